From an optimization exercise on the open Yosys and OpenROAD flow, aimed at small area and a short achievable clock period; shortcuts taken in it are not production practice.
Where RTL was checked, it was by simulation tests only, not by an equivalence proof against the original.
Runs are listed by start time; runs that overlapped did not see each other's results, and the first one shown may already differ from the original design.
Some runs may be left out. An edit can pass the tests and still lose a function that they never use.
Only the layout flow was run in runs 2 and 3; the RTL was not checked for function there.
Power and IR drop assume default switching activity.

==> flow/design.v <==
module red_ew_alu (
    input  wire        clk,
    input  wire        rst,        
    input  wire        in_valid,
    input  wire [7:0]  op,
    input  wire [23:0] p0,
    input  wire [23:0] p1,
    input  wire [23:0] p2,
    input  wire [23:0] a,
    input  wire        a_ok,
    input  wire [23:0] b,
    input  wire        b_ok,
    input  wire [23:0] c,
    input  wire        c_ok,
    output reg         out_valid,
    output reg  [23:0] y,
    output reg         y_ok,
    output reg         nsat
);
    localparam [7:0] OP_ADD    = 8'h10;
    localparam [7:0] OP_SUB    = 8'h11;
    localparam [7:0] OP_SCALE  = 8'h12;
    localparam [7:0] OP_MUL    = 8'h13;
    localparam [7:0] OP_ABS    = 8'h14;
    localparam [7:0] OP_CLAMP  = 8'h15;
    localparam [7:0] OP_MIN2   = 8'h16;
    localparam [7:0] OP_MAX2   = 8'h17;
    localparam [7:0] OP_SELECT = 8'h18;
    localparam [7:0] OP_CMP    = 8'h19;
    localparam [7:0] OP_AND    = 8'h1A;
    localparam [7:0] OP_OR     = 8'h1B;
    localparam [7:0] OP_NOT    = 8'h1C;
    localparam signed [47:0] Y_MAX = 48'sd8388607;
    localparam signed [47:0] Y_MIN = -48'sd8388608;
    reg        s1_valid;
    reg [7:0]  s1_op;
    reg [23:0] s1_p0, s1_p1, s1_p2;
    reg [23:0] s1_a, s1_b, s1_c;
    reg        s1_aok, s1_bok, s1_cok;
    always @(posedge clk) begin
        if (rst)
            s1_valid <= 1'b0;
        else
            s1_valid <= in_valid;
        s1_op  <= op;
        s1_p0  <= p0;
        s1_p1  <= p1;
        s1_p2  <= p2;
        s1_a   <= a;
        s1_b   <= b;
        s1_c   <= c;
        s1_aok <= a_ok;
        s1_bok <= b_ok;
        s1_cok <= c_ok;
    end
    wire signed [23:0] sa  = s1_a;
    wire signed [23:0] sb  = s1_b;
    wire signed [23:0] sc  = s1_c;
    wire signed [23:0] sp0 = s1_p0;
    wire signed [23:0] sp1 = s1_p1;
    wire signed [47:0] a48  = {{24{sa[23]}}, sa};
    wire signed [47:0] b48  = {{24{sb[23]}}, sb};
    wire signed [47:0] p148 = {{24{sp1[23]}}, sp1};
    wire signed [47:0] prod_scale = sa * sp0;
    wire signed [47:0] prod_mul   = sa * sb;
    reg signed [47:0] acc;
    reg        [4:0]  sh;
    always @(*) begin
        acc = 48'sd0;
        sh  = 5'd0;
        case (s1_op)
            OP_ADD:   acc = a48 + b48;
            OP_SUB:   acc = a48 - b48;
            OP_SCALE: begin
                sh  = s1_p2[4:0];
                acc = prod_scale + (p148 <<< sh);
            end
            OP_MUL: begin
                sh  = s1_p0[4:0];
                acc = prod_mul;
            end
            OP_ABS:   acc = sa[23] ? -a48 : a48;
            default:  acc = 48'sd0;
        endcase
    end
    wire signed [47:0] q_fl   = acc >>> sh;
    wire        [47:0] mask   = (48'd1 << sh) - 48'd1;
    wire        [47:0] rem    = acc & mask;
    wire        [47:0] half   = (sh == 5'd0) ? 48'd0 : (48'd1 << (sh - 5'd1));
    wire               rnd_up = (sh != 5'd0) &&
                                ((rem > half) || ((rem == half) && q_fl[0]));
    wire signed [47:0] q      = q_fl + {47'd0, rnd_up};
    wire               q_hi   = q > Y_MAX;
    wire               q_lo   = q < Y_MIN;
    wire        [23:0] narrowed = q_hi ? 24'h7FFFFF : q_lo ? 24'h800000 : q[23:0];
    wire a_lt_b  = sa < sb;
    wire a_eq_b  = sa == sb;
    wire a_nz    = |s1_a;
    wire b_nz    = |s1_b;
    wire c_nz    = |s1_c;
    reg cmp_res;
    always @(*) begin
        case (s1_p0[2:0])
            3'd0:    cmp_res = a_eq_b;
            3'd1:    cmp_res = !a_eq_b;
            3'd2:    cmp_res = a_lt_b;
            3'd3:    cmp_res = a_lt_b || a_eq_b;
            3'd4:    cmp_res = !(a_lt_b || a_eq_b);
            3'd5:    cmp_res = !a_lt_b;
            default: cmp_res = 1'b0;
        endcase
    end
    reg [23:0] res;
    reg        res_ok;
    reg        res_sat;
    always @(*) begin
        res     = 24'd0;
        res_ok  = s1_aok;
        res_sat = 1'b0;
        case (s1_op)
            OP_ADD, OP_SUB, OP_MUL: begin
                res     = narrowed;
                res_ok  = s1_aok && s1_bok;
                res_sat = q_hi || q_lo;
            end
            OP_SCALE, OP_ABS: begin
                res     = narrowed;
                res_sat = q_hi || q_lo;
            end
            OP_CLAMP: begin
                if (sa < sp0)
                    res = s1_p0;
                else if (sa > sp1)
                    res = s1_p1;
                else
                    res = s1_a;
            end
            OP_MIN2: begin
                res    = a_lt_b ? s1_a : s1_b;
                res_ok = s1_aok && s1_bok;
            end
            OP_MAX2: begin
                res    = a_lt_b ? s1_b : s1_a;
                res_ok = s1_aok && s1_bok;
            end
            OP_SELECT: begin
                res    = c_nz ? s1_a : s1_b;
                res_ok = s1_cok && (c_nz ? s1_aok : s1_bok);
            end
            OP_CMP: begin
                res    = {23'd0, cmp_res};
                res_ok = s1_aok && s1_bok;
            end
            OP_AND: begin
                res    = {23'd0, a_nz && b_nz};
                res_ok = s1_aok && s1_bok;
            end
            OP_OR: begin
                res    = {23'd0, a_nz || b_nz};
                res_ok = s1_aok && s1_bok;
            end
            OP_NOT: begin
                res    = {23'd0, !a_nz};
            end
            default: begin
                res    = 24'd0;
                res_ok = 1'b0;
            end
        endcase
        if (!res_ok) begin
            res     = 24'd0;
            res_sat = 1'b0;
        end
    end
    always @(posedge clk) begin
        if (rst)
            out_valid <= 1'b0;
        else
            out_valid <= s1_valid;
        y    <= res;
        y_ok <= res_ok;
        nsat <= res_sat;
    end
endmodule
==> flow/run.sh <==
#!/bin/bash
# synth_recipe.tcl (not shown) runs the flow's synth.tcl, then flattens the netlist and writes it again
# the make line also repeats each setting of config.mk as NAME=value (left out here)
make -C /OpenROAD-flow-scripts/flow DESIGN_CONFIG=/design/flow/config.mk WORK_HOME=/design/flow/orfs CLKGATE_MAP_FILE= SYNTH_SCRIPT=/design/flow/synth_recipe.tcl finish
==> flow/config.mk <==
export PLATFORM = sky130hd
export DESIGN_NAME = red_ew_alu
export DESIGN_NICKNAME = red_ew_alu
export VERILOG_FILES = /design/flow/design.v
export SDC_FILE = /design/flow/constraint.sdc
export NUM_CORES = 4
export LEC_CHECK = 0
export CAP_MARGIN = 20
export CORE_MARGIN = 2
export CORE_UTILIZATION = 40
export SLEW_MARGIN = 20
==> flow/constraint.sdc <==
create_clock -name core_clock -period 13.0 [get_ports {clk}]
set_input_delay 2.6000 -clock core_clock [delete_from_list [all_inputs] [get_ports {clk}]]
set_output_delay 2.6000 -clock core_clock [all_outputs]
set_load 0.01 [all_outputs]
==> impl_metrics.py, run 1 <==
metrics = {
    "yosys": {
        "synth_mux_area_share_pct": 2.35,
        "ys_seq_area_share_pct": 4.71,
        "synth_xor_area_share_pct": 1.79,
        "avgSynthCellArea_um2": 8.15,
        "synthAdderAreaFrac_pct": 44.3,
        "netlist_area_mm2": 0.0696,
        "synthArstFlopShare_pct": 0,
        "netlist_instances": 8541,
        "yosys.area_share.simple_pct": 21.0,
        "synth_flop_cell": "dfxtp_1",
        "synth-seq-cells": 164,
        "synth_comb_area_leader": "adder cells",
        "synth-compound-area-share_pct": 15.3,
        "synth_edf_count": 0,
        "synth_fp_nets": 10400,
        "synth_cell_types": 119,
        "synth_warnings": 1,
    },
    "layout": {
        "layout-drive-gt1-share_pct": 9.10,
        "num-nets-final": 10600,
        "fill_cells": 17600,
        "layout.cells.non_filler": 11100,
        "seqCellArea_mm2": 0.00334,
        "area_delta_synth_final_pct": 11.2,
        "multi_input_area_mm2": 0.0593,
        "final_cell_mix": "inv_1, fa_1, nand2_1",
        "final_common_cell": "inv_1",
        "final_cell_area_mm2": 0.0774,
    },
    "timing": {
        "slew_headroom_pct": 13.1,
        "slew_violations": 0,
        "fin_hold_ws_ns": 0.464,
        "tightest_slew_ns": 1.29,
        "setup_violations": 0,
        "finalClockSkew_ns": 0.0468,
        "fmax_mhz": 79.6,
        "fin_crit_sh_pct": 96.7,
        "fin_crit_ns": 12.57,
        "hold_viol": 0,
    },
    "floorplanning": {
        "floorplan.initialDensity_pct": 40.2,
        "io_pins": 185,
        "row_count": 153,
        "fp.dieArea_mm2": 0.177,
        "chipHeight_um": 421,
        "die_w_um": 421,
        "core-area_mm2": 0.173,
    },
    "critical_path": {
        "crit_buf_inv": 9,
        "cpMostUsedCell": "fa_1",
        "cp_top_family": "adder cells",
        "critPathLaunchType": "flop",
        "regToRegStartpoint": "s1_a[18]",
        "slowest_delay_ns": 0.63,
        "cp_max_fo": 21,
        "crit_start": "s1_a[18]",
        "cp.required_ns": 13.50,
        "crit_type": "flop to flop",
        "worstPathArrival_ns": 13.07,
        "crit_path_end_kind": "flop",
        "critPathSlowestCell": "dfxtp_2",
    },
    "global_routing": {
        "antenna_found_initial": 21,
        "grt_pass1_vias": 68400,
        "grt_pass1_wl_um": 490000,
        "grt_max_degree": 61,
        "grt_util_all_layers_pct": 38.1,
        "overflow": 0,
    },
    "routing": {
        "wl_um": 339000,
        "wl_met3_um": 35500,
        "via_count": 67700,
        "viasPerCell": 6.09,
        "dr.pass1.iters": 7,
        "wire_per_inst_um": 30.5,
        "wl_met1_um": 137000,
        "top_layer": "met5",
        "drc_errors": 0,
        "ant_nets": 0,
        "first_iter_violations": 8038,
        "wl_met2_um": 142000,
    },
    "clocking": {
        "path_clk_slew_ns": 0.11,
        "cts_tree": "done",
        "clock-sinks": 164,
        "worstSkewPairLatency_ns": 0.61,
        "cts_root_buffer": "clkbuf_16",
        "cts_made_buffers": 17,
        "clock_path_buffers": 2,
        "cts_htree_levels": 4,
    },
    "placement": {
        "gp_congestion": 1.07,
        "dp.cells": 11000,
        "dp_hpwl_um": 282000,
        "place_area_mm2": 0.0765,
        "portBuffers": 165,
    },
    "outcome": {
        "outcome": "timing/DRC/antenna clean",
    },
    "worst_hold_path": {
        "hp-class": "flop to flop",
        "hold_start": "s1_valid",
    },
    "run": {
        "cap_violations": 0,
    },
}
-- per-layer routing --
layer,track usage [%],vias up
met5,0,-
li1,-,28700
met4,22.7,8
met1,51.5,34300
met3,8.71,806
met2,55.7,3829
-- synth_stat cells, types with 21 or more instances --
library cell  count  share of area (%)
nor2_1          650                3.5
nor2b_1          61               0.55
nand3_1         152                1.1
xnor2_1          86                1.1
o21a_1           50               0.54
a211oi_1         93                1.0
inv_1          1352                7.3
a222oi_1         23               0.33
xor2_1           49               0.62
buf_2            67               0.48
nand2b_1         61               0.55
clkinv_1         21               0.11
o31ai_1          39               0.42
o21ai_1          27               0.19
fa_1           1260                 36
clkbuf_1        389                2.1
dfxtp_1         164                4.7
or4_1            33               0.36
a21oi_1         377                2.7
a221oi_1         31               0.39
nand4_1         127                1.1
nor4_1           71               0.64
ha_1            448                8.0
and4_1           24               0.30
a211o_1          47               0.59
a2111oi_0        27               0.34
a21o_1           60               0.65
a31oi_1          66               0.59
o211ai_1         72               0.78
or3_1            55               0.49
o2111ai_1        32               0.40
nand2_1         830                4.5
o21ai_0         270                1.9
mux2i_1          96                1.4
buf_1            59               0.32
nor3_1          165                1.2
or2_2            26               0.23
and2_1          503                4.5
o22ai_1          26               0.23
and3_1           76               0.68
-- path summary, 6_finish.rpt --
path | endpoint | slack, ns | cells past startpoint
worst min-delay path | out_valid | 0.46 | 1
worst max-delay path | y[9] | 0.43 | 46
worst min register to register | out_valid | 0.46 | 1
worst max register to register | y[9] | 0.43 | 46
-- final cells by class --
type                       count  share of cell area, %
antenna                       19                 0.0614
clock buffer                  17                  0.550
clock inverter                15                  0.212
inverter                    1373                   6.68
multi-input combinational   6476                   76.6
sequential                   164                   4.32
tap                         2325                   3.76
timing repair buffer         722                   7.82
-- sequential cells by signal, summed over array words and instances (netlist names) --
register and flops:
s1_aok 1, y_ok 1, s1_p2 5, s1_op 8
s1_bok 1, s1_p0 24, s1_a 24, s1_c 24
s1_valid 1, y 24, nsat 1, s1_b 24
s1_cok 1, s1_p1 24, out_valid 1
-- per-stage QoR --
stage	util (%)	worst slack, ns	TNS, ns
after floorplan	-	1.46	0
after global placement	44.1	0.0996	0
after detailed placement	44.1	0.0658	0
after CTS	44.5	0.172	0
after global routing	44.6	-0.00690	-0.0106
final	44.6	0.435	0
-- cell families (layout without fill, tap and decap cells) --
family,Yosys count,in the layout
AND/OR/NAND/NOR,2937,2937
multiplexers,136,136
AO/OA/AOI/OAI,1554,1554
XOR/XNOR,138,138
adder cells (fa/ha/maj),1709,1709
other,2,21
buffers and inverters,1901,2127
flip-flops,164,164
-- timing repair --
action                                  in CTS  in global routing
resized for setup                            2                 29
endpoints found under the setup margin      18                 25
hold buffers                                 0                  0
gates cloned                                 0                  0
pin swaps                                    0                  0
setup buffers                                0                 14
hold endpoints to repair                     0                  0
Power of run 1 is left out: the tool's default activity adds up to more than one toggle a clock period on the data nets, which glitch-free logic cannot reach.
==> run 2, diff against run 1 <==
==> flow/design.v (replaced) <==
module red_ew_alu (
    input  wire        clk,
    input  wire        rst,        
    input  wire        in_valid,
    input  wire [7:0]  op,
    input  wire [23:0] p0,
    input  wire [23:0] p1,
    input  wire [23:0] p2,
    input  wire [23:0] a,
    input  wire        a_ok,
    input  wire [23:0] b,
    input  wire        b_ok,
    input  wire [23:0] c,
    input  wire        c_ok,
    output reg         out_valid,
    output reg  [23:0] y,
    output reg         y_ok,
    output reg         nsat
);
    wire [3:0] opc = op[3:0];
    wire is_add   = opc == 4'h0;
    wire is_sub   = opc == 4'h1;
    wire is_scale = opc == 4'h2;
    wire is_mul   = opc == 4'h3;
    wire is_abs   = opc == 4'h4;
    wire is_clamp = opc == 4'h5;
    wire is_min   = opc == 4'h6;
    wire is_max   = opc == 4'h7;
    wire is_sel   = opc == 4'h8;
    wire is_cmp   = opc == 4'h9;
    wire is_and   = opc == 4'hA;
    wire is_or    = opc == 4'hB;
    wire is_not   = opc == 4'hC;
    wire a_nz = |a;
    wire b_nz = |b;
    wire c_nz = |c;
    wire [23:0] cmp_rhs = is_clamp ? p0 : b;
    wire lt_x  = $signed(a) < $signed(cmp_rhs);
    wire gt_hi = $signed(a) > $signed(p1);
    wire eq_ab = a == b;
    reg cmp_res;
    always @(*) begin
        case (p0[2:0])
            3'd0:    cmp_res = eq_ab;
            3'd1:    cmp_res = !eq_ab;
            3'd2:    cmp_res = lt_x;
            3'd3:    cmp_res = lt_x || eq_ab;
            3'd4:    cmp_res = !(lt_x || eq_ab);
            default: cmp_res = !lt_x;
        endcase
    end
    wire ok_ab = a_ok & b_ok;
    reg        s0_ok;
    reg [23:0] s0_m, s0_y;
    reg [4:0]  s0_sh;
    reg        s0_cin;
    always @(*) begin
        s0_ok  = ok_ab;
        s0_m   = 24'd0;
        s0_y   = 24'd0;
        s0_sh  = 5'd0;
        s0_cin = 1'b0;
        case (opc)
            4'h0: begin s0_m = 24'd1; s0_y = b; end
            4'h1: begin s0_m = 24'd1; s0_y = ~b; s0_cin = 1'b1; end
            4'h2: begin s0_ok = a_ok; s0_m = p0; s0_y = p1; s0_sh = p2[4:0]; end
            4'h3: begin s0_m = b; s0_sh = p0[4:0]; end
            4'h4: begin s0_ok = a_ok; s0_m = {{23{a[23]}}, 1'b1}; end
            4'h5: begin s0_ok = a_ok; s0_y = lt_x ? p0 : gt_hi ? p1 : a; end
            4'h6: s0_y = lt_x ? a : b;
            4'h7: s0_y = lt_x ? b : a;
            4'h8: begin s0_ok = c_ok & (c_nz ? a_ok : b_ok); s0_y = c_nz ? a : b; end
            4'h9: s0_y = {23'd0, cmp_res};
            4'hA: s0_y = {23'd0, a_nz & b_nz};
            4'hB: s0_y = {23'd0, a_nz | b_nz};
            default: begin s0_ok = a_ok; s0_y = {23'd0, !a_nz}; end
        endcase
        if (!s0_ok) begin
            s0_m   = 24'd0;
            s0_y   = 24'd0;
            s0_cin = 1'b0;
        end
    end
    wire [23:0] s0_x = a;
    wire [23:0] x_0 = s0_x;
    wire [23:0] m_0 = s0_m;
    wire [23:0] yy_0 = s0_y;
    wire [4:0]  sh_0 = s0_sh;
    wire        cin_0 = s0_cin;
    wire        ok_0 = s0_ok;
    reg  [23:0] x_1;
    reg  [23:0] m_1;
    reg  [23:0] yy_1;
    reg  [4:0] sh_1;
    reg  cin_1;
    reg  ok_1;
    always @(posedge clk) begin
        x_1 <= x_0;
        m_1 <= m_0;
        yy_1 <= yy_0;
        sh_1 <= sh_0;
        cin_1 <= cin_0;
        ok_1 <= ok_0;
    end
    wire [24:0] xe = {x_1[23], x_1};
    wire [11:0] bneg, bone, btwo;
    wire [24:0] pp0;
    assign bneg[0] = m_1[1];
    assign bone[0] = m_1[0] ^ 1'b0;
    assign btwo[0] = (m_1[1] & ~m_1[0] & ~1'b0) | (~m_1[1] & m_1[0] & 1'b0);
    assign pp0 = (({25{bone[0]}} & xe) | ({25{btwo[0]}} & {xe[23:0], 1'b0})) ^ {25{bneg[0]}};
    wire [24:0] pp1;
    assign bneg[1] = m_1[3];
    assign bone[1] = m_1[2] ^ m_1[1];
    assign btwo[1] = (m_1[3] & ~m_1[2] & ~m_1[1]) | (~m_1[3] & m_1[2] & m_1[1]);
    assign pp1 = (({25{bone[1]}} & xe) | ({25{btwo[1]}} & {xe[23:0], 1'b0})) ^ {25{bneg[1]}};
    wire [24:0] pp2;
    assign bneg[2] = m_1[5];
    assign bone[2] = m_1[4] ^ m_1[3];
    assign btwo[2] = (m_1[5] & ~m_1[4] & ~m_1[3]) | (~m_1[5] & m_1[4] & m_1[3]);
    assign pp2 = (({25{bone[2]}} & xe) | ({25{btwo[2]}} & {xe[23:0], 1'b0})) ^ {25{bneg[2]}};
    wire [24:0] pp3;
    assign bneg[3] = m_1[7];
    assign bone[3] = m_1[6] ^ m_1[5];
    assign btwo[3] = (m_1[7] & ~m_1[6] & ~m_1[5]) | (~m_1[7] & m_1[6] & m_1[5]);
    assign pp3 = (({25{bone[3]}} & xe) | ({25{btwo[3]}} & {xe[23:0], 1'b0})) ^ {25{bneg[3]}};
    wire [24:0] pp4;
    assign bneg[4] = m_1[9];
    assign bone[4] = m_1[8] ^ m_1[7];
    assign btwo[4] = (m_1[9] & ~m_1[8] & ~m_1[7]) | (~m_1[9] & m_1[8] & m_1[7]);
    assign pp4 = (({25{bone[4]}} & xe) | ({25{btwo[4]}} & {xe[23:0], 1'b0})) ^ {25{bneg[4]}};
    wire [24:0] pp5;
    assign bneg[5] = m_1[11];
    assign bone[5] = m_1[10] ^ m_1[9];
    assign btwo[5] = (m_1[11] & ~m_1[10] & ~m_1[9]) | (~m_1[11] & m_1[10] & m_1[9]);
    assign pp5 = (({25{bone[5]}} & xe) | ({25{btwo[5]}} & {xe[23:0], 1'b0})) ^ {25{bneg[5]}};
    wire [24:0] pp6;
    assign bneg[6] = m_1[13];
    assign bone[6] = m_1[12] ^ m_1[11];
    assign btwo[6] = (m_1[13] & ~m_1[12] & ~m_1[11]) | (~m_1[13] & m_1[12] & m_1[11]);
    assign pp6 = (({25{bone[6]}} & xe) | ({25{btwo[6]}} & {xe[23:0], 1'b0})) ^ {25{bneg[6]}};
    wire [24:0] pp7;
    assign bneg[7] = m_1[15];
    assign bone[7] = m_1[14] ^ m_1[13];
    assign btwo[7] = (m_1[15] & ~m_1[14] & ~m_1[13]) | (~m_1[15] & m_1[14] & m_1[13]);
    assign pp7 = (({25{bone[7]}} & xe) | ({25{btwo[7]}} & {xe[23:0], 1'b0})) ^ {25{bneg[7]}};
    wire [24:0] pp8;
    assign bneg[8] = m_1[17];
    assign bone[8] = m_1[16] ^ m_1[15];
    assign btwo[8] = (m_1[17] & ~m_1[16] & ~m_1[15]) | (~m_1[17] & m_1[16] & m_1[15]);
    assign pp8 = (({25{bone[8]}} & xe) | ({25{btwo[8]}} & {xe[23:0], 1'b0})) ^ {25{bneg[8]}};
    wire [24:0] pp9;
    assign bneg[9] = m_1[19];
    assign bone[9] = m_1[18] ^ m_1[17];
    assign btwo[9] = (m_1[19] & ~m_1[18] & ~m_1[17]) | (~m_1[19] & m_1[18] & m_1[17]);
    assign pp9 = (({25{bone[9]}} & xe) | ({25{btwo[9]}} & {xe[23:0], 1'b0})) ^ {25{bneg[9]}};
    wire [24:0] pp10;
    assign bneg[10] = m_1[21];
    assign bone[10] = m_1[20] ^ m_1[19];
    assign btwo[10] = (m_1[21] & ~m_1[20] & ~m_1[19]) | (~m_1[21] & m_1[20] & m_1[19]);
    assign pp10 = (({25{bone[10]}} & xe) | ({25{btwo[10]}} & {xe[23:0], 1'b0})) ^ {25{bneg[10]}};
    wire [24:0] pp11;
    assign bneg[11] = m_1[23];
    assign bone[11] = m_1[22] ^ m_1[21];
    assign btwo[11] = (m_1[23] & ~m_1[22] & ~m_1[21]) | (~m_1[23] & m_1[22] & m_1[21]);
    assign pp11 = (({25{bone[11]}} & xe) | ({25{btwo[11]}} & {xe[23:0], 1'b0})) ^ {25{bneg[11]}};
    wire hs1, hc2, hs3, hc4, fs5, fc6, hs7, hc8, fs9, fc10, hs11, hc12, fs13, fc14, fs15, fc16, hs17, hc18, fs19, fc20, fs21, fc22, hs23, hc24, fs25, fc26, fs27, fc28, fs29, fc30, hs31, hc32, fs33, fc34, fs35, fc36, fs37, fc38, hs39, hc40, fs41, fc42, fs43, fc44, fs45, fc46, fs47, fc48, fs49, fc50, fs51, fc52, fs53, fc54, hs55, hc56, fs57, fc58, fs59, fc60, fs61, fc62, fs63, fc64, fs65, fc66, hs67, hc68, fs69, fc70, fs71, fc72, fs73, fc74, hs75, hc76, fs77, fc78, hs79, hc80, hs81, hc82, hs83, hc84, fs85, fc86, hs87, hc88, fs89, fc90, hs91, hc92, fs93, fc94, fs95, fc96, hs97, hc98, fs99, fc100, fs101, fc102, hs103, hc104, fs105, fc106, fs107, fc108, fs109, fc110, fs111, fc112, fs113, fc114, fs115, fc116, fs117, fc118, fs119, fc120, fs121, fc122, fs123, fc124, fs125, fc126, fs127, fc128, fs129, fc130, fs131, fc132, fs133, fc134, fs135, fc136, fs137, fc138, fs139, fc140, fs141, fc142, fs143, fc144, fs145, fc146, fs147, fc148, fs149, fc150, fs151, fc152, fs153, fc154, fs155, fc156, fs157, fc158, fs159, fc160, fs161, fc162, fs163, fc164, fs165, fc166, fs167, fc168, fs169, fc170, fs171, fc172, fs173, fc174, fs175, fc176, fs177, fc178, fs179, fc180, fs181, fc182, fs183, fc184, fs185, fc186, fs187, fc188, fs189, fc190, fs191, fc192, fs193, fc194, fs195, fc196, fs197, fc198, fs199, fc200, fs201, fc202, fs203, fc204, fs205, fc206, fs207, fc208, fs209, fc210, hs211, hc212, fs213, fc214, fs215, fc216, fs217, fc218, hs219, hc220, fs221, fc222, hs223, hc224, hs225, hc226, hs227, hc228, fs229, fc230, hs231, hc232, fs233, fc234, hs235, hc236, fs237, fc238, fs239, fc240, fs241, fc242, fs243, fc244, fs245, fc246, fs247, fc248, fs249, fc250, fs251, fc252, fs253, fc254, fs255, fc256, fs257, fc258, fs259, fc260, fs261, fc262, fs263, fc264, fs265, fc266, fs267, fc268, fs269, fc270, fs271, fc272, fs273, fc274, fs275, fc276, fs277, fc278, fs279, fc280, fs281, fc282, fs283, fc284, fs285, fc286, fs287, fc288, fs289, fc290, fs291, fc292, fs293, fc294, fs295, fc296, fs297, fc298, fs299, fc300, fs301, fc302, fs303, fc304, fs305, fc306, fs307, fc308, fs309, fc310, fs311, fc312, fs313, fc314, fs315, fc316, fs317, fc318, fs319, fc320, fs321, fc322, fs323, fc324, fs325, fc326, fs327, fc328, fs329, fc330, fs331, fc332, fs333, fc334, fs335, fc336, fs337, fc338, fs339, fc340, fs341, fc342, fs343, fc344, fs345, fc346, fs347, fc348, fs349, fc350, fs351, fc352, fs353, fc354, hs355, hc356, fs357, fc358, hs359, hc360, hs361, hc362, hs363, hc364, fs365, fc366, fs367, fc368, fs369, fc370, fs371, fc372, fs373, fc374, fs375, fc376, fs377, fc378, fs379, fc380, fs381, fc382, fs383, fc384, fs385, fc386, fs387, fc388, fs389, fc390, fs391, fc392, fs393, fc394, fs395, fc396, fs397, fc398, fs399, fc400, fs401, fc402, fs403, fc404, fs405, fc406, fs407, fc408, fs409, fc410, fs411, fc412, fs413, fc414, fs415, fc416, fs417, fc418, fs419, fc420, fs421, fc422, fs423, fc424, fs425, fc426, fs427, fc428, fs429, fc430, fs431, fc432, fs433, fc434, fs435, fc436, fs437, fc438, hs439, hc440, hs441, hc442, hs443, hc444, fs445, fc446, fs447, fc448, fs449, fc450, fs451, fc452, fs453, fc454, fs455, fc456, fs457, fc458, fs459, fc460, fs461, fc462, fs463, fc464, fs465, fc466, fs467, fc468, fs469, fc470, fs471, fc472, fs473, fc474, fs475, fc476, fs477, fc478, fs479, fc480, fs481, fc482, fs483, fc484, fs485, fc486, fs487, fc488, fs489, fc490, fs491, fc492, fs493, fc494, fs495, fc496, fs497, fc498, fs499, fc500, fs501, fc502, fs503, fc504, fs505, fc506, fs507, fc508, fs509, fc510, fs511, fc512, fs513, fc514, fs515, fc516, fs517, fc518, fs519, fc520, fs521, fc522, fs523, fc524, fs525, fc526, hs527, hc528;
    assign hs1 = pp0[16] ^ pp1[14];
    assign hc2 = pp0[16] & pp1[14];
    assign hs3 = pp0[17] ^ pp1[15];
    assign hc4 = pp0[17] & pp1[15];
    assign fs5 = pp0[18] ^ pp1[16] ^ pp2[14];
    assign fc6 = (pp0[18] & pp1[16]) | (pp0[18] & pp2[14]) | (pp1[16] & pp2[14]);
    assign hs7 = pp3[12] ^ pp4[10];
    assign hc8 = pp3[12] & pp4[10];
    assign fs9 = pp0[19] ^ pp1[17] ^ pp2[15];
    assign fc10 = (pp0[19] & pp1[17]) | (pp0[19] & pp2[15]) | (pp1[17] & pp2[15]);
    assign hs11 = pp3[13] ^ pp4[11];
    assign hc12 = pp3[13] & pp4[11];
    assign fs13 = pp0[20] ^ pp1[18] ^ pp2[16];
    assign fc14 = (pp0[20] & pp1[18]) | (pp0[20] & pp2[16]) | (pp1[18] & pp2[16]);
    assign fs15 = pp3[14] ^ pp4[12] ^ pp5[10];
    assign fc16 = (pp3[14] & pp4[12]) | (pp3[14] & pp5[10]) | (pp4[12] & pp5[10]);
    assign hs17 = pp6[8] ^ pp7[6];
    assign hc18 = pp6[8] & pp7[6];
    assign fs19 = pp0[21] ^ pp1[19] ^ pp2[17];
    assign fc20 = (pp0[21] & pp1[19]) | (pp0[21] & pp2[17]) | (pp1[19] & pp2[17]);
    assign fs21 = pp3[15] ^ pp4[13] ^ pp5[11];
    assign fc22 = (pp3[15] & pp4[13]) | (pp3[15] & pp5[11]) | (pp4[13] & pp5[11]);
    assign hs23 = pp6[9] ^ pp7[7];
    assign hc24 = pp6[9] & pp7[7];
    assign fs25 = pp0[22] ^ pp1[20] ^ pp2[18];
    assign fc26 = (pp0[22] & pp1[20]) | (pp0[22] & pp2[18]) | (pp1[20] & pp2[18]);
    assign fs27 = pp3[16] ^ pp4[14] ^ pp5[12];
    assign fc28 = (pp3[16] & pp4[14]) | (pp3[16] & pp5[12]) | (pp4[14] & pp5[12]);
    assign fs29 = pp6[10] ^ pp7[8] ^ pp8[6];
    assign fc30 = (pp6[10] & pp7[8]) | (pp6[10] & pp8[6]) | (pp7[8] & pp8[6]);
    assign hs31 = pp9[4] ^ pp10[2];
    assign hc32 = pp9[4] & pp10[2];
    assign fs33 = pp0[23] ^ pp1[21] ^ pp2[19];
    assign fc34 = (pp0[23] & pp1[21]) | (pp0[23] & pp2[19]) | (pp1[21] & pp2[19]);
    assign fs35 = pp3[17] ^ pp4[15] ^ pp5[13];
    assign fc36 = (pp3[17] & pp4[15]) | (pp3[17] & pp5[13]) | (pp4[15] & pp5[13]);
    assign fs37 = pp6[11] ^ pp7[9] ^ pp8[7];
    assign fc38 = (pp6[11] & pp7[9]) | (pp6[11] & pp8[7]) | (pp7[9] & pp8[7]);
    assign hs39 = pp9[5] ^ pp10[3];
    assign hc40 = pp9[5] & pp10[3];
    assign fs41 = ~pp0[24] ^ pp1[22] ^ pp2[20];
    assign fc42 = (~pp0[24] & pp1[22]) | (~pp0[24] & pp2[20]) | (pp1[22] & pp2[20]);
    assign fs43 = pp3[18] ^ pp4[16] ^ pp5[14];
    assign fc44 = (pp3[18] & pp4[16]) | (pp3[18] & pp5[14]) | (pp4[16] & pp5[14]);
    assign fs45 = pp6[12] ^ pp7[10] ^ pp8[8];
    assign fc46 = (pp6[12] & pp7[10]) | (pp6[12] & pp8[8]) | (pp7[10] & pp8[8]);
    assign fs47 = pp9[6] ^ pp10[4] ^ pp11[2];
    assign fc48 = (pp9[6] & pp10[4]) | (pp9[6] & pp11[2]) | (pp10[4] & pp11[2]);
    assign fs49 = pp1[23] ^ pp2[21] ^ pp3[19];
    assign fc50 = (pp1[23] & pp2[21]) | (pp1[23] & pp3[19]) | (pp2[21] & pp3[19]);
    assign fs51 = pp4[17] ^ pp5[15] ^ pp6[13];
    assign fc52 = (pp4[17] & pp5[15]) | (pp4[17] & pp6[13]) | (pp5[15] & pp6[13]);
    assign fs53 = pp7[11] ^ pp8[9] ^ pp9[7];
    assign fc54 = (pp7[11] & pp8[9]) | (pp7[11] & pp9[7]) | (pp8[9] & pp9[7]);
    assign hs55 = pp10[5] ^ pp11[3];
    assign hc56 = pp10[5] & pp11[3];
    assign fs57 = ~pp1[24] ^ pp2[22] ^ pp3[20];
    assign fc58 = (~pp1[24] & pp2[22]) | (~pp1[24] & pp3[20]) | (pp2[22] & pp3[20]);
    assign fs59 = pp4[18] ^ pp5[16] ^ pp6[14];
    assign fc60 = (pp4[18] & pp5[16]) | (pp4[18] & pp6[14]) | (pp5[16] & pp6[14]);
    assign fs61 = pp7[12] ^ pp8[10] ^ pp9[8];
    assign fc62 = (pp7[12] & pp8[10]) | (pp7[12] & pp9[8]) | (pp8[10] & pp9[8]);
    assign fs63 = pp2[23] ^ pp3[21] ^ pp4[19];
    assign fc64 = (pp2[23] & pp3[21]) | (pp2[23] & pp4[19]) | (pp3[21] & pp4[19]);
    assign fs65 = pp5[17] ^ pp6[15] ^ pp7[13];
    assign fc66 = (pp5[17] & pp6[15]) | (pp5[17] & pp7[13]) | (pp6[15] & pp7[13]);
    assign hs67 = pp8[11] ^ pp9[9];
    assign hc68 = pp8[11] & pp9[9];
    assign fs69 = ~pp2[24] ^ pp3[22] ^ pp4[20];
    assign fc70 = (~pp2[24] & pp3[22]) | (~pp2[24] & pp4[20]) | (pp3[22] & pp4[20]);
    assign fs71 = pp5[18] ^ pp6[16] ^ pp7[14];
    assign fc72 = (pp5[18] & pp6[16]) | (pp5[18] & pp7[14]) | (pp6[16] & pp7[14]);
    assign fs73 = pp3[23] ^ pp4[21] ^ pp5[19];
    assign fc74 = (pp3[23] & pp4[21]) | (pp3[23] & pp5[19]) | (pp4[21] & pp5[19]);
    assign hs75 = pp6[17] ^ pp7[15];
    assign hc76 = pp6[17] & pp7[15];
    assign fs77 = ~pp3[24] ^ pp4[22] ^ pp5[20];
    assign fc78 = (~pp3[24] & pp4[22]) | (~pp3[24] & pp5[20]) | (pp4[22] & pp5[20]);
    assign hs79 = pp4[23] ^ pp5[21];
    assign hc80 = pp4[23] & pp5[21];
    assign hs81 = pp0[10] ^ pp1[8];
    assign hc82 = pp0[10] & pp1[8];
    assign hs83 = pp0[11] ^ pp1[9];
    assign hc84 = pp0[11] & pp1[9];
    assign fs85 = pp0[12] ^ pp1[10] ^ pp2[8];
    assign fc86 = (pp0[12] & pp1[10]) | (pp0[12] & pp2[8]) | (pp1[10] & pp2[8]);
    assign hs87 = pp3[6] ^ pp4[4];
    assign hc88 = pp3[6] & pp4[4];
    assign fs89 = pp0[13] ^ pp1[11] ^ pp2[9];
    assign fc90 = (pp0[13] & pp1[11]) | (pp0[13] & pp2[9]) | (pp1[11] & pp2[9]);
    assign hs91 = pp3[7] ^ pp4[5];
    assign hc92 = pp3[7] & pp4[5];
    assign fs93 = pp0[14] ^ pp1[12] ^ pp2[10];
    assign fc94 = (pp0[14] & pp1[12]) | (pp0[14] & pp2[10]) | (pp1[12] & pp2[10]);
    assign fs95 = pp3[8] ^ pp4[6] ^ pp5[4];
    assign fc96 = (pp3[8] & pp4[6]) | (pp3[8] & pp5[4]) | (pp4[6] & pp5[4]);
    assign hs97 = pp6[2] ^ pp7[0];
    assign hc98 = pp6[2] & pp7[0];
    assign fs99 = pp0[15] ^ pp1[13] ^ pp2[11];
    assign fc100 = (pp0[15] & pp1[13]) | (pp0[15] & pp2[11]) | (pp1[13] & pp2[11]);
    assign fs101 = pp3[9] ^ pp4[7] ^ pp5[5];
    assign fc102 = (pp3[9] & pp4[7]) | (pp3[9] & pp5[5]) | (pp4[7] & pp5[5]);
    assign hs103 = pp6[3] ^ pp7[1];
    assign hc104 = pp6[3] & pp7[1];
    assign fs105 = pp2[12] ^ pp3[10] ^ pp4[8];
    assign fc106 = (pp2[12] & pp3[10]) | (pp2[12] & pp4[8]) | (pp3[10] & pp4[8]);
    assign fs107 = pp5[6] ^ pp6[4] ^ pp7[2];
    assign fc108 = (pp5[6] & pp6[4]) | (pp5[6] & pp7[2]) | (pp6[4] & pp7[2]);
    assign fs109 = pp8[0] ^ bneg[8] ^ hs1;
    assign fc110 = (pp8[0] & bneg[8]) | (pp8[0] & hs1) | (bneg[8] & hs1);
    assign fs111 = pp2[13] ^ pp3[11] ^ pp4[9];
    assign fc112 = (pp2[13] & pp3[11]) | (pp2[13] & pp4[9]) | (pp3[11] & pp4[9]);
    assign fs113 = pp5[7] ^ pp6[5] ^ pp7[3];
    assign fc114 = (pp5[7] & pp6[5]) | (pp5[7] & pp7[3]) | (pp6[5] & pp7[3]);
    assign fs115 = pp8[1] ^ hs3 ^ hc2;
    assign fc116 = (pp8[1] & hs3) | (pp8[1] & hc2) | (hs3 & hc2);
    assign fs117 = pp5[8] ^ pp6[6] ^ pp7[4];
    assign fc118 = (pp5[8] & pp6[6]) | (pp5[8] & pp7[4]) | (pp6[6] & pp7[4]);
    assign fs119 = pp8[2] ^ pp9[0] ^ bneg[9];
    assign fc120 = (pp8[2] & pp9[0]) | (pp8[2] & bneg[9]) | (pp9[0] & bneg[9]);
    assign fs121 = fs5 ^ hs7 ^ hc4;
    assign fc122 = (fs5 & hs7) | (fs5 & hc4) | (hs7 & hc4);
    assign fs123 = pp5[9] ^ pp6[7] ^ pp7[5];
    assign fc124 = (pp5[9] & pp6[7]) | (pp5[9] & pp7[5]) | (pp6[7] & pp7[5]);
    assign fs125 = pp8[3] ^ pp9[1] ^ fs9;
    assign fc126 = (pp8[3] & pp9[1]) | (pp8[3] & fs9) | (pp9[1] & fs9);
    assign fs127 = hs11 ^ fc6 ^ hc8;
    assign fc128 = (hs11 & fc6) | (hs11 & hc8) | (fc6 & hc8);
    assign fs129 = pp8[4] ^ pp9[2] ^ pp10[0];
    assign fc130 = (pp8[4] & pp9[2]) | (pp8[4] & pp10[0]) | (pp9[2] & pp10[0]);
    assign fs131 = bneg[10] ^ fs13 ^ fs15;
    assign fc132 = (bneg[10] & fs13) | (bneg[10] & fs15) | (fs13 & fs15);
    assign fs133 = hs17 ^ fc10 ^ hc12;
    assign fc134 = (hs17 & fc10) | (hs17 & hc12) | (fc10 & hc12);
    assign fs135 = pp8[5] ^ pp9[3] ^ pp10[1];
    assign fc136 = (pp8[5] & pp9[3]) | (pp8[5] & pp10[1]) | (pp9[3] & pp10[1]);
    assign fs137 = fs19 ^ fs21 ^ hs23;
    assign fc138 = (fs19 & fs21) | (fs19 & hs23) | (fs21 & hs23);
    assign fs139 = fc14 ^ fc16 ^ hc18;
    assign fc140 = (fc14 & fc16) | (fc14 & hc18) | (fc16 & hc18);
    assign fs141 = pp11[0] ^ bneg[11] ^ fs25;
    assign fc142 = (pp11[0] & bneg[11]) | (pp11[0] & fs25) | (bneg[11] & fs25);
    assign fs143 = fs27 ^ fs29 ^ hs31;
    assign fc144 = (fs27 & fs29) | (fs27 & hs31) | (fs29 & hs31);
    assign fs145 = fc20 ^ fc22 ^ hc24;
    assign fc146 = (fc20 & fc22) | (fc20 & hc24) | (fc22 & hc24);
    assign fs147 = pp11[1] ^ fs33 ^ fs35;
    assign fc148 = (pp11[1] & fs33) | (pp11[1] & fs35) | (fs33 & fs35);
    assign fs149 = fs37 ^ hs39 ^ fc26;
    assign fc150 = (fs37 & hs39) | (fs37 & fc26) | (hs39 & fc26);
    assign fs151 = fc28 ^ fc30 ^ hc32;
    assign fc152 = (fc28 & fc30) | (fc28 & hc32) | (fc30 & hc32);
    assign fs153 = 1'b1 ^ fs41 ^ fs43;
    assign fc154 = (1'b1 & fs41) | (1'b1 & fs43) | (fs41 & fs43);
    assign fs155 = fs45 ^ fs47 ^ fc34;
    assign fc156 = (fs45 & fs47) | (fs45 & fc34) | (fs47 & fc34);
    assign fs157 = fc36 ^ fc38 ^ hc40;
    assign fc158 = (fc36 & fc38) | (fc36 & hc40) | (fc38 & hc40);
    assign fs159 = 1'b1 ^ fs49 ^ fs51;
    assign fc160 = (1'b1 & fs49) | (1'b1 & fs51) | (fs49 & fs51);
    assign fs161 = fs53 ^ hs55 ^ fc42;
    assign fc162 = (fs53 & hs55) | (fs53 & fc42) | (hs55 & fc42);
    assign fs163 = fc44 ^ fc46 ^ fc48;
    assign fc164 = (fc44 & fc46) | (fc44 & fc48) | (fc46 & fc48);
    assign fs165 = pp10[6] ^ pp11[4] ^ fs57;
    assign fc166 = (pp10[6] & pp11[4]) | (pp10[6] & fs57) | (pp11[4] & fs57);
    assign fs167 = fs59 ^ fs61 ^ fc50;
    assign fc168 = (fs59 & fs61) | (fs59 & fc50) | (fs61 & fc50);
    assign fs169 = fc52 ^ fc54 ^ hc56;
    assign fc170 = (fc52 & fc54) | (fc52 & hc56) | (fc54 & hc56);
    assign fs171 = pp10[7] ^ pp11[5] ^ 1'b1;
    assign fc172 = (pp10[7] & pp11[5]) | (pp10[7] & 1'b1) | (pp11[5] & 1'b1);
    assign fs173 = fs63 ^ fs65 ^ hs67;
    assign fc174 = (fs63 & fs65) | (fs63 & hs67) | (fs65 & hs67);
    assign fs175 = fc58 ^ fc60 ^ fc62;
    assign fc176 = (fc58 & fc60) | (fc58 & fc62) | (fc60 & fc62);
    assign fs177 = pp8[12] ^ pp9[10] ^ pp10[8];
    assign fc178 = (pp8[12] & pp9[10]) | (pp8[12] & pp10[8]) | (pp9[10] & pp10[8]);
    assign fs179 = pp11[6] ^ fs69 ^ fs71;
    assign fc180 = (pp11[6] & fs69) | (pp11[6] & fs71) | (fs69 & fs71);
    assign fs181 = fc64 ^ fc66 ^ hc68;
    assign fc182 = (fc64 & fc66) | (fc64 & hc68) | (fc66 & hc68);
    assign fs183 = pp8[13] ^ pp9[11] ^ pp10[9];
    assign fc184 = (pp8[13] & pp9[11]) | (pp8[13] & pp10[9]) | (pp9[11] & pp10[9]);
    assign fs185 = pp11[7] ^ 1'b1 ^ fs73;
    assign fc186 = (pp11[7] & 1'b1) | (pp11[7] & fs73) | (1'b1 & fs73);
    assign fs187 = hs75 ^ fc70 ^ fc72;
    assign fc188 = (hs75 & fc70) | (hs75 & fc72) | (fc70 & fc72);
    assign fs189 = pp6[18] ^ pp7[16] ^ pp8[14];
    assign fc190 = (pp6[18] & pp7[16]) | (pp6[18] & pp8[14]) | (pp7[16] & pp8[14]);
    assign fs191 = pp9[12] ^ pp10[10] ^ pp11[8];
    assign fc192 = (pp9[12] & pp10[10]) | (pp9[12] & pp11[8]) | (pp10[10] & pp11[8]);
    assign fs193 = fs77 ^ fc74 ^ hc76;
    assign fc194 = (fs77 & fc74) | (fs77 & hc76) | (fc74 & hc76);
    assign fs195 = pp6[19] ^ pp7[17] ^ pp8[15];
    assign fc196 = (pp6[19] & pp7[17]) | (pp6[19] & pp8[15]) | (pp7[17] & pp8[15]);
    assign fs197 = pp9[13] ^ pp10[11] ^ pp11[9];
    assign fc198 = (pp9[13] & pp10[11]) | (pp9[13] & pp11[9]) | (pp10[11] & pp11[9]);
    assign fs199 = 1'b1 ^ hs79 ^ fc78;
    assign fc200 = (1'b1 & hs79) | (1'b1 & fc78) | (hs79 & fc78);
    assign fs201 = ~pp4[24] ^ pp5[22] ^ pp6[20];
    assign fc202 = (~pp4[24] & pp5[22]) | (~pp4[24] & pp6[20]) | (pp5[22] & pp6[20]);
    assign fs203 = pp7[18] ^ pp8[16] ^ pp9[14];
    assign fc204 = (pp7[18] & pp8[16]) | (pp7[18] & pp9[14]) | (pp8[16] & pp9[14]);
    assign fs205 = pp10[12] ^ pp11[10] ^ hc80;
    assign fc206 = (pp10[12] & pp11[10]) | (pp10[12] & hc80) | (pp11[10] & hc80);
    assign fs207 = pp5[23] ^ pp6[21] ^ pp7[19];
    assign fc208 = (pp5[23] & pp6[21]) | (pp5[23] & pp7[19]) | (pp6[21] & pp7[19]);
    assign fs209 = pp8[17] ^ pp9[15] ^ pp10[13];
    assign fc210 = (pp8[17] & pp9[15]) | (pp8[17] & pp10[13]) | (pp9[15] & pp10[13]);
    assign hs211 = pp11[11] ^ 1'b1;
    assign hc212 = pp11[11] & 1'b1;
    assign fs213 = ~pp5[24] ^ pp6[22] ^ pp7[20];
    assign fc214 = (~pp5[24] & pp6[22]) | (~pp5[24] & pp7[20]) | (pp6[22] & pp7[20]);
    assign fs215 = pp8[18] ^ pp9[16] ^ pp10[14];
    assign fc216 = (pp8[18] & pp9[16]) | (pp8[18] & pp10[14]) | (pp9[16] & pp10[14]);
    assign fs217 = pp6[23] ^ pp7[21] ^ pp8[19];
    assign fc218 = (pp6[23] & pp7[21]) | (pp6[23] & pp8[19]) | (pp7[21] & pp8[19]);
    assign hs219 = pp9[17] ^ pp10[15];
    assign hc220 = pp9[17] & pp10[15];
    assign fs221 = ~pp6[24] ^ pp7[22] ^ pp8[20];
    assign fc222 = (~pp6[24] & pp7[22]) | (~pp6[24] & pp8[20]) | (pp7[22] & pp8[20]);
    assign hs223 = pp7[23] ^ pp8[21];
    assign hc224 = pp7[23] & pp8[21];
    assign hs225 = pp0[6] ^ pp1[4];
    assign hc226 = pp0[6] & pp1[4];
    assign hs227 = pp0[7] ^ pp1[5];
    assign hc228 = pp0[7] & pp1[5];
    assign fs229 = pp0[8] ^ pp1[6] ^ pp2[4];
    assign fc230 = (pp0[8] & pp1[6]) | (pp0[8] & pp2[4]) | (pp1[6] & pp2[4]);
    assign hs231 = pp3[2] ^ pp4[0];
    assign hc232 = pp3[2] & pp4[0];
    assign fs233 = pp0[9] ^ pp1[7] ^ pp2[5];
    assign fc234 = (pp0[9] & pp1[7]) | (pp0[9] & pp2[5]) | (pp1[7] & pp2[5]);
    assign hs235 = pp3[3] ^ pp4[1];
    assign hc236 = pp3[3] & pp4[1];
    assign fs237 = pp2[6] ^ pp3[4] ^ pp4[2];
    assign fc238 = (pp2[6] & pp3[4]) | (pp2[6] & pp4[2]) | (pp3[4] & pp4[2]);
    assign fs239 = pp5[0] ^ bneg[5] ^ hs81;
    assign fc240 = (pp5[0] & bneg[5]) | (pp5[0] & hs81) | (bneg[5] & hs81);
    assign fs241 = pp2[7] ^ pp3[5] ^ pp4[3];
    assign fc242 = (pp2[7] & pp3[5]) | (pp2[7] & pp4[3]) | (pp3[5] & pp4[3]);
    assign fs243 = pp5[1] ^ hs83 ^ hc82;
    assign fc244 = (pp5[1] & hs83) | (pp5[1] & hc82) | (hs83 & hc82);
    assign fs245 = pp5[2] ^ pp6[0] ^ bneg[6];
    assign fc246 = (pp5[2] & pp6[0]) | (pp5[2] & bneg[6]) | (pp6[0] & bneg[6]);
    assign fs247 = fs85 ^ hs87 ^ hc84;
    assign fc248 = (fs85 & hs87) | (fs85 & hc84) | (hs87 & hc84);
    assign fs249 = pp5[3] ^ pp6[1] ^ fs89;
    assign fc250 = (pp5[3] & pp6[1]) | (pp5[3] & fs89) | (pp6[1] & fs89);
    assign fs251 = hs91 ^ fc86 ^ hc88;
    assign fc252 = (hs91 & fc86) | (hs91 & hc88) | (fc86 & hc88);
    assign fs253 = bneg[7] ^ fs93 ^ fs95;
    assign fc254 = (bneg[7] & fs93) | (bneg[7] & fs95) | (fs93 & fs95);
    assign fs255 = hs97 ^ fc90 ^ hc92;
    assign fc256 = (hs97 & fc90) | (hs97 & hc92) | (fc90 & hc92);
    assign fs257 = fs99 ^ fs101 ^ hs103;
    assign fc258 = (fs99 & fs101) | (fs99 & hs103) | (fs101 & hs103);
    assign fs259 = fc94 ^ fc96 ^ hc98;
    assign fc260 = (fc94 & fc96) | (fc94 & hc98) | (fc96 & hc98);
    assign fs261 = fs105 ^ fs107 ^ fs109;
    assign fc262 = (fs105 & fs107) | (fs105 & fs109) | (fs107 & fs109);
    assign fs263 = fc100 ^ fc102 ^ hc104;
    assign fc264 = (fc100 & fc102) | (fc100 & hc104) | (fc102 & hc104);
    assign fs265 = fs111 ^ fs113 ^ fs115;
    assign fc266 = (fs111 & fs113) | (fs111 & fs115) | (fs113 & fs115);
    assign fs267 = fc106 ^ fc108 ^ fc110;
    assign fc268 = (fc106 & fc108) | (fc106 & fc110) | (fc108 & fc110);
    assign fs269 = fs117 ^ fs119 ^ fs121;
    assign fc270 = (fs117 & fs119) | (fs117 & fs121) | (fs119 & fs121);
    assign fs271 = fc112 ^ fc114 ^ fc116;
    assign fc272 = (fc112 & fc114) | (fc112 & fc116) | (fc114 & fc116);
    assign fs273 = fs123 ^ fs125 ^ fs127;
    assign fc274 = (fs123 & fs125) | (fs123 & fs127) | (fs125 & fs127);
    assign fs275 = fc118 ^ fc120 ^ fc122;
    assign fc276 = (fc118 & fc120) | (fc118 & fc122) | (fc120 & fc122);
    assign fs277 = fs129 ^ fs131 ^ fs133;
    assign fc278 = (fs129 & fs131) | (fs129 & fs133) | (fs131 & fs133);
    assign fs279 = fc124 ^ fc126 ^ fc128;
    assign fc280 = (fc124 & fc126) | (fc124 & fc128) | (fc126 & fc128);
    assign fs281 = fs135 ^ fs137 ^ fs139;
    assign fc282 = (fs135 & fs137) | (fs135 & fs139) | (fs137 & fs139);
    assign fs283 = fc130 ^ fc132 ^ fc134;
    assign fc284 = (fc130 & fc132) | (fc130 & fc134) | (fc132 & fc134);
    assign fs285 = fs141 ^ fs143 ^ fs145;
    assign fc286 = (fs141 & fs143) | (fs141 & fs145) | (fs143 & fs145);
    assign fs287 = fc136 ^ fc138 ^ fc140;
    assign fc288 = (fc136 & fc138) | (fc136 & fc140) | (fc138 & fc140);
    assign fs289 = fs147 ^ fs149 ^ fs151;
    assign fc290 = (fs147 & fs149) | (fs147 & fs151) | (fs149 & fs151);
    assign fs291 = fc142 ^ fc144 ^ fc146;
    assign fc292 = (fc142 & fc144) | (fc142 & fc146) | (fc144 & fc146);
    assign fs293 = fs153 ^ fs155 ^ fs157;
    assign fc294 = (fs153 & fs155) | (fs153 & fs157) | (fs155 & fs157);
    assign fs295 = fc148 ^ fc150 ^ fc152;
    assign fc296 = (fc148 & fc150) | (fc148 & fc152) | (fc150 & fc152);
    assign fs297 = fs159 ^ fs161 ^ fs163;
    assign fc298 = (fs159 & fs161) | (fs159 & fs163) | (fs161 & fs163);
    assign fs299 = fc154 ^ fc156 ^ fc158;
    assign fc300 = (fc154 & fc156) | (fc154 & fc158) | (fc156 & fc158);
    assign fs301 = fs165 ^ fs167 ^ fs169;
    assign fc302 = (fs165 & fs167) | (fs165 & fs169) | (fs167 & fs169);
    assign fs303 = fc160 ^ fc162 ^ fc164;
    assign fc304 = (fc160 & fc162) | (fc160 & fc164) | (fc162 & fc164);
    assign fs305 = fs171 ^ fs173 ^ fs175;
    assign fc306 = (fs171 & fs173) | (fs171 & fs175) | (fs173 & fs175);
    assign fs307 = fc166 ^ fc168 ^ fc170;
    assign fc308 = (fc166 & fc168) | (fc166 & fc170) | (fc168 & fc170);
    assign fs309 = fs177 ^ fs179 ^ fs181;
    assign fc310 = (fs177 & fs179) | (fs177 & fs181) | (fs179 & fs181);
    assign fs311 = fc172 ^ fc174 ^ fc176;
    assign fc312 = (fc172 & fc174) | (fc172 & fc176) | (fc174 & fc176);
    assign fs313 = fs183 ^ fs185 ^ fs187;
    assign fc314 = (fs183 & fs185) | (fs183 & fs187) | (fs185 & fs187);
    assign fs315 = fc178 ^ fc180 ^ fc182;
    assign fc316 = (fc178 & fc180) | (fc178 & fc182) | (fc180 & fc182);
    assign fs317 = fs189 ^ fs191 ^ fs193;
    assign fc318 = (fs189 & fs191) | (fs189 & fs193) | (fs191 & fs193);
    assign fs319 = fc184 ^ fc186 ^ fc188;
    assign fc320 = (fc184 & fc186) | (fc184 & fc188) | (fc186 & fc188);
    assign fs321 = fs195 ^ fs197 ^ fs199;
    assign fc322 = (fs195 & fs197) | (fs195 & fs199) | (fs197 & fs199);
    assign fs323 = fc190 ^ fc192 ^ fc194;
    assign fc324 = (fc190 & fc192) | (fc190 & fc194) | (fc192 & fc194);
    assign fs325 = fs201 ^ fs203 ^ fs205;
    assign fc326 = (fs201 & fs203) | (fs201 & fs205) | (fs203 & fs205);
    assign fs327 = fc196 ^ fc198 ^ fc200;
    assign fc328 = (fc196 & fc198) | (fc196 & fc200) | (fc198 & fc200);
    assign fs329 = fs207 ^ fs209 ^ hs211;
    assign fc330 = (fs207 & fs209) | (fs207 & hs211) | (fs209 & hs211);
    assign fs331 = fc202 ^ fc204 ^ fc206;
    assign fc332 = (fc202 & fc204) | (fc202 & fc206) | (fc204 & fc206);
    assign fs333 = pp11[12] ^ fs213 ^ fs215;
    assign fc334 = (pp11[12] & fs213) | (pp11[12] & fs215) | (fs213 & fs215);
    assign fs335 = fc208 ^ fc210 ^ hc212;
    assign fc336 = (fc208 & fc210) | (fc208 & hc212) | (fc210 & hc212);
    assign fs337 = pp11[13] ^ 1'b1 ^ fs217;
    assign fc338 = (pp11[13] & 1'b1) | (pp11[13] & fs217) | (1'b1 & fs217);
    assign fs339 = hs219 ^ fc214 ^ fc216;
    assign fc340 = (hs219 & fc214) | (hs219 & fc216) | (fc214 & fc216);
    assign fs341 = pp9[18] ^ pp10[16] ^ pp11[14];
    assign fc342 = (pp9[18] & pp10[16]) | (pp9[18] & pp11[14]) | (pp10[16] & pp11[14]);
    assign fs343 = fs221 ^ fc218 ^ hc220;
    assign fc344 = (fs221 & fc218) | (fs221 & hc220) | (fc218 & hc220);
    assign fs345 = pp9[19] ^ pp10[17] ^ pp11[15];
    assign fc346 = (pp9[19] & pp10[17]) | (pp9[19] & pp11[15]) | (pp10[17] & pp11[15]);
    assign fs347 = 1'b1 ^ hs223 ^ fc222;
    assign fc348 = (1'b1 & hs223) | (1'b1 & fc222) | (hs223 & fc222);
    assign fs349 = ~pp7[24] ^ pp8[22] ^ pp9[20];
    assign fc350 = (~pp7[24] & pp8[22]) | (~pp7[24] & pp9[20]) | (pp8[22] & pp9[20]);
    assign fs351 = pp10[18] ^ pp11[16] ^ hc224;
    assign fc352 = (pp10[18] & pp11[16]) | (pp10[18] & hc224) | (pp11[16] & hc224);
    assign fs353 = pp8[23] ^ pp9[21] ^ pp10[19];
    assign fc354 = (pp8[23] & pp9[21]) | (pp8[23] & pp10[19]) | (pp9[21] & pp10[19]);
    assign hs355 = pp11[17] ^ 1'b1;
    assign hc356 = pp11[17] & 1'b1;
    assign fs357 = ~pp8[24] ^ pp9[22] ^ pp10[20];
    assign fc358 = (~pp8[24] & pp9[22]) | (~pp8[24] & pp10[20]) | (pp9[22] & pp10[20]);
    assign hs359 = pp9[23] ^ pp10[21];
    assign hc360 = pp9[23] & pp10[21];
    assign hs361 = pp0[4] ^ pp1[2];
    assign hc362 = pp0[4] & pp1[2];
    assign hs363 = pp0[5] ^ pp1[3];
    assign hc364 = pp0[5] & pp1[3];
    assign fs365 = pp2[2] ^ pp3[0] ^ bneg[3];
    assign fc366 = (pp2[2] & pp3[0]) | (pp2[2] & bneg[3]) | (pp3[0] & bneg[3]);
    assign fs367 = pp2[3] ^ pp3[1] ^ hs227;
    assign fc368 = (pp2[3] & pp3[1]) | (pp2[3] & hs227) | (pp3[1] & hs227);
    assign fs369 = bneg[4] ^ fs229 ^ hs231;
    assign fc370 = (bneg[4] & fs229) | (bneg[4] & hs231) | (fs229 & hs231);
    assign fs371 = fs233 ^ hs235 ^ fc230;
    assign fc372 = (fs233 & hs235) | (fs233 & fc230) | (hs235 & fc230);
    assign fs373 = fs237 ^ fs239 ^ fc234;
    assign fc374 = (fs237 & fs239) | (fs237 & fc234) | (fs239 & fc234);
    assign fs375 = fs241 ^ fs243 ^ fc238;
    assign fc376 = (fs241 & fs243) | (fs241 & fc238) | (fs243 & fc238);
    assign fs377 = fs245 ^ fs247 ^ fc242;
    assign fc378 = (fs245 & fs247) | (fs245 & fc242) | (fs247 & fc242);
    assign fs379 = fs249 ^ fs251 ^ fc246;
    assign fc380 = (fs249 & fs251) | (fs249 & fc246) | (fs251 & fc246);
    assign fs381 = fs253 ^ fs255 ^ fc250;
    assign fc382 = (fs253 & fs255) | (fs253 & fc250) | (fs255 & fc250);
    assign fs383 = fs257 ^ fs259 ^ fc254;
    assign fc384 = (fs257 & fs259) | (fs257 & fc254) | (fs259 & fc254);
    assign fs385 = fs261 ^ fs263 ^ fc258;
    assign fc386 = (fs261 & fs263) | (fs261 & fc258) | (fs263 & fc258);
    assign fs387 = fs265 ^ fs267 ^ fc262;
    assign fc388 = (fs265 & fs267) | (fs265 & fc262) | (fs267 & fc262);
    assign fs389 = fs269 ^ fs271 ^ fc266;
    assign fc390 = (fs269 & fs271) | (fs269 & fc266) | (fs271 & fc266);
    assign fs391 = fs273 ^ fs275 ^ fc270;
    assign fc392 = (fs273 & fs275) | (fs273 & fc270) | (fs275 & fc270);
    assign fs393 = fs277 ^ fs279 ^ fc274;
    assign fc394 = (fs277 & fs279) | (fs277 & fc274) | (fs279 & fc274);
    assign fs395 = fs281 ^ fs283 ^ fc278;
    assign fc396 = (fs281 & fs283) | (fs281 & fc278) | (fs283 & fc278);
    assign fs397 = fs285 ^ fs287 ^ fc282;
    assign fc398 = (fs285 & fs287) | (fs285 & fc282) | (fs287 & fc282);
    assign fs399 = fs289 ^ fs291 ^ fc286;
    assign fc400 = (fs289 & fs291) | (fs289 & fc286) | (fs291 & fc286);
    assign fs401 = fs293 ^ fs295 ^ fc290;
    assign fc402 = (fs293 & fs295) | (fs293 & fc290) | (fs295 & fc290);
    assign fs403 = fs297 ^ fs299 ^ fc294;
    assign fc404 = (fs297 & fs299) | (fs297 & fc294) | (fs299 & fc294);
    assign fs405 = fs301 ^ fs303 ^ fc298;
    assign fc406 = (fs301 & fs303) | (fs301 & fc298) | (fs303 & fc298);
    assign fs407 = fs305 ^ fs307 ^ fc302;
    assign fc408 = (fs305 & fs307) | (fs305 & fc302) | (fs307 & fc302);
    assign fs409 = fs309 ^ fs311 ^ fc306;
    assign fc410 = (fs309 & fs311) | (fs309 & fc306) | (fs311 & fc306);
    assign fs411 = fs313 ^ fs315 ^ fc310;
    assign fc412 = (fs313 & fs315) | (fs313 & fc310) | (fs315 & fc310);
    assign fs413 = fs317 ^ fs319 ^ fc314;
    assign fc414 = (fs317 & fs319) | (fs317 & fc314) | (fs319 & fc314);
    assign fs415 = fs321 ^ fs323 ^ fc318;
    assign fc416 = (fs321 & fs323) | (fs321 & fc318) | (fs323 & fc318);
    assign fs417 = fs325 ^ fs327 ^ fc322;
    assign fc418 = (fs325 & fs327) | (fs325 & fc322) | (fs327 & fc322);
    assign fs419 = fs329 ^ fs331 ^ fc326;
    assign fc420 = (fs329 & fs331) | (fs329 & fc326) | (fs331 & fc326);
    assign fs421 = fs333 ^ fs335 ^ fc330;
    assign fc422 = (fs333 & fs335) | (fs333 & fc330) | (fs335 & fc330);
    assign fs423 = fs337 ^ fs339 ^ fc334;
    assign fc424 = (fs337 & fs339) | (fs337 & fc334) | (fs339 & fc334);
    assign fs425 = fs341 ^ fs343 ^ fc338;
    assign fc426 = (fs341 & fs343) | (fs341 & fc338) | (fs343 & fc338);
    assign fs427 = fs345 ^ fs347 ^ fc342;
    assign fc428 = (fs345 & fs347) | (fs345 & fc342) | (fs347 & fc342);
    assign fs429 = fs349 ^ fs351 ^ fc346;
    assign fc430 = (fs349 & fs351) | (fs349 & fc346) | (fs351 & fc346);
    assign fs431 = fs353 ^ hs355 ^ fc350;
    assign fc432 = (fs353 & hs355) | (fs353 & fc350) | (hs355 & fc350);
    assign fs433 = pp11[18] ^ fs357 ^ fc354;
    assign fc434 = (pp11[18] & fs357) | (pp11[18] & fc354) | (fs357 & fc354);
    assign fs435 = pp11[19] ^ 1'b1 ^ hs359;
    assign fc436 = (pp11[19] & 1'b1) | (pp11[19] & hs359) | (1'b1 & hs359);
    assign fs437 = ~pp9[24] ^ pp10[22] ^ pp11[20];
    assign fc438 = (~pp9[24] & pp10[22]) | (~pp9[24] & pp11[20]) | (pp10[22] & pp11[20]);
    assign hs439 = pp10[23] ^ pp11[21];
    assign hc440 = pp10[23] & pp11[21];
    assign hs441 = pp0[2] ^ pp1[0];
    assign hc442 = pp0[2] & pp1[0];
    assign hs443 = pp0[3] ^ pp1[1];
    assign hc444 = pp0[3] & pp1[1];
    assign fs445 = pp2[0] ^ bneg[2] ^ hs361;
    assign fc446 = (pp2[0] & bneg[2]) | (pp2[0] & hs361) | (bneg[2] & hs361);
    assign fs447 = pp2[1] ^ hs363 ^ hc362;
    assign fc448 = (pp2[1] & hs363) | (pp2[1] & hc362) | (hs363 & hc362);
    assign fs449 = hs225 ^ fs365 ^ hc364;
    assign fc450 = (hs225 & fs365) | (hs225 & hc364) | (fs365 & hc364);
    assign fs451 = hc226 ^ fs367 ^ fc366;
    assign fc452 = (hc226 & fs367) | (hc226 & fc366) | (fs367 & fc366);
    assign fs453 = hc228 ^ fs369 ^ fc368;
    assign fc454 = (hc228 & fs369) | (hc228 & fc368) | (fs369 & fc368);
    assign fs455 = hc232 ^ fs371 ^ fc370;
    assign fc456 = (hc232 & fs371) | (hc232 & fc370) | (fs371 & fc370);
    assign fs457 = hc236 ^ fs373 ^ fc372;
    assign fc458 = (hc236 & fs373) | (hc236 & fc372) | (fs373 & fc372);
    assign fs459 = fc240 ^ fs375 ^ fc374;
    assign fc460 = (fc240 & fs375) | (fc240 & fc374) | (fs375 & fc374);
    assign fs461 = fc244 ^ fs377 ^ fc376;
    assign fc462 = (fc244 & fs377) | (fc244 & fc376) | (fs377 & fc376);
    assign fs463 = fc248 ^ fs379 ^ fc378;
    assign fc464 = (fc248 & fs379) | (fc248 & fc378) | (fs379 & fc378);
    assign fs465 = fc252 ^ fs381 ^ fc380;
    assign fc466 = (fc252 & fs381) | (fc252 & fc380) | (fs381 & fc380);
    assign fs467 = fc256 ^ fs383 ^ fc382;
    assign fc468 = (fc256 & fs383) | (fc256 & fc382) | (fs383 & fc382);
    assign fs469 = fc260 ^ fs385 ^ fc384;
    assign fc470 = (fc260 & fs385) | (fc260 & fc384) | (fs385 & fc384);
    assign fs471 = fc264 ^ fs387 ^ fc386;
    assign fc472 = (fc264 & fs387) | (fc264 & fc386) | (fs387 & fc386);
    assign fs473 = fc268 ^ fs389 ^ fc388;
    assign fc474 = (fc268 & fs389) | (fc268 & fc388) | (fs389 & fc388);
    assign fs475 = fc272 ^ fs391 ^ fc390;
    assign fc476 = (fc272 & fs391) | (fc272 & fc390) | (fs391 & fc390);
    assign fs477 = fc276 ^ fs393 ^ fc392;
    assign fc478 = (fc276 & fs393) | (fc276 & fc392) | (fs393 & fc392);
    assign fs479 = fc280 ^ fs395 ^ fc394;
    assign fc480 = (fc280 & fs395) | (fc280 & fc394) | (fs395 & fc394);
    assign fs481 = fc284 ^ fs397 ^ fc396;
    assign fc482 = (fc284 & fs397) | (fc284 & fc396) | (fs397 & fc396);
    assign fs483 = fc288 ^ fs399 ^ fc398;
    assign fc484 = (fc288 & fs399) | (fc288 & fc398) | (fs399 & fc398);
    assign fs485 = fc292 ^ fs401 ^ fc400;
    assign fc486 = (fc292 & fs401) | (fc292 & fc400) | (fs401 & fc400);
    assign fs487 = fc296 ^ fs403 ^ fc402;
    assign fc488 = (fc296 & fs403) | (fc296 & fc402) | (fs403 & fc402);
    assign fs489 = fc300 ^ fs405 ^ fc404;
    assign fc490 = (fc300 & fs405) | (fc300 & fc404) | (fs405 & fc404);
    assign fs491 = fc304 ^ fs407 ^ fc406;
    assign fc492 = (fc304 & fs407) | (fc304 & fc406) | (fs407 & fc406);
    assign fs493 = fc308 ^ fs409 ^ fc408;
    assign fc494 = (fc308 & fs409) | (fc308 & fc408) | (fs409 & fc408);
    assign fs495 = fc312 ^ fs411 ^ fc410;
    assign fc496 = (fc312 & fs411) | (fc312 & fc410) | (fs411 & fc410);
    assign fs497 = fc316 ^ fs413 ^ fc412;
    assign fc498 = (fc316 & fs413) | (fc316 & fc412) | (fs413 & fc412);
    assign fs499 = fc320 ^ fs415 ^ fc414;
    assign fc500 = (fc320 & fs415) | (fc320 & fc414) | (fs415 & fc414);
    assign fs501 = fc324 ^ fs417 ^ fc416;
    assign fc502 = (fc324 & fs417) | (fc324 & fc416) | (fs417 & fc416);
    assign fs503 = fc328 ^ fs419 ^ fc418;
    assign fc504 = (fc328 & fs419) | (fc328 & fc418) | (fs419 & fc418);
    assign fs505 = fc332 ^ fs421 ^ fc420;
    assign fc506 = (fc332 & fs421) | (fc332 & fc420) | (fs421 & fc420);
    assign fs507 = fc336 ^ fs423 ^ fc422;
    assign fc508 = (fc336 & fs423) | (fc336 & fc422) | (fs423 & fc422);
    assign fs509 = fc340 ^ fs425 ^ fc424;
    assign fc510 = (fc340 & fs425) | (fc340 & fc424) | (fs425 & fc424);
    assign fs511 = fc344 ^ fs427 ^ fc426;
    assign fc512 = (fc344 & fs427) | (fc344 & fc426) | (fs427 & fc426);
    assign fs513 = fc348 ^ fs429 ^ fc428;
    assign fc514 = (fc348 & fs429) | (fc348 & fc428) | (fs429 & fc428);
    assign fs515 = fc352 ^ fs431 ^ fc430;
    assign fc516 = (fc352 & fs431) | (fc352 & fc430) | (fs431 & fc430);
    assign fs517 = hc356 ^ fs433 ^ fc432;
    assign fc518 = (hc356 & fs433) | (hc356 & fc432) | (fs433 & fc432);
    assign fs519 = fc358 ^ fs435 ^ fc434;
    assign fc520 = (fc358 & fs435) | (fc358 & fc434) | (fs435 & fc434);
    assign fs521 = hc360 ^ fs437 ^ fc436;
    assign fc522 = (hc360 & fs437) | (hc360 & fc436) | (fs437 & fc436);
    assign fs523 = 1'b1 ^ hs439 ^ fc438;
    assign fc524 = (1'b1 & hs439) | (1'b1 & fc438) | (hs439 & fc438);
    assign fs525 = ~pp10[24] ^ pp11[22] ^ hc440;
    assign fc526 = (~pp10[24] & pp11[22]) | (~pp10[24] & hc440) | (pp11[22] & hc440);
    assign hs527 = pp11[23] ^ 1'b1;
    assign hc528 = pp11[23] & 1'b1;
    wire [47:0] csa_s_1 = {1'b1, ~pp11[24], hs527, fs525, fs523, fs521, fs519, fs517, fs515, fs513, fs511, fs509, fs507, fs505, fs503, fs501, fs499, fs497, fs495, fs493, fs491, fs489, fs487, fs485, fs483, fs481, fs479, fs477, fs475, fs473, fs471, fs469, fs467, fs465, fs463, fs461, fs459, fs457, fs455, fs453, fs451, fs449, fs447, fs445, hs443, bneg[1], pp0[1], pp0[0]};
    wire [47:0] csa_c_1 = {1'b0, hc528, fc526, fc524, fc522, fc520, fc518, fc516, fc514, fc512, fc510, fc508, fc506, fc504, fc502, fc500, fc498, fc496, fc494, fc492, fc490, fc488, fc486, fc484, fc482, fc480, fc478, fc476, fc474, fc472, fc470, fc468, fc466, fc464, fc462, fc460, fc458, fc456, fc454, fc452, fc450, fc448, fc446, hc444, hc442, hs441, 1'b0, bneg[0]};
    wire [23:0] yy_1b = yy_1;
    wire [47:0] csa_s_1x = csa_s_1;
    wire [47:0] csa_s_2 = csa_s_1;
    wire [47:0] csa_c_2 = csa_c_1;
    wire [23:0] yy_2 = yy_1;
    wire [4:0] sh_2 = sh_1;
    wire cin_2 = cin_1;
    wire ok_2 = ok_1;
    wire [47:0] prod_2 = csa_s_2 + csa_c_2;
    wire [47:0] prod_3x;
    wire [47:0] prod_2x = prod_2;
    reg  [47:0] prod_3;
    reg  [23:0] yy_3;
    reg  [4:0] sh_3;
    reg  cin_3;
    reg  ok_3;
    always @(posedge clk) begin
        prod_3 <= prod_2;
        yy_3 <= yy_2;
        sh_3 <= sh_2;
        cin_3 <= cin_2;
        ok_3 <= ok_2;
    end
    assign prod_3x = prod_3;
    wire signed [47:0] ps_3 = $signed(prod_3) >>> sh_3;
    wire [23:0] lo_3  = ps_3[23:0];
    wire [23:0] hi_3  = ps_3[47:24];
    wire hz_3   = hi_3 == 24'h000000;
    wire hm1_3  = hi_3 == 24'hFFFFFF;
    wire h1_3   = hi_3 == 24'h000001;
    wire hm2_3  = hi_3 == 24'hFFFFFE;
    wire hneg_3 = hi_3[23];
    wire [22:0] below_3 = prod_3[22:0];
    wire [23:0] g_vec_3 = {below_3, 1'b0} >> sh_3;     
    wire gd_3 = (sh_3 == 5'd0) ? 1'b0 : prod_3[sh_3 - 5'd1];
    wire [21:0] stmask_3;
    genvar gi;
    generate for (gi = 0; gi < 22; gi = gi + 1) begin : g_st
        assign stmask_3[gi] = (gi + 2) <= sh_3;
    end endgenerate
    wire st_3 = |(prod_3[21:0] & stmask_3);
    wire [23:0] lo_4 = lo_3;
    wire hz_4 = hz_3;
    wire hm1_4 = hm1_3;
    wire h1_4 = h1_3;
    wire hm2_4 = hm2_3;
    wire hneg_4 = hneg_3;
    wire gd_4 = gd_3;
    wire st_4 = st_3;
    wire [23:0] yy_4 = yy_3;
    wire cin_4 = cin_3;
    wire ok_4 = ok_3;
    wire rnd_4 = gd_4 & (st_4 | (lo_4[0] ^ yy_4[0]));
    wire signed [25:0] t_4 = $signed({2'b00, lo_4}) + $signed({{2{yy_4[23]}}, yy_4}) + $signed({25'd0, rnd_4 | cin_4});
    wire tm1_4 = t_4[25];                     
    wire tp1_4 = ~t_4[25] & t_4[24];          
    wire t0_4  = ~t_4[25] & ~t_4[24];
    wire qz_4  = (t0_4 & hz_4)  | (tp1_4 & hm1_4) | (tm1_4 & h1_4);    
    wire qm1_4 = (t0_4 & hm1_4) | (tp1_4 & hm2_4) | (tm1_4 & hz_4);    
    wire fits_4 = t_4[23] ? qm1_4 : qz_4;
    wire qneg_4 = t0_4 ? hneg_4 : tp1_4 ? (hneg_4 & ~hm1_4) : (hneg_4 | hz_4);
    wire [23:0] res_4 = fits_4 ? t_4[23:0] : (qneg_4 ? 24'h800000 : 24'h7FFFFF);
    reg [1:0] vpipe;
    always @(posedge clk) begin
        if (rst)
            vpipe <= 2'd0;
        else
            vpipe <= {vpipe[0:0], in_valid};
    end
    always @(posedge clk) begin
        if (rst)
            out_valid <= 1'b0;
        else
            out_valid <= vpipe[1];
        y    <= res_4;
        y_ok <= ok_4;
        nsat <= ~fits_4;
    end
endmodule
==> run 2 against run 1 <==
Net effect:
- still clean on timing, DRC and antenna
- die area shrank 53%
- routed wire length shrank 67%
- synthesized cell count down 50%
- count of clock-buffer cells in the layout is the same
- register-to-register slack better by 4.7 ns
- non-clock buffer count is 466 lower
- maximum frequency up 59%
- critical path depth decreased by 20
- synthesized area down 54%
- hold slack got worse by 0.14 ns
- cell count fell by 54%
- critical path type unchanged
- largest cell class unchanged
==> impl_metrics.py, run 2 <==
metrics = {
    "yosys": {
        "synth_warnings": 1,
        "synth_fp_nets": 4819,
        "yosys.area_share.simple_pct": 15.4,
        "synth_flop_cell": "dfxtp_1",
        "synth_top_area_share_pct": 13.4,
        "avgSynthCellArea_um2": 7.52,
        "ys_top_cells_by_area": "fa_1, dfxtp_1, a21oi_1",
        "ys_seq_area_share_pct": 11.6,
        "netlist_area_mm2": 0.0322,
        "synth-compound-area-share_pct": 28.6,
        "synthArstFlopShare_pct": 0,
        "synth_common_cells": "a21oi_1, clkbuf_1, nor2_1",
        "synth_mux_area_share_pct": 9.06,
        "synth-seq-cells": 187,
        "synth_xor_area_share_pct": 3.70,
        "synth_comb_area_leader": "compound AO/OA/AOI/OAI gates",
        "netlist_instances": 4282,
        "synth.most_common_cell": "a21oi_1",
        "synth_cell_types": 95,
        "synth_edf_count": 0,
        "synth_top_area_cell": "fa_1",
        "synthAdderAreaFrac_pct": 22.1,
    },
    "clocking": {
        "cts_htree_levels": 4,
        "cts_tree": "done",
        "cts-resized-gates": 0,
        "cts_made_buffers": 17,
        "post_cts_buffers": 0,
        "cts_root_buffer": "clkbuf_16",
        "clock-sinks": 187,
        "worstSkewPairLatency_ns": 0.48,
        "path_clk_slew_ns": 0.08,
        "clock_path_buffers": 2,
        "postCtsHoldBufs": 0,
    },
    "routing": {
        "ant_nets": 0,
        "viasPerCell": 6.22,
        "first_iter_violations": 4253,
        "drc_errors": 0,
        "wl_um": 113000,
        "via_count": 32000,
        "dr.pass1.iters": 9,
        "wire_per_inst_um": 22.0,
    },
    "layout": {
        "seqCellArea_mm2": 0.00380,
        "final_common_cell": "a21oi_1",
        "top_register": "prod_3",
        "layout.cells.non_filler": 5138,
        "layout-drive-gt1-share_pct": 6.70,
        "final_cell_area_mm2": 0.0346,
        "post-route-util_pct": 43.2,
        "largest_register_ffs": 48,
        "fill_cells": 8216,
        "multi_input_area_mm2": 0.0255,
        "num-nets-final": 4601,
        "area_delta_synth_final_pct": 7.55,
        "final_cell_mix": "a21oi_1, nand2_1, nor2_1",
    },
    "critical_path": {
        "crit_path_end_kind": "flop",
        "cp.required_ns": 13.39,
        "worstPathArrival_ns": 8.30,
        "cp_max_fo": 36,
        "critPathLaunchType": "flop",
        "crit_type": "flop to flop",
    },
    "timing": {
        "setup_ws_ns": 5.09,
        "slew_headroom_pct": 27.9,
        "grt_setup_unrepaired": "no",
        "tns_ns": 0,
        "fin_crit_ns": 7.91,
        "finalClockSkew_ns": 0.0118,
        "setup_violations": 0,
        "fmax_mhz": 126,
        "fin_crit_sh_pct": 60.8,
        "hold_viol": 0,
        "tightest_slew_ns": 1.08,
        "slew_violations": 0,
    },
    "global_routing": {
        "grt_pass1_wl_um": 175000,
        "grt_util_all_layers_pct": 26.6,
        "overflow": 0,
        "antenna_found_initial": 7,
        "grt_max_degree": 100,
        "grt_pass1_vias": 28900,
    },
    "outcome": {
        "outcome": "timing/DRC/antenna clean",
    },
    "placement": {
        "dp_hpwl_um": 80300,
        "portBuffers": 161,
        "dpl_worst_slack_ns": 5.18,
        "place_area_mm2": 0.0340,
        "dp.cells": 5105,
        "gp_congestion": 0.924,
    },
    "worst_hold_path": {
        "hp-class": "flop to flop",
    },
    "run": {
        "cap_violations": 0,
    },
    "floorplanning": {
        "floorplan.initialDensity_pct": 40.2,
        "chipHeight_um": 288,
        "die_w_um": 288,
        "core-area_mm2": 0.0802,
        "row_count": 104,
        "io_pins": 185,
        "fp.dieArea_mm2": 0.0828,
    },
    "power_and_ir_drop": {
        "peakVddDrop_mv": 0.106,
        "power.density_mw_per_mm2": 101,
        "p_leak_nw": 13.8,
    },
}
## run 2: per-stage QoR
step	power, W	hold slack, ns
floorplan	0.00227	0.310
global placement	0.00292	0.312
detailed placement	0.00294	0.312
CTS	0.00350	0.330
global route	0.00376	0.333
finish	0.00350	0.325
## run 2: worst paths after layout
path / from / end / slack [ns] / cells after the start
min reg2reg: yy_1[22] / yy_3[22] / 0.33 / 0
min: yy_1[22] / yy_3[22] / 0.33 / 0
max reg2reg: m_1[15] / prod_3[38] / 5.09 / 26
max: m_1[15] / prod_3[38] / 5.09 / 26
## run 2: power by group
| part | internal, W | switching (W) |
|---|---|---|
| Sequential | 0.000699 | 0.000118 |
| Clock | 0.000280 | 0.000268 |
| Combinational | 0.000899 | 0.00124 |
## run 2: routing by layer
layer | track usage [%] | vias up | share of wire (%)
met3 | 4.86 | 161 | 8.5
met5 | 0 | - | 0.021
met4 | 6.81 | 4 | 2.6
li1 | - | 15000 | -
met2 | 41.1 | 1414 | 45
met1 | 38.2 | 15400 | 44
## run 2: final cells by class
type / count / share of cell area, %
flip-flops and latches: 187 / 11.0
inverters: 289 / 3.13
well taps: 1060 / 3.83
clock buffers: 17 / 1.23
clock inverters: 15 / 0.621
multi-input cells: 3313 / 73.5
diodes: 1 / 0.00722
repair buffers: 256 / 6.70
## run 2: cell families (layout without fill, tap and decap cells)
group                    count (synthesis)  in the layout
AO/OA/AOI/OAI                         1400           1400
XOR/XNOR                               136            136
adder cells (fa/ha/maj)                455            455
buffers and inverters                  782            577
flip-flops                             187            187
multiplexers                           221            221
other                                    0              1
AND/OR/NAND/NOR                       1101           1101
## run 2: worst max-delay path, cell delays in order, from the launching register on
cell and delay [ns]:
dfxtp_4 0.61, clkinv_1 0.45, nor2_1 0.69, buf_4 0.35, a21oi_1 0.10, o22ai_1 0.16, a21oi_1 0.10, fa_1 0.57
inv_1 0.09, fa_1 0.48, inv_1 0.05, fa_1 0.49, inv_1 0.05, fa_1 0.45, fa_1 0.51, inv_1 0.04
ha_1 0.36, a21o_1 0.22, a21o_1 0.18, a21o_1 0.19, a21o_1 0.18, a21oi_1 0.14, o31a_1 0.22, o21ai_1 0.23
a31oi_1 0.50, o21ai_0 0.17, xor2_1 0.23
==> run 3, diff against run 2 <==
==> flow/design.v (replaced) <==
module red_ew_alu (
    input  wire        clk,
    input  wire        rst,        
    input  wire        in_valid,
    input  wire [7:0]  op,
    input  wire [23:0] p0,
    input  wire [23:0] p1,
    input  wire [23:0] p2,
    input  wire [23:0] a,
    input  wire        a_ok,
    input  wire [23:0] b,
    input  wire        b_ok,
    input  wire [23:0] c,
    input  wire        c_ok,
    output reg         out_valid,
    output reg  [23:0] y,
    output reg         y_ok,
    output reg         nsat
);
    wire [3:0] opc = op[3:0];
    wire is_add   = opc == 4'h0;
    wire is_sub   = opc == 4'h1;
    wire is_scale = opc == 4'h2;
    wire is_mul   = opc == 4'h3;
    wire is_abs   = opc == 4'h4;
    wire is_clamp = opc == 4'h5;
    wire is_min   = opc == 4'h6;
    wire is_max   = opc == 4'h7;
    wire is_sel   = opc == 4'h8;
    wire is_cmp   = opc == 4'h9;
    wire is_and   = opc == 4'hA;
    wire is_or    = opc == 4'hB;
    wire is_not   = opc == 4'hC;
    wire c_nz = |c;
    wire [23:0] x_0 = a;
    reg  [23:0] m_0, yy_0;
    reg  [4:0]  sh_0;
    reg         ok_0;
    always @(*) begin
        ok_0 = a_ok & b_ok;
        if (is_scale | is_abs | is_clamp | is_not)
            ok_0 = a_ok;
        if (is_sel)
            ok_0 = c_ok & (c_nz ? a_ok : b_ok);
        m_0 = (is_scale | is_clamp) ? p0 : is_mul ? b : {{23{is_abs & a[23]}}, 1'b1};
        yy_0 = (is_scale | is_clamp) ? p1 : (is_mul | is_abs) ? 24'd0 : b;
        sh_0 = is_scale ? p2[4:0] : is_mul ? p0[4:0] : 5'd0;
    end
    wire en_0   = is_add | is_sub | is_scale | is_mul | is_abs;   
    wire inv_0  = is_sub;                    
    wire selx_0 = is_sel & c_nz;             
    wire cl_0   = is_clamp;
    wire cv_0   = is_min | is_max | is_cmp;  
    wire bl_0   = is_and | is_or | is_not;   
    reg  [5:0] ct_0;
    always @(*) begin
        ct_0 = 6'd0;
        if (is_min)      ct_0 = {2'd2, 2'd3, 2'd3};
        else if (is_max) ct_0 = {2'd3, 2'd2, 2'd2};
        else if (is_and) ct_0 = 6'b00_1000;
        else if (is_or)  ct_0 = 6'b00_1110;
        else if (is_not) ct_0 = 6'b00_0011;
        else case (p0[2:0])
            3'd0:    ct_0 = {2'd0, 2'd1, 2'd0};
            3'd1:    ct_0 = {2'd1, 2'd0, 2'd1};
            3'd2:    ct_0 = {2'd1, 2'd0, 2'd0};
            3'd3:    ct_0 = {2'd1, 2'd1, 2'd0};
            3'd4:    ct_0 = {2'd0, 2'd0, 2'd1};
            default: ct_0 = {2'd0, 2'd1, 2'd1};
        endcase
    end
    reg  [23:0] x_1;
    reg  [23:0] m_1;
    reg  [23:0] yy_1;
    reg  [4:0] sh_1;
    reg  ok_1;
    reg  en_1;
    reg  inv_1;
    reg  selx_1;
    reg  cl_1;
    reg  cv_1;
    reg  bl_1;
    reg  [5:0] ct_1;
    always @(posedge clk) begin
        x_1 <= x_0;
        m_1 <= m_0;
        yy_1 <= yy_0;
        sh_1 <= sh_0;
        ok_1 <= ok_0;
        en_1 <= en_0;
        inv_1 <= inv_0;
        selx_1 <= selx_0;
        cl_1 <= cl_0;
        cv_1 <= cv_0;
        bl_1 <= bl_0;
        ct_1 <= ct_0;
    end
    wire lt_lo = $signed(x_1) < $signed(m_1);     
    wire lt_ab = $signed(x_1) < $signed(yy_1);    
    wire eq_ab = x_1 == yy_1;
    wire [1:0] cc = lt_ab ? ct_1[5:4] : eq_ab ? ct_1[3:2] : ct_1[1:0];
    wire bt = ct_1[{|x_1, |yy_1}];
    reg  [23:0] yp_1;
    always @(*) begin
        if (cl_1)
            yp_1 = lt_lo ? m_1 : (!lt_ab && !eq_ab) ? yy_1 : x_1;
        else if (cv_1)
            yp_1 = cc[1] ? (cc[0] ? yy_1 : x_1) : {23'd0, cc[0]};
        else if (bl_1)
            yp_1 = {23'd0, bt};
        else if (selx_1)
            yp_1 = x_1;
        else
            yp_1 = yy_1 ^ {24{inv_1}};
    end
    wire [23:0] xg = x_1 & {24{en_1}};
    wire [24:0] xe = {xg[23], xg};
    wire [11:0] bneg, bone, btwo;
    wire [24:0] pp0;
    assign bneg[0] = m_1[1];
    assign bone[0] = m_1[0] ^ 1'b0;
    assign btwo[0] = (m_1[1] & ~m_1[0] & ~1'b0) | (~m_1[1] & m_1[0] & 1'b0);
    assign pp0 = (({25{bone[0]}} & xe) | ({25{btwo[0]}} & {xe[23:0], 1'b0})) ^ {25{bneg[0]}};
    wire [24:0] pp1;
    assign bneg[1] = m_1[3];
    assign bone[1] = m_1[2] ^ m_1[1];
    assign btwo[1] = (m_1[3] & ~m_1[2] & ~m_1[1]) | (~m_1[3] & m_1[2] & m_1[1]);
    assign pp1 = (({25{bone[1]}} & xe) | ({25{btwo[1]}} & {xe[23:0], 1'b0})) ^ {25{bneg[1]}};
    wire [24:0] pp2;
    assign bneg[2] = m_1[5];
    assign bone[2] = m_1[4] ^ m_1[3];
    assign btwo[2] = (m_1[5] & ~m_1[4] & ~m_1[3]) | (~m_1[5] & m_1[4] & m_1[3]);
    assign pp2 = (({25{bone[2]}} & xe) | ({25{btwo[2]}} & {xe[23:0], 1'b0})) ^ {25{bneg[2]}};
    wire [24:0] pp3;
    assign bneg[3] = m_1[7];
    assign bone[3] = m_1[6] ^ m_1[5];
    assign btwo[3] = (m_1[7] & ~m_1[6] & ~m_1[5]) | (~m_1[7] & m_1[6] & m_1[5]);
    assign pp3 = (({25{bone[3]}} & xe) | ({25{btwo[3]}} & {xe[23:0], 1'b0})) ^ {25{bneg[3]}};
    wire [24:0] pp4;
    assign bneg[4] = m_1[9];
    assign bone[4] = m_1[8] ^ m_1[7];
    assign btwo[4] = (m_1[9] & ~m_1[8] & ~m_1[7]) | (~m_1[9] & m_1[8] & m_1[7]);
    assign pp4 = (({25{bone[4]}} & xe) | ({25{btwo[4]}} & {xe[23:0], 1'b0})) ^ {25{bneg[4]}};
    wire [24:0] pp5;
    assign bneg[5] = m_1[11];
    assign bone[5] = m_1[10] ^ m_1[9];
    assign btwo[5] = (m_1[11] & ~m_1[10] & ~m_1[9]) | (~m_1[11] & m_1[10] & m_1[9]);
    assign pp5 = (({25{bone[5]}} & xe) | ({25{btwo[5]}} & {xe[23:0], 1'b0})) ^ {25{bneg[5]}};
    wire [24:0] pp6;
    assign bneg[6] = m_1[13];
    assign bone[6] = m_1[12] ^ m_1[11];
    assign btwo[6] = (m_1[13] & ~m_1[12] & ~m_1[11]) | (~m_1[13] & m_1[12] & m_1[11]);
    assign pp6 = (({25{bone[6]}} & xe) | ({25{btwo[6]}} & {xe[23:0], 1'b0})) ^ {25{bneg[6]}};
    wire [24:0] pp7;
    assign bneg[7] = m_1[15];
    assign bone[7] = m_1[14] ^ m_1[13];
    assign btwo[7] = (m_1[15] & ~m_1[14] & ~m_1[13]) | (~m_1[15] & m_1[14] & m_1[13]);
    assign pp7 = (({25{bone[7]}} & xe) | ({25{btwo[7]}} & {xe[23:0], 1'b0})) ^ {25{bneg[7]}};
    wire [24:0] pp8;
    assign bneg[8] = m_1[17];
    assign bone[8] = m_1[16] ^ m_1[15];
    assign btwo[8] = (m_1[17] & ~m_1[16] & ~m_1[15]) | (~m_1[17] & m_1[16] & m_1[15]);
    assign pp8 = (({25{bone[8]}} & xe) | ({25{btwo[8]}} & {xe[23:0], 1'b0})) ^ {25{bneg[8]}};
    wire [24:0] pp9;
    assign bneg[9] = m_1[19];
    assign bone[9] = m_1[18] ^ m_1[17];
    assign btwo[9] = (m_1[19] & ~m_1[18] & ~m_1[17]) | (~m_1[19] & m_1[18] & m_1[17]);
    assign pp9 = (({25{bone[9]}} & xe) | ({25{btwo[9]}} & {xe[23:0], 1'b0})) ^ {25{bneg[9]}};
    wire [24:0] pp10;
    assign bneg[10] = m_1[21];
    assign bone[10] = m_1[20] ^ m_1[19];
    assign btwo[10] = (m_1[21] & ~m_1[20] & ~m_1[19]) | (~m_1[21] & m_1[20] & m_1[19]);
    assign pp10 = (({25{bone[10]}} & xe) | ({25{btwo[10]}} & {xe[23:0], 1'b0})) ^ {25{bneg[10]}};
    wire [24:0] pp11;
    assign bneg[11] = m_1[23];
    assign bone[11] = m_1[22] ^ m_1[21];
    assign btwo[11] = (m_1[23] & ~m_1[22] & ~m_1[21]) | (~m_1[23] & m_1[22] & m_1[21]);
    assign pp11 = (({25{bone[11]}} & xe) | ({25{btwo[11]}} & {xe[23:0], 1'b0})) ^ {25{bneg[11]}};
    wire hs1, hc2, hs3, hc4, fs5, fc6, hs7, hc8, fs9, fc10, hs11, hc12, fs13, fc14, fs15, fc16;
    wire hs17, hc18, fs19, fc20, fs21, fc22, hs23, hc24, fs25, fc26, fs27, fc28, fs29, fc30, hs31, hc32;
    wire fs33, fc34, fs35, fc36, fs37, fc38, hs39, hc40, fs41, fc42, fs43, fc44, fs45, fc46, hs47, hc48;
    wire fs49, fc50, fs51, fc52, fs53, fc54, hs55, hc56, fs57, fc58, fs59, fc60, fs61, fc62, hs63, hc64;
    wire fs65, fc66, fs67, fc68, fs69, fc70, fs71, fc72, fs73, fc74, fs75, fc76, hs77, hc78, fs79, fc80;
    wire hs81, hc82, hs83, hc84, hs85, hc86, fs87, fc88, hs89, hc90, fs91, fc92, hs93, hc94, fs95, fc96;
    wire fs97, fc98, hs99, hc100, fs101, fc102, fs103, fc104, hs105, hc106, fs107, fc108, fs109, fc110, fs111, fc112;
    wire fs113, fc114, fs115, fc116, fs117, fc118, fs119, fc120, fs121, fc122, fs123, fc124, fs125, fc126, fs127, fc128;
    wire fs129, fc130, fs131, fc132, fs133, fc134, fs135, fc136, fs137, fc138, fs139, fc140, fs141, fc142, fs143, fc144;
    wire fs145, fc146, fs147, fc148, fs149, fc150, fs151, fc152, fs153, fc154, fs155, fc156, fs157, fc158, fs159, fc160;
    wire fs161, fc162, fs163, fc164, fs165, fc166, fs167, fc168, fs169, fc170, fs171, fc172, fs173, fc174, fs175, fc176;
    wire fs177, fc178, fs179, fc180, fs181, fc182, fs183, fc184, fs185, fc186, fs187, fc188, fs189, fc190, fs191, fc192;
    wire fs193, fc194, fs195, fc196, fs197, fc198, fs199, fc200, fs201, fc202, fs203, fc204, fs205, fc206, fs207, fc208;
    wire fs209, fc210, fs211, fc212, hs213, hc214, fs215, fc216, fs217, fc218, fs219, fc220, hs221, hc222, fs223, fc224;
    wire hs225, hc226, hs227, hc228, hs229, hc230, fs231, fc232, hs233, hc234, fs235, fc236, hs237, hc238, fs239, fc240;
    wire fs241, fc242, fs243, fc244, fs245, fc246, fs247, fc248, fs249, fc250, fs251, fc252, fs253, fc254, fs255, fc256;
    wire fs257, fc258, fs259, fc260, fs261, fc262, fs263, fc264, fs265, fc266, fs267, fc268, fs269, fc270, fs271, fc272;
    wire fs273, fc274, fs275, fc276, fs277, fc278, fs279, fc280, fs281, fc282, fs283, fc284, fs285, fc286, fs287, fc288;
    wire fs289, fc290, fs291, fc292, fs293, fc294, fs295, fc296, fs297, fc298, fs299, fc300, fs301, fc302, fs303, fc304;
    wire fs305, fc306, fs307, fc308, fs309, fc310, fs311, fc312, fs313, fc314, fs315, fc316, fs317, fc318, fs319, fc320;
    wire fs321, fc322, fs323, fc324, fs325, fc326, fs327, fc328, fs329, fc330, fs331, fc332, fs333, fc334, fs335, fc336;
    wire fs337, fc338, fs339, fc340, fs341, fc342, fs343, fc344, fs345, fc346, fs347, fc348, fs349, fc350, fs351, fc352;
    wire fs353, fc354, fs355, fc356, hs357, hc358, fs359, fc360, hs361, hc362, hs363, hc364, hs365, hc366, fs367, fc368;
    wire fs369, fc370, fs371, fc372, fs373, fc374, fs375, fc376, fs377, fc378, fs379, fc380, fs381, fc382, fs383, fc384;
    wire fs385, fc386, fs387, fc388, fs389, fc390, fs391, fc392, fs393, fc394, fs395, fc396, fs397, fc398, fs399, fc400;
    wire fs401, fc402, fs403, fc404, fs405, fc406, fs407, fc408, fs409, fc410, fs411, fc412, fs413, fc414, fs415, fc416;
    wire fs417, fc418, fs419, fc420, fs421, fc422, fs423, fc424, fs425, fc426, fs427, fc428, fs429, fc430, fs431, fc432;
    wire fs433, fc434, fs435, fc436, fs437, fc438, fs439, fc440, hs441, hc442, hs443, hc444, hs445, hc446, hs447, hc448;
    wire fs449, fc450, fs451, fc452, fs453, fc454, fs455, fc456, fs457, fc458, fs459, fc460, fs461, fc462, fs463, fc464;
    wire fs465, fc466, fs467, fc468, fs469, fc470, fs471, fc472, fs473, fc474, fs475, fc476, fs477, fc478, fs479, fc480;
    wire fs481, fc482, fs483, fc484, fs485, fc486, fs487, fc488, fs489, fc490, fs491, fc492, fs493, fc494, fs495, fc496;
    wire fs497, fc498, fs499, fc500, fs501, fc502, fs503, fc504, fs505, fc506, fs507, fc508, fs509, fc510, fs511, fc512;
    wire fs513, fc514, fs515, fc516, fs517, fc518, fs519, fc520, fs521, fc522, fs523, fc524, fs525, fc526, fs527, fc528;
    wire fs529, fc530, hs531, hc532;
    assign hs1 = bneg[8] ^ pp0[16];
    assign hc2 = bneg[8] & pp0[16];
    assign hs3 = pp0[17] ^ pp1[15];
    assign hc4 = pp0[17] & pp1[15];
    assign fs5 = bneg[9] ^ pp0[18] ^ pp1[16];
    assign fc6 = (bneg[9] & pp0[18]) | (bneg[9] & pp1[16]) | (pp0[18] & pp1[16]);
    assign hs7 = pp2[14] ^ pp3[12];
    assign hc8 = pp2[14] & pp3[12];
    assign fs9 = pp0[19] ^ pp1[17] ^ pp2[15];
    assign fc10 = (pp0[19] & pp1[17]) | (pp0[19] & pp2[15]) | (pp1[17] & pp2[15]);
    assign hs11 = pp3[13] ^ pp4[11];
    assign hc12 = pp3[13] & pp4[11];
    assign fs13 = bneg[10] ^ pp0[20] ^ pp1[18];
    assign fc14 = (bneg[10] & pp0[20]) | (bneg[10] & pp1[18]) | (pp0[20] & pp1[18]);
    assign fs15 = pp2[16] ^ pp3[14] ^ pp4[12];
    assign fc16 = (pp2[16] & pp3[14]) | (pp2[16] & pp4[12]) | (pp3[14] & pp4[12]);
    assign hs17 = pp5[10] ^ pp6[8];
    assign hc18 = pp5[10] & pp6[8];
    assign fs19 = pp0[21] ^ pp1[19] ^ pp2[17];
    assign fc20 = (pp0[21] & pp1[19]) | (pp0[21] & pp2[17]) | (pp1[19] & pp2[17]);
    assign fs21 = pp3[15] ^ pp4[13] ^ pp5[11];
    assign fc22 = (pp3[15] & pp4[13]) | (pp3[15] & pp5[11]) | (pp4[13] & pp5[11]);
    assign hs23 = pp6[9] ^ pp7[7];
    assign hc24 = pp6[9] & pp7[7];
    assign fs25 = bneg[11] ^ pp0[22] ^ pp1[20];
    assign fc26 = (bneg[11] & pp0[22]) | (bneg[11] & pp1[20]) | (pp0[22] & pp1[20]);
    assign fs27 = pp2[18] ^ pp3[16] ^ pp4[14];
    assign fc28 = (pp2[18] & pp3[16]) | (pp2[18] & pp4[14]) | (pp3[16] & pp4[14]);
    assign fs29 = pp5[12] ^ pp6[10] ^ pp7[8];
    assign fc30 = (pp5[12] & pp6[10]) | (pp5[12] & pp7[8]) | (pp6[10] & pp7[8]);
    assign hs31 = pp8[6] ^ pp9[4];
    assign hc32 = pp8[6] & pp9[4];
    assign fs33 = pp0[23] ^ pp1[21] ^ pp2[19];
    assign fc34 = (pp0[23] & pp1[21]) | (pp0[23] & pp2[19]) | (pp1[21] & pp2[19]);
    assign fs35 = pp3[17] ^ pp4[15] ^ pp5[13];
    assign fc36 = (pp3[17] & pp4[15]) | (pp3[17] & pp5[13]) | (pp4[15] & pp5[13]);
    assign fs37 = pp6[11] ^ pp7[9] ^ pp8[7];
    assign fc38 = (pp6[11] & pp7[9]) | (pp6[11] & pp8[7]) | (pp7[9] & pp8[7]);
    assign hs39 = pp9[5] ^ pp10[3];
    assign hc40 = pp9[5] & pp10[3];
    assign fs41 = pp0[24] ^ pp1[22] ^ pp2[20];
    assign fc42 = (pp0[24] & pp1[22]) | (pp0[24] & pp2[20]) | (pp1[22] & pp2[20]);
    assign fs43 = pp3[18] ^ pp4[16] ^ pp5[14];
    assign fc44 = (pp3[18] & pp4[16]) | (pp3[18] & pp5[14]) | (pp4[16] & pp5[14]);
    assign fs45 = pp6[12] ^ pp7[10] ^ pp8[8];
    assign fc46 = (pp6[12] & pp7[10]) | (pp6[12] & pp8[8]) | (pp7[10] & pp8[8]);
    assign hs47 = pp9[6] ^ pp10[4];
    assign hc48 = pp9[6] & pp10[4];
    assign fs49 = pp0[24] ^ pp1[23] ^ pp2[21];
    assign fc50 = (pp0[24] & pp1[23]) | (pp0[24] & pp2[21]) | (pp1[23] & pp2[21]);
    assign fs51 = pp3[19] ^ pp4[17] ^ pp5[15];
    assign fc52 = (pp3[19] & pp4[17]) | (pp3[19] & pp5[15]) | (pp4[17] & pp5[15]);
    assign fs53 = pp6[13] ^ pp7[11] ^ pp8[9];
    assign fc54 = (pp6[13] & pp7[11]) | (pp6[13] & pp8[9]) | (pp7[11] & pp8[9]);
    assign hs55 = pp9[7] ^ pp10[5];
    assign hc56 = pp9[7] & pp10[5];
    assign fs57 = ~pp0[24] ^ ~pp1[24] ^ pp2[22];
    assign fc58 = (~pp0[24] & ~pp1[24]) | (~pp0[24] & pp2[22]) | (~pp1[24] & pp2[22]);
    assign fs59 = pp3[20] ^ pp4[18] ^ pp5[16];
    assign fc60 = (pp3[20] & pp4[18]) | (pp3[20] & pp5[16]) | (pp4[18] & pp5[16]);
    assign fs61 = pp6[14] ^ pp7[12] ^ pp8[10];
    assign fc62 = (pp6[14] & pp7[12]) | (pp6[14] & pp8[10]) | (pp7[12] & pp8[10]);
    assign hs63 = pp9[8] ^ pp10[6];
    assign hc64 = pp9[8] & pp10[6];
    assign fs65 = 1'b1 ^ pp2[23] ^ pp3[21];
    assign fc66 = (1'b1 & pp2[23]) | (1'b1 & pp3[21]) | (pp2[23] & pp3[21]);
    assign fs67 = pp4[19] ^ pp5[17] ^ pp6[15];
    assign fc68 = (pp4[19] & pp5[17]) | (pp4[19] & pp6[15]) | (pp5[17] & pp6[15]);
    assign fs69 = pp7[13] ^ pp8[11] ^ pp9[9];
    assign fc70 = (pp7[13] & pp8[11]) | (pp7[13] & pp9[9]) | (pp8[11] & pp9[9]);
    assign fs71 = ~pp2[24] ^ pp3[22] ^ pp4[20];
    assign fc72 = (~pp2[24] & pp3[22]) | (~pp2[24] & pp4[20]) | (pp3[22] & pp4[20]);
    assign fs73 = pp5[18] ^ pp6[16] ^ pp7[14];
    assign fc74 = (pp5[18] & pp6[16]) | (pp5[18] & pp7[14]) | (pp6[16] & pp7[14]);
    assign fs75 = 1'b1 ^ pp3[23] ^ pp4[21];
    assign fc76 = (1'b1 & pp3[23]) | (1'b1 & pp4[21]) | (pp3[23] & pp4[21]);
    assign hs77 = pp5[19] ^ pp6[17];
    assign hc78 = pp5[19] & pp6[17];
    assign fs79 = ~pp3[24] ^ pp4[22] ^ pp5[20];
    assign fc80 = (~pp3[24] & pp4[22]) | (~pp3[24] & pp5[20]) | (pp4[22] & pp5[20]);
    assign hs81 = 1'b1 ^ pp4[23];
    assign hc82 = 1'b1 & pp4[23];
    assign hs83 = bneg[5] ^ pp0[10];
    assign hc84 = bneg[5] & pp0[10];
    assign hs85 = pp0[11] ^ pp1[9];
    assign hc86 = pp0[11] & pp1[9];
    assign fs87 = bneg[6] ^ pp0[12] ^ pp1[10];
    assign fc88 = (bneg[6] & pp0[12]) | (bneg[6] & pp1[10]) | (pp0[12] & pp1[10]);
    assign hs89 = pp2[8] ^ pp3[6];
    assign hc90 = pp2[8] & pp3[6];
    assign fs91 = pp0[13] ^ pp1[11] ^ pp2[9];
    assign fc92 = (pp0[13] & pp1[11]) | (pp0[13] & pp2[9]) | (pp1[11] & pp2[9]);
    assign hs93 = pp3[7] ^ pp4[5];
    assign hc94 = pp3[7] & pp4[5];
    assign fs95 = bneg[7] ^ pp0[14] ^ pp1[12];
    assign fc96 = (bneg[7] & pp0[14]) | (bneg[7] & pp1[12]) | (pp0[14] & pp1[12]);
    assign fs97 = pp2[10] ^ pp3[8] ^ pp4[6];
    assign fc98 = (pp2[10] & pp3[8]) | (pp2[10] & pp4[6]) | (pp3[8] & pp4[6]);
    assign hs99 = pp5[4] ^ pp6[2];
    assign hc100 = pp5[4] & pp6[2];
    assign fs101 = pp0[15] ^ pp1[13] ^ pp2[11];
    assign fc102 = (pp0[15] & pp1[13]) | (pp0[15] & pp2[11]) | (pp1[13] & pp2[11]);
    assign fs103 = pp3[9] ^ pp4[7] ^ pp5[5];
    assign fc104 = (pp3[9] & pp4[7]) | (pp3[9] & pp5[5]) | (pp4[7] & pp5[5]);
    assign hs105 = pp6[3] ^ pp7[1];
    assign hc106 = pp6[3] & pp7[1];
    assign fs107 = pp1[14] ^ pp2[12] ^ pp3[10];
    assign fc108 = (pp1[14] & pp2[12]) | (pp1[14] & pp3[10]) | (pp2[12] & pp3[10]);
    assign fs109 = pp4[8] ^ pp5[6] ^ pp6[4];
    assign fc110 = (pp4[8] & pp5[6]) | (pp4[8] & pp6[4]) | (pp5[6] & pp6[4]);
    assign fs111 = pp7[2] ^ pp8[0] ^ hs1;
    assign fc112 = (pp7[2] & pp8[0]) | (pp7[2] & hs1) | (pp8[0] & hs1);
    assign fs113 = pp2[13] ^ pp3[11] ^ pp4[9];
    assign fc114 = (pp2[13] & pp3[11]) | (pp2[13] & pp4[9]) | (pp3[11] & pp4[9]);
    assign fs115 = pp5[7] ^ pp6[5] ^ pp7[3];
    assign fc116 = (pp5[7] & pp6[5]) | (pp5[7] & pp7[3]) | (pp6[5] & pp7[3]);
    assign fs117 = pp8[1] ^ hc2 ^ hs3;
    assign fc118 = (pp8[1] & hc2) | (pp8[1] & hs3) | (hc2 & hs3);
    assign fs119 = pp4[10] ^ pp5[8] ^ pp6[6];
    assign fc120 = (pp4[10] & pp5[8]) | (pp4[10] & pp6[6]) | (pp5[8] & pp6[6]);
    assign fs121 = pp7[4] ^ pp8[2] ^ pp9[0];
    assign fc122 = (pp7[4] & pp8[2]) | (pp7[4] & pp9[0]) | (pp8[2] & pp9[0]);
    assign fs123 = hc4 ^ hs7 ^ fs5;
    assign fc124 = (hc4 & hs7) | (hc4 & fs5) | (hs7 & fs5);
    assign fs125 = pp5[9] ^ pp6[7] ^ pp7[5];
    assign fc126 = (pp5[9] & pp6[7]) | (pp5[9] & pp7[5]) | (pp6[7] & pp7[5]);
    assign fs127 = pp8[3] ^ pp9[1] ^ hc8;
    assign fc128 = (pp8[3] & pp9[1]) | (pp8[3] & hc8) | (pp9[1] & hc8);
    assign fs129 = hs11 ^ fc6 ^ fs9;
    assign fc130 = (hs11 & fc6) | (hs11 & fs9) | (fc6 & fs9);
    assign fs131 = pp7[6] ^ pp8[4] ^ pp9[2];
    assign fc132 = (pp7[6] & pp8[4]) | (pp7[6] & pp9[2]) | (pp8[4] & pp9[2]);
    assign fs133 = pp10[0] ^ hc12 ^ hs17;
    assign fc134 = (pp10[0] & hc12) | (pp10[0] & hs17) | (hc12 & hs17);
    assign fs135 = fc10 ^ fs13 ^ fs15;
    assign fc136 = (fc10 & fs13) | (fc10 & fs15) | (fs13 & fs15);
    assign fs137 = pp8[5] ^ pp9[3] ^ pp10[1];
    assign fc138 = (pp8[5] & pp9[3]) | (pp8[5] & pp10[1]) | (pp9[3] & pp10[1]);
    assign fs139 = hc18 ^ hs23 ^ fc14;
    assign fc140 = (hc18 & hs23) | (hc18 & fc14) | (hs23 & fc14);
    assign fs141 = fc16 ^ fs19 ^ fs21;
    assign fc142 = (fc16 & fs19) | (fc16 & fs21) | (fs19 & fs21);
    assign fs143 = pp10[2] ^ pp11[0] ^ hc24;
    assign fc144 = (pp10[2] & pp11[0]) | (pp10[2] & hc24) | (pp11[0] & hc24);
    assign fs145 = hs31 ^ fc20 ^ fc22;
    assign fc146 = (hs31 & fc20) | (hs31 & fc22) | (fc20 & fc22);
    assign fs147 = fs25 ^ fs27 ^ fs29;
    assign fc148 = (fs25 & fs27) | (fs25 & fs29) | (fs27 & fs29);
    assign fs149 = pp11[1] ^ hc32 ^ hs39;
    assign fc150 = (pp11[1] & hc32) | (pp11[1] & hs39) | (hc32 & hs39);
    assign fs151 = fc26 ^ fc28 ^ fc30;
    assign fc152 = (fc26 & fc28) | (fc26 & fc30) | (fc28 & fc30);
    assign fs153 = fs33 ^ fs35 ^ fs37;
    assign fc154 = (fs33 & fs35) | (fs33 & fs37) | (fs35 & fs37);
    assign fs155 = pp11[2] ^ hc40 ^ hs47;
    assign fc156 = (pp11[2] & hc40) | (pp11[2] & hs47) | (hc40 & hs47);
    assign fs157 = fc34 ^ fc36 ^ fc38;
    assign fc158 = (fc34 & fc36) | (fc34 & fc38) | (fc36 & fc38);
    assign fs159 = fs41 ^ fs43 ^ fs45;
    assign fc160 = (fs41 & fs43) | (fs41 & fs45) | (fs43 & fs45);
    assign fs161 = pp11[3] ^ hc48 ^ hs55;
    assign fc162 = (pp11[3] & hc48) | (pp11[3] & hs55) | (hc48 & hs55);
    assign fs163 = fc42 ^ fc44 ^ fc46;
    assign fc164 = (fc42 & fc44) | (fc42 & fc46) | (fc44 & fc46);
    assign fs165 = fs49 ^ fs51 ^ fs53;
    assign fc166 = (fs49 & fs51) | (fs49 & fs53) | (fs51 & fs53);
    assign fs167 = pp11[4] ^ hc56 ^ hs63;
    assign fc168 = (pp11[4] & hc56) | (pp11[4] & hs63) | (hc56 & hs63);
    assign fs169 = fc50 ^ fc52 ^ fc54;
    assign fc170 = (fc50 & fc52) | (fc50 & fc54) | (fc52 & fc54);
    assign fs171 = fs57 ^ fs59 ^ fs61;
    assign fc172 = (fs57 & fs59) | (fs57 & fs61) | (fs59 & fs61);
    assign fs173 = pp10[7] ^ pp11[5] ^ hc64;
    assign fc174 = (pp10[7] & pp11[5]) | (pp10[7] & hc64) | (pp11[5] & hc64);
    assign fs175 = fc58 ^ fc60 ^ fc62;
    assign fc176 = (fc58 & fc60) | (fc58 & fc62) | (fc60 & fc62);
    assign fs177 = fs65 ^ fs67 ^ fs69;
    assign fc178 = (fs65 & fs67) | (fs65 & fs69) | (fs67 & fs69);
    assign fs179 = pp8[12] ^ pp9[10] ^ pp10[8];
    assign fc180 = (pp8[12] & pp9[10]) | (pp8[12] & pp10[8]) | (pp9[10] & pp10[8]);
    assign fs181 = pp11[6] ^ fc66 ^ fc68;
    assign fc182 = (pp11[6] & fc66) | (pp11[6] & fc68) | (fc66 & fc68);
    assign fs183 = fc70 ^ fs71 ^ fs73;
    assign fc184 = (fc70 & fs71) | (fc70 & fs73) | (fs71 & fs73);
    assign fs185 = pp7[15] ^ pp8[13] ^ pp9[11];
    assign fc186 = (pp7[15] & pp8[13]) | (pp7[15] & pp9[11]) | (pp8[13] & pp9[11]);
    assign fs187 = pp10[9] ^ pp11[7] ^ hs77;
    assign fc188 = (pp10[9] & pp11[7]) | (pp10[9] & hs77) | (pp11[7] & hs77);
    assign fs189 = fc72 ^ fc74 ^ fs75;
    assign fc190 = (fc72 & fc74) | (fc72 & fs75) | (fc74 & fs75);
    assign fs191 = pp6[18] ^ pp7[16] ^ pp8[14];
    assign fc192 = (pp6[18] & pp7[16]) | (pp6[18] & pp8[14]) | (pp7[16] & pp8[14]);
    assign fs193 = pp9[12] ^ pp10[10] ^ pp11[8];
    assign fc194 = (pp9[12] & pp10[10]) | (pp9[12] & pp11[8]) | (pp10[10] & pp11[8]);
    assign fs195 = hc78 ^ fc76 ^ fs79;
    assign fc196 = (hc78 & fc76) | (hc78 & fs79) | (fc76 & fs79);
    assign fs197 = pp5[21] ^ pp6[19] ^ pp7[17];
    assign fc198 = (pp5[21] & pp6[19]) | (pp5[21] & pp7[17]) | (pp6[19] & pp7[17]);
    assign fs199 = pp8[15] ^ pp9[13] ^ pp10[11];
    assign fc200 = (pp8[15] & pp9[13]) | (pp8[15] & pp10[11]) | (pp9[13] & pp10[11]);
    assign fs201 = pp11[9] ^ hs81 ^ fc80;
    assign fc202 = (pp11[9] & hs81) | (pp11[9] & fc80) | (hs81 & fc80);
    assign fs203 = ~pp4[24] ^ pp5[22] ^ pp6[20];
    assign fc204 = (~pp4[24] & pp5[22]) | (~pp4[24] & pp6[20]) | (pp5[22] & pp6[20]);
    assign fs205 = pp7[18] ^ pp8[16] ^ pp9[14];
    assign fc206 = (pp7[18] & pp8[16]) | (pp7[18] & pp9[14]) | (pp8[16] & pp9[14]);
    assign fs207 = pp10[12] ^ pp11[10] ^ hc82;
    assign fc208 = (pp10[12] & pp11[10]) | (pp10[12] & hc82) | (pp11[10] & hc82);
    assign fs209 = 1'b1 ^ pp5[23] ^ pp6[21];
    assign fc210 = (1'b1 & pp5[23]) | (1'b1 & pp6[21]) | (pp5[23] & pp6[21]);
    assign fs211 = pp7[19] ^ pp8[17] ^ pp9[15];
    assign fc212 = (pp7[19] & pp8[17]) | (pp7[19] & pp9[15]) | (pp8[17] & pp9[15]);
    assign hs213 = pp10[13] ^ pp11[11];
    assign hc214 = pp10[13] & pp11[11];
    assign fs215 = ~pp5[24] ^ pp6[22] ^ pp7[20];
    assign fc216 = (~pp5[24] & pp6[22]) | (~pp5[24] & pp7[20]) | (pp6[22] & pp7[20]);
    assign fs217 = pp8[18] ^ pp9[16] ^ pp10[14];
    assign fc218 = (pp8[18] & pp9[16]) | (pp8[18] & pp10[14]) | (pp9[16] & pp10[14]);
    assign fs219 = 1'b1 ^ pp6[23] ^ pp7[21];
    assign fc220 = (1'b1 & pp6[23]) | (1'b1 & pp7[21]) | (pp6[23] & pp7[21]);
    assign hs221 = pp8[19] ^ pp9[17];
    assign hc222 = pp8[19] & pp9[17];
    assign fs223 = ~pp6[24] ^ pp7[22] ^ pp8[20];
    assign fc224 = (~pp6[24] & pp7[22]) | (~pp6[24] & pp8[20]) | (pp7[22] & pp8[20]);
    assign hs225 = 1'b1 ^ pp7[23];
    assign hc226 = 1'b1 & pp7[23];
    assign hs227 = bneg[3] ^ pp0[6];
    assign hc228 = bneg[3] & pp0[6];
    assign hs229 = pp0[7] ^ pp1[5];
    assign hc230 = pp0[7] & pp1[5];
    assign fs231 = bneg[4] ^ pp0[8] ^ pp1[6];
    assign fc232 = (bneg[4] & pp0[8]) | (bneg[4] & pp1[6]) | (pp0[8] & pp1[6]);
    assign hs233 = pp2[4] ^ pp3[2];
    assign hc234 = pp2[4] & pp3[2];
    assign fs235 = pp0[9] ^ pp1[7] ^ pp2[5];
    assign fc236 = (pp0[9] & pp1[7]) | (pp0[9] & pp2[5]) | (pp1[7] & pp2[5]);
    assign hs237 = pp3[3] ^ pp4[1];
    assign hc238 = pp3[3] & pp4[1];
    assign fs239 = pp1[8] ^ pp2[6] ^ pp3[4];
    assign fc240 = (pp1[8] & pp2[6]) | (pp1[8] & pp3[4]) | (pp2[6] & pp3[4]);
    assign fs241 = pp4[2] ^ pp5[0] ^ hs83;
    assign fc242 = (pp4[2] & pp5[0]) | (pp4[2] & hs83) | (pp5[0] & hs83);
    assign fs243 = pp2[7] ^ pp3[5] ^ pp4[3];
    assign fc244 = (pp2[7] & pp3[5]) | (pp2[7] & pp4[3]) | (pp3[5] & pp4[3]);
    assign fs245 = pp5[1] ^ hc84 ^ hs85;
    assign fc246 = (pp5[1] & hc84) | (pp5[1] & hs85) | (hc84 & hs85);
    assign fs247 = pp4[4] ^ pp5[2] ^ pp6[0];
    assign fc248 = (pp4[4] & pp5[2]) | (pp4[4] & pp6[0]) | (pp5[2] & pp6[0]);
    assign fs249 = hc86 ^ hs89 ^ fs87;
    assign fc250 = (hc86 & hs89) | (hc86 & fs87) | (hs89 & fs87);
    assign fs251 = pp5[3] ^ pp6[1] ^ hc90;
    assign fc252 = (pp5[3] & pp6[1]) | (pp5[3] & hc90) | (pp6[1] & hc90);
    assign fs253 = hs93 ^ fc88 ^ fs91;
    assign fc254 = (hs93 & fc88) | (hs93 & fs91) | (fc88 & fs91);
    assign fs255 = pp7[0] ^ hc94 ^ hs99;
    assign fc256 = (pp7[0] & hc94) | (pp7[0] & hs99) | (hc94 & hs99);
    assign fs257 = fc92 ^ fs95 ^ fs97;
    assign fc258 = (fc92 & fs95) | (fc92 & fs97) | (fs95 & fs97);
    assign fs259 = hc100 ^ hs105 ^ fc96;
    assign fc260 = (hc100 & hs105) | (hc100 & fc96) | (hs105 & fc96);
    assign fs261 = fc98 ^ fs101 ^ fs103;
    assign fc262 = (fc98 & fs101) | (fc98 & fs103) | (fs101 & fs103);
    assign fs263 = hc106 ^ fc102 ^ fc104;
    assign fc264 = (hc106 & fc102) | (hc106 & fc104) | (fc102 & fc104);
    assign fs265 = fs107 ^ fs109 ^ fs111;
    assign fc266 = (fs107 & fs109) | (fs107 & fs111) | (fs109 & fs111);
    assign fs267 = fc108 ^ fc110 ^ fs113;
    assign fc268 = (fc108 & fc110) | (fc108 & fs113) | (fc110 & fs113);
    assign fs269 = fs115 ^ fc112 ^ fs117;
    assign fc270 = (fs115 & fc112) | (fs115 & fs117) | (fc112 & fs117);
    assign fs271 = fc114 ^ fc116 ^ fs119;
    assign fc272 = (fc114 & fc116) | (fc114 & fs119) | (fc116 & fs119);
    assign fs273 = fs121 ^ fc118 ^ fs123;
    assign fc274 = (fs121 & fc118) | (fs121 & fs123) | (fc118 & fs123);
    assign fs275 = fc120 ^ fc122 ^ fs125;
    assign fc276 = (fc120 & fc122) | (fc120 & fs125) | (fc122 & fs125);
    assign fs277 = fs127 ^ fc124 ^ fs129;
    assign fc278 = (fs127 & fc124) | (fs127 & fs129) | (fc124 & fs129);
    assign fs279 = fc126 ^ fs131 ^ fc128;
    assign fc280 = (fc126 & fs131) | (fc126 & fc128) | (fs131 & fc128);
    assign fs281 = fs133 ^ fc130 ^ fs135;
    assign fc282 = (fs133 & fc130) | (fs133 & fs135) | (fc130 & fs135);
    assign fs283 = fc132 ^ fs137 ^ fc134;
    assign fc284 = (fc132 & fs137) | (fc132 & fc134) | (fs137 & fc134);
    assign fs285 = fs139 ^ fc136 ^ fs141;
    assign fc286 = (fs139 & fc136) | (fs139 & fs141) | (fc136 & fs141);
    assign fs287 = fc138 ^ fs143 ^ fc140;
    assign fc288 = (fc138 & fs143) | (fc138 & fc140) | (fs143 & fc140);
    assign fs289 = fs145 ^ fc142 ^ fs147;
    assign fc290 = (fs145 & fc142) | (fs145 & fs147) | (fc142 & fs147);
    assign fs291 = fc144 ^ fs149 ^ fc146;
    assign fc292 = (fc144 & fs149) | (fc144 & fc146) | (fs149 & fc146);
    assign fs293 = fs151 ^ fc148 ^ fs153;
    assign fc294 = (fs151 & fc148) | (fs151 & fs153) | (fc148 & fs153);
    assign fs295 = fc150 ^ fs155 ^ fc152;
    assign fc296 = (fc150 & fs155) | (fc150 & fc152) | (fs155 & fc152);
    assign fs297 = fs157 ^ fc154 ^ fs159;
    assign fc298 = (fs157 & fc154) | (fs157 & fs159) | (fc154 & fs159);
    assign fs299 = fc156 ^ fs161 ^ fc158;
    assign fc300 = (fc156 & fs161) | (fc156 & fc158) | (fs161 & fc158);
    assign fs301 = fs163 ^ fc160 ^ fs165;
    assign fc302 = (fs163 & fc160) | (fs163 & fs165) | (fc160 & fs165);
    assign fs303 = fc162 ^ fs167 ^ fc164;
    assign fc304 = (fc162 & fs167) | (fc162 & fc164) | (fs167 & fc164);
    assign fs305 = fs169 ^ fc166 ^ fs171;
    assign fc306 = (fs169 & fc166) | (fs169 & fs171) | (fc166 & fs171);
    assign fs307 = fc168 ^ fs173 ^ fc170;
    assign fc308 = (fc168 & fs173) | (fc168 & fc170) | (fs173 & fc170);
    assign fs309 = fs175 ^ fc172 ^ fs177;
    assign fc310 = (fs175 & fc172) | (fs175 & fs177) | (fc172 & fs177);
    assign fs311 = fs179 ^ fc174 ^ fc176;
    assign fc312 = (fs179 & fc174) | (fs179 & fc176) | (fc174 & fc176);
    assign fs313 = fs181 ^ fc178 ^ fs183;
    assign fc314 = (fs181 & fc178) | (fs181 & fs183) | (fc178 & fs183);
    assign fs315 = fc180 ^ fs185 ^ fs187;
    assign fc316 = (fc180 & fs185) | (fc180 & fs187) | (fs185 & fs187);
    assign fs317 = fc182 ^ fc184 ^ fs189;
    assign fc318 = (fc182 & fc184) | (fc182 & fs189) | (fc184 & fs189);
    assign fs319 = fc186 ^ fs191 ^ fs193;
    assign fc320 = (fc186 & fs191) | (fc186 & fs193) | (fs191 & fs193);
    assign fs321 = fc188 ^ fc190 ^ fs195;
    assign fc322 = (fc188 & fc190) | (fc188 & fs195) | (fc190 & fs195);
    assign fs323 = fc192 ^ fc194 ^ fs197;
    assign fc324 = (fc192 & fc194) | (fc192 & fs197) | (fc194 & fs197);
    assign fs325 = fs199 ^ fs201 ^ fc196;
    assign fc326 = (fs199 & fs201) | (fs199 & fc196) | (fs201 & fc196);
    assign fs327 = fc198 ^ fc200 ^ fs203;
    assign fc328 = (fc198 & fc200) | (fc198 & fs203) | (fc200 & fs203);
    assign fs329 = fs205 ^ fs207 ^ fc202;
    assign fc330 = (fs205 & fs207) | (fs205 & fc202) | (fs207 & fc202);
    assign fs331 = hs213 ^ fc204 ^ fc206;
    assign fc332 = (hs213 & fc204) | (hs213 & fc206) | (fc204 & fc206);
    assign fs333 = fs209 ^ fs211 ^ fc208;
    assign fc334 = (fs209 & fs211) | (fs209 & fc208) | (fs211 & fc208);
    assign fs335 = pp11[12] ^ hc214 ^ fc210;
    assign fc336 = (pp11[12] & hc214) | (pp11[12] & fc210) | (hc214 & fc210);
    assign fs337 = fc212 ^ fs215 ^ fs217;
    assign fc338 = (fc212 & fs215) | (fc212 & fs217) | (fs215 & fs217);
    assign fs339 = pp10[15] ^ pp11[13] ^ hs221;
    assign fc340 = (pp10[15] & pp11[13]) | (pp10[15] & hs221) | (pp11[13] & hs221);
    assign fs341 = fc216 ^ fc218 ^ fs219;
    assign fc342 = (fc216 & fc218) | (fc216 & fs219) | (fc218 & fs219);
    assign fs343 = pp9[18] ^ pp10[16] ^ pp11[14];
    assign fc344 = (pp9[18] & pp10[16]) | (pp9[18] & pp11[14]) | (pp10[16] & pp11[14]);
    assign fs345 = hc222 ^ fc220 ^ fs223;
    assign fc346 = (hc222 & fc220) | (hc222 & fs223) | (fc220 & fs223);
    assign fs347 = pp8[21] ^ pp9[19] ^ pp10[17];
    assign fc348 = (pp8[21] & pp9[19]) | (pp8[21] & pp10[17]) | (pp9[19] & pp10[17]);
    assign fs349 = pp11[15] ^ hs225 ^ fc224;
    assign fc350 = (pp11[15] & hs225) | (pp11[15] & fc224) | (hs225 & fc224);
    assign fs351 = ~pp7[24] ^ pp8[22] ^ pp9[20];
    assign fc352 = (~pp7[24] & pp8[22]) | (~pp7[24] & pp9[20]) | (pp8[22] & pp9[20]);
    assign fs353 = pp10[18] ^ pp11[16] ^ hc226;
    assign fc354 = (pp10[18] & pp11[16]) | (pp10[18] & hc226) | (pp11[16] & hc226);
    assign fs355 = 1'b1 ^ pp8[23] ^ pp9[21];
    assign fc356 = (1'b1 & pp8[23]) | (1'b1 & pp9[21]) | (pp8[23] & pp9[21]);
    assign hs357 = pp10[19] ^ pp11[17];
    assign hc358 = pp10[19] & pp11[17];
    assign fs359 = ~pp8[24] ^ pp9[22] ^ pp10[20];
    assign fc360 = (~pp8[24] & pp9[22]) | (~pp8[24] & pp10[20]) | (pp9[22] & pp10[20]);
    assign hs361 = 1'b1 ^ pp9[23];
    assign hc362 = 1'b1 & pp9[23];
    assign hs363 = bneg[2] ^ pp0[4];
    assign hc364 = bneg[2] & pp0[4];
    assign hs365 = pp0[5] ^ pp1[3];
    assign hc366 = pp0[5] & pp1[3];
    assign fs367 = pp1[4] ^ pp2[2] ^ pp3[0];
    assign fc368 = (pp1[4] & pp2[2]) | (pp1[4] & pp3[0]) | (pp2[2] & pp3[0]);
    assign fs369 = pp2[3] ^ pp3[1] ^ hc228;
    assign fc370 = (pp2[3] & pp3[1]) | (pp2[3] & hc228) | (pp3[1] & hc228);
    assign fs371 = pp4[0] ^ hc230 ^ hs233;
    assign fc372 = (pp4[0] & hc230) | (pp4[0] & hs233) | (hc230 & hs233);
    assign fs373 = hc234 ^ hs237 ^ fc232;
    assign fc374 = (hc234 & hs237) | (hc234 & fc232) | (hs237 & fc232);
    assign fs375 = hc238 ^ fc236 ^ fs239;
    assign fc376 = (hc238 & fc236) | (hc238 & fs239) | (fc236 & fs239);
    assign fs377 = fc240 ^ fs243 ^ fc242;
    assign fc378 = (fc240 & fs243) | (fc240 & fc242) | (fs243 & fc242);
    assign fs379 = fc244 ^ fs247 ^ fc246;
    assign fc380 = (fc244 & fs247) | (fc244 & fc246) | (fs247 & fc246);
    assign fs381 = fc248 ^ fs251 ^ fc250;
    assign fc382 = (fc248 & fs251) | (fc248 & fc250) | (fs251 & fc250);
    assign fs383 = fc252 ^ fs255 ^ fc254;
    assign fc384 = (fc252 & fs255) | (fc252 & fc254) | (fs255 & fc254);
    assign fs385 = fc256 ^ fs259 ^ fc258;
    assign fc386 = (fc256 & fs259) | (fc256 & fc258) | (fs259 & fc258);
    assign fs387 = fc260 ^ fs263 ^ fc262;
    assign fc388 = (fc260 & fs263) | (fc260 & fc262) | (fs263 & fc262);
    assign fs389 = fc264 ^ fs267 ^ fc266;
    assign fc390 = (fc264 & fs267) | (fc264 & fc266) | (fs267 & fc266);
    assign fs391 = fc268 ^ fs271 ^ fc270;
    assign fc392 = (fc268 & fs271) | (fc268 & fc270) | (fs271 & fc270);
    assign fs393 = fc272 ^ fs275 ^ fc274;
    assign fc394 = (fc272 & fs275) | (fc272 & fc274) | (fs275 & fc274);
    assign fs395 = fc276 ^ fs279 ^ fc278;
    assign fc396 = (fc276 & fs279) | (fc276 & fc278) | (fs279 & fc278);
    assign fs397 = fc280 ^ fs283 ^ fc282;
    assign fc398 = (fc280 & fs283) | (fc280 & fc282) | (fs283 & fc282);
    assign fs399 = fc284 ^ fs287 ^ fc286;
    assign fc400 = (fc284 & fs287) | (fc284 & fc286) | (fs287 & fc286);
    assign fs401 = fc288 ^ fs291 ^ fc290;
    assign fc402 = (fc288 & fs291) | (fc288 & fc290) | (fs291 & fc290);
    assign fs403 = fc292 ^ fs295 ^ fc294;
    assign fc404 = (fc292 & fs295) | (fc292 & fc294) | (fs295 & fc294);
    assign fs405 = fc296 ^ fs299 ^ fc298;
    assign fc406 = (fc296 & fs299) | (fc296 & fc298) | (fs299 & fc298);
    assign fs407 = fc300 ^ fs303 ^ fc302;
    assign fc408 = (fc300 & fs303) | (fc300 & fc302) | (fs303 & fc302);
    assign fs409 = fc304 ^ fs307 ^ fc306;
    assign fc410 = (fc304 & fs307) | (fc304 & fc306) | (fs307 & fc306);
    assign fs411 = fc308 ^ fs311 ^ fc310;
    assign fc412 = (fc308 & fs311) | (fc308 & fc310) | (fs311 & fc310);
    assign fs413 = fs315 ^ fc312 ^ fc314;
    assign fc414 = (fs315 & fc312) | (fs315 & fc314) | (fc312 & fc314);
    assign fs415 = fs319 ^ fc316 ^ fc318;
    assign fc416 = (fs319 & fc316) | (fs319 & fc318) | (fc316 & fc318);
    assign fs417 = fc320 ^ fs323 ^ fc322;
    assign fc418 = (fc320 & fs323) | (fc320 & fc322) | (fs323 & fc322);
    assign fs419 = fc324 ^ fs327 ^ fs329;
    assign fc420 = (fc324 & fs327) | (fc324 & fs329) | (fs327 & fs329);
    assign fs421 = fs331 ^ fc328 ^ fs333;
    assign fc422 = (fs331 & fc328) | (fs331 & fs333) | (fc328 & fs333);
    assign fs423 = fc332 ^ fs335 ^ fs337;
    assign fc424 = (fc332 & fs335) | (fc332 & fs337) | (fs335 & fs337);
    assign fs425 = fs339 ^ fc336 ^ fc338;
    assign fc426 = (fs339 & fc336) | (fs339 & fc338) | (fc336 & fc338);
    assign fs427 = fs343 ^ fc340 ^ fc342;
    assign fc428 = (fs343 & fc340) | (fs343 & fc342) | (fc340 & fc342);
    assign fs429 = fc344 ^ fs347 ^ fs349;
    assign fc430 = (fc344 & fs347) | (fc344 & fs349) | (fs347 & fs349);
    assign fs431 = fc348 ^ fs351 ^ fs353;
    assign fc432 = (fc348 & fs351) | (fc348 & fs353) | (fs351 & fs353);
    assign fs433 = hs357 ^ fc352 ^ fs355;
    assign fc434 = (hs357 & fc352) | (hs357 & fs355) | (fc352 & fs355);
    assign fs435 = pp11[18] ^ hc358 ^ fc356;
    assign fc436 = (pp11[18] & hc358) | (pp11[18] & fc356) | (hc358 & fc356);
    assign fs437 = pp10[21] ^ pp11[19] ^ hs361;
    assign fc438 = (pp10[21] & pp11[19]) | (pp10[21] & hs361) | (pp11[19] & hs361);
    assign fs439 = ~pp9[24] ^ pp10[22] ^ pp11[20];
    assign fc440 = (~pp9[24] & pp10[22]) | (~pp9[24] & pp11[20]) | (pp10[22] & pp11[20]);
    assign hs441 = 1'b1 ^ pp10[23];
    assign hc442 = 1'b1 & pp10[23];
    assign hs443 = inv_1 ^ bneg[0];
    assign hc444 = inv_1 & bneg[0];
    assign hs445 = bneg[1] ^ pp0[2];
    assign hc446 = bneg[1] & pp0[2];
    assign hs447 = pp0[3] ^ pp1[1];
    assign hc448 = pp0[3] & pp1[1];
    assign fs449 = pp1[2] ^ pp2[0] ^ hs363;
    assign fc450 = (pp1[2] & pp2[0]) | (pp1[2] & hs363) | (pp2[0] & hs363);
    assign fs451 = pp2[1] ^ hc364 ^ hs365;
    assign fc452 = (pp2[1] & hc364) | (pp2[1] & hs365) | (hc364 & hs365);
    assign fs453 = hc366 ^ hs227 ^ fs367;
    assign fc454 = (hc366 & hs227) | (hc366 & fs367) | (hs227 & fs367);
    assign fs455 = hs229 ^ fc368 ^ fs369;
    assign fc456 = (hs229 & fc368) | (hs229 & fs369) | (fc368 & fs369);
    assign fs457 = fs231 ^ fc370 ^ fs371;
    assign fc458 = (fs231 & fc370) | (fs231 & fs371) | (fc370 & fs371);
    assign fs459 = fs235 ^ fc372 ^ fs373;
    assign fc460 = (fs235 & fc372) | (fs235 & fs373) | (fc372 & fs373);
    assign fs461 = fs241 ^ fc374 ^ fs375;
    assign fc462 = (fs241 & fc374) | (fs241 & fs375) | (fc374 & fs375);
    assign fs463 = fs245 ^ fc376 ^ fs377;
    assign fc464 = (fs245 & fc376) | (fs245 & fs377) | (fc376 & fs377);
    assign fs465 = fs249 ^ fc378 ^ fs379;
    assign fc466 = (fs249 & fc378) | (fs249 & fs379) | (fc378 & fs379);
    assign fs467 = fs253 ^ fc380 ^ fs381;
    assign fc468 = (fs253 & fc380) | (fs253 & fs381) | (fc380 & fs381);
    assign fs469 = fs257 ^ fc382 ^ fs383;
    assign fc470 = (fs257 & fc382) | (fs257 & fs383) | (fc382 & fs383);
    assign fs471 = fs261 ^ fc384 ^ fs385;
    assign fc472 = (fs261 & fc384) | (fs261 & fs385) | (fc384 & fs385);
    assign fs473 = fs265 ^ fc386 ^ fs387;
    assign fc474 = (fs265 & fc386) | (fs265 & fs387) | (fc386 & fs387);
    assign fs475 = fs269 ^ fc388 ^ fs389;
    assign fc476 = (fs269 & fc388) | (fs269 & fs389) | (fc388 & fs389);
    assign fs477 = fs273 ^ fc390 ^ fs391;
    assign fc478 = (fs273 & fc390) | (fs273 & fs391) | (fc390 & fs391);
    assign fs479 = fs277 ^ fc392 ^ fs393;
    assign fc480 = (fs277 & fc392) | (fs277 & fs393) | (fc392 & fs393);
    assign fs481 = fs281 ^ fc394 ^ fs395;
    assign fc482 = (fs281 & fc394) | (fs281 & fs395) | (fc394 & fs395);
    assign fs483 = fs285 ^ fc396 ^ fs397;
    assign fc484 = (fs285 & fc396) | (fs285 & fs397) | (fc396 & fs397);
    assign fs485 = fs289 ^ fc398 ^ fs399;
    assign fc486 = (fs289 & fc398) | (fs289 & fs399) | (fc398 & fs399);
    assign fs487 = fs293 ^ fc400 ^ fs401;
    assign fc488 = (fs293 & fc400) | (fs293 & fs401) | (fc400 & fs401);
    assign fs489 = fs297 ^ fc402 ^ fs403;
    assign fc490 = (fs297 & fc402) | (fs297 & fs403) | (fc402 & fs403);
    assign fs491 = fs301 ^ fc404 ^ fs405;
    assign fc492 = (fs301 & fc404) | (fs301 & fs405) | (fc404 & fs405);
    assign fs493 = fs305 ^ fc406 ^ fs407;
    assign fc494 = (fs305 & fc406) | (fs305 & fs407) | (fc406 & fs407);
    assign fs495 = fs309 ^ fc408 ^ fs409;
    assign fc496 = (fs309 & fc408) | (fs309 & fs409) | (fc408 & fs409);
    assign fs497 = fs313 ^ fc410 ^ fs411;
    assign fc498 = (fs313 & fc410) | (fs313 & fs411) | (fc410 & fs411);
    assign fs499 = fs317 ^ fc412 ^ fs413;
    assign fc500 = (fs317 & fc412) | (fs317 & fs413) | (fc412 & fs413);
    assign fs501 = fs321 ^ fc414 ^ fs415;
    assign fc502 = (fs321 & fc414) | (fs321 & fs415) | (fc414 & fs415);
    assign fs503 = fs325 ^ fc416 ^ fs417;
    assign fc504 = (fs325 & fc416) | (fs325 & fs417) | (fc416 & fs417);
    assign fs505 = fc326 ^ fs419 ^ fc418;
    assign fc506 = (fc326 & fs419) | (fc326 & fc418) | (fs419 & fc418);
    assign fs507 = fc330 ^ fs421 ^ fc420;
    assign fc508 = (fc330 & fs421) | (fc330 & fc420) | (fs421 & fc420);
    assign fs509 = fc334 ^ fs423 ^ fc422;
    assign fc510 = (fc334 & fs423) | (fc334 & fc422) | (fs423 & fc422);
    assign fs511 = fs341 ^ fc424 ^ fs425;
    assign fc512 = (fs341 & fc424) | (fs341 & fs425) | (fc424 & fs425);
    assign fs513 = fs345 ^ fc426 ^ fs427;
    assign fc514 = (fs345 & fc426) | (fs345 & fs427) | (fc426 & fs427);
    assign fs515 = fc346 ^ fc428 ^ fs429;
    assign fc516 = (fc346 & fc428) | (fc346 & fs429) | (fc428 & fs429);
    assign fs517 = fc350 ^ fs431 ^ fc430;
    assign fc518 = (fc350 & fs431) | (fc350 & fc430) | (fs431 & fc430);
    assign fs519 = fc354 ^ fs433 ^ fc432;
    assign fc520 = (fc354 & fs433) | (fc354 & fc432) | (fs433 & fc432);
    assign fs521 = fs359 ^ fs435 ^ fc434;
    assign fc522 = (fs359 & fs435) | (fs359 & fc434) | (fs435 & fc434);
    assign fs523 = fc360 ^ fs437 ^ fc436;
    assign fc524 = (fc360 & fs437) | (fc360 & fc436) | (fs437 & fc436);
    assign fs525 = hc362 ^ fs439 ^ fc438;
    assign fc526 = (hc362 & fs439) | (hc362 & fc438) | (fs439 & fc438);
    assign fs527 = pp11[21] ^ hs441 ^ fc440;
    assign fc528 = (pp11[21] & hs441) | (pp11[21] & fc440) | (hs441 & fc440);
    assign fs529 = ~pp10[24] ^ pp11[22] ^ hc442;
    assign fc530 = (~pp10[24] & pp11[22]) | (~pp10[24] & hc442) | (pp11[22] & hc442);
    assign hs531 = 1'b1 ^ pp11[23];
    assign hc532 = 1'b1 & pp11[23];
    wire [47:0] csa_s_1 = {1'b1, ~pp11[24], hs531, fs529, fs527, fs525, fs523, fs521, fs519, fs517, fs515, fs513, fs511, fs509, fs507, fs505, fs503, fs501, fs499, fs497, fs495, fs493, fs491, fs489, fs487, fs485, fs483, fs481, fs479, fs477, fs475, fs473, fs471, fs469, fs467, fs465, fs463, fs461, fs459, fs457, fs455, fs453, fs451, fs449, hs447, pp1[0], pp0[1], pp0[0]};
    wire [47:0] csa_c_1 = {1'b0, hc532, fc530, fc528, fc526, fc524, fc522, fc520, fc518, fc516, fc514, fc512, fc510, fc508, fc506, fc504, fc502, fc500, fc498, fc496, fc494, fc492, fc490, fc488, fc486, fc484, fc482, fc480, fc478, fc476, fc474, fc472, fc470, fc468, fc466, fc464, fc462, fc460, fc458, fc456, fc454, fc452, fc450, hc448, hc446, hs445, hc444, hs443};
    reg  [47:0] csa_s_2;
    reg  [47:0] csa_c_2;
    reg  [23:0] yp_2;
    reg  [4:0] sh_2;
    reg  ok_2;
    always @(posedge clk) begin
        csa_s_2 <= csa_s_1;
        csa_c_2 <= csa_c_1;
        yp_2 <= yp_1;
        sh_2 <= sh_1;
        ok_2 <= ok_1;
    end
    wire [47:0] sum_2 = csa_s_2 + csa_c_2;
    wire [47:0] sum_3 = sum_2;
    wire [23:0] yp_3 = yp_2;
    wire [4:0] sh_3 = sh_2;
    wire ok_3 = ok_2;
    wire [48:0] ext = $signed({sum_3, 1'b0}) >>> sh_3;
    wire [23:0] lo_3  = ext[24:1];
    wire [23:0] hi    = ext[48:25];
    wire hz_3   = hi == 24'h000000;
    wire hm1_3  = hi == 24'hFFFFFF;
    wire h1_3   = hi == 24'h000001;
    wire hm2_3  = hi == 24'hFFFFFE;
    wire hneg_3 = sum_3[47];
    wire gd_3   = ext[0];
    wire [21:0] stmask;
    genvar gi;
    generate for (gi = 0; gi < 22; gi = gi + 1) begin : g_st
        assign stmask[gi] = (gi + 2) <= sh_3;
    end endgenerate
    wire st_3 = |(sum_3[21:0] & stmask);
    reg  [23:0] lo_4;
    reg  hz_4;
    reg  hm1_4;
    reg  h1_4;
    reg  hm2_4;
    reg  hneg_4;
    reg  gd_4;
    reg  st_4;
    reg  [23:0] yp_4;
    reg  ok_4;
    always @(posedge clk) begin
        lo_4 <= lo_3;
        hz_4 <= hz_3;
        hm1_4 <= hm1_3;
        h1_4 <= h1_3;
        hm2_4 <= hm2_3;
        hneg_4 <= hneg_3;
        gd_4 <= gd_3;
        st_4 <= st_3;
        yp_4 <= yp_3;
        ok_4 <= ok_3;
    end
    wire signed [25:0] t = $signed({2'b00, lo_4}) + $signed({{2{yp_4[23]}}, yp_4}) + $signed({25'd0, gd_4});
    wire tm1  = t[25];                 
    wire tp1  = ~t[25] & t[24];        
    wire t0   = ~t[25] & ~t[24];
    wire qz   = (t0 & hz_4)  | (tp1 & hm1_4) | (tm1 & h1_4);    
    wire qm1  = (t0 & hm1_4) | (tp1 & hm2_4) | (tm1 & hz_4);    
    wire fits = t[23] ? qm1 : qz;
    wire qneg = t0 ? hneg_4 : tp1 ? (hneg_4 & ~hm1_4) : (hneg_4 | hz_4);
    wire tie  = gd_4 & ~st_4;
    wire [23:0] res = fits ? {t[23:1], t[0] & ~tie} : (qneg ? 24'h800000 : 24'h7FFFFF);
    reg [2:0] vpipe;
    always @(posedge clk) begin
        if (rst)
            vpipe <= 3'd0;
        else
            vpipe <= {vpipe[1:0], in_valid};
    end
    always @(posedge clk) begin
        if (rst)
            out_valid <= 1'b0;
        else
            out_valid <= vpipe[2];
        y    <= ok_4 ? res : 24'd0;
        y_ok <= ok_4;
        nsat <= ok_4 & ~fits;
    end
endmodule
==> flow/flow/run.sh (new file) <==
#!/bin/bash
set -euo pipefail
bash standard.sh SETUP_SLACK_MARGIN=9 finish > standard.log 2>&1
==> flow/standard.sh (new file) <==
#!/bin/bash
# synth_recipe.tcl (not shown) runs the flow's synth.tcl, then flattens the netlist and writes it again
# the make line also repeats each setting of config.mk as NAME=value (left out here)
make -C /OpenROAD-flow-scripts/flow DESIGN_CONFIG=/design/flow/config.mk WORK_HOME=/design/flow/orfs CLKGATE_MAP_FILE= SYNTH_SCRIPT=/design/flow/synth_recipe.tcl "${@:-finish}"
--- a/flow/config.mk
+++ b/flow/config.mk
@@ -6,4 +6,5 @@
 export NUM_CORES = 4
 export LEC_CHECK = 0
+export ABC_AREA = 1
 export CAP_MARGIN = 20
 export CORE_MARGIN = 2
removed: flow/run.sh
==> run 3 against run 2 <==
Net effect:
- hold slack got worse by 0.017 ns
- global-route usage increased by 1.5 points
- first-iteration DRC count decreased by 32%
- design area up 3.8%
- clock power rose by 84%
- non-clock buffer count is 66 higher
- register-to-register slack gained 3.9 ns
- worst setup slack better by 3.9 ns
- sequential share of layout area rose by 5.9 points
- synthesized area down 6.3%
- core utilization rose by 5.0 points
- critical endpoint is now csa_s_2[26]
- largest power group unchanged
==> impl_metrics.py, run 3 <==
metrics = {
    "run": {
        "cap_violations": 0,
    },
    "critical_path": {
        "crit_path_end_kind": "flop",
        "cp_top_family": "adder cells",
        "crit_chain": "buf_12 > inv_12 > o21ai_4 > clkbuf_16 > o22ai_1 > xor2_1 > fa_1 > fa_2 > fa_2 > fa_1 > inv_2 > fa_2",
        "cp.required_ns": 13.45,
        "r2r-end": "csa_s_2[26]",
        "path_depth": 12,
        "cpMostUsedCell": "fa_2",
        "cp_max_fo": 17,
        "critPathSlowestCell": "fa_2",
        "crit_buf_inv": 4,
        "crit_start": "m_1[15]",
        "slowest_delay_ns": 0.65,
        "crit_type": "flop to flop",
        "regToRegStartpoint": "m_1[15]",
        "critPathLaunchType": "flop",
        "worstPathArrival_ns": 4.48,
        "worst_r2r_path_depth": 12,
        "critPathCapture": "csa_s_2[26]",
        "r2r_setup_slack_ns": 8.97,
    },
    "routing": {
        "wl_um": 114000,
        "first_iter_violations": 2897,
        "wire_per_inst_um": 21.4,
        "via_count": 29600,
        "viasPerCell": 5.56,
        "ant_nets": 0,
        "dr.pass1.iters": 6,
        "drc_errors": 0,
    },
    "power_and_ir_drop": {
        "peakVddDrop_mv": 0.109,
        "design_power_total_w": 0.00714,
        "power.density_mw_per_mm2": 198,
        "p_leak_nw": 17.4,
    },
    "global_routing": {
        "grt_util_met2_pct": 44.8,
        "grt_pass1_wl_um": 169000,
        "grt_util_all_layers_pct": 28.2,
        "antenna_found_initial": 8,
        "overflow": 0,
        "grt_pass1_vias": 28300,
        "grtUsageMet3_pct": 4.31,
        "grtUsageMet1_pct": 38.1,
        "grt_max_degree": 63,
        "grt_busiest_layer": "met2",
    },
    "layout": {
        "num-nets-final": 4872,
        "area_delta_synth_final_pct": 19.2,
        "layout-drive-gt1-share_pct": 10.5,
        "reg_top3": "csa_c_2 x47, csa_s_2 x47",
        "final_cell_mix": "nand2_1, inv_1, xor2_1",
        "final_common_cell": "nand2_1",
        "post-route-util_pct": 48.2,
    },
    "placement": {
        "gp_congestion": 0.985,
        "portBuffers": 161,
        "dp_hpwl_um": 80100,
    },
    "timing": {
        "finalClockSkew_ns": 0.0319,
        "slew_violations": 0,
        "hold_viol": 0,
        "fmax_mhz": 248,
        "fin_crit_sh_pct": 31.0,
        "grt_setup_unrepaired": "yes",
        "setup_violations": 0,
        "tns_ns": 0,
        "tightest_slew_ns": 0.905,
        "slew_headroom_pct": 39.5,
        "fin_crit_ns": 4.03,
    },
    "yosys": {
        "synth_common_cells": "nand2_1, inv_1, xor2_1",
        "synth-compound-area-share_pct": 15.0,
        "synth_top_area_share_pct": 19.9,
        "synth.most_common_cell": "nand2_1",
        "synth_warnings": 1,
        "synth_edf_count": 0,
        "synthAdderAreaFrac_pct": 21.5,
        "avgSynthCellArea_um2": 7.17,
        "ys_top_cells_by_area": "dfxtp_1, fa_1, nand2_1",
        "synth_cell_types": 60,
        "netlist_instances": 4208,
        "synth-seq-cells": 300,
        "synth_fp_nets": 4748,
        "synth_mux_area_share_pct": 0.170,
        "synth_xor_area_share_pct": 10.7,
        "ys_seq_area_share_pct": 19.9,
        "yosys.area_share.simple_pct": 22.0,
        "synthArstFlopShare_pct": 0,
        "synth_top_area_cell": "dfxtp_1",
        "netlist_area_mm2": 0.0302,
        "synth_flop_cell": "dfxtp_1",
        "synth_comb_area_leader": "simple AND/OR/NAND/NOR gates",
    },
    "clocking": {
        "cts_made_buffers": 34,
        "cts_htree_levels": 2,
        "cts_root_buffer": "clkbuf_16",
        "postCtsHoldBufs": 0,
        "cts_tree": "done",
        "clock-sinks": 300,
        "worstSkewPairLatency_ns": 0.56,
        "clock_path_buffers": 3,
        "path_clk_slew_ns": 0.07,
    },
    "floorplanning": {
        "floorplan.initialDensity_pct": 40.5,
        "io_pins": 185,
        "chipHeight_um": 279,
        "core-area_mm2": 0.0746,
        "die_w_um": 279,
        "fp.dieArea_mm2": 0.0777,
        "row_count": 100,
    },
    "worst_hold_path": {
        "hp-class": "flop to flop",
    },
    "outcome": {
        "outcome": "timing/DRC/antenna clean",
    },
}
## run 3: cell families after synthesis
group | after synthesis
AO/OA/AOI/OAI | 752
adder cells (fa/ha/maj) | 382
XOR/XNOR | 367
AND/OR/NAND/NOR | 1551
buffers and inverters | 851
multiplexers | 5
flip-flops | 300
## run 3: worst min-delay path by stage
stage             from  endpoint  cells past startpoint
5_1_grt        sh_1[0]   sh_2[0]                      0
4_1_cts        sh_1[0]   sh_2[0]                      0
2_1_floorplan     ok_1      ok_2                      0
3_3_place_gp   yp_2[8]   yp_4[8]                      0
3_5_place_dp   sh_1[4]   sh_2[4]                      0
6_report       sh_1[0]   sh_2[0]                      0
## run 3: through the flow
step	worst slack [ns]	instances	hold slack [ns]	instance area (um2)
6_report	8.97	5329	0.309	36000
5_1_grt	8.87	5326	0.307	36000
4_1_cts	8.96	5289	0.304	35000
3_5_place_dp	6.99	5178	0.312	32600
3_3_place_gp	7.00	5178	0.311	32600
2_1_floorplan	9.00	4208	0.310	30200
## run 3: metal layers
layer / vias to the layer above / wire, um
met5: - / 9
met4: 2 / 5930
met3: 308 / 10200
met2: 1477 / 50200
met1: 13900 / 47600
li1: 13900 / -
## run 3: timing repair
item,4_1_cts,5_1_grt
resized for setup,228,125
gates cloned,17,13
pin swaps,21,64
endpoints found under the setup margin,148,84
setup buffers,33,24
## run 3: final cells by class
type / count / area (um2)
Fill cell: 7404 / 38600
Multi-Input combinational cell: 3058 / 21500
Sequential cell: 300 / 6060
Timing Repair Buffer: 322 / 3570
Inverter: 614 / 2430
Tap cell: 969 / 1210
Clock buffer: 43 / 915
Clock inverter: 18 / 284
Timing Repair inverter: 2 / 10.0
Antenna cell: 3 / 7.51
## run 3: worst register-to-register path, stage by stage, from the launching register on
cell and delay, ns:
dfxtp_2 0.34, buf_12 0.14, inv_12 0.10, o21ai_4 0.32, clkbuf_16 0.23, o22ai_1 0.07, xor2_1 0.17, fa_1 0.56
fa_2 0.46, fa_2 0.35, fa_1 0.50, inv_2 0.04, fa_2 0.65
## run 3: report_power, final
part / switching (W) / internal, W
Combinational: 0.00316 / 0.00165
Clock: 0.000405 / 0.000610
Sequential: 0.000114 / 0.00119
Total: 0.00368 / 0.00345
==> run 4, diff against run 3 <==
--- a/flow/design.v
+++ b/flow/design.v
@@ -96,6 +96,9 @@
         ct_1 <= ct_0;
     end
-    wire lt_lo = $signed(x_1) < $signed(m_1);     
-    wire lt_ab = $signed(x_1) < $signed(yy_1);    
+    wire signed [23:0] xs_1 = x_1;
+    wire signed [23:0] ms_1 = m_1;
+    wire signed [23:0] ys_1 = yy_1;
+    wire lt_lo = xs_1 < ms_1;     
+    wire lt_ab = xs_1 < ys_1;     
     wire eq_ab = x_1 == yy_1;
     wire [1:0] cc = lt_ab ? ct_1[5:4] : eq_ab ? ct_1[3:2] : ct_1[1:0];
@@ -762,5 +765,6 @@
     wire [4:0] sh_3 = sh_2;
     wire ok_3 = ok_2;
-    wire [48:0] ext = $signed({sum_3, 1'b0}) >>> sh_3;
+    wire signed [48:0] sum_ext = {sum_3, 1'b0};
+    wire signed [48:0] ext = sum_ext >>> sh_3;
     wire [23:0] lo_3  = ext[24:1];
     wire [23:0] hi    = ext[48:25];
@@ -799,5 +803,5 @@
         ok_4 <= ok_3;
     end
-    wire signed [25:0] t = $signed({2'b00, lo_4}) + $signed({{2{yp_4[23]}}, yp_4}) + $signed({25'd0, gd_4});
+    wire [25:0] t = {2'b00, lo_4} + {{2{yp_4[23]}}, yp_4} + {25'd0, gd_4};
     wire tm1  = t[25];                 
     wire tp1  = ~t[25] & t[24];        
==> run 4 against run 3 <==
Net effect:
- count of clock-buffer cells in the layout unchanged
- clock skew up 0.0031 ns
- hold slack better by 0.016 ns
- global-route usage down 1.1 points
- largest power group unchanged
- flip-flop and latch count unchanged
- still clean on timing, DRC and antenna
==> impl_metrics.py, run 4 <==
metrics = {
    "timing": {
        "hold_viol": 0,
        "fmax_mhz": 250,
        "slew_headroom_pct": 32.2,
        "tightest_slew_ns": 1.02,
        "slew_violations": 0,
        "setup_ws_ns": 9.00,
        "setup_violations": 0,
        "finalClockSkew_ns": 0.0350,
        "grt_setup_unrepaired": "yes",
        "fin_crit_sh_pct": 30.8,
        "tns_ns": 0,
        "fin_crit_ns": 4.00,
    },
    "critical_path": {
        "cp_max_fo": 22,
        "worst_r2r_path_depth": 14,
        "worstPathArrival_ns": 4.41,
        "crit_type": "primary input to flop",
        "slowest_delay_ns": 0.56,
        "crit_buf_inv": 4,
        "r2r-end": "csa_s_2[23]",
        "regToRegStartpoint": "m_1[15]",
        "cp_top_family": "buffers and inverters",
        "critPathLaunchType": "primary input",
        "crit_start": "op[3]",
        "crit_path_end_kind": "flop",
        "critPathCapture": "m_1[5]",
        "crit_chain": "clkdlybuf4s50_1 > nor2_1 > inv_1 > nor2_4 > nor2_4 > inv_2 > buf_12 > nand2_1 > o211ai_1",
        "cp.required_ns": 13.41,
        "cpMostUsedCell": "nor2_4",
        "critPathSlowestCell": "clkdlybuf4s50_1",
        "r2r_setup_slack_ns": 9.04,
        "path_depth": 9,
    },
    "floorplanning": {
        "chipHeight_um": 279,
        "die_w_um": 279,
        "floorplan.initialDensity_pct": 40.4,
        "io_pins": 185,
        "core-area_mm2": 0.0746,
        "row_count": 100,
        "fp.dieArea_mm2": 0.0776,
    },
    "layout": {
        "fill_cells": 7467,
        "layout.cells.non_filler": 5333,
        "final_common_cell": "nand2_1",
        "seqCellArea_mm2": 0.00605,
        "num-nets-final": 4880,
        "reg_top3": "csa_c_2 x47, csa_s_2 x47",
        "final_cell_mix": "nand2_1, inv_1, xor2_1",
        "post-route-util_pct": 48.0,
        "area_delta_synth_final_pct": 18.6,
        "diodes": 0,
        "multi_input_area_mm2": 0.0215,
        "layout-drive-gt1-share_pct": 9.78,
    },
    "yosys": {
        "ys_top_cells_by_area": "dfxtp_1, fa_1, nand2_1",
        "ys_seq_area_share_pct": 19.9,
        "synth_common_cells": "nand2_1, inv_1, xor2_1",
        "synthArstFlopShare_pct": 0,
        "synth_warnings": 1,
        "netlist_instances": 4227,
        "netlist_area_mm2": 0.0302,
        "avgSynthCellArea_um2": 7.14,
        "synth-seq-cells": 300,
        "synth_top_area_cell": "dfxtp_1",
        "synth_edf_count": 0,
        "synth_flop_cell": "dfxtp_1",
        "synth_cell_types": 62,
        "synth.most_common_cell": "nand2_1",
        "synth_fp_nets": 4767,
        "synth_top_area_share_pct": 19.9,
    },
    "power_and_ir_drop": {
        "internal_power_w": 0.00338,
        "swShare_pct": 51.3,
        "p_leak_nw": 17.3,
        "power.density_mw_per_mm2": 194,
        "power_frac_seq_pct": 18.8,
        "p_sw_w": 0.00356,
        "p_clk_share_pct": 14.8,
        "combPwrFrac_pct": 66.4,
        "peakVddDrop_mv": 0.0967,
    },
    "clocking": {
        "postCtsHoldBufs": 0,
        "cts_tree": "done",
        "path_clk_slew_ns": 0.06,
        "cts_htree_levels": 2,
        "clock_path_buffers": 3,
        "clock-sinks": 300,
        "worstSkewPairLatency_ns": 0.56,
        "cts_root_buffer": "clkbuf_16",
        "cts_made_buffers": 34,
    },
    "routing": {
        "dr.pass1.iters": 5,
        "wl_um": 111000,
        "viasPerCell": 5.50,
        "via_count": 29300,
        "ant_nets": 0,
        "wire_per_inst_um": 20.8,
        "drc_errors": 0,
        "first_iter_violations": 3185,
    },
    "global_routing": {
        "antenna_found_initial": 0,
        "grt_util_all_layers_pct": 27.1,
        "grt_max_degree": 59,
        "grt_pass1_vias": 27800,
        "overflow": 0,
        "grt_pass1_wl_um": 163000,
    },
    "placement": {
        "dp.cells": 5192,
        "portBuffers": 161,
        "dpl_worst_slack_ns": 7.02,
        "gp_congestion": 0.966,
        "dp_hpwl_um": 78400,
    },
    "worst_hold_path": {
        "hp-class": "flop to flop",
    },
    "run": {
        "cap_violations": 0,
    },
    "outcome": {
        "outcome": "timing/DRC/antenna clean",
    },
}
run 4: cell types whose count changed after synthesis, sizes merged, moves of 17 or more:
cell / delta
a21oi: +20
inv: +17
nand2: -31
nor2: +38
o211ai: -46
o21ai: +40
run 4: how the worst min path moves through the flow:
stage	slack [ns]	endpoint	cells after the start	from
floorplan	0.31	ok_2	0	ok_1
global placement	0.31	ok_4	0	ok_2
global route	0.32	yp_4[17]	0	yp_2[17]
finish	0.32	yp_4[7]	0	yp_2[7]
detailed placement	0.31	ok_4	0	ok_2
CTS	0.32	yp_4[9]	0	yp_2[9]
run 4: final cells by class:
cell class	count	area share, %
well taps	969	3.39
flip-flops and latches	300	16.9
clock buffers	43	2.67
repair buffers	308	9.24
clock inverters	17	0.671
repair inverters	1	0.0210
inverters	631	7.05
multi-input cells	3064	60.1
run 4: stage by stage:
stage / hold slack (ns) / power [W] / area, um2
after floorplan: 0.310 / 0.00439 / 30200
after global placement: 0.310 / 0.00570 / 32600
after detailed placement: 0.312 / 0.00573 / 32600
after CTS: 0.317 / 0.00679 / 34500
after global routing: 0.323 / 0.00756 / 35800
final: 0.324 / 0.00693 / 35800
run 4: per-layer routing:
layer,share of wire (%),global-route usage (%)
met2,45,43.4
met4,5.0,11.4
met5,0,0
met3,8.8,4.41
met1,41,36.2
run 4: cell families after synthesis:
group | Yosys count | share of synthesized area [%]
adders and majority gates | 382 | 21.5
AOI/OAI and AO/OA | 763 | 15.1
buffers and inverters | 867 | 11.0
and+or+nand+nor | 1552 | 21.8
DFF | 300 | 19.9
muxes | 3 | 0.0996
xor gates and xnor gates | 360 | 10.5
run 4: repair_timing:
action                                  4_1_cts  5_1_grt
setup buffers                                14       36
pin swaps                                     2       48
gates resized for setup                     167      177
endpoints found under the setup margin      147      120
gates cloned                                  9       21
run 4: power groups by stage:
stage                     Sequential, W  Clock [W]  Combinational (W)
final                           0.00130    0.00103            0.00460
after global routing            0.00133    0.00108            0.00515
after CTS                       0.00131    0.00105            0.00443
after detailed placement        0.00132          0            0.00441
after global placement          0.00132          0            0.00438
after floorplan                 0.00130          0            0.00310
==> run 5, diff against run 4 <==
==> flow/flow/run.sh (replaced) <==
#!/bin/bash
set -euo pipefail
DU=$(make -s -C "$FLOW_HOME" DESIGN_CONFIG="$PWD/config.mk" print-DONT_USE_CELLS 2>make_print.log | sed -n 's/^DONT_USE_CELLS: //p')
case "$DU" in
  *sky130_fd_sc_hd__probe_p_8*) ;;
  *) echo "could not read the platform's DONT_USE_CELLS" >&2; exit 1 ;;
esac
DU="$DU sky130_fd_sc_hd__clkdlybuf4s15_1 sky130_fd_sc_hd__clkdlybuf4s15_2 sky130_fd_sc_hd__clkdlybuf4s18_1 sky130_fd_sc_hd__clkdlybuf4s18_2 sky130_fd_sc_hd__clkdlybuf4s25_1 sky130_fd_sc_hd__clkdlybuf4s25_2 sky130_fd_sc_hd__clkdlybuf4s50_1 sky130_fd_sc_hd__clkdlybuf4s50_2"
echo "DONT_USE_CELLS=$DU" > dont_use.txt
bash standard.sh SETUP_SLACK_MARGIN=9 "DONT_USE_CELLS=$DU" finish > standard.log 2>&1
--- a/flow/config.mk
+++ b/flow/config.mk
@@ -10,3 +10,5 @@
 export CORE_MARGIN = 2
 export CORE_UTILIZATION = 40
+export CTS_CLUSTER_DIAMETER = 80
+export CTS_CLUSTER_SIZE = 20
 export SLEW_MARGIN = 20
==> run 5 against run 4 <==
Net effect:
- via count grew 0.44%
- routed wire length shrank 2.1%
- critical path type is now flop to flop
- sequential power about the same
- power shrank 4.9%
- combinational power decreased by 1%
- first-iteration DRC count fell by 9.4%
- still clean on timing, DRC and antenna
- die area increased by 0.26%
- flip-flop and latch count unchanged
- sequential share of layout area rose by 0.90 points
- synthesized cell count did not move
==> impl_metrics.py, run 5 <==
metrics = {
    "clocking": {
        "postCtsHoldBufs": 0,
        "cts_tree": "done",
        "clock_path_buffers": 3,
        "cts_root_buffer": "clkbuf_16",
        "worstSkewPairLatency_ns": 0.58,
        "cts_htree_levels": 1,
        "cts_made_buffers": 24,
        "clock-sinks": 300,
        "path_clk_slew_ns": 0.08,
    },
    "timing": {
        "fin_crit_ns": 4.08,
        "tightest_slew_ns": 1.10,
        "slew_headroom_pct": 26.6,
        "fin_crit_sh_pct": 31.4,
        "fmax_mhz": 245,
        "grt_setup_unrepaired": "yes",
        "slew_violations": 0,
        "hold_viol": 0,
        "finalClockSkew_ns": 0.0395,
        "fin_hold_ws_ns": 0.314,
        "tns_ns": 0,
        "setup_violations": 0,
    },
    "outcome": {
        "outcome": "timing/DRC/antenna clean",
    },
    "floorplanning": {
        "floorplan.initialDensity_pct": 40.5,
        "io_pins": 185,
        "row_count": 100,
        "chipHeight_um": 279,
        "die_w_um": 279,
        "core-area_mm2": 0.0747,
        "fp.dieArea_mm2": 0.0778,
    },
    "yosys": {
        "ys_top_cells_by_area": "dfxtp_1, fa_1, nand2_1",
        "ys_seq_area_share_pct": 19.9,
        "synth_top_area_cell": "dfxtp_1",
        "synthArstFlopShare_pct": 0,
        "avgSynthCellArea_um2": 7.15,
        "synth-seq-cells": 300,
        "synth.most_common_cell": "nand2_1",
        "synth_fp_nets": 4767,
        "netlist_area_mm2": 0.0302,
        "netlist_instances": 4227,
        "synth_warnings": 1,
        "synth_flop_cell": "dfxtp_1",
        "synth_top_area_share_pct": 19.9,
        "synth_edf_count": 0,
        "synth_common_cells": "nand2_1, inv_1, xor2_1",
        "synth_cell_types": 64,
    },
    "power_and_ir_drop": {
        "peakVddDrop_mv": 0.114,
        "power.density_mw_per_mm2": 193,
        "design_power_total_w": 0.00659,
        "p_leak_nw": 16.3,
    },
    "critical_path": {
        "worstPathArrival_ns": 4.50,
        "cp_top_family": "adder cells",
        "critPathSlowestCell": "fa_1",
        "crit_buf_inv": 2,
        "cp_max_fo": 12,
        "r2r_setup_slack_ns": 8.92,
        "r2r-end": "csa_s_2[27]",
        "slowest_delay_ns": 0.59,
        "critPathLaunchType": "flop",
        "worst_r2r_path_depth": 12,
        "cpMostUsedCell": "fa_1",
        "cp.required_ns": 13.42,
        "crit_type": "flop to flop",
        "crit_chain": "nand2_1 > nand2_1 > o21ai_4 > buf_6 > o22ai_2 > xor2_2 > fa_1 > fa_1 > fa_1 > fa_1 > inv_1 > fa_1",
        "crit_start": "m_1[11]",
        "regToRegStartpoint": "m_1[11]",
        "crit_path_end_kind": "flop",
    },
    "routing": {
        "dr.pass1.iters": 6,
        "drc_errors": 0,
        "wire_per_inst_um": 20.4,
        "viasPerCell": 5.51,
        "wl_um": 109000,
        "via_count": 29500,
        "ant_nets": 0,
        "first_iter_violations": 2886,
    },
    "global_routing": {
        "grt_pass1_wl_um": 162000,
        "grt_pass1_vias": 27600,
        "overflow": 0,
        "grt_max_degree": 49,
        "grt_util_all_layers_pct": 26.8,
        "antenna_found_initial": 1,
    },
    "placement": {
        "dp_hpwl_um": 81300,
        "portBuffers": 161,
        "gp_congestion": 0.966,
    },
    "layout": {
        "layout-drive-gt1-share_pct": 9.90,
        "seqCellArea_mm2": 0.00609,
        "area_delta_synth_final_pct": 13.1,
        "multi_input_area_mm2": 0.0217,
        "fill_cells": 7512,
        "reg_top3": "csa_c_2 x47, csa_s_2 x47",
        "final_cell_mix": "nand2_1, inv_1, xor2_1",
        "post-route-util_pct": 45.8,
        "num-nets-final": 4904,
        "final_common_cell": "nand2_1",
    },
    "worst_hold_path": {
        "hold_end": "yp_4[15]",
        "hp-class": "flop to flop",
        "hold_start": "yp_2[15]",
        "hold_path_depth": 0,
    },
    "run": {
        "cap_violations": 0,
    },
}
[run 5: timing repair]
item / CTS / global route
pin swaps: 8 / 23
cloned: 3 / 5
endpoints found under the setup margin: 142 / 129
setup buffers: 33 / 75
gates resized for setup: 249 / 161
[run 5: metrics by stage]
step           instances  setup slack [ns]  cell area, um2
2_1_floorplan       4227              9.00           30300
4_1_cts             5263              8.98           33100
3_5_place_dp        5191              7.10           31400
5_1_grt             5343              8.90           34200
3_3_place_gp        5190              7.08           31400
6_report            5344              8.92           34200
[run 5: layer usage]
layer  global-route usage [%]  vias to the layer above  share of wire (%)
met2                     42.6                     1410                 44
met3                     4.23                      327                8.9
met5                        0                        -                  0
li1                         -                    13900                  -
met4                     11.5                        0                5.2
met1                     35.9                    13800                 42
[run 5: cells by family (layout without fill, tap and decap cells)]
kind of cell    count (synthesis)  after routing  share of synthesized area, %
fa+ha+maj                     382            382                          21.5
other cells                     0              1                             0
xor+xnor                      360            360                          10.5
simple gates                 1552           1554                          22.0
compound gates                763            763                          15.1
flops                         300            300                          19.9
buf+inv                       867           1012                          11.0
mux                             3              3                        0.0993
[run 5: worst register-to-register path: stages (launching register included)]
cell     delay [ns]
dfxtp_4        0.39
nand2_1        0.15
nand2_1        0.15
o21ai_4        0.15
buf_6          0.25
o22ai_2        0.11
xor2_2         0.17
fa_1           0.59
fa_1           0.46
fa_1           0.40
fa_1           0.55
inv_1          0.08
fa_1           0.48
[run 5: final cells by class]
type | count | share of cell area, %
timing repair buffer | 344 | 5.63
timing repair inverter | 1 | 0.0220
inverter | 631 | 7.25
sequential | 300 | 17.8
clock inverter | 12 | 0.476
tap | 969 | 3.55
clock buffer | 24 | 1.76
multi-input combinational | 3062 | 63.5
antenna | 1 | 0.00732
[run 5: worst max path at each step]
stage                  endpoint  cells after the start
floorplan           csa_s_2[24]                     12
global placement    csa_s_2[28]                     11
detailed placement  csa_s_2[28]                     11
CTS                 csa_s_2[27]                     12
global route        csa_s_2[21]                     15
finish              csa_s_2[27]                     12
[run 5: report_power, final]
part | internal, W | switching [W] | leakage [nW]
combinational | 0.00153 | 0.00301 | 13.4
clock | 0.000355 | 0.000377 | 0.364
sequential | 0.00119 | 0.000128 | 2.51
==> run 6, diff against run 5 <==
--- a/flow/design.v
+++ b/flow/design.v
@@ -656,108 +656,241 @@
     assign hs441 = 1'b1 ^ pp10[23];
     assign hc442 = 1'b1 & pp10[23];
-    assign hs443 = inv_1 ^ bneg[0];
-    assign hc444 = inv_1 & bneg[0];
-    assign hs445 = bneg[1] ^ pp0[2];
-    assign hc446 = bneg[1] & pp0[2];
-    assign hs447 = pp0[3] ^ pp1[1];
-    assign hc448 = pp0[3] & pp1[1];
-    assign fs449 = pp1[2] ^ pp2[0] ^ hs363;
-    assign fc450 = (pp1[2] & pp2[0]) | (pp1[2] & hs363) | (pp2[0] & hs363);
-    assign fs451 = pp2[1] ^ hc364 ^ hs365;
-    assign fc452 = (pp2[1] & hc364) | (pp2[1] & hs365) | (hc364 & hs365);
-    assign fs453 = hc366 ^ hs227 ^ fs367;
-    assign fc454 = (hc366 & hs227) | (hc366 & fs367) | (hs227 & fs367);
-    assign fs455 = hs229 ^ fc368 ^ fs369;
-    assign fc456 = (hs229 & fc368) | (hs229 & fs369) | (fc368 & fs369);
-    assign fs457 = fs231 ^ fc370 ^ fs371;
-    assign fc458 = (fs231 & fc370) | (fs231 & fs371) | (fc370 & fs371);
-    assign fs459 = fs235 ^ fc372 ^ fs373;
-    assign fc460 = (fs235 & fc372) | (fs235 & fs373) | (fc372 & fs373);
-    assign fs461 = fs241 ^ fc374 ^ fs375;
-    assign fc462 = (fs241 & fc374) | (fs241 & fs375) | (fc374 & fs375);
-    assign fs463 = fs245 ^ fc376 ^ fs377;
-    assign fc464 = (fs245 & fc376) | (fs245 & fs377) | (fc376 & fs377);
-    assign fs465 = fs249 ^ fc378 ^ fs379;
-    assign fc466 = (fs249 & fc378) | (fs249 & fs379) | (fc378 & fs379);
-    assign fs467 = fs253 ^ fc380 ^ fs381;
-    assign fc468 = (fs253 & fc380) | (fs253 & fs381) | (fc380 & fs381);
-    assign fs469 = fs257 ^ fc382 ^ fs383;
-    assign fc470 = (fs257 & fc382) | (fs257 & fs383) | (fc382 & fs383);
-    assign fs471 = fs261 ^ fc384 ^ fs385;
-    assign fc472 = (fs261 & fc384) | (fs261 & fs385) | (fc384 & fs385);
-    assign fs473 = fs265 ^ fc386 ^ fs387;
-    assign fc474 = (fs265 & fc386) | (fs265 & fs387) | (fc386 & fs387);
-    assign fs475 = fs269 ^ fc388 ^ fs389;
-    assign fc476 = (fs269 & fc388) | (fs269 & fs389) | (fc388 & fs389);
-    assign fs477 = fs273 ^ fc390 ^ fs391;
-    assign fc478 = (fs273 & fc390) | (fs273 & fs391) | (fc390 & fs391);
-    assign fs479 = fs277 ^ fc392 ^ fs393;
-    assign fc480 = (fs277 & fc392) | (fs277 & fs393) | (fc392 & fs393);
-    assign fs481 = fs281 ^ fc394 ^ fs395;
-    assign fc482 = (fs281 & fc394) | (fs281 & fs395) | (fc394 & fs395);
-    assign fs483 = fs285 ^ fc396 ^ fs397;
-    assign fc484 = (fs285 & fc396) | (fs285 & fs397) | (fc396 & fs397);
-    assign fs485 = fs289 ^ fc398 ^ fs399;
-    assign fc486 = (fs289 & fc398) | (fs289 & fs399) | (fc398 & fs399);
-    assign fs487 = fs293 ^ fc400 ^ fs401;
-    assign fc488 = (fs293 & fc400) | (fs293 & fs401) | (fc400 & fs401);
-    assign fs489 = fs297 ^ fc402 ^ fs403;
-    assign fc490 = (fs297 & fc402) | (fs297 & fs403) | (fc402 & fs403);
-    assign fs491 = fs301 ^ fc404 ^ fs405;
-    assign fc492 = (fs301 & fc404) | (fs301 & fs405) | (fc404 & fs405);
-    assign fs493 = fs305 ^ fc406 ^ fs407;
-    assign fc494 = (fs305 & fc406) | (fs305 & fs407) | (fc406 & fs407);
-    assign fs495 = fs309 ^ fc408 ^ fs409;
-    assign fc496 = (fs309 & fc408) | (fs309 & fs409) | (fc408 & fs409);
-    assign fs497 = fs313 ^ fc410 ^ fs411;
-    assign fc498 = (fs313 & fc410) | (fs313 & fs411) | (fc410 & fs411);
-    assign fs499 = fs317 ^ fc412 ^ fs413;
-    assign fc500 = (fs317 & fc412) | (fs317 & fs413) | (fc412 & fs413);
-    assign fs501 = fs321 ^ fc414 ^ fs415;
-    assign fc502 = (fs321 & fc414) | (fs321 & fs415) | (fc414 & fs415);
-    assign fs503 = fs325 ^ fc416 ^ fs417;
-    assign fc504 = (fs325 & fc416) | (fs325 & fs417) | (fc416 & fs417);
-    assign fs505 = fc326 ^ fs419 ^ fc418;
-    assign fc506 = (fc326 & fs419) | (fc326 & fc418) | (fs419 & fc418);
-    assign fs507 = fc330 ^ fs421 ^ fc420;
-    assign fc508 = (fc330 & fs421) | (fc330 & fc420) | (fs421 & fc420);
-    assign fs509 = fc334 ^ fs423 ^ fc422;
-    assign fc510 = (fc334 & fs423) | (fc334 & fc422) | (fs423 & fc422);
-    assign fs511 = fs341 ^ fc424 ^ fs425;
-    assign fc512 = (fs341 & fc424) | (fs341 & fs425) | (fc424 & fs425);
-    assign fs513 = fs345 ^ fc426 ^ fs427;
-    assign fc514 = (fs345 & fc426) | (fs345 & fs427) | (fc426 & fs427);
-    assign fs515 = fc346 ^ fc428 ^ fs429;
-    assign fc516 = (fc346 & fc428) | (fc346 & fs429) | (fc428 & fs429);
-    assign fs517 = fc350 ^ fs431 ^ fc430;
-    assign fc518 = (fc350 & fs431) | (fc350 & fc430) | (fs431 & fc430);
-    assign fs519 = fc354 ^ fs433 ^ fc432;
-    assign fc520 = (fc354 & fs433) | (fc354 & fc432) | (fs433 & fc432);
-    assign fs521 = fs359 ^ fs435 ^ fc434;
-    assign fc522 = (fs359 & fs435) | (fs359 & fc434) | (fs435 & fc434);
-    assign fs523 = fc360 ^ fs437 ^ fc436;
-    assign fc524 = (fc360 & fs437) | (fc360 & fc436) | (fs437 & fc436);
-    assign fs525 = hc362 ^ fs439 ^ fc438;
-    assign fc526 = (hc362 & fs439) | (hc362 & fc438) | (fs439 & fc438);
-    assign fs527 = pp11[21] ^ hs441 ^ fc440;
-    assign fc528 = (pp11[21] & hs441) | (pp11[21] & fc440) | (hs441 & fc440);
-    assign fs529 = ~pp10[24] ^ pp11[22] ^ hc442;
-    assign fc530 = (~pp10[24] & pp11[22]) | (~pp10[24] & hc442) | (pp11[22] & hc442);
-    assign hs531 = 1'b1 ^ pp11[23];
-    assign hc532 = 1'b1 & pp11[23];
-    wire [47:0] csa_s_1 = {1'b1, ~pp11[24], hs531, fs529, fs527, fs525, fs523, fs521, fs519, fs517, fs515, fs513, fs511, fs509, fs507, fs505, fs503, fs501, fs499, fs497, fs495, fs493, fs491, fs489, fs487, fs485, fs483, fs481, fs479, fs477, fs475, fs473, fs471, fs469, fs467, fs465, fs463, fs461, fs459, fs457, fs455, fs453, fs451, fs449, hs447, pp1[0], pp0[1], pp0[0]};
-    wire [47:0] csa_c_1 = {1'b0, hc532, fc530, fc528, fc526, fc524, fc522, fc520, fc518, fc516, fc514, fc512, fc510, fc508, fc506, fc504, fc502, fc500, fc498, fc496, fc494, fc492, fc490, fc488, fc486, fc484, fc482, fc480, fc478, fc476, fc474, fc472, fc470, fc468, fc466, fc464, fc462, fc460, fc458, fc456, fc454, fc452, fc450, hc448, hc446, hs445, hc444, hs443};
-    reg  [47:0] csa_s_2;
-    reg  [47:0] csa_c_2;
+    wire [133:0] tb_1;
+    assign tb_1[0] = inv_1;
+    assign tb_1[1] = bneg[0];
+    assign tb_1[2] = pp0[0];
+    assign tb_1[3] = pp0[1];
+    assign tb_1[4] = bneg[1];
+    assign tb_1[5] = pp0[2];
+    assign tb_1[6] = pp1[0];
+    assign tb_1[7] = pp0[3];
+    assign tb_1[8] = pp1[1];
+    assign tb_1[9] = pp1[2];
+    assign tb_1[10] = pp2[0];
+    assign tb_1[11] = hs363;
+    assign tb_1[12] = pp2[1];
+    assign tb_1[13] = hs365;
+    assign tb_1[14] = hc364;
+    assign tb_1[15] = hs227;
+    assign tb_1[16] = fs367;
+    assign tb_1[17] = hc366;
+    assign tb_1[18] = hs229;
+    assign tb_1[19] = fs369;
+    assign tb_1[20] = fc368;
+    assign tb_1[21] = fs231;
+    assign tb_1[22] = fs371;
+    assign tb_1[23] = fc370;
+    assign tb_1[24] = fs235;
+    assign tb_1[25] = fs373;
+    assign tb_1[26] = fc372;
+    assign tb_1[27] = fs241;
+    assign tb_1[28] = fs375;
+    assign tb_1[29] = fc374;
+    assign tb_1[30] = fs245;
+    assign tb_1[31] = fs377;
+    assign tb_1[32] = fc376;
+    assign tb_1[33] = fs249;
+    assign tb_1[34] = fs379;
+    assign tb_1[35] = fc378;
+    assign tb_1[36] = fs253;
+    assign tb_1[37] = fs381;
+    assign tb_1[38] = fc380;
+    assign tb_1[39] = fs257;
+    assign tb_1[40] = fs383;
+    assign tb_1[41] = fc382;
+    assign tb_1[42] = fs261;
+    assign tb_1[43] = fs385;
+    assign tb_1[44] = fc384;
+    assign tb_1[45] = fs265;
+    assign tb_1[46] = fs387;
+    assign tb_1[47] = fc386;
+    assign tb_1[48] = fs269;
+    assign tb_1[49] = fs389;
+    assign tb_1[50] = fc388;
+    assign tb_1[51] = fs273;
+    assign tb_1[52] = fs391;
+    assign tb_1[53] = fc390;
+    assign tb_1[54] = fs277;
+    assign tb_1[55] = fs393;
+    assign tb_1[56] = fc392;
+    assign tb_1[57] = fs281;
+    assign tb_1[58] = fs395;
+    assign tb_1[59] = fc394;
+    assign tb_1[60] = fs285;
+    assign tb_1[61] = fs397;
+    assign tb_1[62] = fc396;
+    assign tb_1[63] = fs289;
+    assign tb_1[64] = fs399;
+    assign tb_1[65] = fc398;
+    assign tb_1[66] = fs293;
+    assign tb_1[67] = fs401;
+    assign tb_1[68] = fc400;
+    assign tb_1[69] = fs297;
+    assign tb_1[70] = fs403;
+    assign tb_1[71] = fc402;
+    assign tb_1[72] = fs301;
+    assign tb_1[73] = fs405;
+    assign tb_1[74] = fc404;
+    assign tb_1[75] = fs305;
+    assign tb_1[76] = fs407;
+    assign tb_1[77] = fc406;
+    assign tb_1[78] = fs309;
+    assign tb_1[79] = fs409;
+    assign tb_1[80] = fc408;
+    assign tb_1[81] = fs313;
+    assign tb_1[82] = fs411;
+    assign tb_1[83] = fc410;
+    assign tb_1[84] = fs317;
+    assign tb_1[85] = fs413;
+    assign tb_1[86] = fc412;
+    assign tb_1[87] = fs321;
+    assign tb_1[88] = fs415;
+    assign tb_1[89] = fc414;
+    assign tb_1[90] = fs325;
+    assign tb_1[91] = fs417;
+    assign tb_1[92] = fc416;
+    assign tb_1[93] = fc326;
+    assign tb_1[94] = fs419;
+    assign tb_1[95] = fc418;
+    assign tb_1[96] = fc330;
+    assign tb_1[97] = fs421;
+    assign tb_1[98] = fc420;
+    assign tb_1[99] = fc334;
+    assign tb_1[100] = fs423;
+    assign tb_1[101] = fc422;
+    assign tb_1[102] = fs341;
+    assign tb_1[103] = fs425;
+    assign tb_1[104] = fc424;
+    assign tb_1[105] = fs345;
+    assign tb_1[106] = fs427;
+    assign tb_1[107] = fc426;
+    assign tb_1[108] = fc346;
+    assign tb_1[109] = fs429;
+    assign tb_1[110] = fc428;
+    assign tb_1[111] = fc350;
+    assign tb_1[112] = fs431;
+    assign tb_1[113] = fc430;
+    assign tb_1[114] = fc354;
+    assign tb_1[115] = fs433;
+    assign tb_1[116] = fc432;
+    assign tb_1[117] = fs359;
+    assign tb_1[118] = fs435;
+    assign tb_1[119] = fc434;
+    assign tb_1[120] = fc360;
+    assign tb_1[121] = fs437;
+    assign tb_1[122] = fc436;
+    assign tb_1[123] = hc362;
+    assign tb_1[124] = fs439;
+    assign tb_1[125] = fc438;
+    assign tb_1[126] = pp11[21];
+    assign tb_1[127] = hs441;
+    assign tb_1[128] = fc440;
+    assign tb_1[129] = ~pp10[24];
+    assign tb_1[130] = pp11[22];
+    assign tb_1[131] = hc442;
+    assign tb_1[132] = pp11[23];
+    assign tb_1[133] = ~pp11[24];
+    reg  [133:0] tb_2;
     reg  [23:0] yp_2;
     reg  [4:0] sh_2;
     reg  ok_2;
     always @(posedge clk) begin
-        csa_s_2 <= csa_s_1;
-        csa_c_2 <= csa_c_1;
+        tb_2 <= tb_1;
         yp_2 <= yp_1;
         sh_2 <= sh_1;
         ok_2 <= ok_1;
     end
+    assign hs443 = tb_2[0] ^ tb_2[1];
+    assign hc444 = tb_2[0] & tb_2[1];
+    assign hs445 = tb_2[4] ^ tb_2[5];
+    assign hc446 = tb_2[4] & tb_2[5];
+    assign hs447 = tb_2[7] ^ tb_2[8];
+    assign hc448 = tb_2[7] & tb_2[8];
+    assign fs449 = tb_2[9] ^ tb_2[10] ^ tb_2[11];
+    assign fc450 = (tb_2[9] & tb_2[10]) | (tb_2[9] & tb_2[11]) | (tb_2[10] & tb_2[11]);
+    assign fs451 = tb_2[12] ^ tb_2[13] ^ tb_2[14];
+    assign fc452 = (tb_2[12] & tb_2[13]) | (tb_2[12] & tb_2[14]) | (tb_2[13] & tb_2[14]);
+    assign fs453 = tb_2[15] ^ tb_2[16] ^ tb_2[17];
+    assign fc454 = (tb_2[15] & tb_2[16]) | (tb_2[15] & tb_2[17]) | (tb_2[16] & tb_2[17]);
+    assign fs455 = tb_2[18] ^ tb_2[19] ^ tb_2[20];
+    assign fc456 = (tb_2[18] & tb_2[19]) | (tb_2[18] & tb_2[20]) | (tb_2[19] & tb_2[20]);
+    assign fs457 = tb_2[21] ^ tb_2[22] ^ tb_2[23];
+    assign fc458 = (tb_2[21] & tb_2[22]) | (tb_2[21] & tb_2[23]) | (tb_2[22] & tb_2[23]);
+    assign fs459 = tb_2[24] ^ tb_2[25] ^ tb_2[26];
+    assign fc460 = (tb_2[24] & tb_2[25]) | (tb_2[24] & tb_2[26]) | (tb_2[25] & tb_2[26]);
+    assign fs461 = tb_2[27] ^ tb_2[28] ^ tb_2[29];
+    assign fc462 = (tb_2[27] & tb_2[28]) | (tb_2[27] & tb_2[29]) | (tb_2[28] & tb_2[29]);
+    assign fs463 = tb_2[30] ^ tb_2[31] ^ tb_2[32];
+    assign fc464 = (tb_2[30] & tb_2[31]) | (tb_2[30] & tb_2[32]) | (tb_2[31] & tb_2[32]);
+    assign fs465 = tb_2[33] ^ tb_2[34] ^ tb_2[35];
+    assign fc466 = (tb_2[33] & tb_2[34]) | (tb_2[33] & tb_2[35]) | (tb_2[34] & tb_2[35]);
+    assign fs467 = tb_2[36] ^ tb_2[37] ^ tb_2[38];
+    assign fc468 = (tb_2[36] & tb_2[37]) | (tb_2[36] & tb_2[38]) | (tb_2[37] & tb_2[38]);
+    assign fs469 = tb_2[39] ^ tb_2[40] ^ tb_2[41];
+    assign fc470 = (tb_2[39] & tb_2[40]) | (tb_2[39] & tb_2[41]) | (tb_2[40] & tb_2[41]);
+    assign fs471 = tb_2[42] ^ tb_2[43] ^ tb_2[44];
+    assign fc472 = (tb_2[42] & tb_2[43]) | (tb_2[42] & tb_2[44]) | (tb_2[43] & tb_2[44]);
+    assign fs473 = tb_2[45] ^ tb_2[46] ^ tb_2[47];
+    assign fc474 = (tb_2[45] & tb_2[46]) | (tb_2[45] & tb_2[47]) | (tb_2[46] & tb_2[47]);
+    assign fs475 = tb_2[48] ^ tb_2[49] ^ tb_2[50];
+    assign fc476 = (tb_2[48] & tb_2[49]) | (tb_2[48] & tb_2[50]) | (tb_2[49] & tb_2[50]);
+    assign fs477 = tb_2[51] ^ tb_2[52] ^ tb_2[53];
+    assign fc478 = (tb_2[51] & tb_2[52]) | (tb_2[51] & tb_2[53]) | (tb_2[52] & tb_2[53]);
+    assign fs479 = tb_2[54] ^ tb_2[55] ^ tb_2[56];
+    assign fc480 = (tb_2[54] & tb_2[55]) | (tb_2[54] & tb_2[56]) | (tb_2[55] & tb_2[56]);
+    assign fs481 = tb_2[57] ^ tb_2[58] ^ tb_2[59];
+    assign fc482 = (tb_2[57] & tb_2[58]) | (tb_2[57] & tb_2[59]) | (tb_2[58] & tb_2[59]);
+    assign fs483 = tb_2[60] ^ tb_2[61] ^ tb_2[62];
+    assign fc484 = (tb_2[60] & tb_2[61]) | (tb_2[60] & tb_2[62]) | (tb_2[61] & tb_2[62]);
+    assign fs485 = tb_2[63] ^ tb_2[64] ^ tb_2[65];
+    assign fc486 = (tb_2[63] & tb_2[64]) | (tb_2[63] & tb_2[65]) | (tb_2[64] & tb_2[65]);
+    assign fs487 = tb_2[66] ^ tb_2[67] ^ tb_2[68];
+    assign fc488 = (tb_2[66] & tb_2[67]) | (tb_2[66] & tb_2[68]) | (tb_2[67] & tb_2[68]);
+    assign fs489 = tb_2[69] ^ tb_2[70] ^ tb_2[71];
+    assign fc490 = (tb_2[69] & tb_2[70]) | (tb_2[69] & tb_2[71]) | (tb_2[70] & tb_2[71]);
+    assign fs491 = tb_2[72] ^ tb_2[73] ^ tb_2[74];
+    assign fc492 = (tb_2[72] & tb_2[73]) | (tb_2[72] & tb_2[74]) | (tb_2[73] & tb_2[74]);
+    assign fs493 = tb_2[75] ^ tb_2[76] ^ tb_2[77];
+    assign fc494 = (tb_2[75] & tb_2[76]) | (tb_2[75] & tb_2[77]) | (tb_2[76] & tb_2[77]);
+    assign fs495 = tb_2[78] ^ tb_2[79] ^ tb_2[80];
+    assign fc496 = (tb_2[78] & tb_2[79]) | (tb_2[78] & tb_2[80]) | (tb_2[79] & tb_2[80]);
+    assign fs497 = tb_2[81] ^ tb_2[82] ^ tb_2[83];
+    assign fc498 = (tb_2[81] & tb_2[82]) | (tb_2[81] & tb_2[83]) | (tb_2[82] & tb_2[83]);
+    assign fs499 = tb_2[84] ^ tb_2[85] ^ tb_2[86];
+    assign fc500 = (tb_2[84] & tb_2[85]) | (tb_2[84] & tb_2[86]) | (tb_2[85] & tb_2[86]);
+    assign fs501 = tb_2[87] ^ tb_2[88] ^ tb_2[89];
+    assign fc502 = (tb_2[87] & tb_2[88]) | (tb_2[87] & tb_2[89]) | (tb_2[88] & tb_2[89]);
+    assign fs503 = tb_2[90] ^ tb_2[91] ^ tb_2[92];
+    assign fc504 = (tb_2[90] & tb_2[91]) | (tb_2[90] & tb_2[92]) | (tb_2[91] & tb_2[92]);
+    assign fs505 = tb_2[93] ^ tb_2[94] ^ tb_2[95];
+    assign fc506 = (tb_2[93] & tb_2[94]) | (tb_2[93] & tb_2[95]) | (tb_2[94] & tb_2[95]);
+    assign fs507 = tb_2[96] ^ tb_2[97] ^ tb_2[98];
+    assign fc508 = (tb_2[96] & tb_2[97]) | (tb_2[96] & tb_2[98]) | (tb_2[97] & tb_2[98]);
+    assign fs509 = tb_2[99] ^ tb_2[100] ^ tb_2[101];
+    assign fc510 = (tb_2[99] & tb_2[100]) | (tb_2[99] & tb_2[101]) | (tb_2[100] & tb_2[101]);
+    assign fs511 = tb_2[102] ^ tb_2[103] ^ tb_2[104];
+    assign fc512 = (tb_2[102] & tb_2[103]) | (tb_2[102] & tb_2[104]) | (tb_2[103] & tb_2[104]);
+    assign fs513 = tb_2[105] ^ tb_2[106] ^ tb_2[107];
+    assign fc514 = (tb_2[105] & tb_2[106]) | (tb_2[105] & tb_2[107]) | (tb_2[106] & tb_2[107]);
+    assign fs515 = tb_2[108] ^ tb_2[109] ^ tb_2[110];
+    assign fc516 = (tb_2[108] & tb_2[109]) | (tb_2[108] & tb_2[110]) | (tb_2[109] & tb_2[110]);
+    assign fs517 = tb_2[111] ^ tb_2[112] ^ tb_2[113];
+    assign fc518 = (tb_2[111] & tb_2[112]) | (tb_2[111] & tb_2[113]) | (tb_2[112] & tb_2[113]);
+    assign fs519 = tb_2[114] ^ tb_2[115] ^ tb_2[116];
+    assign fc520 = (tb_2[114] & tb_2[115]) | (tb_2[114] & tb_2[116]) | (tb_2[115] & tb_2[116]);
+    assign fs521 = tb_2[117] ^ tb_2[118] ^ tb_2[119];
+    assign fc522 = (tb_2[117] & tb_2[118]) | (tb_2[117] & tb_2[119]) | (tb_2[118] & tb_2[119]);
+    assign fs523 = tb_2[120] ^ tb_2[121] ^ tb_2[122];
+    assign fc524 = (tb_2[120] & tb_2[121]) | (tb_2[120] & tb_2[122]) | (tb_2[121] & tb_2[122]);
+    assign fs525 = tb_2[123] ^ tb_2[124] ^ tb_2[125];
+    assign fc526 = (tb_2[123] & tb_2[124]) | (tb_2[123] & tb_2[125]) | (tb_2[124] & tb_2[125]);
+    assign fs527 = tb_2[126] ^ tb_2[127] ^ tb_2[128];
+    assign fc528 = (tb_2[126] & tb_2[127]) | (tb_2[126] & tb_2[128]) | (tb_2[127] & tb_2[128]);
+    assign fs529 = tb_2[129] ^ tb_2[130] ^ tb_2[131];
+    assign fc530 = (tb_2[129] & tb_2[130]) | (tb_2[129] & tb_2[131]) | (tb_2[130] & tb_2[131]);
+    assign hs531 = 1'b1 ^ tb_2[132];
+    assign hc532 = 1'b1 & tb_2[132];
+    wire [47:0] csa_s_2 = {1'b1, tb_2[133], hs531, fs529, fs527, fs525, fs523, fs521, fs519, fs517, fs515, fs513, fs511, fs509, fs507, fs505, fs503, fs501, fs499, fs497, fs495, fs493, fs491, fs489, fs487, fs485, fs483, fs481, fs479, fs477, fs475, fs473, fs471, fs469, fs467, fs465, fs463, fs461, fs459, fs457, fs455, fs453, fs451, fs449, hs447, tb_2[6], tb_2[3], tb_2[2]};
+    wire [47:0] csa_c_2 = {1'b0, hc532, fc530, fc528, fc526, fc524, fc522, fc520, fc518, fc516, fc514, fc512, fc510, fc508, fc506, fc504, fc502, fc500, fc498, fc496, fc494, fc492, fc490, fc488, fc486, fc484, fc482, fc480, fc478, fc476, fc474, fc472, fc470, fc468, fc466, fc464, fc462, fc460, fc458, fc456, fc454, fc452, fc450, hc448, hc446, hs445, hc444, hs443};
     wire [47:0] sum_2 = csa_s_2 + csa_c_2;
     wire [47:0] sum_3 = sum_2;
--- a/flow/flow/run.sh
+++ b/flow/flow/run.sh
@@ -8,3 +8,3 @@
 DU="$DU sky130_fd_sc_hd__clkdlybuf4s15_1 sky130_fd_sc_hd__clkdlybuf4s15_2 sky130_fd_sc_hd__clkdlybuf4s18_1 sky130_fd_sc_hd__clkdlybuf4s18_2 sky130_fd_sc_hd__clkdlybuf4s25_1 sky130_fd_sc_hd__clkdlybuf4s25_2 sky130_fd_sc_hd__clkdlybuf4s50_1 sky130_fd_sc_hd__clkdlybuf4s50_2"
 echo "DONT_USE_CELLS=$DU" > dont_use.txt
-bash standard.sh SETUP_SLACK_MARGIN=9 "DONT_USE_CELLS=$DU" finish > standard.log 2>&1
+bash standard.sh SETUP_SLACK_MARGIN=9.5 "DONT_USE_CELLS=$DU" finish > standard.log 2>&1
==> run 6 against run 5 <==
Net effect:
- highest routed layer unchanged
- critical path type is now flop to primary output
- register-to-register slack gained 0.49 ns
- critical path depth fell by 11
- synthesized area up 0.83%
- sequential share of layout area up 0.35 points
- via count is 4.0% higher
- hold slack better by 0.0096 ns
==> impl_metrics.py, run 6 <==
metrics = {
    "worst_hold_path": {
        "hp-class": "flop to flop",
    },
    "yosys": {
        "synth.most_common_cell": "nand2_1",
        "synth_flop_cell": "dfxtp_1",
        "ys_seq_area_share_pct": 22.3,
        "synthArstFlopShare_pct": 0,
        "netlist_instances": 4201,
        "synthAdderAreaFrac_pct": 21.3,
        "netlist_area_mm2": 0.0305,
        "synth_fp_nets": 4741,
        "synth_top_area_cell": "dfxtp_1",
        "synth_cell_types": 54,
        "synth_warnings": 1,
        "synth-seq-cells": 340,
        "synth_common_cells": "nand2_1, inv_1, dfxtp_1",
        "synth_xor_area_share_pct": 10.4,
        "synth_mux_area_share_pct": 0.197,
        "ys_top_cells_by_area": "dfxtp_1, fa_1, nand2_1",
        "yosys.area_share.simple_pct": 20.6,
        "synth-compound-area-share_pct": 15.2,
        "synth_comb_area_leader": "adder cells",
        "avgSynthCellArea_um2": 7.26,
        "synth_top_area_share_pct": 22.3,
        "synth_edf_count": 0,
    },
    "global_routing": {
        "grt_pass1_wl_um": 170000,
        "grt_util_all_layers_pct": 28.1,
        "grt_max_degree": 59,
        "grt_pass1_vias": 28700,
        "antenna_found_initial": 3,
        "overflow": 0,
    },
    "critical_path": {
        "r2r_setup_slack_ns": 9.41,
        "crit_chain": "buf_6",
        "critPathLaunchType": "flop",
        "crit_type": "flop to primary output",
        "slowest_delay_ns": 0.33,
        "critPathSlowestCell": "dfxtp_2",
        "cp_top_family": "flip-flops",
        "worstPathArrival_ns": 1.05,
        "crit_buf_inv": 1,
        "cp.required_ns": 10.40,
        "cp_max_fo": 1,
        "crit_path_end_kind": "primary output",
    },
    "routing": {
        "wl_met3_um": 10400,
        "wl_um": 117000,
        "viasPerCell": 5.61,
        "drc_errors": 0,
        "wl_met2_um": 51000,
        "via_count": 30600,
        "top_layer": "met4",
        "wire_per_inst_um": 21.3,
        "dr.pass1.iters": 8,
        "wl_met1_um": 46400,
        "ant_nets": 0,
        "first_iter_violations": 2836,
    },
    "clocking": {
        "path_clk_slew_ns": 0.08,
        "clock_path_buffers": 3,
        "worstSkewPairLatency_ns": 0.61,
        "cts_root_buffer": "clkbuf_16",
        "cts_htree_levels": 1,
        "cts_made_buffers": 27,
        "cts_tree": "done",
        "clock-sinks": 340,
    },
    "layout": {
        "area_delta_synth_final_pct": 25.0,
        "final_common_cell": "nand2_1",
        "largest_register_ffs": 134,
        "num-nets-final": 5008,
        "top_register": "tb_2",
        "diodes": 0,
        "fill_cells": 7196,
        "layout-drive-gt1-share_pct": 21.3,
        "final_cell_area_mm2": 0.0381,
        "final_cell_mix": "nand2_1, inv_1, xor2_1",
    },
    "floorplanning": {
        "floorplan.initialDensity_pct": 40.3,
        "core-area_mm2": 0.0757,
        "die_w_um": 280,
        "chipHeight_um": 280,
        "fp.dieArea_mm2": 0.0785,
        "row_count": 101,
        "io_pins": 185,
    },
    "timing": {
        "fin_crit_ns": 3.65,
        "grt_setup_unrepaired": "yes",
        "fmax_mhz": 274,
        "tns_ns": 0,
        "hold_viol": 0,
        "slew_violations": 0,
        "finalClockSkew_ns": 0.0194,
        "slew_headroom_pct": 24.4,
        "setup_violations": 0,
        "fin_crit_sh_pct": 28.1,
        "setup_ws_ns": 9.35,
        "tightest_slew_ns": 1.13,
    },
    "run": {
        "cap_violations": 0,
    },
    "placement": {
        "dp_hpwl_um": 82600,
        "gp_congestion": 1.00,
        "place_area_mm2": 0.0318,
        "dpl_worst_slack_ns": 7.68,
        "portBuffers": 161,
    },
    "outcome": {
        "outcome": "timing/DRC/antenna clean",
    },
}
-- run 6: changes by cell type in the layout (fill, tap and decap cells not counted), moves of 30 or more --
cell	before	now
dfxtp_2	17	56
nand3_2	17	81
nand2_2	30	133
ha_4	0	43
nand2_1	874	808
ha_1	153	110
nand3_1	302	148
buf_2	59	108
inv_1	591	525
fa_1	225	195
nor2_1	189	129
fa_2	4	34
-- run 6: routing by layer --
| layer | GRT usage (%) | up-vias |
|---|---|---|
| met5 | 0 | - |
| met4 | 14.6 | 0 |
| met3 | 3.96 | 504 |
| met2 | 45.1 | 1603 |
| met1 | 36.7 | 14300 |
| li1 | - | 14200 |
-- run 6: final cells by class --
cell class / instances / area (um2) / area share, %
clock inverter: 16 / 269 / 0.706
inverter: 564 / 2240 / 5.88
timing repair buffer: 459 / 2830 / 7.42
sequential: 340 / 6920 / 18.2
timing repair inverter: 3 / 20.0 / 0.0525
tap: 978 / 1220 / 3.21
clock buffer: 28 / 689 / 1.81
multi-input combinational: 3073 / 23900 / 62.8
-- run 6: worst paths after layout --
check                 from       end  cells past startpoint
setup / recovery     y[11]     y[11]                      1
hold / removal    yp_2[20]  yp_4[20]                      0
setup reg to reg  tb_2[57]     hm1_4                     21
hold reg to reg   yp_2[20]  yp_4[20]                      0
-- run 6: stage by stage --
step                      utilization [%]  cells  hold slack, ns
after global placement               42.0   5170           0.312
after detailed placement             42.0   5172           0.312
after global routing                 50.3   5461           0.330
after CTS                            46.4   5299           0.324
after floorplan                         -   4201           0.310
final                                50.3   5461           0.324
-- run 6: cells by family (layout without fill, tap and decap cells) --
| logic type | count (synthesis) | after routing |
|---|---|---|
| simple gates | 1508 | 1518 |
| fa+ha+maj | 382 | 382 |
| buf+inv | 800 | 1070 |
| flops | 340 | 340 |
| compound gates | 803 | 805 |
| xor+xnor | 362 | 362 |
| mux | 6 | 6 |
-- run 6: timing repair --
action / CTS / global route
setup endpoints to repair: 236 / 135
hold buffers: 0 / 0
pin swaps: 58 / 193
resized for setup: 544 / 524
hold endpoints to repair: 0 / 0
cloned: 9 / 11
setup buffers: 74 / 151
Power of run 6 is not shown: the default activity estimate is doubtful for this run.
==> run 7, diff against run 6 <==
--- a/flow/design.v
+++ b/flow/design.v
@@ -44,5 +44,5 @@
             ok_0 = c_ok & (c_nz ? a_ok : b_ok);
         m_0 = (is_scale | is_clamp) ? p0 : is_mul ? b : {{23{is_abs & a[23]}}, 1'b1};
-        yy_0 = (is_scale | is_clamp) ? p1 : (is_mul | is_abs) ? 24'd0 : b;
+        yy_0 = (is_scale | is_clamp) ? p1 : b;
         sh_0 = is_scale ? p2[4:0] : is_mul ? p0[4:0] : 5'd0;
     end
@@ -50,24 +50,7 @@
     wire inv_0  = is_sub;                    
     wire selx_0 = is_sel & c_nz;             
-    wire cl_0   = is_clamp;
-    wire cv_0   = is_min | is_max | is_cmp;  
-    wire bl_0   = is_and | is_or | is_not;   
-    reg  [5:0] ct_0;
-    always @(*) begin
-        ct_0 = 6'd0;
-        if (is_min)      ct_0 = {2'd2, 2'd3, 2'd3};
-        else if (is_max) ct_0 = {2'd3, 2'd2, 2'd2};
-        else if (is_and) ct_0 = 6'b00_1000;
-        else if (is_or)  ct_0 = 6'b00_1110;
-        else if (is_not) ct_0 = 6'b00_0011;
-        else case (p0[2:0])
-            3'd0:    ct_0 = {2'd0, 2'd1, 2'd0};
-            3'd1:    ct_0 = {2'd1, 2'd0, 2'd1};
-            3'd2:    ct_0 = {2'd1, 2'd0, 2'd0};
-            3'd3:    ct_0 = {2'd1, 2'd1, 2'd0};
-            3'd4:    ct_0 = {2'd0, 2'd0, 2'd1};
-            default: ct_0 = {2'd0, 2'd1, 2'd1};
-        endcase
-    end
+    wire yz_0   = is_mul | is_abs;           
+    wire [3:0] opc_0 = opc;                  
+    wire [2:0] rel_0 = p0[2:0];              
     reg  [23:0] x_1;
     reg  [23:0] m_1;
@@ -77,9 +60,8 @@
     reg  en_1;
     reg  inv_1;
+    reg  yz_1;
     reg  selx_1;
-    reg  cl_1;
-    reg  cv_1;
-    reg  bl_1;
-    reg  [5:0] ct_1;
+    reg  [3:0] opc_1;
+    reg  [2:0] rel_1;
     always @(posedge clk) begin
         x_1 <= x_0;
@@ -90,9 +72,29 @@
         en_1 <= en_0;
         inv_1 <= inv_0;
+        yz_1 <= yz_0;
         selx_1 <= selx_0;
-        cl_1 <= cl_0;
-        cv_1 <= cv_0;
-        bl_1 <= bl_0;
-        ct_1 <= ct_0;
+        opc_1 <= opc_0;
+        rel_1 <= rel_0;
+    end
+    wire cl_1 = opc_1 == 4'h5;                                     
+    wire cv_1 = (opc_1 == 4'h6) | (opc_1 == 4'h7) | (opc_1 == 4'h9);    
+    wire bl_1 = (opc_1 == 4'hA) | (opc_1 == 4'hB) | (opc_1 == 4'hC);    
+    reg  [5:0] ct_1;
+    always @(*) begin
+        case (opc_1)
+            4'h6:    ct_1 = {2'd2, 2'd3, 2'd3};
+            4'h7:    ct_1 = {2'd3, 2'd2, 2'd2};
+            4'hA:    ct_1 = 6'b00_1000;
+            4'hB:    ct_1 = 6'b00_1110;
+            4'hC:    ct_1 = 6'b00_0011;
+            default: case (rel_1)
+                3'd0:    ct_1 = {2'd0, 2'd1, 2'd0};
+                3'd1:    ct_1 = {2'd1, 2'd0, 2'd1};
+                3'd2:    ct_1 = {2'd1, 2'd0, 2'd0};
+                3'd3:    ct_1 = {2'd1, 2'd1, 2'd0};
+                3'd4:    ct_1 = {2'd0, 2'd0, 2'd1};
+                default: ct_1 = {2'd0, 2'd1, 2'd1};
+            endcase
+        endcase
     end
     wire signed [23:0] xs_1 = x_1;
@@ -115,5 +117,5 @@
             yp_1 = x_1;
         else
-            yp_1 = yy_1 ^ {24{inv_1}};
+            yp_1 = (yy_1 & {24{~yz_1}}) ^ {24{inv_1}};
     end
     wire [23:0] xg = x_1 & {24{en_1}};
--- a/flow/flow/run.sh
+++ b/flow/flow/run.sh
@@ -8,3 +8,3 @@
 DU="$DU sky130_fd_sc_hd__clkdlybuf4s15_1 sky130_fd_sc_hd__clkdlybuf4s15_2 sky130_fd_sc_hd__clkdlybuf4s18_1 sky130_fd_sc_hd__clkdlybuf4s18_2 sky130_fd_sc_hd__clkdlybuf4s25_1 sky130_fd_sc_hd__clkdlybuf4s25_2 sky130_fd_sc_hd__clkdlybuf4s50_1 sky130_fd_sc_hd__clkdlybuf4s50_2"
 echo "DONT_USE_CELLS=$DU" > dont_use.txt
-bash standard.sh SETUP_SLACK_MARGIN=9.5 "DONT_USE_CELLS=$DU" finish > standard.log 2>&1
+bash standard.sh SETUP_SLACK_MARGIN=9.25 "DONT_USE_CELLS=$DU" finish > standard.log 2>&1
==> run 7 against run 6 <==
Net effect:
- sequential share of layout area rose by 1.3 points
- critical path type is now flop to flop
- still clean on timing, DRC and antenna
- design area fell by 8.0%
- worst setup slack got worse by 0.090 ns
- largest cell class unchanged
==> impl_metrics.py, run 7 <==
metrics = {
    "outcome": {
        "outcome": "timing/DRC/antenna clean",
    },
    "yosys": {
        "ys_top_cells_by_area": "dfxtp_1, fa_1, nand2_1",
        "synth_fp_nets": 4714,
        "synth_common_cells": "nand2_1, inv_1, dfxtp_1",
        "synth_cell_types": 67,
        "synthArstFlopShare_pct": 0,
        "netlist_instances": 4174,
        "synth_top_area_share_pct": 22.0,
        "ys_seq_area_share_pct": 22.0,
        "synth_edf_count": 0,
        "synth_top_area_cell": "dfxtp_1",
        "synth_flop_cell": "dfxtp_1",
        "synth.most_common_cell": "nand2_1",
        "netlist_area_mm2": 0.0309,
        "synth_warnings": 1,
        "avgSynthCellArea_um2": 7.40,
        "synth-seq-cells": 339,
    },
    "worst_hold_path": {
        "hold_start": "sh_1[0]",
        "hold_end": "sh_2[0]",
        "hp-class": "flop to flop",
        "hold_path_depth": 0,
    },
    "timing": {
        "slew_headroom_pct": 16.3,
        "fin_crit_sh_pct": 28.8,
        "setup_violations": 0,
        "finalClockSkew_ns": 0.0311,
        "grt_setup_unrepaired": "yes",
        "fin_crit_ns": 3.74,
        "tightest_slew_ns": 1.26,
        "slew_violations": 0,
        "hold_viol": 0,
        "fmax_mhz": 267,
        "tns_ns": 0,
    },
    "global_routing": {
        "grt_pass1_wl_um": 163000,
        "overflow": 0,
        "grt_pass1_vias": 27700,
        "antenna_found_initial": 2,
        "grt_util_all_layers_pct": 26.6,
        "grt_max_degree": 51,
    },
    "power_and_ir_drop": {
        "peakVddDrop_mv": 0.135,
        "power.density_mw_per_mm2": 264,
        "p_leak_nw": 16.1,
        "design_power_total_w": 0.00924,
    },
    "layout": {
        "area_delta_synth_final_pct": 13.4,
        "diodes": 0,
        "layout-drive-gt1-share_pct": 13.1,
        "layout.cells.non_filler": 5307,
        "final_cell_area_mm2": 0.0350,
        "final_cell_mix": "nand2_1, inv_1, dfxtp_1",
        "final_common_cell": "nand2_1",
        "fill_cells": 7652,
        "top_register": "tb_2",
        "post-route-util_pct": 46.0,
        "largest_register_ffs": 134,
        "num-nets-final": 4809,
    },
    "placement": {
        "dp.cells": 5190,
        "gp_congestion": 0.962,
        "portBuffers": 161,
        "dp_hpwl_um": 81800,
        "place_area_mm2": 0.0321,
    },
    "clocking": {
        "clock-sinks": 339,
        "path_clk_slew_ns": 0.09,
        "worstSkewPairLatency_ns": 0.58,
        "clock_path_buffers": 3,
        "cts_htree_levels": 1,
        "cts_tree": "done",
        "cts_made_buffers": 24,
        "cts_root_buffer": "clkbuf_16",
    },
    "critical_path": {
        "crit_path_end_kind": "flop",
        "critPathLaunchType": "flop",
        "crit_chain": "buf_2 > nand2_2 > o22ai_1 > xor2_1 > fa_1 > fa_1 > inv_1 > fa_1 > fa_1",
        "cp.required_ns": 13.44,
        "cp_max_fo": 24,
        "cpMostUsedCell": "fa_1",
        "regToRegStartpoint": "en_1",
        "r2r_setup_slack_ns": 9.26,
        "crit_type": "flop to flop",
        "worstPathArrival_ns": 4.18,
        "critPathSlowestCell": "fa_1",
        "r2r-end": "tb_2[73]",
        "slowest_delay_ns": 0.56,
        "worst_r2r_path_depth": 9,
    },
    "routing": {
        "first_iter_violations": 3077,
        "drc_errors": 0,
        "top_layer": "met5",
        "wl_met1_um": 47000,
        "wl_um": 109000,
        "ant_nets": 0,
        "viasPerCell": 5.54,
        "wire_per_inst_um": 20.6,
        "dr.pass1.iters": 6,
        "wl_met3_um": 8950,
        "wl_met2_um": 48400,
        "via_count": 29400,
    },
    "floorplanning": {
        "core-area_mm2": 0.0762,
        "row_count": 101,
        "floorplan.initialDensity_pct": 40.5,
        "fp.dieArea_mm2": 0.0795,
        "chipHeight_um": 282,
        "io_pins": 185,
        "die_w_um": 282,
    },
    "run": {
        "cap_violations": 0,
    },
}
[run 7: repair_timing]
item,in CTS,in global routing
pin swaps,7,40
setup endpoints to repair,173,131
resized for setup,164,304
hold buffers,0,0
cloned,4,7
setup buffers,40,32
[run 7: cells by family after synthesis]
group | share of synthesized area, %
buf+inv | 9.50
simple gates | 22.4
mux | 0.166
flops | 22.0
xor+xnor | 9.49
compound gates | 15.4
fa+ha+maj | 21.0
[run 7: power by group]
group | total (W) | switching, W | internal (W)
sequential | 0.00150 | 0.000172 | 0.00132
clock | 0.000754 | 0.000387 | 0.000366
combinational | 0.00699 | 0.00454 | 0.00245
total | 0.00924 | 0.00510 | 0.00414
[run 7: critical path: cells and delay by family (launching register included)]
kind	cells	cell delay, ns
xor+xnor	1	0.23
compound gates	1	0.34
flops	1	0.45
simple gates	1	0.36
fa+ha+maj	4	1.97
buf+inv	2	0.24
[run 7: worst max path at each step]
| stage | from | slack (ns) | cells past startpoint | to |
|---|---|---|---|---|
| 6_report | en_1 | 9.26 | 9 | tb_2[73] |
| 5_1_grt | tb_2[15] | 9.14 | 22 | hm1_4 |
| 4_1_cts | tb_2[54] | 9.17 | 17 | lo_4[17] |
| 3_5_place_dp | m_1[13] | 7.75 | 11 | tb_2[76] |
| 3_3_place_gp | m_1[13] | 7.77 | 11 | tb_2[79] |
| 2_1_floorplan | m_1[7] | 9.26 | 12 | tb_2[85] |
[run 7: layer usage]
layer / vias up / GRT usage, %
met5: - / 0
met4: 4 / 10.9
met3: 324 / 4.09
met2: 1375 / 42.4
met1: 13800 / 35.8
li1: 13900 / -
[run 7: cell type report]
class | count | area [um2] | area share (%)
repair buffers | 299 | 1450 | 4.13
well taps | 1030 | 1290 | 3.68
repair inverters | 6 | 37.5 | 0.107
multi-input cells | 3079 | 22700 | 64.8
inverters | 520 | 2020 | 5.77
flip-flops and latches | 339 | 6820 | 19.5
clock buffers | 24 | 601 | 1.71
clock inverters | 10 | 135 | 0.386
[run 7: metrics by stage]
stage / setup WS [ns] / hold slack (ns)
after floorplan: 9.26 / 0.310
after global placement: 7.77 / 0.311
after detailed placement: 7.75 / 0.312
after CTS: 9.17 / 0.330
after global routing: 9.14 / 0.335
final: 9.26 / 0.329
==> run 8, diff against run 7 <==
--- a/flow/design.v
+++ b/flow/design.v
@@ -658,241 +658,108 @@
     assign hs441 = 1'b1 ^ pp10[23];
     assign hc442 = 1'b1 & pp10[23];
-    wire [133:0] tb_1;
-    assign tb_1[0] = inv_1;
-    assign tb_1[1] = bneg[0];
-    assign tb_1[2] = pp0[0];
-    assign tb_1[3] = pp0[1];
-    assign tb_1[4] = bneg[1];
-    assign tb_1[5] = pp0[2];
-    assign tb_1[6] = pp1[0];
-    assign tb_1[7] = pp0[3];
-    assign tb_1[8] = pp1[1];
-    assign tb_1[9] = pp1[2];
-    assign tb_1[10] = pp2[0];
-    assign tb_1[11] = hs363;
-    assign tb_1[12] = pp2[1];
-    assign tb_1[13] = hs365;
-    assign tb_1[14] = hc364;
-    assign tb_1[15] = hs227;
-    assign tb_1[16] = fs367;
-    assign tb_1[17] = hc366;
-    assign tb_1[18] = hs229;
-    assign tb_1[19] = fs369;
-    assign tb_1[20] = fc368;
-    assign tb_1[21] = fs231;
-    assign tb_1[22] = fs371;
-    assign tb_1[23] = fc370;
-    assign tb_1[24] = fs235;
-    assign tb_1[25] = fs373;
-    assign tb_1[26] = fc372;
-    assign tb_1[27] = fs241;
-    assign tb_1[28] = fs375;
-    assign tb_1[29] = fc374;
-    assign tb_1[30] = fs245;
-    assign tb_1[31] = fs377;
-    assign tb_1[32] = fc376;
-    assign tb_1[33] = fs249;
-    assign tb_1[34] = fs379;
-    assign tb_1[35] = fc378;
-    assign tb_1[36] = fs253;
-    assign tb_1[37] = fs381;
-    assign tb_1[38] = fc380;
-    assign tb_1[39] = fs257;
-    assign tb_1[40] = fs383;
-    assign tb_1[41] = fc382;
-    assign tb_1[42] = fs261;
-    assign tb_1[43] = fs385;
-    assign tb_1[44] = fc384;
-    assign tb_1[45] = fs265;
-    assign tb_1[46] = fs387;
-    assign tb_1[47] = fc386;
-    assign tb_1[48] = fs269;
-    assign tb_1[49] = fs389;
-    assign tb_1[50] = fc388;
-    assign tb_1[51] = fs273;
-    assign tb_1[52] = fs391;
-    assign tb_1[53] = fc390;
-    assign tb_1[54] = fs277;
-    assign tb_1[55] = fs393;
-    assign tb_1[56] = fc392;
-    assign tb_1[57] = fs281;
-    assign tb_1[58] = fs395;
-    assign tb_1[59] = fc394;
-    assign tb_1[60] = fs285;
-    assign tb_1[61] = fs397;
-    assign tb_1[62] = fc396;
-    assign tb_1[63] = fs289;
-    assign tb_1[64] = fs399;
-    assign tb_1[65] = fc398;
-    assign tb_1[66] = fs293;
-    assign tb_1[67] = fs401;
-    assign tb_1[68] = fc400;
-    assign tb_1[69] = fs297;
-    assign tb_1[70] = fs403;
-    assign tb_1[71] = fc402;
-    assign tb_1[72] = fs301;
-    assign tb_1[73] = fs405;
-    assign tb_1[74] = fc404;
-    assign tb_1[75] = fs305;
-    assign tb_1[76] = fs407;
-    assign tb_1[77] = fc406;
-    assign tb_1[78] = fs309;
-    assign tb_1[79] = fs409;
-    assign tb_1[80] = fc408;
-    assign tb_1[81] = fs313;
-    assign tb_1[82] = fs411;
-    assign tb_1[83] = fc410;
-    assign tb_1[84] = fs317;
-    assign tb_1[85] = fs413;
-    assign tb_1[86] = fc412;
-    assign tb_1[87] = fs321;
-    assign tb_1[88] = fs415;
-    assign tb_1[89] = fc414;
-    assign tb_1[90] = fs325;
-    assign tb_1[91] = fs417;
-    assign tb_1[92] = fc416;
-    assign tb_1[93] = fc326;
-    assign tb_1[94] = fs419;
-    assign tb_1[95] = fc418;
-    assign tb_1[96] = fc330;
-    assign tb_1[97] = fs421;
-    assign tb_1[98] = fc420;
-    assign tb_1[99] = fc334;
-    assign tb_1[100] = fs423;
-    assign tb_1[101] = fc422;
-    assign tb_1[102] = fs341;
-    assign tb_1[103] = fs425;
-    assign tb_1[104] = fc424;
-    assign tb_1[105] = fs345;
-    assign tb_1[106] = fs427;
-    assign tb_1[107] = fc426;
-    assign tb_1[108] = fc346;
-    assign tb_1[109] = fs429;
-    assign tb_1[110] = fc428;
-    assign tb_1[111] = fc350;
-    assign tb_1[112] = fs431;
-    assign tb_1[113] = fc430;
-    assign tb_1[114] = fc354;
-    assign tb_1[115] = fs433;
-    assign tb_1[116] = fc432;
-    assign tb_1[117] = fs359;
-    assign tb_1[118] = fs435;
-    assign tb_1[119] = fc434;
-    assign tb_1[120] = fc360;
-    assign tb_1[121] = fs437;
-    assign tb_1[122] = fc436;
-    assign tb_1[123] = hc362;
-    assign tb_1[124] = fs439;
-    assign tb_1[125] = fc438;
-    assign tb_1[126] = pp11[21];
-    assign tb_1[127] = hs441;
-    assign tb_1[128] = fc440;
-    assign tb_1[129] = ~pp10[24];
-    assign tb_1[130] = pp11[22];
-    assign tb_1[131] = hc442;
-    assign tb_1[132] = pp11[23];
-    assign tb_1[133] = ~pp11[24];
-    reg  [133:0] tb_2;
+    assign hs443 = inv_1 ^ bneg[0];
+    assign hc444 = inv_1 & bneg[0];
+    assign hs445 = bneg[1] ^ pp0[2];
+    assign hc446 = bneg[1] & pp0[2];
+    assign hs447 = pp0[3] ^ pp1[1];
+    assign hc448 = pp0[3] & pp1[1];
+    assign fs449 = pp1[2] ^ pp2[0] ^ hs363;
+    assign fc450 = (pp1[2] & pp2[0]) | (pp1[2] & hs363) | (pp2[0] & hs363);
+    assign fs451 = pp2[1] ^ hc364 ^ hs365;
+    assign fc452 = (pp2[1] & hc364) | (pp2[1] & hs365) | (hc364 & hs365);
+    assign fs453 = hc366 ^ hs227 ^ fs367;
+    assign fc454 = (hc366 & hs227) | (hc366 & fs367) | (hs227 & fs367);
+    assign fs455 = hs229 ^ fc368 ^ fs369;
+    assign fc456 = (hs229 & fc368) | (hs229 & fs369) | (fc368 & fs369);
+    assign fs457 = fs231 ^ fc370 ^ fs371;
+    assign fc458 = (fs231 & fc370) | (fs231 & fs371) | (fc370 & fs371);
+    assign fs459 = fs235 ^ fc372 ^ fs373;
+    assign fc460 = (fs235 & fc372) | (fs235 & fs373) | (fc372 & fs373);
+    assign fs461 = fs241 ^ fc374 ^ fs375;
+    assign fc462 = (fs241 & fc374) | (fs241 & fs375) | (fc374 & fs375);
+    assign fs463 = fs245 ^ fc376 ^ fs377;
+    assign fc464 = (fs245 & fc376) | (fs245 & fs377) | (fc376 & fs377);
+    assign fs465 = fs249 ^ fc378 ^ fs379;
+    assign fc466 = (fs249 & fc378) | (fs249 & fs379) | (fc378 & fs379);
+    assign fs467 = fs253 ^ fc380 ^ fs381;
+    assign fc468 = (fs253 & fc380) | (fs253 & fs381) | (fc380 & fs381);
+    assign fs469 = fs257 ^ fc382 ^ fs383;
+    assign fc470 = (fs257 & fc382) | (fs257 & fs383) | (fc382 & fs383);
+    assign fs471 = fs261 ^ fc384 ^ fs385;
+    assign fc472 = (fs261 & fc384) | (fs261 & fs385) | (fc384 & fs385);
+    assign fs473 = fs265 ^ fc386 ^ fs387;
+    assign fc474 = (fs265 & fc386) | (fs265 & fs387) | (fc386 & fs387);
+    assign fs475 = fs269 ^ fc388 ^ fs389;
+    assign fc476 = (fs269 & fc388) | (fs269 & fs389) | (fc388 & fs389);
+    assign fs477 = fs273 ^ fc390 ^ fs391;
+    assign fc478 = (fs273 & fc390) | (fs273 & fs391) | (fc390 & fs391);
+    assign fs479 = fs277 ^ fc392 ^ fs393;
+    assign fc480 = (fs277 & fc392) | (fs277 & fs393) | (fc392 & fs393);
+    assign fs481 = fs281 ^ fc394 ^ fs395;
+    assign fc482 = (fs281 & fc394) | (fs281 & fs395) | (fc394 & fs395);
+    assign fs483 = fs285 ^ fc396 ^ fs397;
+    assign fc484 = (fs285 & fc396) | (fs285 & fs397) | (fc396 & fs397);
+    assign fs485 = fs289 ^ fc398 ^ fs399;
+    assign fc486 = (fs289 & fc398) | (fs289 & fs399) | (fc398 & fs399);
+    assign fs487 = fs293 ^ fc400 ^ fs401;
+    assign fc488 = (fs293 & fc400) | (fs293 & fs401) | (fc400 & fs401);
+    assign fs489 = fs297 ^ fc402 ^ fs403;
+    assign fc490 = (fs297 & fc402) | (fs297 & fs403) | (fc402 & fs403);
+    assign fs491 = fs301 ^ fc404 ^ fs405;
+    assign fc492 = (fs301 & fc404) | (fs301 & fs405) | (fc404 & fs405);
+    assign fs493 = fs305 ^ fc406 ^ fs407;
+    assign fc494 = (fs305 & fc406) | (fs305 & fs407) | (fc406 & fs407);
+    assign fs495 = fs309 ^ fc408 ^ fs409;
+    assign fc496 = (fs309 & fc408) | (fs309 & fs409) | (fc408 & fs409);
+    assign fs497 = fs313 ^ fc410 ^ fs411;
+    assign fc498 = (fs313 & fc410) | (fs313 & fs411) | (fc410 & fs411);
+    assign fs499 = fs317 ^ fc412 ^ fs413;
+    assign fc500 = (fs317 & fc412) | (fs317 & fs413) | (fc412 & fs413);
+    assign fs501 = fs321 ^ fc414 ^ fs415;
+    assign fc502 = (fs321 & fc414) | (fs321 & fs415) | (fc414 & fs415);
+    assign fs503 = fs325 ^ fc416 ^ fs417;
+    assign fc504 = (fs325 & fc416) | (fs325 & fs417) | (fc416 & fs417);
+    assign fs505 = fc326 ^ fs419 ^ fc418;
+    assign fc506 = (fc326 & fs419) | (fc326 & fc418) | (fs419 & fc418);
+    assign fs507 = fc330 ^ fs421 ^ fc420;
+    assign fc508 = (fc330 & fs421) | (fc330 & fc420) | (fs421 & fc420);
+    assign fs509 = fc334 ^ fs423 ^ fc422;
+    assign fc510 = (fc334 & fs423) | (fc334 & fc422) | (fs423 & fc422);
+    assign fs511 = fs341 ^ fc424 ^ fs425;
+    assign fc512 = (fs341 & fc424) | (fs341 & fs425) | (fc424 & fs425);
+    assign fs513 = fs345 ^ fc426 ^ fs427;
+    assign fc514 = (fs345 & fc426) | (fs345 & fs427) | (fc426 & fs427);
+    assign fs515 = fc346 ^ fc428 ^ fs429;
+    assign fc516 = (fc346 & fc428) | (fc346 & fs429) | (fc428 & fs429);
+    assign fs517 = fc350 ^ fs431 ^ fc430;
+    assign fc518 = (fc350 & fs431) | (fc350 & fc430) | (fs431 & fc430);
+    assign fs519 = fc354 ^ fs433 ^ fc432;
+    assign fc520 = (fc354 & fs433) | (fc354 & fc432) | (fs433 & fc432);
+    assign fs521 = fs359 ^ fs435 ^ fc434;
+    assign fc522 = (fs359 & fs435) | (fs359 & fc434) | (fs435 & fc434);
+    assign fs523 = fc360 ^ fs437 ^ fc436;
+    assign fc524 = (fc360 & fs437) | (fc360 & fc436) | (fs437 & fc436);
+    assign fs525 = hc362 ^ fs439 ^ fc438;
+    assign fc526 = (hc362 & fs439) | (hc362 & fc438) | (fs439 & fc438);
+    assign fs527 = pp11[21] ^ hs441 ^ fc440;
+    assign fc528 = (pp11[21] & hs441) | (pp11[21] & fc440) | (hs441 & fc440);
+    assign fs529 = ~pp10[24] ^ pp11[22] ^ hc442;
+    assign fc530 = (~pp10[24] & pp11[22]) | (~pp10[24] & hc442) | (pp11[22] & hc442);
+    assign hs531 = 1'b1 ^ pp11[23];
+    assign hc532 = 1'b1 & pp11[23];
+    wire [47:0] csa_s_1 = {1'b1, ~pp11[24], hs531, fs529, fs527, fs525, fs523, fs521, fs519, fs517, fs515, fs513, fs511, fs509, fs507, fs505, fs503, fs501, fs499, fs497, fs495, fs493, fs491, fs489, fs487, fs485, fs483, fs481, fs479, fs477, fs475, fs473, fs471, fs469, fs467, fs465, fs463, fs461, fs459, fs457, fs455, fs453, fs451, fs449, hs447, pp1[0], pp0[1], pp0[0]};
+    wire [47:0] csa_c_1 = {1'b0, hc532, fc530, fc528, fc526, fc524, fc522, fc520, fc518, fc516, fc514, fc512, fc510, fc508, fc506, fc504, fc502, fc500, fc498, fc496, fc494, fc492, fc490, fc488, fc486, fc484, fc482, fc480, fc478, fc476, fc474, fc472, fc470, fc468, fc466, fc464, fc462, fc460, fc458, fc456, fc454, fc452, fc450, hc448, hc446, hs445, hc444, hs443};
+    reg  [47:0] csa_s_2;
+    reg  [47:0] csa_c_2;
     reg  [23:0] yp_2;
     reg  [4:0] sh_2;
     reg  ok_2;
     always @(posedge clk) begin
-        tb_2 <= tb_1;
+        csa_s_2 <= csa_s_1;
+        csa_c_2 <= csa_c_1;
         yp_2 <= yp_1;
         sh_2 <= sh_1;
         ok_2 <= ok_1;
     end
-    assign hs443 = tb_2[0] ^ tb_2[1];
-    assign hc444 = tb_2[0] & tb_2[1];
-    assign hs445 = tb_2[4] ^ tb_2[5];
-    assign hc446 = tb_2[4] & tb_2[5];
-    assign hs447 = tb_2[7] ^ tb_2[8];
-    assign hc448 = tb_2[7] & tb_2[8];
-    assign fs449 = tb_2[9] ^ tb_2[10] ^ tb_2[11];
-    assign fc450 = (tb_2[9] & tb_2[10]) | (tb_2[9] & tb_2[11]) | (tb_2[10] & tb_2[11]);
-    assign fs451 = tb_2[12] ^ tb_2[13] ^ tb_2[14];
-    assign fc452 = (tb_2[12] & tb_2[13]) | (tb_2[12] & tb_2[14]) | (tb_2[13] & tb_2[14]);
-    assign fs453 = tb_2[15] ^ tb_2[16] ^ tb_2[17];
-    assign fc454 = (tb_2[15] & tb_2[16]) | (tb_2[15] & tb_2[17]) | (tb_2[16] & tb_2[17]);
-    assign fs455 = tb_2[18] ^ tb_2[19] ^ tb_2[20];
-    assign fc456 = (tb_2[18] & tb_2[19]) | (tb_2[18] & tb_2[20]) | (tb_2[19] & tb_2[20]);
-    assign fs457 = tb_2[21] ^ tb_2[22] ^ tb_2[23];
-    assign fc458 = (tb_2[21] & tb_2[22]) | (tb_2[21] & tb_2[23]) | (tb_2[22] & tb_2[23]);
-    assign fs459 = tb_2[24] ^ tb_2[25] ^ tb_2[26];
-    assign fc460 = (tb_2[24] & tb_2[25]) | (tb_2[24] & tb_2[26]) | (tb_2[25] & tb_2[26]);
-    assign fs461 = tb_2[27] ^ tb_2[28] ^ tb_2[29];
-    assign fc462 = (tb_2[27] & tb_2[28]) | (tb_2[27] & tb_2[29]) | (tb_2[28] & tb_2[29]);
-    assign fs463 = tb_2[30] ^ tb_2[31] ^ tb_2[32];
-    assign fc464 = (tb_2[30] & tb_2[31]) | (tb_2[30] & tb_2[32]) | (tb_2[31] & tb_2[32]);
-    assign fs465 = tb_2[33] ^ tb_2[34] ^ tb_2[35];
-    assign fc466 = (tb_2[33] & tb_2[34]) | (tb_2[33] & tb_2[35]) | (tb_2[34] & tb_2[35]);
-    assign fs467 = tb_2[36] ^ tb_2[37] ^ tb_2[38];
-    assign fc468 = (tb_2[36] & tb_2[37]) | (tb_2[36] & tb_2[38]) | (tb_2[37] & tb_2[38]);
-    assign fs469 = tb_2[39] ^ tb_2[40] ^ tb_2[41];
-    assign fc470 = (tb_2[39] & tb_2[40]) | (tb_2[39] & tb_2[41]) | (tb_2[40] & tb_2[41]);
-    assign fs471 = tb_2[42] ^ tb_2[43] ^ tb_2[44];
-    assign fc472 = (tb_2[42] & tb_2[43]) | (tb_2[42] & tb_2[44]) | (tb_2[43] & tb_2[44]);
-    assign fs473 = tb_2[45] ^ tb_2[46] ^ tb_2[47];
-    assign fc474 = (tb_2[45] & tb_2[46]) | (tb_2[45] & tb_2[47]) | (tb_2[46] & tb_2[47]);
-    assign fs475 = tb_2[48] ^ tb_2[49] ^ tb_2[50];
-    assign fc476 = (tb_2[48] & tb_2[49]) | (tb_2[48] & tb_2[50]) | (tb_2[49] & tb_2[50]);
-    assign fs477 = tb_2[51] ^ tb_2[52] ^ tb_2[53];
-    assign fc478 = (tb_2[51] & tb_2[52]) | (tb_2[51] & tb_2[53]) | (tb_2[52] & tb_2[53]);
-    assign fs479 = tb_2[54] ^ tb_2[55] ^ tb_2[56];
-    assign fc480 = (tb_2[54] & tb_2[55]) | (tb_2[54] & tb_2[56]) | (tb_2[55] & tb_2[56]);
-    assign fs481 = tb_2[57] ^ tb_2[58] ^ tb_2[59];
-    assign fc482 = (tb_2[57] & tb_2[58]) | (tb_2[57] & tb_2[59]) | (tb_2[58] & tb_2[59]);
-    assign fs483 = tb_2[60] ^ tb_2[61] ^ tb_2[62];
-    assign fc484 = (tb_2[60] & tb_2[61]) | (tb_2[60] & tb_2[62]) | (tb_2[61] & tb_2[62]);
-    assign fs485 = tb_2[63] ^ tb_2[64] ^ tb_2[65];
-    assign fc486 = (tb_2[63] & tb_2[64]) | (tb_2[63] & tb_2[65]) | (tb_2[64] & tb_2[65]);
-    assign fs487 = tb_2[66] ^ tb_2[67] ^ tb_2[68];
-    assign fc488 = (tb_2[66] & tb_2[67]) | (tb_2[66] & tb_2[68]) | (tb_2[67] & tb_2[68]);
-    assign fs489 = tb_2[69] ^ tb_2[70] ^ tb_2[71];
-    assign fc490 = (tb_2[69] & tb_2[70]) | (tb_2[69] & tb_2[71]) | (tb_2[70] & tb_2[71]);
-    assign fs491 = tb_2[72] ^ tb_2[73] ^ tb_2[74];
-    assign fc492 = (tb_2[72] & tb_2[73]) | (tb_2[72] & tb_2[74]) | (tb_2[73] & tb_2[74]);
-    assign fs493 = tb_2[75] ^ tb_2[76] ^ tb_2[77];
-    assign fc494 = (tb_2[75] & tb_2[76]) | (tb_2[75] & tb_2[77]) | (tb_2[76] & tb_2[77]);
-    assign fs495 = tb_2[78] ^ tb_2[79] ^ tb_2[80];
-    assign fc496 = (tb_2[78] & tb_2[79]) | (tb_2[78] & tb_2[80]) | (tb_2[79] & tb_2[80]);
-    assign fs497 = tb_2[81] ^ tb_2[82] ^ tb_2[83];
-    assign fc498 = (tb_2[81] & tb_2[82]) | (tb_2[81] & tb_2[83]) | (tb_2[82] & tb_2[83]);
-    assign fs499 = tb_2[84] ^ tb_2[85] ^ tb_2[86];
-    assign fc500 = (tb_2[84] & tb_2[85]) | (tb_2[84] & tb_2[86]) | (tb_2[85] & tb_2[86]);
-    assign fs501 = tb_2[87] ^ tb_2[88] ^ tb_2[89];
-    assign fc502 = (tb_2[87] & tb_2[88]) | (tb_2[87] & tb_2[89]) | (tb_2[88] & tb_2[89]);
-    assign fs503 = tb_2[90] ^ tb_2[91] ^ tb_2[92];
-    assign fc504 = (tb_2[90] & tb_2[91]) | (tb_2[90] & tb_2[92]) | (tb_2[91] & tb_2[92]);
-    assign fs505 = tb_2[93] ^ tb_2[94] ^ tb_2[95];
-    assign fc506 = (tb_2[93] & tb_2[94]) | (tb_2[93] & tb_2[95]) | (tb_2[94] & tb_2[95]);
-    assign fs507 = tb_2[96] ^ tb_2[97] ^ tb_2[98];
-    assign fc508 = (tb_2[96] & tb_2[97]) | (tb_2[96] & tb_2[98]) | (tb_2[97] & tb_2[98]);
-    assign fs509 = tb_2[99] ^ tb_2[100] ^ tb_2[101];
-    assign fc510 = (tb_2[99] & tb_2[100]) | (tb_2[99] & tb_2[101]) | (tb_2[100] & tb_2[101]);
-    assign fs511 = tb_2[102] ^ tb_2[103] ^ tb_2[104];
-    assign fc512 = (tb_2[102] & tb_2[103]) | (tb_2[102] & tb_2[104]) | (tb_2[103] & tb_2[104]);
-    assign fs513 = tb_2[105] ^ tb_2[106] ^ tb_2[107];
-    assign fc514 = (tb_2[105] & tb_2[106]) | (tb_2[105] & tb_2[107]) | (tb_2[106] & tb_2[107]);
-    assign fs515 = tb_2[108] ^ tb_2[109] ^ tb_2[110];
-    assign fc516 = (tb_2[108] & tb_2[109]) | (tb_2[108] & tb_2[110]) | (tb_2[109] & tb_2[110]);
-    assign fs517 = tb_2[111] ^ tb_2[112] ^ tb_2[113];
-    assign fc518 = (tb_2[111] & tb_2[112]) | (tb_2[111] & tb_2[113]) | (tb_2[112] & tb_2[113]);
-    assign fs519 = tb_2[114] ^ tb_2[115] ^ tb_2[116];
-    assign fc520 = (tb_2[114] & tb_2[115]) | (tb_2[114] & tb_2[116]) | (tb_2[115] & tb_2[116]);
-    assign fs521 = tb_2[117] ^ tb_2[118] ^ tb_2[119];
-    assign fc522 = (tb_2[117] & tb_2[118]) | (tb_2[117] & tb_2[119]) | (tb_2[118] & tb_2[119]);
-    assign fs523 = tb_2[120] ^ tb_2[121] ^ tb_2[122];
-    assign fc524 = (tb_2[120] & tb_2[121]) | (tb_2[120] & tb_2[122]) | (tb_2[121] & tb_2[122]);
-    assign fs525 = tb_2[123] ^ tb_2[124] ^ tb_2[125];
-    assign fc526 = (tb_2[123] & tb_2[124]) | (tb_2[123] & tb_2[125]) | (tb_2[124] & tb_2[125]);
-    assign fs527 = tb_2[126] ^ tb_2[127] ^ tb_2[128];
-    assign fc528 = (tb_2[126] & tb_2[127]) | (tb_2[126] & tb_2[128]) | (tb_2[127] & tb_2[128]);
-    assign fs529 = tb_2[129] ^ tb_2[130] ^ tb_2[131];
-    assign fc530 = (tb_2[129] & tb_2[130]) | (tb_2[129] & tb_2[131]) | (tb_2[130] & tb_2[131]);
-    assign hs531 = 1'b1 ^ tb_2[132];
-    assign hc532 = 1'b1 & tb_2[132];
-    wire [47:0] csa_s_2 = {1'b1, tb_2[133], hs531, fs529, fs527, fs525, fs523, fs521, fs519, fs517, fs515, fs513, fs511, fs509, fs507, fs505, fs503, fs501, fs499, fs497, fs495, fs493, fs491, fs489, fs487, fs485, fs483, fs481, fs479, fs477, fs475, fs473, fs471, fs469, fs467, fs465, fs463, fs461, fs459, fs457, fs455, fs453, fs451, fs449, hs447, tb_2[6], tb_2[3], tb_2[2]};
-    wire [47:0] csa_c_2 = {1'b0, hc532, fc530, fc528, fc526, fc524, fc522, fc520, fc518, fc516, fc514, fc512, fc510, fc508, fc506, fc504, fc502, fc500, fc498, fc496, fc494, fc492, fc490, fc488, fc486, fc484, fc482, fc480, fc478, fc476, fc474, fc472, fc470, fc468, fc466, fc464, fc462, fc460, fc458, fc456, fc454, fc452, fc450, hc448, hc446, hs445, hc444, hs443};
     wire [47:0] sum_2 = csa_s_2 + csa_c_2;
     wire [47:0] sum_3 = sum_2;
--- a/flow/flow/run.sh
+++ b/flow/flow/run.sh
@@ -8,3 +8,3 @@
 DU="$DU sky130_fd_sc_hd__clkdlybuf4s15_1 sky130_fd_sc_hd__clkdlybuf4s15_2 sky130_fd_sc_hd__clkdlybuf4s18_1 sky130_fd_sc_hd__clkdlybuf4s18_2 sky130_fd_sc_hd__clkdlybuf4s25_1 sky130_fd_sc_hd__clkdlybuf4s25_2 sky130_fd_sc_hd__clkdlybuf4s50_1 sky130_fd_sc_hd__clkdlybuf4s50_2"
 echo "DONT_USE_CELLS=$DU" > dont_use.txt
-bash standard.sh SETUP_SLACK_MARGIN=9.25 "DONT_USE_CELLS=$DU" finish > standard.log 2>&1
+bash standard.sh SETUP_SLACK_MARGIN=9 "DONT_USE_CELLS=$DU" finish > standard.log 2>&1
==> run 8 against run 7 <==
Net effect:
- sequential power shrank 13%
- maximum frequency fell by 7.8%
- largest cell class unchanged
- synthesized area fell by 1.7%
- register-to-register slack got worse by 0.32 ns
- still clean on timing, DRC and antenna
- design area down 1.6%
- hold slack gained 0.0027 ns
- routed wire length grew 1.6%
- via count increased by 1.1%
- global-route usage increased by 0.70 points
- synthesized cell count is 1.3% higher
==> impl_metrics.py, run 8 <==
metrics = {
    "routing": {
        "via_count": 29700,
        "wire_per_inst_um": 20.7,
        "dr.pass1.iters": 8,
        "ant_nets": 0,
        "viasPerCell": 5.54,
        "wl_um": 111000,
        "first_iter_violations": 3131,
        "drc_errors": 0,
    },
    "power_and_ir_drop": {
        "power_frac_seq_pct": 19.5,
        "combPwrFrac_pct": 68.7,
        "power.density_mw_per_mm2": 193,
        "p_leak_nw": 16.4,
        "p_sw_w": 0.00354,
        "swShare_pct": 53.1,
        "p_clk_share_pct": 11.8,
        "internal_power_w": 0.00313,
        "peakVddDrop_mv": 0.122,
    },
    "critical_path": {
        "cp_top_family": "adder cells",
        "slowest_delay_ns": 0.57,
        "regToRegStartpoint": "m_1[1]",
        "path_depth": 13,
        "crit_path_end_kind": "flop",
        "critPathCapture": "csa_s_2[27]",
        "cp_max_fo": 12,
        "cpMostUsedCell": "fa_1",
        "crit_chain": "buf_12 > nand2_2 > nand2_1 > o21ai_4 > buf_2 > o22ai_1 > xor2_1 > fa_1 > fa_1 > fa_1 > fa_1 > inv_1 > fa_2",
        "critPathSlowestCell": "fa_2",
        "worst_r2r_path_depth": 13,
        "r2r_setup_slack_ns": 8.94,
        "r2r-end": "csa_s_2[27]",
        "crit_type": "flop to flop",
        "cp.required_ns": 13.49,
        "crit_start": "m_1[1]",
        "critPathLaunchType": "flop",
        "worstPathArrival_ns": 4.54,
        "crit_buf_inv": 3,
    },
    "layout": {
        "area_delta_synth_final_pct": 13.6,
        "layout-drive-gt1-share_pct": 10.3,
        "final_cell_mix": "nand2_1, inv_1, nand3_1",
        "post-route-util_pct": 45.6,
        "num-nets-final": 4916,
        "layout.cells.non_filler": 5368,
        "final_common_cell": "nand2_1",
        "reg_top3": "csa_c_2 x47, csa_s_2 x47",
    },
    "timing": {
        "fin_crit_sh_pct": 31.2,
        "hold_viol": 0,
        "grt_setup_unrepaired": "yes",
        "setup_violations": 0,
        "tns_ns": 0,
        "slew_violations": 0,
        "finalClockSkew_ns": 0.0326,
        "tightest_slew_ns": 1.19,
        "slew_headroom_pct": 20.6,
        "fmax_mhz": 247,
        "fin_crit_ns": 4.06,
    },
    "worst_hold_path": {
        "hp-class": "flop to flop",
    },
    "floorplanning": {
        "die_w_um": 280,
        "floorplan.initialDensity_pct": 40.2,
        "io_pins": 185,
        "row_count": 101,
        "fp.dieArea_mm2": 0.0781,
        "chipHeight_um": 280,
        "core-area_mm2": 0.0756,
    },
    "clocking": {
        "postCtsHoldBufs": 0,
        "clock-sinks": 299,
        "cts_root_buffer": "clkbuf_16",
        "cts_tree": "done",
        "cts_htree_levels": 1,
        "path_clk_slew_ns": 0.07,
        "worstSkewPairLatency_ns": 0.58,
        "clock_path_buffers": 3,
        "cts_made_buffers": 24,
    },
    "yosys": {
        "netlist_area_mm2": 0.0304,
        "synth_flop_cell": "dfxtp_1",
        "synth_warnings": 1,
        "synth_cell_types": 64,
        "synth_top_area_cell": "dfxtp_1",
        "synth_edf_count": 0,
        "netlist_instances": 4230,
        "ys_seq_area_share_pct": 19.7,
        "synthArstFlopShare_pct": 0,
        "ys_top_cells_by_area": "dfxtp_1, fa_1, nand2_1",
        "synth-seq-cells": 299,
        "synth.most_common_cell": "nand2_1",
        "synth_top_area_share_pct": 19.7,
        "synth_common_cells": "nand2_1, inv_1, nand3_1",
        "synth_fp_nets": 4770,
        "avgSynthCellArea_um2": 7.18,
    },
    "placement": {
        "dp.cells": 5205,
        "gp_congestion": 1.00,
        "dp_hpwl_um": 83700,
        "portBuffers": 161,
    },
    "global_routing": {
        "antenna_found_initial": 7,
        "grt_pass1_wl_um": 165000,
        "grt_pass1_vias": 28000,
        "overflow": 0,
        "grt_max_degree": 50,
        "grt_util_all_layers_pct": 27.3,
    },
    "outcome": {
        "outcome": "timing/DRC/antenna clean",
    },
    "run": {
        "cap_violations": 0,
    },
}
-- run 8: cell types whose count changed after synthesis, sizes merged, moves of 4 or more --
cell / delta
inv: +64
o21ai: +34
a21oi: +13
dfxtp: -40
nand2: -19
nor3: -8
xnor2: +7
nand3b: -5
nand3: -4
o21bai: +5
nor2: +19
o2111ai: +4
o211ai: -21
-- run 8: cells by family (layout without fill, tap and decap cells) --
group | count (synthesis) | after routing | share of synthesized area, %
AO/OA/AOI/OAI | 803 | 803 | 15.9
XOR/XNOR | 342 | 343 | 9.93
adder cells (fa/ha/maj) | 382 | 382 | 21.4
buffers and inverters | 828 | 983 | 10.5
flip-flops | 299 | 299 | 19.7
multiplexers | 6 | 6 | 0.198
other | 0 | 1 | 0
AND/OR/NAND/NOR | 1570 | 1573 | 22.3
-- run 8: worst min-delay path by stage --
| stage | cells past startpoint | slack, ns | from | end |
|---|---|---|---|---|
| detailed placement | 0 | 0.31 | sh_1[0] | sh_2[0] |
| finish | 0 | 0.33 | yp_2[17] | yp_4[17] |
| CTS | 0 | 0.33 | yp_2[23] | yp_4[23] |
| global route | 0 | 0.34 | yp_2[7] | yp_4[7] |
| global placement | 0 | 0.31 | yp_2[21] | yp_4[21] |
| floorplan | 0 | 0.31 | ok_1 | ok_2 |
-- run 8: area by class of cell --
type                            count  area (um2)
Inverter                          586        2280
Clock buffer                       26         628
Timing Repair Buffer              357        2110
Multi-Input combinational cell   3107       22000
Sequential cell                   299        6050
Fill cell                        7642       41100
Timing Repair inverter              1        7.51
Antenna cell                        1        2.50
Clock inverter                     13         203
Tap cell                          978        1220
-- run 8: through the flow --
step | worst slack [ns] | instance area [um2] | hold slack (ns) | power (W)
finish | 8.94 | 34500 | 0.331 | 0.00667
global route | 8.88 | 34500 | 0.338 | 0.00730
CTS | 8.96 | 33500 | 0.331 | 0.00656
detailed placement | 7.42 | 31600 | 0.312 | 0.00571
global placement | 7.38 | 31500 | 0.312 | 0.00568
floorplan | 9.00 | 30400 | 0.310 | 0.00440
-- run 8: power by group through the flow --
stage          Combinational (W)  Sequential [W]  Clock (W)
3_5_place_dp             0.00439         0.00132          0
4_1_cts                  0.00445         0.00130   0.000809
2_1_floorplan            0.00312         0.00129          0
3_3_place_gp             0.00436         0.00132          0
5_1_grt                  0.00513         0.00132   0.000841
6_report                 0.00458         0.00130   0.000788
-- run 8: worst reg2reg max path, stage by stage (launching register included) --
cell and delay, ns:
dfxtp_4 0.41, buf_12 0.18, nand2_2 0.12, nand2_1 0.12, o21ai_4 0.12, buf_2 0.14
o22ai_1 0.16, xor2_1 0.23, fa_1 0.49, fa_1 0.47, fa_1 0.44, fa_1 0.49
inv_1 0.05, fa_2 0.57
-- run 8: timing repair --
item,4_1_cts,5_1_grt
pin swaps,10,36
setup buffers,37,73
resized for setup,258,148
cloned,5,8
setup endpoints to repair,145,70
-- run 8: per-layer routing --
metal	routed length, um	global-route usage, %
met1	46600	36.2
met2	48800	43.9
met3	9540	4.51
met4	6090	11.5
met5	96	0.500
==> run 9, diff against run 8 <==
--- a/flow/design.v
+++ b/flow/design.v
@@ -47,6 +47,6 @@
         sh_0 = is_scale ? p2[4:0] : is_mul ? p0[4:0] : 5'd0;
     end
-    wire en_0   = is_add | is_sub | is_scale | is_mul | is_abs;   
-    wire inv_0  = is_sub;                    
+    wire en_0   = (is_add | is_sub | is_scale | is_mul | is_abs) & ok_0;   
+    wire inv_0  = is_sub & ok_0;             
     wire selx_0 = is_sel & c_nz;             
     wire yz_0   = is_mul | is_abs;           
@@ -108,5 +108,7 @@
     reg  [23:0] yp_1;
     always @(*) begin
-        if (cl_1)
+        if (!ok_1)
+            yp_1 = 24'd0;
+        else if (cl_1)
             yp_1 = lt_lo ? m_1 : (!lt_ab && !eq_ab) ? yy_1 : x_1;
         else if (cv_1)
@@ -658,108 +660,241 @@
     assign hs441 = 1'b1 ^ pp10[23];
     assign hc442 = 1'b1 & pp10[23];
-    assign hs443 = inv_1 ^ bneg[0];
-    assign hc444 = inv_1 & bneg[0];
-    assign hs445 = bneg[1] ^ pp0[2];
-    assign hc446 = bneg[1] & pp0[2];
-    assign hs447 = pp0[3] ^ pp1[1];
-    assign hc448 = pp0[3] & pp1[1];
-    assign fs449 = pp1[2] ^ pp2[0] ^ hs363;
-    assign fc450 = (pp1[2] & pp2[0]) | (pp1[2] & hs363) | (pp2[0] & hs363);
-    assign fs451 = pp2[1] ^ hc364 ^ hs365;
-    assign fc452 = (pp2[1] & hc364) | (pp2[1] & hs365) | (hc364 & hs365);
-    assign fs453 = hc366 ^ hs227 ^ fs367;
-    assign fc454 = (hc366 & hs227) | (hc366 & fs367) | (hs227 & fs367);
-    assign fs455 = hs229 ^ fc368 ^ fs369;
-    assign fc456 = (hs229 & fc368) | (hs229 & fs369) | (fc368 & fs369);
-    assign fs457 = fs231 ^ fc370 ^ fs371;
-    assign fc458 = (fs231 & fc370) | (fs231 & fs371) | (fc370 & fs371);
-    assign fs459 = fs235 ^ fc372 ^ fs373;
-    assign fc460 = (fs235 & fc372) | (fs235 & fs373) | (fc372 & fs373);
-    assign fs461 = fs241 ^ fc374 ^ fs375;
-    assign fc462 = (fs241 & fc374) | (fs241 & fs375) | (fc374 & fs375);
-    assign fs463 = fs245 ^ fc376 ^ fs377;
-    assign fc464 = (fs245 & fc376) | (fs245 & fs377) | (fc376 & fs377);
-    assign fs465 = fs249 ^ fc378 ^ fs379;
-    assign fc466 = (fs249 & fc378) | (fs249 & fs379) | (fc378 & fs379);
-    assign fs467 = fs253 ^ fc380 ^ fs381;
-    assign fc468 = (fs253 & fc380) | (fs253 & fs381) | (fc380 & fs381);
-    assign fs469 = fs257 ^ fc382 ^ fs383;
-    assign fc470 = (fs257 & fc382) | (fs257 & fs383) | (fc382 & fs383);
-    assign fs471 = fs261 ^ fc384 ^ fs385;
-    assign fc472 = (fs261 & fc384) | (fs261 & fs385) | (fc384 & fs385);
-    assign fs473 = fs265 ^ fc386 ^ fs387;
-    assign fc474 = (fs265 & fc386) | (fs265 & fs387) | (fc386 & fs387);
-    assign fs475 = fs269 ^ fc388 ^ fs389;
-    assign fc476 = (fs269 & fc388) | (fs269 & fs389) | (fc388 & fs389);
-    assign fs477 = fs273 ^ fc390 ^ fs391;
-    assign fc478 = (fs273 & fc390) | (fs273 & fs391) | (fc390 & fs391);
-    assign fs479 = fs277 ^ fc392 ^ fs393;
-    assign fc480 = (fs277 & fc392) | (fs277 & fs393) | (fc392 & fs393);
-    assign fs481 = fs281 ^ fc394 ^ fs395;
-    assign fc482 = (fs281 & fc394) | (fs281 & fs395) | (fc394 & fs395);
-    assign fs483 = fs285 ^ fc396 ^ fs397;
-    assign fc484 = (fs285 & fc396) | (fs285 & fs397) | (fc396 & fs397);
-    assign fs485 = fs289 ^ fc398 ^ fs399;
-    assign fc486 = (fs289 & fc398) | (fs289 & fs399) | (fc398 & fs399);
-    assign fs487 = fs293 ^ fc400 ^ fs401;
-    assign fc488 = (fs293 & fc400) | (fs293 & fs401) | (fc400 & fs401);
-    assign fs489 = fs297 ^ fc402 ^ fs403;
-    assign fc490 = (fs297 & fc402) | (fs297 & fs403) | (fc402 & fs403);
-    assign fs491 = fs301 ^ fc404 ^ fs405;
-    assign fc492 = (fs301 & fc404) | (fs301 & fs405) | (fc404 & fs405);
-    assign fs493 = fs305 ^ fc406 ^ fs407;
-    assign fc494 = (fs305 & fc406) | (fs305 & fs407) | (fc406 & fs407);
-    assign fs495 = fs309 ^ fc408 ^ fs409;
-    assign fc496 = (fs309 & fc408) | (fs309 & fs409) | (fc408 & fs409);
-    assign fs497 = fs313 ^ fc410 ^ fs411;
-    assign fc498 = (fs313 & fc410) | (fs313 & fs411) | (fc410 & fs411);
-    assign fs499 = fs317 ^ fc412 ^ fs413;
-    assign fc500 = (fs317 & fc412) | (fs317 & fs413) | (fc412 & fs413);
-    assign fs501 = fs321 ^ fc414 ^ fs415;
-    assign fc502 = (fs321 & fc414) | (fs321 & fs415) | (fc414 & fs415);
-    assign fs503 = fs325 ^ fc416 ^ fs417;
-    assign fc504 = (fs325 & fc416) | (fs325 & fs417) | (fc416 & fs417);
-    assign fs505 = fc326 ^ fs419 ^ fc418;
-    assign fc506 = (fc326 & fs419) | (fc326 & fc418) | (fs419 & fc418);
-    assign fs507 = fc330 ^ fs421 ^ fc420;
-    assign fc508 = (fc330 & fs421) | (fc330 & fc420) | (fs421 & fc420);
-    assign fs509 = fc334 ^ fs423 ^ fc422;
-    assign fc510 = (fc334 & fs423) | (fc334 & fc422) | (fs423 & fc422);
-    assign fs511 = fs341 ^ fc424 ^ fs425;
-    assign fc512 = (fs341 & fc424) | (fs341 & fs425) | (fc424 & fs425);
-    assign fs513 = fs345 ^ fc426 ^ fs427;
-    assign fc514 = (fs345 & fc426) | (fs345 & fs427) | (fc426 & fs427);
-    assign fs515 = fc346 ^ fc428 ^ fs429;
-    assign fc516 = (fc346 & fc428) | (fc346 & fs429) | (fc428 & fs429);
-    assign fs517 = fc350 ^ fs431 ^ fc430;
-    assign fc518 = (fc350 & fs431) | (fc350 & fc430) | (fs431 & fc430);
-    assign fs519 = fc354 ^ fs433 ^ fc432;
-    assign fc520 = (fc354 & fs433) | (fc354 & fc432) | (fs433 & fc432);
-    assign fs521 = fs359 ^ fs435 ^ fc434;
-    assign fc522 = (fs359 & fs435) | (fs359 & fc434) | (fs435 & fc434);
-    assign fs523 = fc360 ^ fs437 ^ fc436;
-    assign fc524 = (fc360 & fs437) | (fc360 & fc436) | (fs437 & fc436);
-    assign fs525 = hc362 ^ fs439 ^ fc438;
-    assign fc526 = (hc362 & fs439) | (hc362 & fc438) | (fs439 & fc438);
-    assign fs527 = pp11[21] ^ hs441 ^ fc440;
-    assign fc528 = (pp11[21] & hs441) | (pp11[21] & fc440) | (hs441 & fc440);
-    assign fs529 = ~pp10[24] ^ pp11[22] ^ hc442;
-    assign fc530 = (~pp10[24] & pp11[22]) | (~pp10[24] & hc442) | (pp11[22] & hc442);
-    assign hs531 = 1'b1 ^ pp11[23];
-    assign hc532 = 1'b1 & pp11[23];
-    wire [47:0] csa_s_1 = {1'b1, ~pp11[24], hs531, fs529, fs527, fs525, fs523, fs521, fs519, fs517, fs515, fs513, fs511, fs509, fs507, fs505, fs503, fs501, fs499, fs497, fs495, fs493, fs491, fs489, fs487, fs485, fs483, fs481, fs479, fs477, fs475, fs473, fs471, fs469, fs467, fs465, fs463, fs461, fs459, fs457, fs455, fs453, fs451, fs449, hs447, pp1[0], pp0[1], pp0[0]};
-    wire [47:0] csa_c_1 = {1'b0, hc532, fc530, fc528, fc526, fc524, fc522, fc520, fc518, fc516, fc514, fc512, fc510, fc508, fc506, fc504, fc502, fc500, fc498, fc496, fc494, fc492, fc490, fc488, fc486, fc484, fc482, fc480, fc478, fc476, fc474, fc472, fc470, fc468, fc466, fc464, fc462, fc460, fc458, fc456, fc454, fc452, fc450, hc448, hc446, hs445, hc444, hs443};
-    reg  [47:0] csa_s_2;
-    reg  [47:0] csa_c_2;
+    wire [133:0] tb_1;
+    assign tb_1[0] = inv_1;
+    assign tb_1[1] = bneg[0];
+    assign tb_1[2] = pp0[0];
+    assign tb_1[3] = pp0[1];
+    assign tb_1[4] = bneg[1];
+    assign tb_1[5] = pp0[2];
+    assign tb_1[6] = pp1[0];
+    assign tb_1[7] = pp0[3];
+    assign tb_1[8] = pp1[1];
+    assign tb_1[9] = pp1[2];
+    assign tb_1[10] = pp2[0];
+    assign tb_1[11] = hs363;
+    assign tb_1[12] = pp2[1];
+    assign tb_1[13] = hs365;
+    assign tb_1[14] = hc364;
+    assign tb_1[15] = hs227;
+    assign tb_1[16] = fs367;
+    assign tb_1[17] = hc366;
+    assign tb_1[18] = hs229;
+    assign tb_1[19] = fs369;
+    assign tb_1[20] = fc368;
+    assign tb_1[21] = fs231;
+    assign tb_1[22] = fs371;
+    assign tb_1[23] = fc370;
+    assign tb_1[24] = fs235;
+    assign tb_1[25] = fs373;
+    assign tb_1[26] = fc372;
+    assign tb_1[27] = fs241;
+    assign tb_1[28] = fs375;
+    assign tb_1[29] = fc374;
+    assign tb_1[30] = fs245;
+    assign tb_1[31] = fs377;
+    assign tb_1[32] = fc376;
+    assign tb_1[33] = fs249;
+    assign tb_1[34] = fs379;
+    assign tb_1[35] = fc378;
+    assign tb_1[36] = fs253;
+    assign tb_1[37] = fs381;
+    assign tb_1[38] = fc380;
+    assign tb_1[39] = fs257;
+    assign tb_1[40] = fs383;
+    assign tb_1[41] = fc382;
+    assign tb_1[42] = fs261;
+    assign tb_1[43] = fs385;
+    assign tb_1[44] = fc384;
+    assign tb_1[45] = fs265;
+    assign tb_1[46] = fs387;
+    assign tb_1[47] = fc386;
+    assign tb_1[48] = fs269;
+    assign tb_1[49] = fs389;
+    assign tb_1[50] = fc388;
+    assign tb_1[51] = fs273;
+    assign tb_1[52] = fs391;
+    assign tb_1[53] = fc390;
+    assign tb_1[54] = fs277;
+    assign tb_1[55] = fs393;
+    assign tb_1[56] = fc392;
+    assign tb_1[57] = fs281;
+    assign tb_1[58] = fs395;
+    assign tb_1[59] = fc394;
+    assign tb_1[60] = fs285;
+    assign tb_1[61] = fs397;
+    assign tb_1[62] = fc396;
+    assign tb_1[63] = fs289;
+    assign tb_1[64] = fs399;
+    assign tb_1[65] = fc398;
+    assign tb_1[66] = fs293;
+    assign tb_1[67] = fs401;
+    assign tb_1[68] = fc400;
+    assign tb_1[69] = fs297;
+    assign tb_1[70] = fs403;
+    assign tb_1[71] = fc402;
+    assign tb_1[72] = fs301;
+    assign tb_1[73] = fs405;
+    assign tb_1[74] = fc404;
+    assign tb_1[75] = fs305;
+    assign tb_1[76] = fs407;
+    assign tb_1[77] = fc406;
+    assign tb_1[78] = fs309;
+    assign tb_1[79] = fs409;
+    assign tb_1[80] = fc408;
+    assign tb_1[81] = fs313;
+    assign tb_1[82] = fs411;
+    assign tb_1[83] = fc410;
+    assign tb_1[84] = fs317;
+    assign tb_1[85] = fs413;
+    assign tb_1[86] = fc412;
+    assign tb_1[87] = fs321;
+    assign tb_1[88] = fs415;
+    assign tb_1[89] = fc414;
+    assign tb_1[90] = fs325;
+    assign tb_1[91] = fs417;
+    assign tb_1[92] = fc416;
+    assign tb_1[93] = fc326;
+    assign tb_1[94] = fs419;
+    assign tb_1[95] = fc418;
+    assign tb_1[96] = fc330;
+    assign tb_1[97] = fs421;
+    assign tb_1[98] = fc420;
+    assign tb_1[99] = fc334;
+    assign tb_1[100] = fs423;
+    assign tb_1[101] = fc422;
+    assign tb_1[102] = fs341;
+    assign tb_1[103] = fs425;
+    assign tb_1[104] = fc424;
+    assign tb_1[105] = fs345;
+    assign tb_1[106] = fs427;
+    assign tb_1[107] = fc426;
+    assign tb_1[108] = fc346;
+    assign tb_1[109] = fs429;
+    assign tb_1[110] = fc428;
+    assign tb_1[111] = fc350;
+    assign tb_1[112] = fs431;
+    assign tb_1[113] = fc430;
+    assign tb_1[114] = fc354;
+    assign tb_1[115] = fs433;
+    assign tb_1[116] = fc432;
+    assign tb_1[117] = fs359;
+    assign tb_1[118] = fs435;
+    assign tb_1[119] = fc434;
+    assign tb_1[120] = fc360;
+    assign tb_1[121] = fs437;
+    assign tb_1[122] = fc436;
+    assign tb_1[123] = hc362;
+    assign tb_1[124] = fs439;
+    assign tb_1[125] = fc438;
+    assign tb_1[126] = pp11[21];
+    assign tb_1[127] = hs441;
+    assign tb_1[128] = fc440;
+    assign tb_1[129] = ~pp10[24];
+    assign tb_1[130] = pp11[22];
+    assign tb_1[131] = hc442;
+    assign tb_1[132] = pp11[23];
+    assign tb_1[133] = ~pp11[24];
+    reg  [133:0] tb_2;
     reg  [23:0] yp_2;
     reg  [4:0] sh_2;
     reg  ok_2;
     always @(posedge clk) begin
-        csa_s_2 <= csa_s_1;
-        csa_c_2 <= csa_c_1;
+        tb_2 <= tb_1;
         yp_2 <= yp_1;
         sh_2 <= sh_1;
         ok_2 <= ok_1;
     end
+    assign hs443 = tb_2[0] ^ tb_2[1];
+    assign hc444 = tb_2[0] & tb_2[1];
+    assign hs445 = tb_2[4] ^ tb_2[5];
+    assign hc446 = tb_2[4] & tb_2[5];
+    assign hs447 = tb_2[7] ^ tb_2[8];
+    assign hc448 = tb_2[7] & tb_2[8];
+    assign fs449 = tb_2[9] ^ tb_2[10] ^ tb_2[11];
+    assign fc450 = (tb_2[9] & tb_2[10]) | (tb_2[9] & tb_2[11]) | (tb_2[10] & tb_2[11]);
+    assign fs451 = tb_2[12] ^ tb_2[13] ^ tb_2[14];
+    assign fc452 = (tb_2[12] & tb_2[13]) | (tb_2[12] & tb_2[14]) | (tb_2[13] & tb_2[14]);
+    assign fs453 = tb_2[15] ^ tb_2[16] ^ tb_2[17];
+    assign fc454 = (tb_2[15] & tb_2[16]) | (tb_2[15] & tb_2[17]) | (tb_2[16] & tb_2[17]);
+    assign fs455 = tb_2[18] ^ tb_2[19] ^ tb_2[20];
+    assign fc456 = (tb_2[18] & tb_2[19]) | (tb_2[18] & tb_2[20]) | (tb_2[19] & tb_2[20]);
+    assign fs457 = tb_2[21] ^ tb_2[22] ^ tb_2[23];
+    assign fc458 = (tb_2[21] & tb_2[22]) | (tb_2[21] & tb_2[23]) | (tb_2[22] & tb_2[23]);
+    assign fs459 = tb_2[24] ^ tb_2[25] ^ tb_2[26];
+    assign fc460 = (tb_2[24] & tb_2[25]) | (tb_2[24] & tb_2[26]) | (tb_2[25] & tb_2[26]);
+    assign fs461 = tb_2[27] ^ tb_2[28] ^ tb_2[29];
+    assign fc462 = (tb_2[27] & tb_2[28]) | (tb_2[27] & tb_2[29]) | (tb_2[28] & tb_2[29]);
+    assign fs463 = tb_2[30] ^ tb_2[31] ^ tb_2[32];
+    assign fc464 = (tb_2[30] & tb_2[31]) | (tb_2[30] & tb_2[32]) | (tb_2[31] & tb_2[32]);
+    assign fs465 = tb_2[33] ^ tb_2[34] ^ tb_2[35];
+    assign fc466 = (tb_2[33] & tb_2[34]) | (tb_2[33] & tb_2[35]) | (tb_2[34] & tb_2[35]);
+    assign fs467 = tb_2[36] ^ tb_2[37] ^ tb_2[38];
+    assign fc468 = (tb_2[36] & tb_2[37]) | (tb_2[36] & tb_2[38]) | (tb_2[37] & tb_2[38]);
+    assign fs469 = tb_2[39] ^ tb_2[40] ^ tb_2[41];
+    assign fc470 = (tb_2[39] & tb_2[40]) | (tb_2[39] & tb_2[41]) | (tb_2[40] & tb_2[41]);
+    assign fs471 = tb_2[42] ^ tb_2[43] ^ tb_2[44];
+    assign fc472 = (tb_2[42] & tb_2[43]) | (tb_2[42] & tb_2[44]) | (tb_2[43] & tb_2[44]);
+    assign fs473 = tb_2[45] ^ tb_2[46] ^ tb_2[47];
+    assign fc474 = (tb_2[45] & tb_2[46]) | (tb_2[45] & tb_2[47]) | (tb_2[46] & tb_2[47]);
+    assign fs475 = tb_2[48] ^ tb_2[49] ^ tb_2[50];
+    assign fc476 = (tb_2[48] & tb_2[49]) | (tb_2[48] & tb_2[50]) | (tb_2[49] & tb_2[50]);
+    assign fs477 = tb_2[51] ^ tb_2[52] ^ tb_2[53];
+    assign fc478 = (tb_2[51] & tb_2[52]) | (tb_2[51] & tb_2[53]) | (tb_2[52] & tb_2[53]);
+    assign fs479 = tb_2[54] ^ tb_2[55] ^ tb_2[56];
+    assign fc480 = (tb_2[54] & tb_2[55]) | (tb_2[54] & tb_2[56]) | (tb_2[55] & tb_2[56]);
+    assign fs481 = tb_2[57] ^ tb_2[58] ^ tb_2[59];
+    assign fc482 = (tb_2[57] & tb_2[58]) | (tb_2[57] & tb_2[59]) | (tb_2[58] & tb_2[59]);
+    assign fs483 = tb_2[60] ^ tb_2[61] ^ tb_2[62];
+    assign fc484 = (tb_2[60] & tb_2[61]) | (tb_2[60] & tb_2[62]) | (tb_2[61] & tb_2[62]);
+    assign fs485 = tb_2[63] ^ tb_2[64] ^ tb_2[65];
+    assign fc486 = (tb_2[63] & tb_2[64]) | (tb_2[63] & tb_2[65]) | (tb_2[64] & tb_2[65]);
+    assign fs487 = tb_2[66] ^ tb_2[67] ^ tb_2[68];
+    assign fc488 = (tb_2[66] & tb_2[67]) | (tb_2[66] & tb_2[68]) | (tb_2[67] & tb_2[68]);
+    assign fs489 = tb_2[69] ^ tb_2[70] ^ tb_2[71];
+    assign fc490 = (tb_2[69] & tb_2[70]) | (tb_2[69] & tb_2[71]) | (tb_2[70] & tb_2[71]);
+    assign fs491 = tb_2[72] ^ tb_2[73] ^ tb_2[74];
+    assign fc492 = (tb_2[72] & tb_2[73]) | (tb_2[72] & tb_2[74]) | (tb_2[73] & tb_2[74]);
+    assign fs493 = tb_2[75] ^ tb_2[76] ^ tb_2[77];
+    assign fc494 = (tb_2[75] & tb_2[76]) | (tb_2[75] & tb_2[77]) | (tb_2[76] & tb_2[77]);
+    assign fs495 = tb_2[78] ^ tb_2[79] ^ tb_2[80];
+    assign fc496 = (tb_2[78] & tb_2[79]) | (tb_2[78] & tb_2[80]) | (tb_2[79] & tb_2[80]);
+    assign fs497 = tb_2[81] ^ tb_2[82] ^ tb_2[83];
+    assign fc498 = (tb_2[81] & tb_2[82]) | (tb_2[81] & tb_2[83]) | (tb_2[82] & tb_2[83]);
+    assign fs499 = tb_2[84] ^ tb_2[85] ^ tb_2[86];
+    assign fc500 = (tb_2[84] & tb_2[85]) | (tb_2[84] & tb_2[86]) | (tb_2[85] & tb_2[86]);
+    assign fs501 = tb_2[87] ^ tb_2[88] ^ tb_2[89];
+    assign fc502 = (tb_2[87] & tb_2[88]) | (tb_2[87] & tb_2[89]) | (tb_2[88] & tb_2[89]);
+    assign fs503 = tb_2[90] ^ tb_2[91] ^ tb_2[92];
+    assign fc504 = (tb_2[90] & tb_2[91]) | (tb_2[90] & tb_2[92]) | (tb_2[91] & tb_2[92]);
+    assign fs505 = tb_2[93] ^ tb_2[94] ^ tb_2[95];
+    assign fc506 = (tb_2[93] & tb_2[94]) | (tb_2[93] & tb_2[95]) | (tb_2[94] & tb_2[95]);
+    assign fs507 = tb_2[96] ^ tb_2[97] ^ tb_2[98];
+    assign fc508 = (tb_2[96] & tb_2[97]) | (tb_2[96] & tb_2[98]) | (tb_2[97] & tb_2[98]);
+    assign fs509 = tb_2[99] ^ tb_2[100] ^ tb_2[101];
+    assign fc510 = (tb_2[99] & tb_2[100]) | (tb_2[99] & tb_2[101]) | (tb_2[100] & tb_2[101]);
+    assign fs511 = tb_2[102] ^ tb_2[103] ^ tb_2[104];
+    assign fc512 = (tb_2[102] & tb_2[103]) | (tb_2[102] & tb_2[104]) | (tb_2[103] & tb_2[104]);
+    assign fs513 = tb_2[105] ^ tb_2[106] ^ tb_2[107];
+    assign fc514 = (tb_2[105] & tb_2[106]) | (tb_2[105] & tb_2[107]) | (tb_2[106] & tb_2[107]);
+    assign fs515 = tb_2[108] ^ tb_2[109] ^ tb_2[110];
+    assign fc516 = (tb_2[108] & tb_2[109]) | (tb_2[108] & tb_2[110]) | (tb_2[109] & tb_2[110]);
+    assign fs517 = tb_2[111] ^ tb_2[112] ^ tb_2[113];
+    assign fc518 = (tb_2[111] & tb_2[112]) | (tb_2[111] & tb_2[113]) | (tb_2[112] & tb_2[113]);
+    assign fs519 = tb_2[114] ^ tb_2[115] ^ tb_2[116];
+    assign fc520 = (tb_2[114] & tb_2[115]) | (tb_2[114] & tb_2[116]) | (tb_2[115] & tb_2[116]);
+    assign fs521 = tb_2[117] ^ tb_2[118] ^ tb_2[119];
+    assign fc522 = (tb_2[117] & tb_2[118]) | (tb_2[117] & tb_2[119]) | (tb_2[118] & tb_2[119]);
+    assign fs523 = tb_2[120] ^ tb_2[121] ^ tb_2[122];
+    assign fc524 = (tb_2[120] & tb_2[121]) | (tb_2[120] & tb_2[122]) | (tb_2[121] & tb_2[122]);
+    assign fs525 = tb_2[123] ^ tb_2[124] ^ tb_2[125];
+    assign fc526 = (tb_2[123] & tb_2[124]) | (tb_2[123] & tb_2[125]) | (tb_2[124] & tb_2[125]);
+    assign fs527 = tb_2[126] ^ tb_2[127] ^ tb_2[128];
+    assign fc528 = (tb_2[126] & tb_2[127]) | (tb_2[126] & tb_2[128]) | (tb_2[127] & tb_2[128]);
+    assign fs529 = tb_2[129] ^ tb_2[130] ^ tb_2[131];
+    assign fc530 = (tb_2[129] & tb_2[130]) | (tb_2[129] & tb_2[131]) | (tb_2[130] & tb_2[131]);
+    assign hs531 = 1'b1 ^ tb_2[132];
+    assign hc532 = 1'b1 & tb_2[132];
+    wire [47:0] csa_s_2 = {1'b1, tb_2[133], hs531, fs529, fs527, fs525, fs523, fs521, fs519, fs517, fs515, fs513, fs511, fs509, fs507, fs505, fs503, fs501, fs499, fs497, fs495, fs493, fs491, fs489, fs487, fs485, fs483, fs481, fs479, fs477, fs475, fs473, fs471, fs469, fs467, fs465, fs463, fs461, fs459, fs457, fs455, fs453, fs451, fs449, hs447, tb_2[6], tb_2[3], tb_2[2]};
+    wire [47:0] csa_c_2 = {1'b0, hc532, fc530, fc528, fc526, fc524, fc522, fc520, fc518, fc516, fc514, fc512, fc510, fc508, fc506, fc504, fc502, fc500, fc498, fc496, fc494, fc492, fc490, fc488, fc486, fc484, fc482, fc480, fc478, fc476, fc474, fc472, fc470, fc468, fc466, fc464, fc462, fc460, fc458, fc456, fc454, fc452, fc450, hc448, hc446, hs445, hc444, hs443};
     wire [47:0] sum_2 = csa_s_2 + csa_c_2;
     wire [47:0] sum_3 = sum_2;
@@ -827,7 +962,7 @@
         else
             out_valid <= vpipe[2];
-        y    <= ok_4 ? res : 24'd0;
+        y    <= res;
         y_ok <= ok_4;
-        nsat <= ok_4 & ~fits;
+        nsat <= ~fits;
     end
 endmodule
--- a/flow/flow/run.sh
+++ b/flow/flow/run.sh
@@ -8,3 +8,3 @@
 DU="$DU sky130_fd_sc_hd__clkdlybuf4s15_1 sky130_fd_sc_hd__clkdlybuf4s15_2 sky130_fd_sc_hd__clkdlybuf4s18_1 sky130_fd_sc_hd__clkdlybuf4s18_2 sky130_fd_sc_hd__clkdlybuf4s25_1 sky130_fd_sc_hd__clkdlybuf4s25_2 sky130_fd_sc_hd__clkdlybuf4s50_1 sky130_fd_sc_hd__clkdlybuf4s50_2"
 echo "DONT_USE_CELLS=$DU" > dont_use.txt
-bash standard.sh SETUP_SLACK_MARGIN=9 "DONT_USE_CELLS=$DU" finish > standard.log 2>&1
+bash standard.sh SETUP_SLACK_MARGIN=9.25 "DONT_USE_CELLS=$DU" finish > standard.log 2>&1
==> run 9 against run 8 <==
Net effect:
- non-clock buffer count down 74
- sequential power up 15%
- power up 39%
- count of clock-buffer cells in the layout up 1
- critical path depth down 5
- design area up 1.4%
- cell count down 3.3%
- clock skew up 0.0069 ns
==> impl_metrics.py, run 9 <==
metrics = {
    "placement": {
        "portBuffers": 161,
        "dpl_worst_slack_ns": 7.29,
        "gp_congestion": 0.957,
        "place_area_mm2": 0.0317,
        "dp_hpwl_um": 80400,
    },
    "worst_hold_path": {
        "hold_end": "yp_4[11]",
        "hold_start": "yp_2[11]",
        "hold_path_depth": 0,
        "hp-class": "flop to flop",
    },
    "layout": {
        "layout-drive-gt1-share_pct": 12.6,
        "area_delta_synth_final_pct": 14.7,
        "final_cell_area_mm2": 0.0350,
        "num-nets-final": 4740,
        "final_common_cell": "nand2_1",
        "top_register": "tb_2",
        "post-route-util_pct": 46.2,
        "final_cell_mix": "nand2_1, inv_1, dfxtp_1",
        "largest_register_ffs": 134,
    },
    "power_and_ir_drop": {
        "peakVddDrop_mv": 0.144,
        "power.density_mw_per_mm2": 264,
        "p_leak_nw": 16.1,
    },
    "floorplanning": {
        "chipHeight_um": 280,
        "io_pins": 185,
        "fp.dieArea_mm2": 0.0784,
        "floorplan.initialDensity_pct": 40.3,
        "row_count": 101,
        "core-area_mm2": 0.0757,
        "die_w_um": 280,
    },
    "timing": {
        "fin_crit_ns": 3.75,
        "slew_headroom_pct": 23.2,
        "slew_violations": 0,
        "finalClockSkew_ns": 0.0395,
        "hold_viol": 0,
        "setup_ws_ns": 9.25,
        "tightest_slew_ns": 1.15,
        "fin_hold_ws_ns": 0.326,
        "fin_crit_sh_pct": 28.8,
        "setup_violations": 0,
        "tns_ns": 0,
        "grt_setup_unrepaired": "yes",
        "fmax_mhz": 267,
    },
    "routing": {
        "via_count": 29300,
        "wl_um": 109000,
        "dr.pass1.iters": 6,
        "drc_errors": 0,
        "wire_per_inst_um": 21.0,
        "viasPerCell": 5.64,
        "first_iter_violations": 2938,
        "ant_nets": 0,
    },
    "global_routing": {
        "grt_max_degree": 47,
        "grt_pass1_vias": 28000,
        "overflow": 0,
        "grtUsageMet3_pct": 4.82,
        "grt_util_met2_pct": 43.5,
        "grt_pass1_wl_um": 164000,
        "antenna_found_initial": 1,
        "grt_busiest_layer": "met2",
        "grtUsageMet1_pct": 35.3,
        "grt_util_all_layers_pct": 26.8,
    },
    "critical_path": {
        "cp.required_ns": 13.47,
        "cp_max_fo": 24,
        "r2r-end": "tb_2[70]",
        "worstPathArrival_ns": 4.22,
        "crit_path_end_kind": "flop",
        "crit_type": "flop to flop",
        "r2r_setup_slack_ns": 9.25,
        "regToRegStartpoint": "x_1[21]",
        "worst_r2r_path_depth": 8,
        "critPathLaunchType": "flop",
    },
    "yosys": {
        "avgSynthCellArea_um2": 7.40,
        "ys_seq_area_share_pct": 22.3,
        "ys_top_cells_by_area": "dfxtp_1, fa_1, nand2_1",
        "synth.most_common_cell": "nand2_1",
        "netlist_area_mm2": 0.0305,
        "synth_top_area_share_pct": 22.3,
        "synth_cell_types": 62,
        "synth_fp_nets": 4661,
        "synth_common_cells": "nand2_1, inv_1, dfxtp_1",
        "synth_warnings": 1,
        "synthArstFlopShare_pct": 0,
        "netlist_instances": 4121,
        "synth-seq-cells": 339,
        "synth_top_area_cell": "dfxtp_1",
        "synth_edf_count": 0,
        "synth_flop_cell": "dfxtp_1",
    },
    "clocking": {
        "postCtsHoldBufs": 0,
        "clock_path_buffers": 3,
        "path_clk_slew_ns": 0.08,
        "cts_root_buffer": "clkbuf_16",
        "clock-sinks": 339,
        "cts_made_buffers": 26,
        "worstSkewPairLatency_ns": 0.62,
        "cts_tree": "done",
        "cts_htree_levels": 1,
    },
    "outcome": {
        "outcome": "timing/DRC/antenna clean",
    },
    "run": {
        "cap_violations": 0,
    },
}
[run 9: changes by cell type after synthesis, moves of 22 or more]
cell / delta
nand2_1: -79
nand3_1: -66
o21ai_0: -44
a21oi_1: +41
dfxtp_1: +40
nor3_1: +24
o22ai_1: +22
[run 9: final cells by class]
cell class                 count  area (um2)
antenna                        1        2.50
clock buffer                  27         664
clock inverter                13         204
fill                        7586       40700
inverter                     561        2180
multi-input combinational   2986       22300
sequential                   339        6840
tap                          978        1220
timing repair buffer         283        1490
timing repair inverter         3        17.5
[run 9: kinds of logic after synthesis]
logic type | Yosys count | share of synthesized area, %
XOR/XNOR | 343 | 9.88
buffers and inverters | 801 | 10.1
flip-flops | 339 | 22.3
multiplexers | 7 | 0.234
adder cells (fa/ha/maj) | 382 | 21.3
AO/OA/AOI/OAI | 840 | 16.7
AND/OR/NAND/NOR | 1409 | 19.6
[run 9: what timing repair did]
| action | CTS | global route |
|---|---|---|
| gates resized for setup | 183 | 366 |
| cloned | 2 | 6 |
| endpoints found under the setup margin | 187 | 143 |
| pin swaps | 7 | 47 |
| setup buffers | 19 | 35 |
[run 9: worst max-delay path by stage]
stage | from | to | slack [ns] | cells past startpoint
after floorplan | c[1] | inv_1 | 9.12 | 6
after detailed placement | m_1[7] | tb_2[70] | 7.29 | 10
final | x_1[21] | tb_2[70] | 9.25 | 8
after global routing | tb_2[0] | hz_4 | 9.16 | 24
after global placement | op[3] | m_1[22] | 7.34 | 9
after CTS | op[0] | m_1[22] | 9.18 | 5
[run 9: critical path, stage by stage, from the launching register on]
cell	delay (ns)
dfxtp_1	0.59
nand2_2	0.51
o22ai_1	0.37
xor2_1	0.22
fa_1	0.47
fa_1	0.55
inv_1	0.06
fa_1	0.41
fa_1	0.44
[run 9: stage by stage]
step                total power, W  instances
finish                     0.00924       5191
global route                0.0101       5190
CTS                        0.00828       5149
detailed placement         0.00730       5088
global placement           0.00728       5087
floorplan                  0.00560       4121
[run 9: power breakdown]
group / internal (W) / switching, W / total, W / leakage (nW)
combinational: 0.00245 / 0.00445 / 0.00690 / 12.9
sequential: 0.00132 / 0.000168 / 0.00149 / 2.83
clock: 0.000427 / 0.000429 / 0.000855 / 0.427
[run 9: routing by layer]
metal  share of wire, %  vias to the layer above  wire length (um)
li1                   -                    13700                 -
met1                 41                    13900             45000
met2                 45                     1407             49500
met3                8.9                      291              9720
met4                4.3                        0              4680
met5                  0                        -                 0
==> run 10, diff against run 9 <==
--- a/flow/flow/run.sh
+++ b/flow/flow/run.sh
@@ -8,3 +8,3 @@
 DU="$DU sky130_fd_sc_hd__clkdlybuf4s15_1 sky130_fd_sc_hd__clkdlybuf4s15_2 sky130_fd_sc_hd__clkdlybuf4s18_1 sky130_fd_sc_hd__clkdlybuf4s18_2 sky130_fd_sc_hd__clkdlybuf4s25_1 sky130_fd_sc_hd__clkdlybuf4s25_2 sky130_fd_sc_hd__clkdlybuf4s50_1 sky130_fd_sc_hd__clkdlybuf4s50_2"
 echo "DONT_USE_CELLS=$DU" > dont_use.txt
-bash standard.sh SETUP_SLACK_MARGIN=9.25 "DONT_USE_CELLS=$DU" finish > standard.log 2>&1
+bash standard.sh SETUP_SLACK_MARGIN=9.25 "DONT_USE_CELLS=$DU" "SYNTH_OPERATIONS_ARGS=-extra-map $FLOW_HOME/platforms/common/lcu_kogge_stone.v -noabc" finish > standard.log 2>&1
==> run 10 against run 9 <==
Net effect:
- die area decreased by 1.5%
- routed wire length decreased by 5.4%
- largest cell class unchanged
- flip-flop and latch count unchanged
- combinational power decreased by 9.1%
- clock power increased by 6.9%
- register-to-register slack improved by 0.08 ns
- sequential power about the same
- highest routed layer is now met5
- sequential share of layout area increased by 0.58 points
- clock skew increased by 0.020 ns
==> impl_metrics.py, run 10 <==
metrics = {
    "outcome": {
        "outcome": "timing/DRC/antenna clean",
    },
    "critical_path": {
        "critPathSlowestCell": "dfxtp_1",
        "r2r_setup_slack_ns": 9.33,
        "crit_buf_inv": 1,
        "cp_top_family": "flip-flops",
        "path_depth": 1,
        "crit_start": "y[21]",
        "regToRegStartpoint": "m_1[15]",
        "crit_type": "flop to primary output",
        "worstPathArrival_ns": 1.09,
        "worst_r2r_path_depth": 9,
        "slowest_delay_ns": 0.32,
        "crit_path_end_kind": "primary output",
        "r2r-end": "tb_2[73]",
        "critPathCapture": "y[21]",
        "cp.required_ns": 10.40,
        "critPathLaunchType": "flop",
        "cp_max_fo": 1,
        "crit_chain": "buf_1",
    },
    "timing": {
        "setup_violations": 0,
        "finalClockSkew_ns": 0.0600,
        "setup_ws_ns": 9.31,
        "tns_ns": 0,
        "fmax_mhz": 271,
        "slew_violations": 0,
        "hold_viol": 0,
        "fin_crit_sh_pct": 28.4,
        "fin_crit_ns": 3.69,
        "fin_hold_ws_ns": 0.324,
        "slew_headroom_pct": 29.1,
        "tightest_slew_ns": 1.06,
        "grt_setup_unrepaired": "yes",
    },
    "global_routing": {
        "antenna_found_initial": 1,
        "grt_pass1_wl_um": 156000,
        "grt_util_all_layers_pct": 25.7,
        "overflow": 0,
        "grt_max_degree": 51,
        "grt_pass1_vias": 26900,
    },
    "floorplanning": {
        "floorplan.initialDensity_pct": 40.3,
        "die_w_um": 278,
        "fp.dieArea_mm2": 0.0773,
        "chipHeight_um": 278,
        "row_count": 100,
        "io_pins": 185,
        "core-area_mm2": 0.0744,
    },
    "power_and_ir_drop": {
        "p_leak_nw": 16.3,
        "peakVddDrop_mv": 0.139,
        "power.density_mw_per_mm2": 255,
    },
    "placement": {
        "dp.cells": 5002,
        "dp_hpwl_um": 79400,
        "gp_congestion": 0.961,
        "dpl_worst_slack_ns": 7.69,
        "portBuffers": 161,
    },
    "yosys": {
        "yosys.area_share.simple_pct": 21.9,
        "ys_seq_area_share_pct": 22.6,
        "synth_warnings": 1,
        "synth_common_cells": "nand2_1, inv_1, dfxtp_1",
        "avgSynthCellArea_um2": 7.46,
        "synthAdderAreaFrac_pct": 21.7,
        "synth_xor_area_share_pct": 9.74,
        "synth_edf_count": 0,
        "synthArstFlopShare_pct": 0,
        "synth_top_area_share_pct": 22.6,
        "netlist_area_mm2": 0.0300,
        "synth_fp_nets": 4569,
        "synth_comb_area_leader": "simple AND/OR/NAND/NOR gates",
        "synth_top_area_cell": "dfxtp_1",
        "synth-seq-cells": 339,
        "synth_cell_types": 58,
        "synth-compound-area-share_pct": 16.0,
        "synth_mux_area_share_pct": 0.133,
        "ys_top_cells_by_area": "dfxtp_1, fa_1, nand2_1",
        "synth_flop_cell": "dfxtp_1",
        "synth.most_common_cell": "nand2_1",
        "netlist_instances": 4028,
    },
    "clocking": {
        "cts_made_buffers": 28,
        "path_clk_slew_ns": 0.08,
        "clock_path_buffers": 3,
        "worstSkewPairLatency_ns": 0.62,
        "clock-sinks": 339,
        "cts_root_buffer": "clkbuf_16",
        "cts_htree_levels": 1,
        "cts_tree": "done",
    },
    "routing": {
        "ant_nets": 0,
        "first_iter_violations": 2618,
        "via_count": 28300,
        "wire_per_inst_um": 20.1,
        "drc_errors": 0,
        "wl_um": 103000,
        "viasPerCell": 5.53,
        "dr.pass1.iters": 6,
    },
    "layout": {
        "final_common_cell": "nand2_1",
        "layout.cells.non_filler": 5113,
        "top_register": "tb_2",
        "layout-drive-gt1-share_pct": 11.2,
        "final_cell_mix": "nand2_1, inv_1, dfxtp_1",
        "area_delta_synth_final_pct": 13.0,
        "largest_register_ffs": 134,
        "num-nets-final": 4668,
    },
    "worst_hold_path": {
        "hp-class": "flop to flop",
    },
    "run": {
        "cap_violations": 0,
    },
}
[run 10: worst min-delay path by stage]
| stage | from | endpoint | slack, ns | cells past startpoint |
|---|---|---|---|---|
| finish | yp_2[20] | yp_4[20] | 0.32 | 0 |
| global route | yp_2[0] | yp_4[0] | 0.33 | 0 |
| CTS | yp_2[20] | yp_4[20] | 0.32 | 0 |
| detailed placement | yp_2[23] | yp_4[23] | 0.31 | 0 |
| global placement | yp_2[2] | yp_4[2] | 0.31 | 0 |
| floorplan | ok_2 | ok_4 | 0.31 | 0 |
[run 10: kinds of logic after synthesis]
kind of cell	Yosys count
simple gates	1531
buf+inv	626
mux	4
xor+xnor	334
fa+ha+maj	383
flops	339
compound gates	811
[run 10: area by class of cell]
class | count | area, um2
repair buffers | 300 | 1480
flip-flops and latches | 339 | 6830
well taps | 969 | 1210
clock buffers | 31 | 722
diodes | 1 | 2.50
fillers | 7464 | 40500
clock inverters | 15 | 264
inverters | 392 | 1490
repair inverters | 1 | 7.51
multi-input cells | 3065 | 21900
[run 10: timing repair]
item | CTS | global route
gates resized for setup | 149 | 219
endpoints found under the setup margin | 178 | 135
setup buffers | 19 | 42
hold buffers | 0 | 0
gates cloned | 2 | 1
pin swaps | 1 | 15
[run 10: metal layers]
| metal | global-route usage, % | up-vias | part of all wire [%] |
|---|---|---|---|
| met1 | 34.5 | 13300 | 43 |
| met3 | 4.06 | 221 | 7.6 |
| met4 | 10.7 | 2 | 4.2 |
| li1 | - | 13600 | - |
| met2 | 41.3 | 1166 | 45 |
| met5 | 0 | - | 0.013 |
[run 10: power breakdown]
group          internal [W]  switching [W]  total, W
clock network      0.000467       0.000447  0.000914
logic               0.00218        0.00410   0.00627
registers           0.00132       0.000167   0.00148
total               0.00396        0.00471   0.00867
[run 10: per-stage QoR]
step	area, um2	total power [W]	util [%]
after floorplan	30100	0.00543	-
after global placement	31300	0.00710	42.0
after detailed placement	31300	0.00710	42.1
after CTS	32800	0.00811	44.1
after global routing	33900	0.00944	45.6
final	33900	0.00867	45.6
==> run 11, diff against run 10 <==
--- a/flow/flow/run.sh
+++ b/flow/flow/run.sh
@@ -8,3 +8,3 @@
 DU="$DU sky130_fd_sc_hd__clkdlybuf4s15_1 sky130_fd_sc_hd__clkdlybuf4s15_2 sky130_fd_sc_hd__clkdlybuf4s18_1 sky130_fd_sc_hd__clkdlybuf4s18_2 sky130_fd_sc_hd__clkdlybuf4s25_1 sky130_fd_sc_hd__clkdlybuf4s25_2 sky130_fd_sc_hd__clkdlybuf4s50_1 sky130_fd_sc_hd__clkdlybuf4s50_2"
 echo "DONT_USE_CELLS=$DU" > dont_use.txt
-bash standard.sh SETUP_SLACK_MARGIN=9.25 "DONT_USE_CELLS=$DU" "SYNTH_OPERATIONS_ARGS=-extra-map $FLOW_HOME/platforms/common/lcu_kogge_stone.v -noabc" finish > standard.log 2>&1
+bash standard.sh SETUP_SLACK_MARGIN=9.5 "DONT_USE_CELLS=$DU" "SYNTH_OPERATIONS_ARGS=-extra-map $FLOW_HOME/platforms/common/lcu_kogge_stone.v -noabc" finish > standard.log 2>&1
==> run 11 against run 10 <==
Net effect:
- register-to-register slack improved by 0.20 ns
- critical path depth unchanged
- flip-flop and latch count unchanged
- sequential share of layout area decreased by 1.5 points
- via count up 4.5%
- worst setup slack improved by 0.055 ns
- synthesized cell count did not move
- clock skew is 0.028 ns lower
- design area is 9.3% higher
==> impl_metrics.py, run 11 <==
metrics = {
    "outcome": {
        "outcome": "timing/DRC/antenna clean",
    },
    "yosys": {
        "synthArstFlopShare_pct": 0,
        "avgSynthCellArea_um2": 7.46,
        "netlist_area_mm2": 0.0300,
        "synth-seq-cells": 339,
        "synth_top_area_cell": "dfxtp_1",
        "synth_flop_cell": "dfxtp_1",
        "synth_cell_types": 58,
        "synth_top_area_share_pct": 22.6,
        "ys_top_cells_by_area": "dfxtp_1, fa_1, nand2_1",
        "synth.most_common_cell": "nand2_1",
        "synth_edf_count": 0,
        "netlist_instances": 4028,
        "synth_warnings": 1,
        "ys_seq_area_share_pct": 22.6,
        "synth_fp_nets": 4569,
        "synth_common_cells": "nand2_1, inv_1, dfxtp_1",
    },
    "routing": {
        "via_count": 29500,
        "viasPerCell": 5.69,
        "drc_errors": 0,
        "dr.pass1.iters": 6,
        "ant_nets": 0,
        "wl_um": 108000,
        "first_iter_violations": 2756,
        "wire_per_inst_um": 20.9,
    },
    "worst_hold_path": {
        "hp-class": "flop to flop",
        "hold_start": "yp_2[0]",
    },
    "timing": {
        "slew_headroom_pct": 21.3,
        "fin_crit_sh_pct": 27.9,
        "hold_viol": 0,
        "setup_violations": 0,
        "fin_crit_ns": 3.63,
        "tns_ns": 0,
        "setup_ws_ns": 9.37,
        "tightest_slew_ns": 1.18,
        "slew_violations": 0,
        "grt_setup_unrepaired": "yes",
        "fmax_mhz": 275,
        "finalClockSkew_ns": 0.0316,
    },
    "layout": {
        "largest_register_ffs": 134,
        "layout-drive-gt1-share_pct": 22.5,
        "diodes": 0,
        "final_cell_mix": "nand2_1, inv_1, xor2_1",
        "num-nets-final": 4753,
        "top_register": "tb_2",
        "final_common_cell": "nand2_1",
        "area_delta_synth_final_pct": 23.5,
    },
    "clocking": {
        "postCtsHoldBufs": 0,
        "cts_made_buffers": 26,
        "clock-sinks": 339,
        "clock_path_buffers": 3,
        "path_clk_slew_ns": 0.08,
        "worstSkewPairLatency_ns": 0.59,
        "cts_root_buffer": "clkbuf_16",
        "cts_htree_levels": 1,
        "cts_tree": "done",
    },
    "critical_path": {
        "critPathSlowestCell": "dfxtp_2",
        "critPathLaunchType": "flop",
        "regToRegStartpoint": "tb_2[59]",
        "crit_type": "flop to primary output",
        "cp_top_family": "flip-flops",
        "slowest_delay_ns": 0.33,
        "crit_start": "y[23]",
        "cp_max_fo": 1,
        "crit_buf_inv": 1,
        "crit_path_end_kind": "primary output",
        "crit_chain": "buf_6",
        "worstPathArrival_ns": 1.03,
        "cp.required_ns": 10.40,
    },
    "floorplanning": {
        "die_w_um": 278,
        "row_count": 100,
        "floorplan.initialDensity_pct": 40.3,
        "io_pins": 185,
        "fp.dieArea_mm2": 0.0773,
        "chipHeight_um": 278,
        "core-area_mm2": 0.0744,
    },
    "run": {
        "cap_violations": 0,
    },
    "global_routing": {
        "grt_util_all_layers_pct": 26.6,
        "overflow": 0,
        "grt_pass1_vias": 27900,
        "grt_max_degree": 50,
        "antenna_found_initial": 2,
        "grt_pass1_wl_um": 162000,
    },
    "placement": {
        "gp_congestion": 0.949,
        "portBuffers": 161,
        "dpl_worst_slack_ns": 7.50,
        "dp_hpwl_um": 79100,
    },
}
==> run 11: path summary, 6_finish.rpt <==
| kind | endpoint | slack (ns) | cells past startpoint |
|---|---|---|---|
| worst min-delay path | yp_4[0] | 0.33 | 0 |
| worst max register to register | hm2_4 | 9.53 | 23 |
| worst min register to register | yp_4[0] | 0.33 | 0 |
| worst max-delay path | y[23] | 9.37 | 1 |
==> run 11: per-stage QoR <==
stage | area, um2 | instances | hold WS [ns] | util (%)
final | 37100 | 5194 | 0.328 | 49.8
after global routing | 37100 | 5194 | 0.334 | 49.8
after CTS | 33700 | 5084 | 0.330 | 45.3
after floorplan | 30200 | 4028 | 0.310 | -
after global placement | 31200 | 4991 | 0.310 | 42.0
after detailed placement | 31300 | 4992 | 0.313 | 42.0
==> run 11: cells by family after synthesis <==
family,Yosys count,share of synthesized area [%]
AND/OR/NAND/NOR,1531,21.9
AO/OA/AOI/OAI,811,16.0
buffers and inverters,626,8.00
adder cells (fa/ha/maj),383,21.7
flip-flops,339,22.6
XOR/XNOR,334,9.74
multiplexers,4,0.133
==> run 11: what timing repair did <==
action | CTS | global route
endpoints found under the setup margin | 256 | 141
pin swaps | 23 | 224
setup buffers | 45 | 107
gates resized for setup | 378 | 682
cloned | 6 | 3
==> run 11: layout make-up <==
class	count	area (um2)
Tap cell	969	1210
Inverter	392	1520
Timing Repair Buffer	385	2320
Sequential cell	339	6900
Multi-Input combinational cell	3066	24300
Fill cell	7097	37400
Timing Repair inverter	2	13.8
Clock inverter	12	175
Clock buffer	29	682
==> run 11: layer usage <==
layer	share of wire, %	up-vias	track usage, %
met1	42	14000	35.6
met3	7.6	336	3.95
met2	45	1425	43.1
met4	4.8	2	10.8
met5	0.011	-	0.188
li1	-	13700	-
Power of run 11 is not shown: the default activity estimate is doubtful for this run.
==> run 12, diff against run 11 <==
--- a/flow/design.v
+++ b/flow/design.v
@@ -660,241 +660,108 @@
     assign hs441 = 1'b1 ^ pp10[23];
     assign hc442 = 1'b1 & pp10[23];
-    wire [133:0] tb_1;
-    assign tb_1[0] = inv_1;
-    assign tb_1[1] = bneg[0];
-    assign tb_1[2] = pp0[0];
-    assign tb_1[3] = pp0[1];
-    assign tb_1[4] = bneg[1];
-    assign tb_1[5] = pp0[2];
-    assign tb_1[6] = pp1[0];
-    assign tb_1[7] = pp0[3];
-    assign tb_1[8] = pp1[1];
-    assign tb_1[9] = pp1[2];
-    assign tb_1[10] = pp2[0];
-    assign tb_1[11] = hs363;
-    assign tb_1[12] = pp2[1];
-    assign tb_1[13] = hs365;
-    assign tb_1[14] = hc364;
-    assign tb_1[15] = hs227;
-    assign tb_1[16] = fs367;
-    assign tb_1[17] = hc366;
-    assign tb_1[18] = hs229;
-    assign tb_1[19] = fs369;
-    assign tb_1[20] = fc368;
-    assign tb_1[21] = fs231;
-    assign tb_1[22] = fs371;
-    assign tb_1[23] = fc370;
-    assign tb_1[24] = fs235;
-    assign tb_1[25] = fs373;
-    assign tb_1[26] = fc372;
-    assign tb_1[27] = fs241;
-    assign tb_1[28] = fs375;
-    assign tb_1[29] = fc374;
-    assign tb_1[30] = fs245;
-    assign tb_1[31] = fs377;
-    assign tb_1[32] = fc376;
-    assign tb_1[33] = fs249;
-    assign tb_1[34] = fs379;
-    assign tb_1[35] = fc378;
-    assign tb_1[36] = fs253;
-    assign tb_1[37] = fs381;
-    assign tb_1[38] = fc380;
-    assign tb_1[39] = fs257;
-    assign tb_1[40] = fs383;
-    assign tb_1[41] = fc382;
-    assign tb_1[42] = fs261;
-    assign tb_1[43] = fs385;
-    assign tb_1[44] = fc384;
-    assign tb_1[45] = fs265;
-    assign tb_1[46] = fs387;
-    assign tb_1[47] = fc386;
-    assign tb_1[48] = fs269;
-    assign tb_1[49] = fs389;
-    assign tb_1[50] = fc388;
-    assign tb_1[51] = fs273;
-    assign tb_1[52] = fs391;
-    assign tb_1[53] = fc390;
-    assign tb_1[54] = fs277;
-    assign tb_1[55] = fs393;
-    assign tb_1[56] = fc392;
-    assign tb_1[57] = fs281;
-    assign tb_1[58] = fs395;
-    assign tb_1[59] = fc394;
-    assign tb_1[60] = fs285;
-    assign tb_1[61] = fs397;
-    assign tb_1[62] = fc396;
-    assign tb_1[63] = fs289;
-    assign tb_1[64] = fs399;
-    assign tb_1[65] = fc398;
-    assign tb_1[66] = fs293;
-    assign tb_1[67] = fs401;
-    assign tb_1[68] = fc400;
-    assign tb_1[69] = fs297;
-    assign tb_1[70] = fs403;
-    assign tb_1[71] = fc402;
-    assign tb_1[72] = fs301;
-    assign tb_1[73] = fs405;
-    assign tb_1[74] = fc404;
-    assign tb_1[75] = fs305;
-    assign tb_1[76] = fs407;
-    assign tb_1[77] = fc406;
-    assign tb_1[78] = fs309;
-    assign tb_1[79] = fs409;
-    assign tb_1[80] = fc408;
-    assign tb_1[81] = fs313;
-    assign tb_1[82] = fs411;
-    assign tb_1[83] = fc410;
-    assign tb_1[84] = fs317;
-    assign tb_1[85] = fs413;
-    assign tb_1[86] = fc412;
-    assign tb_1[87] = fs321;
-    assign tb_1[88] = fs415;
-    assign tb_1[89] = fc414;
-    assign tb_1[90] = fs325;
-    assign tb_1[91] = fs417;
-    assign tb_1[92] = fc416;
-    assign tb_1[93] = fc326;
-    assign tb_1[94] = fs419;
-    assign tb_1[95] = fc418;
-    assign tb_1[96] = fc330;
-    assign tb_1[97] = fs421;
-    assign tb_1[98] = fc420;
-    assign tb_1[99] = fc334;
-    assign tb_1[100] = fs423;
-    assign tb_1[101] = fc422;
-    assign tb_1[102] = fs341;
-    assign tb_1[103] = fs425;
-    assign tb_1[104] = fc424;
-    assign tb_1[105] = fs345;
-    assign tb_1[106] = fs427;
-    assign tb_1[107] = fc426;
-    assign tb_1[108] = fc346;
-    assign tb_1[109] = fs429;
-    assign tb_1[110] = fc428;
-    assign tb_1[111] = fc350;
-    assign tb_1[112] = fs431;
-    assign tb_1[113] = fc430;
-    assign tb_1[114] = fc354;
-    assign tb_1[115] = fs433;
-    assign tb_1[116] = fc432;
-    assign tb_1[117] = fs359;
-    assign tb_1[118] = fs435;
-    assign tb_1[119] = fc434;
-    assign tb_1[120] = fc360;
-    assign tb_1[121] = fs437;
-    assign tb_1[122] = fc436;
-    assign tb_1[123] = hc362;
-    assign tb_1[124] = fs439;
-    assign tb_1[125] = fc438;
-    assign tb_1[126] = pp11[21];
-    assign tb_1[127] = hs441;
-    assign tb_1[128] = fc440;
-    assign tb_1[129] = ~pp10[24];
-    assign tb_1[130] = pp11[22];
-    assign tb_1[131] = hc442;
-    assign tb_1[132] = pp11[23];
-    assign tb_1[133] = ~pp11[24];
-    reg  [133:0] tb_2;
+    assign hs443 = inv_1 ^ bneg[0];
+    assign hc444 = inv_1 & bneg[0];
+    assign hs445 = bneg[1] ^ pp0[2];
+    assign hc446 = bneg[1] & pp0[2];
+    assign hs447 = pp0[3] ^ pp1[1];
+    assign hc448 = pp0[3] & pp1[1];
+    assign fs449 = pp1[2] ^ pp2[0] ^ hs363;
+    assign fc450 = (pp1[2] & pp2[0]) | (pp1[2] & hs363) | (pp2[0] & hs363);
+    assign fs451 = pp2[1] ^ hc364 ^ hs365;
+    assign fc452 = (pp2[1] & hc364) | (pp2[1] & hs365) | (hc364 & hs365);
+    assign fs453 = hc366 ^ hs227 ^ fs367;
+    assign fc454 = (hc366 & hs227) | (hc366 & fs367) | (hs227 & fs367);
+    assign fs455 = hs229 ^ fc368 ^ fs369;
+    assign fc456 = (hs229 & fc368) | (hs229 & fs369) | (fc368 & fs369);
+    assign fs457 = fs231 ^ fc370 ^ fs371;
+    assign fc458 = (fs231 & fc370) | (fs231 & fs371) | (fc370 & fs371);
+    assign fs459 = fs235 ^ fc372 ^ fs373;
+    assign fc460 = (fs235 & fc372) | (fs235 & fs373) | (fc372 & fs373);
+    assign fs461 = fs241 ^ fc374 ^ fs375;
+    assign fc462 = (fs241 & fc374) | (fs241 & fs375) | (fc374 & fs375);
+    assign fs463 = fs245 ^ fc376 ^ fs377;
+    assign fc464 = (fs245 & fc376) | (fs245 & fs377) | (fc376 & fs377);
+    assign fs465 = fs249 ^ fc378 ^ fs379;
+    assign fc466 = (fs249 & fc378) | (fs249 & fs379) | (fc378 & fs379);
+    assign fs467 = fs253 ^ fc380 ^ fs381;
+    assign fc468 = (fs253 & fc380) | (fs253 & fs381) | (fc380 & fs381);
+    assign fs469 = fs257 ^ fc382 ^ fs383;
+    assign fc470 = (fs257 & fc382) | (fs257 & fs383) | (fc382 & fs383);
+    assign fs471 = fs261 ^ fc384 ^ fs385;
+    assign fc472 = (fs261 & fc384) | (fs261 & fs385) | (fc384 & fs385);
+    assign fs473 = fs265 ^ fc386 ^ fs387;
+    assign fc474 = (fs265 & fc386) | (fs265 & fs387) | (fc386 & fs387);
+    assign fs475 = fs269 ^ fc388 ^ fs389;
+    assign fc476 = (fs269 & fc388) | (fs269 & fs389) | (fc388 & fs389);
+    assign fs477 = fs273 ^ fc390 ^ fs391;
+    assign fc478 = (fs273 & fc390) | (fs273 & fs391) | (fc390 & fs391);
+    assign fs479 = fs277 ^ fc392 ^ fs393;
+    assign fc480 = (fs277 & fc392) | (fs277 & fs393) | (fc392 & fs393);
+    assign fs481 = fs281 ^ fc394 ^ fs395;
+    assign fc482 = (fs281 & fc394) | (fs281 & fs395) | (fc394 & fs395);
+    assign fs483 = fs285 ^ fc396 ^ fs397;
+    assign fc484 = (fs285 & fc396) | (fs285 & fs397) | (fc396 & fs397);
+    assign fs485 = fs289 ^ fc398 ^ fs399;
+    assign fc486 = (fs289 & fc398) | (fs289 & fs399) | (fc398 & fs399);
+    assign fs487 = fs293 ^ fc400 ^ fs401;
+    assign fc488 = (fs293 & fc400) | (fs293 & fs401) | (fc400 & fs401);
+    assign fs489 = fs297 ^ fc402 ^ fs403;
+    assign fc490 = (fs297 & fc402) | (fs297 & fs403) | (fc402 & fs403);
+    assign fs491 = fs301 ^ fc404 ^ fs405;
+    assign fc492 = (fs301 & fc404) | (fs301 & fs405) | (fc404 & fs405);
+    assign fs493 = fs305 ^ fc406 ^ fs407;
+    assign fc494 = (fs305 & fc406) | (fs305 & fs407) | (fc406 & fs407);
+    assign fs495 = fs309 ^ fc408 ^ fs409;
+    assign fc496 = (fs309 & fc408) | (fs309 & fs409) | (fc408 & fs409);
+    assign fs497 = fs313 ^ fc410 ^ fs411;
+    assign fc498 = (fs313 & fc410) | (fs313 & fs411) | (fc410 & fs411);
+    assign fs499 = fs317 ^ fc412 ^ fs413;
+    assign fc500 = (fs317 & fc412) | (fs317 & fs413) | (fc412 & fs413);
+    assign fs501 = fs321 ^ fc414 ^ fs415;
+    assign fc502 = (fs321 & fc414) | (fs321 & fs415) | (fc414 & fs415);
+    assign fs503 = fs325 ^ fc416 ^ fs417;
+    assign fc504 = (fs325 & fc416) | (fs325 & fs417) | (fc416 & fs417);
+    assign fs505 = fc326 ^ fs419 ^ fc418;
+    assign fc506 = (fc326 & fs419) | (fc326 & fc418) | (fs419 & fc418);
+    assign fs507 = fc330 ^ fs421 ^ fc420;
+    assign fc508 = (fc330 & fs421) | (fc330 & fc420) | (fs421 & fc420);
+    assign fs509 = fc334 ^ fs423 ^ fc422;
+    assign fc510 = (fc334 & fs423) | (fc334 & fc422) | (fs423 & fc422);
+    assign fs511 = fs341 ^ fc424 ^ fs425;
+    assign fc512 = (fs341 & fc424) | (fs341 & fs425) | (fc424 & fs425);
+    assign fs513 = fs345 ^ fc426 ^ fs427;
+    assign fc514 = (fs345 & fc426) | (fs345 & fs427) | (fc426 & fs427);
+    assign fs515 = fc346 ^ fc428 ^ fs429;
+    assign fc516 = (fc346 & fc428) | (fc346 & fs429) | (fc428 & fs429);
+    assign fs517 = fc350 ^ fs431 ^ fc430;
+    assign fc518 = (fc350 & fs431) | (fc350 & fc430) | (fs431 & fc430);
+    assign fs519 = fc354 ^ fs433 ^ fc432;
+    assign fc520 = (fc354 & fs433) | (fc354 & fc432) | (fs433 & fc432);
+    assign fs521 = fs359 ^ fs435 ^ fc434;
+    assign fc522 = (fs359 & fs435) | (fs359 & fc434) | (fs435 & fc434);
+    assign fs523 = fc360 ^ fs437 ^ fc436;
+    assign fc524 = (fc360 & fs437) | (fc360 & fc436) | (fs437 & fc436);
+    assign fs525 = hc362 ^ fs439 ^ fc438;
+    assign fc526 = (hc362 & fs439) | (hc362 & fc438) | (fs439 & fc438);
+    assign fs527 = pp11[21] ^ hs441 ^ fc440;
+    assign fc528 = (pp11[21] & hs441) | (pp11[21] & fc440) | (hs441 & fc440);
+    assign fs529 = ~pp10[24] ^ pp11[22] ^ hc442;
+    assign fc530 = (~pp10[24] & pp11[22]) | (~pp10[24] & hc442) | (pp11[22] & hc442);
+    assign hs531 = 1'b1 ^ pp11[23];
+    assign hc532 = 1'b1 & pp11[23];
+    wire [47:0] csa_s_1 = {1'b1, ~pp11[24], hs531, fs529, fs527, fs525, fs523, fs521, fs519, fs517, fs515, fs513, fs511, fs509, fs507, fs505, fs503, fs501, fs499, fs497, fs495, fs493, fs491, fs489, fs487, fs485, fs483, fs481, fs479, fs477, fs475, fs473, fs471, fs469, fs467, fs465, fs463, fs461, fs459, fs457, fs455, fs453, fs451, fs449, hs447, pp1[0], pp0[1], pp0[0]};
+    wire [47:0] csa_c_1 = {1'b0, hc532, fc530, fc528, fc526, fc524, fc522, fc520, fc518, fc516, fc514, fc512, fc510, fc508, fc506, fc504, fc502, fc500, fc498, fc496, fc494, fc492, fc490, fc488, fc486, fc484, fc482, fc480, fc478, fc476, fc474, fc472, fc470, fc468, fc466, fc464, fc462, fc460, fc458, fc456, fc454, fc452, fc450, hc448, hc446, hs445, hc444, hs443};
+    reg  [47:0] csa_s_2;
+    reg  [47:0] csa_c_2;
     reg  [23:0] yp_2;
     reg  [4:0] sh_2;
     reg  ok_2;
     always @(posedge clk) begin
-        tb_2 <= tb_1;
+        csa_s_2 <= csa_s_1;
+        csa_c_2 <= csa_c_1;
         yp_2 <= yp_1;
         sh_2 <= sh_1;
         ok_2 <= ok_1;
     end
-    assign hs443 = tb_2[0] ^ tb_2[1];
-    assign hc444 = tb_2[0] & tb_2[1];
-    assign hs445 = tb_2[4] ^ tb_2[5];
-    assign hc446 = tb_2[4] & tb_2[5];
-    assign hs447 = tb_2[7] ^ tb_2[8];
-    assign hc448 = tb_2[7] & tb_2[8];
-    assign fs449 = tb_2[9] ^ tb_2[10] ^ tb_2[11];
-    assign fc450 = (tb_2[9] & tb_2[10]) | (tb_2[9] & tb_2[11]) | (tb_2[10] & tb_2[11]);
-    assign fs451 = tb_2[12] ^ tb_2[13] ^ tb_2[14];
-    assign fc452 = (tb_2[12] & tb_2[13]) | (tb_2[12] & tb_2[14]) | (tb_2[13] & tb_2[14]);
-    assign fs453 = tb_2[15] ^ tb_2[16] ^ tb_2[17];
-    assign fc454 = (tb_2[15] & tb_2[16]) | (tb_2[15] & tb_2[17]) | (tb_2[16] & tb_2[17]);
-    assign fs455 = tb_2[18] ^ tb_2[19] ^ tb_2[20];
-    assign fc456 = (tb_2[18] & tb_2[19]) | (tb_2[18] & tb_2[20]) | (tb_2[19] & tb_2[20]);
-    assign fs457 = tb_2[21] ^ tb_2[22] ^ tb_2[23];
-    assign fc458 = (tb_2[21] & tb_2[22]) | (tb_2[21] & tb_2[23]) | (tb_2[22] & tb_2[23]);
-    assign fs459 = tb_2[24] ^ tb_2[25] ^ tb_2[26];
-    assign fc460 = (tb_2[24] & tb_2[25]) | (tb_2[24] & tb_2[26]) | (tb_2[25] & tb_2[26]);
-    assign fs461 = tb_2[27] ^ tb_2[28] ^ tb_2[29];
-    assign fc462 = (tb_2[27] & tb_2[28]) | (tb_2[27] & tb_2[29]) | (tb_2[28] & tb_2[29]);
-    assign fs463 = tb_2[30] ^ tb_2[31] ^ tb_2[32];
-    assign fc464 = (tb_2[30] & tb_2[31]) | (tb_2[30] & tb_2[32]) | (tb_2[31] & tb_2[32]);
-    assign fs465 = tb_2[33] ^ tb_2[34] ^ tb_2[35];
-    assign fc466 = (tb_2[33] & tb_2[34]) | (tb_2[33] & tb_2[35]) | (tb_2[34] & tb_2[35]);
-    assign fs467 = tb_2[36] ^ tb_2[37] ^ tb_2[38];
-    assign fc468 = (tb_2[36] & tb_2[37]) | (tb_2[36] & tb_2[38]) | (tb_2[37] & tb_2[38]);
-    assign fs469 = tb_2[39] ^ tb_2[40] ^ tb_2[41];
-    assign fc470 = (tb_2[39] & tb_2[40]) | (tb_2[39] & tb_2[41]) | (tb_2[40] & tb_2[41]);
-    assign fs471 = tb_2[42] ^ tb_2[43] ^ tb_2[44];
-    assign fc472 = (tb_2[42] & tb_2[43]) | (tb_2[42] & tb_2[44]) | (tb_2[43] & tb_2[44]);
-    assign fs473 = tb_2[45] ^ tb_2[46] ^ tb_2[47];
-    assign fc474 = (tb_2[45] & tb_2[46]) | (tb_2[45] & tb_2[47]) | (tb_2[46] & tb_2[47]);
-    assign fs475 = tb_2[48] ^ tb_2[49] ^ tb_2[50];
-    assign fc476 = (tb_2[48] & tb_2[49]) | (tb_2[48] & tb_2[50]) | (tb_2[49] & tb_2[50]);
-    assign fs477 = tb_2[51] ^ tb_2[52] ^ tb_2[53];
-    assign fc478 = (tb_2[51] & tb_2[52]) | (tb_2[51] & tb_2[53]) | (tb_2[52] & tb_2[53]);
-    assign fs479 = tb_2[54] ^ tb_2[55] ^ tb_2[56];
-    assign fc480 = (tb_2[54] & tb_2[55]) | (tb_2[54] & tb_2[56]) | (tb_2[55] & tb_2[56]);
-    assign fs481 = tb_2[57] ^ tb_2[58] ^ tb_2[59];
-    assign fc482 = (tb_2[57] & tb_2[58]) | (tb_2[57] & tb_2[59]) | (tb_2[58] & tb_2[59]);
-    assign fs483 = tb_2[60] ^ tb_2[61] ^ tb_2[62];
-    assign fc484 = (tb_2[60] & tb_2[61]) | (tb_2[60] & tb_2[62]) | (tb_2[61] & tb_2[62]);
-    assign fs485 = tb_2[63] ^ tb_2[64] ^ tb_2[65];
-    assign fc486 = (tb_2[63] & tb_2[64]) | (tb_2[63] & tb_2[65]) | (tb_2[64] & tb_2[65]);
-    assign fs487 = tb_2[66] ^ tb_2[67] ^ tb_2[68];
-    assign fc488 = (tb_2[66] & tb_2[67]) | (tb_2[66] & tb_2[68]) | (tb_2[67] & tb_2[68]);
-    assign fs489 = tb_2[69] ^ tb_2[70] ^ tb_2[71];
-    assign fc490 = (tb_2[69] & tb_2[70]) | (tb_2[69] & tb_2[71]) | (tb_2[70] & tb_2[71]);
-    assign fs491 = tb_2[72] ^ tb_2[73] ^ tb_2[74];
-    assign fc492 = (tb_2[72] & tb_2[73]) | (tb_2[72] & tb_2[74]) | (tb_2[73] & tb_2[74]);
-    assign fs493 = tb_2[75] ^ tb_2[76] ^ tb_2[77];
-    assign fc494 = (tb_2[75] & tb_2[76]) | (tb_2[75] & tb_2[77]) | (tb_2[76] & tb_2[77]);
-    assign fs495 = tb_2[78] ^ tb_2[79] ^ tb_2[80];
-    assign fc496 = (tb_2[78] & tb_2[79]) | (tb_2[78] & tb_2[80]) | (tb_2[79] & tb_2[80]);
-    assign fs497 = tb_2[81] ^ tb_2[82] ^ tb_2[83];
-    assign fc498 = (tb_2[81] & tb_2[82]) | (tb_2[81] & tb_2[83]) | (tb_2[82] & tb_2[83]);
-    assign fs499 = tb_2[84] ^ tb_2[85] ^ tb_2[86];
-    assign fc500 = (tb_2[84] & tb_2[85]) | (tb_2[84] & tb_2[86]) | (tb_2[85] & tb_2[86]);
-    assign fs501 = tb_2[87] ^ tb_2[88] ^ tb_2[89];
-    assign fc502 = (tb_2[87] & tb_2[88]) | (tb_2[87] & tb_2[89]) | (tb_2[88] & tb_2[89]);
-    assign fs503 = tb_2[90] ^ tb_2[91] ^ tb_2[92];
-    assign fc504 = (tb_2[90] & tb_2[91]) | (tb_2[90] & tb_2[92]) | (tb_2[91] & tb_2[92]);
-    assign fs505 = tb_2[93] ^ tb_2[94] ^ tb_2[95];
-    assign fc506 = (tb_2[93] & tb_2[94]) | (tb_2[93] & tb_2[95]) | (tb_2[94] & tb_2[95]);
-    assign fs507 = tb_2[96] ^ tb_2[97] ^ tb_2[98];
-    assign fc508 = (tb_2[96] & tb_2[97]) | (tb_2[96] & tb_2[98]) | (tb_2[97] & tb_2[98]);
-    assign fs509 = tb_2[99] ^ tb_2[100] ^ tb_2[101];
-    assign fc510 = (tb_2[99] & tb_2[100]) | (tb_2[99] & tb_2[101]) | (tb_2[100] & tb_2[101]);
-    assign fs511 = tb_2[102] ^ tb_2[103] ^ tb_2[104];
-    assign fc512 = (tb_2[102] & tb_2[103]) | (tb_2[102] & tb_2[104]) | (tb_2[103] & tb_2[104]);
-    assign fs513 = tb_2[105] ^ tb_2[106] ^ tb_2[107];
-    assign fc514 = (tb_2[105] & tb_2[106]) | (tb_2[105] & tb_2[107]) | (tb_2[106] & tb_2[107]);
-    assign fs515 = tb_2[108] ^ tb_2[109] ^ tb_2[110];
-    assign fc516 = (tb_2[108] & tb_2[109]) | (tb_2[108] & tb_2[110]) | (tb_2[109] & tb_2[110]);
-    assign fs517 = tb_2[111] ^ tb_2[112] ^ tb_2[113];
-    assign fc518 = (tb_2[111] & tb_2[112]) | (tb_2[111] & tb_2[113]) | (tb_2[112] & tb_2[113]);
-    assign fs519 = tb_2[114] ^ tb_2[115] ^ tb_2[116];
-    assign fc520 = (tb_2[114] & tb_2[115]) | (tb_2[114] & tb_2[116]) | (tb_2[115] & tb_2[116]);
-    assign fs521 = tb_2[117] ^ tb_2[118] ^ tb_2[119];
-    assign fc522 = (tb_2[117] & tb_2[118]) | (tb_2[117] & tb_2[119]) | (tb_2[118] & tb_2[119]);
-    assign fs523 = tb_2[120] ^ tb_2[121] ^ tb_2[122];
-    assign fc524 = (tb_2[120] & tb_2[121]) | (tb_2[120] & tb_2[122]) | (tb_2[121] & tb_2[122]);
-    assign fs525 = tb_2[123] ^ tb_2[124] ^ tb_2[125];
-    assign fc526 = (tb_2[123] & tb_2[124]) | (tb_2[123] & tb_2[125]) | (tb_2[124] & tb_2[125]);
-    assign fs527 = tb_2[126] ^ tb_2[127] ^ tb_2[128];
-    assign fc528 = (tb_2[126] & tb_2[127]) | (tb_2[126] & tb_2[128]) | (tb_2[127] & tb_2[128]);
-    assign fs529 = tb_2[129] ^ tb_2[130] ^ tb_2[131];
-    assign fc530 = (tb_2[129] & tb_2[130]) | (tb_2[129] & tb_2[131]) | (tb_2[130] & tb_2[131]);
-    assign hs531 = 1'b1 ^ tb_2[132];
-    assign hc532 = 1'b1 & tb_2[132];
-    wire [47:0] csa_s_2 = {1'b1, tb_2[133], hs531, fs529, fs527, fs525, fs523, fs521, fs519, fs517, fs515, fs513, fs511, fs509, fs507, fs505, fs503, fs501, fs499, fs497, fs495, fs493, fs491, fs489, fs487, fs485, fs483, fs481, fs479, fs477, fs475, fs473, fs471, fs469, fs467, fs465, fs463, fs461, fs459, fs457, fs455, fs453, fs451, fs449, hs447, tb_2[6], tb_2[3], tb_2[2]};
-    wire [47:0] csa_c_2 = {1'b0, hc532, fc530, fc528, fc526, fc524, fc522, fc520, fc518, fc516, fc514, fc512, fc510, fc508, fc506, fc504, fc502, fc500, fc498, fc496, fc494, fc492, fc490, fc488, fc486, fc484, fc482, fc480, fc478, fc476, fc474, fc472, fc470, fc468, fc466, fc464, fc462, fc460, fc458, fc456, fc454, fc452, fc450, hc448, hc446, hs445, hc444, hs443};
     wire [47:0] sum_2 = csa_s_2 + csa_c_2;
     wire [47:0] sum_3 = sum_2;
--- a/flow/flow/run.sh
+++ b/flow/flow/run.sh
@@ -8,3 +8,3 @@
 DU="$DU sky130_fd_sc_hd__clkdlybuf4s15_1 sky130_fd_sc_hd__clkdlybuf4s15_2 sky130_fd_sc_hd__clkdlybuf4s18_1 sky130_fd_sc_hd__clkdlybuf4s18_2 sky130_fd_sc_hd__clkdlybuf4s25_1 sky130_fd_sc_hd__clkdlybuf4s25_2 sky130_fd_sc_hd__clkdlybuf4s50_1 sky130_fd_sc_hd__clkdlybuf4s50_2"
 echo "DONT_USE_CELLS=$DU" > dont_use.txt
-bash standard.sh SETUP_SLACK_MARGIN=9.5 "DONT_USE_CELLS=$DU" "SYNTH_OPERATIONS_ARGS=-extra-map $FLOW_HOME/platforms/common/lcu_kogge_stone.v -noabc" finish > standard.log 2>&1
+bash standard.sh SETUP_SLACK_MARGIN=9 "DONT_USE_CELLS=$DU" "SYNTH_OPERATIONS_ARGS=-extra-map $FLOW_HOME/platforms/common/lcu_kogge_stone.v -noabc" finish > standard.log 2>&1
==> run 12 against run 11 <==
Net effect:
- still clean
- die area down 1.8%
- via count down 2.3%
- worst setup slack worse by 0.35 ns
==> impl_metrics.py, run 12 <==
metrics = {
    "global_routing": {
        "grt_util_all_layers_pct": 27.7,
        "antenna_found_initial": 4,
        "overflow": 0,
        "grt_max_degree": 49,
        "grt_pass1_vias": 27600,
        "grt_pass1_wl_um": 163000,
    },
    "timing": {
        "setup_ws_ns": 9.02,
        "slew_headroom_pct": 21.0,
        "grt_setup_unrepaired": "yes",
        "hold_viol": 0,
        "fmax_mhz": 251,
        "fin_hold_ws_ns": 0.329,
        "tightest_slew_ns": 1.18,
        "fin_crit_sh_pct": 30.6,
        "tns_ns": 0,
        "setup_violations": 0,
        "slew_violations": 0,
        "finalClockSkew_ns": 0.0259,
        "fin_crit_ns": 3.98,
    },
    "routing": {
        "drc_errors": 0,
        "wire_per_inst_um": 20.8,
        "via_count": 28900,
        "viasPerCell": 5.60,
        "dr.pass1.iters": 8,
        "wl_um": 107000,
        "ant_nets": 0,
        "first_iter_violations": 3034,
    },
    "floorplanning": {
        "fp.dieArea_mm2": 0.0759,
        "core-area_mm2": 0.0730,
        "io_pins": 185,
        "die_w_um": 275,
        "chipHeight_um": 275,
        "row_count": 99,
        "floorplan.initialDensity_pct": 40.4,
    },
    "yosys": {
        "synth_warnings": 1,
        "avgSynthCellArea_um2": 7.25,
        "synth_top_area_cell": "dfxtp_1",
        "ys_top_cells_by_area": "dfxtp_1, fa_1, nand2_1",
        "synth_fp_nets": 4609,
        "synth_edf_count": 0,
        "synth_cell_types": 60,
        "synth_top_area_share_pct": 20.3,
        "synth_flop_cell": "dfxtp_1",
        "ys_seq_area_share_pct": 20.3,
        "synth_common_cells": "nand2_1, inv_1, xor2_1",
        "synth.most_common_cell": "nand2_1",
        "netlist_area_mm2": 0.0295,
        "synthArstFlopShare_pct": 0,
        "synth-seq-cells": 299,
        "netlist_instances": 4068,
    },
    "clocking": {
        "clock-sinks": 299,
        "clock_path_buffers": 3,
        "cts_htree_levels": 1,
        "cts_tree": "done",
        "cts_made_buffers": 23,
        "worstSkewPairLatency_ns": 0.58,
        "path_clk_slew_ns": 0.08,
        "cts_root_buffer": "clkbuf_16",
        "postCtsHoldBufs": 0,
    },
    "layout": {
        "fill_cells": 7392,
        "final_common_cell": "nand2_1",
        "num-nets-final": 4724,
        "final_cell_mix": "nand2_1, inv_1, xor2_1",
        "area_delta_synth_final_pct": 11.8,
        "reg_top3": "csa_c_2 x47, csa_s_2 x47",
        "layout-drive-gt1-share_pct": 9.30,
    },
    "power_and_ir_drop": {
        "swShare_pct": 52.3,
        "internal_power_w": 0.00295,
        "power.density_mw_per_mm2": 188,
        "peakVddDrop_mv": 0.121,
        "combPwrFrac_pct": 67.4,
        "p_sw_w": 0.00323,
        "power_frac_seq_pct": 20.9,
        "p_leak_nw": 16.3,
        "p_clk_share_pct": 11.7,
    },
    "critical_path": {
        "cp_max_fo": 13,
        "critPathLaunchType": "flop",
        "crit_type": "flop to flop",
        "worst_r2r_path_depth": 11,
        "cp.required_ns": 13.46,
        "crit_path_end_kind": "flop",
        "worstPathArrival_ns": 4.44,
    },
    "placement": {
        "dp_hpwl_um": 79800,
        "gp_congestion": 0.970,
        "portBuffers": 161,
        "dpl_worst_slack_ns": 6.94,
    },
    "worst_hold_path": {
        "hp-class": "flop to flop",
        "hold_path_depth": 0,
    },
    "outcome": {
        "outcome": "timing/DRC/antenna clean",
    },
    "run": {
        "cap_violations": 0,
    },
}
run 12: changes by cell type in the layout (fill, tap and decap cells not counted), sizes merged, moves of 27 or more:
cell,before,now
buf,367,307
dfxtp,339,299
inv,389,435
nand2,911,990
nor3,12,39
o211ai,39,9
o21ai,235,185
run 12: path summary, 6_finish.rpt:
| path | start | endpoint | slack (ns) |
|---|---|---|---|
| setup / recovery | en_1 | csa_s_2[21] | 9.02 |
| hold / removal | yp_2[5] | yp_4[5] | 0.33 |
| setup reg to reg | en_1 | csa_s_2[21] | 9.02 |
| hold reg to reg | yp_2[5] | yp_4[5] | 0.33 |
run 12: power groups by stage:
stage / Clock (W) / Sequential (W) / Combinational (W)
2_1_floorplan: 0 / 0.00128 / 0.00285
3_3_place_gp: 0 / 0.00132 / 0.00401
3_5_place_dp: 0 / 0.00132 / 0.00402
4_1_cts: 0.000741 / 0.00130 / 0.00410
5_1_grt: 0.000774 / 0.00132 / 0.00468
6_report: 0.000723 / 0.00130 / 0.00417
run 12: final cells by class:
| cell class | count | area (um2) | area share, % |
|---|---|---|---|
| clock inverter | 10 | 135 | 0.410 |
| clock buffer | 26 | 607 | 1.84 |
| tap | 959 | 1200 | 3.64 |
| timing repair buffer | 325 | 1790 | 5.44 |
| multi-input combinational | 3096 | 21500 | 65.2 |
| antenna | 3 | 7.51 | 0.0228 |
| inverter | 438 | 1670 | 5.08 |
| sequential | 299 | 6060 | 18.4 |
run 12: worst max-delay path: stages, from the launching register on:
cell	delay [ns]
dfxtp_4	0.40
buf_12	0.13
buf_2	0.13
nand2_4	0.18
clkbuf_4	0.32
o22ai_1	0.23
xor2_1	0.27
ha_1	0.32
fa_1	0.47
fa_1	0.44
fa_1	0.54
fa_1	0.41
run 12: per-stage QoR:
| step | utilization [%] | area [um2] | cells | power [W] |
|---|---|---|---|---|
| final | 45.2 | 32900 | 5156 | 0.00619 |
| after global routing | 45.2 | 32900 | 5154 | 0.00677 |
| after CTS | 44.4 | 32400 | 5099 | 0.00613 |
| after detailed placement | 42.1 | 30700 | 5026 | 0.00535 |
| after global placement | 42.0 | 30700 | 5024 | 0.00533 |
| after floorplan | - | 29500 | 4068 | 0.00413 |
run 12: cells by family after synthesis:
group,synth area share [%]
compound gates,14.7
xor+xnor,10.3
fa+ha+maj,22.1
buf+inv,8.80
flops,20.3
mux,0.170
simple gates,23.7
run 12: layer usage:
metal / global-route usage, % / wire [um] / vias to the layer above
li1: - / - / 13600
met1: 36.6 / 45000 / 13500
met2: 45.1 / 48300 / 1478
met3: 5.11 / 9400 / 293
met4: 10.3 / 4670 / 4
met5: 0 / 28 / -
run 12: repair_timing:
item | in CTS | in global routing
resized for setup | 217 | 77
pin swaps | 13 | 18
setup endpoints to repair | 144 | 107
setup buffers | 32 | 48
gates cloned | 5 | 5

-- re-timing with driven ports --
In the flow no input, the clock included, has a driving cell. The finished layouts below were timed again as built, in two steps. Step 1 sets driving cells, clkbuf_16 on the clock port and buf_2 on the other inputs (assumed; they add their load-dependent delay and slew). Step 2, shift: input delay + t, output delay - t, t = (earliest + latest rising clock arrival at the registers) / 2. This alone moves slack from input paths to output paths. Three values: ideal, step 1, step 2; two values: the first two.
| run | t, ns | setup WS [ns] | clock arrival spread, ns | slew at the worst register clock pin (ns) | worst data-port slew with drivers (ns) |
|---|---|---|---|---|---|
| run 1 | 0.670 | 0.435 / 0.435 / 0.435 | 0.048 / 0.047 | 0.12 / 0.12 | 0.11 |
| run 2 | 0.534 | 5.090 / 5.090 / 5.090 | 0.012 / 0.011 | 0.08 / 0.08 | 0.09 |
| run 3 | 0.601 | 8.966 / 8.966 / 8.501 | 0.033 / 0.032 | 0.07 / 0.07 | 0.06 |
| run 4 | 0.615 | 8.997 / 9.034 / 8.420 | 0.037 / 0.037 | 0.08 / 0.08 | 0.06 |
| run 5 | 0.627 | 8.923 / 8.923 / 8.555 | 0.039 / 0.039 | 0.08 / 0.08 | 0.05 |
| run 6 | 0.661 | 9.350 / 9.289 / 8.927 | 0.020 / 0.020 | 0.08 / 0.08 | 0.05 |
| run 7 | 0.633 | 9.260 / 9.260 / 8.824 | 0.031 / 0.031 | 0.09 / 0.09 | 0.05 |
| run 8 | 0.625 | 8.944 / 8.944 / 8.526 | 0.032 / 0.033 | 0.09 / 0.09 | 0.06 |
| run 9 | 0.657 | 9.253 / 9.253 / 8.663 | 0.040 / 0.040 | 0.08 / 0.08 | 0.05 |
| run 10 | 0.654 | 9.314 / 9.255 / 8.699 | 0.061 / 0.060 | 0.09 / 0.09 | 0.07 |
| run 11 | 0.633 | 9.369 / 9.314 / 8.979 | 0.032 / 0.031 | 0.08 / 0.08 | 0.06 |
| run 12 | 0.641 | 9.016 / 9.016 / 8.492 | 0.026 / 0.026 | 0.09 / 0.09 | 0.06 |
After both steps every run listed still meets setup and hold. The setup slack of run 10, which loses most, moves by -0.059 ns with the drivers and by -0.615 ns with both steps.
